Background: an optimization exercise with open tools, aiming at small area, a short achievable clock period and few clock cycles. Do not read the settings as production practice.
At most, simulation tests tie the RTL to the original design; equivalence was not proved.
Order is by start time. A run may have started before the one above it ended, and the first run may already hold edits.
Some runs may be left out. An edit can pass the tests and still lose a function that they never use.
No functional check of the RTL was part of runs 2 to 6, 8, 10 to 16 and 18.
Power and IR drop assume default switching activity.

### flow/config.mk
export PLATFORM = sky130hd
export DESIGN_NAME = pass_comparator
export DESIGN_NICKNAME = pass_comparator
export VERILOG_FILES = /design/flow/design.v
export SDC_FILE = /design/flow/constraint.sdc
export NUM_CORES = 4
export LEC_CHECK = 0
export CAP_MARGIN = 20
export CORE_MARGIN = 2
export CORE_UTILIZATION = 40
export SLEW_MARGIN = 20
### flow/constraint.sdc
create_clock -name core_clock -period 70.0 [get_ports {clk}]
set_input_delay 14.0000 -clock core_clock [delete_from_list [all_inputs] [get_ports {clk}]]
set_output_delay 14.0000 -clock core_clock [all_outputs]
set_load 0.01 [all_outputs]
### flow/design.v
module pass_comparator (
    input  wire        clk,
    input  wire        rst,
    input  wire        start,
    input  wire        coded,       
    input  wire [1:0]  trap,        
    input  wire [1:0]  trap_tag,    
    input  wire [7:0]  p_len,       
    input  wire [7:0]  k_len,       
    output wire        ready,
    output wire        rd_en,
    output wire [6:0]  rd_addr,
    input  wire [63:0] p_value,
    input  wire [19:0] p_lii,
    input  wire [1:0]  p_tag,
    input  wire [63:0] k_value,
    input  wire [19:0] k_lii,
    input  wire [1:0]  k_tag,
    output reg         done,
    output reg  [3:0]  verdict,
    output reg  [7:0]  word,
    output reg  [63:0] sig
);
    localparam [1:0] TAG_BITS = 2'd0, TAG_INT = 2'd1, TAG_REAL64 = 2'd2, TAG_REAL32 = 2'd3;
    localparam [3:0] V_PASS       = 4'h0,
                     V_VALUE      = 4'h1,
                     V_CODE       = 4'h2,
                     V_INT_RANGE  = 4'h3,
                     V_REAL_RANGE = 4'h4,
                     V_REAL_NAN   = 4'h5,
                     V_LENGTH     = 4'h6,
                     V_INDEX      = 4'h7,
                     V_CODE_TRAP  = 4'h8,
                     V_RESIDUE    = 4'h9;
    localparam [7:0]  NO_WORD  = 8'hFF;
    localparam [16:0] CODE_A   = 17'd65521;
    localparam [63:0] CRC_POLY = 64'h42F0_E1EB_A9EA_3693;
    localparam [1:0] S_IDLE = 2'd0, S_READ = 2'd1, S_DRAIN = 2'd2;
    reg  [1:0]  state;
    reg  [7:0]  n_words;      
    reg  [7:0]  rd_cnt;       
    reg  [7:0]  chk_idx;      
    reg         chk_valid;    
    reg         full_check;   
    reg  [63:0] crc;
    assign ready   = (state == S_IDLE);
    assign rd_en   = (state == S_READ);
    assign rd_addr = rd_cnt[6:0];
    wire [10:0] p64_exp  = p_value[62:52];
    wire [51:0] p64_frac = p_value[51:0];
    reg  [63:0] enc64;
    reg  [56:0] sub64;
    always @* begin
        sub64 = {p64_frac, 5'b0};
        if (p64_exp == 11'h7FF)
            enc64 = {~p_value[63], p_value[62:0]};                
        else if (p64_exp != 11'd0)
            enc64 = {~p_value[63], p64_exp + 11'd5, p64_frac};
        else if (sub64[56])
            enc64 = {~p_value[63], 11'd5, sub64[55:4]};
        else if (sub64[55])
            enc64 = {~p_value[63], 11'd4, sub64[54:3]};
        else if (sub64[54])
            enc64 = {~p_value[63], 11'd3, sub64[53:2]};
        else if (sub64[53])
            enc64 = {~p_value[63], 11'd2, sub64[52:1]};
        else if (sub64[52])
            enc64 = {~p_value[63], 11'd1, sub64[51:0]};
        else
            enc64 = {~p_value[63], 11'd0, sub64[51:0]};           
    end
    wire [7:0]  p32_exp  = p_value[30:23];
    wire [22:0] p32_frac = p_value[22:0];
    reg  [31:0] enc32;
    reg  [27:0] sub32;
    always @* begin
        sub32 = {p32_frac, 5'b0};
        if (p32_exp == 8'hFF)
            enc32 = {~p_value[31], p_value[30:0]};
        else if (p32_exp != 8'd0)
            enc32 = {~p_value[31], p32_exp + 8'd5, p32_frac};
        else if (sub32[27])
            enc32 = {~p_value[31], 8'd5, sub32[26:4]};
        else if (sub32[26])
            enc32 = {~p_value[31], 8'd4, sub32[25:3]};
        else if (sub32[25])
            enc32 = {~p_value[31], 8'd3, sub32[24:2]};
        else if (sub32[24])
            enc32 = {~p_value[31], 8'd2, sub32[23:1]};
        else if (sub32[23])
            enc32 = {~p_value[31], 8'd1, sub32[22:0]};
        else
            enc32 = {~p_value[31], 8'd0, sub32[22:0]};
    end
    wire [63:0] enc_int = p_value * {47'd0, CODE_A};
    reg [63:0] enc_p;
    always @* begin
        case (p_tag)
            TAG_BITS:   enc_p = ~p_value;
            TAG_INT:    enc_p = enc_int;
            TAG_REAL64: enc_p = enc64;
            default:    enc_p = {32'd0, enc32};
        endcase
    end
    wire int_out_of_range = !((p_value[63:47] == 17'd0) ||
                              ((&p_value[63:47]) && (p_value[46:0] != 47'd0)));
    wire [63:0] k_mag     = k_value[63] ? (~k_value + 64'd1) : k_value;
    wire [16:0] k_rem     = k_mag % CODE_A;
    wire        k_not_code = (k_rem != 17'd0);
    wire p64_nan  = (p_value[62:52] == 11'h7FF) && (p_value[51:0] != 52'd0);
    wire k64_nan  = (k_value[62:52] == 11'h7FF) && (k_value[51:0] != 52'd0);
    wire p64_over = (p_value[62:52] != 11'h7FF) && (p_value[62:52] >= 11'd2042);
    wire p32_nan  = (p_value[30:23] == 8'hFF) && (p_value[22:0] != 23'd0);
    wire k32_nan  = (k_value[30:23] == 8'hFF) && (k_value[22:0] != 23'd0);
    wire p32_over = ((p_value[30:23] != 8'hFF) && (p_value[30:23] >= 8'd250))
                    || (p_value[63:32] != 32'd0);
    reg [3:0] word_verdict;
    always @* begin
        word_verdict = V_PASS;
        if (p_lii != k_lii || p_tag != k_tag)
            word_verdict = V_INDEX;
        else if (p_tag == TAG_INT && int_out_of_range)
            word_verdict = V_INT_RANGE;
        else if (p_tag == TAG_INT && k_not_code)
            word_verdict = V_CODE;
        else if (p_tag == TAG_REAL64 && (p64_nan || k64_nan))
            word_verdict = V_REAL_NAN;
        else if (p_tag == TAG_REAL64 && p64_over)
            word_verdict = V_REAL_RANGE;
        else if (p_tag == TAG_REAL32 && (p32_nan || k32_nan))
            word_verdict = V_REAL_NAN;
        else if (p_tag == TAG_REAL32 && p32_over)
            word_verdict = V_REAL_RANGE;
        else if (k_value != enc_p)
            word_verdict = V_VALUE;
    end
    reg [63:0] crc_next;
    integer b, i;
    always @* begin
        crc_next = crc;
        for (b = 0; b < 8; b = b + 1) begin
            for (i = 7; i >= 0; i = i - 1) begin
                if (crc_next[63] ^ p_value[8*b + i])
                    crc_next = {crc_next[62:0], 1'b0} ^ CRC_POLY;
                else
                    crc_next = {crc_next[62:0], 1'b0};
            end
        end
    end
    wire last_check = chk_valid && (chk_idx + 8'd1 == n_words);
    wire mismatch   = chk_valid && full_check && (word_verdict != V_PASS);
    always @(posedge clk) begin
        if (rst) begin
            state      <= S_IDLE;
            done       <= 1'b0;
            verdict    <= V_PASS;
            word       <= NO_WORD;
            sig        <= 64'd0;
            chk_valid  <= 1'b0;
            n_words    <= 8'd0;
            rd_cnt     <= 8'd0;
            chk_idx    <= 8'd0;
            full_check <= 1'b0;
            crc        <= 64'hFFFF_FFFF_FFFF_FFFF;
        end else begin
            done <= 1'b0;
            case (state)
                S_IDLE: begin
                    chk_valid <= 1'b0;
                    if (start) begin
                        n_words    <= p_len;
                        full_check <= coded;
                        rd_cnt     <= 8'd0;
                        chk_idx    <= 8'd0;
                        crc        <= 64'hFFFF_FFFF_FFFF_FFFF;
                        if (trap != 2'd0) begin
                            done <= 1'b1;
                            word <= NO_WORD;
                            sig  <= 64'd0;
                            case (trap)
                                2'd1:    verdict <= V_CODE_TRAP;
                                2'd2:    verdict <= (trap_tag == TAG_INT) ? V_INT_RANGE : V_REAL_RANGE;
                                default: verdict <= V_RESIDUE;
                            endcase
                        end else if (coded && p_len != k_len) begin
                            done    <= 1'b1;
                            verdict <= V_LENGTH;
                            word    <= NO_WORD;
                            sig     <= 64'd0;
                        end else if (p_len == 8'd0) begin
                            done    <= 1'b1;
                            verdict <= V_PASS;
                            word    <= NO_WORD;
                            sig     <= 64'd0;
                        end else begin
                            state <= S_READ;
                        end
                    end
                end
                S_READ, S_DRAIN: begin
                    if (state == S_READ) begin
                        rd_cnt    <= rd_cnt + 8'd1;
                        chk_valid <= 1'b1;
                        chk_idx   <= rd_cnt;
                        if (rd_cnt + 8'd1 == n_words)
                            state <= S_DRAIN;
                    end else begin
                        chk_valid <= 1'b0;
                    end
                    if (chk_valid) begin
                        crc <= crc_next;
                        if (mismatch) begin
                            done      <= 1'b1;
                            verdict   <= word_verdict;
                            word      <= chk_idx;
                            sig       <= 64'd0;
                            chk_valid <= 1'b0;
                            state     <= S_IDLE;
                        end else if (last_check) begin
                            done      <= 1'b1;
                            verdict   <= V_PASS;
                            word      <= NO_WORD;
                            sig       <= ~crc_next;
                            chk_valid <= 1'b0;
                            state     <= S_IDLE;
                        end
                    end
                end
                default: state <= S_IDLE;
            endcase
        end
    end
endmodule
### flow/run.sh
#!/bin/bash
# synth_recipe.tcl (not shown) runs the flow's synth.tcl, then flattens the netlist and writes it again
# the make line also repeats each setting of config.mk as NAME=value (left out here)
make -C /OpenROAD-flow-scripts/flow DESIGN_CONFIG=/design/flow/config.mk WORK_HOME=/design/flow/orfs CLKGATE_MAP_FILE= SYNTH_SCRIPT=/design/flow/synth_recipe.tcl finish
==> key figures, run 1 <==
Critical path
  – Crit path DAT: between 60 and 70 ns
  – Critical Path Max Stage Delay: around 0.72 ns
  – Most Frequent Cell on Critical Path: buf_4
  – R2r endpoint: crc[55]
  – Worst path buffer plus inverter count: 20
  – R2r setup slk: 51.88 ns
  – Crit path max fanout: 14
  – CP delay by family, top: simple AND/OR/NAND/NOR gates
  – Slowest cell on the critical path: or4_4
  – Crit Path Category: input pin to flip-flop
  – R2r startpoint: crc[59]
  – Crit end category: flip-flop
  – Req. time, crit path: about 70 ns
  – R2R depth: 45
  – CP Launch Type: input pin

Flow run
  – Max-cap violations: 0

Placement
  – Port bufs: 281
  – Post-DP HPWL: 225 mm
  – GP Congestion: between 0.9 and 1
  – Post-Place Worst Slack: -1.04 ns

Timing
  – Final Max Tran Viols: 0
  – Setup Skew: between 0.02 and 0.025 ns
  – Final Cycle Share: 97.0%
  – Final min period: approximately 68 ns
  – # setup viols final: 0
  – Peak Freq: about 15 MHz
  – Worst setup margin: around 2.1 ns
  – Worst Tran Pin Value: about 1.3 ns
  – Hold Vio Cnt, Final: 0
  – Slew headroom: between 15 and 20%

CTS
  – Total CTS buffers: 17
  – # H-tree levels: 4
  – Clock sinks: between 150 and 200
  – Clock Latency Late Sink: approximately 0.46 ns
  – Clk buf depth: 2
  – CTS Hold Bufs: 0
  – Clock slew seen by the registers of the worst setup and hold paths: roughly 0.070 ns
  – CTS tree: done
  – Clock root buffer master: clkbuf_16

Cells and area
  – Net count, final: between 10000 and 15000
  – Area grow syn2layout: 11.7%
  – Layout cell share with drive strength beyond 1: 18.7%
  – Fillers: 18225

GRT
  – Vias in the first global route: 68581
  – First-pass GRT wire length: between 400 and 500 mm
  – Initial antenna violation count: 37
  – Gr ovfl total: 0
  – Largest net degree at the start of global routing: about 110
  – GR Util All Layers: between 20% and 30%

Detailed routing
  – Via count: 71192
  – Residual DRC: 0
  – Drt total wl: approximately 270 mm
  – Drt first pass iters: 6
  – Antenna-violating nets left: 0
  – Vias per cell: just over 6
  – 1st-iter DRT viols: about 6300
  – Post-detailed-route wirelength per cell: 23.6 µm

Logic synthesis
  – Mux contribution to synthesized area: between 1.5 and 2%
  – Syn Inst Count: a little under 9000
  – Adder-cell share of the synthesized area: 16.5%
  – Syn avg cell area: 8.23 µm²
  – Xor and xnor area share after synthesis: 20.3%
  – FF+latch count, synth: between 150 and 200
  – Simple-gate share of the synthesized area: approximately 23%
  – Mapped Area: about 72000 µm²
  – Ys Warns: 1
  – Syn_nets: ~9700
  – Largest cells by area after synthesis: xnor2_1, fa_1, ha_1
  – Synth top area share: about 15%
  – EDFF count, synth: 0
  – Compound-gate portion of the synthesized area: between 20 and 30%
  – Cell taking the most area after synthesis: xnor2_1
  – Synth unique cells: roughly 220
  – Seq/Total Area, Yosys: between 4 and 5%
  – Most used DFF post-synth: dfxtp_1
  – Async SR Flop Fraction: 0%
  – Largest family of logic cells by synthesized area: compound AO/OA/AOI/OAI gates

Min path
  – Worst hold start: sig[18]
  – Worst hold path class: flip-flop to flip-flop
  – Worst hold stages: 1
  – WHS Endpoint: sig[18]

Floorplanning
  – Die area: 185000 µm²
  – Die height: approximately 430 µm
  – Core area: around 180000 µm²
  – Cell row count: about 160
  – Die W: approximately 430 µm
  – Initial core utilization: between 40% and 50%
  – # IOs: between 200 and 300

Run status
  – Status: complete, no violations
-- how the worst max path moves through the flow --
stage / start / to / slack (ns) / cells after the start
2_1_floorplan: k_value[0] / sig[8] / 5.21 / 183
3_3_place_gp: k_value[0] / sig[63] / -0.16 / 172
3_5_place_dp: k_value[0] / sig[20] / -1.04 / 169
4_1_cts: k_value[0] / sig[63] / 0.01 / 171
5_1_grt: k_value[0] / sig[63] / -0.23 / 185
6_report: k_value[32] / verdict[3] / 2.13 / 177
-- synthesized netlist by cell type (31+ instances only) --
cell and n:
o21ai_1 43, o21a_1 44, inv_1 524, buf_6 90
mux2i_1 65, o31a_1 35, a21oi_1 390, o31ai_1 68
nor2_1 538, o21bai_1 34, and2_1 67, a22oi_1 31
or2_2 43, nor4_1 105, o211ai_1 98, o21ai_0 276
o211a_1 79, xnor2_1 1210, or3_1 53, nand2b_1 115
ha_1 272, a31oi_1 97, and3_2 41, dfxtp_1 169
o221ai_1 65, and3_1 53, nand2_1 579, a21o_1 65
and2_2 42, buf_1 37, nor3_1 210, xor2_1 364
clkbuf_1 162, a211oi_1 159, nand3_1 253, nor3_2 32
fa_1 420, xnor2_2 32, nand4_1 101, or4_1 41
o2bb2ai_2 57, o22ai_1 115
-- layer usage --
metal / global-route usage (%) / vias to the layer above / part of all wire, %
met5: 0 / - / 0.052
met4: 11.1 / 22 / 4.2
met3: 2.76 / 498 / 6.1
met2: 46.8 / 2780 / 47
met1: 38.0 / 34950 / 43
li1: - / 32942 / -
-- kinds of logic (layout without fill, tap and decap cells) --
kind of cell	count (synthesis)	in the layout
other cells	0	25
xor+xnor	1625	1625
mux	122	122
flops	169	169
simple gates	2804	2804
buf+inv	929	1305
compound gates	2449	2449
fa+ha+maj	707	707
-- layout make-up --
| cell class | instances | area [µm²] | share of cell area, % |
|---|---|---|---|
| diodes | 25 | 62.6 | 0.0773 |
| clock buffers | 17 | 425 | 0.525 |
| clock inverters | 15 | 191 | 0.236 |
| inverters | 544 | 2060 | 2.54 |
| multi-input cells | 7707 | 65600 | 81.1 |
| flip-flops and latches | 169 | 3380 | 4.18 |
| well taps | 2370 | 2970 | 3.66 |
| repair buffers | 729 | 6230 | 7.70 |
-- registers in the layout (all words and copies together) (netlist names) --
| register | flops |
|---|---|
| crc | 64 |
| chk_valid | 1 |
| state | 2 |
| rd_cnt | 8 |
| n_words | 8 |
| chk_idx | 8 |
| word | 8 |
| sig | 64 |
| done | 1 |
| full_check | 1 |
| verdict | 4 |
-- layout by cell type, fill, tap and decap left out, types with 249 or more instances in the layout --
cell	count
ha_1	272
inv_1	522
o21ai_0	271
a21oi_1	385
buf_4	441
fa_1	420
clkdlybuf4s50_1	270
xnor2_1	1205
nor2_1	532
nand2_1	572
xor2_1	356
nand3_1	249
-- stage by stage --
stage	instance area (µm²)	util [%]	instances	setup TNS, ns	hold slack [ns]
5_1_grt	81000	44.9	11574	-14.19	0.485
6_report	81000	44.9	11576	0	0.470
4_1_cts	79200	43.9	11482	0	0.472
3_3_place_gp	78500	43.5	11448	-8.19	0.449
3_5_place_dp	78500	43.5	11448	-76.86	0.448
2_1_floorplan	72500	-	8805	0	0.469
-- worst register-to-register path: cells and delay by family, from the launching register on --
kind / cells / cell delay (ns)
XOR/XNOR: 33 / 15.34
buffers and inverters: 8 / 1.97
flip-flops: 1 / 0.35
AND/OR/NAND/NOR: 3 / 0.29
AO/OA/AOI/OAI: 1 / 0.11
-- what timing repair did --
item                                    4_1_cts  5_1_grt
endpoints found under the setup margin       80       80
pin swaps                                     2       42
setup buffers                                 2       67
gates cloned                                  0        0
gates resized for setup                      12      200
Testbench counts, summed over its fixed seeds: cycles 28,053.
Power of run 1 is left out: the tool's default activity adds up to more than one toggle a clock period on the data nets, which glitch-free logic cannot reach.
==> inputs of run 2 (changes only) <==
==> flow/design.v (replaced) <==
module pass_comparator (
    input  wire        clk,
    input  wire        rst,
    input  wire        start,
    input  wire        coded,
    input  wire [1:0]  trap,
    input  wire [1:0]  trap_tag,
    input  wire [7:0]  p_len,
    input  wire [7:0]  k_len,
    output wire        ready,
    output reg         rd_en,
    output wire [6:0]  rd_addr,
    input  wire [63:0] p_value,
    input  wire [19:0] p_lii,
    input  wire [1:0]  p_tag,
    input  wire [63:0] k_value,
    input  wire [19:0] k_lii,
    input  wire [1:0]  k_tag,
    output reg         done,
    output reg  [3:0]  verdict,
    output wire [7:0]  word,
    output wire [63:0] sig
);
    localparam [1:0] TAG_BITS = 2'd0, TAG_INT = 2'd1, TAG_REAL64 = 2'd2, TAG_REAL32 = 2'd3;
    localparam [3:0] V_PASS       = 4'h0,
                     V_VALUE      = 4'h1,
                     V_CODE       = 4'h2,
                     V_INT_RANGE  = 4'h3,
                     V_REAL_RANGE = 4'h4,
                     V_REAL_NAN   = 4'h5,
                     V_LENGTH     = 4'h6,
                     V_INDEX      = 4'h7,
                     V_CODE_TRAP  = 4'h8,
                     V_RESIDUE    = 4'h9;
    localparam [63:0] CRC_POLY = 64'h42F0_E1EB_A9EA_3693;
    reg         busy;         
    reg         md;           
    reg  [4:0]  mcnt;
    reg  [6:0]  a;            
    reg  [7:0]  n;            
    reg         chk_valid;    
    reg         full;         
    reg         wvalid;       
    reg  [63:0] ncrc;         
    reg  [15:0] r;            
    assign ready   = !busy;
    assign rd_addr = a;
    assign word    = wvalid ? {1'b0, a} : 8'hFF;
    assign sig     = ncrc;
    wire [63:0] p = p_value;
    wire [63:0] k = k_value;
    wire        is64   = p_tag[0] == 1'b0;           
    wire [10:0] e64    = p[62:52];
    wire [7:0]  e32    = p[30:23];
    wire        e64z   = (e64 == 11'd0);
    wire        e32z   = (e32 == 8'd0);
    wire        e64m   = (e64 == 11'h7FF);
    wire        e32m   = (e32 == 8'hFF);
    wire [4:0] lead = is64 ? p[51:47] : p[22:18];
    wire       sub  = is64 ? e64z : e32z;
    reg  [2:0] sh;         
    reg  [2:0] esub;       
    always @* begin
        if (!sub)          begin sh = 3'd0; esub = 3'd0; end
        else if (lead[4])  begin sh = 3'd1; esub = 3'd5; end
        else if (lead[3])  begin sh = 3'd2; esub = 3'd4; end
        else if (lead[2])  begin sh = 3'd3; esub = 3'd3; end
        else if (lead[1])  begin sh = 3'd4; esub = 3'd2; end
        else if (lead[0])  begin sh = 3'd5; esub = 3'd1; end
        else               begin sh = 3'd5; esub = 3'd0; end
    end
    wire [51:0] fsh = p[51:0] << sh;
    reg [63:0] enc_real;
    always @* begin
        if (is64) begin
            enc_real[63]    = ~p[63];
            enc_real[62:52] = e64m ? e64 : (e64z ? {8'd0, esub} : e64 + 11'd5);
            enc_real[51:0]  = fsh;
        end else begin
            enc_real[63:32] = 32'd0;
            enc_real[31]    = ~p[31];
            enc_real[30:23] = e32m ? e32 : (e32z ? {5'd0, esub} : e32 + 8'd5);
            enc_real[22:0]  = fsh[22:0];
        end
    end
    wire [63:0] o1 = k;
    wire [63:0] o2 = {p[59:0], 4'd0};
    wire [63:0] o3 = ~p;
    wire [63:0] o4 = ~{p[47:0], 16'd0};
    wire [63:0] s1 = o1 ^ o2 ^ o3;
    wire [63:0] c1 = {(o1[62:0] & o2[62:0]) | (o3[62:0] & (o1[62:0] | o2[62:0])), 1'b1};
    wire [63:0] x  = s1 ^ c1 ^ o4;
    wire [63:0] y  = {(s1[62:0] & c1[62:0]) | (o4[62:0] & (s1[62:0] | c1[62:0])), 1'b1};
    wire [63:0] s_int = x ^ y;
    wire [63:0] c_int = {(x[62:0] & y[62:0]) | ((x[62:0] | y[62:0]) & s_int[62:0]), 1'b0};
    wire        int_eq = (s_int == c_int);
    wire val_ok = (p_tag == TAG_BITS) ? (k == ~p) :
                  (p_tag == TAG_INT)  ? int_eq :
                                        (k == enc_real);
    wire idx_bad  = (p_lii != k_lii) || (p_tag != k_tag);
    wire int_oor  = !((p[63:47] == 17'd0) || ((&p[63:47]) && (p[46:0] != 47'd0)));
    wire p64_nan  = e64m && (p[51:0] != 52'd0);
    wire k64_nan  = (k[62:52] == 11'h7FF) && (k[51:0] != 52'd0);
    wire p64_over = !e64m && (e64 >= 11'd2042);
    wire p32_nan  = e32m && (p[22:0] != 23'd0);
    wire k32_nan  = (k[30:23] == 8'hFF) && (k[22:0] != 23'd0);
    wire p32_over = (!e32m && (e32 >= 8'd250)) || (p[63:32] != 32'd0);
    wire r_nan    = is64 ? (p64_nan || k64_nan) : (p32_nan || k32_nan);
    wire r_over   = is64 ? p64_over : p32_over;
    reg [3:0] wv;          
    always @* begin
        wv = V_PASS;
        if (idx_bad)                    wv = V_INDEX;
        else if (p_tag == TAG_INT) begin
            if (int_oor)                wv = V_INT_RANGE;
            else if (!int_eq)           wv = V_CODE;
        end else if (p_tag[1]) begin
            if (r_nan)                  wv = V_REAL_NAN;
            else if (r_over)            wv = V_REAL_RANGE;
            else if (!val_ok)           wv = V_VALUE;
        end else if (!val_ok)           wv = V_VALUE;
    end
    wire [63:0] ncrc_next;
    crc64_step u_crc (.c(ncrc), .v(p), .n(ncrc_next));
    wire [3:0]  chunk = k[63 - 4*mcnt[3:0] -: 4];
    wire [16:0] mt    = {1'b0, r[11:0], chunk} + {9'd0, r[15:12], 4'd0} - {13'd0, r[15:12]};
    wire [15:0] mz    = {mt[15:8], mt[7:0] + (mt[16] ? 8'd15 : 8'd0)};
    wire        k_code = k[63] ? (mz == 16'd50625) : (mz == 16'd0 || mz == 16'd65521);
    wire accept = start && !busy;
    wire last   = chk_valid && !rd_en;
    always @(posedge clk) begin
        ncrc      <= (chk_valid && busy) ? ncrc_next : 64'd0;
        chk_valid <= rd_en && !md;
        done      <= 1'b0;
        if (rst) begin
            busy      <= 1'b0;
            rd_en     <= 1'b0;
            chk_valid <= 1'b0;
            md        <= 1'b0;
        end else if (!busy) begin
            if (start) begin
                n      <= p_len;
                full   <= coded;
                a      <= 7'd0;
                wvalid <= 1'b0;
                if (trap != 2'd0) begin
                    done    <= 1'b1;
                    verdict <= (trap == 2'd1) ? V_CODE_TRAP :
                               (trap == 2'd2) ? ((trap_tag == TAG_INT) ? V_INT_RANGE : V_REAL_RANGE) :
                                                V_RESIDUE;
                end else if (coded && p_len != k_len) begin
                    done    <= 1'b1;
                    verdict <= V_LENGTH;
                end else if (p_len == 8'd0) begin
                    done    <= 1'b1;
                    verdict <= V_PASS;
                end else begin
                    busy  <= 1'b1;
                    rd_en <= 1'b1;
                end
            end
        end else if (md) begin
            rd_en <= 1'b0;
            mcnt  <= mcnt + 5'd1;
            if (mcnt[4])
                r <= 16'd0;
            else
                r <= mz;
            if (mcnt == 5'd15) begin
                done    <= 1'b1;
                verdict <= k_code ? V_VALUE : V_CODE;
                busy    <= 1'b0;
                md      <= 1'b0;
            end
        end else begin
            a     <= a + 7'd1;
            rd_en <= rd_en && ({1'b0, a} + 8'd1 != n);
            if (chk_valid && full && wv != V_PASS) begin
                a      <= a - 7'd1;
                wvalid <= 1'b1;
                if (wv == V_CODE) begin
                    md    <= 1'b1;
                    mcnt  <= 5'd31;
                    rd_en <= 1'b1;
                end else begin
                    done    <= 1'b1;
                    verdict <= wv;
                    busy    <= 1'b0;
                    rd_en   <= 1'b0;
                end
            end else if (last) begin
                done    <= 1'b1;
                verdict <= V_PASS;
                busy    <= 1'b0;
            end
        end
    end
endmodule
module crc64_step (input wire [63:0] c, input wire [63:0] v, output wire [63:0] n);
    wire [63:0] x;
    crc_x2 g56 (.a(c[56]), .b(v[0]), .y(x[56]));
    crc_x2 g57 (.a(c[57]), .b(v[1]), .y(x[57]));
    crc_x2 g58 (.a(c[58]), .b(v[2]), .y(x[58]));
    crc_x2 g59 (.a(c[59]), .b(v[3]), .y(x[59]));
    crc_x2 g60 (.a(c[60]), .b(v[4]), .y(x[60]));
    crc_x2 g61 (.a(c[61]), .b(v[5]), .y(x[61]));
    crc_x2 g62 (.a(c[62]), .b(v[6]), .y(x[62]));
    crc_x2 g63 (.a(c[63]), .b(v[7]), .y(x[63]));
    crc_x2 g48 (.a(c[48]), .b(v[8]), .y(x[48]));
    crc_x2 g49 (.a(c[49]), .b(v[9]), .y(x[49]));
    crc_x2 g50 (.a(c[50]), .b(v[10]), .y(x[50]));
    crc_x2 g51 (.a(c[51]), .b(v[11]), .y(x[51]));
    crc_x2 g52 (.a(c[52]), .b(v[12]), .y(x[52]));
    crc_x2 g53 (.a(c[53]), .b(v[13]), .y(x[53]));
    crc_x2 g54 (.a(c[54]), .b(v[14]), .y(x[54]));
    crc_x2 g55 (.a(c[55]), .b(v[15]), .y(x[55]));
    crc_x2 g40 (.a(c[40]), .b(v[16]), .y(x[40]));
    crc_x2 g41 (.a(c[41]), .b(v[17]), .y(x[41]));
    crc_x2 g42 (.a(c[42]), .b(v[18]), .y(x[42]));
    crc_x2 g43 (.a(c[43]), .b(v[19]), .y(x[43]));
    crc_x2 g44 (.a(c[44]), .b(v[20]), .y(x[44]));
    crc_x2 g45 (.a(c[45]), .b(v[21]), .y(x[45]));
    crc_x2 g46 (.a(c[46]), .b(v[22]), .y(x[46]));
    crc_x2 g47 (.a(c[47]), .b(v[23]), .y(x[47]));
    crc_x2 g32 (.a(c[32]), .b(v[24]), .y(x[32]));
    crc_x2 g33 (.a(c[33]), .b(v[25]), .y(x[33]));
    crc_x2 g34 (.a(c[34]), .b(v[26]), .y(x[34]));
    crc_x2 g35 (.a(c[35]), .b(v[27]), .y(x[35]));
    crc_x2 g36 (.a(c[36]), .b(v[28]), .y(x[36]));
    crc_x2 g37 (.a(c[37]), .b(v[29]), .y(x[37]));
    crc_x2 g38 (.a(c[38]), .b(v[30]), .y(x[38]));
    crc_x2 g39 (.a(c[39]), .b(v[31]), .y(x[39]));
    crc_x2 g24 (.a(c[24]), .b(v[32]), .y(x[24]));
    crc_x2 g25 (.a(c[25]), .b(v[33]), .y(x[25]));
    crc_x2 g26 (.a(c[26]), .b(v[34]), .y(x[26]));
    crc_x2 g27 (.a(c[27]), .b(v[35]), .y(x[27]));
    crc_x2 g28 (.a(c[28]), .b(v[36]), .y(x[28]));
    crc_x2 g29 (.a(c[29]), .b(v[37]), .y(x[29]));
    crc_x2 g30 (.a(c[30]), .b(v[38]), .y(x[30]));
    crc_x2 g31 (.a(c[31]), .b(v[39]), .y(x[31]));
    crc_x2 g16 (.a(c[16]), .b(v[40]), .y(x[16]));
    crc_x2 g17 (.a(c[17]), .b(v[41]), .y(x[17]));
    crc_x2 g18 (.a(c[18]), .b(v[42]), .y(x[18]));
    crc_x2 g19 (.a(c[19]), .b(v[43]), .y(x[19]));
    crc_x2 g20 (.a(c[20]), .b(v[44]), .y(x[20]));
    crc_x2 g21 (.a(c[21]), .b(v[45]), .y(x[21]));
    crc_x2 g22 (.a(c[22]), .b(v[46]), .y(x[22]));
    crc_x2 g23 (.a(c[23]), .b(v[47]), .y(x[23]));
    crc_x2 g8 (.a(c[8]), .b(v[48]), .y(x[8]));
    crc_x2 g9 (.a(c[9]), .b(v[49]), .y(x[9]));
    crc_x2 g10 (.a(c[10]), .b(v[50]), .y(x[10]));
    crc_x2 g11 (.a(c[11]), .b(v[51]), .y(x[11]));
    crc_x2 g12 (.a(c[12]), .b(v[52]), .y(x[12]));
    crc_x2 g13 (.a(c[13]), .b(v[53]), .y(x[13]));
    crc_x2 g14 (.a(c[14]), .b(v[54]), .y(x[14]));
    crc_x2 g15 (.a(c[15]), .b(v[55]), .y(x[15]));
    crc_x2 g0 (.a(c[0]), .b(v[56]), .y(x[0]));
    crc_x2 g1 (.a(c[1]), .b(v[57]), .y(x[1]));
    crc_x2 g2 (.a(c[2]), .b(v[58]), .y(x[2]));
    crc_x2 g3 (.a(c[3]), .b(v[59]), .y(x[3]));
    crc_x2 g4 (.a(c[4]), .b(v[60]), .y(x[4]));
    crc_x2 g5 (.a(c[5]), .b(v[61]), .y(x[5]));
    crc_x2 g6 (.a(c[6]), .b(v[62]), .y(x[6]));
    crc_x2 g7 (.a(c[7]), .b(v[63]), .y(x[7]));
    wire t64;
    crc_x2 g64 (.a(x[4]), .b(x[24]), .y(t64));
    wire t65;
    crc_x2 g65 (.a(x[7]), .b(x[63]), .y(t65));
    wire t66;
    crc_x2 g66 (.a(x[9]), .b(x[16]), .y(t66));
    wire t67;
    crc_x2 g67 (.a(x[17]), .b(x[18]), .y(t67));
    wire t68;
    crc_x2 g68 (.a(x[20]), .b(x[55]), .y(t68));
    wire t69;
    crc_x2 g69 (.a(x[19]), .b(x[54]), .y(t69));
    wire t70;
    crc_x2 g70 (.a(x[5]), .b(x[59]), .y(t70));
    wire t71;
    crc_x2 g71 (.a(x[37]), .b(x[42]), .y(t71));
    wire t72;
    crc_x2 g72 (.a(x[41]), .b(x[43]), .y(t72));
    wire t73;
    crc_x2 g73 (.a(x[31]), .b(x[45]), .y(t73));
    wire t74;
    crc_x2 g74 (.a(x[3]), .b(x[23]), .y(t74));
    wire t75;
    crc_x2 g75 (.a(x[8]), .b(x[12]), .y(t75));
    wire t76;
    crc_x2 g76 (.a(x[2]), .b(x[22]), .y(t76));
    wire t77;
    crc_x2 g77 (.a(x[30]), .b(x[44]), .y(t77));
    wire t78;
    crc_x2 g78 (.a(x[13]), .b(x[53]), .y(t78));
    wire t79;
    crc_x2 g79 (.a(x[0]), .b(x[28]), .y(t79));
    wire t80;
    crc_x2 g80 (.a(x[1]), .b(x[29]), .y(t80));
    wire t81;
    crc_x2 g81 (.a(x[51]), .b(x[58]), .y(t81));
    wire t82;
    crc_x2 g82 (.a(x[10]), .b(x[47]), .y(t82));
    wire t83;
    crc_x2 g83 (.a(x[11]), .b(x[48]), .y(t83));
    wire t84;
    crc_x2 g84 (.a(x[36]), .b(x[57]), .y(t84));
    wire t85;
    crc_x2 g85 (.a(x[14]), .b(x[50]), .y(t85));
    wire t86;
    crc_x2 g86 (.a(x[35]), .b(x[56]), .y(t86));
    wire t87;
    crc_x2 g87 (.a(x[32]), .b(x[34]), .y(t87));
    wire t88;
    crc_x2 g88 (.a(x[15]), .b(x[21]), .y(t88));
    wire t89;
    crc_x2 g89 (.a(x[6]), .b(x[39]), .y(t89));
    wire t90;
    crc_x2 g90 (.a(x[33]), .b(x[40]), .y(t90));
    wire t91;
    crc_x2 g91 (.a(x[46]), .b(t69), .y(t91));
    wire t92;
    crc_x2 g92 (.a(x[38]), .b(t73), .y(t92));
    wire t93;
    crc_x2 g93 (.a(x[52]), .b(t64), .y(t93));
    wire t94;
    crc_x2 g94 (.a(x[27]), .b(t72), .y(t94));
    wire t95;
    crc_x2 g95 (.a(x[49]), .b(t65), .y(t95));
    wire t96;
    crc_x2 g96 (.a(t67), .b(t75), .y(t96));
    wire t97;
    crc_x2 g97 (.a(t71), .b(t79), .y(t97));
    wire t98;
    crc_x2 g98 (.a(x[25]), .b(t66), .y(t98));
    wire t99;
    crc_x2 g99 (.a(x[62]), .b(t68), .y(t99));
    wire t100;
    crc_x2 g100 (.a(t70), .b(t77), .y(t100));
    wire t101;
    crc_x2 g101 (.a(t81), .b(t87), .y(t101));
    wire t102;
    crc_x2 g102 (.a(x[26]), .b(t82), .y(t102));
    wire t103;
    crc_x2 g103 (.a(x[61]), .b(t91), .y(t103));
    wire t104;
    crc_x2 g104 (.a(t78), .b(t86), .y(t104));
    wire t105;
    crc_x2 g105 (.a(x[60]), .b(t80), .y(t105));
    wire t106;
    crc_x2 g106 (.a(t74), .b(t85), .y(t106));
    wire t107;
    crc_x2 g107 (.a(x[34]), .b(t76), .y(t107));
    wire t108;
    crc_x2 g108 (.a(x[49]), .b(t84), .y(t108));
    wire t109;
    crc_x2 g109 (.a(x[11]), .b(x[35]), .y(t109));
    wire t110;
    crc_x2 g110 (.a(x[5]), .b(x[17]), .y(t110));
    wire t111;
    crc_x2 g111 (.a(x[38]), .b(t100), .y(t111));
    wire t112;
    crc_x2 g112 (.a(t80), .b(t83), .y(t112));
    wire t113;
    crc_x2 g113 (.a(x[16]), .b(x[25]), .y(t113));
    wire t114;
    crc_x2 g114 (.a(x[33]), .b(x[56]), .y(t114));
    wire t115;
    crc_x2 g115 (.a(x[44]), .b(t90), .y(t115));
    wire t116;
    crc_x2 g116 (.a(x[37]), .b(t88), .y(t116));
    wire t117;
    crc_x2 g117 (.a(x[18]), .b(t92), .y(t117));
    wire t118;
    crc_x2 g118 (.a(x[32]), .b(t76), .y(t118));
    wire t119;
    crc_x2 g119 (.a(x[12]), .b(t65), .y(t119));
    wire t120;
    crc_x2 g120 (.a(x[23]), .b(x[52]), .y(t120));
    wire t121;
    crc_x2 g121 (.a(x[36]), .b(t94), .y(t121));
    wire t122;
    crc_x2 g122 (.a(t74), .b(t88), .y(t122));
    wire t123;
    crc_x2 g123 (.a(x[13]), .b(x[15]), .y(t123));
    wire t124;
    crc_x2 g124 (.a(x[27]), .b(x[41]), .y(t124));
    wire t125;
    crc_x2 g125 (.a(x[21]), .b(t95), .y(t125));
    wire t126;
    crc_x2 g126 (.a(x[10]), .b(x[51]), .y(t126));
    wire t127;
    crc_x2 g127 (.a(x[57]), .b(t93), .y(t127));
    wire t128;
    crc_x2 g128 (.a(t64), .b(t72), .y(t128));
    wire t129;
    crc_x2 g129 (.a(x[1]), .b(t83), .y(t129));
    wire t130;
    crc_x2 g130 (.a(x[46]), .b(t70), .y(t130));
    wire t131;
    crc_x2 g131 (.a(x[8]), .b(t85), .y(t131));
    wire t132;
    crc_x2 g132 (.a(x[58]), .b(t89), .y(t132));
    wire t133;
    crc_x2 g133 (.a(x[15]), .b(t96), .y(t133));
    wire t134;
    crc_x2 g134 (.a(x[50]), .b(t75), .y(t134));
    wire t135;
    crc_x2 g135 (.a(x[6]), .b(t73), .y(t135));
    wire t136;
    crc_x2 g136 (.a(x[7]), .b(t66), .y(t136));
    wire t137;
    crc_x2 g137 (.a(x[14]), .b(x[40]), .y(t137));
    wire t138;
    crc_x2 g138 (.a(x[29]), .b(x[30]), .y(t138));
    wire t139;
    crc_x2 g139 (.a(t89), .b(t99), .y(t139));
    wire t140;
    crc_x2 g140 (.a(x[0]), .b(t84), .y(t140));
    wire t141;
    crc_x2 g141 (.a(x[28]), .b(t71), .y(t141));
    wire t142;
    crc_x2 g142 (.a(x[4]), .b(x[47]), .y(t142));
    wire t143;
    crc_x2 g143 (.a(x[22]), .b(x[34]), .y(t143));
    wire t144;
    crc_x2 g144 (.a(t77), .b(t101), .y(t144));
    wire t145;
    crc_x2 g145 (.a(x[48]), .b(t104), .y(t145));
    wire t146;
    crc_x2 g146 (.a(x[26]), .b(x[59]), .y(t146));
    wire t147;
    crc_x2 g147 (.a(x[3]), .b(t79), .y(t147));
    wire t148;
    crc_x2 g148 (.a(x[38]), .b(x[53]), .y(t148));
    wire t149;
    crc_x2 g149 (.a(x[40]), .b(t67), .y(t149));
    wire t150;
    crc_x2 g150 (.a(x[31]), .b(t74), .y(t150));
    wire t151;
    crc_x2 g151 (.a(x[19]), .b(x[46]), .y(t151));
    wire t152;
    crc_x2 g152 (.a(t82), .b(t116), .y(t152));
    wire t153;
    crc_x2 g153 (.a(x[19]), .b(t108), .y(t153));
    wire t154;
    crc_x2 g154 (.a(x[24]), .b(t81), .y(t154));
    wire t155;
    crc_x2 g155 (.a(x[21]), .b(t86), .y(t155));
    wire t156;
    crc_x2 g156 (.a(t78), .b(t105), .y(t156));
    wire t157;
    crc_x2 g157 (.a(x[54]), .b(t97), .y(t157));
    wire t158;
    crc_x2 g158 (.a(x[20]), .b(x[62]), .y(t158));
    wire t159;
    crc_x2 g159 (.a(t70), .b(t87), .y(t159));
    wire t160;
    crc_x2 g160 (.a(x[53]), .b(t67), .y(t160));
    wire t161;
    crc_x2 g161 (.a(t69), .b(t115), .y(t161));
    wire t162;
    crc_x2 g162 (.a(x[55]), .b(t80), .y(t162));
    wire t163;
    crc_x2 g163 (.a(x[42]), .b(t98), .y(t163));
    wire t164;
    crc_x2 g164 (.a(x[0]), .b(x[39]), .y(t164));
    wire t165;
    crc_x2 g165 (.a(x[57]), .b(t71), .y(t165));
    wire t166;
    crc_x2 g166 (.a(x[39]), .b(t79), .y(t166));
    wire t167;
    crc_x2 g167 (.a(x[60]), .b(t90), .y(t167));
    wire t168;
    crc_x2 g168 (.a(x[10]), .b(t107), .y(t168));
    wire t169;
    crc_x2 g169 (.a(x[21]), .b(t111), .y(t169));
    wire t170;
    crc_x2 g170 (.a(x[51]), .b(t66), .y(t170));
    wire t171;
    crc_x2 g171 (.a(t65), .b(t68), .y(t171));
    wire t172;
    crc_x2 g172 (.a(x[31]), .b(t114), .y(t172));
    wire t173;
    crc_x2 g173 (.a(x[22]), .b(x[32]), .y(t173));
    wire t174;
    crc_x2 g174 (.a(t78), .b(t103), .y(t174));
    wire t175;
    crc_x2 g175 (.a(t97), .b(t125), .y(t175));
    wire t176;
    crc_x2 g176 (.a(x[27]), .b(t111), .y(t176));
    wire t177;
    crc_x2 g177 (.a(x[26]), .b(x[61]), .y(t177));
    wire t178;
    crc_x2 g178 (.a(t94), .b(t134), .y(t178));
    wire t179;
    crc_x2 g179 (.a(t66), .b(t129), .y(t179));
    wire t180;
    crc_x2 g180 (.a(x[43]), .b(t106), .y(t180));
    wire t181;
    crc_x2 g181 (.a(x[3]), .b(x[63]), .y(t181));
    wire t182;
    crc_x2 g182 (.a(x[9]), .b(t144), .y(t182));
    wire t183;
    crc_x2 g183 (.a(x[16]), .b(t152), .y(t183));
    wire t184;
    crc_x2 g184 (.a(x[36]), .b(t122), .y(t184));
    wire t185;
    crc_x2 g185 (.a(x[59]), .b(t93), .y(t185));
    wire t186;
    crc_x2 g186 (.a(x[50]), .b(t95), .y(t186));
    wire t187;
    crc_x2 g187 (.a(t76), .b(t99), .y(t187));
    wire t188;
    crc_x2 g188 (.a(x[45]), .b(t74), .y(t188));
    wire t189;
    crc_x2 g189 (.a(t128), .b(t138), .y(t189));
    wire t190;
    crc_x2 g190 (.a(x[63]), .b(t64), .y(t190));
    wire t191;
    crc_x2 g191 (.a(x[63]), .b(t137), .y(t191));
    wire t192;
    crc_x2 g192 (.a(x[58]), .b(t84), .y(t192));
    wire t193;
    crc_x2 g193 (.a(x[29]), .b(x[52]), .y(t193));
    wire t194;
    crc_x2 g194 (.a(t91), .b(t120), .y(t194));
    wire t195;
    crc_x2 g195 (.a(x[12]), .b(t125), .y(t195));
    wire t196;
    crc_x2 g196 (.a(t90), .b(t124), .y(t196));
    wire t197;
    crc_x2 g197 (.a(x[50]), .b(t102), .y(t197));
    wire t198;
    crc_x2 g198 (.a(t113), .b(t141), .y(t198));
    wire t199;
    crc_x2 g199 (.a(x[60]), .b(t77), .y(t199));
    wire t200;
    crc_x2 g200 (.a(x[48]), .b(x[51]), .y(t200));
    wire t201;
    crc_x2 g201 (.a(x[2]), .b(t81), .y(t201));
    wire t202;
    crc_x2 g202 (.a(x[14]), .b(t67), .y(t202));
    wire t203;
    crc_x2 g203 (.a(x[23]), .b(t130), .y(t203));
    wire t204;
    crc_x2 g204 (.a(x[13]), .b(t165), .y(t204));
    wire t205;
    crc_x2 g205 (.a(x[8]), .b(x[45]), .y(t205));
    wire t206;
    crc_x2 g206 (.a(x[43]), .b(t68), .y(t206));
    wire t207;
    crc_x2 g207 (.a(x[24]), .b(x[55]), .y(t207));
    wire t208;
    crc_x2 g208 (.a(x[40]), .b(t103), .y(t208));
    wire t209;
    crc_x2 g209 (.a(x[47]), .b(t118), .y(t209));
    wire t210;
    crc_x2 g210 (.a(x[37]), .b(t112), .y(t210));
    wire t211;
    crc_x2 g211 (.a(t109), .b(t140), .y(t211));
    wire t212;
    crc_x2 g212 (.a(x[38]), .b(x[41]), .y(t212));
    wire t213;
    crc_x2 g213 (.a(x[20]), .b(x[33]), .y(t213));
    wire t214;
    crc_x2 g214 (.a(x[26]), .b(t126), .y(t214));
    wire t215;
    crc_x2 g215 (.a(x[11]), .b(t86), .y(t215));
    wire t216;
    crc_x2 g216 (.a(t76), .b(t101), .y(t216));
    wire t217;
    crc_x2 g217 (.a(t105), .b(t161), .y(t217));
    wire t218;
    crc_x2 g218 (.a(x[56]), .b(t96), .y(t218));
    wire t219;
    crc_x2 g219 (.a(x[42]), .b(t117), .y(t219));
    wire t220;
    crc_x2 g220 (.a(x[18]), .b(t169), .y(t220));
    wire t221;
    crc_x2 g221 (.a(x[17]), .b(t155), .y(t221));
    wire t222;
    crc_x2 g222 (.a(x[10]), .b(t208), .y(t222));
    wire t223;
    crc_x2 g223 (.a(x[25]), .b(t173), .y(t223));
    wire t224;
    crc_x2 g224 (.a(t122), .b(t164), .y(t224));
    wire t225;
    crc_x2 g225 (.a(x[26]), .b(t200), .y(t225));
    wire t226;
    crc_x2 g226 (.a(x[16]), .b(t89), .y(t226));
    wire t227;
    crc_x2 g227 (.a(t70), .b(t123), .y(t227));
    wire t228;
    crc_x2 g228 (.a(t110), .b(t183), .y(t228));
    wire t229;
    crc_x2 g229 (.a(x[54]), .b(t181), .y(t229));
    wire t230;
    crc_x2 g230 (.a(x[35]), .b(t194), .y(t230));
    wire t231;
    crc_x2 g231 (.a(x[58]), .b(t143), .y(t231));
    wire t232;
    crc_x2 g232 (.a(x[5]), .b(t108), .y(t232));
    wire t233;
    crc_x2 g233 (.a(t140), .b(t160), .y(t233));
    wire t234;
    crc_x2 g234 (.a(x[46]), .b(t98), .y(t234));
    wire t235;
    crc_x2 g235 (.a(x[33]), .b(t121), .y(t235));
    wire t236;
    crc_x2 g236 (.a(x[45]), .b(x[46]), .y(t236));
    wire t237;
    crc_x2 g237 (.a(t83), .b(t98), .y(t237));
    wire t238;
    crc_x2 g238 (.a(t77), .b(t119), .y(t238));
    wire t239;
    crc_x2 g239 (.a(t142), .b(t193), .y(t239));
    wire t240;
    crc_x2 g240 (.a(t81), .b(t92), .y(t240));
    wire t241;
    crc_x2 g241 (.a(x[4]), .b(x[58]), .y(t241));
    wire t242;
    crc_x2 g242 (.a(t83), .b(t123), .y(t242));
    wire t243;
    crc_x2 g243 (.a(x[20]), .b(x[49]), .y(t243));
    wire t244;
    crc_x2 g244 (.a(t162), .b(t170), .y(t244));
    wire t245;
    crc_x2 g245 (.a(x[15]), .b(t135), .y(t245));
    wire t246;
    crc_x2 g246 (.a(t99), .b(t245), .y(t246));
    wire t247;
    crc_x2 g247 (.a(x[44]), .b(t110), .y(t247));
    wire t248;
    crc_x2 g248 (.a(t88), .b(t96), .y(t248));
    wire t249;
    crc_x2 g249 (.a(t69), .b(t104), .y(t249));
    wire t250;
    crc_x2 g250 (.a(x[36]), .b(x[53]), .y(t250));
    wire t251;
    crc_x2 g251 (.a(t100), .b(t147), .y(t251));
    wire t252;
    crc_x2 g252 (.a(t75), .b(t82), .y(t252));
    wire t253;
    crc_x2 g253 (.a(x[32]), .b(t127), .y(t253));
    wire t254;
    crc_x2 g254 (.a(x[6]), .b(t98), .y(t254));
    wire t255;
    crc_x2 g255 (.a(x[9]), .b(x[13]), .y(t255));
    wire t256;
    crc_x2 g256 (.a(t85), .b(t135), .y(t256));
    wire t257;
    crc_x2 g257 (.a(x[25]), .b(x[37]), .y(t257));
    wire t258;
    crc_x2 g258 (.a(x[52]), .b(t97), .y(t258));
    wire t259;
    crc_x2 g259 (.a(t154), .b(t158), .y(t259));
    wire t260;
    crc_x2 g260 (.a(x[11]), .b(t175), .y(t260));
    wire t261;
    crc_x2 g261 (.a(t84), .b(t106), .y(t261));
    wire t262;
    crc_x2 g262 (.a(x[19]), .b(t172), .y(t262));
    wire t263;
    crc_x2 g263 (.a(t150), .b(t171), .y(t263));
    wire t264;
    crc_x2 g264 (.a(x[58]), .b(t78), .y(t264));
    wire t265;
    crc_x2 g265 (.a(x[61]), .b(t187), .y(t265));
    wire t266;
    crc_x2 g266 (.a(x[42]), .b(t91), .y(t266));
    wire t267;
    crc_x2 g267 (.a(x[1]), .b(t134), .y(t267));
    wire t268;
    crc_x2 g268 (.a(x[35]), .b(t212), .y(t268));
    wire t269;
    crc_x2 g269 (.a(t168), .b(t232), .y(t269));
    wire t270;
    crc_x2 g270 (.a(x[53]), .b(t191), .y(t270));
    wire t271;
    crc_x2 g271 (.a(t118), .b(t247), .y(t271));
    wire t272;
    crc_x2 g272 (.a(x[6]), .b(t112), .y(t272));
    wire t273;
    crc_x2 g273 (.a(t108), .b(t227), .y(t273));
    wire t274;
    crc_x2 g274 (.a(x[39]), .b(t271), .y(t274));
    wire t275;
    crc_x2 g275 (.a(x[41]), .b(t114), .y(t275));
    wire t276;
    crc_x2 g276 (.a(t199), .b(t249), .y(t276));
    wire t277;
    crc_x2 g277 (.a(x[5]), .b(t106), .y(t277));
    wire t278;
    crc_x2 g278 (.a(x[9]), .b(t141), .y(t278));
    wire t279;
    crc_x2 g279 (.a(t119), .b(t148), .y(t279));
    wire t280;
    crc_x2 g280 (.a(x[18]), .b(t109), .y(t280));
    wire t281;
    crc_x2 g281 (.a(t105), .b(t131), .y(t281));
    wire t282;
    crc_x2 g282 (.a(t68), .b(t223), .y(t282));
    wire t283;
    crc_x2 g283 (.a(x[33]), .b(t126), .y(t283));
    wire t284;
    crc_x2 g284 (.a(t115), .b(t180), .y(t284));
    wire t285;
    crc_x2 g285 (.a(t159), .b(t188), .y(t285));
    wire t286;
    crc_x2 g286 (.a(t120), .b(t153), .y(t286));
    wire t287;
    crc_x2 g287 (.a(x[36]), .b(t202), .y(t287));
    wire t288;
    crc_x2 g288 (.a(x[57]), .b(t216), .y(t288));
    wire t289;
    crc_x2 g289 (.a(t201), .b(t254), .y(t289));
    wire t290;
    crc_x2 g290 (.a(t94), .b(t195), .y(t290));
    wire t291;
    crc_x2 g291 (.a(x[2]), .b(t178), .y(t291));
    wire t292;
    crc_x2 g292 (.a(x[59]), .b(t121), .y(t292));
    wire t293;
    crc_x2 g293 (.a(t117), .b(t131), .y(t293));
    wire t294;
    crc_x2 g294 (.a(t72), .b(t260), .y(t294));
    wire t295;
    crc_x2 g295 (.a(x[1]), .b(t149), .y(t295));
    wire t296;
    crc_x2 g296 (.a(x[14]), .b(x[17]), .y(t296));
    wire t297;
    crc_x2 g297 (.a(x[6]), .b(x[18]), .y(t297));
    wire t298;
    crc_x2 g298 (.a(t113), .b(t151), .y(t298));
    wire t299;
    crc_x2 g299 (.a(x[7]), .b(t89), .y(t299));
    wire t300;
    crc_x2 g300 (.a(t179), .b(t287), .y(t300));
    wire t301;
    crc_x2 g301 (.a(t145), .b(t278), .y(t301));
    wire t302;
    crc_x2 g302 (.a(x[43]), .b(t136), .y(t302));
    wire t303;
    crc_x2 g303 (.a(x[7]), .b(t169), .y(t303));
    wire t304;
    crc_x2 g304 (.a(t64), .b(t85), .y(t304));
    wire t305;
    crc_x2 g305 (.a(t83), .b(t86), .y(t305));
    wire t306;
    crc_x2 g306 (.a(t86), .b(t214), .y(t306));
    wire t307;
    crc_x2 g307 (.a(x[28]), .b(x[61]), .y(t307));
    wire t308;
    crc_x2 g308 (.a(t173), .b(t185), .y(t308));
    wire t309;
    crc_x2 g309 (.a(t113), .b(t186), .y(t309));
    wire t310;
    crc_x2 g310 (.a(t132), .b(t196), .y(t310));
    wire t311;
    crc_x2 g311 (.a(t82), .b(t127), .y(t311));
    wire t312;
    crc_x2 g312 (.a(x[49]), .b(x[62]), .y(t312));
    wire t313;
    crc_x2 g313 (.a(t144), .b(t298), .y(t313));
    wire t314;
    crc_x2 g314 (.a(t104), .b(t234), .y(t314));
    wire t315;
    crc_x2 g315 (.a(x[30]), .b(t68), .y(t315));
    wire t316;
    crc_x2 g316 (.a(t102), .b(t133), .y(t316));
    wire t317;
    crc_x2 g317 (.a(t107), .b(t147), .y(t317));
    wire t318;
    crc_x2 g318 (.a(x[17]), .b(t174), .y(t318));
    wire t319;
    crc_x2 g319 (.a(t289), .b(t268), .y(t319));
    wire t320;
    crc_x2 g320 (.a(t319), .b(t175), .y(t320));
    wire t321;
    crc_x2 g321 (.a(t320), .b(t151), .y(t321));
    wire t322;
    crc_x2 g322 (.a(t321), .b(t146), .y(t322));
    wire t323;
    crc_x2 g323 (.a(t322), .b(t131), .y(t323));
    wire t324;
    crc_x2 g324 (.a(t323), .b(t93), .y(t324));
    wire t325;
    crc_x2 g325 (.a(t324), .b(t78), .y(t325));
    wire t326;
    crc_x2 g326 (.a(t325), .b(x[60]), .y(t326));
    crc_xn2 g327 (.a(t326), .b(x[34]), .y(n[0]));
    wire t328;
    crc_x2 g328 (.a(t317), .b(t243), .y(t328));
    wire t329;
    crc_x2 g329 (.a(t328), .b(t228), .y(t329));
    wire t330;
    crc_x2 g330 (.a(t329), .b(t190), .y(t330));
    wire t331;
    crc_x2 g331 (.a(t330), .b(t132), .y(t331));
    wire t332;
    crc_x2 g332 (.a(t331), .b(t121), .y(t332));
    wire t333;
    crc_x2 g333 (.a(t332), .b(t103), .y(t333));
    wire t334;
    crc_x2 g334 (.a(t333), .b(t80), .y(t334));
    crc_x2 g335 (.a(t334), .b(x[13]), .y(n[1]));
    wire t336;
    crc_x2 g336 (.a(t303), .b(t272), .y(t336));
    wire t337;
    crc_x2 g337 (.a(t336), .b(t198), .y(t337));
    wire t338;
    crc_x2 g338 (.a(t337), .b(t187), .y(t338));
    wire t339;
    crc_x2 g339 (.a(t338), .b(t149), .y(t339));
    wire t340;
    crc_x2 g340 (.a(t339), .b(t142), .y(t340));
    wire t341;
    crc_x2 g341 (.a(t340), .b(t106), .y(t341));
    crc_xn2 g342 (.a(t341), .b(x[35]), .y(n[2]));
    wire t343;
    crc_x2 g343 (.a(t225), .b(t218), .y(t343));
    wire t344;
    crc_x2 g344 (.a(t343), .b(t189), .y(t344));
    wire t345;
    crc_x2 g345 (.a(t344), .b(t184), .y(t345));
    wire t346;
    crc_x2 g346 (.a(t345), .b(t95), .y(t346));
    wire t347;
    crc_x2 g347 (.a(t346), .b(t92), .y(t347));
    wire t348;
    crc_x2 g348 (.a(t347), .b(t89), .y(t348));
    wire t349;
    crc_x2 g349 (.a(t348), .b(t76), .y(t349));
    wire t350;
    crc_x2 g350 (.a(t349), .b(x[60]), .y(t350));
    wire t351;
    crc_x2 g351 (.a(t350), .b(x[19]), .y(t351));
    crc_xn2 g352 (.a(t351), .b(x[5]), .y(n[3]));
    wire t353;
    crc_x2 g353 (.a(t288), .b(t270), .y(t353));
    wire t354;
    crc_x2 g354 (.a(t353), .b(t220), .y(t354));
    wire t355;
    crc_x2 g355 (.a(t354), .b(t177), .y(t355));
    wire t356;
    crc_x2 g356 (.a(t355), .b(t166), .y(t356));
    wire t357;
    crc_x2 g357 (.a(t356), .b(t150), .y(t357));
    wire t358;
    crc_x2 g358 (.a(t357), .b(t124), .y(t358));
    wire t359;
    crc_x2 g359 (.a(t358), .b(x[60]), .y(t359));
    wire t360;
    crc_x2 g360 (.a(t359), .b(x[35]), .y(t360));
    crc_x2 g361 (.a(t360), .b(x[20]), .y(n[4]));
    wire t362;
    crc_x2 g362 (.a(t310), .b(t308), .y(t362));
    wire t363;
    crc_x2 g363 (.a(t362), .b(t307), .y(t363));
    wire t364;
    crc_x2 g364 (.a(t363), .b(t184), .y(t364));
    wire t365;
    crc_x2 g365 (.a(t364), .b(t105), .y(t365));
    wire t366;
    crc_x2 g366 (.a(t365), .b(t73), .y(t366));
    wire t367;
    crc_x2 g367 (.a(t366), .b(t69), .y(t367));
    wire t368;
    crc_x2 g368 (.a(t367), .b(x[62]), .y(t368));
    wire t369;
    crc_x2 g369 (.a(t368), .b(x[42]), .y(t369));
    crc_xn2 g370 (.a(t369), .b(x[35]), .y(n[5]));
    wire t371;
    crc_x2 g371 (.a(t265), .b(t250), .y(t371));
    wire t372;
    crc_x2 g372 (.a(t371), .b(t203), .y(t372));
    wire t373;
    crc_x2 g373 (.a(t372), .b(t198), .y(t373));
    wire t374;
    crc_x2 g374 (.a(t373), .b(t189), .y(t374));
    wire t375;
    crc_x2 g375 (.a(t374), .b(t167), .y(t375));
    wire t376;
    crc_x2 g376 (.a(t375), .b(t87), .y(t376));
    crc_xn2 g377 (.a(t376), .b(t65), .y(n[6]));
    wire t378;
    crc_x2 g378 (.a(t318), .b(t312), .y(t378));
    wire t379;
    crc_x2 g379 (.a(t378), .b(t239), .y(t379));
    wire t380;
    crc_x2 g380 (.a(t379), .b(t201), .y(t380));
    wire t381;
    crc_x2 g381 (.a(t380), .b(t180), .y(t381));
    wire t382;
    crc_x2 g382 (.a(t381), .b(t172), .y(t382));
    wire t383;
    crc_x2 g383 (.a(t382), .b(t136), .y(t383));
    wire t384;
    crc_x2 g384 (.a(t383), .b(t100), .y(t384));
    crc_x2 g385 (.a(t384), .b(t79), .y(n[7]));
    wire t386;
    crc_x2 g386 (.a(t311), .b(t281), .y(t386));
    wire t387;
    crc_x2 g387 (.a(t386), .b(t246), .y(t387));
    wire t388;
    crc_x2 g388 (.a(t387), .b(t229), .y(t388));
    wire t389;
    crc_x2 g389 (.a(t388), .b(t200), .y(t389));
    wire t390;
    crc_x2 g390 (.a(t389), .b(t160), .y(t390));
    wire t391;
    crc_x2 g391 (.a(t390), .b(t100), .y(t391));
    crc_x2 g392 (.a(t391), .b(t87), .y(n[8]));
    wire t393;
    crc_x2 g393 (.a(t293), .b(t275), .y(t393));
    wire t394;
    crc_x2 g394 (.a(t393), .b(t242), .y(t394));
    wire t395;
    crc_x2 g395 (.a(t394), .b(t207), .y(t395));
    wire t396;
    crc_x2 g396 (.a(t395), .b(t177), .y(t396));
    wire t397;
    crc_x2 g397 (.a(t396), .b(t159), .y(t397));
    wire t398;
    crc_x2 g398 (.a(t397), .b(t157), .y(t398));
    crc_xn2 g399 (.a(t398), .b(x[30]), .y(n[9]));
    wire t400;
    crc_x2 g400 (.a(t291), .b(t264), .y(t400));
    wire t401;
    crc_x2 g401 (.a(t400), .b(t253), .y(t401));
    wire t402;
    crc_x2 g402 (.a(t401), .b(t172), .y(t402));
    wire t403;
    crc_x2 g403 (.a(t402), .b(t166), .y(t403));
    wire t404;
    crc_x2 g404 (.a(t403), .b(t162), .y(t404));
    wire t405;
    crc_x2 g405 (.a(t404), .b(t146), .y(t405));
    wire t406;
    crc_x2 g406 (.a(t405), .b(t116), .y(t406));
    wire t407;
    crc_x2 g407 (.a(t406), .b(t65), .y(t407));
    crc_xn2 g408 (.a(t407), .b(x[62]), .y(n[10]));
    wire t409;
    crc_x2 g409 (.a(t288), .b(t229), .y(t409));
    wire t410;
    crc_x2 g410 (.a(t409), .b(t176), .y(t410));
    wire t411;
    crc_x2 g411 (.a(t410), .b(t163), .y(t411));
    wire t412;
    crc_x2 g412 (.a(t411), .b(t156), .y(t412));
    wire t413;
    crc_x2 g413 (.a(t412), .b(t90), .y(t413));
    wire t414;
    crc_x2 g414 (.a(t413), .b(x[56]), .y(t414));
    wire t415;
    crc_x2 g415 (.a(t414), .b(x[28]), .y(t415));
    wire t416;
    crc_x2 g416 (.a(t415), .b(x[14]), .y(t416));
    crc_x2 g417 (.a(t416), .b(x[8]), .y(n[11]));
    wire t418;
    crc_x2 g418 (.a(t318), .b(t309), .y(t418));
    wire t419;
    crc_x2 g419 (.a(t418), .b(t283), .y(t419));
    wire t420;
    crc_x2 g420 (.a(t419), .b(t224), .y(t420));
    wire t421;
    crc_x2 g421 (.a(t420), .b(t207), .y(t421));
    wire t422;
    crc_x2 g422 (.a(t421), .b(t165), .y(t422));
    wire t423;
    crc_x2 g423 (.a(t422), .b(t138), .y(t423));
    wire t424;
    crc_x2 g424 (.a(t423), .b(t92), .y(t424));
    wire t425;
    crc_x2 g425 (.a(t424), .b(x[43]), .y(t425));
    crc_xn2 g426 (.a(t425), .b(x[8]), .y(n[12]));
    wire t427;
    crc_x2 g427 (.a(t295), .b(t294), .y(t427));
    wire t428;
    crc_x2 g428 (.a(t427), .b(t276), .y(t428));
    wire t429;
    crc_x2 g429 (.a(t428), .b(t209), .y(t429));
    wire t430;
    crc_x2 g430 (.a(t429), .b(t139), .y(t430));
    wire t431;
    crc_x2 g431 (.a(t430), .b(x[59]), .y(t431));
    crc_x2 g432 (.a(t431), .b(x[31]), .y(n[13]));
    wire t433;
    crc_x2 g433 (.a(t261), .b(t219), .y(t433));
    wire t434;
    crc_x2 g434 (.a(t433), .b(t217), .y(t434));
    wire t435;
    crc_x2 g435 (.a(t434), .b(t171), .y(t435));
    wire t436;
    crc_x2 g436 (.a(t435), .b(t118), .y(t436));
    wire t437;
    crc_x2 g437 (.a(t436), .b(t75), .y(t437));
    wire t438;
    crc_x2 g438 (.a(t437), .b(t72), .y(t438));
    wire t439;
    crc_x2 g439 (.a(t438), .b(x[61]), .y(t439));
    wire t440;
    crc_x2 g440 (.a(t439), .b(x[56]), .y(t440));
    wire t441;
    crc_x2 g441 (.a(t440), .b(x[48]), .y(t441));
    crc_xn2 g442 (.a(t441), .b(x[21]), .y(n[14]));
    wire t443;
    crc_x2 g443 (.a(t265), .b(t205), .y(t443));
    wire t444;
    crc_x2 g444 (.a(t443), .b(t204), .y(t444));
    wire t445;
    crc_x2 g445 (.a(t444), .b(t182), .y(t445));
    wire t446;
    crc_x2 g446 (.a(t445), .b(t151), .y(t446));
    wire t447;
    crc_x2 g447 (.a(t446), .b(t128), .y(t447));
    wire t448;
    crc_x2 g448 (.a(t447), .b(t122), .y(t448));
    wire t449;
    crc_x2 g449 (.a(t448), .b(t114), .y(t449));
    wire t450;
    crc_x2 g450 (.a(t449), .b(x[49]), .y(t450));
    crc_x2 g451 (.a(t450), .b(x[39]), .y(n[15]));
    wire t452;
    crc_x2 g452 (.a(t311), .b(t284), .y(t452));
    wire t453;
    crc_x2 g453 (.a(t452), .b(t231), .y(t453));
    wire t454;
    crc_x2 g454 (.a(t453), .b(t163), .y(t454));
    wire t455;
    crc_x2 g455 (.a(t454), .b(t158), .y(t455));
    wire t456;
    crc_x2 g456 (.a(t455), .b(t155), .y(t456));
    wire t457;
    crc_x2 g457 (.a(t456), .b(t130), .y(t457));
    wire t458;
    crc_x2 g458 (.a(t457), .b(t92), .y(t458));
    crc_x2 g459 (.a(t458), .b(x[63]), .y(n[16]));
    wire t460;
    crc_x2 g460 (.a(t302), .b(t286), .y(t460));
    wire t461;
    crc_x2 g461 (.a(t460), .b(t274), .y(t461));
    wire t462;
    crc_x2 g462 (.a(t461), .b(t242), .y(t462));
    wire t463;
    crc_x2 g463 (.a(t462), .b(t131), .y(t463));
    wire t464;
    crc_x2 g464 (.a(t463), .b(t97), .y(t464));
    wire t465;
    crc_x2 g465 (.a(t464), .b(t82), .y(t465));
    wire t466;
    crc_x2 g466 (.a(t465), .b(x[45]), .y(t466));
    crc_xn2 g467 (.a(t466), .b(x[38]), .y(n[17]));
    wire t468;
    crc_x2 g468 (.a(t284), .b(t243), .y(t468));
    wire t469;
    crc_x2 g469 (.a(t468), .b(t236), .y(t469));
    wire t470;
    crc_x2 g470 (.a(t469), .b(t210), .y(t470));
    wire t471;
    crc_x2 g471 (.a(t470), .b(t154), .y(t471));
    wire t472;
    crc_x2 g472 (.a(t471), .b(t148), .y(t472));
    wire t473;
    crc_x2 g473 (.a(t472), .b(t133), .y(t473));
    wire t474;
    crc_x2 g474 (.a(t473), .b(t89), .y(t474));
    wire t475;
    crc_x2 g475 (.a(t474), .b(t66), .y(t475));
    crc_xn2 g476 (.a(t475), .b(x[10]), .y(n[18]));
    wire t477;
    crc_x2 g477 (.a(t316), .b(t270), .y(t477));
    wire t478;
    crc_x2 g478 (.a(t477), .b(t199), .y(t478));
    wire t479;
    crc_x2 g479 (.a(t478), .b(t157), .y(t479));
    wire t480;
    crc_x2 g480 (.a(t479), .b(t132), .y(t480));
    wire t481;
    crc_x2 g481 (.a(t480), .b(t109), .y(t481));
    crc_xn2 g482 (.a(t481), .b(x[45]), .y(n[19]));
    wire t483;
    crc_x2 g483 (.a(t292), .b(t208), .y(t483));
    wire t484;
    crc_x2 g484 (.a(t483), .b(t136), .y(t484));
    wire t485;
    crc_x2 g485 (.a(t484), .b(t123), .y(t485));
    wire t486;
    crc_x2 g486 (.a(t485), .b(t117), .y(t486));
    wire t487;
    crc_x2 g487 (.a(t486), .b(t112), .y(t487));
    wire t488;
    crc_x2 g488 (.a(t487), .b(x[55]), .y(t488));
    crc_x2 g489 (.a(t488), .b(x[12]), .y(n[20]));
    wire t490;
    crc_x2 g490 (.a(t279), .b(t221), .y(t490));
    wire t491;
    crc_x2 g491 (.a(t490), .b(t197), .y(t491));
    wire t492;
    crc_x2 g492 (.a(t491), .b(t185), .y(t492));
    wire t493;
    crc_x2 g493 (.a(t492), .b(t182), .y(t493));
    wire t494;
    crc_x2 g494 (.a(t493), .b(t139), .y(t494));
    wire t495;
    crc_x2 g495 (.a(t494), .b(x[25]), .y(t495));
    crc_x2 g496 (.a(t495), .b(x[0]), .y(n[21]));
    wire t497;
    crc_x2 g497 (.a(t310), .b(t304), .y(t497));
    wire t498;
    crc_x2 g498 (.a(t497), .b(t269), .y(t498));
    wire t499;
    crc_x2 g499 (.a(t498), .b(t179), .y(t499));
    wire t500;
    crc_x2 g500 (.a(t499), .b(t117), .y(t500));
    wire t501;
    crc_x2 g501 (.a(t500), .b(t97), .y(t501));
    wire t502;
    crc_x2 g502 (.a(t501), .b(t91), .y(t502));
    crc_xn2 g503 (.a(t502), .b(x[56]), .y(n[22]));
    wire t504;
    crc_x2 g504 (.a(t253), .b(t224), .y(t504));
    wire t505;
    crc_x2 g505 (.a(t504), .b(t206), .y(t505));
    wire t506;
    crc_x2 g506 (.a(t505), .b(t191), .y(t506));
    wire t507;
    crc_x2 g507 (.a(t506), .b(t156), .y(t507));
    wire t508;
    crc_x2 g508 (.a(t507), .b(t110), .y(t508));
    wire t509;
    crc_x2 g509 (.a(t508), .b(t102), .y(t509));
    wire t510;
    crc_x2 g510 (.a(t509), .b(t75), .y(t510));
    wire t511;
    crc_x2 g511 (.a(t510), .b(t66), .y(t511));
    crc_xn2 g512 (.a(t511), .b(x[11]), .y(n[23]));
    wire t513;
    crc_x2 g513 (.a(t306), .b(t258), .y(t513));
    wire t514;
    crc_x2 g514 (.a(t513), .b(t186), .y(t514));
    wire t515;
    crc_x2 g515 (.a(t514), .b(t176), .y(t515));
    wire t516;
    crc_x2 g516 (.a(t515), .b(t167), .y(t516));
    wire t517;
    crc_x2 g517 (.a(t516), .b(t143), .y(t517));
    wire t518;
    crc_x2 g518 (.a(t517), .b(t133), .y(t518));
    wire t519;
    crc_x2 g519 (.a(t518), .b(t129), .y(t519));
    crc_x2 g520 (.a(t519), .b(t103), .y(n[24]));
    wire t521;
    crc_x2 g521 (.a(t307), .b(t291), .y(t521));
    wire t522;
    crc_x2 g522 (.a(t521), .b(t286), .y(t522));
    wire t523;
    crc_x2 g523 (.a(t522), .b(t170), .y(t523));
    wire t524;
    crc_x2 g524 (.a(t523), .b(t156), .y(t524));
    wire t525;
    crc_x2 g525 (.a(t524), .b(t139), .y(t525));
    wire t526;
    crc_x2 g526 (.a(t525), .b(t117), .y(t526));
    wire t527;
    crc_x2 g527 (.a(t526), .b(t109), .y(t527));
    wire t528;
    crc_x2 g528 (.a(t527), .b(x[47]), .y(t528));
    crc_xn2 g529 (.a(t528), .b(x[34]), .y(n[25]));
    wire t530;
    crc_x2 g530 (.a(t301), .b(t259), .y(t530));
    wire t531;
    crc_x2 g531 (.a(t530), .b(t238), .y(t531));
    wire t532;
    crc_x2 g532 (.a(t531), .b(t222), .y(t532));
    wire t533;
    crc_x2 g533 (.a(t532), .b(t193), .y(t533));
    wire t534;
    crc_x2 g534 (.a(t533), .b(t85), .y(t534));
    wire t535;
    crc_x2 g535 (.a(t534), .b(x[39]), .y(t535));
    wire t536;
    crc_x2 g536 (.a(t535), .b(x[36]), .y(t536));
    wire t537;
    crc_x2 g537 (.a(t536), .b(x[32]), .y(t537));
    wire t538;
    crc_x2 g538 (.a(t537), .b(x[21]), .y(t538));
    wire t539;
    crc_x2 g539 (.a(t538), .b(x[17]), .y(t539));
    wire t540;
    crc_x2 g540 (.a(t539), .b(x[3]), .y(t540));
    crc_xn2 g541 (.a(t540), .b(x[2]), .y(n[26]));
    wire t542;
    crc_x2 g542 (.a(t317), .b(t302), .y(t542));
    wire t543;
    crc_x2 g543 (.a(t542), .b(t280), .y(t543));
    wire t544;
    crc_x2 g544 (.a(t543), .b(t266), .y(t544));
    wire t545;
    crc_x2 g545 (.a(t544), .b(t246), .y(t545));
    wire t546;
    crc_x2 g546 (.a(t545), .b(t197), .y(t546));
    wire t547;
    crc_x2 g547 (.a(t546), .b(t192), .y(t547));
    wire t548;
    crc_x2 g548 (.a(t547), .b(t167), .y(t548));
    wire t549;
    crc_x2 g549 (.a(t548), .b(t138), .y(t549));
    crc_x2 g550 (.a(t549), .b(x[24]), .y(n[27]));
    wire t551;
    crc_x2 g551 (.a(t313), .b(t292), .y(t551));
    wire t552;
    crc_x2 g552 (.a(t551), .b(t263), .y(t552));
    wire t553;
    crc_x2 g553 (.a(t552), .b(t252), .y(t553));
    wire t554;
    crc_x2 g554 (.a(t553), .b(t221), .y(t554));
    wire t555;
    crc_x2 g555 (.a(t554), .b(t210), .y(t555));
    wire t556;
    crc_x2 g556 (.a(t555), .b(x[61]), .y(t556));
    crc_x2 g557 (.a(t556), .b(x[4]), .y(n[28]));
    wire t558;
    crc_x2 g558 (.a(t313), .b(t275), .y(t558));
    wire t559;
    crc_x2 g559 (.a(t558), .b(t256), .y(t559));
    wire t560;
    crc_x2 g560 (.a(t559), .b(t233), .y(t560));
    wire t561;
    crc_x2 g561 (.a(t560), .b(t158), .y(t561));
    wire t562;
    crc_x2 g562 (.a(t561), .b(t119), .y(t562));
    wire t563;
    crc_x2 g563 (.a(t562), .b(t83), .y(t563));
    wire t564;
    crc_x2 g564 (.a(t563), .b(x[47]), .y(t564));
    wire t565;
    crc_x2 g565 (.a(t564), .b(x[22]), .y(t565));
    crc_xn2 g566 (.a(t565), .b(x[5]), .y(n[29]));
    wire t567;
    crc_x2 g567 (.a(t248), .b(t230), .y(t567));
    wire t568;
    crc_x2 g568 (.a(t567), .b(t213), .y(t568));
    wire t569;
    crc_x2 g569 (.a(t568), .b(t204), .y(t569));
    wire t570;
    crc_x2 g570 (.a(t569), .b(t146), .y(t570));
    wire t571;
    crc_x2 g571 (.a(t570), .b(t135), .y(t571));
    wire t572;
    crc_x2 g572 (.a(t571), .b(t101), .y(t572));
    wire t573;
    crc_x2 g573 (.a(t572), .b(t95), .y(t573));
    wire t574;
    crc_x2 g574 (.a(t573), .b(x[48]), .y(t574));
    wire t575;
    crc_x2 g575 (.a(t574), .b(x[47]), .y(t575));
    crc_x2 g576 (.a(t575), .b(x[1]), .y(n[30]));
    wire t577;
    crc_x2 g577 (.a(t297), .b(t282), .y(t577));
    wire t578;
    crc_x2 g578 (.a(t577), .b(t235), .y(t578));
    wire t579;
    crc_x2 g579 (.a(t578), .b(t225), .y(t579));
    wire t580;
    crc_x2 g580 (.a(t579), .b(t142), .y(t580));
    wire t581;
    crc_x2 g581 (.a(t580), .b(t97), .y(t581));
    crc_xn2 g582 (.a(t581), .b(x[63]), .y(n[31]));
    wire t583;
    crc_x2 g583 (.a(t289), .b(t281), .y(t583));
    wire t584;
    crc_x2 g584 (.a(t583), .b(t203), .y(t584));
    wire t585;
    crc_x2 g585 (.a(t584), .b(t190), .y(t585));
    wire t586;
    crc_x2 g586 (.a(t585), .b(t145), .y(t586));
    wire t587;
    crc_x2 g587 (.a(t586), .b(t94), .y(t587));
    wire t588;
    crc_x2 g588 (.a(t587), .b(x[44]), .y(t588));
    wire t589;
    crc_x2 g589 (.a(t588), .b(x[33]), .y(t589));
    crc_x2 g590 (.a(t589), .b(x[0]), .y(n[32]));
    wire t591;
    crc_x2 g591 (.a(t268), .b(t241), .y(t591));
    wire t592;
    crc_x2 g592 (.a(t591), .b(t228), .y(t592));
    wire t593;
    crc_x2 g593 (.a(t592), .b(t205), .y(t593));
    wire t594;
    crc_x2 g594 (.a(t593), .b(t181), .y(t594));
    wire t595;
    crc_x2 g595 (.a(t594), .b(t174), .y(t595));
    wire t596;
    crc_x2 g596 (.a(t595), .b(t140), .y(t596));
    wire t597;
    crc_x2 g597 (.a(t596), .b(t77), .y(t597));
    wire t598;
    crc_x2 g598 (.a(t597), .b(x[50]), .y(t598));
    crc_xn2 g599 (.a(t598), .b(x[1]), .y(n[33]));
    wire t600;
    crc_x2 g600 (.a(t300), .b(t240), .y(t600));
    wire t601;
    crc_x2 g601 (.a(t600), .b(t142), .y(t601));
    wire t602;
    crc_x2 g602 (.a(t601), .b(t139), .y(t602));
    wire t603;
    crc_x2 g603 (.a(t602), .b(t130), .y(t603));
    wire t604;
    crc_x2 g604 (.a(t603), .b(t76), .y(t604));
    wire t605;
    crc_x2 g605 (.a(t604), .b(t71), .y(t605));
    crc_x2 g606 (.a(t605), .b(x[54]), .y(n[34]));
    wire t607;
    crc_x2 g607 (.a(t316), .b(t277), .y(t607));
    wire t608;
    crc_x2 g608 (.a(t607), .b(t166), .y(t608));
    wire t609;
    crc_x2 g609 (.a(t608), .b(t163), .y(t609));
    wire t610;
    crc_x2 g610 (.a(t609), .b(t145), .y(t610));
    wire t611;
    crc_x2 g611 (.a(t610), .b(t128), .y(t611));
    wire t612;
    crc_x2 g612 (.a(t611), .b(t101), .y(t612));
    wire t613;
    crc_x2 g613 (.a(t612), .b(x[55]), .y(t613));
    crc_x2 g614 (.a(t613), .b(x[40]), .y(n[35]));
    wire t615;
    crc_x2 g615 (.a(t306), .b(t273), .y(t615));
    wire t616;
    crc_x2 g616 (.a(t615), .b(t272), .y(t616));
    wire t617;
    crc_x2 g617 (.a(t616), .b(t202), .y(t617));
    wire t618;
    crc_x2 g618 (.a(t617), .b(t163), .y(t618));
    wire t619;
    crc_x2 g619 (.a(t618), .b(t161), .y(t619));
    wire t620;
    crc_x2 g620 (.a(t619), .b(t94), .y(t620));
    crc_x2 g621 (.a(t620), .b(t93), .y(n[36]));
    wire t622;
    crc_x2 g622 (.a(t255), .b(t248), .y(t622));
    wire t623;
    crc_x2 g623 (.a(t622), .b(t236), .y(t623));
    wire t624;
    crc_x2 g624 (.a(t623), .b(t211), .y(t624));
    wire t625;
    crc_x2 g625 (.a(t624), .b(t206), .y(t625));
    wire t626;
    crc_x2 g626 (.a(t625), .b(t190), .y(t626));
    wire t627;
    crc_x2 g627 (.a(t626), .b(t176), .y(t627));
    crc_x2 g628 (.a(t627), .b(t126), .y(n[37]));
    wire t629;
    crc_x2 g629 (.a(t267), .b(t250), .y(t629));
    wire t630;
    crc_x2 g630 (.a(t629), .b(t219), .y(t630));
    wire t631;
    crc_x2 g631 (.a(t630), .b(t215), .y(t631));
    wire t632;
    crc_x2 g632 (.a(t631), .b(t164), .y(t632));
    wire t633;
    crc_x2 g633 (.a(t632), .b(t107), .y(t633));
    wire t634;
    crc_x2 g634 (.a(t633), .b(t102), .y(t634));
    wire t635;
    crc_x2 g635 (.a(t634), .b(t95), .y(t635));
    wire t636;
    crc_x2 g636 (.a(t635), .b(t70), .y(t636));
    wire t637;
    crc_x2 g637 (.a(t636), .b(t64), .y(t637));
    wire t638;
    crc_x2 g638 (.a(t637), .b(x[51]), .y(t638));
    wire t639;
    crc_x2 g639 (.a(t638), .b(x[44]), .y(t639));
    crc_xn2 g640 (.a(t639), .b(x[41]), .y(n[38]));
    wire t641;
    crc_x2 g641 (.a(t290), .b(t285), .y(t641));
    wire t642;
    crc_x2 g642 (.a(t641), .b(t192), .y(t642));
    wire t643;
    crc_x2 g643 (.a(t642), .b(t166), .y(t643));
    wire t644;
    crc_x2 g644 (.a(t643), .b(t148), .y(t644));
    wire t645;
    crc_x2 g645 (.a(t644), .b(t137), .y(t645));
    wire t646;
    crc_x2 g646 (.a(t645), .b(t129), .y(t646));
    wire t647;
    crc_x2 g647 (.a(t646), .b(t64), .y(t647));
    wire t648;
    crc_x2 g648 (.a(t647), .b(x[54]), .y(t648));
    wire t649;
    crc_x2 g649 (.a(t648), .b(x[26]), .y(t649));
    crc_x2 g650 (.a(t649), .b(x[16]), .y(n[39]));
    wire t651;
    crc_x2 g651 (.a(t279), .b(t244), .y(t651));
    wire t652;
    crc_x2 g652 (.a(t651), .b(t164), .y(t652));
    wire t653;
    crc_x2 g653 (.a(t652), .b(t161), .y(t653));
    wire t654;
    crc_x2 g654 (.a(t653), .b(t143), .y(t654));
    wire t655;
    crc_x2 g655 (.a(t654), .b(t110), .y(t655));
    wire t656;
    crc_x2 g656 (.a(t655), .b(t88), .y(t656));
    wire t657;
    crc_x2 g657 (.a(t656), .b(x[52]), .y(t657));
    wire t658;
    crc_x2 g658 (.a(t657), .b(x[27]), .y(t658));
    wire t659;
    crc_x2 g659 (.a(t658), .b(x[26]), .y(t659));
    crc_xn2 g660 (.a(t659), .b(x[14]), .y(n[40]));
    wire t661;
    crc_x2 g661 (.a(t315), .b(t295), .y(t661));
    wire t662;
    crc_x2 g662 (.a(t661), .b(t226), .y(t662));
    wire t663;
    crc_x2 g663 (.a(t662), .b(t205), .y(t663));
    wire t664;
    crc_x2 g664 (.a(t663), .b(t168), .y(t664));
    wire t665;
    crc_x2 g665 (.a(t664), .b(t124), .y(t665));
    wire t666;
    crc_x2 g666 (.a(t665), .b(t120), .y(t666));
    wire t667;
    crc_x2 g667 (.a(t666), .b(t104), .y(t667));
    wire t668;
    crc_x2 g668 (.a(t667), .b(x[54]), .y(t668));
    wire t669;
    crc_x2 g669 (.a(t668), .b(x[28]), .y(t669));
    crc_x2 g670 (.a(t669), .b(x[15]), .y(n[41]));
    wire t671;
    crc_x2 g671 (.a(t266), .b(t207), .y(t671));
    wire t672;
    crc_x2 g672 (.a(t671), .b(t160), .y(t672));
    wire t673;
    crc_x2 g673 (.a(t672), .b(t155), .y(t673));
    wire t674;
    crc_x2 g674 (.a(t673), .b(t150), .y(t674));
    wire t675;
    crc_x2 g675 (.a(t674), .b(t137), .y(t675));
    wire t676;
    crc_x2 g676 (.a(t675), .b(t136), .y(t676));
    wire t677;
    crc_x2 g677 (.a(t676), .b(t84), .y(t677));
    wire t678;
    crc_x2 g678 (.a(t677), .b(x[41]), .y(t678));
    wire t679;
    crc_x2 g679 (.a(t678), .b(x[29]), .y(t679));
    wire t680;
    crc_x2 g680 (.a(t679), .b(x[28]), .y(t680));
    wire t681;
    crc_x2 g681 (.a(t680), .b(x[11]), .y(t681));
    crc_x2 g682 (.a(t681), .b(x[2]), .y(n[42]));
    wire t683;
    crc_x2 g683 (.a(t282), .b(t192), .y(t683));
    wire t684;
    crc_x2 g684 (.a(t683), .b(t189), .y(t684));
    wire t685;
    crc_x2 g685 (.a(t684), .b(t133), .y(t685));
    wire t686;
    crc_x2 g686 (.a(t685), .b(t82), .y(t686));
    wire t687;
    crc_x2 g687 (.a(t686), .b(t71), .y(t687));
    wire t688;
    crc_x2 g688 (.a(t687), .b(t69), .y(t688));
    wire t689;
    crc_x2 g689 (.a(t688), .b(x[56]), .y(t689));
    crc_x2 g690 (.a(t689), .b(x[3]), .y(n[43]));
    wire t691;
    crc_x2 g691 (.a(t262), .b(t241), .y(t691));
    wire t692;
    crc_x2 g692 (.a(t691), .b(t237), .y(t692));
    wire t693;
    crc_x2 g693 (.a(t692), .b(t220), .y(t693));
    wire t694;
    crc_x2 g694 (.a(t693), .b(t206), .y(t694));
    wire t695;
    crc_x2 g695 (.a(t694), .b(t204), .y(t695));
    wire t696;
    crc_x2 g696 (.a(t695), .b(x[26]), .y(t696));
    crc_x2 g697 (.a(t696), .b(x[23]), .y(n[44]));
    wire t698;
    crc_x2 g698 (.a(t314), .b(t274), .y(t698));
    wire t699;
    crc_x2 g699 (.a(t698), .b(t258), .y(t699));
    wire t700;
    crc_x2 g700 (.a(t699), .b(t178), .y(t700));
    wire t701;
    crc_x2 g701 (.a(t700), .b(t126), .y(t701));
    wire t702;
    crc_x2 g702 (.a(t701), .b(t73), .y(t702));
    wire t703;
    crc_x2 g703 (.a(t702), .b(t65), .y(t703));
    wire t704;
    crc_x2 g704 (.a(t703), .b(x[57]), .y(t704));
    wire t705;
    crc_x2 g705 (.a(t704), .b(x[20]), .y(t705));
    crc_x2 g706 (.a(t705), .b(x[4]), .y(n[45]));
    wire t707;
    crc_x2 g707 (.a(t309), .b(t285), .y(t707));
    wire t708;
    crc_x2 g708 (.a(t707), .b(t217), .y(t708));
    wire t709;
    crc_x2 g709 (.a(t708), .b(t211), .y(t709));
    wire t710;
    crc_x2 g710 (.a(t709), .b(t128), .y(t710));
    wire t711;
    crc_x2 g711 (.a(t710), .b(t82), .y(t711));
    wire t712;
    crc_x2 g712 (.a(t711), .b(t67), .y(t712));
    wire t713;
    crc_x2 g713 (.a(t712), .b(x[37]), .y(t713));
    crc_xn2 g714 (.a(t713), .b(x[2]), .y(n[46]));
    wire t715;
    crc_x2 g715 (.a(t300), .b(t251), .y(t715));
    wire t716;
    crc_x2 g716 (.a(t715), .b(t195), .y(t716));
    wire t717;
    crc_x2 g717 (.a(t716), .b(t78), .y(t717));
    wire t718;
    crc_x2 g718 (.a(t717), .b(t68), .y(t718));
    wire t719;
    crc_x2 g719 (.a(t718), .b(x[61]), .y(t719));
    wire t720;
    crc_x2 g720 (.a(t719), .b(x[52]), .y(t720));
    wire t721;
    crc_x2 g721 (.a(t720), .b(x[45]), .y(t721));
    crc_x2 g722 (.a(t721), .b(x[33]), .y(n[47]));
    wire t723;
    crc_x2 g723 (.a(t312), .b(t256), .y(t723));
    wire t724;
    crc_x2 g724 (.a(t723), .b(t218), .y(t724));
    wire t725;
    crc_x2 g725 (.a(t724), .b(t168), .y(t725));
    wire t726;
    crc_x2 g726 (.a(t725), .b(t156), .y(t726));
    wire t727;
    crc_x2 g727 (.a(t726), .b(t116), .y(t727));
    wire t728;
    crc_x2 g728 (.a(t727), .b(t91), .y(t728));
    crc_xn2 g729 (.a(t728), .b(x[4]), .y(n[48]));
    wire t730;
    crc_x2 g730 (.a(t280), .b(t277), .y(t730));
    wire t731;
    crc_x2 g731 (.a(t730), .b(t209), .y(t731));
    wire t732;
    crc_x2 g732 (.a(t731), .b(t171), .y(t732));
    wire t733;
    crc_x2 g733 (.a(t732), .b(t170), .y(t733));
    wire t734;
    crc_x2 g734 (.a(t733), .b(t123), .y(t734));
    wire t735;
    crc_x2 g735 (.a(t734), .b(t103), .y(t735));
    wire t736;
    crc_x2 g736 (.a(t735), .b(x[57]), .y(t736));
    wire t737;
    crc_x2 g737 (.a(t736), .b(x[38]), .y(t737));
    crc_xn2 g738 (.a(t737), .b(x[30]), .y(n[49]));
    wire t739;
    crc_x2 g739 (.a(t296), .b(t262), .y(t739));
    wire t740;
    crc_x2 g740 (.a(t739), .b(t252), .y(t740));
    wire t741;
    crc_x2 g741 (.a(t740), .b(t184), .y(t741));
    wire t742;
    crc_x2 g742 (.a(t741), .b(t139), .y(t742));
    wire t743;
    crc_x2 g743 (.a(t742), .b(t93), .y(t743));
    wire t744;
    crc_x2 g744 (.a(t743), .b(t81), .y(t744));
    wire t745;
    crc_x2 g745 (.a(t744), .b(x[48]), .y(t745));
    crc_x2 g746 (.a(t745), .b(x[16]), .y(n[50]));
    wire t747;
    crc_x2 g747 (.a(t237), .b(t159), .y(t747));
    wire t748;
    crc_x2 g748 (.a(t747), .b(t149), .y(t748));
    wire t749;
    crc_x2 g749 (.a(t748), .b(t127), .y(t749));
    wire t750;
    crc_x2 g750 (.a(t749), .b(t116), .y(t750));
    wire t751;
    crc_x2 g751 (.a(t750), .b(t95), .y(t751));
    wire t752;
    crc_x2 g752 (.a(t751), .b(t78), .y(t752));
    wire t753;
    crc_x2 g753 (.a(t752), .b(x[56]), .y(t753));
    wire t754;
    crc_x2 g754 (.a(t753), .b(x[22]), .y(t754));
    crc_x2 g755 (.a(t754), .b(x[20]), .y(n[51]));
    wire t756;
    crc_x2 g756 (.a(t283), .b(t255), .y(t756));
    wire t757;
    crc_x2 g757 (.a(t756), .b(t203), .y(t757));
    wire t758;
    crc_x2 g758 (.a(t757), .b(t157), .y(t758));
    wire t759;
    crc_x2 g759 (.a(t758), .b(t127), .y(t759));
    wire t760;
    crc_x2 g760 (.a(t759), .b(t119), .y(t760));
    wire t761;
    crc_x2 g761 (.a(t760), .b(t107), .y(t761));
    crc_xn2 g762 (.a(t761), .b(t67), .y(n[52]));
    wire t763;
    crc_x2 g763 (.a(t294), .b(t244), .y(t763));
    wire t764;
    crc_x2 g764 (.a(t763), .b(t197), .y(t764));
    wire t765;
    crc_x2 g765 (.a(t764), .b(t130), .y(t765));
    wire t766;
    crc_x2 g766 (.a(t765), .b(t74), .y(t766));
    wire t767;
    crc_x2 g767 (.a(t766), .b(x[18]), .y(t767));
    wire t768;
    crc_x2 g768 (.a(t767), .b(x[4]), .y(t768));
    crc_x2 g769 (.a(t768), .b(x[2]), .y(n[53]));
    wire t770;
    crc_x2 g770 (.a(t314), .b(t296), .y(t770));
    wire t771;
    crc_x2 g771 (.a(t770), .b(t290), .y(t771));
    wire t772;
    crc_x2 g772 (.a(t771), .b(t251), .y(t772));
    wire t773;
    crc_x2 g773 (.a(t772), .b(t231), .y(t773));
    wire t774;
    crc_x2 g774 (.a(t773), .b(t210), .y(t774));
    crc_xn2 g775 (.a(t774), .b(t102), .y(n[54]));
    wire t776;
    crc_x2 g776 (.a(t238), .b(t233), .y(t776));
    wire t777;
    crc_x2 g777 (.a(t776), .b(t194), .y(t777));
    wire t778;
    crc_x2 g778 (.a(t777), .b(t154), .y(t778));
    wire t779;
    crc_x2 g779 (.a(t778), .b(t152), .y(t779));
    wire t780;
    crc_x2 g780 (.a(t779), .b(t143), .y(t780));
    wire t781;
    crc_x2 g781 (.a(t780), .b(t124), .y(t781));
    wire t782;
    crc_x2 g782 (.a(t781), .b(t112), .y(t782));
    wire t783;
    crc_x2 g783 (.a(t782), .b(t98), .y(t783));
    crc_x2 g784 (.a(t783), .b(t73), .y(n[55]));
    wire t785;
    crc_x2 g785 (.a(t315), .b(t264), .y(t785));
    wire t786;
    crc_x2 g786 (.a(t785), .b(t230), .y(t786));
    wire t787;
    crc_x2 g787 (.a(t786), .b(t198), .y(t787));
    wire t788;
    crc_x2 g788 (.a(t787), .b(t129), .y(t788));
    wire t789;
    crc_x2 g789 (.a(t788), .b(t118), .y(t789));
    wire t790;
    crc_x2 g790 (.a(t789), .b(t102), .y(t790));
    wire t791;
    crc_x2 g791 (.a(t790), .b(t96), .y(t791));
    wire t792;
    crc_x2 g792 (.a(t791), .b(t92), .y(t792));
    wire t793;
    crc_x2 g793 (.a(t792), .b(x[59]), .y(t793));
    wire t794;
    crc_x2 g794 (.a(t793), .b(x[49]), .y(t794));
    crc_xn2 g795 (.a(t794), .b(x[24]), .y(n[56]));
    wire t796;
    crc_x2 g796 (.a(t305), .b(t263), .y(t796));
    wire t797;
    crc_x2 g797 (.a(t796), .b(t239), .y(t797));
    wire t798;
    crc_x2 g798 (.a(t797), .b(t235), .y(t798));
    wire t799;
    crc_x2 g799 (.a(t798), .b(t226), .y(t799));
    wire t800;
    crc_x2 g800 (.a(t799), .b(t157), .y(t800));
    wire t801;
    crc_x2 g801 (.a(t800), .b(t101), .y(t801));
    crc_xn2 g802 (.a(t801), .b(t96), .y(n[57]));
    wire t803;
    crc_x2 g803 (.a(t303), .b(t301), .y(t803));
    wire t804;
    crc_x2 g804 (.a(t803), .b(t162), .y(t804));
    wire t805;
    crc_x2 g805 (.a(t804), .b(t153), .y(t805));
    wire t806;
    crc_x2 g806 (.a(t805), .b(t96), .y(t806));
    wire t807;
    crc_x2 g807 (.a(t806), .b(t93), .y(t807));
    wire t808;
    crc_x2 g808 (.a(t807), .b(t90), .y(t808));
    wire t809;
    crc_x2 g809 (.a(t808), .b(t87), .y(t809));
    crc_x2 g810 (.a(t809), .b(x[43]), .y(n[58]));
    wire t811;
    crc_x2 g811 (.a(t293), .b(t276), .y(t811));
    wire t812;
    crc_x2 g812 (.a(t811), .b(t269), .y(t812));
    wire t813;
    crc_x2 g813 (.a(t812), .b(t257), .y(t813));
    wire t814;
    crc_x2 g814 (.a(t813), .b(t213), .y(t814));
    wire t815;
    crc_x2 g815 (.a(t814), .b(t132), .y(t815));
    wire t816;
    crc_x2 g816 (.a(t815), .b(t72), .y(t816));
    wire t817;
    crc_x2 g817 (.a(t816), .b(x[29]), .y(t817));
    crc_x2 g818 (.a(t817), .b(x[9]), .y(n[59]));
    wire t819;
    crc_x2 g819 (.a(t299), .b(t261), .y(t819));
    wire t820;
    crc_x2 g820 (.a(t819), .b(t222), .y(t820));
    wire t821;
    crc_x2 g821 (.a(t820), .b(t182), .y(t821));
    wire t822;
    crc_x2 g822 (.a(t821), .b(t146), .y(t822));
    wire t823;
    crc_x2 g823 (.a(t822), .b(t109), .y(t823));
    wire t824;
    crc_x2 g824 (.a(t823), .b(t92), .y(t824));
    wire t825;
    crc_x2 g825 (.a(t824), .b(t88), .y(t825));
    wire t826;
    crc_x2 g826 (.a(t825), .b(t71), .y(t826));
    crc_x2 g827 (.a(t826), .b(t68), .y(n[60]));
    wire t828;
    crc_x2 g828 (.a(t308), .b(t240), .y(t828));
    wire t829;
    crc_x2 g829 (.a(t828), .b(t215), .y(t829));
    wire t830;
    crc_x2 g830 (.a(t829), .b(t183), .y(t830));
    wire t831;
    crc_x2 g831 (.a(t830), .b(t167), .y(t831));
    wire t832;
    crc_x2 g832 (.a(t831), .b(t121), .y(t832));
    wire t833;
    crc_x2 g833 (.a(t832), .b(t99), .y(t833));
    wire t834;
    crc_x2 g834 (.a(t833), .b(t75), .y(t834));
    wire t835;
    crc_x2 g835 (.a(t834), .b(x[46]), .y(t835));
    wire t836;
    crc_x2 g836 (.a(t835), .b(x[39]), .y(t836));
    crc_x2 g837 (.a(t836), .b(x[7]), .y(n[61]));
    wire t838;
    crc_x2 g838 (.a(t305), .b(t304), .y(t838));
    wire t839;
    crc_x2 g839 (.a(t838), .b(t299), .y(t839));
    wire t840;
    crc_x2 g840 (.a(t839), .b(t209), .y(t840));
    wire t841;
    crc_x2 g841 (.a(t840), .b(t177), .y(t841));
    wire t842;
    crc_x2 g842 (.a(t841), .b(t153), .y(t842));
    wire t843;
    crc_x2 g843 (.a(t842), .b(t115), .y(t843));
    wire t844;
    crc_x2 g844 (.a(t843), .b(t110), .y(t844));
    wire t845;
    crc_x2 g845 (.a(t844), .b(t81), .y(t845));
    wire t846;
    crc_x2 g846 (.a(t845), .b(x[23]), .y(t846));
    wire t847;
    crc_x2 g847 (.a(t846), .b(x[12]), .y(t847));
    crc_x2 g848 (.a(t847), .b(x[0]), .y(n[62]));
    wire t849;
    crc_x2 g849 (.a(t297), .b(t273), .y(t849));
    wire t850;
    crc_x2 g850 (.a(t849), .b(t267), .y(t850));
    wire t851;
    crc_x2 g851 (.a(t850), .b(t259), .y(t851));
    wire t852;
    crc_x2 g852 (.a(t851), .b(t257), .y(t852));
    wire t853;
    crc_x2 g853 (.a(t852), .b(t196), .y(t853));
    wire t854;
    crc_x2 g854 (.a(t853), .b(t188), .y(t854));
    wire t855;
    crc_x2 g855 (.a(t854), .b(x[52]), .y(t855));
    wire t856;
    crc_x2 g856 (.a(t855), .b(x[48]), .y(t856));
    wire t857;
    crc_x2 g857 (.a(t856), .b(x[34]), .y(t857));
    crc_x2 g858 (.a(t857), .b(x[7]), .y(n[63]));
endmodule
module crc_x2 (input wire a, input wire b, output wire y);
    assign y = a ^ b;
endmodule
module crc_xn2 (input wire a, input wire b, output wire y);
    assign y = ~(a ^ b);
endmodule
--- a/flow/config.mk
+++ b/flow/config.mk
@@ -10,2 +10,3 @@
 export CORE_UTILIZATION = 40
 export SLEW_MARGIN = 20
+export SYNTH_HIERARCHICAL = 1
==> key figures, run 2 <==
Run status
  – Status: complete, no violations (unchanged)

GRT
  – Largest net degree at the start of global routing: 74 (was 109)
  – GR Util All Layers: 44.7% (was 28.4%)
  – First-pass GRT wire length: 197 mm (was 418 mm)
  – Vias in the first global route: 25171 (was 68581)
  – Gr ovfl total: 0 (unchanged)
  – Initial antenna violation count: 4 (was 37)

Detailed routing
  – Antenna-violating nets left: 0 (unchanged)
  – Drt first pass iters: 9 (was 6)
  – Residual DRC: 0 (unchanged)
  – Drt total wl: 144 mm (was 273 mm)
  – 1st-iter DRT viols: 3679 (was 6316)
  – Post-detailed-route wirelength per cell: 35.6 µm (was 23.6 µm)
  – Via count: 25097 (was 71192)
  – Vias per cell: 6.21 (was 6.15)

Cells and area
  – Layout cell share with drive strength beyond 1: 7.89% (was 18.7%)
  – Largest registers: ncrc (64), r (16), n (8) (was crc (64), sig (64))
  – Most frequent cells in the layout: xor2_1, inv_1, clkdlybuf4s50_1, xnor2_1, buf_4 (was xnor2_1, nand2_1, nor2_1, inv_1, buf_4)
  – Max FFs per register: between 60 and 70
  – Largest Register: ncrc
  – Fin cells: 4042 (was 11576)
  – Area grow syn2layout: 20.2% (was 11.7%)
  – Commonest non-fill, non-tap cell in the layout: xor2_1 (was xnor2_1)
  – Net count, final: 3681 (was 10056)
  – Final Core Density: 48.7% (was 44.9%)

CTS
  – Clock Latency Late Sink: 0.42 ns (was 0.46 ns)
  – CTS tree: done (unchanged)
  – Clock slew seen by the registers of the worst setup and hold paths: 0.10 ns (was 0.07 ns)
  – Clock sinks: 111 (was 169)
  – Total CTS buffers: 9 (was 17)
  – # H-tree levels: 3 (was 4)
  – Clock root buffer master: clkbuf_16 (unchanged)
  – Setup Buffers After CTS: 0 (was 2)
  – CTS Hold Bufs: 0 (unchanged)
  – Post-CTS sizing: 0 (was 12)
  – Clk buf depth: 2 (unchanged)

Logic synthesis
  – Mapped Area: 24600 µm² (was 72500 µm²)
  – Async SR Flop Fraction: 0% (unchanged)
  – Ys Warns: 7 (was 1)
  – Synth top cells by count: xor2_1, inv_1, xnor2_1 (was xnor2_1, nand2_1, nor2_1)
  – Largest cells by area after synthesis: xor2_1, fa_1, ha_1 (was xnor2_1, fa_1, ha_1)
  – Cell taking the most area after synthesis: xor2_1 (was xnor2_1)
  – Synth top area share: 32.2% (was 14.6%)
  – Cell with the most instances after synthesis: xor2_1 (was xnor2_1)
  – Syn Inst Count: 2919 (was 8805)
  – Syn avg cell area: 8.42 µm² (was 8.23 µm²)
  – Synth unique cells: 98 (was 221)
  – EDFF count, synth: 42 (was 0)
  – Seq/Total Area, Yosys: 10.8% (was 4.67%)
  – Syn_nets: 3346 (was 9693)
  – FF+latch count, synth: 111 (was 169)
  – Most used DFF post-synth: dfxtp_1 (unchanged)

Floorplanning
  – # IOs: 282 (unchanged)
  – Cell row count: 90 (was 156)
  – Die height: 252 µm (was 430 µm)
  – Core area: 60600 µm² (was 180000 µm²)
  – Initial core utilization: 40.6% (was 40.2%)
  – Die area: 63400 µm² (was 185000 µm²)
  – Die W: 252 µm (was 430 µm)

Timing
  – # setup viols final: 0 (unchanged)
  – Peak Freq: 45.9 MHz (was 14.7 MHz)
  – Worst Tran Pin Value: 1.20 ns (was 1.26 ns)
  – Slew headroom: 19.9% (was 15.4%)
  – RSZ-0062 raised after global routing: false
  – Final Cycle Share: 31.2% (was 97.0%)
  – Setup_tns: 0 ns (unchanged)
  – Final Max Tran Viols: 0 (unchanged)
  – Hold Vio Cnt, Final: 0 (unchanged)
  – Final min period: 21.81 ns (was 67.87 ns)
  – Setup Skew: 0.0189 ns (was 0.0226 ns)
  – Fin Hold WS: 0.529 ns (was 0.470 ns)

Critical path
  – R2R depth: 34 (was 45)
  – Crit path DAT: 22.09 ns (was 68.20 ns)
  – R2r endpoint: verdict[0] (was crc[55])
  – Crit Path Category: input pin to flip-flop (unchanged)
  – CP Launch Type: input pin (unchanged)
  – Crit end category: flip-flop (unchanged)
  – Critical Path Max Stage Delay: 0.79 ns (was 0.72 ns)
  – R2r startpoint: mcnt[0] (was crc[59])
  – Slowest cell on the critical path: clkdlybuf4s50_1 (was or4_4)
  – Most Frequent Cell on Critical Path: a21o_1 (was buf_4)
  – Crit path max fanout: 11 (was 14)
  – R2r setup slk: 61.01 ns (was 51.88 ns)
  – Req. time, crit path: 70.28 ns (was 70.34 ns)

Placement
  – Placed insts: 4025 (was 11448)
  – Post-DP HPWL: 115 mm (was 225 mm)
  – GP Congestion: 1.09 (was 0.985)
  – Port bufs: 281 (unchanged)

Min path
  – Worst hold stages: 2 (was 1)
  – Worst hold path class: flip-flop to flip-flop (unchanged)
  – Worst hold start: rd_en (was sig[18])
  – WHS Endpoint: chk_valid (was sig[18])

Flow run
  – Max-cap violations: 0 (unchanged)
[run 2: cell types whose count changed after synthesis, sizes merged, moves of 162 or more]
cell and delta:
xnor2 -1080, xor2 +535, nand2 -519, nor2 -483, a21oi -379, fa -311, o21ai -286, nand3 -227
nor3 -196, buf -177, inv -163, a211oi -162
[run 2: cells by family (layout without fill, tap and decap cells)]
group	after synthesis	after routing	synth area share, %
xor gates and xnor gates	1072	1072	38.3
buffers and inverters	480	820	7.56
AOI/OAI and AO/OA	355	355	10.4
DFF	111	111	10.8
muxes	95	95	4.96
other	0	1	0
adders and majority gates	231	231	15.1
and+or+nand+nor	575	575	12.9
[run 2: metrics by stage]
stage,worst slack [ns],instance area (µm²)
2_1_floorplan,49.68,24600
3_3_place_gp,48.22,29200
3_5_place_dp,48.01,29200
4_1_cts,48.43,29500
5_1_grt,47.80,29500
6_report,48.19,29500
[run 2: metal layers]
metal  global-route usage (%)  vias to the layer above  part of all wire, %
li1                         -                    10449                    -
met5                        0                        -                0.016
met2                     70.5                     1987                   44
met4                     41.8                        4                   12
met1                     49.7                    12005                   35
met3                     10.5                      652                  9.6
[run 2: critical path, delay by kind of cell]
family / cells / cell delay [ns]
buffers and inverters: 1 / 0.79
AND/OR/NAND/NOR: 3 / 0.24
multiplexers: 2 / 1.16
XOR/XNOR: 2 / 0.63
adder cells (fa/ha/maj): 3 / 0.90
AO/OA/AOI/OAI: 18 / 4.36
[run 2: cell type report]
class	count	area (µm²)
Fill cell	5815	31000
Multi-Input combinational cell	2328	20200
Clock buffer	9	225
Tap cell	782	978
Sequential cell	111	2650
Inverter	364	1370
Timing Repair Buffer	440	4000
Clock inverter	7	85.1
Antenna cell	1	2.50
[run 2: worst max path at each step]
| stage | from | endpoint | cells after the start |
|---|---|---|---|
| 4_1_cts | k_value[30] | verdict[0] | 29 |
| 2_1_floorplan | k_value[30] | verdict[0] | 29 |
| 5_1_grt | k_value[30] | verdict[0] | 29 |
| 3_5_place_dp | k_value[30] | verdict[0] | 29 |
| 3_3_place_gp | p_value[23] | a[6] | 25 |
| 6_report | k_value[30] | verdict[0] | 29 |
[run 2: per-module statistics from Yosys (local to each module, per instance), a selection]
| module | copies in the design | area, µm² | flip-flops and latches | cells |
|---|---|---|---|---|
| crc_x2 | 831 | 8.76 | 0 | 1 |
| crc_xn2 | 28 | 8.76 | 0 | 1 |
| pass_comparator | 1 | 17100 | 111 | 2060 |
Power of run 2 is not shown: the default activity estimate is doubtful for this run.
==> inputs of run 3 (changes only) <==
==> flow/design.v (replaced) <==
module pass_comparator (
    input  wire        clk,
    input  wire        rst,
    input  wire        start,
    input  wire        coded,
    input  wire [1:0]  trap,
    input  wire [1:0]  trap_tag,
    input  wire [7:0]  p_len,
    input  wire [7:0]  k_len,
    output wire        ready,
    output reg         rd_en,
    output wire [6:0]  rd_addr,
    input  wire [63:0] p_value,
    input  wire [19:0] p_lii,
    input  wire [1:0]  p_tag,
    input  wire [63:0] k_value,
    input  wire [19:0] k_lii,
    input  wire [1:0]  k_tag,
    output reg         done,
    output reg  [3:0]  verdict,
    output wire [7:0]  word,
    output wire [63:0] sig
);
    localparam [1:0] TAG_BITS = 2'd0, TAG_INT = 2'd1, TAG_REAL64 = 2'd2, TAG_REAL32 = 2'd3;
    localparam [3:0] V_PASS       = 4'h0,
                     V_VALUE      = 4'h1,
                     V_CODE       = 4'h2,
                     V_INT_RANGE  = 4'h3,
                     V_REAL_RANGE = 4'h4,
                     V_REAL_NAN   = 4'h5,
                     V_LENGTH     = 4'h6,
                     V_INDEX      = 4'h7,
                     V_CODE_TRAP  = 4'h8,
                     V_RESIDUE    = 4'h9;
    localparam [63:0] CRC_POLY = 64'h42F0_E1EB_A9EA_3693;
    reg         busy;         
    reg         md;           
    reg  [4:0]  mcnt;
    reg  [6:0]  a;            
    reg  [7:0]  n;            
    reg         chk_valid;    
    reg         full;         
    reg         wvalid;       
    reg  [63:0] ncrc;         
    reg  [16:0] r;            
    assign ready   = !busy;
    assign rd_addr = a;
    assign word    = wvalid ? {1'b0, a} : 8'hFF;
    assign sig     = ncrc;
    wire [63:0] p = p_value;
    wire [63:0] k = k_value;
    wire        is_int = (p_tag == TAG_INT);
    wire        is_real = p_tag[1];
    wire        is64   = !p_tag[0];                  
    wire [10:0] e64    = p[62:52];
    wire [7:0]  e32    = p[30:23];
    wire        e64z   = (e64 == 11'd0);
    wire        e32z   = (e32 == 8'd0);
    wire        e64m   = &e64;
    wire        e32m   = &e32;
    wire [4:0] lead = is64 ? p[51:47] : p[22:18];
    wire       sub  = is_real && (is64 ? e64z : e32z);
    wire       sh1  = sub && lead[4];
    wire       sh2  = sub && !lead[4] && lead[3];
    wire       sh3  = sub && !lead[4] && !lead[3] && lead[2];
    wire       sh4  = sub && !lead[4] && !lead[3] && !lead[2] && lead[1];
    wire       sh5  = sub && !lead[4] && !lead[3] && !lead[2] && !lead[1];
    wire       sh0  = !sub;
    wire [2:0] esub = {sh1 | sh2, sh3 | sh4, sh1 | sh3 | (sh5 & lead[0])};
    wire        hi0 = sh0 || !is64;
    wire [51:0] pl1 = {p[50:0], 1'b0};
    wire [51:0] pl2 = {p[49:0], 2'b0};
    wire [51:0] pl3 = {p[48:0], 3'b0};
    wire [51:0] pl4 = {p[47:0], 4'b0};
    wire [51:0] pl5 = {p[46:0], 5'b0};
    wire [51:0] psh;
    assign psh[22:0]  = ({23{sh0}} & p[22:0]) | ({23{sh1}} & pl1[22:0]) | ({23{sh2}} & pl2[22:0])
                      | ({23{sh3}} & pl3[22:0]) | ({23{sh4}} & pl4[22:0]) | ({23{sh5}} & pl5[22:0]);
    assign psh[51:23] = hi0 ? p[51:23] :
                        (({29{sh1}} & pl1[51:23]) | ({29{sh2}} & pl2[51:23]) | ({29{sh3}} & pl3[51:23])
                       | ({29{sh4}} & pl4[51:23]) | ({29{sh5}} & pl5[51:23]));
    wire [63:0] e = k ^ {p[63:52], psh};
    wire [10:0] x64 = e64m ? e64 : (e64z ? {8'd0, esub} : e64 + 11'd5);
    wire [7:0]  x32 = e32m ? e32 : (e32z ? {5'd0, esub} : e32 + 8'd5);
    wire ok_bits = &e;
    wire ok_r64  = e[63] && !(|e[51:0]) && (k[62:52] == x64);
    wire ok_r32  = !(|e[63:32]) && e[31] && !(|e[22:0]) && (k[30:23] == x32);
    wire int_eq;
    int_check u_int (.p(p), .k(k), .e(e), .eq(int_eq));
    wire val_ok = (p_tag == TAG_BITS) ? ok_bits :
                  (p_tag == TAG_INT)  ? int_eq :
                  is64                ? ok_r64 : ok_r32;
    wire idx_bad  = (p_lii != k_lii) || (p_tag != k_tag);
    wire int_oor  = !((p[63:47] == 17'd0) || ((&p[63:47]) && (p[46:0] != 47'd0)));
    wire p64_nan  = e64m && (p[51:0] != 52'd0);
    wire k64_nan  = (&k[62:52]) && (k[51:0] != 52'd0);
    wire p64_over = !e64m && (e64 >= 11'd2042);
    wire p32_nan  = e32m && (p[22:0] != 23'd0);
    wire k32_nan  = (&k[30:23]) && (k[22:0] != 23'd0);
    wire p32_over = (!e32m && (e32 >= 8'd250)) || (p[63:32] != 32'd0);
    wire r_nan    = is64 ? (p64_nan || k64_nan) : (p32_nan || k32_nan);
    wire r_over   = is64 ? p64_over : p32_over;
    reg [3:0] wv;          
    always @* begin
        wv = V_PASS;
        if (idx_bad)                    wv = V_INDEX;
        else if (is_int) begin
            if (int_oor)                wv = V_INT_RANGE;
            else if (!int_eq)           wv = V_CODE;
        end else if (is_real) begin
            if (r_nan)                  wv = V_REAL_NAN;
            else if (r_over)            wv = V_REAL_RANGE;
            else if (!val_ok)           wv = V_VALUE;
        end else if (!val_ok)           wv = V_VALUE;
    end
    wire [63:0] ncrc_next;
    crc64_step u_crc (.c(ncrc), .v(p), .n(ncrc_next));
    reg  [3:0]  creg;
    always @(posedge clk) begin
        case (mcnt[3:0])
            4'd1:  creg <= k[63:60];
            4'd2:  creg <= k[59:56];
            4'd3:  creg <= k[55:52];
            4'd4:  creg <= k[51:48];
            4'd5:  creg <= k[47:44];
            4'd6:  creg <= k[43:40];
            4'd7:  creg <= k[39:36];
            4'd8:  creg <= k[35:32];
            4'd9:  creg <= k[31:28];
            4'd10: creg <= k[27:24];
            4'd11: creg <= k[23:20];
            4'd12: creg <= k[19:16];
            4'd13: creg <= k[15:12];
            4'd14: creg <= k[11:8];
            4'd15: creg <= k[7:4];
            default: creg <= k[3:0];
        endcase
    end
    wire [16:0] mz;
    wire        k_code;
    mod_step u_mod (.c(creg), .k63(k[63]), .r(r), .mz(mz), .k_code(k_code));
    wire accept = start && !busy;
    wire last   = chk_valid && !rd_en;
    always @(posedge clk) begin
        ncrc      <= (chk_valid && busy) ? ncrc_next : 64'd0;
        chk_valid <= rd_en && !md;
        done      <= 1'b0;
        if (rst) begin
            busy      <= 1'b0;
            rd_en     <= 1'b0;
            chk_valid <= 1'b0;
            md        <= 1'b0;
        end else if (!busy) begin
            if (start) begin
                n      <= p_len;
                full   <= coded;
                a      <= 7'd0;
                wvalid <= 1'b0;
                if (trap != 2'd0) begin
                    done    <= 1'b1;
                    verdict <= (trap == 2'd1) ? V_CODE_TRAP :
                               (trap == 2'd2) ? ((trap_tag == TAG_INT) ? V_INT_RANGE : V_REAL_RANGE) :
                                                V_RESIDUE;
                end else if (coded && p_len != k_len) begin
                    done    <= 1'b1;
                    verdict <= V_LENGTH;
                end else if (p_len == 8'd0) begin
                    done    <= 1'b1;
                    verdict <= V_PASS;
                end else begin
                    busy  <= 1'b1;
                    rd_en <= 1'b1;
                end
            end
        end else if (md) begin
            rd_en <= 1'b0;
            mcnt  <= mcnt + 5'd1;
            if (mcnt[4:1] == 4'd0)
                r <= 17'd0;
            else
                r <= mz;
            if (mcnt == 5'd17) begin
                done    <= 1'b1;
                verdict <= k_code ? V_VALUE : V_CODE;
                busy    <= 1'b0;
                md      <= 1'b0;
            end
        end else begin
            a     <= a + 7'd1;
            rd_en <= rd_en && ({1'b0, a} + 8'd1 != n);
            if (chk_valid && full && wv != V_PASS) begin
                a      <= a - 7'd1;
                wvalid <= 1'b1;
                if (wv == V_CODE) begin
                    md    <= 1'b1;
                    mcnt  <= 5'd0;
                    rd_en <= 1'b1;
                end else begin
                    done    <= 1'b1;
                    verdict <= wv;
                    busy    <= 1'b0;
                    rd_en   <= 1'b0;
                end
            end else if (last) begin
                done    <= 1'b1;
                verdict <= V_PASS;
                busy    <= 1'b0;
            end
        end
    end
endmodule
module int_check (input wire [63:0] p, input wire [63:0] k, input wire [63:0] e, output wire eq);
    wire [63:0] q   = {p[59:0], 4'd0};
    wire [63:0] ia  = ~(e ^ q);
    wire [63:0] ib  = {(k[62:0] & q[62:0]) | (~p[62:0] & (k[62:0] | q[62:0])), 1'b1};
    wire [63:0] ic  = {p[47:0], 16'd0};
    wire [63:0] it  = ia ^ ib;
    wire [63:0] is  = it ^ ic;
    wire [63:0] icy = {(it[62:0] & ~ic[62:0]) | (~it[62:0] & ia[62:0]), 1'b0};
    assign eq = (is == icy);
endmodule
module mod_step (input wire [3:0] c, input wire k63, input wire [16:0] r,
                 output wire [16:0] mz, output wire k_code);
    wire [4:0] h = r[16:12];
    wire [7:0] f = {h[3:0], 4'd0} - {3'd0, h};       
    assign mz = {1'b0, r[11:0], c} + {9'd0, f};
    assign k_code = k63 ? (mz == 17'd50625) : (mz == 17'd0 || mz == 17'd65521);
endmodule
module crc64_step (input wire [63:0] c, input wire [63:0] v, output wire [63:0] n);
    wire [63:0] x;
    crc_x2 g56 (.a(c[56]), .b(v[0]), .y(x[56]));
    crc_x2 g57 (.a(c[57]), .b(v[1]), .y(x[57]));
    crc_x2 g58 (.a(c[58]), .b(v[2]), .y(x[58]));
    crc_x2 g59 (.a(c[59]), .b(v[3]), .y(x[59]));
    crc_x2 g60 (.a(c[60]), .b(v[4]), .y(x[60]));
    crc_x2 g61 (.a(c[61]), .b(v[5]), .y(x[61]));
    crc_x2 g62 (.a(c[62]), .b(v[6]), .y(x[62]));
    crc_x2 g63 (.a(c[63]), .b(v[7]), .y(x[63]));
    crc_x2 g48 (.a(c[48]), .b(v[8]), .y(x[48]));
    crc_x2 g49 (.a(c[49]), .b(v[9]), .y(x[49]));
    crc_x2 g50 (.a(c[50]), .b(v[10]), .y(x[50]));
    crc_x2 g51 (.a(c[51]), .b(v[11]), .y(x[51]));
    crc_x2 g52 (.a(c[52]), .b(v[12]), .y(x[52]));
    crc_x2 g53 (.a(c[53]), .b(v[13]), .y(x[53]));
    crc_x2 g54 (.a(c[54]), .b(v[14]), .y(x[54]));
    crc_x2 g55 (.a(c[55]), .b(v[15]), .y(x[55]));
    crc_x2 g40 (.a(c[40]), .b(v[16]), .y(x[40]));
    crc_x2 g41 (.a(c[41]), .b(v[17]), .y(x[41]));
    crc_x2 g42 (.a(c[42]), .b(v[18]), .y(x[42]));
    crc_x2 g43 (.a(c[43]), .b(v[19]), .y(x[43]));
    crc_x2 g44 (.a(c[44]), .b(v[20]), .y(x[44]));
    crc_x2 g45 (.a(c[45]), .b(v[21]), .y(x[45]));
    crc_x2 g46 (.a(c[46]), .b(v[22]), .y(x[46]));
    crc_x2 g47 (.a(c[47]), .b(v[23]), .y(x[47]));
    crc_x2 g32 (.a(c[32]), .b(v[24]), .y(x[32]));
    crc_x2 g33 (.a(c[33]), .b(v[25]), .y(x[33]));
    crc_x2 g34 (.a(c[34]), .b(v[26]), .y(x[34]));
    crc_x2 g35 (.a(c[35]), .b(v[27]), .y(x[35]));
    crc_x2 g36 (.a(c[36]), .b(v[28]), .y(x[36]));
    crc_x2 g37 (.a(c[37]), .b(v[29]), .y(x[37]));
    crc_x2 g38 (.a(c[38]), .b(v[30]), .y(x[38]));
    crc_x2 g39 (.a(c[39]), .b(v[31]), .y(x[39]));
    crc_x2 g24 (.a(c[24]), .b(v[32]), .y(x[24]));
    crc_x2 g25 (.a(c[25]), .b(v[33]), .y(x[25]));
    crc_x2 g26 (.a(c[26]), .b(v[34]), .y(x[26]));
    crc_x2 g27 (.a(c[27]), .b(v[35]), .y(x[27]));
    crc_x2 g28 (.a(c[28]), .b(v[36]), .y(x[28]));
    crc_x2 g29 (.a(c[29]), .b(v[37]), .y(x[29]));
    crc_x2 g30 (.a(c[30]), .b(v[38]), .y(x[30]));
    crc_x2 g31 (.a(c[31]), .b(v[39]), .y(x[31]));
    crc_x2 g16 (.a(c[16]), .b(v[40]), .y(x[16]));
    crc_x2 g17 (.a(c[17]), .b(v[41]), .y(x[17]));
    crc_x2 g18 (.a(c[18]), .b(v[42]), .y(x[18]));
    crc_x2 g19 (.a(c[19]), .b(v[43]), .y(x[19]));
    crc_x2 g20 (.a(c[20]), .b(v[44]), .y(x[20]));
    crc_x2 g21 (.a(c[21]), .b(v[45]), .y(x[21]));
    crc_x2 g22 (.a(c[22]), .b(v[46]), .y(x[22]));
    crc_x2 g23 (.a(c[23]), .b(v[47]), .y(x[23]));
    crc_x2 g8 (.a(c[8]), .b(v[48]), .y(x[8]));
    crc_x2 g9 (.a(c[9]), .b(v[49]), .y(x[9]));
    crc_x2 g10 (.a(c[10]), .b(v[50]), .y(x[10]));
    crc_x2 g11 (.a(c[11]), .b(v[51]), .y(x[11]));
    crc_x2 g12 (.a(c[12]), .b(v[52]), .y(x[12]));
    crc_x2 g13 (.a(c[13]), .b(v[53]), .y(x[13]));
    crc_x2 g14 (.a(c[14]), .b(v[54]), .y(x[14]));
    crc_x2 g15 (.a(c[15]), .b(v[55]), .y(x[15]));
    crc_x2 g0 (.a(c[0]), .b(v[56]), .y(x[0]));
    crc_x2 g1 (.a(c[1]), .b(v[57]), .y(x[1]));
    crc_x2 g2 (.a(c[2]), .b(v[58]), .y(x[2]));
    crc_x2 g3 (.a(c[3]), .b(v[59]), .y(x[3]));
    crc_x2 g4 (.a(c[4]), .b(v[60]), .y(x[4]));
    crc_x2 g5 (.a(c[5]), .b(v[61]), .y(x[5]));
    crc_x2 g6 (.a(c[6]), .b(v[62]), .y(x[6]));
    crc_x2 g7 (.a(c[7]), .b(v[63]), .y(x[7]));
    wire t64;
    crc_x2 g64 (.a(x[7]), .b(x[63]), .y(t64));
    wire t65;
    crc_x2 g65 (.a(x[4]), .b(x[24]), .y(t65));
    wire t66;
    crc_x2 g66 (.a(x[11]), .b(x[16]), .y(t66));
    wire t67;
    crc_x2 g67 (.a(x[17]), .b(x[18]), .y(t67));
    wire t68;
    crc_x2 g68 (.a(x[19]), .b(x[54]), .y(t68));
    wire t69;
    crc_x2 g69 (.a(x[20]), .b(x[55]), .y(t69));
    wire t70;
    crc_x2 g70 (.a(x[37]), .b(x[42]), .y(t70));
    wire t71;
    crc_x2 g71 (.a(x[5]), .b(x[59]), .y(t71));
    wire t72;
    crc_x2 g72 (.a(x[41]), .b(x[43]), .y(t72));
    wire t73;
    crc_x2 g73 (.a(x[2]), .b(x[22]), .y(t73));
    wire t74;
    crc_x2 g74 (.a(x[30]), .b(x[44]), .y(t74));
    wire t75;
    crc_x2 g75 (.a(x[3]), .b(x[23]), .y(t75));
    wire t76;
    crc_x2 g76 (.a(x[9]), .b(x[13]), .y(t76));
    wire t77;
    crc_x2 g77 (.a(x[31]), .b(x[45]), .y(t77));
    wire t78;
    crc_x2 g78 (.a(x[8]), .b(x[12]), .y(t78));
    wire t79;
    crc_x2 g79 (.a(x[1]), .b(x[29]), .y(t79));
    wire t80;
    crc_x2 g80 (.a(x[0]), .b(x[28]), .y(t80));
    wire t81;
    crc_x2 g81 (.a(x[51]), .b(x[58]), .y(t81));
    wire t82;
    crc_x2 g82 (.a(x[10]), .b(x[46]), .y(t82));
    wire t83;
    crc_x2 g83 (.a(x[34]), .b(x[53]), .y(t83));
    wire t84;
    crc_x2 g84 (.a(x[32]), .b(x[57]), .y(t84));
    wire t85;
    crc_x2 g85 (.a(x[14]), .b(x[50]), .y(t85));
    wire t86;
    crc_x2 g86 (.a(x[36]), .b(x[48]), .y(t86));
    wire t87;
    crc_x2 g87 (.a(x[33]), .b(x[56]), .y(t87));
    wire t88;
    crc_x2 g88 (.a(x[35]), .b(x[47]), .y(t88));
    wire t89;
    crc_x2 g89 (.a(x[15]), .b(x[21]), .y(t89));
    wire t90;
    crc_x2 g90 (.a(x[6]), .b(x[39]), .y(t90));
    wire t91;
    crc_x2 g91 (.a(x[38]), .b(x[40]), .y(t91));
    wire t92;
    crc_x2 g92 (.a(x[27]), .b(t72), .y(t92));
    wire t93;
    crc_x2 g93 (.a(x[49]), .b(t64), .y(t93));
    wire t94;
    crc_x2 g94 (.a(x[52]), .b(t65), .y(t94));
    wire t95;
    crc_x2 g95 (.a(t66), .b(t69), .y(t95));
    wire t96;
    crc_x2 g96 (.a(t70), .b(t80), .y(t96));
    wire t97;
    crc_x2 g97 (.a(t67), .b(t78), .y(t97));
    wire t98;
    crc_x2 g98 (.a(t68), .b(t77), .y(t98));
    wire t99;
    crc_x2 g99 (.a(x[25]), .b(t71), .y(t99));
    wire t100;
    crc_x2 g100 (.a(t75), .b(t81), .y(t100));
    wire t101;
    crc_x2 g101 (.a(t74), .b(t76), .y(t101));
    wire t102;
    crc_x2 g102 (.a(x[60]), .b(t73), .y(t102));
    wire t103;
    crc_x2 g103 (.a(x[26]), .b(t88), .y(t103));
    wire t104;
    crc_x2 g104 (.a(t85), .b(t87), .y(t104));
    wire t105;
    crc_x2 g105 (.a(t82), .b(t89), .y(t105));
    wire t106;
    crc_x2 g106 (.a(x[37]), .b(t79), .y(t106));
    wire t107;
    crc_x2 g107 (.a(x[10]), .b(x[15]), .y(t107));
    wire t108;
    crc_x2 g108 (.a(x[16]), .b(x[17]), .y(t108));
    wire t109;
    crc_x2 g109 (.a(t66), .b(t86), .y(t109));
    wire t110;
    crc_x2 g110 (.a(x[39]), .b(t84), .y(t110));
    wire t111;
    crc_x2 g111 (.a(x[56]), .b(t83), .y(t111));
    wire t112;
    crc_x2 g112 (.a(x[62]), .b(t94), .y(t112));
    wire t113;
    crc_x2 g113 (.a(x[26]), .b(x[51]), .y(t113));
    wire t114;
    crc_x2 g114 (.a(x[18]), .b(x[57]), .y(t114));
    wire t115;
    crc_x2 g115 (.a(x[1]), .b(x[52]), .y(t115));
    wire t116;
    crc_x2 g116 (.a(x[32]), .b(x[59]), .y(t116));
    wire t117;
    crc_x2 g117 (.a(x[36]), .b(x[61]), .y(t117));
    wire t118;
    crc_x2 g118 (.a(x[8]), .b(x[38]), .y(t118));
    wire t119;
    crc_x2 g119 (.a(x[27]), .b(x[41]), .y(t119));
    wire t120;
    crc_x2 g120 (.a(t65), .b(t72), .y(t120));
    wire t121;
    crc_x2 g121 (.a(x[40]), .b(t67), .y(t121));
    wire t122;
    crc_x2 g122 (.a(x[12]), .b(t64), .y(t122));
    wire t123;
    crc_x2 g123 (.a(x[5]), .b(t73), .y(t123));
    wire t124;
    crc_x2 g124 (.a(t79), .b(t91), .y(t124));
    wire t125;
    crc_x2 g125 (.a(x[49]), .b(t90), .y(t125));
    wire t126;
    crc_x2 g126 (.a(x[21]), .b(t75), .y(t126));
    wire t127;
    crc_x2 g127 (.a(x[34]), .b(t82), .y(t127));
    wire t128;
    crc_x2 g128 (.a(t88), .b(t95), .y(t128));
    wire t129;
    crc_x2 g129 (.a(x[0]), .b(x[50]), .y(t129));
    wire t130;
    crc_x2 g130 (.a(x[46]), .b(x[62]), .y(t130));
    wire t131;
    crc_x2 g131 (.a(x[28]), .b(x[35]), .y(t131));
    wire t132;
    crc_x2 g132 (.a(x[2]), .b(x[53]), .y(t132));
    wire t133;
    crc_x2 g133 (.a(x[29]), .b(x[30]), .y(t133));
    wire t134;
    crc_x2 g134 (.a(x[3]), .b(x[58]), .y(t134));
    wire t135;
    crc_x2 g135 (.a(x[18]), .b(x[61]), .y(t135));
    wire t136;
    crc_x2 g136 (.a(t69), .b(t90), .y(t136));
    wire t137;
    crc_x2 g137 (.a(x[60]), .b(t79), .y(t137));
    wire t138;
    crc_x2 g138 (.a(x[54]), .b(t71), .y(t138));
    wire t139;
    crc_x2 g139 (.a(x[19]), .b(t86), .y(t139));
    wire t140;
    crc_x2 g140 (.a(x[48]), .b(t99), .y(t140));
    wire t141;
    crc_x2 g141 (.a(x[48]), .b(t97), .y(t141));
    wire t142;
    crc_x2 g142 (.a(t78), .b(t92), .y(t142));
    wire t143;
    crc_x2 g143 (.a(t76), .b(t94), .y(t143));
    wire t144;
    crc_x2 g144 (.a(x[21]), .b(t101), .y(t144));
    wire t145;
    crc_x2 g145 (.a(x[31]), .b(t100), .y(t145));
    wire t146;
    crc_x2 g146 (.a(x[7]), .b(x[43]), .y(t146));
    wire t147;
    crc_x2 g147 (.a(x[33]), .b(x[45]), .y(t147));
    wire t148;
    crc_x2 g148 (.a(x[22]), .b(x[25]), .y(t148));
    wire t149;
    crc_x2 g149 (.a(x[4]), .b(x[47]), .y(t149));
    wire t150;
    crc_x2 g150 (.a(x[38]), .b(x[51]), .y(t150));
    wire t151;
    crc_x2 g151 (.a(x[15]), .b(x[24]), .y(t151));
    wire t152;
    crc_x2 g152 (.a(x[14]), .b(x[63]), .y(t152));
    wire t153;
    crc_x2 g153 (.a(x[6]), .b(x[62]), .y(t153));
    wire t154;
    crc_x2 g154 (.a(x[13]), .b(x[53]), .y(t154));
    wire t155;
    crc_x2 g155 (.a(x[42]), .b(x[44]), .y(t155));
    wire t156;
    crc_x2 g156 (.a(x[13]), .b(x[34]), .y(t156));
    wire t157;
    crc_x2 g157 (.a(t83), .b(t84), .y(t157));
    wire t158;
    crc_x2 g158 (.a(x[11]), .b(t74), .y(t158));
    wire t159;
    crc_x2 g159 (.a(x[9]), .b(t91), .y(t159));
    wire t160;
    crc_x2 g160 (.a(x[6]), .b(t81), .y(t160));
    wire t161;
    crc_x2 g161 (.a(t70), .b(t73), .y(t161));
    wire t162;
    crc_x2 g162 (.a(t68), .b(t108), .y(t162));
    wire t163;
    crc_x2 g163 (.a(x[56]), .b(t68), .y(t163));
    wire t164;
    crc_x2 g164 (.a(t67), .b(t74), .y(t164));
    wire t165;
    crc_x2 g165 (.a(t93), .b(t96), .y(t165));
    wire t166;
    crc_x2 g166 (.a(t103), .b(t111), .y(t166));
    wire t167;
    crc_x2 g167 (.a(t98), .b(t105), .y(t167));
    wire t168;
    crc_x2 g168 (.a(x[58]), .b(t98), .y(t168));
    wire t169;
    crc_x2 g169 (.a(x[26]), .b(t110), .y(t169));
    wire t170;
    crc_x2 g170 (.a(x[0]), .b(x[23]), .y(t170));
    wire t171;
    crc_x2 g171 (.a(x[33]), .b(x[40]), .y(t171));
    wire t172;
    crc_x2 g172 (.a(x[25]), .b(x[35]), .y(t172));
    wire t173;
    crc_x2 g173 (.a(x[29]), .b(x[52]), .y(t173));
    wire t174;
    crc_x2 g174 (.a(x[9]), .b(x[55]), .y(t174));
    wire t175;
    crc_x2 g175 (.a(x[8]), .b(x[16]), .y(t175));
    wire t176;
    crc_x2 g176 (.a(x[44]), .b(x[52]), .y(t176));
    wire t177;
    crc_x2 g177 (.a(x[10]), .b(x[36]), .y(t177));
    wire t178;
    crc_x2 g178 (.a(x[43]), .b(x[57]), .y(t178));
    wire t179;
    crc_x2 g179 (.a(x[46]), .b(x[59]), .y(t179));
    wire t180;
    crc_x2 g180 (.a(x[23]), .b(x[28]), .y(t180));
    wire t181;
    crc_x2 g181 (.a(x[0]), .b(x[5]), .y(t181));
    wire t182;
    crc_x2 g182 (.a(x[12]), .b(x[14]), .y(t182));
    wire t183;
    crc_x2 g183 (.a(x[17]), .b(x[40]), .y(t183));
    wire t184;
    crc_x2 g184 (.a(x[20]), .b(x[37]), .y(t184));
    wire t185;
    crc_x2 g185 (.a(x[1]), .b(t65), .y(t185));
    wire t186;
    crc_x2 g186 (.a(x[63]), .b(t65), .y(t186));
    wire t187;
    crc_x2 g187 (.a(t85), .b(t107), .y(t187));
    wire t188;
    crc_x2 g188 (.a(t70), .b(t84), .y(t188));
    wire t189;
    crc_x2 g189 (.a(t75), .b(t89), .y(t189));
    wire t190;
    crc_x2 g190 (.a(t66), .b(t82), .y(t190));
    wire t191;
    crc_x2 g191 (.a(x[47]), .b(t148), .y(t191));
    wire t192;
    crc_x2 g192 (.a(x[25]), .b(t116), .y(t192));
    wire t193;
    crc_x2 g193 (.a(x[4]), .b(t64), .y(t193));
    wire t194;
    crc_x2 g194 (.a(x[21]), .b(t74), .y(t194));
    wire t195;
    crc_x2 g195 (.a(x[41]), .b(t118), .y(t195));
    wire t196;
    crc_x2 g196 (.a(x[32]), .b(t86), .y(t196));
    wire t197;
    crc_x2 g197 (.a(t80), .b(t134), .y(t197));
    wire t198;
    crc_x2 g198 (.a(t71), .b(t80), .y(t198));
    wire t199;
    crc_x2 g199 (.a(x[9]), .b(t81), .y(t199));
    wire t200;
    crc_x2 g200 (.a(t87), .b(t89), .y(t200));
    wire t201;
    crc_x2 g201 (.a(x[20]), .b(t77), .y(t201));
    wire t202;
    crc_x2 g202 (.a(x[50]), .b(t114), .y(t202));
    wire t203;
    crc_x2 g203 (.a(x[49]), .b(t146), .y(t203));
    wire t204;
    crc_x2 g204 (.a(t120), .b(t133), .y(t204));
    wire t205;
    crc_x2 g205 (.a(t96), .b(t123), .y(t205));
    wire t206;
    crc_x2 g206 (.a(t104), .b(t125), .y(t206));
    wire t207;
    crc_x2 g207 (.a(x[38]), .b(t95), .y(t207));
    wire t208;
    crc_x2 g208 (.a(t77), .b(t138), .y(t208));
    wire t209;
    crc_x2 g209 (.a(t93), .b(t182), .y(t209));
    wire t210;
    crc_x2 g210 (.a(t66), .b(t121), .y(t210));
    wire t211;
    crc_x2 g211 (.a(t92), .b(t109), .y(t211));
    wire t212;
    crc_x2 g212 (.a(t72), .b(t102), .y(t212));
    wire t213;
    crc_x2 g213 (.a(t93), .b(t129), .y(t213));
    wire t214;
    crc_x2 g214 (.a(t90), .b(t97), .y(t214));
    wire t215;
    crc_x2 g215 (.a(t70), .b(t144), .y(t215));
    wire t216;
    crc_x2 g216 (.a(x[22]), .b(t112), .y(t216));
    wire t217;
    crc_x2 g217 (.a(t128), .b(t142), .y(t217));
    wire t218;
    crc_x2 g218 (.a(t115), .b(t141), .y(t218));
    wire t219;
    crc_x2 g219 (.a(x[25]), .b(x[55]), .y(t219));
    wire t220;
    crc_x2 g220 (.a(x[19]), .b(x[26]), .y(t220));
    wire t221;
    crc_x2 g221 (.a(x[24]), .b(x[57]), .y(t221));
    wire t222;
    crc_x2 g222 (.a(x[6]), .b(x[63]), .y(t222));
    wire t223;
    crc_x2 g223 (.a(x[45]), .b(x[54]), .y(t223));
    wire t224;
    crc_x2 g224 (.a(x[33]), .b(x[51]), .y(t224));
    wire t225;
    crc_x2 g225 (.a(x[27]), .b(x[35]), .y(t225));
    wire t226;
    crc_x2 g226 (.a(x[36]), .b(x[42]), .y(t226));
    wire t227;
    crc_x2 g227 (.a(x[31]), .b(x[58]), .y(t227));
    wire t228;
    crc_x2 g228 (.a(x[10]), .b(x[47]), .y(t228));
    wire t229;
    crc_x2 g229 (.a(x[39]), .b(x[61]), .y(t229));
    wire t230;
    crc_x2 g230 (.a(x[19]), .b(x[45]), .y(t230));
    wire t231;
    crc_x2 g231 (.a(x[7]), .b(x[12]), .y(t231));
    wire t232;
    crc_x2 g232 (.a(x[43]), .b(x[53]), .y(t232));
    wire t233;
    crc_x2 g233 (.a(x[2]), .b(x[60]), .y(t233));
    wire t234;
    crc_x2 g234 (.a(x[16]), .b(x[32]), .y(t234));
    wire t235;
    crc_x2 g235 (.a(x[60]), .b(t91), .y(t235));
    wire t236;
    crc_x2 g236 (.a(x[8]), .b(t69), .y(t236));
    wire t237;
    crc_x2 g237 (.a(t75), .b(t84), .y(t237));
    wire t238;
    crc_x2 g238 (.a(t117), .b(t180), .y(t238));
    wire t239;
    crc_x2 g239 (.a(x[14]), .b(t174), .y(t239));
    wire t240;
    crc_x2 g240 (.a(x[30]), .b(t135), .y(t240));
    wire t241;
    crc_x2 g241 (.a(t68), .b(t113), .y(t241));
    wire t242;
    crc_x2 g242 (.a(x[18]), .b(t71), .y(t242));
    wire t243;
    crc_x2 g243 (.a(t86), .b(t147), .y(t243));
    wire t244;
    crc_x2 g244 (.a(t64), .b(t69), .y(t244));
    wire t245;
    crc_x2 g245 (.a(t132), .b(t173), .y(t245));
    wire t246;
    crc_x2 g246 (.a(t113), .b(t149), .y(t246));
    wire t247;
    crc_x2 g247 (.a(t85), .b(t153), .y(t247));
    wire t248;
    crc_x2 g248 (.a(x[1]), .b(t154), .y(t248));
    wire t249;
    crc_x2 g249 (.a(t77), .b(t150), .y(t249));
    wire t250;
    crc_x2 g250 (.a(x[61]), .b(t130), .y(t250));
    wire t251;
    crc_x2 g251 (.a(t83), .b(t91), .y(t251));
    wire t252;
    crc_x2 g252 (.a(x[22]), .b(t89), .y(t252));
    wire t253;
    crc_x2 g253 (.a(x[24]), .b(t229), .y(t253));
    wire t254;
    crc_x2 g254 (.a(x[44]), .b(t170), .y(t254));
    wire t255;
    crc_x2 g255 (.a(x[36]), .b(t69), .y(t255));
    wire t256;
    crc_x2 g256 (.a(x[46]), .b(t76), .y(t256));
    wire t257;
    crc_x2 g257 (.a(x[3]), .b(t81), .y(t257));
    wire t258;
    crc_x2 g258 (.a(t76), .b(t176), .y(t258));
    wire t259;
    crc_x2 g259 (.a(t71), .b(t225), .y(t259));
    wire t260;
    crc_x2 g260 (.a(x[54]), .b(t87), .y(t260));
    wire t261;
    crc_x2 g261 (.a(x[20]), .b(t156), .y(t261));
    wire t262;
    crc_x2 g262 (.a(x[23]), .b(t73), .y(t262));
    wire t263;
    crc_x2 g263 (.a(x[52]), .b(t83), .y(t263));
    wire t264;
    crc_x2 g264 (.a(t151), .b(t156), .y(t264));
    wire t265;
    crc_x2 g265 (.a(t119), .b(t131), .y(t265));
    wire t266;
    crc_x2 g266 (.a(t78), .b(t228), .y(t266));
    wire t267;
    crc_x2 g267 (.a(t107), .b(t223), .y(t267));
    wire t268;
    crc_x2 g268 (.a(t78), .b(t155), .y(t268));
    wire t269;
    crc_x2 g269 (.a(x[20]), .b(t85), .y(t269));
    wire t270;
    crc_x2 g270 (.a(x[44]), .b(t147), .y(t270));
    wire t271;
    crc_x2 g271 (.a(t83), .b(t172), .y(t271));
    wire t272;
    crc_x2 g272 (.a(x[63]), .b(t88), .y(t272));
    wire t273;
    crc_x2 g273 (.a(t92), .b(t196), .y(t273));
    wire t274;
    crc_x2 g274 (.a(x[61]), .b(t127), .y(t274));
    wire t275;
    crc_x2 g275 (.a(t153), .b(t202), .y(t275));
    wire t276;
    crc_x2 g276 (.a(t104), .b(t201), .y(t276));
    wire t277;
    crc_x2 g277 (.a(t106), .b(t197), .y(t277));
    wire t278;
    crc_x2 g278 (.a(t137), .b(t189), .y(t278));
    wire t279;
    crc_x2 g279 (.a(t100), .b(t159), .y(t279));
    wire t280;
    crc_x2 g280 (.a(t97), .b(t255), .y(t280));
    wire t281;
    crc_x2 g281 (.a(t68), .b(t237), .y(t281));
    wire t282;
    crc_x2 g282 (.a(t101), .b(t250), .y(t282));
    wire t283;
    crc_x2 g283 (.a(t136), .b(t158), .y(t283));
    wire t284;
    crc_x2 g284 (.a(t124), .b(t157), .y(t284));
    wire t285;
    crc_x2 g285 (.a(t109), .b(t164), .y(t285));
    wire t286;
    crc_x2 g286 (.a(x[4]), .b(t247), .y(t286));
    wire t287;
    crc_x2 g287 (.a(x[31]), .b(t163), .y(t287));
    wire t288;
    crc_x2 g288 (.a(t124), .b(t135), .y(t288));
    wire t289;
    crc_x2 g289 (.a(x[7]), .b(t126), .y(t289));
    wire t290;
    crc_x2 g290 (.a(x[58]), .b(t126), .y(t290));
    wire t291;
    crc_x2 g291 (.a(x[17]), .b(t192), .y(t291));
    wire t292;
    crc_x2 g292 (.a(t98), .b(t179), .y(t292));
    wire t293;
    crc_x2 g293 (.a(t102), .b(t152), .y(t293));
    wire t294;
    crc_x2 g294 (.a(t105), .b(t117), .y(t294));
    wire t295;
    crc_x2 g295 (.a(x[47]), .b(t187), .y(t295));
    wire t296;
    crc_x2 g296 (.a(x[49]), .b(t100), .y(t296));
    wire t297;
    crc_x2 g297 (.a(t99), .b(t155), .y(t297));
    wire t298;
    crc_x2 g298 (.a(t92), .b(t186), .y(t298));
    wire t299;
    crc_x2 g299 (.a(t87), .b(t235), .y(t299));
    wire t300;
    crc_x2 g300 (.a(t127), .b(t159), .y(t300));
    wire t301;
    crc_x2 g301 (.a(t110), .b(t258), .y(t301));
    wire t302;
    crc_x2 g302 (.a(x[56]), .b(t193), .y(t302));
    wire t303;
    crc_x2 g303 (.a(t115), .b(t243), .y(t303));
    wire t304;
    crc_x2 g304 (.a(t122), .b(t191), .y(t304));
    wire t305;
    crc_x2 g305 (.a(t102), .b(t171), .y(t305));
    wire t306;
    crc_x2 g306 (.a(t106), .b(t270), .y(t306));
    wire t307;
    crc_x2 g307 (.a(x[13]), .b(t111), .y(t307));
    wire t308;
    crc_x2 g308 (.a(x[34]), .b(t120), .y(t308));
    wire t309;
    crc_x2 g309 (.a(t169), .b(t251), .y(t309));
    wire t310;
    crc_x2 g310 (.a(t114), .b(t206), .y(t310));
    wire t311;
    crc_x2 g311 (.a(t106), .b(t167), .y(t311));
    wire t312;
    crc_x2 g312 (.a(x[39]), .b(t166), .y(t312));
    wire t313;
    crc_x2 g313 (.a(t161), .b(t207), .y(t313));
    wire t314;
    crc_x2 g314 (.a(t194), .b(t291), .y(t314));
    wire t315;
    crc_x2 g315 (.a(t205), .b(t301), .y(t315));
    wire t316;
    crc_x2 g316 (.a(t112), .b(t200), .y(t316));
    wire t317;
    crc_x2 g317 (.a(t285), .b(t304), .y(t317));
    wire t318;
    crc_x2 g318 (.a(t144), .b(t209), .y(t318));
    wire t319;
    crc_x2 g319 (.a(x[48]), .b(t208), .y(t319));
    wire t320;
    crc_x2 g320 (.a(t162), .b(t294), .y(t320));
    wire t321;
    crc_x2 g321 (.a(x[50]), .b(t165), .y(t321));
    wire t322;
    crc_x2 g322 (.a(x[21]), .b(t165), .y(t322));
    wire t323;
    crc_x2 g323 (.a(t96), .b(t214), .y(t323));
    wire t324;
    crc_x2 g324 (.a(t177), .b(t213), .y(t324));
    wire t325;
    crc_x2 g325 (.a(x[57]), .b(t143), .y(t325));
    wire t326;
    crc_x2 g326 (.a(x[50]), .b(t142), .y(t326));
    wire t327;
    crc_x2 g327 (.a(t145), .b(t198), .y(t327));
    wire t328;
    crc_x2 g328 (.a(t168), .b(t310), .y(t328));
    wire t329;
    crc_x2 g329 (.a(t87), .b(t215), .y(t329));
    wire t330;
    crc_x2 g330 (.a(x[16]), .b(t85), .y(t330));
    wire t331;
    crc_x2 g331 (.a(t179), .b(t220), .y(t331));
    wire t332;
    crc_x2 g332 (.a(t233), .b(t160), .y(t332));
    wire t333;
    crc_x2 g333 (.a(t195), .b(t271), .y(t333));
    wire t334;
    crc_x2 g334 (.a(t330), .b(t331), .y(t334));
    wire t335;
    crc_x2 g335 (.a(t143), .b(t332), .y(t335));
    wire t336;
    crc_x2 g336 (.a(t333), .b(t334), .y(t336));
    wire t337;
    crc_x2 g337 (.a(t322), .b(t335), .y(t337));
    crc_xn2 g338 (.a(t336), .b(t337), .y(n[0]));
    wire t339;
    crc_x2 g339 (.a(x[47]), .b(t123), .y(t339));
    wire t340;
    crc_x2 g340 (.a(t125), .b(t261), .y(t340));
    wire t341;
    crc_x2 g341 (.a(t277), .b(t298), .y(t341));
    wire t342;
    crc_x2 g342 (.a(t339), .b(t340), .y(t342));
    wire t343;
    crc_x2 g343 (.a(t320), .b(t341), .y(t343));
    crc_x2 g344 (.a(t342), .b(t343), .y(n[1]));
    wire t345;
    crc_x2 g345 (.a(x[28]), .b(t124), .y(t345));
    wire t346;
    crc_x2 g346 (.a(t161), .b(t164), .y(t346));
    wire t347;
    crc_x2 g347 (.a(t128), .b(t140), .y(t347));
    wire t348;
    crc_x2 g348 (.a(t286), .b(t289), .y(t348));
    wire t349;
    crc_x2 g349 (.a(t345), .b(t346), .y(t349));
    wire t350;
    crc_x2 g350 (.a(t347), .b(t348), .y(t350));
    crc_xn2 g351 (.a(t349), .b(t350), .y(n[2]));
    wire t352;
    crc_x2 g352 (.a(x[5]), .b(x[38]), .y(t352));
    wire t353;
    crc_x2 g353 (.a(x[56]), .b(t77), .y(t353));
    wire t354;
    crc_x2 g354 (.a(t113), .b(t352), .y(t354));
    wire t355;
    crc_x2 g355 (.a(t93), .b(t102), .y(t355));
    wire t356;
    crc_x2 g356 (.a(t139), .b(t189), .y(t356));
    wire t357;
    crc_x2 g357 (.a(t353), .b(t354), .y(t357));
    wire t358;
    crc_x2 g358 (.a(t204), .b(t214), .y(t358));
    wire t359;
    crc_x2 g359 (.a(t355), .b(t356), .y(t359));
    wire t360;
    crc_x2 g360 (.a(t357), .b(t358), .y(t360));
    crc_xn2 g361 (.a(t359), .b(t360), .y(n[3]));
    wire t362;
    crc_x2 g362 (.a(x[20]), .b(x[35]), .y(t362));
    wire t363;
    crc_x2 g363 (.a(t119), .b(t135), .y(t363));
    wire t364;
    crc_x2 g364 (.a(t362), .b(t194), .y(t364));
    wire t365;
    crc_x2 g365 (.a(t363), .b(t293), .y(t365));
    wire t366;
    crc_x2 g366 (.a(t364), .b(t309), .y(t366));
    wire t367;
    crc_x2 g367 (.a(t327), .b(t365), .y(t367));
    crc_x2 g368 (.a(t366), .b(t367), .y(n[4]));
    wire t369;
    crc_x2 g369 (.a(x[42]), .b(t90), .y(t369));
    wire t370;
    crc_x2 g370 (.a(t116), .b(t117), .y(t370));
    wire t371;
    crc_x2 g371 (.a(t171), .b(t265), .y(t371));
    wire t372;
    crc_x2 g372 (.a(t369), .b(t370), .y(t372));
    wire t373;
    crc_x2 g373 (.a(t168), .b(t278), .y(t373));
    wire t374;
    crc_x2 g374 (.a(t371), .b(t372), .y(t374));
    wire t375;
    crc_x2 g375 (.a(t216), .b(t373), .y(t375));
    crc_xn2 g376 (.a(t374), .b(t375), .y(n[5]));
    wire t377;
    crc_x2 g377 (.a(t70), .b(t83), .y(t377));
    wire t378;
    crc_x2 g378 (.a(t130), .b(t234), .y(t378));
    wire t379;
    crc_x2 g379 (.a(t99), .b(t238), .y(t379));
    wire t380;
    crc_x2 g380 (.a(t244), .b(t377), .y(t380));
    wire t381;
    crc_x2 g381 (.a(t378), .b(t204), .y(t381));
    wire t382;
    crc_x2 g382 (.a(t305), .b(t379), .y(t382));
    wire t383;
    crc_x2 g383 (.a(t380), .b(t381), .y(t383));
    crc_xn2 g384 (.a(t382), .b(t383), .y(n[6]));
    wire t385;
    crc_x2 g385 (.a(t149), .b(t104), .y(t385));
    wire t386;
    crc_x2 g386 (.a(t162), .b(t203), .y(t386));
    wire t387;
    crc_x2 g387 (.a(t245), .b(t282), .y(t387));
    wire t388;
    crc_x2 g388 (.a(t385), .b(t386), .y(t388));
    wire t389;
    crc_x2 g389 (.a(t327), .b(t387), .y(t389));
    crc_x2 g390 (.a(t388), .b(t389), .y(n[7]));
    wire t391;
    crc_x2 g391 (.a(x[3]), .b(x[51]), .y(t391));
    wire t392;
    crc_x2 g392 (.a(t222), .b(t391), .y(t392));
    wire t393;
    crc_x2 g393 (.a(t137), .b(t157), .y(t393));
    wire t394;
    crc_x2 g394 (.a(t164), .b(t236), .y(t394));
    wire t395;
    crc_x2 g395 (.a(t392), .b(t112), .y(t395));
    wire t396;
    crc_x2 g396 (.a(t295), .b(t393), .y(t396));
    wire t397;
    crc_x2 g397 (.a(t394), .b(t319), .y(t397));
    wire t398;
    crc_x2 g398 (.a(t395), .b(t396), .y(t398));
    crc_x2 g399 (.a(t397), .b(t398), .y(n[8]));
    wire t400;
    crc_x2 g400 (.a(x[11]), .b(x[26]), .y(t400));
    wire t401;
    crc_x2 g401 (.a(x[32]), .b(x[55]), .y(t401));
    wire t402;
    crc_x2 g402 (.a(t400), .b(t401), .y(t402));
    wire t403;
    crc_x2 g403 (.a(t96), .b(t104), .y(t403));
    wire t404;
    crc_x2 g404 (.a(t195), .b(t240), .y(t404));
    wire t405;
    crc_x2 g405 (.a(t264), .b(t402), .y(t405));
    wire t406;
    crc_x2 g406 (.a(t403), .b(t404), .y(t406));
    wire t407;
    crc_x2 g407 (.a(t405), .b(t319), .y(t407));
    crc_xn2 g408 (.a(t406), .b(t407), .y(n[9]));
    wire t409;
    crc_x2 g409 (.a(x[13]), .b(x[55]), .y(t409));
    wire t410;
    crc_x2 g410 (.a(x[59]), .b(t64), .y(t410));
    wire t411;
    crc_x2 g411 (.a(t80), .b(t132), .y(t411));
    wire t412;
    crc_x2 g412 (.a(t227), .b(t409), .y(t412));
    wire t413;
    crc_x2 g413 (.a(t106), .b(t410), .y(t413));
    wire t414;
    crc_x2 g414 (.a(t411), .b(t412), .y(t414));
    wire t415;
    crc_x2 g415 (.a(t169), .b(t413), .y(t415));
    wire t416;
    crc_x2 g416 (.a(t414), .b(t316), .y(t416));
    wire t417;
    crc_x2 g417 (.a(t326), .b(t415), .y(t417));
    crc_xn2 g418 (.a(t416), .b(t417), .y(n[10]));
    wire t419;
    crc_x2 g419 (.a(x[27]), .b(x[28]), .y(t419));
    wire t420;
    crc_x2 g420 (.a(x[42]), .b(t175), .y(t420));
    wire t421;
    crc_x2 g421 (.a(t419), .b(t99), .y(t421));
    wire t422;
    crc_x2 g422 (.a(t101), .b(t257), .y(t422));
    wire t423;
    crc_x2 g423 (.a(t260), .b(t420), .y(t423));
    wire t424;
    crc_x2 g424 (.a(t284), .b(t293), .y(t424));
    wire t425;
    crc_x2 g425 (.a(t421), .b(t422), .y(t425));
    wire t426;
    crc_x2 g426 (.a(t423), .b(t424), .y(t426));
    crc_x2 g427 (.a(t425), .b(t426), .y(n[11]));
    wire t428;
    crc_x2 g428 (.a(t70), .b(t75), .y(t428));
    wire t429;
    crc_x2 g429 (.a(t108), .b(t118), .y(t429));
    wire t430;
    crc_x2 g430 (.a(t133), .b(t154), .y(t430));
    wire t431;
    crc_x2 g431 (.a(t178), .b(t219), .y(t431));
    wire t432;
    crc_x2 g432 (.a(t224), .b(t253), .y(t432));
    wire t433;
    crc_x2 g433 (.a(t428), .b(t429), .y(t433));
    wire t434;
    crc_x2 g434 (.a(t430), .b(t431), .y(t434));
    wire t435;
    crc_x2 g435 (.a(t167), .b(t213), .y(t435));
    wire t436;
    crc_x2 g436 (.a(t432), .b(t433), .y(t436));
    wire t437;
    crc_x2 g437 (.a(t434), .b(t435), .y(t437));
    crc_xn2 g438 (.a(t436), .b(t437), .y(n[12]));
    wire t439;
    crc_x2 g439 (.a(x[62]), .b(t88), .y(t439));
    wire t440;
    crc_x2 g440 (.a(t116), .b(t121), .y(t440));
    wire t441;
    crc_x2 g441 (.a(t248), .b(t439), .y(t441));
    wire t442;
    crc_x2 g442 (.a(t212), .b(t283), .y(t442));
    wire t443;
    crc_x2 g443 (.a(t287), .b(t440), .y(t443));
    wire t444;
    crc_x2 g444 (.a(t441), .b(t322), .y(t444));
    wire t445;
    crc_x2 g445 (.a(t442), .b(t443), .y(t445));
    crc_x2 g446 (.a(t444), .b(t445), .y(n[13]));
    wire t447;
    crc_x2 g447 (.a(t84), .b(t86), .y(t447));
    wire t448;
    crc_x2 g448 (.a(t98), .b(t104), .y(t448));
    wire t449;
    crc_x2 g449 (.a(t126), .b(t244), .y(t449));
    wire t450;
    crc_x2 g450 (.a(t268), .b(t447), .y(t450));
    wire t451;
    crc_x2 g451 (.a(t212), .b(t288), .y(t451));
    wire t452;
    crc_x2 g452 (.a(t448), .b(t449), .y(t452));
    wire t453;
    crc_x2 g453 (.a(t450), .b(t451), .y(t453));
    crc_xn2 g454 (.a(t452), .b(t453), .y(n[14]));
    wire t455;
    crc_x2 g455 (.a(t230), .b(t110), .y(t455));
    wire t456;
    crc_x2 g456 (.a(t161), .b(t200), .y(t456));
    wire t457;
    crc_x2 g457 (.a(t236), .b(t282), .y(t457));
    wire t458;
    crc_x2 g458 (.a(t296), .b(t308), .y(t458));
    wire t459;
    crc_x2 g459 (.a(t455), .b(t456), .y(t459));
    wire t460;
    crc_x2 g460 (.a(t457), .b(t458), .y(t460));
    crc_x2 g461 (.a(t459), .b(t460), .y(n[15]));
    wire t462;
    crc_x2 g462 (.a(x[16]), .b(t178), .y(t462));
    wire t463;
    crc_x2 g463 (.a(t272), .b(t462), .y(t463));
    wire t464;
    crc_x2 g464 (.a(t276), .b(t290), .y(t464));
    wire t465;
    crc_x2 g465 (.a(t297), .b(t300), .y(t465));
    wire t466;
    crc_x2 g466 (.a(t463), .b(t216), .y(t466));
    wire t467;
    crc_x2 g467 (.a(t464), .b(t465), .y(t467));
    crc_x2 g468 (.a(t466), .b(t467), .y(n[16]));
    wire t469;
    crc_x2 g469 (.a(x[17]), .b(x[23]), .y(t469));
    wire t470;
    crc_x2 g470 (.a(t118), .b(t230), .y(t470));
    wire t471;
    crc_x2 g471 (.a(t469), .b(t109), .y(t471));
    wire t472;
    crc_x2 g472 (.a(t203), .b(t470), .y(t472));
    wire t473;
    crc_x2 g473 (.a(t295), .b(t471), .y(t473));
    wire t474;
    crc_x2 g474 (.a(t472), .b(t315), .y(t474));
    crc_xn2 g475 (.a(t473), .b(t474), .y(n[17]));
    wire t476;
    crc_x2 g476 (.a(t151), .b(t232), .y(t476));
    wire t477;
    crc_x2 g477 (.a(t125), .b(t190), .y(t477));
    wire t478;
    crc_x2 g478 (.a(t269), .b(t476), .y(t478));
    wire t479;
    crc_x2 g479 (.a(t141), .b(t279), .y(t479));
    wire t480;
    crc_x2 g480 (.a(t306), .b(t477), .y(t480));
    wire t481;
    crc_x2 g481 (.a(t478), .b(t479), .y(t481));
    crc_xn2 g482 (.a(t480), .b(t481), .y(n[18]));
    wire t483;
    crc_x2 g483 (.a(x[40]), .b(x[53]), .y(t483));
    wire t484;
    crc_x2 g484 (.a(x[58]), .b(x[60]), .y(t484));
    wire t485;
    crc_x2 g485 (.a(t152), .b(t483), .y(t485));
    wire t486;
    crc_x2 g486 (.a(t484), .b(t103), .y(t486));
    wire t487;
    crc_x2 g487 (.a(t158), .b(t267), .y(t487));
    wire t488;
    crc_x2 g488 (.a(t485), .b(t486), .y(t488));
    wire t489;
    crc_x2 g489 (.a(t487), .b(t323), .y(t489));
    crc_xn2 g490 (.a(t488), .b(t489), .y(n[19]));
    wire t491;
    crc_x2 g491 (.a(x[15]), .b(x[55]), .y(t491));
    wire t492;
    crc_x2 g492 (.a(t76), .b(t231), .y(t492));
    wire t493;
    crc_x2 g493 (.a(t491), .b(t492), .y(t493));
    wire t494;
    crc_x2 g494 (.a(t211), .b(t288), .y(t494));
    wire t495;
    crc_x2 g495 (.a(t292), .b(t493), .y(t495));
    crc_x2 g496 (.a(t494), .b(t495), .y(n[20]));
    wire t497;
    crc_x2 g497 (.a(x[10]), .b(x[38]), .y(t497));
    wire t498;
    crc_x2 g498 (.a(t129), .b(t497), .y(t498));
    wire t499;
    crc_x2 g499 (.a(t122), .b(t136), .y(t499));
    wire t500;
    crc_x2 g500 (.a(t199), .b(t498), .y(t500));
    wire t501;
    crc_x2 g501 (.a(t112), .b(t166), .y(t501));
    wire t502;
    crc_x2 g502 (.a(t499), .b(t500), .y(t502));
    wire t503;
    crc_x2 g503 (.a(t314), .b(t501), .y(t503));
    crc_x2 g504 (.a(t502), .b(t503), .y(n[21]));
    wire t505;
    crc_x2 g505 (.a(t119), .b(t109), .y(t505));
    wire t506;
    crc_x2 g506 (.a(t185), .b(t205), .y(t506));
    wire t507;
    crc_x2 g507 (.a(t300), .b(t505), .y(t507));
    wire t508;
    crc_x2 g508 (.a(t506), .b(t507), .y(t508));
    crc_xn2 g509 (.a(t328), .b(t508), .y(n[22]));
    wire t510;
    crc_x2 g510 (.a(t152), .b(t181), .y(t510));
    wire t511;
    crc_x2 g511 (.a(t183), .b(t232), .y(t511));
    wire t512;
    crc_x2 g512 (.a(t95), .b(t266), .y(t512));
    wire t513;
    crc_x2 g513 (.a(t510), .b(t511), .y(t513));
    wire t514;
    crc_x2 g514 (.a(t143), .b(t169), .y(t514));
    wire t515;
    crc_x2 g515 (.a(t278), .b(t512), .y(t515));
    wire t516;
    crc_x2 g516 (.a(t513), .b(t514), .y(t516));
    crc_xn2 g517 (.a(t515), .b(t516), .y(n[23]));
    wire t518;
    crc_x2 g518 (.a(x[15]), .b(x[22]), .y(t518));
    wire t519;
    crc_x2 g519 (.a(t518), .b(t158), .y(t519));
    wire t520;
    crc_x2 g520 (.a(t241), .b(t259), .y(t520));
    wire t521;
    crc_x2 g521 (.a(t274), .b(t299), .y(t521));
    wire t522;
    crc_x2 g522 (.a(t519), .b(t520), .y(t522));
    wire t523;
    crc_x2 g523 (.a(t218), .b(t321), .y(t523));
    wire t524;
    crc_x2 g524 (.a(t521), .b(t522), .y(t524));
    crc_x2 g525 (.a(t523), .b(t524), .y(n[24]));
    wire t526;
    crc_x2 g526 (.a(x[2]), .b(x[19]), .y(t526));
    wire t527;
    crc_x2 g527 (.a(x[62]), .b(t76), .y(t527));
    wire t528;
    crc_x2 g528 (.a(t526), .b(t125), .y(t528));
    wire t529;
    crc_x2 g529 (.a(t137), .b(t202), .y(t529));
    wire t530;
    crc_x2 g530 (.a(t238), .b(t249), .y(t530));
    wire t531;
    crc_x2 g531 (.a(t263), .b(t527), .y(t531));
    wire t532;
    crc_x2 g532 (.a(t528), .b(t529), .y(t532));
    wire t533;
    crc_x2 g533 (.a(t530), .b(t531), .y(t533));
    wire t534;
    crc_x2 g534 (.a(t217), .b(t532), .y(t534));
    crc_xn2 g535 (.a(t533), .b(t534), .y(n[25]));
    wire t536;
    crc_x2 g536 (.a(x[62]), .b(t82), .y(t536));
    wire t537;
    crc_x2 g537 (.a(t131), .b(t183), .y(t537));
    wire t538;
    crc_x2 g538 (.a(t122), .b(t163), .y(t538));
    wire t539;
    crc_x2 g539 (.a(t196), .b(t245), .y(t539));
    wire t540;
    crc_x2 g540 (.a(t253), .b(t257), .y(t540));
    wire t541;
    crc_x2 g541 (.a(t269), .b(t536), .y(t541));
    wire t542;
    crc_x2 g542 (.a(t537), .b(t538), .y(t542));
    wire t543;
    crc_x2 g543 (.a(t539), .b(t540), .y(t543));
    wire t544;
    crc_x2 g544 (.a(t541), .b(t215), .y(t544));
    wire t545;
    crc_x2 g545 (.a(t542), .b(t543), .y(t545));
    crc_xn2 g546 (.a(t544), .b(t545), .y(n[26]));
    wire t547;
    crc_x2 g547 (.a(x[9]), .b(t133), .y(t547));
    wire t548;
    crc_x2 g548 (.a(t146), .b(t151), .y(t548));
    wire t549;
    crc_x2 g549 (.a(t226), .b(t95), .y(t549));
    wire t550;
    crc_x2 g550 (.a(t98), .b(t103), .y(t550));
    wire t551;
    crc_x2 g551 (.a(t127), .b(t197), .y(t551));
    wire t552;
    crc_x2 g552 (.a(t547), .b(t548), .y(t552));
    wire t553;
    crc_x2 g553 (.a(t275), .b(t305), .y(t553));
    wire t554;
    crc_x2 g554 (.a(t549), .b(t550), .y(t554));
    wire t555;
    crc_x2 g555 (.a(t551), .b(t552), .y(t555));
    wire t556;
    crc_x2 g556 (.a(t553), .b(t554), .y(t556));
    crc_x2 g557 (.a(t555), .b(t556), .y(n[27]));
    wire t558;
    crc_x2 g558 (.a(t106), .b(t139), .y(t558));
    wire t559;
    crc_x2 g559 (.a(t145), .b(t274), .y(t559));
    wire t560;
    crc_x2 g560 (.a(t302), .b(t558), .y(t560));
    wire t561;
    crc_x2 g561 (.a(t217), .b(t314), .y(t561));
    wire t562;
    crc_x2 g562 (.a(t559), .b(t560), .y(t562));
    crc_x2 g563 (.a(t561), .b(t562), .y(n[28]));
    wire t564;
    crc_x2 g564 (.a(x[19]), .b(x[41]), .y(t564));
    wire t565;
    crc_x2 g565 (.a(t130), .b(t181), .y(t565));
    wire t566;
    crc_x2 g566 (.a(t564), .b(t157), .y(t566));
    wire t567;
    crc_x2 g567 (.a(t160), .b(t565), .y(t567));
    wire t568;
    crc_x2 g568 (.a(t276), .b(t566), .y(t568));
    wire t569;
    crc_x2 g569 (.a(t567), .b(t317), .y(t569));
    crc_xn2 g570 (.a(t568), .b(t569), .y(n[29]));
    wire t571;
    crc_x2 g571 (.a(x[23]), .b(x[33]), .y(t571));
    wire t572;
    crc_x2 g572 (.a(t89), .b(t571), .y(t572));
    wire t573;
    crc_x2 g573 (.a(t93), .b(t103), .y(t573));
    wire t574;
    crc_x2 g574 (.a(t160), .b(t188), .y(t574));
    wire t575;
    crc_x2 g575 (.a(t261), .b(t572), .y(t575));
    wire t576;
    crc_x2 g576 (.a(t292), .b(t573), .y(t576));
    wire t577;
    crc_x2 g577 (.a(t574), .b(t575), .y(t577));
    wire t578;
    crc_x2 g578 (.a(t218), .b(t576), .y(t578));
    crc_x2 g579 (.a(t577), .b(t578), .y(n[30]));
    wire t580;
    crc_x2 g580 (.a(x[18]), .b(x[33]), .y(t580));
    wire t581;
    crc_x2 g581 (.a(t69), .b(t148), .y(t581));
    wire t582;
    crc_x2 g582 (.a(t222), .b(t580), .y(t582));
    wire t583;
    crc_x2 g583 (.a(t96), .b(t246), .y(t583));
    wire t584;
    crc_x2 g584 (.a(t581), .b(t582), .y(t584));
    wire t585;
    crc_x2 g585 (.a(t273), .b(t583), .y(t585));
    crc_xn2 g586 (.a(t584), .b(t585), .y(n[31]));
    wire t587;
    crc_x2 g587 (.a(x[35]), .b(t132), .y(t587));
    wire t588;
    crc_x2 g588 (.a(t175), .b(t104), .y(t588));
    wire t589;
    crc_x2 g589 (.a(t137), .b(t160), .y(t589));
    wire t590;
    crc_x2 g590 (.a(t254), .b(t256), .y(t590));
    wire t591;
    crc_x2 g591 (.a(t587), .b(t140), .y(t591));
    wire t592;
    crc_x2 g592 (.a(t298), .b(t588), .y(t592));
    wire t593;
    crc_x2 g593 (.a(t589), .b(t590), .y(t593));
    wire t594;
    crc_x2 g594 (.a(t591), .b(t592), .y(t594));
    crc_x2 g595 (.a(t593), .b(t594), .y(n[32]));
    wire t596;
    crc_x2 g596 (.a(x[4]), .b(x[5]), .y(t596));
    wire t597;
    crc_x2 g597 (.a(x[37]), .b(x[45]), .y(t597));
    wire t598;
    crc_x2 g598 (.a(x[57]), .b(t74), .y(t598));
    wire t599;
    crc_x2 g599 (.a(t129), .b(t134), .y(t599));
    wire t600;
    crc_x2 g600 (.a(t596), .b(t597), .y(t600));
    wire t601;
    crc_x2 g601 (.a(t195), .b(t248), .y(t601));
    wire t602;
    crc_x2 g602 (.a(t272), .b(t598), .y(t602));
    wire t603;
    crc_x2 g603 (.a(t599), .b(t600), .y(t603));
    wire t604;
    crc_x2 g604 (.a(t601), .b(t602), .y(t604));
    wire t605;
    crc_x2 g605 (.a(t603), .b(t320), .y(t605));
    crc_xn2 g606 (.a(t604), .b(t605), .y(n[33]));
    wire t607;
    crc_x2 g607 (.a(x[1]), .b(x[14]), .y(t607));
    wire t608;
    crc_x2 g608 (.a(t67), .b(t86), .y(t608));
    wire t609;
    crc_x2 g609 (.a(t90), .b(t130), .y(t609));
    wire t610;
    crc_x2 g610 (.a(t149), .b(t607), .y(t610));
    wire t611;
    crc_x2 g611 (.a(t199), .b(t608), .y(t611));
    wire t612;
    crc_x2 g612 (.a(t609), .b(t610), .y(t612));
    wire t613;
    crc_x2 g613 (.a(t208), .b(t611), .y(t613));
    wire t614;
    crc_x2 g614 (.a(t612), .b(t313), .y(t614));
    crc_x2 g615 (.a(t613), .b(t614), .y(n[34]));
    wire t616;
    crc_x2 g616 (.a(x[5]), .b(x[40]), .y(t616));
    wire t617;
    crc_x2 g617 (.a(x[42]), .b(t76), .y(t617));
    wire t618;
    crc_x2 g618 (.a(t80), .b(t219), .y(t618));
    wire t619;
    crc_x2 g619 (.a(t234), .b(t616), .y(t619));
    wire t620;
    crc_x2 g620 (.a(t100), .b(t120), .y(t620));
    wire t621;
    crc_x2 g621 (.a(t187), .b(t617), .y(t621));
    wire t622;
    crc_x2 g622 (.a(t618), .b(t619), .y(t622));
    wire t623;
    crc_x2 g623 (.a(t141), .b(t620), .y(t623));
    wire t624;
    crc_x2 g624 (.a(t621), .b(t622), .y(t624));
    wire t625;
    crc_x2 g625 (.a(t312), .b(t623), .y(t625));
    crc_x2 g626 (.a(t624), .b(t625), .y(n[35]));
    wire t627;
    crc_x2 g627 (.a(x[6]), .b(x[14]), .y(t627));
    wire t628;
    crc_x2 g628 (.a(x[35]), .b(x[49]), .y(t628));
    wire t629;
    crc_x2 g629 (.a(t79), .b(t87), .y(t629));
    wire t630;
    crc_x2 g630 (.a(t107), .b(t627), .y(t630));
    wire t631;
    crc_x2 g631 (.a(t628), .b(t121), .y(t631));
    wire t632;
    crc_x2 g632 (.a(t241), .b(t629), .y(t632));
    wire t633;
    crc_x2 g633 (.a(t630), .b(t211), .y(t633));
    wire t634;
    crc_x2 g634 (.a(t297), .b(t631), .y(t634));
    wire t635;
    crc_x2 g635 (.a(t632), .b(t325), .y(t635));
    wire t636;
    crc_x2 g636 (.a(t633), .b(t634), .y(t636));
    crc_x2 g637 (.a(t635), .b(t636), .y(n[36]));
    wire t638;
    crc_x2 g638 (.a(x[0]), .b(x[11]), .y(t638));
    wire t639;
    crc_x2 g639 (.a(x[45]), .b(t150), .y(t639));
    wire t640;
    crc_x2 g640 (.a(t178), .b(t638), .y(t640));
    wire t641;
    crc_x2 g641 (.a(t101), .b(t105), .y(t641));
    wire t642;
    crc_x2 g642 (.a(t186), .b(t259), .y(t642));
    wire t643;
    crc_x2 g643 (.a(t639), .b(t640), .y(t643));
    wire t644;
    crc_x2 g644 (.a(t280), .b(t641), .y(t644));
    wire t645;
    crc_x2 g645 (.a(t642), .b(t643), .y(t645));
    crc_x2 g646 (.a(t644), .b(t645), .y(n[37]));
    wire t647;
    crc_x2 g647 (.a(x[11]), .b(x[41]), .y(t647));
    wire t648;
    crc_x2 g648 (.a(t73), .b(t647), .y(t648));
    wire t649;
    crc_x2 g649 (.a(t185), .b(t242), .y(t649));
    wire t650;
    crc_x2 g650 (.a(t249), .b(t268), .y(t650));
    wire t651;
    crc_x2 g651 (.a(t648), .b(t649), .y(t651));
    wire t652;
    crc_x2 g652 (.a(t650), .b(t312), .y(t652));
    wire t653;
    crc_x2 g653 (.a(t324), .b(t651), .y(t653));
    crc_xn2 g654 (.a(t652), .b(t653), .y(n[38]));
    wire t655;
    crc_x2 g655 (.a(x[45]), .b(t80), .y(t655));
    wire t656;
    crc_x2 g656 (.a(t138), .b(t185), .y(t656));
    wire t657;
    crc_x2 g657 (.a(t655), .b(t209), .y(t657));
    wire t658;
    crc_x2 g658 (.a(t211), .b(t290), .y(t658));
    wire t659;
    crc_x2 g659 (.a(t656), .b(t309), .y(t659));
    wire t660;
    crc_x2 g660 (.a(t657), .b(t658), .y(t660));
    crc_x2 g661 (.a(t659), .b(t660), .y(n[39]));
    wire t662;
    crc_x2 g662 (.a(x[27]), .b(x[33]), .y(t662));
    wire t663;
    crc_x2 g663 (.a(x[39]), .b(t83), .y(t663));
    wire t664;
    crc_x2 g664 (.a(t113), .b(t176), .y(t664));
    wire t665;
    crc_x2 g665 (.a(t181), .b(t662), .y(t665));
    wire t666;
    crc_x2 g666 (.a(t122), .b(t124), .y(t666));
    wire t667;
    crc_x2 g667 (.a(t162), .b(t239), .y(t667));
    wire t668;
    crc_x2 g668 (.a(t252), .b(t663), .y(t668));
    wire t669;
    crc_x2 g669 (.a(t664), .b(t665), .y(t669));
    wire t670;
    crc_x2 g670 (.a(t666), .b(t667), .y(t670));
    wire t671;
    crc_x2 g671 (.a(t668), .b(t669), .y(t671));
    crc_xn2 g672 (.a(t670), .b(t671), .y(n[40]));
    wire t673;
    crc_x2 g673 (.a(x[30]), .b(t115), .y(t673));
    wire t674;
    crc_x2 g674 (.a(t175), .b(t121), .y(t674));
    wire t675;
    crc_x2 g675 (.a(t136), .b(t262), .y(t675));
    wire t676;
    crc_x2 g676 (.a(t265), .b(t267), .y(t676));
    wire t677;
    crc_x2 g677 (.a(t673), .b(t307), .y(t677));
    wire t678;
    crc_x2 g678 (.a(t674), .b(t675), .y(t678));
    wire t679;
    crc_x2 g679 (.a(t676), .b(t677), .y(t679));
    crc_x2 g680 (.a(t678), .b(t679), .y(n[41]));
    wire t681;
    crc_x2 g681 (.a(x[29]), .b(x[41]), .y(t681));
    wire t682;
    crc_x2 g682 (.a(x[46]), .b(t131), .y(t682));
    wire t683;
    crc_x2 g683 (.a(t132), .b(t221), .y(t683));
    wire t684;
    crc_x2 g684 (.a(t226), .b(t681), .y(t684));
    wire t685;
    crc_x2 g685 (.a(t239), .b(t682), .y(t685));
    wire t686;
    crc_x2 g686 (.a(t683), .b(t684), .y(t686));
    wire t687;
    crc_x2 g687 (.a(t210), .b(t287), .y(t687));
    wire t688;
    crc_x2 g688 (.a(t289), .b(t685), .y(t688));
    wire t689;
    crc_x2 g689 (.a(t686), .b(t687), .y(t689));
    crc_x2 g690 (.a(t688), .b(t689), .y(n[42]));
    wire t691;
    crc_x2 g691 (.a(t107), .b(t134), .y(t691));
    wire t692;
    crc_x2 g692 (.a(t163), .b(t188), .y(t692));
    wire t693;
    crc_x2 g693 (.a(t191), .b(t691), .y(t693));
    wire t694;
    crc_x2 g694 (.a(t204), .b(t280), .y(t694));
    wire t695;
    crc_x2 g695 (.a(t692), .b(t693), .y(t695));
    crc_x2 g696 (.a(t694), .b(t695), .y(n[43]));
    wire t697;
    crc_x2 g697 (.a(x[4]), .b(x[23]), .y(t697));
    wire t698;
    crc_x2 g698 (.a(x[43]), .b(t114), .y(t698));
    wire t699;
    crc_x2 g699 (.a(t220), .b(t227), .y(t699));
    wire t700;
    crc_x2 g700 (.a(t697), .b(t698), .y(t700));
    wire t701;
    crc_x2 g701 (.a(t699), .b(t140), .y(t701));
    wire t702;
    crc_x2 g702 (.a(t207), .b(t700), .y(t702));
    wire t703;
    crc_x2 g703 (.a(t701), .b(t702), .y(t703));
    crc_x2 g704 (.a(t329), .b(t703), .y(n[44]));
    wire t705;
    crc_x2 g705 (.a(x[51]), .b(x[53]), .y(t705));
    wire t706;
    crc_x2 g706 (.a(t82), .b(t108), .y(t706));
    wire t707;
    crc_x2 g707 (.a(t172), .b(t705), .y(t707));
    wire t708;
    crc_x2 g708 (.a(t201), .b(t706), .y(t708));
    wire t709;
    crc_x2 g709 (.a(t707), .b(t302), .y(t709));
    wire t710;
    crc_x2 g710 (.a(t708), .b(t315), .y(t710));
    wire t711;
    crc_x2 g711 (.a(t326), .b(t709), .y(t711));
    crc_x2 g712 (.a(t710), .b(t711), .y(n[45]));
    wire t713;
    crc_x2 g713 (.a(t88), .b(t233), .y(t713));
    wire t714;
    crc_x2 g714 (.a(t99), .b(t713), .y(t714));
    wire t715;
    crc_x2 g715 (.a(t210), .b(t281), .y(t715));
    wire t716;
    crc_x2 g716 (.a(t306), .b(t308), .y(t716));
    wire t717;
    crc_x2 g717 (.a(t714), .b(t324), .y(t717));
    wire t718;
    crc_x2 g718 (.a(t715), .b(t716), .y(t718));
    crc_xn2 g719 (.a(t717), .b(t718), .y(n[46]));
    wire t720;
    crc_x2 g720 (.a(x[3]), .b(x[53]), .y(t720));
    wire t721;
    crc_x2 g721 (.a(x[61]), .b(t67), .y(t721));
    wire t722;
    crc_x2 g722 (.a(t720), .b(t95), .y(t722));
    wire t723;
    crc_x2 g723 (.a(t198), .b(t721), .y(t723));
    wire t724;
    crc_x2 g724 (.a(t303), .b(t722), .y(t724));
    wire t725;
    crc_x2 g725 (.a(t723), .b(t318), .y(t725));
    crc_x2 g726 (.a(t724), .b(t725), .y(n[47]));
    wire t727;
    crc_x2 g727 (.a(x[49]), .b(t97), .y(t727));
    wire t728;
    crc_x2 g728 (.a(t102), .b(t286), .y(t728));
    wire t729;
    crc_x2 g729 (.a(t307), .b(t727), .y(t729));
    wire t730;
    crc_x2 g730 (.a(t311), .b(t728), .y(t730));
    crc_xn2 g731 (.a(t729), .b(t730), .y(n[48]));
    wire t732;
    crc_x2 g732 (.a(x[15]), .b(t64), .y(t732));
    wire t733;
    crc_x2 g733 (.a(t85), .b(t150), .y(t733));
    wire t734;
    crc_x2 g734 (.a(t123), .b(t240), .y(t734));
    wire t735;
    crc_x2 g735 (.a(t256), .b(t732), .y(t735));
    wire t736;
    crc_x2 g736 (.a(t733), .b(t128), .y(t736));
    wire t737;
    crc_x2 g737 (.a(t281), .b(t734), .y(t737));
    wire t738;
    crc_x2 g738 (.a(t735), .b(t736), .y(t738));
    crc_xn2 g739 (.a(t737), .b(t738), .y(n[49]));
    wire t740;
    crc_x2 g740 (.a(x[14]), .b(t108), .y(t740));
    wire t741;
    crc_x2 g741 (.a(t136), .b(t139), .y(t741));
    wire t742;
    crc_x2 g742 (.a(t266), .b(t740), .y(t742));
    wire t743;
    crc_x2 g743 (.a(t145), .b(t741), .y(t743));
    wire t744;
    crc_x2 g744 (.a(t742), .b(t316), .y(t744));
    crc_x2 g745 (.a(t743), .b(t744), .y(n[50]));
    wire t746;
    crc_x2 g746 (.a(t84), .b(t184), .y(t746));
    wire t747;
    crc_x2 g747 (.a(t93), .b(t111), .y(t747));
    wire t748;
    crc_x2 g748 (.a(t252), .b(t746), .y(t748));
    wire t749;
    crc_x2 g749 (.a(t140), .b(t143), .y(t749));
    wire t750;
    crc_x2 g750 (.a(t210), .b(t747), .y(t750));
    wire t751;
    crc_x2 g751 (.a(t748), .b(t749), .y(t751));
    crc_x2 g752 (.a(t750), .b(t751), .y(n[51]));
    wire t753;
    crc_x2 g753 (.a(t67), .b(t224), .y(t753));
    wire t754;
    crc_x2 g754 (.a(t96), .b(t122), .y(t754));
    wire t755;
    crc_x2 g755 (.a(t127), .b(t138), .y(t755));
    wire t756;
    crc_x2 g756 (.a(t262), .b(t753), .y(t756));
    wire t757;
    crc_x2 g757 (.a(t754), .b(t755), .y(t757));
    wire t758;
    crc_x2 g758 (.a(t756), .b(t325), .y(t758));
    crc_xn2 g759 (.a(t757), .b(t758), .y(n[52]));
    wire t760;
    crc_x2 g760 (.a(x[2]), .b(t72), .y(t760));
    wire t761;
    crc_x2 g761 (.a(t79), .b(t174), .y(t761));
    wire t762;
    crc_x2 g762 (.a(t126), .b(t190), .y(t762));
    wire t763;
    crc_x2 g763 (.a(t242), .b(t246), .y(t763));
    wire t764;
    crc_x2 g764 (.a(t760), .b(t761), .y(t764));
    wire t765;
    crc_x2 g765 (.a(t762), .b(t763), .y(t765));
    wire t766;
    crc_x2 g766 (.a(t764), .b(t321), .y(t766));
    crc_x2 g767 (.a(t765), .b(t766), .y(n[53]));
    wire t768;
    crc_x2 g768 (.a(x[17]), .b(x[22]), .y(t768));
    wire t769;
    crc_x2 g769 (.a(t768), .b(t92), .y(t769));
    wire t770;
    crc_x2 g770 (.a(t190), .b(t140), .y(t770));
    wire t771;
    crc_x2 g771 (.a(t166), .b(t277), .y(t771));
    wire t772;
    crc_x2 g772 (.a(t769), .b(t318), .y(t772));
    wire t773;
    crc_x2 g773 (.a(t770), .b(t771), .y(t773));
    crc_xn2 g774 (.a(t772), .b(t773), .y(n[54]));
    wire t775;
    crc_x2 g775 (.a(t119), .b(t170), .y(t775));
    wire t776;
    crc_x2 g776 (.a(t221), .b(t199), .y(t776));
    wire t777;
    crc_x2 g777 (.a(t263), .b(t775), .y(t777));
    wire t778;
    crc_x2 g778 (.a(t776), .b(t777), .y(t778));
    wire t779;
    crc_x2 g779 (.a(t311), .b(t317), .y(t779));
    crc_x2 g780 (.a(t778), .b(t779), .y(n[55]));
    wire t781;
    crc_x2 g781 (.a(x[24]), .b(x[30]), .y(t781));
    wire t782;
    crc_x2 g782 (.a(x[49]), .b(t82), .y(t782));
    wire t783;
    crc_x2 g783 (.a(t154), .b(t180), .y(t783));
    wire t784;
    crc_x2 g784 (.a(t781), .b(t103), .y(t784));
    wire t785;
    crc_x2 g785 (.a(t192), .b(t782), .y(t785));
    wire t786;
    crc_x2 g786 (.a(t783), .b(t168), .y(t786));
    wire t787;
    crc_x2 g787 (.a(t784), .b(t785), .y(t787));
    wire t788;
    crc_x2 g788 (.a(t218), .b(t313), .y(t788));
    wire t789;
    crc_x2 g789 (.a(t786), .b(t787), .y(t789));
    crc_xn2 g790 (.a(t788), .b(t789), .y(n[56]));
    wire t791;
    crc_x2 g791 (.a(x[34]), .b(t173), .y(t791));
    wire t792;
    crc_x2 g792 (.a(t193), .b(t260), .y(t792));
    wire t793;
    crc_x2 g793 (.a(t791), .b(t128), .y(t793));
    wire t794;
    crc_x2 g794 (.a(t145), .b(t273), .y(t794));
    wire t795;
    crc_x2 g795 (.a(t792), .b(t323), .y(t795));
    wire t796;
    crc_x2 g796 (.a(t793), .b(t794), .y(t796));
    crc_xn2 g797 (.a(t795), .b(t796), .y(n[57]));
    wire t798;
    crc_x2 g798 (.a(x[55]), .b(t71), .y(t798));
    wire t799;
    crc_x2 g799 (.a(t131), .b(t94), .y(t799));
    wire t800;
    crc_x2 g800 (.a(t97), .b(t139), .y(t800));
    wire t801;
    crc_x2 g801 (.a(t203), .b(t798), .y(t801));
    wire t802;
    crc_x2 g802 (.a(t284), .b(t799), .y(t802));
    wire t803;
    crc_x2 g803 (.a(t800), .b(t801), .y(t803));
    wire t804;
    crc_x2 g804 (.a(t802), .b(t803), .y(t804));
    crc_x2 g805 (.a(t329), .b(t804), .y(n[58]));
    wire t806;
    crc_x2 g806 (.a(x[5]), .b(x[29]), .y(t806));
    wire t807;
    crc_x2 g807 (.a(t118), .b(t177), .y(t807));
    wire t808;
    crc_x2 g808 (.a(t184), .b(t806), .y(t808));
    wire t809;
    crc_x2 g809 (.a(t101), .b(t271), .y(t809));
    wire t810;
    crc_x2 g810 (.a(t807), .b(t808), .y(t810));
    wire t811;
    crc_x2 g811 (.a(t212), .b(t809), .y(t811));
    wire t812;
    crc_x2 g812 (.a(t810), .b(t811), .y(t812));
    crc_x2 g813 (.a(t328), .b(t812), .y(n[59]));
    wire t814;
    crc_x2 g814 (.a(x[7]), .b(x[26]), .y(t814));
    wire t815;
    crc_x2 g815 (.a(x[34]), .b(x[35]), .y(t815));
    wire t816;
    crc_x2 g816 (.a(x[59]), .b(t85), .y(t816));
    wire t817;
    crc_x2 g817 (.a(t117), .b(t814), .y(t817));
    wire t818;
    crc_x2 g818 (.a(t815), .b(t188), .y(t818));
    wire t819;
    crc_x2 g819 (.a(t816), .b(t817), .y(t819));
    wire t820;
    crc_x2 g820 (.a(t167), .b(t279), .y(t820));
    wire t821;
    crc_x2 g821 (.a(t283), .b(t818), .y(t821));
    wire t822;
    crc_x2 g822 (.a(t819), .b(t820), .y(t822));
    crc_x2 g823 (.a(t821), .b(t822), .y(n[60]));
    wire t824;
    crc_x2 g824 (.a(x[7]), .b(x[36]), .y(t824));
    wire t825;
    crc_x2 g825 (.a(x[37]), .b(x[39]), .y(t825));
    wire t826;
    crc_x2 g826 (.a(t77), .b(t81), .y(t826));
    wire t827;
    crc_x2 g827 (.a(t116), .b(t824), .y(t827));
    wire t828;
    crc_x2 g828 (.a(t825), .b(t105), .y(t828));
    wire t829;
    crc_x2 g829 (.a(t826), .b(t827), .y(t829));
    wire t830;
    crc_x2 g830 (.a(t299), .b(t828), .y(t830));
    wire t831;
    crc_x2 g831 (.a(t829), .b(t216), .y(t831));
    wire t832;
    crc_x2 g832 (.a(t217), .b(t830), .y(t832));
    crc_x2 g833 (.a(t831), .b(t832), .y(n[61]));
    wire t834;
    crc_x2 g834 (.a(x[11]), .b(x[61]), .y(t834));
    wire t835;
    crc_x2 g835 (.a(t65), .b(t81), .y(t835));
    wire t836;
    crc_x2 g836 (.a(t84), .b(t183), .y(t836));
    wire t837;
    crc_x2 g837 (.a(t231), .b(t834), .y(t837));
    wire t838;
    crc_x2 g838 (.a(t103), .b(t123), .y(t838));
    wire t839;
    crc_x2 g839 (.a(t139), .b(t254), .y(t839));
    wire t840;
    crc_x2 g840 (.a(t835), .b(t836), .y(t840));
    wire t841;
    crc_x2 g841 (.a(t837), .b(t206), .y(t841));
    wire t842;
    crc_x2 g842 (.a(t838), .b(t839), .y(t842));
    wire t843;
    crc_x2 g843 (.a(t840), .b(t841), .y(t843));
    crc_x2 g844 (.a(t842), .b(t843), .y(n[62]));
    wire t845;
    crc_x2 g845 (.a(x[7]), .b(x[40]), .y(t845));
    wire t846;
    crc_x2 g846 (.a(t78), .b(t119), .y(t846));
    wire t847;
    crc_x2 g847 (.a(t184), .b(t845), .y(t847));
    wire t848;
    crc_x2 g848 (.a(t99), .b(t264), .y(t848));
    wire t849;
    crc_x2 g849 (.a(t846), .b(t847), .y(t849));
    wire t850;
    crc_x2 g850 (.a(t275), .b(t296), .y(t850));
    wire t851;
    crc_x2 g851 (.a(t303), .b(t848), .y(t851));
    wire t852;
    crc_x2 g852 (.a(t849), .b(t850), .y(t852));
    crc_x2 g853 (.a(t851), .b(t852), .y(n[63]));
endmodule
module crc_x2 (input wire a, input wire b, output wire y);
    assign y = a ^ b;
endmodule
module crc_xn2 (input wire a, input wire b, output wire y);
    assign y = ~(a ^ b);
endmodule
==> key figures, run 3 <==
Run status
  – Status: complete, no violations (unchanged)

Timing
  – Final Max Tran Viols: 0 (unchanged)
  – Worst Tran Pin Value: 1.23 ns (was 1.20 ns)
  – Peak Freq: 44.6 MHz (was 45.9 MHz)
  – Final min period: 22.40 ns (was 21.81 ns)
  – # setup viols final: 0 (unchanged)
  – Final Cycle Share: 32.0% (was 31.2%)
  – Setup_tns: 0 ns (unchanged)
  – RSZ-0062 raised after global routing: false (unchanged)
  – Hold Vio Cnt, Final: 0 (unchanged)
  – Setup Skew: 0.0188 ns (was 0.0189 ns)
  – Slew headroom: 17.5% (was 19.9%)

Floorplanning
  – Die area: 59100 µm² (was 63400 µm²)
  – Initial core utilization: 40.5% (was 40.6%)
  – Cell row count: 87 (was 90)
  – Die W: 243 µm (was 252 µm)
  – Die height: 243 µm (was 252 µm)
  – # IOs: 282 (unchanged)
  – Core area: 56500 µm² (was 60600 µm²)

Critical path
  – Critical Path Max Stage Delay: 0.84 ns (was 0.79 ns)
  – CP delay by family, top: simple AND/OR/NAND/NOR gates (was compound AO/OA/AOI/OAI gates)
  – CP Launch Type: input pin (unchanged)
  – Slowest cell on the critical path: clkdlybuf4s50_1 (unchanged)
  – R2R depth: 8 (was 34)
  – R2r endpoint: ncrc[56] (was verdict[0])
  – Crit path max fanout: 29 (was 11)
  – Worst path depth: 33 (was 29)
  – Crit end category: flip-flop (unchanged)
  – Crit Path Category: input pin to flip-flop (unchanged)
  – R2r startpoint: ncrc[18] (was mcnt[0])
  – Worst path buffer plus inverter count: 4 (was 1)
  – R2r setup slk: 65.58 ns (was 61.01 ns)
  – Req. time, crit path: 70.33 ns (was 70.28 ns)
  – Crit path DAT: 22.73 ns (was 22.09 ns)

Detailed routing
  – Drt first pass iters: 9 (unchanged)
  – Post-detailed-route wirelength per cell: 30.8 µm (was 35.6 µm)
  – Residual DRC: 0 (unchanged)
  – Via count: 23565 (was 25097)
  – Antenna-violating nets left: 0 (unchanged)
  – 1st-iter DRT viols: 2840 (was 3679)
  – Vias per cell: 6.03 (was 6.21)
  – Drt total wl: 120 mm (was 144 mm)

Logic synthesis
  – Ys Warns: 7 (unchanged)
  – Mapped Area: 22900 µm² (was 24600 µm²)
  – Synth top area share: 38.8% (was 32.2%)
  – Cell taking the most area after synthesis: xor2_1 (unchanged)
  – Largest cells by area after synthesis: xor2_1, xnor2_1, dfxtp_1 (was xor2_1, fa_1, ha_1)
  – FF+latch count, synth: 116 (was 111)
  – Seq/Total Area, Yosys: 12.0% (was 10.8%)
  – Syn_nets: 3107 (was 3346)
  – Async SR Flop Fraction: 0% (unchanged)
  – Syn Inst Count: 2867 (was 2919)
  – Cell with the most instances after synthesis: xor2_1 (unchanged)
  – Synth unique cells: 99 (was 98)
  – EDFF count, synth: 43 (was 42)
  – Synth top cells by count: xor2_1, xnor2_1, nand2_1 (was xor2_1, inv_1, xnor2_1)
  – Most used DFF post-synth: dfxtp_1 (unchanged)
  – Syn avg cell area: 7.97 µm² (was 8.42 µm²)

Power
  – Combinational fraction of design power: 70.1%
  – Power Density: 20.1 nW/µm²
  – Share of total power in sequential cells: roughly an eighth
  – Clock group share of total power: about 17%
  – Sw Share: between 50% and 60%
  – Pint: roughly 0.00027 W
  – Net switching power figure: slightly below 0.0003 W
  – Peak VDD IR: slightly below 0.00002 V
  – Pleak: approximately 11 nW

CTS
  – Clock root buffer master: clkbuf_16 (unchanged)
  – Total CTS buffers: 17 (was 9)
  – Post-CTS sizing: 0 (unchanged)
  – CTS tree: done (unchanged)
  – Clk buf depth: 2 (unchanged)
  – Clock sinks: 116 (was 111)
  – Setup Buffers After CTS: 0 (unchanged)
  – # H-tree levels: 4 (was 3)
  – CTS Hold Bufs: 0 (unchanged)
  – Clock slew seen by the registers of the worst setup and hold paths: 0.06 ns (was 0.10 ns)
  – Clock Latency Late Sink: 0.47 ns (was 0.42 ns)

GRT
  – Gr ovfl total: 0 (unchanged)
  – GR Util All Layers: 39.5% (was 44.7%)
  – Initial antenna violation count: 0 (was 4)
  – Largest net degree at the start of global routing: 78 (was 74)
  – Vias in the first global route: 22541 (was 25171)
  – First-pass GRT wire length: 168 mm (was 197 mm)

Cells and area
  – Area grow syn2layout: 20.9% (was 20.2%)
  – Commonest non-fill, non-tap cell in the layout: xor2_1 (unchanged)
  – Largest registers: ncrc (64), r (17), n (8) (was ncrc (64), r (16), n (8))
  – Max FFs per register: 64 (unchanged)
  – Largest Register: ncrc (unchanged)
  – Layout cell share with drive strength beyond 1: 8.08% (was 7.89%)
  – Ant diodes: 0 (was 1)
  – Final Core Density: 48.9% (was 48.7%)
  – Final instance area: 27600 µm² (was 29500 µm²)
  – Most frequent cells in the layout: xor2_1, clkdlybuf4s50_1, xnor2_1, nand2_1, nor2_1 (was xor2_1, inv_1, clkdlybuf4s50_1, xnor2_1, buf_4)
  – Net count, final: 3382 (was 3681)

Placement
  – Post-DP Area: 27000 µm² (was 29200 µm²)
  – Post-DP HPWL: 94.2 mm (was 115 mm)
  – GP Congestion: 1.09 (about the same)
  – Port bufs: 281 (unchanged)

Flow run
  – Max-cap violations: 0 (unchanged)

Min path
  – Worst hold start: rd_en (unchanged)
  – Worst hold stages: 2 (unchanged)
  – WHS Endpoint: chk_valid (unchanged)
  – Worst hold path class: flip-flop to flip-flop (unchanged)
==> run 3: cell types whose count changed after synthesis, sizes merged, moves of 48 or more <==
cell   previous run  this run
ha              122        42
inv             363        77
o21ai            65       133
nor2             89       137
nand2            90       184
fa              109         2
xor2            905      1014
==> run 3: area by class of cell <==
type	instances	area (µm²)
clock buffer	17	425
clock inverter	15	175
fill	5590	28900
inverter	77	289
multi-input combinational	2519	19300
sequential	116	2760
tap	756	946
timing repair buffer	411	3780
==> run 3: how the worst max path moves through the flow <==
| stage | startpoint | end | slack, ns |
|---|---|---|---|
| floorplan | p_value[23] | a[6] | 50.11 |
| detailed placement | p_value[52] | a[6] | 47.39 |
| global placement | p_value[52] | a[6] | 47.48 |
| finish | p_value[52] | a[6] | 47.60 |
| global route | p_value[52] | a[6] | 47.35 |
| CTS | p_value[52] | a[6] | 47.88 |
==> run 3: logic make-up after synthesis <==
kind of cell	synth area share (%)
AOI/OAI and AO/OA	13.2
xor gates and xnor gates	46.7
adders and majority gates	3.35
buffers and inverters	4.43
DFF	12.0
muxes	3.21
and+or+nand+nor	17.1
==> run 3: through the flow <==
| stage | setup slack, ns | hold slack [ns] | total power [W] | cells |
|---|---|---|---|---|
| 6_report | 47.60 | 0.537 | 0.000557 | 3911 |
| 5_1_grt | 47.35 | 0.556 | 0.000573 | 3911 |
| 4_1_cts | 47.88 | 0.529 | 0.000547 | 3911 |
| 3_5_place_dp | 47.39 | 0.522 | 0.000450 | 3879 |
| 3_3_place_gp | 47.48 | 0.498 | 0.000452 | 3879 |
| 2_1_floorplan | 50.11 | 0.486 | 0.000315 | 2867 |
==> run 3: routing by layer <==
metal	vias to the layer above	part of all wire, %	global-route usage [%]
li1	10412	-	-
met1	11284	39	48.2
met2	1486	46	63.9
met3	383	7.7	5.64
met4	0	8.0	27.7
met5	-	0	0
==> run 3: worst register-to-register path, delay by kind of cell, from the launching register on <==
| family | cells | cell delay, ns |
|---|---|---|
| XOR/XNOR | 7 | 3.79 |
| flip-flops | 1 | 0.36 |
| AND/OR/NAND/NOR | 1 | 0.20 |
==> run 3: power by group through the flow <==
stage / registers [W] / logic [W] / clock network [W]
2_1_floorplan: 0.0000727 / 0.000243 / 0
3_3_place_gp: 0.0000728 / 0.000379 / 0
4_1_cts: 0.0000714 / 0.000379 / 0.0000965
6_report: 0.0000714 / 0.000390 / 0.0000948
5_1_grt: 0.0000715 / 0.000403 / 0.0000987
3_5_place_dp: 0.0000728 / 0.000377 / 0
==> run 3: Yosys stat by module (local to each module, per instance), excerpt <==
module           times used  flops+latches  cells inside  area [µm²]
pass_comparator           1            116          1297       10500
int_check                 1              0           582        3810
mod_step                  1              0           134        1040
crc_x2                  826              0             1        8.76
crc_xn2                  28              0             1        8.76
==> inputs of run 4 (changes only) <==
==> flow/flow/run.sh (new file) <==
#!/bin/bash
# The standard layout (standard.sh), with every input and output port
# buffered by a plain buffer cell instead of the one buffer_ports picks itself.
set -euo pipefail
bash standard.sh synth > synth.log 2>&1
BUFFER_PORTS_ARGS="-buffer_cell sky130_fd_sc_hd__buf_1" bash standard.sh > layout.log 2>&1
==> flow/standard.sh (new file) <==
#!/bin/bash
# synth_recipe.tcl (not shown) runs the flow's synth.tcl, then flattens the netlist and writes it again
# the make line also repeats each setting of config.mk as NAME=value (left out here)
make -C /OpenROAD-flow-scripts/flow DESIGN_CONFIG=/design/flow/config.mk WORK_HOME=/design/flow/orfs CLKGATE_MAP_FILE= SYNTH_SCRIPT=/design/flow/synth_recipe.tcl "${@:-finish}"
removed: flow/run.sh
==> key figures, run 4 <==
Detailed routing
  – Post-detailed-route wirelength per cell: 29.3 µm (was 30.8 µm)
  – 1st-iter DRT viols: 3148 (was 2840)
  – Drt first pass iters: 9 (unchanged)
  – Drt total wl: 115 mm (was 120 mm)
  – Antenna-violating nets left: 0 (unchanged)
  – Via count: 23165 (was 23565)
  – Residual DRC: 0 (unchanged)
  – Vias per cell: 5.88 (was 6.03)

Logic synthesis
  – Mapped Area: 22900 µm² (unchanged)
  – Seq/Total Area, Yosys: 12.0% (unchanged)
  – Simple-gate share of the synthesized area: 17.1% (unchanged)
  – Syn Inst Count: 2867 (unchanged)
  – Synth top area share: 38.8% (unchanged)
  – Synth unique cells: 99 (unchanged)
  – Syn avg cell area: 7.97 µm² (unchanged)
  – Cell with the most instances after synthesis: xor2_1 (unchanged)
  – Compound-gate portion of the synthesized area: 13.2% (unchanged)
  – Ys Warns: 7 (unchanged)
  – Largest family of logic cells by synthesized area: XOR/XNOR gates (unchanged)
  – Largest cells by area after synthesis: xor2_1, xnor2_1, dfxtp_1 (unchanged)
  – Most used DFF post-synth: dfxtp_1 (unchanged)
  – Mux contribution to synthesized area: 3.21% (unchanged)
  – FF+latch count, synth: 116 (unchanged)
  – Async SR Flop Fraction: 0% (unchanged)
  – EDFF count, synth: 43 (unchanged)
  – Adder-cell share of the synthesized area: 3.35% (unchanged)
  – Syn_nets: 3107 (unchanged)
  – Xor and xnor area share after synthesis: 46.7% (unchanged)
  – Synth top cells by count: xor2_1, xnor2_1, nand2_1 (unchanged)
  – Cell taking the most area after synthesis: xor2_1 (unchanged)

Power
  – Pleak: 10.7 nW (was 11.3 nW)
  – Peak VDD IR: 0.0000214 V (was 0.0000193 V)
  – Power Density: 21.0 nW/µm² (was 20.1 nW/µm²)

GRT
  – Vias in the first global route: 21914 (was 22541)
  – First-pass GRT wire length: 161 mm (was 168 mm)
  – Gr ovfl total: 0 (unchanged)
  – Largest net degree at the start of global routing: 78 (unchanged)
  – Initial antenna violation count: 0 (unchanged)
  – GR Util All Layers: 37.9% (was 39.5%)

Floorplanning
  – Die height: 243 µm (unchanged)
  – Die area: 59100 µm² (unchanged)
  – # IOs: 282 (unchanged)
  – Core area: 56500 µm² (unchanged)
  – Die W: 243 µm (unchanged)
  – Cell row count: 87 (unchanged)
  – Initial core utilization: 40.5% (unchanged)

Timing
  – Final Max Tran Viols: 0 (unchanged)
  – RSZ-0062 raised after global routing: false (unchanged)
  – Worst Tran Pin Value: 1.17 ns (was 1.23 ns)
  – Slew headroom: 21.6% (was 17.5%)
  – Final Cycle Share: 31.5% (was 32.0%)
  – Peak Freq: 45.4 MHz (was 44.6 MHz)
  – Setup Skew: 0.0231 ns (was 0.0188 ns)
  – Hold Vio Cnt, Final: 0 (unchanged)
  – Setup_tns: 0 ns (unchanged)
  – # setup viols final: 0 (unchanged)
  – Final min period: 22.02 ns (was 22.40 ns)
  – Worst setup margin: 47.98 ns (was 47.60 ns)

Cells and area
  – Commonest non-fill, non-tap cell in the layout: xor2_1 (unchanged)
  – Final instance area: 26000 µm² (was 27600 µm²)
  – Max FFs per register: 64 (unchanged)
  – Fillers: 5787 (was 5590)
  – Largest registers: ncrc (64), r (17), n (8) (unchanged)
  – Final Core Density: 46.1% (was 48.9%)
  – Largest Register: ncrc (unchanged)
  – Most frequent cells in the layout: xor2_1, buf_1, xnor2_1, nand2_1, buf_4 (was xor2_1, clkdlybuf4s50_1, xnor2_1, nand2_1, nor2_1)
  – Net count, final: 3409 (was 3382)
  – Layout cell share with drive strength beyond 1: 8.74% (was 8.08%)
  – Area grow syn2layout: 13.8% (was 20.9%)
  – Ant diodes: 0 (unchanged)

Critical path
  – Most Frequent Cell on Critical Path: nor2_1
  – Crit path max fanout: 69 (was 29)
  – Setup crit start: p_tag[0] (was p_value[52])
  – Req. time, crit path: 70.35 ns (was 70.33 ns)
  – CP Launch Type: input pin (unchanged)
  – Crit end category: flip-flop (unchanged)
  – Crit Path Category: input pin to flip-flop (unchanged)
  – Critical Path Max Stage Delay: 0.84 ns (about the same)
  – Crit path DAT: 22.37 ns (was 22.73 ns)
  – Slowest cell on the critical path: and3b_1 (was clkdlybuf4s50_1)
  – R2r startpoint: ncrc[22] (was ncrc[18])

CTS
  – CTS tree: done (unchanged)
  – Clock Latency Late Sink: 0.49 ns (was 0.47 ns)
  – CTS Hold Bufs: 0 (unchanged)
  – Clock root buffer master: clkbuf_16 (unchanged)
  – Clock sinks: 116 (unchanged)
  – Total CTS buffers: 17 (unchanged)
  – Setup Buffers After CTS: 0 (unchanged)
  – Clock slew seen by the registers of the worst setup and hold paths: 0.06 ns (about the same)
  – Clk buf depth: 2 (unchanged)
  – # H-tree levels: 4 (unchanged)
  – Post-CTS sizing: 0 (unchanged)

Placement
  – Post-DP HPWL: 89.8 mm (was 94.2 mm)
  – Post-Place Worst Slack: 47.65 ns (was 47.39 ns)
  – GP Congestion: 1.06 (was 1.09)
  – Post-DP Area: 25400 µm² (was 27000 µm²)
  – Port bufs: 281 (unchanged)

Run status
  – Status: complete, no violations (unchanged)

Flow run
  – Max-cap violations: 0 (unchanged)

Min path
  – Worst hold start: rd_en (unchanged)
  – Worst hold path class: flip-flop to flip-flop (unchanged)
==> run 4: cell count changes in the layout (fill, tap and decap cells not counted), moves of 2 or more <==
| cell | before | now |
|---|---|---|
| clkinv_1 | 2 | 0 |
| clkbuf_2 | 0 | 4 |
| buf_4 | 130 | 157 |
| xor2_1 | 993 | 1000 |
| buf_1 | 0 | 277 |
| clkdlybuf4s50_1 | 279 | 0 |
| buf_2 | 2 | 0 |
| xor2_2 | 21 | 14 |
==> run 4: critical path: cells and delay by family <==
kind / cells / cell delay (ns)
AOI/OAI and AO/OA: 6 / 1.19
adders and majority gates: 2 / 0.63
and+or+nand+nor: 16 / 4.99
xor gates and xnor gates: 4 / 0.85
buffers and inverters: 2 / 0.65
==> run 4: report_power, final <==
part	internal (W)	total, W	switching (W)
registers	0.0000706	0.0000714	0.000000764
logic	0.000134	0.000382	0.000248
clock network	0.0000537	0.0000930	0.0000394
total	0.000258	0.000546	0.000288
==> run 4: cells by family after synthesis <==
logic type	Yosys count
xor gates and xnor gates	1215
buffers and inverters	232
DFF	116
adders and majority gates	64
AOI/OAI and AO/OA	446
and+or+nand+nor	727
muxes	67
==> run 4: layout make-up <==
| class | instances | area (µm²) | area share [%] |
|---|---|---|---|
| clock buffers | 19 | 443 | 1.70 |
| clock inverters | 13 | 145 | 0.558 |
| inverters | 77 | 289 | 1.11 |
| multi-input cells | 2519 | 19200 | 73.8 |
| flip-flops and latches | 116 | 2760 | 10.6 |
| well taps | 756 | 946 | 3.63 |
| repair buffers | 438 | 2240 | 8.60 |
==> run 4: metrics by stage <==
step	cells	hold slack, ns	power (W)
after floorplan	2867	0.486	0.000315
after global placement	3906	0.493	0.000447
after detailed placement	3906	0.510	0.000443
after CTS	3938	0.528	0.000538
after global routing	3938	0.560	0.000565
final	3938	0.532	0.000546
==> run 4: worst paths after layout <==
path              slack [ns]   endpoint  depth (start not counted)
setup / recovery       47.98       a[6]                         30
hold / removal          0.53  chk_valid                          2
hold reg to reg         0.53  chk_valid                          2
setup reg to reg       65.41   ncrc[59]                          9
==> run 4: per-layer routing <==
metal	GRT usage, %	vias to the layer above	wire [µm]
met5	0	-	0
met4	27.3	0	9860
met3	5.52	403	9420
met2	60.3	1429	51200
met1	46.8	10865	45000
li1	-	10468	-
==> run 4: per-module statistics from Yosys (local to each module, per instance), a selection <==
module | cell area (µm²) | flip-flops and latches | times used | cells inside
mod_step | 1040 | 0 | 1 | 134
crc_x2 | 8.76 | 0 | 826 | 1
crc_xn2 | 8.76 | 0 | 28 | 1
int_check | 3810 | 0 | 1 | 582
pass_comparator | 10500 | 116 | 1 | 1297
==> inputs of run 5 (changes only) <==
--- a/flow/design.v
+++ b/flow/design.v
@@ -3,9 +3,9 @@
     input  wire        rst,
     input  wire        start,
-    input  wire        coded,
-    input  wire [1:0]  trap,
-    input  wire [1:0]  trap_tag,
-    input  wire [7:0]  p_len,
-    input  wire [7:0]  k_len,
+    input  wire        coded,       
+    input  wire [1:0]  trap,        
+    input  wire [1:0]  trap_tag,    
+    input  wire [7:0]  p_len,       
+    input  wire [7:0]  k_len,       
     output wire        ready,
     output reg         rd_en,
@@ -33,10 +33,9 @@
                      V_CODE_TRAP  = 4'h8,
                      V_RESIDUE    = 4'h9;
-    localparam [63:0] CRC_POLY = 64'h42F0_E1EB_A9EA_3693;
     reg         busy;         
     reg         md;           
-    reg  [4:0]  mcnt;
+    reg  [4:0]  mcnt;         
     reg  [6:0]  a;            
-    reg  [7:0]  n;            
+    reg  [6:0]  n;            
     reg         chk_valid;    
     reg         full;         
@@ -44,29 +43,30 @@
     reg  [63:0] ncrc;         
     reg  [16:0] r;            
+    reg  [3:0]  creg;         
+    wire [6:0] am1 = a - 7'd1;
     assign ready   = !busy;
-    assign rd_addr = a;
-    assign word    = wvalid ? {1'b0, a} : 8'hFF;
+    assign rd_addr = md ? am1 : a;
+    assign word    = wvalid ? {1'b0, am1} : 8'hFF;
     assign sig     = ncrc;
     wire [63:0] p = p_value;
     wire [63:0] k = k_value;
-    wire        is_int = (p_tag == TAG_INT);
+    wire [63:0] e = k ^ p;
+    wire        is_int  = (p_tag == TAG_INT);
     wire        is_real = p_tag[1];
-    wire        is64   = !p_tag[0];                  
-    wire [10:0] e64    = p[62:52];
-    wire [7:0]  e32    = p[30:23];
-    wire        e64z   = (e64 == 11'd0);
-    wire        e32z   = (e32 == 8'd0);
-    wire        e64m   = &e64;
-    wire        e32m   = &e32;
+    wire        is64    = !p_tag[0];                 
+    wire [10:0] e64     = p[62:52];
+    wire [7:0]  e32     = p[30:23];
+    wire        e64z    = (e64 == 11'd0);
+    wire        e32z    = (e32 == 8'd0);
+    wire        e64m    = &e64;
+    wire        e32m    = &e32;
     wire [4:0] lead = is64 ? p[51:47] : p[22:18];
-    wire       sub  = is_real && (is64 ? e64z : e32z);
-    wire       sh1  = sub && lead[4];
-    wire       sh2  = sub && !lead[4] && lead[3];
-    wire       sh3  = sub && !lead[4] && !lead[3] && lead[2];
-    wire       sh4  = sub && !lead[4] && !lead[3] && !lead[2] && lead[1];
-    wire       sh5  = sub && !lead[4] && !lead[3] && !lead[2] && !lead[1];
-    wire       sh0  = !sub;
+    wire       sub  = is64 ? e64z : e32z;
+    wire       sh1  = lead[4];
+    wire       sh2  = !lead[4] && lead[3];
+    wire       sh3  = !lead[4] && !lead[3] && lead[2];
+    wire       sh4  = !lead[4] && !lead[3] && !lead[2] && lead[1];
+    wire       sh5  = !lead[4] && !lead[3] && !lead[2] && !lead[1];
     wire [2:0] esub = {sh1 | sh2, sh3 | sh4, sh1 | sh3 | (sh5 & lead[0])};
-    wire        hi0 = sh0 || !is64;
     wire [51:0] pl1 = {p[50:0], 1'b0};
     wire [51:0] pl2 = {p[49:0], 2'b0};
@@ -74,20 +74,18 @@
     wire [51:0] pl4 = {p[47:0], 4'b0};
     wire [51:0] pl5 = {p[46:0], 5'b0};
-    wire [51:0] psh;
-    assign psh[22:0]  = ({23{sh0}} & p[22:0]) | ({23{sh1}} & pl1[22:0]) | ({23{sh2}} & pl2[22:0])
-                      | ({23{sh3}} & pl3[22:0]) | ({23{sh4}} & pl4[22:0]) | ({23{sh5}} & pl5[22:0]);
-    assign psh[51:23] = hi0 ? p[51:23] :
-                        (({29{sh1}} & pl1[51:23]) | ({29{sh2}} & pl2[51:23]) | ({29{sh3}} & pl3[51:23])
-                       | ({29{sh4}} & pl4[51:23]) | ({29{sh5}} & pl5[51:23]));
-    wire [63:0] e = k ^ {p[63:52], psh};
+    wire [51:0] psh = ({52{sh1}} & pl1) | ({52{sh2}} & pl2) | ({52{sh3}} & pl3)
+                    | ({52{sh4}} & pl4) | ({52{sh5}} & pl5);
+    wire [51:0] es  = k[51:0] ^ psh;
+    wire frac64_ok = sub ? !(|es[51:0]) : !(|e[51:0]);
+    wire frac32_ok = sub ? !(|es[22:0]) : !(|e[22:0]);
     wire [10:0] x64 = e64m ? e64 : (e64z ? {8'd0, esub} : e64 + 11'd5);
     wire [7:0]  x32 = e32m ? e32 : (e32z ? {5'd0, esub} : e32 + 8'd5);
     wire ok_bits = &e;
-    wire ok_r64  = e[63] && !(|e[51:0]) && (k[62:52] == x64);
-    wire ok_r32  = !(|e[63:32]) && e[31] && !(|e[22:0]) && (k[30:23] == x32);
+    wire ok_r64  = e[63] && frac64_ok && (k[62:52] == x64);
+    wire ok_r32  = !(|e[63:32]) && e[31] && frac32_ok && (k[30:23] == x32);
     wire int_eq;
     int_check u_int (.p(p), .k(k), .e(e), .eq(int_eq));
     wire val_ok = (p_tag == TAG_BITS) ? ok_bits :
-                  (p_tag == TAG_INT)  ? int_eq :
+                  is_int              ? int_eq :
                   is64                ? ok_r64 : ok_r32;
     wire idx_bad  = (p_lii != k_lii) || (p_tag != k_tag);
@@ -114,7 +112,6 @@
         end else if (!val_ok)           wv = V_VALUE;
     end
-    wire [63:0] ncrc_next;
-    crc64_step u_crc (.c(ncrc), .v(p), .n(ncrc_next));
-    reg  [3:0]  creg;
+    wire [63:0] crc_next;
+    crc64_step u_crc (.c(ncrc), .v(p), .n(crc_next));
     always @(posedge clk) begin
         case (mcnt[3:0])
@@ -140,70 +137,57 @@
     wire        k_code;
     mod_step u_mod (.c(creg), .k63(k[63]), .r(r), .mz(mz), .k_code(k_code));
+    wire imm    = (trap != 2'd0) || (coded && p_len != k_len) || (p_len == 8'd0);
     wire accept = start && !busy;
-    wire last   = chk_valid && !rd_en;
+    wire run    = busy && !md;
+    wire fail   = run && chk_valid && full && (wv != V_PASS);
+    wire last   = run && chk_valid && !rd_en;
+    wire to_md  = fail && (wv == V_CODE);
+    wire md_end = md && (mcnt == 5'd17);
+    reg [3:0] v_start;
+    always @* begin
+        case (trap)
+            2'd1:    v_start = V_CODE_TRAP;
+            2'd2:    v_start = (trap_tag == TAG_INT) ? V_INT_RANGE : V_REAL_RANGE;
+            2'd3:    v_start = V_RESIDUE;
+            default: v_start = (coded && p_len != k_len) ? V_LENGTH : V_PASS;
+        endcase
+    end
     always @(posedge clk) begin
-        ncrc      <= (chk_valid && busy) ? ncrc_next : 64'd0;
-        chk_valid <= rd_en && !md;
-        done      <= 1'b0;
+        ncrc      <= (chk_valid && busy) ? ~crc_next : 64'd0;
+        mcnt      <= md ? mcnt + 5'd1 : 5'd0;
+        r         <= (md && mcnt[4:1] != 4'd0) ? mz : 17'd0;
+        verdict   <= !busy ? v_start : md ? (k_code ? V_VALUE : V_CODE) : (fail ? wv : V_PASS);
+        wvalid    <= busy && (md || fail);
+        if (!busy) begin
+            a <= accept ? 7'd0 : a;
+        end else if (run && !fail) begin
+            a <= a + 7'd1;
+        end
+        if (accept) begin
+            n    <= p_len[6:0];
+            full <= coded;
+        end
         if (rst) begin
             busy      <= 1'b0;
+            md        <= 1'b0;
             rd_en     <= 1'b0;
             chk_valid <= 1'b0;
-            md        <= 1'b0;
-        end else if (!busy) begin
-            if (start) begin
-                n      <= p_len;
-                full   <= coded;
-                a      <= 7'd0;
-                wvalid <= 1'b0;
-                if (trap != 2'd0) begin
-                    done    <= 1'b1;
-                    verdict <= (trap == 2'd1) ? V_CODE_TRAP :
-                               (trap == 2'd2) ? ((trap_tag == TAG_INT) ? V_INT_RANGE : V_REAL_RANGE) :
-                                                V_RESIDUE;
-                end else if (coded && p_len != k_len) begin
-                    done    <= 1'b1;
-                    verdict <= V_LENGTH;
-                end else if (p_len == 8'd0) begin
-                    done    <= 1'b1;
-                    verdict <= V_PASS;
-                end else begin
-                    busy  <= 1'b1;
-                    rd_en <= 1'b1;
-                end
-            end
-        end else if (md) begin
-            rd_en <= 1'b0;
-            mcnt  <= mcnt + 5'd1;
-            if (mcnt[4:1] == 4'd0)
-                r <= 17'd0;
-            else
-                r <= mz;
-            if (mcnt == 5'd17) begin
-                done    <= 1'b1;
-                verdict <= k_code ? V_VALUE : V_CODE;
-                busy    <= 1'b0;
-                md      <= 1'b0;
-            end
+            done      <= 1'b0;
         end else begin
-            a     <= a + 7'd1;
-            rd_en <= rd_en && ({1'b0, a} + 8'd1 != n);
-            if (chk_valid && full && wv != V_PASS) begin
-                a      <= a - 7'd1;
-                wvalid <= 1'b1;
-                if (wv == V_CODE) begin
-                    md    <= 1'b1;
-                    mcnt  <= 5'd0;
-                    rd_en <= 1'b1;
-                end else begin
-                    done    <= 1'b1;
-                    verdict <= wv;
-                    busy    <= 1'b0;
-                    rd_en   <= 1'b0;
-                end
-            end else if (last) begin
-                done    <= 1'b1;
-                verdict <= V_PASS;
-                busy    <= 1'b0;
+            chk_valid <= rd_en && !md;
+            if (!busy) begin
+                done  <= accept && imm;
+                busy  <= accept && !imm;
+                rd_en <= accept && !imm;
+            end else if (md) begin
+                done  <= md_end;
+                busy  <= !md_end;
+                md    <= !md_end;
+                rd_en <= 1'b0;
+            end else begin
+                done  <= (fail && !to_md) || (last && !fail);
+                busy  <= !((fail && !to_md) || (last && !fail));
+                md    <= to_md;
+                rd_en <= fail ? to_md : (rd_en && (a + 7'd1 != n));
             end
         end
@@ -841,5 +825,5 @@
     wire t337;
     crc_x2 g337 (.a(t322), .b(t335), .y(t337));
-    crc_xn2 g338 (.a(t336), .b(t337), .y(n[0]));
+    crc_x2 g338 (.a(t336), .b(t337), .y(n[0]));
     wire t339;
     crc_x2 g339 (.a(x[47]), .b(t123), .y(t339));
@@ -852,5 +836,5 @@
     wire t343;
     crc_x2 g343 (.a(t320), .b(t341), .y(t343));
-    crc_x2 g344 (.a(t342), .b(t343), .y(n[1]));
+    crc_xn2 g344 (.a(t342), .b(t343), .y(n[1]));
     wire t345;
     crc_x2 g345 (.a(x[28]), .b(t124), .y(t345));
@@ -865,5 +849,5 @@
     wire t350;
     crc_x2 g350 (.a(t347), .b(t348), .y(t350));
-    crc_xn2 g351 (.a(t349), .b(t350), .y(n[2]));
+    crc_x2 g351 (.a(t349), .b(t350), .y(n[2]));
     wire t352;
     crc_x2 g352 (.a(x[5]), .b(x[38]), .y(t352));
@@ -884,5 +868,5 @@
     wire t360;
     crc_x2 g360 (.a(t357), .b(t358), .y(t360));
-    crc_xn2 g361 (.a(t359), .b(t360), .y(n[3]));
+    crc_x2 g361 (.a(t359), .b(t360), .y(n[3]));
     wire t362;
     crc_x2 g362 (.a(x[20]), .b(x[35]), .y(t362));
@@ -897,5 +881,5 @@
     wire t367;
     crc_x2 g367 (.a(t327), .b(t365), .y(t367));
-    crc_x2 g368 (.a(t366), .b(t367), .y(n[4]));
+    crc_xn2 g368 (.a(t366), .b(t367), .y(n[4]));
     wire t369;
     crc_x2 g369 (.a(x[42]), .b(t90), .y(t369));
@@ -912,5 +896,5 @@
     wire t375;
     crc_x2 g375 (.a(t216), .b(t373), .y(t375));
-    crc_xn2 g376 (.a(t374), .b(t375), .y(n[5]));
+    crc_x2 g376 (.a(t374), .b(t375), .y(n[5]));
     wire t377;
     crc_x2 g377 (.a(t70), .b(t83), .y(t377));
@@ -927,5 +911,5 @@
     wire t383;
     crc_x2 g383 (.a(t380), .b(t381), .y(t383));
-    crc_xn2 g384 (.a(t382), .b(t383), .y(n[6]));
+    crc_x2 g384 (.a(t382), .b(t383), .y(n[6]));
     wire t385;
     crc_x2 g385 (.a(t149), .b(t104), .y(t385));
@@ -938,5 +922,5 @@
     wire t389;
     crc_x2 g389 (.a(t327), .b(t387), .y(t389));
-    crc_x2 g390 (.a(t388), .b(t389), .y(n[7]));
+    crc_xn2 g390 (.a(t388), .b(t389), .y(n[7]));
     wire t391;
     crc_x2 g391 (.a(x[3]), .b(x[51]), .y(t391));
@@ -955,5 +939,5 @@
     wire t398;
     crc_x2 g398 (.a(t395), .b(t396), .y(t398));
-    crc_x2 g399 (.a(t397), .b(t398), .y(n[8]));
+    crc_xn2 g399 (.a(t397), .b(t398), .y(n[8]));
     wire t400;
     crc_x2 g400 (.a(x[11]), .b(x[26]), .y(t400));
@@ -972,5 +956,5 @@
     wire t407;
     crc_x2 g407 (.a(t405), .b(t319), .y(t407));
-    crc_xn2 g408 (.a(t406), .b(t407), .y(n[9]));
+    crc_x2 g408 (.a(t406), .b(t407), .y(n[9]));
     wire t409;
     crc_x2 g409 (.a(x[13]), .b(x[55]), .y(t409));
@@ -991,5 +975,5 @@
     wire t417;
     crc_x2 g417 (.a(t326), .b(t415), .y(t417));
-    crc_xn2 g418 (.a(t416), .b(t417), .y(n[10]));
+    crc_x2 g418 (.a(t416), .b(t417), .y(n[10]));
     wire t419;
     crc_x2 g419 (.a(x[27]), .b(x[28]), .y(t419));
@@ -1008,5 +992,5 @@
     wire t426;
     crc_x2 g426 (.a(t423), .b(t424), .y(t426));
-    crc_x2 g427 (.a(t425), .b(t426), .y(n[11]));
+    crc_xn2 g427 (.a(t425), .b(t426), .y(n[11]));
     wire t428;
     crc_x2 g428 (.a(t70), .b(t75), .y(t428));
@@ -1029,5 +1013,5 @@
     wire t437;
     crc_x2 g437 (.a(t434), .b(t435), .y(t437));
-    crc_xn2 g438 (.a(t436), .b(t437), .y(n[12]));
+    crc_x2 g438 (.a(t436), .b(t437), .y(n[12]));
     wire t439;
     crc_x2 g439 (.a(x[62]), .b(t88), .y(t439));
@@ -1044,5 +1028,5 @@
     wire t445;
     crc_x2 g445 (.a(t442), .b(t443), .y(t445));
-    crc_x2 g446 (.a(t444), .b(t445), .y(n[13]));
+    crc_xn2 g446 (.a(t444), .b(t445), .y(n[13]));
     wire t447;
     crc_x2 g447 (.a(t84), .b(t86), .y(t447));
@@ -1059,5 +1043,5 @@
     wire t453;
     crc_x2 g453 (.a(t450), .b(t451), .y(t453));
-    crc_xn2 g454 (.a(t452), .b(t453), .y(n[14]));
+    crc_x2 g454 (.a(t452), .b(t453), .y(n[14]));
     wire t455;
     crc_x2 g455 (.a(t230), .b(t110), .y(t455));
@@ -1072,5 +1056,5 @@
     wire t460;
     crc_x2 g460 (.a(t457), .b(t458), .y(t460));
-    crc_x2 g461 (.a(t459), .b(t460), .y(n[15]));
+    crc_xn2 g461 (.a(t459), .b(t460), .y(n[15]));
     wire t462;
     crc_x2 g462 (.a(x[16]), .b(t178), .y(t462));
@@ -1085,5 +1069,5 @@
     wire t467;
     crc_x2 g467 (.a(t464), .b(t465), .y(t467));
-    crc_x2 g468 (.a(t466), .b(t467), .y(n[16]));
+    crc_xn2 g468 (.a(t466), .b(t467), .y(n[16]));
     wire t469;
     crc_x2 g469 (.a(x[17]), .b(x[23]), .y(t469));
@@ -1098,5 +1082,5 @@
     wire t474;
     crc_x2 g474 (.a(t472), .b(t315), .y(t474));
-    crc_xn2 g475 (.a(t473), .b(t474), .y(n[17]));
+    crc_x2 g475 (.a(t473), .b(t474), .y(n[17]));
     wire t476;
     crc_x2 g476 (.a(t151), .b(t232), .y(t476));
@@ -1111,5 +1095,5 @@
     wire t481;
     crc_x2 g481 (.a(t478), .b(t479), .y(t481));
-    crc_xn2 g482 (.a(t480), .b(t481), .y(n[18]));
+    crc_x2 g482 (.a(t480), .b(t481), .y(n[18]));
     wire t483;
     crc_x2 g483 (.a(x[40]), .b(x[53]), .y(t483));
@@ -1126,5 +1110,5 @@
     wire t489;
     crc_x2 g489 (.a(t487), .b(t323), .y(t489));
-    crc_xn2 g490 (.a(t488), .b(t489), .y(n[19]));
+    crc_x2 g490 (.a(t488), .b(t489), .y(n[19]));
     wire t491;
     crc_x2 g491 (.a(x[15]), .b(x[55]), .y(t491));
@@ -1137,5 +1121,5 @@
     wire t495;
     crc_x2 g495 (.a(t292), .b(t493), .y(t495));
-    crc_x2 g496 (.a(t494), .b(t495), .y(n[20]));
+    crc_xn2 g496 (.a(t494), .b(t495), .y(n[20]));
     wire t497;
     crc_x2 g497 (.a(x[10]), .b(x[38]), .y(t497));
@@ -1152,5 +1136,5 @@
     wire t503;
     crc_x2 g503 (.a(t314), .b(t501), .y(t503));
-    crc_x2 g504 (.a(t502), .b(t503), .y(n[21]));
+    crc_xn2 g504 (.a(t502), .b(t503), .y(n[21]));
     wire t505;
     crc_x2 g505 (.a(t119), .b(t109), .y(t505));
@@ -1161,5 +1145,5 @@
     wire t508;
     crc_x2 g508 (.a(t506), .b(t507), .y(t508));
-    crc_xn2 g509 (.a(t328), .b(t508), .y(n[22]));
+    crc_x2 g509 (.a(t328), .b(t508), .y(n[22]));
     wire t510;
     crc_x2 g510 (.a(t152), .b(t181), .y(t510));
@@ -1176,5 +1160,5 @@
     wire t516;
     crc_x2 g516 (.a(t513), .b(t514), .y(t516));
-    crc_xn2 g517 (.a(t515), .b(t516), .y(n[23]));
+    crc_x2 g517 (.a(t515), .b(t516), .y(n[23]));
     wire t518;
     crc_x2 g518 (.a(x[15]), .b(x[22]), .y(t518));
@@ -1191,5 +1175,5 @@
     wire t524;
     crc_x2 g524 (.a(t521), .b(t522), .y(t524));
-    crc_x2 g525 (.a(t523), .b(t524), .y(n[24]));
+    crc_xn2 g525 (.a(t523), .b(t524), .y(n[24]));
     wire t526;
     crc_x2 g526 (.a(x[2]), .b(x[19]), .y(t526));
@@ -1210,5 +1194,5 @@
     wire t534;
     crc_x2 g534 (.a(t217), .b(t532), .y(t534));
-    crc_xn2 g535 (.a(t533), .b(t534), .y(n[25]));
+    crc_x2 g535 (.a(t533), .b(t534), .y(n[25]));
     wire t536;
     crc_x2 g536 (.a(x[62]), .b(t82), .y(t536));
@@ -1231,5 +1215,5 @@
     wire t545;
     crc_x2 g545 (.a(t542), .b(t543), .y(t545));
-    crc_xn2 g546 (.a(t544), .b(t545), .y(n[26]));
+    crc_x2 g546 (.a(t544), .b(t545), .y(n[26]));
     wire t547;
     crc_x2 g547 (.a(x[9]), .b(t133), .y(t547));
@@ -1252,5 +1236,5 @@
     wire t556;
     crc_x2 g556 (.a(t553), .b(t554), .y(t556));
-    crc_x2 g557 (.a(t555), .b(t556), .y(n[27]));
+    crc_xn2 g557 (.a(t555), .b(t556), .y(n[27]));
     wire t558;
     crc_x2 g558 (.a(t106), .b(t139), .y(t558));
@@ -1263,5 +1247,5 @@
     wire t562;
     crc_x2 g562 (.a(t559), .b(t560), .y(t562));
-    crc_x2 g563 (.a(t561), .b(t562), .y(n[28]));
+    crc_xn2 g563 (.a(t561), .b(t562), .y(n[28]));
     wire t564;
     crc_x2 g564 (.a(x[19]), .b(x[41]), .y(t564));
@@ -1276,5 +1260,5 @@
     wire t569;
     crc_x2 g569 (.a(t567), .b(t317), .y(t569));
-    crc_xn2 g570 (.a(t568), .b(t569), .y(n[29]));
+    crc_x2 g570 (.a(t568), .b(t569), .y(n[29]));
     wire t571;
     crc_x2 g571 (.a(x[23]), .b(x[33]), .y(t571));
@@ -1293,5 +1277,5 @@
     wire t578;
     crc_x2 g578 (.a(t218), .b(t576), .y(t578));
-    crc_x2 g579 (.a(t577), .b(t578), .y(n[30]));
+    crc_xn2 g579 (.a(t577), .b(t578), .y(n[30]));
     wire t580;
     crc_x2 g580 (.a(x[18]), .b(x[33]), .y(t580));
@@ -1306,5 +1290,5 @@
     wire t585;
     crc_x2 g585 (.a(t273), .b(t583), .y(t585));
-    crc_xn2 g586 (.a(t584), .b(t585), .y(n[31]));
+    crc_x2 g586 (.a(t584), .b(t585), .y(n[31]));
     wire t587;
     crc_x2 g587 (.a(x[35]), .b(t132), .y(t587));
@@ -1323,5 +1307,5 @@
     wire t594;
     crc_x2 g594 (.a(t591), .b(t592), .y(t594));
-    crc_x2 g595 (.a(t593), .b(t594), .y(n[32]));
+    crc_xn2 g595 (.a(t593), .b(t594), .y(n[32]));
     wire t596;
     crc_x2 g596 (.a(x[4]), .b(x[5]), .y(t596));
@@ -1344,5 +1328,5 @@
     wire t605;
     crc_x2 g605 (.a(t603), .b(t320), .y(t605));
-    crc_xn2 g606 (.a(t604), .b(t605), .y(n[33]));
+    crc_x2 g606 (.a(t604), .b(t605), .y(n[33]));
     wire t607;
     crc_x2 g607 (.a(x[1]), .b(x[14]), .y(t607));
@@ -1361,5 +1345,5 @@
     wire t614;
     crc_x2 g614 (.a(t612), .b(t313), .y(t614));
-    crc_x2 g615 (.a(t613), .b(t614), .y(n[34]));
+    crc_xn2 g615 (.a(t613), .b(t614), .y(n[34]));
     wire t616;
     crc_x2 g616 (.a(x[5]), .b(x[40]), .y(t616));
@@ -1382,5 +1366,5 @@
     wire t625;
     crc_x2 g625 (.a(t312), .b(t623), .y(t625));
-    crc_x2 g626 (.a(t624), .b(t625), .y(n[35]));
+    crc_xn2 g626 (.a(t624), .b(t625), .y(n[35]));
     wire t627;
     crc_x2 g627 (.a(x[6]), .b(x[14]), .y(t627));
@@ -1403,5 +1387,5 @@
     wire t636;
     crc_x2 g636 (.a(t633), .b(t634), .y(t636));
-    crc_x2 g637 (.a(t635), .b(t636), .y(n[36]));
+    crc_xn2 g637 (.a(t635), .b(t636), .y(n[36]));
     wire t638;
     crc_x2 g638 (.a(x[0]), .b(x[11]), .y(t638));
@@ -1420,5 +1404,5 @@
     wire t645;
     crc_x2 g645 (.a(t642), .b(t643), .y(t645));
-    crc_x2 g646 (.a(t644), .b(t645), .y(n[37]));
+    crc_xn2 g646 (.a(t644), .b(t645), .y(n[37]));
     wire t647;
     crc_x2 g647 (.a(x[11]), .b(x[41]), .y(t647));
@@ -1435,5 +1419,5 @@
     wire t653;
     crc_x2 g653 (.a(t324), .b(t651), .y(t653));
-    crc_xn2 g654 (.a(t652), .b(t653), .y(n[38]));
+    crc_x2 g654 (.a(t652), .b(t653), .y(n[38]));
     wire t655;
     crc_x2 g655 (.a(x[45]), .b(t80), .y(t655));
@@ -1448,5 +1432,5 @@
     wire t660;
     crc_x2 g660 (.a(t657), .b(t658), .y(t660));
-    crc_x2 g661 (.a(t659), .b(t660), .y(n[39]));
+    crc_xn2 g661 (.a(t659), .b(t660), .y(n[39]));
     wire t662;
     crc_x2 g662 (.a(x[27]), .b(x[33]), .y(t662));
@@ -1469,5 +1453,5 @@
     wire t671;
     crc_x2 g671 (.a(t668), .b(t669), .y(t671));
-    crc_xn2 g672 (.a(t670), .b(t671), .y(n[40]));
+    crc_x2 g672 (.a(t670), .b(t671), .y(n[40]));
     wire t673;
     crc_x2 g673 (.a(x[30]), .b(t115), .y(t673));
@@ -1484,5 +1468,5 @@
     wire t679;
     crc_x2 g679 (.a(t676), .b(t677), .y(t679));
-    crc_x2 g680 (.a(t678), .b(t679), .y(n[41]));
+    crc_xn2 g680 (.a(t678), .b(t679), .y(n[41]));
     wire t681;
     crc_x2 g681 (.a(x[29]), .b(x[41]), .y(t681));
@@ -1503,5 +1487,5 @@
     wire t689;
     crc_x2 g689 (.a(t686), .b(t687), .y(t689));
-    crc_x2 g690 (.a(t688), .b(t689), .y(n[42]));
+    crc_xn2 g690 (.a(t688), .b(t689), .y(n[42]));
     wire t691;
     crc_x2 g691 (.a(t107), .b(t134), .y(t691));
@@ -1514,5 +1498,5 @@
     wire t695;
     crc_x2 g695 (.a(t692), .b(t693), .y(t695));
-    crc_x2 g696 (.a(t694), .b(t695), .y(n[43]));
+    crc_xn2 g696 (.a(t694), .b(t695), .y(n[43]));
     wire t697;
     crc_x2 g697 (.a(x[4]), .b(x[23]), .y(t697));
@@ -1529,5 +1513,5 @@
     wire t703;
     crc_x2 g703 (.a(t701), .b(t702), .y(t703));
-    crc_x2 g704 (.a(t329), .b(t703), .y(n[44]));
+    crc_xn2 g704 (.a(t329), .b(t703), .y(n[44]));
     wire t705;
     crc_x2 g705 (.a(x[51]), .b(x[53]), .y(t705));
@@ -1544,5 +1528,5 @@
     wire t711;
     crc_x2 g711 (.a(t326), .b(t709), .y(t711));
-    crc_x2 g712 (.a(t710), .b(t711), .y(n[45]));
+    crc_xn2 g712 (.a(t710), .b(t711), .y(n[45]));
     wire t713;
     crc_x2 g713 (.a(t88), .b(t233), .y(t713));
@@ -1557,5 +1541,5 @@
     wire t718;
     crc_x2 g718 (.a(t715), .b(t716), .y(t718));
-    crc_xn2 g719 (.a(t717), .b(t718), .y(n[46]));
+    crc_x2 g719 (.a(t717), .b(t718), .y(n[46]));
     wire t720;
     crc_x2 g720 (.a(x[3]), .b(x[53]), .y(t720));
@@ -1570,5 +1554,5 @@
     wire t725;
     crc_x2 g725 (.a(t723), .b(t318), .y(t725));
-    crc_x2 g726 (.a(t724), .b(t725), .y(n[47]));
+    crc_xn2 g726 (.a(t724), .b(t725), .y(n[47]));
     wire t727;
     crc_x2 g727 (.a(x[49]), .b(t97), .y(t727));
@@ -1579,5 +1563,5 @@
     wire t730;
     crc_x2 g730 (.a(t311), .b(t728), .y(t730));
-    crc_xn2 g731 (.a(t729), .b(t730), .y(n[48]));
+    crc_x2 g731 (.a(t729), .b(t730), .y(n[48]));
     wire t732;
     crc_x2 g732 (.a(x[15]), .b(t64), .y(t732));
@@ -1594,5 +1578,5 @@
     wire t738;
     crc_x2 g738 (.a(t735), .b(t736), .y(t738));
-    crc_xn2 g739 (.a(t737), .b(t738), .y(n[49]));
+    crc_x2 g739 (.a(t737), .b(t738), .y(n[49]));
     wire t740;
     crc_x2 g740 (.a(x[14]), .b(t108), .y(t740));
@@ -1605,5 +1589,5 @@
     wire t744;
     crc_x2 g744 (.a(t742), .b(t316), .y(t744));
-    crc_x2 g745 (.a(t743), .b(t744), .y(n[50]));
+    crc_xn2 g745 (.a(t743), .b(t744), .y(n[50]));
     wire t746;
     crc_x2 g746 (.a(t84), .b(t184), .y(t746));
@@ -1618,5 +1602,5 @@
     wire t751;
     crc_x2 g751 (.a(t748), .b(t749), .y(t751));
-    crc_x2 g752 (.a(t750), .b(t751), .y(n[51]));
+    crc_xn2 g752 (.a(t750), .b(t751), .y(n[51]));
     wire t753;
     crc_x2 g753 (.a(t67), .b(t224), .y(t753));
@@ -1631,5 +1615,5 @@
     wire t758;
     crc_x2 g758 (.a(t756), .b(t325), .y(t758));
-    crc_xn2 g759 (.a(t757), .b(t758), .y(n[52]));
+    crc_x2 g759 (.a(t757), .b(t758), .y(n[52]));
     wire t760;
     crc_x2 g760 (.a(x[2]), .b(t72), .y(t760));
@@ -1646,5 +1630,5 @@
     wire t766;
     crc_x2 g766 (.a(t764), .b(t321), .y(t766));
-    crc_x2 g767 (.a(t765), .b(t766), .y(n[53]));
+    crc_xn2 g767 (.a(t765), .b(t766), .y(n[53]));
     wire t768;
     crc_x2 g768 (.a(x[17]), .b(x[22]), .y(t768));
@@ -1659,5 +1643,5 @@
     wire t773;
     crc_x2 g773 (.a(t770), .b(t771), .y(t773));
-    crc_xn2 g774 (.a(t772), .b(t773), .y(n[54]));
+    crc_x2 g774 (.a(t772), .b(t773), .y(n[54]));
     wire t775;
     crc_x2 g775 (.a(t119), .b(t170), .y(t775));
@@ -1670,5 +1654,5 @@
     wire t779;
     crc_x2 g779 (.a(t311), .b(t317), .y(t779));
-    crc_x2 g780 (.a(t778), .b(t779), .y(n[55]));
+    crc_xn2 g780 (.a(t778), .b(t779), .y(n[55]));
     wire t781;
     crc_x2 g781 (.a(x[24]), .b(x[30]), .y(t781));
@@ -1689,5 +1673,5 @@
     wire t789;
     crc_x2 g789 (.a(t786), .b(t787), .y(t789));
-    crc_xn2 g790 (.a(t788), .b(t789), .y(n[56]));
+    crc_x2 g790 (.a(t788), .b(t789), .y(n[56]));
     wire t791;
     crc_x2 g791 (.a(x[34]), .b(t173), .y(t791));
@@ -1702,5 +1686,5 @@
     wire t796;
     crc_x2 g796 (.a(t793), .b(t794), .y(t796));
-    crc_xn2 g797 (.a(t795), .b(t796), .y(n[57]));
+    crc_x2 g797 (.a(t795), .b(t796), .y(n[57]));
     wire t798;
     crc_x2 g798 (.a(x[55]), .b(t71), .y(t798));
@@ -1717,5 +1701,5 @@
     wire t804;
     crc_x2 g804 (.a(t802), .b(t803), .y(t804));
-    crc_x2 g805 (.a(t329), .b(t804), .y(n[58]));
+    crc_xn2 g805 (.a(t329), .b(t804), .y(n[58]));
     wire t806;
     crc_x2 g806 (.a(x[5]), .b(x[29]), .y(t806));
@@ -1732,5 +1716,5 @@
     wire t812;
     crc_x2 g812 (.a(t810), .b(t811), .y(t812));
-    crc_x2 g813 (.a(t328), .b(t812), .y(n[59]));
+    crc_xn2 g813 (.a(t328), .b(t812), .y(n[59]));
     wire t814;
     crc_x2 g814 (.a(x[7]), .b(x[26]), .y(t814));
@@ -1751,5 +1735,5 @@
     wire t822;
     crc_x2 g822 (.a(t819), .b(t820), .y(t822));
-    crc_x2 g823 (.a(t821), .b(t822), .y(n[60]));
+    crc_xn2 g823 (.a(t821), .b(t822), .y(n[60]));
     wire t824;
     crc_x2 g824 (.a(x[7]), .b(x[36]), .y(t824));
@@ -1770,5 +1754,5 @@
     wire t832;
     crc_x2 g832 (.a(t217), .b(t830), .y(t832));
-    crc_x2 g833 (.a(t831), .b(t832), .y(n[61]));
+    crc_xn2 g833 (.a(t831), .b(t832), .y(n[61]));
     wire t834;
     crc_x2 g834 (.a(x[11]), .b(x[61]), .y(t834));
@@ -1791,5 +1775,5 @@
     wire t843;
     crc_x2 g843 (.a(t840), .b(t841), .y(t843));
-    crc_x2 g844 (.a(t842), .b(t843), .y(n[62]));
+    crc_xn2 g844 (.a(t842), .b(t843), .y(n[62]));
     wire t845;
     crc_x2 g845 (.a(x[7]), .b(x[40]), .y(t845));
@@ -1808,5 +1792,5 @@
     wire t852;
     crc_x2 g852 (.a(t849), .b(t850), .y(t852));
-    crc_x2 g853 (.a(t851), .b(t852), .y(n[63]));
+    crc_xn2 g853 (.a(t851), .b(t852), .y(n[63]));
 endmodule
 module crc_x2 (input wire a, input wire b, output wire y);
==> flow/run.sh (new file) <==
#!/bin/bash
# synth_recipe.tcl (not shown) runs the flow's synth.tcl, then flattens the netlist and writes it again
# the make line also repeats each setting of config.mk as NAME=value (left out here)
make -C /OpenROAD-flow-scripts/flow DESIGN_CONFIG=/design/flow/config.mk WORK_HOME=/design/flow/orfs CLKGATE_MAP_FILE= SYNTH_SCRIPT=/design/flow/synth_recipe.tcl finish
removed: flow/flow/run.sh
removed: flow/standard.sh
==> key figures, run 5 <==
Run status
  – Status: complete, no violations (unchanged)

Cells and area
  – Commonest non-fill, non-tap cell in the layout: xor2_1 (unchanged)
  – Final Core Density: 48.6% (was 46.1%)
  – Largest registers: ncrc (64), r (17) (was ncrc (64), r (17), n (8))
  – Layout cell share with drive strength beyond 1: 7.80% (was 8.74%)
  – Net count, final: 3426 (was 3409)
  – Max FFs per register: 64 (unchanged)
  – Largest Register: ncrc (unchanged)
  – Most frequent cells in the layout: xor2_1, clkdlybuf4s50_1, xnor2_1, nor2_1, nand2_1 (was xor2_1, buf_1, xnor2_1, nand2_1, buf_4)
  – Area grow syn2layout: 20.7% (was 13.8%)

Timing
  – Slew headroom: 17.7% (was 21.6%)
  – Setup Skew: 0.0196 ns (was 0.0231 ns)
  – Setup_tns: 0 ns (unchanged)
  – RSZ-0062 raised after global routing: false (unchanged)
  – Final Max Tran Viols: 0 (unchanged)
  – # setup viols final: 0 (unchanged)
  – Worst setup margin: 50.52 ns (was 47.98 ns)
  – Final Cycle Share: 27.8% (was 31.5%)
  – Final min period: 19.48 ns (was 22.02 ns)
  – Hold Vio Cnt, Final: 0 (unchanged)
  – Peak Freq: 51.3 MHz (was 45.4 MHz)
  – Fin Hold WS: 0.493 ns (was 0.532 ns)
  – Worst Tran Pin Value: 1.23 ns (was 1.17 ns)

CTS
  – # H-tree levels: 4 (unchanged)
  – Clock slew seen by the registers of the worst setup and hold paths: 0.06 ns (about the same)
  – CTS Hold Bufs: 0 (unchanged)
  – Clk buf depth: 2 (unchanged)
  – Total CTS buffers: 17 (unchanged)
  – Clock sinks: 115 (was 116)
  – Clock root buffer master: clkbuf_16 (unchanged)
  – CTS tree: done (unchanged)
  – Clock Latency Late Sink: 0.49 ns (about the same)
  – Setup Buffers After CTS: 0 (unchanged)
  – Post-CTS sizing: 0 (unchanged)

GRT
  – Largest net degree at the start of global routing: 73 (was 78)
  – Initial antenna violation count: 1 (was 0)
  – Gr ovfl total: 0 (unchanged)
  – GR Util All Layers: 40.9% (was 37.9%)
  – Vias in the first global route: 23016 (was 21914)
  – First-pass GRT wire length: 172 mm (was 161 mm)

Floorplanning
  – # IOs: 282 (unchanged)
  – Die height: 242 µm (was 243 µm)
  – Die area: 58400 µm² (was 59100 µm²)
  – Cell row count: 87 (unchanged)
  – Core area: 56200 µm² (was 56500 µm²)
  – Die W: 242 µm (was 243 µm)
  – Initial core utilization: 40.2% (was 40.5%)

Detailed routing
  – Antenna-violating nets left: 0 (unchanged)
  – Residual DRC: 0 (unchanged)
  – Post-detailed-route wirelength per cell: 31.2 µm (was 29.3 µm)
  – 1st-iter DRT viols: 2819 (was 3148)
  – Vias per cell: 6.02 (was 5.88)
  – Drt first pass iters: 8 (was 9)
  – Drt total wl: 123 mm (was 115 mm)
  – Via count: 23838 (was 23165)

Placement
  – Post-Place Worst Slack: 50.16 ns (was 47.65 ns)
  – GP Congestion: 1.13 (was 1.06)
  – Post-DP HPWL: 96.3 mm (was 89.8 mm)
  – Port bufs: 281 (unchanged)

Power
  – Net switching power figure: 0.000308 W (was 0.000288 W)
  – Sw Share: 53.7% (was 52.7%)
  – Pleak: 11.0 nW (was 10.7 nW)
  – Clock group share of total power: 15.1% (was 17.0%)
  – Peak VDD IR: 0.0000211 V (was 0.0000214 V)
  – Pint: 0.000265 W (was 0.000258 W)
  – Share of total power in sequential cells: 12.1% (was 13.1%)
  – Pwr Total: 0.000573 W (was 0.000546 W)
  – Power Density: 21.0 nW/µm² (about the same)
  – Combinational fraction of design power: 72.8% (was 69.9%)

Logic synthesis
  – Mapped Area: 22600 µm² (was 22900 µm²)
  – Synth top cells by count: xor2_1, xnor2_1, nor2_1 (was xor2_1, xnor2_1, nand2_1)
  – Syn avg cell area: 7.72 µm² (was 7.97 µm²)
  – Ys Warns: 7 (unchanged)
  – FF+latch count, synth: 115 (was 116)
  – Synth unique cells: 102 (was 99)
  – Seq/Total Area, Yosys: 10.9% (was 12.0%)
  – Syn_nets: 3161 (was 3107)
  – Cell taking the most area after synthesis: xor2_1 (unchanged)
  – EDFF count, synth: 15 (was 43)
  – Async SR Flop Fraction: 0% (unchanged)
  – Synth top area share: 40.0% (was 38.8%)
  – Syn Inst Count: 2926 (was 2867)
  – Largest cells by area after synthesis: xor2_1, dfxtp_1, xnor2_1 (was xor2_1, xnor2_1, dfxtp_1)
  – Cell with the most instances after synthesis: xor2_1 (unchanged)
  – Most used DFF post-synth: dfxtp_1 (unchanged)

Min path
  – Worst hold stages: 1 (was 2)
  – Worst hold path class: flip-flop to flip-flop (unchanged)
  – Worst hold start: mcnt[0] (was rd_en)
  – WHS Endpoint: mcnt[0] (was chk_valid)

Critical path
  – Crit Path Category: input pin to flip-flop (unchanged)
  – Crit path max fanout: 15 (was 69)
  – R2r endpoint: ncrc[2] (was ncrc[59])
  – R2r startpoint: ncrc[59] (was ncrc[22])
  – Req. time, crit path: 70.10 ns (was 70.35 ns)
  – R2r setup slk: 65.43 ns (was 65.41 ns)
  – Crit end category: flip-flop (unchanged)
  – R2R depth: 10 (was 9)
  – Crit path DAT: 19.59 ns (was 22.37 ns)
  – CP Launch Type: input pin (unchanged)

Flow run
  – Max-cap violations: 0 (unchanged)
-- run 5: cell types whose count changed after synthesis, sizes merged, moves of 27 or more --
cell / delta
nor2: +64
and3: -57
edfxtp: -28
mux2: -28
nor2b: -28
o22ai: -28
dfxtp: +27
-- run 5: layout make-up --
class	instances	area, µm²
fillers	5582	28900
multi-input cells	2576	19200
repair buffers	424	3870
flip-flops and latches	115	2450
well taps	756	946
clock buffers	19	433
inverters	57	214
clock inverters	13	109
diodes	2	5.00
-- run 5: cell families after synthesis --
group | Yosys count | synth area share, %
xor gates and xnor gates | 1257 | 49.0
buffers and inverters | 235 | 4.43
DFF | 115 | 10.9
and+or+nand+nor | 754 | 16.9
adders and majority gates | 59 | 3.08
muxes | 18 | 0.853
AOI/OAI and AO/OA | 488 | 14.9
-- run 5: worst max-delay path by stage --
stage | from | end | slack (ns) | cells after the start
after floorplan | p_value[5] | a[0] | 52.47 | 15
after detailed placement | p_value[6] | a[3] | 50.16 | 15
after global placement | p_value[6] | a[1] | 50.37 | 15
final | p_value[6] | a[6] | 50.52 | 15
after CTS | p_value[6] | a[6] | 50.66 | 15
after global routing | p_value[6] | a[6] | 50.33 | 15
-- run 5: power by group through the flow --
stage | clock [W] | sequential [W] | combinational (W)
2_1_floorplan | 0 | 0.0000700 | 0.000260
3_3_place_gp | 0 | 0.0000705 | 0.000404
3_5_place_dp | 0 | 0.0000705 | 0.000402
4_1_cts | 0.0000883 | 0.0000691 | 0.000405
5_1_grt | 0.0000900 | 0.0000692 | 0.000430
6_report | 0.0000866 | 0.0000691 | 0.000417
-- run 5: metal layers --
layer  wire, µm  part of all wire [%]  track usage [%]  up-vias
met5          0                     0                0        -
met4      11100                   9.0             32.0        0
met3       9200                   7.5             6.24      420
met2      56800                    46             67.0     1523
met1      46400                    38             47.8    11384
li1           -                     -                -    10511
-- run 5: stage by stage --
stage | std cells | instance area [µm²]
floorplan | 2926 | 22600
CTS | 3960 | 27300
global route | 3961 | 27300
finish | 3962 | 27300
global placement | 3928 | 26700
detailed placement | 3928 | 26700
-- run 5: worst max-delay path: stages --
cell             delay, ns
clkdlybuf4s50_1       1.17
xor2_1                0.25
xor2_1                0.22
ha_1                  0.34
xnor2_1               0.13
nor4_1                0.31
nand4_1               0.13
nor3_1                0.68
o2111ai_1             0.26
nor4_2                0.50
o21ai_0               0.17
a31oi_1               0.28
nor4bb_1              0.44
a21oi_2               0.15
o21bai_1              0.53
-- run 5: per-module statistics from Yosys (local to each module, per instance), a selection --
module           cell area (µm²)  copies in the design  flip-flops and latches  cells
pass_comparator            10300                     1                     115   1356
int_check                   3810                     1                       0    582
mod_step                    1040                     1                       0    134
crc_x2                      8.76                   818                       0      1
crc_xn2                     8.76                    36                       0      1
==> inputs of run 6 (changes only) <==
==> flow/flow/run.sh (new file) <==
#!/bin/bash
# The standard layout (standard.sh, its synthesis unchanged), with two
# changes to how the layout is made:
# - every input and output port is buffered by a plain buf_1 (repair may
#   resize it) instead of the delay buffer buffer_ports picks by itself;
set -euo pipefail
bash standard.sh synth > synth.log 2>&1
export BUFFER_PORTS_ARGS="-buffer_cell sky130_fd_sc_hd__buf_1"
export SETUP_SLACK_MARGIN=53
bash standard.sh floorplan > floorplan.log 2>&1
bash standard.sh place > place.log 2>&1
bash standard.sh cts > cts.log 2>&1
bash standard.sh route > route.log 2>&1
bash standard.sh finish > finish.log 2>&1
==> flow/standard.sh (new file) <==
#!/bin/bash
# synth_recipe.tcl (not shown) runs the flow's synth.tcl, then flattens the netlist and writes it again
# the make line also repeats each setting of config.mk as NAME=value (left out here)
make -C /OpenROAD-flow-scripts/flow DESIGN_CONFIG=/design/flow/config.mk WORK_HOME=/design/flow/orfs CLKGATE_MAP_FILE= SYNTH_SCRIPT=/design/flow/synth_recipe.tcl "${@:-finish}"
removed: flow/run.sh
==> key figures, run 6 <==
Floorplanning
  – Initial core utilization: 40.2% (unchanged)
  – # IOs: 282 (unchanged)
  – Core area: 56200 µm² (unchanged)
  – Die height: 242 µm (unchanged)
  – Die area: 58400 µm² (unchanged)
  – Die W: 242 µm (unchanged)
  – Cell row count: 87 (unchanged)

Timing
  – RSZ-0062 raised after global routing: true (was false)
  – Slew headroom: 23.5% (was 17.7%)
  – Setup_tns: 0 ns (unchanged)
  – Setup Skew: 0.0135 ns (was 0.0196 ns)
  – # setup viols final: 0 (unchanged)
  – Peak Freq: 57.3 MHz (was 51.3 MHz)
  – Worst Tran Pin Value: 1.14 ns (was 1.23 ns)
  – Final Max Tran Viols: 0 (unchanged)
  – Final min period: 17.45 ns (was 19.48 ns)
  – Hold Vio Cnt, Final: 0 (unchanged)
  – Final Cycle Share: 24.9% (was 27.8%)
  – Worst setup margin: 52.55 ns (was 50.52 ns)

Power
  – Peak VDD IR: 0.0000205 V (was 0.0000211 V)
  – Share of total power in sequential cells: 11.6% (was 12.1%)
  – Pint: 0.000278 W (was 0.000265 W)
  – Sw Share: 53.2% (was 53.7%)
  – Clock group share of total power: 15.3% (was 15.1%)
  – Power Density: 20.5 nW/µm² (was 21.0 nW/µm²)
  – Net switching power figure: 0.000316 W (was 0.000308 W)
  – Pleak: 11.7 nW (was 11.0 nW)
  – Combinational fraction of design power: 73.0% (was 72.8%)

Logic synthesis
  – Most used DFF post-synth: dfxtp_1 (unchanged)
  – EDFF count, synth: 15 (unchanged)
  – Syn avg cell area: 7.72 µm² (unchanged)
  – Mapped Area: 22600 µm² (unchanged)
  – Largest cells by area after synthesis: xor2_1, dfxtp_1, xnor2_1 (unchanged)
  – Cell with the most instances after synthesis: xor2_1 (unchanged)
  – Synth top cells by count: xor2_1, xnor2_1, nor2_1 (unchanged)
  – Async SR Flop Fraction: 0% (unchanged)
  – Syn Inst Count: 2926 (unchanged)
  – FF+latch count, synth: 115 (unchanged)
  – Synth unique cells: 102 (unchanged)
  – Syn_nets: 3161 (unchanged)
  – Cell taking the most area after synthesis: xor2_1 (unchanged)
  – Seq/Total Area, Yosys: 10.9% (unchanged)
  – Ys Warns: 7 (unchanged)
  – Synth top area share: 40.0% (unchanged)

Cells and area
  – Layout cell share with drive strength beyond 1: 18.1% (was 7.80%)
  – Ant diodes: 0 (was 2)
  – Area grow syn2layout: 28.0% (was 20.7%)
  – Most frequent cells in the layout: xor2_1, buf_1, buf_4, xnor2_1, nor2_1 (was xor2_1, clkdlybuf4s50_1, xnor2_1, nor2_1, nand2_1)
  – Max FFs per register: 64 (unchanged)
  – Fin cells: 4095 (was 3962)
  – Largest Register: ncrc (unchanged)
  – Final Core Density: 51.5% (was 48.6%)
  – Largest registers: ncrc (64), r (17) (unchanged)
  – Commonest non-fill, non-tap cell in the layout: xor2_1 (unchanged)
  – Net count, final: 3561 (was 3426)

Detailed routing
  – Residual DRC: 0 (unchanged)
  – Post-detailed-route wirelength per cell: 30.9 µm (was 31.2 µm)
  – Drt total wl: 127 mm (was 123 mm)
  – Via count: 24557 (was 23838)
  – 1st-iter DRT viols: 2772 (was 2819)
  – Drt first pass iters: 6 (was 8)
  – Vias per cell: 6.00 (was 6.02)
  – Antenna-violating nets left: 0 (unchanged)

Flow run
  – Max-cap violations: 0 (unchanged)

Critical path
  – Crit path max fanout: 7 (was 15)
  – CP Launch Type: input pin (unchanged)
  – Crit end category: flip-flop (unchanged)
  – Req. time, crit path: 70.16 ns (was 70.10 ns)
  – Crit path DAT: 17.61 ns (was 19.59 ns)
  – Crit Path Category: input pin to flip-flop (unchanged)

CTS
  – Clock root buffer master: clkbuf_16 (unchanged)
  – # H-tree levels: 4 (unchanged)
  – Clock Latency Late Sink: 0.49 ns (about the same)
  – Total CTS buffers: 17 (unchanged)
  – Clock slew seen by the registers of the worst setup and hold paths: 0.06 ns (about the same)
  – Clock sinks: 115 (unchanged)
  – CTS tree: done (unchanged)
  – Clk buf depth: 2 (unchanged)

Placement
  – Port bufs: 281 (unchanged)
  – GP Congestion: 1.10 (was 1.13)
  – Placed insts: 3946 (was 3928)
  – Post-DP HPWL: 94.0 mm (was 96.3 mm)
  – Post-Place Worst Slack: 51.06 ns (was 50.16 ns)

Min path
  – Worst hold path class: flip-flop to flip-flop (unchanged)

Run status
  – Status: complete, no violations (unchanged)

GRT
  – Vias in the first global route: 22764 (was 23016)
  – GR Util All Layers: 40.9% (about the same)
  – Initial antenna violation count: 1 (unchanged)
  – First-pass GRT wire length: 171 mm (was 172 mm)
  – Gr ovfl total: 0 (unchanged)
  – Largest net degree at the start of global routing: 67 (was 73)
[run 6: cell counts after synthesis]
Identical to the previous run, type by type.
[run 6: modules after synthesis (local to each module, per instance), a selection]
module           area [µm²]  copies in the design  cells  flops+latches
pass_comparator       10300                     1   1356            115
int_check              3810                     1    582              0
mod_step               1040                     1    134              0
crc_x2                 8.76                   818      1              0
crc_xn2                8.76                    36      1              0
[run 6: path summary, 6_finish.rpt]
check / slack [ns] / cells after the start / startpoint / end
max reg2reg: 65.98 / 14 / r[16] / verdict[1]
min: 0.51 / 1 / mcnt[0] / mcnt[0]
max: 52.55 / 13 / k_value[2] / a[3]
min reg2reg: 0.51 / 1 / mcnt[0] / mcnt[0]
[run 6: worst max-delay path, cell delays in order]
cell and delay, ns:
buf_1 0.49, xor2_1 0.39, ha_1 0.31, xor2_1 0.18, nand4_1 0.18, nor3_4 0.35, o2111ai_2 0.20, nor4_4 0.40
o21ai_1 0.14, a31oi_2 0.27, nor4bb_4 0.31, a21oi_4 0.11, o21bai_4 0.27
[run 6: what timing repair did]
action                     CTS  global route
resized for setup          248           155
setup buffers               35            70
setup endpoints to repair   58            39
cloned                       5             7
pin swaps                   32            39
hold buffers                 0             0
[run 6: metrics by stage]
stage / power (W) / area, µm² / hold slack (ns)
2_1_floorplan: 0.000331 / 22800 / 0.451
3_5_place_dp: 0.000463 / 25200 / 0.493
5_1_grt: 0.000611 / 28900 / 0.559
3_3_place_gp: 0.000469 / 25200 / 0.474
6_report: 0.000594 / 28900 / 0.512
4_1_cts: 0.000571 / 27400 / 0.506
[run 6: per-layer routing]
layer | vias to the layer above | global-route usage (%) | share of wire, %
met5 | - | 0 | 0
met1 | 11651 | 48.1 | 36
met2 | 1630 | 66.2 | 45
met3 | 555 | 6.68 | 8.5
met4 | 0 | 32.2 | 9.7
li1 | 10721 | - | -
[run 6: logic make-up (layout without fill, tap and decap cells)]
group | after synthesis | after routing | synth area share [%]
fa+ha+maj | 59 | 59 | 3.08
mux | 18 | 18 | 0.853
xor+xnor | 1257 | 1257 | 49.0
buf+inv | 235 | 645 | 4.43
flops | 115 | 115 | 10.9
compound gates | 488 | 490 | 14.9
simple gates | 754 | 755 | 16.9
[run 6: cell type report]
class	count	area, µm²
fillers	5557	27200
flip-flops and latches	115	2450
inverters	57	218
multi-input cells	2579	20900
repair buffers	556	3850
clock inverters	15	155
clock buffers	17	425
well taps	756	946
[run 6: power by group through the flow]
stage | registers (W) | clock network, W | logic, W
3_5_place_dp | 0.0000705 | 0 | 0.000393
5_1_grt | 0.0000692 | 0.0000949 | 0.000447
3_3_place_gp | 0.0000705 | 0 | 0.000399
2_1_floorplan | 0.0000700 | 0 | 0.000261
4_1_cts | 0.0000690 | 0.0000929 | 0.000409
6_report | 0.0000691 | 0.0000911 | 0.000434
==> inputs of run 7 (changes only) <==
--- a/flow/design.v
+++ b/flow/design.v
@@ -207,6 +207,28 @@
                  output wire [16:0] mz, output wire k_code);
     wire [4:0] h = r[16:12];
-    wire [7:0] f = {h[3:0], 4'd0} - {3'd0, h};       
-    assign mz = {1'b0, r[11:0], c} + {9'd0, f};
+    reg  [7:0] f;                                    
+    always @* begin
+        case (h)
+            5'd0:  f = 8'd0;    5'd1:  f = 8'd15;   5'd2:  f = 8'd30;   5'd3:  f = 8'd45;
+            5'd4:  f = 8'd60;   5'd5:  f = 8'd75;   5'd6:  f = 8'd90;   5'd7:  f = 8'd105;
+            5'd8:  f = 8'd120;  5'd9:  f = 8'd135;  5'd10: f = 8'd150;  5'd11: f = 8'd165;
+            5'd12: f = 8'd180;  5'd13: f = 8'd195;  5'd14: f = 8'd210;  5'd15: f = 8'd225;
+            default: f = 8'd240;
+        endcase
+    end
+    wire [15:0] x  = {r[11:0], c};
+    wire [16:0] cy;
+    assign cy[0] = 1'b0;
+    genvar i;
+    generate for (i = 0; i < 16; i = i + 1) begin : g
+        if (i < 8) begin : fa
+            assign mz[i]   = x[i] ^ f[i] ^ cy[i];
+            assign cy[i+1] = (x[i] & f[i]) | (cy[i] & (x[i] | f[i]));
+        end else begin : ha
+            assign mz[i]   = x[i] ^ cy[i];
+            assign cy[i+1] = x[i] & cy[i];
+        end
+    end endgenerate
+    assign mz[16] = cy[16];
     assign k_code = k63 ? (mz == 17'd50625) : (mz == 17'd0 || mz == 17'd65521);
 endmodule
==> flow/flow/run.sh (replaced) <==
#!/bin/bash
# The standard layout (standard.sh, its synthesis unchanged), except that
# every input and output port is buffered by a plain buf_1 (repair may resize
# it) instead of the delay buffer buffer_ports picks by itself.
# Each step's full output goes to a log file of its own here.
set -euo pipefail
bash standard.sh synth > synth.log 2>&1
export BUFFER_PORTS_ARGS="-buffer_cell sky130_fd_sc_hd__buf_1"
bash standard.sh floorplan > floorplan.log 2>&1
bash standard.sh place > place.log 2>&1
bash standard.sh cts > cts.log 2>&1
bash standard.sh route > route.log 2>&1
bash standard.sh finish > finish.log 2>&1
--- a/flow/config.mk
+++ b/flow/config.mk
@@ -9,4 +9,5 @@
 export CORE_MARGIN = 2
 export CORE_UTILIZATION = 40
+export GPL_TIMING_DRIVEN = 0
 export SLEW_MARGIN = 20
 export SYNTH_HIERARCHICAL = 1
==> key figures, run 7 <==
Power
  – Power Density: 22.7 nW/µm² (was 20.5 nW/µm²)
  – Combinational fraction of design power: 70.9% (was 73.0%)
  – Pleak: 9.70 nW (was 11.7 nW)
  – Peak VDD IR: 0.0000166 V (was 0.0000205 V)
  – Clock group share of total power: 16.7% (was 15.3%)
  – Pint: 0.000253 W (was 0.000278 W)
  – Share of total power in sequential cells: 12.4% (was 11.6%)
  – Sw Share: 54.3% (was 53.2%)
  – Net switching power figure: 0.000300 W (was 0.000316 W)

Logic synthesis
  – Cell with the most instances after synthesis: xor2_1 (unchanged)
  – Simple-gate share of the synthesized area: 14.9% (was 16.9%)
  – EDFF count, synth: 15 (unchanged)
  – Synth top area share: 41.4% (was 40.0%)
  – Syn Inst Count: 2734 (was 2926)
  – Mapped Area: 21400 µm² (was 22600 µm²)
  – Async SR Flop Fraction: 0% (unchanged)
  – Syn_nets: 2977 (was 3161)
  – Cell taking the most area after synthesis: xor2_1 (unchanged)
  – Adder-cell share of the synthesized area: 3.92% (was 3.08%)
  – Seq/Total Area, Yosys: 11.4% (was 10.9%)
  – FF+latch count, synth: 115 (unchanged)
  – Largest family of logic cells by synthesized area: XOR/XNOR gates (unchanged)
  – Synth top cells by count: xor2_1, xnor2_1, nor2_1 (unchanged)
  – Xor and xnor area share after synthesis: 51.4% (was 49.0%)
  – Largest cells by area after synthesis: xor2_1, xnor2_1, dfxtp_1 (was xor2_1, dfxtp_1, xnor2_1)
  – Syn avg cell area: 7.84 µm² (was 7.72 µm²)
  – Mux contribution to synthesized area: 2.73% (was 0.853%)
  – Most used DFF post-synth: dfxtp_1 (unchanged)
  – Synth unique cells: 93 (was 102)
  – Compound-gate portion of the synthesized area: 11.4% (was 14.9%)
  – Ys Warns: 8 (was 7)

GRT
  – Gr ovfl total: 0 (unchanged)
  – Initial antenna violation count: 3 (was 1)
  – Vias in the first global route: 21188 (was 22764)
  – GR Util All Layers: 40.0% (was 40.9%)
  – Largest net degree at the start of global routing: 17 (was 67)
  – First-pass GRT wire length: 157 mm (was 171 mm)

Timing
  – Worst Tran Pin Value: 1.29 ns (was 1.14 ns)
  – Final Max Tran Viols: 0 (unchanged)
  – Setup_tns: 0 ns (unchanged)
  – RSZ-0062 raised after global routing: false (was true)
  – Hold Vio Cnt, Final: 0 (unchanged)
  – Slew headroom: 13.4% (was 23.5%)
  – Final min period: 19.71 ns (was 17.45 ns)
  – Peak Freq: 50.7 MHz (was 57.3 MHz)
  – Setup Skew: 0.0206 ns (was 0.0135 ns)
  – Final Cycle Share: 28.2% (was 24.9%)
  – # setup viols final: 0 (unchanged)

Detailed routing
  – M1 WL: 42.4 mm (was 46.0 mm)
  – Top Metal Used: met5 (was met4)
  – Drt total wl: 114 mm (was 127 mm)
  – Met2 WL: 49.7 mm (was 57.5 mm)
  – Post-detailed-route wirelength per cell: 30.4 µm (was 30.9 µm)
  – Vias per cell: 5.86 (was 6.00)
  – 1st-iter DRT viols: 2398 (was 2772)
  – Via count: 21964 (was 24557)
  – Residual DRC: 0 (unchanged)
  – Drt first pass iters: 7 (was 6)
  – Antenna-violating nets left: 0 (unchanged)
  – Metal3 WL: 10.7 mm (was 10.8 mm)

Critical path
  – CP Launch Type: input pin (unchanged)
  – R2r setup slk: 63.60 ns (was 65.98 ns)
  – Crit end category: flip-flop (unchanged)
  – R2r endpoint: verdict[1] (unchanged)
  – R2r startpoint: r[16] (unchanged)
  – Crit path DAT: 19.81 ns (was 17.61 ns)
  – Setup crit start: p_value[22] (was k_value[2])
  – Crit path max fanout: 10 (was 7)
  – Crit Path Category: input pin to flip-flop (unchanged)
  – Req. time, crit path: 70.10 ns (was 70.16 ns)
  – R2R depth: 26 (was 14)

CTS
  – Post-CTS sizing: 0 (was 248)
  – Clock Latency Late Sink: 0.49 ns (about the same)
  – CTS tree: done (unchanged)
  – Clock slew seen by the registers of the worst setup and hold paths: 0.07 ns (was 0.06 ns)
  – Total CTS buffers: 17 (unchanged)
  – Clk buf depth: 2 (unchanged)
  – CTS Hold Bufs: 0 (unchanged)
  – Clock root buffer master: clkbuf_16 (unchanged)
  – Setup Buffers After CTS: 0 (was 35)
  – Clock sinks: 115 (unchanged)
  – # H-tree levels: 4 (unchanged)

Floorplanning
  – # IOs: 282 (unchanged)
  – Initial core utilization: 40.6% (was 40.2%)
  – Core area: 52800 µm² (was 56200 µm²)
  – Die W: 235 µm (was 242 µm)
  – Cell row count: 84 (was 87)
  – Die height: 235 µm (was 242 µm)
  – Die area: 55500 µm² (was 58400 µm²)

Min path
  – Worst hold start: mcnt[0] (unchanged)
  – WHS Endpoint: mcnt[0] (unchanged)
  – Worst hold stages: 1 (unchanged)
  – Worst hold path class: flip-flop to flip-flop (unchanged)

Cells and area
  – Largest registers: ncrc (64), r (17) (unchanged)
  – Sequential Area: 2450 µm² (unchanged)
  – Fillers: 5545 (was 5557)
  – Largest Register: ncrc (unchanged)
  – Area occupied by multi-input gates: 18400 µm² (was 20900 µm²)
  – Layout cell share with drive strength beyond 1: 5.37% (was 18.1%)
  – Most frequent cells in the layout: xor2_1, buf_1, xnor2_1, nor2_1, nand2_1 (was xor2_1, buf_1, buf_4, xnor2_1, nor2_1)
  – Max FFs per register: 64 (unchanged)
  – Net count, final: 3286 (was 3561)
  – Area grow syn2layout: 13.6% (was 28.0%)
  – Final Core Density: 46.2% (was 51.5%)
  – Commonest non-fill, non-tap cell in the layout: xor2_1 (unchanged)

Flow run
  – Max-cap violations: 0 (unchanged)

Placement
  – Post-DP HPWL: 91.9 mm (was 94.0 mm)
  – GP Congestion: 1.12 (was 1.10)
  – Port bufs: 281 (unchanged)

Run status
  – Status: complete, no violations (unchanged)
## run 7: cell count changes in the layout (fill, tap and decap cells not counted), sizes merged, moves of 21 or more
cell,change
buf,-198
clkbuf,+75
a21oi,-52
o21ai,+36
mux2i,+35
a221oi,-33
o2111ai,+26
nand3,-23
inv,+21
xor2,-21
## run 7: worst max path at each step
stage | to | cells after the start
final | a[3] | 17
after detailed placement | a[3] | 18
after global routing | a[3] | 17
after global placement | a[3] | 16
after floorplan | a[0] | 16
after CTS | a[3] | 18
## run 7: area by class of cell
cell class / instances / share of cell area (%)
Multi-Input combinational cell: 2406 / 75.6
Clock inverter: 15 / 0.663
Clock buffer: 17 / 1.75
Timing Repair Buffer: 290 / 4.77
Buffer: 141 / 2.53
Inverter: 72 / 1.11
Tap cell: 688 / 3.53
Sequential cell: 115 / 10.1
Antenna cell: 2 / 0.0205
## run 7: metal layers
| layer | vias up | global-route usage (%) |
|---|---|---|
| met3 | 438 | 8.35 |
| met5 | - | 0 |
| met2 | 1485 | 62.8 |
| li1 | 9758 | - |
| met4 | 2 | 33.0 |
| met1 | 10281 | 47.0 |
## run 7: metrics by stage
stage	hold slack [ns]	setup WS, ns	instance area [µm²]	std cells	total power [W]
after global routing	0.511	50.07	24400	3744	0.000570
after floorplan	0.430	52.49	21400	2734	0.000324
after detailed placement	0.458	49.99	23700	3711	0.000444
after CTS	0.475	50.50	24300	3743	0.000538
final	0.475	50.29	24400	3746	0.000552
after global placement	0.449	49.93	23300	3703	0.000446
## run 7: critical path, cell delays in order
cell       delay, ns
buf_1           0.86
buf_2           0.39
buf_1           0.44
xor2_1          0.45
xor2_1          0.30
nor2_1          0.06
o21ai_0         0.22
xnor2_1         0.25
nor4_4          0.19
o2111ai_1       0.18
nor4_2          0.64
nand2_1         0.10
a21boi_0        0.31
o211ai_1        0.26
o21ai_2         0.24
nand2_2         0.10
o21ai_0         0.79
## run 7: power groups by stage
stage / Clock [W] / Combinational [W] / Sequential (W)
detailed placement: 0 / 0.000374 / 0.0000699
global route: 0.0000963 / 0.000405 / 0.0000685
floorplan: 0 / 0.000254 / 0.0000699
finish: 0.0000922 / 0.000392 / 0.0000684
CTS: 0.0000936 / 0.000376 / 0.0000684
global placement: 0 / 0.000376 / 0.0000699
## run 7: cell families after synthesis
family,Yosys count
buf+inv,213
xor+xnor,1255
compound gates,379
fa+ha+maj,67
mux,55
flops,115
simple gates,650
## run 7: modules after synthesis (local to each module, per instance), excerpt
module	cells inside	flops+latches
crc_xn2	1	0
mod_step	63	0
crc_x2	1	0
int_check	582	0
pass_comparator	1235	115
Testbench counts for the RTL of run 7, summed over its fixed seeds: cycles 28,467.
==> inputs of run 8 (changes only) <==
--- a/flow/design.v
+++ b/flow/design.v
@@ -42,10 +42,8 @@
     reg         wvalid;       
     reg  [63:0] ncrc;         
-    reg  [16:0] r;            
-    reg  [3:0]  creg;         
-    wire [6:0] am1 = a - 7'd1;
+    wire [6:0] am2 = a - 7'd2;
     assign ready   = !busy;
-    assign rd_addr = md ? am1 : a;
-    assign word    = wvalid ? {1'b0, am1} : 8'hFF;
+    assign rd_addr = md ? am2 : a;               
+    assign word    = wvalid ? {1'b0, am2} : 8'hFF;
     assign sig     = ncrc;
     wire [63:0] p = p_value;
@@ -114,22 +112,25 @@
     wire [63:0] crc_next;
     crc64_step u_crc (.c(ncrc), .v(p), .n(crc_next));
-    always @(posedge clk) begin
+    wire [16:0] r    = ncrc[16:0];      
+    wire [3:0]  creg = ncrc[20:17];     
+    reg  [3:0]  chunk;
+    always @* begin
         case (mcnt[3:0])
-            4'd1:  creg <= k[63:60];
-            4'd2:  creg <= k[59:56];
-            4'd3:  creg <= k[55:52];
-            4'd4:  creg <= k[51:48];
-            4'd5:  creg <= k[47:44];
-            4'd6:  creg <= k[43:40];
-            4'd7:  creg <= k[39:36];
-            4'd8:  creg <= k[35:32];
-            4'd9:  creg <= k[31:28];
-            4'd10: creg <= k[27:24];
-            4'd11: creg <= k[23:20];
-            4'd12: creg <= k[19:16];
-            4'd13: creg <= k[15:12];
-            4'd14: creg <= k[11:8];
-            4'd15: creg <= k[7:4];
-            default: creg <= k[3:0];
+            4'd1:  chunk = k[63:60];
+            4'd2:  chunk = k[59:56];
+            4'd3:  chunk = k[55:52];
+            4'd4:  chunk = k[51:48];
+            4'd5:  chunk = k[47:44];
+            4'd6:  chunk = k[43:40];
+            4'd7:  chunk = k[39:36];
+            4'd8:  chunk = k[35:32];
+            4'd9:  chunk = k[31:28];
+            4'd10: chunk = k[27:24];
+            4'd11: chunk = k[23:20];
+            4'd12: chunk = k[19:16];
+            4'd13: chunk = k[15:12];
+            4'd14: chunk = k[11:8];
+            4'd15: chunk = k[7:4];
+            default: chunk = k[3:0];
         endcase
     end
@@ -137,11 +138,16 @@
     wire        k_code;
     mod_step u_mod (.c(creg), .k63(k[63]), .r(r), .mz(mz), .k_code(k_code));
+    wire [16:0] r_next = (mcnt[4:1] != 4'd0) ? mz : 17'd0;
     wire imm    = (trap != 2'd0) || (coded && p_len != k_len) || (p_len == 8'd0);
     wire accept = start && !busy;
     wire run    = busy && !md;
-    wire fail   = run && chk_valid && full && (wv != V_PASS);
+    wire cf     = run && chk_valid && full;
     wire last   = run && chk_valid && !rd_en;
-    wire to_md  = fail && (wv == V_CODE);
-    wire md_end = md && (mcnt == 5'd17);
+    wire more   = rd_en && (a + 7'd1 != n);
+    wire is_code = is_int && !idx_bad && !int_oor && !int_eq;
+    wire bad     = (wv != V_PASS);
+    wire l_md    = cf && is_code;
+    wire l_fail  = cf && bad && !is_code;
+    wire md_end  = md && (mcnt == 5'd17);
     reg [3:0] v_start;
     always @* begin
@@ -154,12 +160,12 @@
     end
     always @(posedge clk) begin
-        ncrc      <= (chk_valid && busy) ? ~crc_next : 64'd0;
+        ncrc      <= md ? {~crc_next[63:21], chunk, r_next} :
+                     (chk_valid && busy) ? ~crc_next : 64'd0;
         mcnt      <= md ? mcnt + 5'd1 : 5'd0;
-        r         <= (md && mcnt[4:1] != 4'd0) ? mz : 17'd0;
-        verdict   <= !busy ? v_start : md ? (k_code ? V_VALUE : V_CODE) : (fail ? wv : V_PASS);
-        wvalid    <= busy && (md || fail);
+        verdict   <= !busy ? v_start : md ? (k_code ? V_VALUE : V_CODE) : (cf ? wv : V_PASS);
+        wvalid    <= busy && (md || (cf && bad));
         if (!busy) begin
             a <= accept ? 7'd0 : a;
-        end else if (run && !fail) begin
+        end else if (run) begin
             a <= a + 7'd1;
         end
@@ -186,8 +192,8 @@
                 rd_en <= 1'b0;
             end else begin
-                done  <= (fail && !to_md) || (last && !fail);
-                busy  <= !((fail && !to_md) || (last && !fail));
-                md    <= to_md;
-                rd_en <= fail ? to_md : (rd_en && (a + 7'd1 != n));
+                done  <= l_fail || (last && !l_md);
+                busy  <= !(l_fail || (last && !l_md));
+                md    <= l_md;
+                rd_en <= l_md || (more && !l_fail);
             end
         end
==> flow/flow/run.sh (replaced) <==
#!/bin/bash
# The standard layout (standard.sh, its synthesis unchanged), with two
# changes to how the layout is made:
# - every input and output port is buffered by a plain buf_1 (repair may
#   resize it) instead of the delay buffer buffer_ports picks by itself;
set -euo pipefail
bash standard.sh synth > synth.log 2>&1
export BUFFER_PORTS_ARGS="-buffer_cell sky130_fd_sc_hd__buf_1"
export SETUP_SLACK_MARGIN=52.5
bash standard.sh floorplan > floorplan.log 2>&1
bash standard.sh place > place.log 2>&1
bash standard.sh cts > cts.log 2>&1
bash standard.sh route > route.log 2>&1
bash standard.sh finish > finish.log 2>&1
--- a/flow/config.mk
+++ b/flow/config.mk
@@ -9,5 +9,4 @@
 export CORE_MARGIN = 2
 export CORE_UTILIZATION = 40
-export GPL_TIMING_DRIVEN = 0
 export SLEW_MARGIN = 20
 export SYNTH_HIERARCHICAL = 1
==> key figures, run 8 <==
Placement
  – Port bufs: 281 (unchanged)
  – Post-DP HPWL: 98.1 mm (was 91.9 mm)
  – GP Congestion: 1.09 (was 1.12)

Floorplanning
  – Core area: 53700 µm² (was 52800 µm²)
  – Die area: 56100 µm² (was 55500 µm²)
  – # IOs: 282 (unchanged)
  – Die height: 237 µm (was 235 µm)
  – Cell row count: 85 (was 84)
  – Die W: 237 µm (was 235 µm)
  – Initial core utilization: 40.3% (was 40.6%)

Critical path
  – Slowest cell on the critical path: xor2_2 (was buf_1)
  – Worst path buffer plus inverter count: 3 (unchanged)
  – Crit end category: flip-flop (unchanged)
  – Crit path DAT: 17.87 ns (was 19.81 ns)
  – Most Frequent Cell on Critical Path: xor2_1
  – Crit Path Category: input pin to flip-flop (unchanged)
  – Crit path cell chain: buf_1 > buf_8 > xor2_1 > buf_4 > xor2_2 > xor2_2 > xor2_1 > xor2_1 > xor2_1 > xor2_1 > nor2_1 (was buf_1 > buf_2 > buf_1 > xor2_1 > xor2_1 > nor2_1 > o21ai_0 > xnor2_1 > nor4_4 > o2111ai_1 > nor4_2 > nand2_1 > a21boi_0 > o211ai_1 > o21ai_2 > nand2_2 > o21ai_0)
  – Req. time, crit path: 70.26 ns (was 70.10 ns)
  – CP delay by family, top: XOR/XNOR gates (was compound AO/OA/AOI/OAI gates)
  – Crit path max fanout: 13 (was 10)
  – CP Launch Type: input pin (unchanged)
  – Critical Path Max Stage Delay: 0.59 ns (was 0.86 ns)

Timing
  – Worst Tran Pin Value: 1.14 ns (was 1.29 ns)
  – Final min period: 17.61 ns (was 19.71 ns)
  – # setup viols final: 0 (unchanged)
  – Peak Freq: 56.8 MHz (was 50.7 MHz)
  – Slew headroom: 23.0% (was 13.4%)
  – Fin Hold WS: 0.475 ns (about the same)
  – Hold Vio Cnt, Final: 0 (unchanged)
  – Setup_tns: 0 ns (unchanged)
  – Final Max Tran Viols: 0 (unchanged)
  – Final Cycle Share: 25.2% (was 28.2%)
  – RSZ-0062 raised after global routing: true (was false)
  – Setup Skew: 0.0218 ns (was 0.0206 ns)

Logic synthesis
  – Syn Inst Count: 2813 (was 2734)
  – Async SR Flop Fraction: 0% (unchanged)
  – Syn_nets: 3057 (was 2977)
  – Synth top cells by count: xor2_1, xnor2_1, nand2_1 (was xor2_1, xnor2_1, nor2_1)
  – Seq/Total Area, Yosys: 9.38% (was 11.4%)
  – Cell taking the most area after synthesis: xor2_1 (unchanged)
  – FF+latch count, synth: 94 (was 115)
  – Synth unique cells: 90 (was 93)
  – Ys Warns: 8 (unchanged)
  – EDFF count, synth: 15 (unchanged)
  – Cell with the most instances after synthesis: xor2_1 (unchanged)
  – Largest cells by area after synthesis: xor2_1, xnor2_1, dfxtp_1 (unchanged)
  – Synth top area share: 41.3% (was 41.4%)
  – Syn avg cell area: 7.70 µm² (was 7.84 µm²)
  – Mapped Area: 21700 µm² (was 21400 µm²)
  – Most used DFF post-synth: dfxtp_1 (unchanged)

CTS
  – Clock root buffer master: clkbuf_16 (unchanged)
  – Clock slew seen by the registers of the worst setup and hold paths: 0.10 ns (was 0.07 ns)
  – CTS tree: done (unchanged)
  – Clk buf depth: 2 (unchanged)
  – CTS Hold Bufs: 0 (unchanged)
  – Clock Latency Late Sink: 0.41 ns (was 0.49 ns)
  – Clock sinks: 94 (was 115)
  – # H-tree levels: 3 (was 4)
  – Total CTS buffers: 9 (was 17)
  – Setup Buffers After CTS: 0 (unchanged)

GRT
  – Gr ovfl total: 0 (unchanged)
  – First-pass GRT wire length: 172 mm (was 157 mm)
  – GR Util All Layers: 43.1% (was 40.0%)
  – Met3 Track Usage GR: 8.52% (was 8.35%)
  – Largest net degree at the start of global routing: 68 (was 17)
  – Vias in the first global route: 22749 (was 21188)
  – Met2 usage: 69.3% (was 62.8%)
  – Most Crowded Layer GR: met2 (unchanged)
  – Initial antenna violation count: 2 (was 3)
  – Met1 GRT Util: 49.3% (was 47.0%)

Detailed routing
  – Drt first pass iters: 8 (was 7)
  – Residual DRC: 0 (unchanged)
  – Via count: 23521 (was 21964)
  – Antenna-violating nets left: 0 (unchanged)
  – Drt total wl: 125 mm (was 114 mm)
  – Post-detailed-route wirelength per cell: 32.9 µm (was 30.4 µm)
  – 1st-iter DRT viols: 3197 (was 2398)
  – Vias per cell: 6.19 (was 5.86)

Power
  – Peak VDD IR: 0.0000169 V (was 0.0000166 V)
  – Pleak: 10.2 nW (was 9.70 nW)
  – Power Density: 21.1 nW/µm² (was 22.7 nW/µm²)

Min path
  – Worst hold path class: flip-flop to flip-flop (unchanged)

Cells and area
  – Area grow syn2layout: 16.5% (was 13.6%)
  – Largest Register: ncrc (unchanged)
  – Most frequent cells in the layout: xor2_1, buf_1, xnor2_1, nand2_1, nor2_1 (was xor2_1, buf_1, xnor2_1, nor2_1, nand2_1)
  – Net count, final: 3342 (was 3286)
  – Ant diodes: 0 (was 2)
  – Layout cell share with drive strength beyond 1: 11.6% (was 5.37%)
  – Commonest non-fill, non-tap cell in the layout: xor2_1 (unchanged)
  – Largest registers: ncrc (64), a (7), n (7) (was ncrc (64), r (17))
  – Max FFs per register: 64 (unchanged)

Flow run
  – Max-cap violations: 0 (unchanged)

Run status
  – Status: complete, no violations (unchanged)
-- run 8: cell count changes in the layout (fill, tap and decap cells not counted), sizes merged, moves of 13 or more --
cell | previous run | this run
o2111ai | 29 | 11
nor2 | 196 | 168
clkbuf | 116 | 39
nand4 | 52 | 69
inv | 81 | 67
a21oi | 49 | 65
nor2b | 10 | 27
dfxtp | 100 | 79
a22oi | 10 | 28
buf | 332 | 407
o21ai | 176 | 158
mux2 | 11 | 24
xnor2 | 240 | 201
-- run 8: what timing repair did --
| item | in CTS | in global routing |
|---|---|---|
| gates cloned | 0 | 1 |
| gates resized for setup | 59 | 85 |
| pin swaps | 0 | 2 |
| hold endpoints to repair | 0 | 0 |
| endpoints found under the setup margin | 26 | 26 |
-- run 8: per-stage QoR --
| stage | total power, W | utilization, % | setup WS, ns | instances | instance area, µm² |
|---|---|---|---|---|---|
| 3_5_place_dp | 0.000458 | 45.1 | 51.48 | 3782 | 24200 |
| 6_report | 0.000533 | 47.0 | 52.39 | 3799 | 25200 |
| 4_1_cts | 0.000518 | 46.2 | 52.50 | 3798 | 24800 |
| 2_1_floorplan | 0.000320 | - | 52.95 | 2813 | 21700 |
| 3_3_place_gp | 0.000461 | 45.1 | 51.43 | 3781 | 24200 |
| 5_1_grt | 0.000548 | 47.0 | 52.47 | 3799 | 25200 |
-- run 8: worst paths after layout --
check                                  end  slack [ns]       start  depth (start not counted)
worst max register to register  verdict[1]       63.26    ncrc[12]                         26
worst min register to register     mcnt[0]        0.48     mcnt[0]                          1
worst min-delay path               mcnt[0]        0.48     mcnt[0]                          1
worst max-delay path              ncrc[29]       52.39  p_value[7]                         11
-- run 8: cells by family after synthesis --
family / Yosys count / synth area share (%)
fa+ha+maj: 68 / 3.94
xor+xnor: 1227 / 49.8
compound gates: 435 / 13.5
buf+inv: 227 / 4.16
simple gates: 706 / 16.5
mux: 56 / 2.80
flops: 94 / 9.38
-- run 8: layer usage --
| metal | share of wire, % | vias to the layer above |
|---|---|---|
| li1 | - | 10100 |
| met1 | 36 | 11192 |
| met2 | 44 | 1694 |
| met3 | 9.3 | 533 |
| met4 | 11 | 2 |
| met5 | 0.010 | - |
-- run 8: worst reg2reg max path: stages, from the launching register on --
cell and delay, ns:
dfxtp_1 0.43, inv_1 0.14, ha_1 0.32, nor2b_1 0.14, fa_1 0.42, fa_1 0.45
fa_1 0.40, inv_1 0.09, fa_1 0.20, fa_1 0.20, fa_1 0.18, inv_1 0.05
fa_1 0.40, ha_1 0.19, ha_1 0.18, ha_1 0.19, ha_1 0.18, ha_1 0.19
ha_1 0.18, ha_1 0.18, ha_1 0.22, or4_4 0.55, nor4_4 0.18, a21oi_1 0.12
o31ai_2 0.47, o21ai_0 0.18, a22o_1 0.20
-- run 8: power breakdown --
group          switching [W]  internal, W
Clock              0.0000298    0.0000254
Sequential        0.00000103    0.0000558
Combinational       0.000275     0.000146
-- run 8: final cells by class --
type                    count  area, µm²
fillers                  5496      28500
multi-input cells        2492      19400
repair buffers            438       2390
flip-flops and latches     94       2030
well taps                 696        871
inverters                  63        236
clock buffers               9        225
clock inverters             7       75.1
-- run 8: Yosys stat by module, one instance, submodules excluded, a selection --
module | cell area, µm² | flip-flops and latches | cells inside
crc_xn2 | 8.76 | 0 | 1
mod_step | 548 | 0 | 63
int_check | 3810 | 0 | 582
pass_comparator | 9840 | 94 | 1314
crc_x2 | 8.76 | 0 | 1
==> inputs of run 9 (changes only) <==
==> flow/design.v: back to that of run 7 <==
--- a/flow/flow/run.sh
+++ b/flow/flow/run.sh
@@ -7,5 +7,5 @@
 bash standard.sh synth > synth.log 2>&1
 export BUFFER_PORTS_ARGS="-buffer_cell sky130_fd_sc_hd__buf_1"
-export SETUP_SLACK_MARGIN=52.5
+export SETUP_SLACK_MARGIN=51.5
 bash standard.sh floorplan > floorplan.log 2>&1
 bash standard.sh place > place.log 2>&1
==> key figures, run 9 <==
Logic synthesis
  – EDFF count, synth: 15 (unchanged)
  – Synth top area share: 41.4% (was 41.3%)
  – Cell taking the most area after synthesis: xor2_1 (unchanged)
  – Seq/Total Area, Yosys: 11.4% (was 9.38%)
  – Most used DFF post-synth: dfxtp_1 (unchanged)
  – Mapped Area: 21400 µm² (was 21700 µm²)
  – Synth top cells by count: xor2_1, xnor2_1, nor2_1 (was xor2_1, xnor2_1, nand2_1)
  – Largest cells by area after synthesis: xor2_1, xnor2_1, dfxtp_1 (unchanged)
  – Syn Inst Count: 2734 (was 2813)
  – Synth unique cells: 93 (was 90)
  – Async SR Flop Fraction: 0% (unchanged)
  – Syn_nets: 2977 (was 3057)
  – Syn avg cell area: 7.84 µm² (was 7.70 µm²)
  – Ys Warns: 8 (unchanged)
  – FF+latch count, synth: 115 (was 94)
  – Cell with the most instances after synthesis: xor2_1 (unchanged)

Power
  – Power Density: 22.8 nW/µm² (was 21.1 nW/µm²)
  – Peak VDD IR: 0.0000195 V (was 0.0000169 V)
  – Pleak: 10.1 nW (was 10.2 nW)

Critical path
  – Critical Path Max Stage Delay: 0.60 ns (was 0.59 ns)
  – Req. time, crit path: 70.14 ns (was 70.26 ns)
  – Slowest cell on the critical path: clkdlybuf4s15_1 (was xor2_2)
  – Crit path cell chain: clkdlybuf4s15_1 > xor2_2 > xor2_1 > nor2_1 > o21ai_0 > or3b_1 > a211oi_2 > o2111ai_1 > nor4_2 > nand2_1 > a31oi_1 > a31o_2 > nand2_2 > o21ai_2 (was buf_1 > buf_8 > xor2_1 > buf_4 > xor2_2 > xor2_2 > xor2_1 > xor2_1 > xor2_1 > xor2_1 > nor2_1)
  – Crit path max fanout: 13 (unchanged)
  – CP Launch Type: input pin (unchanged)
  – Crit path DAT: 18.46 ns (was 17.87 ns)
  – Crit Path Category: input pin to flip-flop (unchanged)
  – Crit end category: flip-flop (unchanged)
  – CP delay by family, top: compound AO/OA/AOI/OAI gates (was XOR/XNOR gates)
  – Worst path buffer plus inverter count: 1 (was 3)

Detailed routing
  – Antenna-violating nets left: 0 (unchanged)
  – Drt total wl: 116 mm (was 125 mm)
  – Residual DRC: 0 (unchanged)
  – Post-detailed-route wirelength per cell: 31.1 µm (was 32.9 µm)
  – Metal3 WL: 9.14 mm (was 11.6 mm)
  – Top Metal Used: met4 (was met5)
  – Vias per cell: 5.97 (was 6.19)
  – 1st-iter DRT viols: 2601 (was 3197)
  – Via count: 22315 (was 23521)
  – Met2 WL: 52.5 mm (was 55.2 mm)
  – Drt first pass iters: 8 (unchanged)
  – M1 WL: 43.1 mm (was 44.7 mm)

Floorplanning
  – Die area: 55500 µm² (was 56100 µm²)
  – Die height: 235 µm (was 237 µm)
  – # IOs: 282 (unchanged)
  – Cell row count: 84 (was 85)
  – Initial core utilization: 40.6% (was 40.3%)
  – Core area: 52800 µm² (was 53700 µm²)
  – Die W: 235 µm (was 237 µm)

CTS
  – Clock slew seen by the registers of the worst setup and hold paths: 0.07 ns (was 0.10 ns)
  – Clock sinks: 115 (was 94)
  – Clock Latency Late Sink: 0.48 ns (was 0.41 ns)
  – # H-tree levels: 4 (was 3)
  – Clock root buffer master: clkbuf_16 (unchanged)
  – CTS tree: done (unchanged)
  – Total CTS buffers: 17 (was 9)
  – Clk buf depth: 2 (unchanged)
  – Setup Buffers After CTS: 0 (unchanged)

Cells and area
  – Area grow syn2layout: 14.6% (was 16.5%)
  – Final instance area: 24600 µm² (was 25200 µm²)
  – Largest Register: ncrc (unchanged)
  – Most frequent cells in the layout: xor2_1, buf_1, xnor2_1, nor2_1, nand2_1 (was xor2_1, buf_1, xnor2_1, nand2_1, nor2_1)
  – Fin cells: 3735 (was 3799)
  – Layout cell share with drive strength beyond 1: 7.81% (was 11.6%)
  – Net count, final: 3277 (was 3342)
  – Ant diodes: 0 (unchanged)
  – Commonest non-fill, non-tap cell in the layout: xor2_1 (unchanged)
  – Max FFs per register: 64 (unchanged)
  – Largest registers: ncrc (64), r (17) (was ncrc (64), a (7), n (7))

Placement
  – Post-DP HPWL: 91.3 mm (was 98.1 mm)
  – Port bufs: 281 (unchanged)
  – Post-DP Area: 23900 µm² (was 24200 µm²)
  – Placed insts: 3702 (was 3782)
  – GP Congestion: 1.08 (was 1.09)

Timing
  – Worst Tran Pin Value: 1.24 ns (was 1.14 ns)
  – # setup viols final: 0 (unchanged)
  – Final Max Tran Viols: 0 (unchanged)
  – Setup_tns: 0 ns (unchanged)
  – Hold Vio Cnt, Final: 0 (unchanged)
  – Final min period: 18.32 ns (was 17.61 ns)
  – Setup Skew: 0.0170 ns (was 0.0218 ns)
  – RSZ-0062 raised after global routing: false (was true)
  – Peak Freq: 54.6 MHz (was 56.8 MHz)
  – Slew headroom: 17.1% (was 23.0%)
  – Final Cycle Share: 26.2% (was 25.2%)

Flow run
  – Max-cap violations: 0 (unchanged)

GRT
  – First-pass GRT wire length: 162 mm (was 172 mm)
  – GR Util All Layers: 40.9% (was 43.1%)
  – Vias in the first global route: 21704 (was 22749)
  – Initial antenna violation count: 1 (was 2)
  – Largest net degree at the start of global routing: 65 (was 68)
  – Gr ovfl total: 0 (unchanged)

Run status
  – Status: complete, no violations (unchanged)

Min path
  – Worst hold path class: flip-flop to flip-flop (unchanged)
## run 9: cell count changes after synthesis, moves of 18 or more
cell       before  now
clkbuf_1      125   99
dfxtp_1        79  100
nand4_1        69   51
nor2_1        168  196
o2111ai_1      11   29
o21ai_0       154  172
xnor2_1       201  240
## run 9: report_power, final
| group | leakage, nW | switching, W | total, W | internal [W] |
|---|---|---|---|---|
| sequential | 0.958 | 0.00000108 | 0.0000690 | 0.0000679 |
| combinational | 8.83 | 0.000259 | 0.000398 | 0.000139 |
| clock | 0.288 | 0.0000419 | 0.0000922 | 0.0000504 |
| total | 10.1 | 0.000302 | 0.000559 | 0.000257 |
## run 9: cell families after synthesis
kind of cell    share of synthesized area (%)
buf+inv                                  4.14
compound gates                           11.4
xor+xnor                                 51.4
mux                                      2.73
simple gates                             14.9
fa+ha+maj                                3.92
flops                                    11.4
## run 9: final cells by class
cell class              count  area (µm²)
clock buffers              17         425
clock inverters            15         160
fillers                  5388       28200
inverters                  72         270
multi-input cells        2406       18300
flip-flops and latches    115        2450
well taps                 688         861
repair buffers            422        2120
## run 9: worst paths after layout
kind	start	slack (ns)	end	cells past startpoint
max	p_value[53]	51.68	a[0]	14
min	mcnt[0]	0.47	mcnt[0]	1
max reg2reg	r[12]	63.38	verdict[1]	26
min reg2reg	mcnt[0]	0.47	mcnt[0]	1
## run 9: per-stage QoR
| step | hold slack [ns] | utilization, % | power, W | setup slack (ns) |
|---|---|---|---|---|
| after global placement | 0.444 | 45.3 | 0.000457 | 50.66 |
| after global routing | 0.518 | 46.6 | 0.000577 | 51.52 |
| final | 0.474 | 46.6 | 0.000559 | 51.68 |
| after detailed placement | 0.465 | 45.4 | 0.000455 | 50.66 |
| after CTS | 0.478 | 46.5 | 0.000549 | 51.58 |
| after floorplan | 0.430 | - | 0.000324 | 52.49 |
## run 9: what timing repair did
item / in CTS / in global routing
endpoints found under the hold margin: 0 / 0
hold buffers: 0 / 0
resized for setup: 2 / 5
endpoints found under the setup margin: 7 / 8
## run 9: worst reg2reg max path, stage by stage (launching register included)
cell and delay, ns:
dfxtp_1 0.37, inv_1 0.10, ha_1 0.33, nor2b_1 0.15
fa_1 0.40, fa_1 0.43, fa_1 0.40, inv_1 0.10
fa_1 0.20, fa_1 0.21, fa_1 0.18, inv_1 0.05
fa_1 0.40, ha_1 0.19, ha_1 0.18, ha_1 0.18
ha_1 0.18, ha_1 0.18, ha_1 0.18, ha_1 0.18
ha_1 0.21, or4_4 0.56, nor4_4 0.16, a21oi_1 0.12
o31ai_2 0.47, o22ai_1 0.17, a22o_1 0.22
## run 9: metal layers
metal,up-vias,GRT usage (%)
li1,9757,-
met1,10623,47.2
met2,1493,66.3
met3,442,6.74
met4,0,34.5
met5,-,0
## run 9: modules after synthesis (local to each module, per instance), a selection
| module | times used | flops+latches | cells |
|---|---|---|---|
| crc_x2 | 818 | 0 | 1 |
| pass_comparator | 1 | 115 | 1235 |
| int_check | 1 | 0 | 582 |
| crc_xn2 | 36 | 0 | 1 |
| mod_step | 1 | 0 | 63 |
Testbench counts for the RTL of run 9, summed over its fixed seeds: cycles 28,467.
==> inputs of run 10 (changes only) <==
==> flow/design.v: back to that of run 8 <==
--- a/flow/flow/run.sh
+++ b/flow/flow/run.sh
@@ -7,5 +7,5 @@
 bash standard.sh synth > synth.log 2>&1
 export BUFFER_PORTS_ARGS="-buffer_cell sky130_fd_sc_hd__buf_1"
-export SETUP_SLACK_MARGIN=51.5
+export SETUP_SLACK_MARGIN=52.5
 bash standard.sh floorplan > floorplan.log 2>&1
 bash standard.sh place > place.log 2>&1
--- a/flow/config.mk
+++ b/flow/config.mk
@@ -8,5 +8,6 @@
 export CAP_MARGIN = 20
 export CORE_MARGIN = 2
-export CORE_UTILIZATION = 40
+export CORE_UTILIZATION = 55
+export PLACE_DENSITY = 0.75
 export SLEW_MARGIN = 20
 export SYNTH_HIERARCHICAL = 1
==> key figures, run 10 <==
Run status
  – Status: complete, no violations (unchanged)

Timing
  – Worst setup margin: 52.35 ns (was 51.68 ns)
  – Peak Freq: 56.6 MHz (was 54.6 MHz)
  – # setup viols final: 0 (unchanged)
  – Final Max Tran Viols: 0 (unchanged)
  – RSZ-0062 raised after global routing: true (was false)
  – Worst Tran Pin Value: 1.25 ns (was 1.24 ns)
  – Fin Hold WS: 0.477 ns (was 0.474 ns)
  – Hold Vio Cnt, Final: 0 (unchanged)
  – Setup Skew: 0.00521 ns (was 0.0170 ns)
  – Final min period: 17.65 ns (was 18.32 ns)
  – Setup_tns: 0 ns (unchanged)
  – Final Cycle Share: 25.2% (was 26.2%)
  – Slew headroom: 16.4% (was 17.1%)

Floorplanning
  – Cell row count: 72 (was 84)
  – Die W: 202 µm (was 235 µm)
  – Core area: 38700 µm² (was 52800 µm²)
  – # IOs: 282 (unchanged)
  – Die area: 41000 µm² (was 55500 µm²)
  – Die height: 202 µm (was 235 µm)
  – Initial core utilization: 55.9% (was 40.6%)

Power
  – Peak VDD IR: 0.0000189 V (was 0.0000195 V)
  – Pwr Total: 0.000524 W (was 0.000559 W)
  – Pint: 0.000226 W (was 0.000257 W)
  – Net switching power figure: 0.000298 W (was 0.000302 W)
  – Clock group share of total power: 10.2% (was 16.5%)
  – Sw Share: 56.9% (was 54.1%)
  – Combinational fraction of design power: 79.0% (was 71.2%)
  – Pleak: 10.1 nW (about the same)
  – Share of total power in sequential cells: 10.9% (was 12.3%)
  – Power Density: 21.1 nW/µm² (was 22.8 nW/µm²)

Detailed routing
  – Drt first pass iters: 13 (was 8)
  – Post-detailed-route wirelength per cell: 31.5 µm (was 31.1 µm)
  – 1st-iter DRT viols: 4044 (was 2601)
  – Vias per cell: 6.79 (was 5.97)
  – Via count: 24455 (was 22315)
  – Drt total wl: 113 mm (was 116 mm)
  – Antenna-violating nets left: 0 (unchanged)
  – Residual DRC: 0 (unchanged)

Cells and area
  – Max FFs per register: 64 (unchanged)
  – Largest registers: ncrc (64), a (7), n (7) (was ncrc (64), r (17))
  – Layout cell share with drive strength beyond 1: 10.7% (was 7.81%)
  – Fin cells: 3600 (was 3735)
  – Fillers: 3477 (was 5388)
  – Commonest non-fill, non-tap cell in the layout: xor2_1 (unchanged)
  – Area grow syn2layout: 14.4% (was 14.6%)
  – Most frequent cells in the layout: xor2_1, buf_1, xnor2_1, nand2_1, nor2_1 (was xor2_1, buf_1, xnor2_1, nor2_1, nand2_1)
  – Largest Register: ncrc (unchanged)
  – Area occupied by multi-input gates: 19400 µm² (was 18300 µm²)
  – Net count, final: 3318 (was 3277)
  – Sequential Area: 2030 µm² (was 2450 µm²)

Logic synthesis
  – Cell with the most instances after synthesis: xor2_1 (unchanged)
  – FF+latch count, synth: 94 (was 115)
  – Syn_nets: 3057 (was 2977)
  – Most used DFF post-synth: dfxtp_1 (unchanged)
  – Syn avg cell area: 7.70 µm² (was 7.84 µm²)
  – Mapped Area: 21700 µm² (was 21400 µm²)
  – Synth top cells by count: xor2_1, xnor2_1, nand2_1 (was xor2_1, xnor2_1, nor2_1)
  – EDFF count, synth: 15 (unchanged)
  – Async SR Flop Fraction: 0% (unchanged)
  – Cell taking the most area after synthesis: xor2_1 (unchanged)
  – Syn Inst Count: 2813 (was 2734)
  – Synth unique cells: 90 (was 93)
  – Synth top area share: 41.3% (was 41.4%)
  – Seq/Total Area, Yosys: 9.38% (was 11.4%)
  – Largest cells by area after synthesis: xor2_1, xnor2_1, dfxtp_1 (unchanged)
  – Ys Warns: 8 (unchanged)

GRT
  – Largest net degree at the start of global routing: 68 (was 65)
  – Gr ovfl total: 0 (unchanged)
  – First-pass GRT wire length: 160 mm (was 162 mm)
  – GR Util All Layers: 53.5% (was 40.9%)
  – Initial antenna violation count: 5 (was 1)
  – Vias in the first global route: 23427 (was 21704)

Critical path
  – Crit path max fanout: 18 (was 13)
  – R2r setup slk: 63.16 ns (was 63.38 ns)
  – Crit Path Category: input pin to flip-flop (unchanged)
  – R2r endpoint: verdict[1] (unchanged)
  – CP Launch Type: input pin (unchanged)
  – Req. time, crit path: 70.25 ns (was 70.14 ns)
  – Crit end category: flip-flop (unchanged)
  – R2r startpoint: ncrc[12] (was r[12])
  – Crit path DAT: 17.91 ns (was 18.46 ns)
  – R2R depth: 26 (unchanged)

CTS
  – Clock Latency Late Sink: 0.40 ns (was 0.48 ns)
  – # H-tree levels: 3 (was 4)
  – Clock sinks: 94 (was 115)
  – Clk buf depth: 2 (unchanged)
  – CTS Hold Bufs: 0 (unchanged)
  – CTS tree: done (unchanged)
  – Clock slew seen by the registers of the worst setup and hold paths: 0.08 ns (was 0.07 ns)
  – Clock root buffer master: clkbuf_16 (unchanged)
  – Total CTS buffers: 9 (was 17)

Placement
  – GP Congestion: 1.22 (was 1.08)
  – Post-DP HPWL: 85.9 mm (was 91.3 mm)
  – Placed insts: 3577 (was 3702)
  – Port bufs: 281 (unchanged)
  – Post-Place Worst Slack: 51.58 ns (was 50.66 ns)

Min path
  – Worst hold start: mcnt[0] (unchanged)
  – WHS Endpoint: mcnt[0] (unchanged)
  – Worst hold stages: 1 (unchanged)
  – Worst hold path class: flip-flop to flip-flop (unchanged)

Flow run
  – Max-cap violations: 0 (unchanged)
[run 10: cell count changes after synthesis, moves of 18 or more]
cell,before,now
xnor2_1,240,201
nor2_1,196,168
clkbuf_1,99,125
dfxtp_1,100,79
nand4_1,51,69
o2111ai_1,29,11
o21ai_0,172,154
[run 10: repair_timing]
item,in CTS,in global routing
pin swaps,0,8
endpoints found under the setup margin,21,31
gates cloned,0,1
setup buffers,0,3
resized for setup,33,111
[run 10: worst max-delay path by stage]
stage / startpoint / end / cells after the start
2_1_floorplan: p_value[53] / busy / 15
3_3_place_gp: p_value[5] / done / 16
3_5_place_dp: p_value[7] / done / 16
4_1_cts: p_value[57] / ncrc[11] / 10
5_1_grt: p_value[61] / done / 16
6_report: p_value[19] / ncrc[1] / 12
[run 10: per-module statistics from Yosys (local to each module, per instance), a selection]
module	copies in the design	cells inside
crc_x2	818	1
mod_step	1	63
crc_xn2	36	1
int_check	1	582
pass_comparator	1	1314
[run 10: final cells by class]
| class | instances | share of cell area, % |
|---|---|---|
| well taps | 518 | 2.61 |
| multi-input cells | 2493 | 78.2 |
| inverters | 63 | 0.954 |
| clock buffers | 9 | 0.909 |
| clock inverters | 7 | 0.298 |
| diodes | 3 | 0.0303 |
| flip-flops and latches | 94 | 8.20 |
| repair buffers | 413 | 8.75 |
[run 10: metrics by stage]
step,utilization [%],instance area (µm²)
5_1_grt,64.0,24800
3_5_place_dp,61.3,23800
4_1_cts,62.5,24200
2_1_floorplan,-,21700
3_3_place_gp,61.3,23700
6_report,64.0,24800
[run 10: power by group through the flow]
stage / clock, W / sequential (W) / combinational [W]
after floorplan: 0 / 0.0000577 / 0.000262
after global placement: 0 / 0.0000580 / 0.000381
after detailed placement: 0 / 0.0000581 / 0.000382
after CTS: 0.0000539 / 0.0000568 / 0.000386
after global routing: 0.0000558 / 0.0000570 / 0.000423
final: 0.0000532 / 0.0000569 / 0.000414
[run 10: routing by layer]
metal	vias up	share of wire, %	track usage [%]
met5	-	0.070	2.26
met4	6	12	49.6
met3	843	14	18.3
met2	2339	42	79.8
met1	11199	33	59.6
li1	10068	-	-
[run 10: logic make-up after synthesis]
family	share of synthesized area (%)
flip-flops	9.38
buffers and inverters	4.16
AO/OA/AOI/OAI	13.5
XOR/XNOR	49.8
adder cells (fa/ha/maj)	3.94
multiplexers	2.80
AND/OR/NAND/NOR	16.5
[run 10: worst max-delay path, stage by stage]
cell and delay [ns]:
buf_1 0.08, buf_4 0.38, xor2_1 0.19, buf_4 0.25
xor2_1 0.17, buf_4 0.19, xor2_1 0.98, xor2_1 0.29
xor2_1 0.77, xor2_1 0.30, xnor2_1 0.16, o21ai_0 0.11
==> inputs of run 11 (changes only) <==
--- a/flow/design.v
+++ b/flow/design.v
@@ -59,11 +59,24 @@
     wire        e64m    = &e64;
     wire        e32m    = &e32;
-    wire [4:0] lead = is64 ? p[51:47] : p[22:18];
-    wire       sub  = is64 ? e64z : e32z;
-    wire       sh1  = lead[4];
-    wire       sh2  = !lead[4] && lead[3];
-    wire       sh3  = !lead[4] && !lead[3] && lead[2];
-    wire       sh4  = !lead[4] && !lead[3] && !lead[2] && lead[1];
-    wire       sh5  = !lead[4] && !lead[3] && !lead[2] && !lead[1];
+    wire       k64  = !k_tag[0];
+    wire [4:0] l64  = p[51:47];
+    wire [4:0] l32  = p[22:18];
+    wire [4:0] s64  = {!l64[4] && !l64[3] && !l64[2] && !l64[1],
+                       !l64[4] && !l64[3] && !l64[2] && l64[1],
+                       !l64[4] && !l64[3] && l64[2],
+                       !l64[4] && l64[3],
+                       l64[4]};
+    wire [4:0] s32  = {!l32[4] && !l32[3] && !l32[2] && !l32[1],
+                       !l32[4] && !l32[3] && !l32[2] && l32[1],
+                       !l32[4] && !l32[3] && l32[2],
+                       !l32[4] && l32[3],
+                       l32[4]};
+    wire [4:0] shs  = k64 ? s64 : s32;
+    wire [4:0] lead = k64 ? l64 : l32;
+    wire       sh1  = shs[0];
+    wire       sh2  = shs[1];
+    wire       sh3  = shs[2];
+    wire       sh4  = shs[3];
+    wire       sh5  = shs[4];
     wire [2:0] esub = {sh1 | sh2, sh3 | sh4, sh1 | sh3 | (sh5 & lead[0])};
     wire [51:0] pl1 = {p[50:0], 1'b0};
@@ -75,6 +88,6 @@
                     | ({52{sh4}} & pl4) | ({52{sh5}} & pl5);
     wire [51:0] es  = k[51:0] ^ psh;
-    wire frac64_ok = sub ? !(|es[51:0]) : !(|e[51:0]);
-    wire frac32_ok = sub ? !(|es[22:0]) : !(|e[22:0]);
+    wire frac64_ok = e64z ? !(|es[51:0]) : !(|e[51:0]);
+    wire frac32_ok = e32z ? !(|es[22:0]) : !(|e[22:0]);
     wire [10:0] x64 = e64m ? e64 : (e64z ? {8'd0, esub} : e64 + 11'd5);
     wire [7:0]  x32 = e32m ? e32 : (e32z ? {5'd0, esub} : e32 + 8'd5);
--- a/flow/config.mk
+++ b/flow/config.mk
@@ -8,6 +8,5 @@
 export CAP_MARGIN = 20
 export CORE_MARGIN = 2
-export CORE_UTILIZATION = 55
-export PLACE_DENSITY = 0.75
+export CORE_UTILIZATION = 40
 export SLEW_MARGIN = 20
 export SYNTH_HIERARCHICAL = 1
==> key figures, run 11 <==
Power
  – Sw Share: 56.8% (was 56.9%)
  – Net switching power figure: 0.000299 W (was 0.000298 W)
  – Clock group share of total power: 10.4% (was 10.2%)
  – Peak VDD IR: 0.0000137 V (was 0.0000189 V)
  – Combinational fraction of design power: 78.7% (was 79.0%)
  – Pint: 0.000227 W (was 0.000226 W)
  – Pleak: 10.1 nW (about the same)
  – Power Density: 21.0 nW/µm² (was 21.1 nW/µm²)
  – Share of total power in sequential cells: 10.9% (about the same)

Detailed routing
  – Top Metal Used: met5 (unchanged)
  – Via count: 22974 (was 24455)
  – Drt first pass iters: 10 (was 13)
  – 1st-iter DRT viols: 3039 (was 4044)
  – Drt total wl: 119 mm (was 113 mm)
  – Post-detailed-route wirelength per cell: 31.5 µm (about the same)
  – Met2 WL: 52.9 mm (was 47.0 mm)
  – Vias per cell: 6.08 (was 6.79)
  – Residual DRC: 0 (unchanged)
  – Antenna-violating nets left: 0 (unchanged)
  – M1 WL: 45.0 mm (was 36.9 mm)
  – Metal3 WL: 10.1 mm (was 15.9 mm)

CTS
  – Clk buf depth: 2 (unchanged)
  – Clock sinks: 94 (unchanged)
  – Clock root buffer master: clkbuf_16 (unchanged)
  – Clock slew seen by the registers of the worst setup and hold paths: 0.08 ns (about the same)
  – CTS Hold Bufs: 0 (unchanged)
  – CTS tree: done (unchanged)
  – Total CTS buffers: 9 (unchanged)
  – Clock Latency Late Sink: 0.41 ns (was 0.40 ns)
  – # H-tree levels: 3 (unchanged)

Placement
  – Placed insts: 3740 (was 3577)
  – Post-DP HPWL: 94.2 mm (was 85.9 mm)
  – GP Congestion: 1.10 (was 1.22)
  – Port bufs: 281 (unchanged)
  – Post-DP Area: 24000 µm² (was 23800 µm²)

Floorplanning
  – Initial core utilization: 40.5% (was 55.9%)
  – Die area: 55300 µm² (was 41000 µm²)
  – Cell row count: 84 (was 72)
  – Core area: 52800 µm² (was 38700 µm²)
  – # IOs: 282 (unchanged)
  – Die height: 235 µm (was 202 µm)
  – Die W: 235 µm (was 202 µm)

Critical path
  – Critical Path Max Stage Delay: 0.85 ns (was 0.98 ns)
  – Most Frequent Cell on Critical Path: xor2_1 (unchanged)
  – CP Launch Type: input pin (unchanged)
  – Slowest cell on the critical path: xor2_1 (unchanged)
  – Crit end category: flip-flop (unchanged)
  – R2r setup slk: 63.24 ns (was 63.16 ns)
  – Crit path cell chain: buf_1 > buf_4 > xor2_2 > buf_4 > xor2_1 > xor2_1 > xor2_1 > xor2_1 > xor2_1 > xnor2_1 > nor2_1 (was buf_1 > buf_4 > xor2_1 > buf_4 > xor2_1 > buf_4 > xor2_1 > xor2_1 > xor2_1 > xor2_1 > xnor2_1 > o21ai_0)
  – Req. time, crit path: 70.27 ns (was 70.25 ns)
  – Crit path DAT: 17.89 ns (was 17.91 ns)
  – Crit Path Category: input pin to flip-flop (unchanged)
  – Crit path max fanout: 17 (was 18)
  – Setup crit start: p_value[32] (was p_value[19])
  – R2r startpoint: ncrc[12] (unchanged)

Cells and area
  – Final instance area: 25000 µm² (was 24800 µm²)
  – Largest Register: ncrc (unchanged)
  – Fillers: 5440 (was 3477)
  – Most frequent cells in the layout: xor2_1, buf_1, xnor2_1, nand2_1, nor2_1 (unchanged)
  – Net count, final: 3331 (was 3318)
  – Sequential Area: 2030 µm² (unchanged)
  – Layout cell share with drive strength beyond 1: 10.9% (was 10.7%)
  – Area grow syn2layout: 17.0% (was 14.4%)
  – Largest registers: ncrc (64), a (7), n (7) (unchanged)
  – Commonest non-fill, non-tap cell in the layout: xor2_1 (unchanged)
  – Final Core Density: 47.4% (was 64.0%)
  – Area occupied by multi-input gates: 19000 µm² (was 19400 µm²)
  – Fin cells: 3781 (was 3600)
  – Max FFs per register: 64 (unchanged)

Timing
  – # setup viols final: 0 (unchanged)
  – RSZ-0062 raised after global routing: false (was true)
  – Final min period: 17.61 ns (was 17.65 ns)
  – Final Max Tran Viols: 0 (unchanged)
  – Hold Vio Cnt, Final: 0 (unchanged)
  – Peak Freq: 56.8 MHz (was 56.6 MHz)
  – Setup_tns: 0 ns (unchanged)
  – Slew headroom: 23.2% (was 16.4%)
  – Worst Tran Pin Value: 1.15 ns (was 1.25 ns)
  – Final Cycle Share: 25.2% (about the same)
  – Setup Skew: 0.0154 ns (was 0.00521 ns)

Flow run
  – Max-cap violations: 0 (unchanged)

Logic synthesis
  – Synth unique cells: 95 (was 90)
  – FF+latch count, synth: 94 (unchanged)
  – Ys Warns: 8 (unchanged)
  – Largest cells by area after synthesis: xor2_1, xnor2_1, dfxtp_1 (unchanged)
  – Synth top area share: 41.4% (was 41.3%)
  – Async SR Flop Fraction: 0% (unchanged)
  – Mapped Area: 21400 µm² (was 21700 µm²)
  – Cell with the most instances after synthesis: xor2_1 (unchanged)
  – Syn_nets: 3019 (was 3057)
  – Syn Inst Count: 2775 (was 2813)
  – Seq/Total Area, Yosys: 9.50% (was 9.38%)
  – Most used DFF post-synth: dfxtp_1 (unchanged)
  – Cell taking the most area after synthesis: xor2_1 (unchanged)
  – EDFF count, synth: 15 (unchanged)
  – Synth top cells by count: xor2_1, xnor2_1, nand2_1 (unchanged)
  – Syn avg cell area: 7.71 µm² (was 7.70 µm²)

Run status
  – Status: complete, no violations (unchanged)

GRT
  – First-pass GRT wire length: 164 mm (was 160 mm)
  – Initial antenna violation count: 2 (was 5)
  – Vias in the first global route: 21894 (was 23427)
  – GR Util All Layers: 41.4% (was 53.5%)
  – Largest net degree at the start of global routing: 63 (was 68)
  – Gr ovfl total: 0 (unchanged)

Min path
  – Worst hold path class: flip-flop to flip-flop (unchanged)
  – Worst hold start: mcnt[0] (unchanged)
run 11: changes by cell type after synthesis, sizes merged, moves of 17 or more:
cell and delta:
mux2i -25, a221oi +28, mux2 -19, nor2b -17, xnor2 +18, o21ai -30
run 11: power groups by stage:
stage | clock, W | sequential (W) | combinational, W
2_1_floorplan | 0 | 0.0000577 | 0.000260
3_3_place_gp | 0 | 0.0000583 | 0.000394
3_5_place_dp | 0 | 0.0000584 | 0.000392
4_1_cts | 0.0000563 | 0.0000571 | 0.000397
5_1_grt | 0.0000570 | 0.0000573 | 0.000428
6_report | 0.0000546 | 0.0000572 | 0.000414
run 11: path summary, 6_finish.rpt:
check                to  cells past startpoint
max            ncrc[61]                     11
max reg2reg  verdict[0]                     27
min             mcnt[0]                      1
min reg2reg     mcnt[0]                      1
run 11: metal layers:
| metal | global-route usage, % | vias to the layer above |
|---|---|---|
| met5 | 0 | - |
| met3 | 6.57 | 429 |
| met2 | 66.9 | 1520 |
| li1 | - | 10063 |
| met4 | 31.8 | 2 |
| met1 | 49.4 | 10960 |
run 11: per-module statistics from Yosys, one instance, submodules excluded, excerpt:
module / cells / copies in the design / flops+latches / area (µm²)
mod_step: 63 / 1 / 0 / 548
pass_comparator: 1276 / 1 / 94 / 9560
int_check: 582 / 1 / 0 / 3810
crc_xn2: 1 / 36 / 0 / 8.76
crc_x2: 1 / 818 / 0 / 8.76
run 11: metrics by stage:
step / worst slack, ns / power (W) / hold WS [ns]
after floorplan: 52.73 / 0.000318 / 0.430
after global placement: 51.42 / 0.000452 / 0.443
after detailed placement: 51.48 / 0.000450 / 0.458
after CTS: 52.50 / 0.000510 / 0.477
after global routing: 52.47 / 0.000542 / 0.494
final: 52.39 / 0.000525 / 0.473
run 11: repair_timing:
action / 4_1_cts / 5_1_grt
gates resized for setup: 39 / 86
setup endpoints to repair: 26 / 13
setup buffers: 1 / 22
gates cloned: 0 / 1
pin swaps: 1 / 8
run 11: area by class of cell:
| class | instances | area share (%) |
|---|---|---|
| sequential | 94 | 8.12 |
| tap | 688 | 3.44 |
| multi-input combinational | 2447 | 76.0 |
| clock inverter | 7 | 0.265 |
| antenna | 1 | 0.0100 |
| timing repair buffer | 466 | 10.2 |
| clock buffer | 9 | 0.900 |
| inverter | 69 | 1.03 |
run 11: worst max-delay path: cells and delay by family:
| family | cells | cell delay, ns |
|---|---|---|
| buf+inv | 3 | 0.65 |
| xor+xnor | 7 | 3.14 |
| simple gates | 1 | 0.06 |
run 11: logic make-up (layout without fill, tap and decap cells):
group | Yosys count | after routing | share of synthesized area (%)
AOI/OAI and AO/OA | 435 | 435 | 14.2
xor gates and xnor gates | 1234 | 1234 | 50.7
adders and majority gates | 68 | 68 | 3.99
buffers and inverters | 234 | 551 | 4.49
DFF | 94 | 94 | 9.50
muxes | 12 | 12 | 0.649
other | 0 | 1 | 0
and+or+nand+nor | 698 | 698 | 16.5
==> inputs of run 12 (changes only) <==
--- a/flow/design.v
+++ b/flow/design.v
@@ -59,24 +59,11 @@
     wire        e64m    = &e64;
     wire        e32m    = &e32;
-    wire       k64  = !k_tag[0];
-    wire [4:0] l64  = p[51:47];
-    wire [4:0] l32  = p[22:18];
-    wire [4:0] s64  = {!l64[4] && !l64[3] && !l64[2] && !l64[1],
-                       !l64[4] && !l64[3] && !l64[2] && l64[1],
-                       !l64[4] && !l64[3] && l64[2],
-                       !l64[4] && l64[3],
-                       l64[4]};
-    wire [4:0] s32  = {!l32[4] && !l32[3] && !l32[2] && !l32[1],
-                       !l32[4] && !l32[3] && !l32[2] && l32[1],
-                       !l32[4] && !l32[3] && l32[2],
-                       !l32[4] && l32[3],
-                       l32[4]};
-    wire [4:0] shs  = k64 ? s64 : s32;
-    wire [4:0] lead = k64 ? l64 : l32;
-    wire       sh1  = shs[0];
-    wire       sh2  = shs[1];
-    wire       sh3  = shs[2];
-    wire       sh4  = shs[3];
-    wire       sh5  = shs[4];
+    wire [4:0] lead = is64 ? p[51:47] : p[22:18];
+    wire       sub  = is64 ? e64z : e32z;
+    wire       sh1  = lead[4];
+    wire       sh2  = !lead[4] && lead[3];
+    wire       sh3  = !lead[4] && !lead[3] && lead[2];
+    wire       sh4  = !lead[4] && !lead[3] && !lead[2] && lead[1];
+    wire       sh5  = !lead[4] && !lead[3] && !lead[2] && !lead[1];
     wire [2:0] esub = {sh1 | sh2, sh3 | sh4, sh1 | sh3 | (sh5 & lead[0])};
     wire [51:0] pl1 = {p[50:0], 1'b0};
@@ -88,6 +75,6 @@
                     | ({52{sh4}} & pl4) | ({52{sh5}} & pl5);
     wire [51:0] es  = k[51:0] ^ psh;
-    wire frac64_ok = e64z ? !(|es[51:0]) : !(|e[51:0]);
-    wire frac32_ok = e32z ? !(|es[22:0]) : !(|e[22:0]);
+    wire frac64_ok = sub ? !(|es[51:0]) : !(|e[51:0]);
+    wire frac32_ok = sub ? !(|es[22:0]) : !(|e[22:0]);
     wire [10:0] x64 = e64m ? e64 : (e64z ? {8'd0, esub} : e64 + 11'd5);
     wire [7:0]  x32 = e32m ? e32 : (e32z ? {5'd0, esub} : e32 + 8'd5);
--- a/flow/config.mk
+++ b/flow/config.mk
@@ -9,4 +9,5 @@
 export CORE_MARGIN = 2
 export CORE_UTILIZATION = 40
+export GPL_TIMING_DRIVEN = 0
 export SLEW_MARGIN = 20
 export SYNTH_HIERARCHICAL = 1
==> key figures, run 12 <==
Logic synthesis
  – Mapped Area: 21700 µm² (was 21400 µm²)
  – Synth top area share: 41.3% (was 41.4%)
  – Syn avg cell area: 7.70 µm² (was 7.71 µm²)
  – Ys Warns: 8 (unchanged)
  – Most used DFF post-synth: dfxtp_1 (unchanged)
  – Synth unique cells: 90 (was 95)
  – Synth top cells by count: xor2_1, xnor2_1, nand2_1 (unchanged)
  – Syn Inst Count: 2813 (was 2775)
  – Async SR Flop Fraction: 0% (unchanged)
  – FF+latch count, synth: 94 (unchanged)
  – Seq/Total Area, Yosys: 9.38% (was 9.50%)
  – Cell with the most instances after synthesis: xor2_1 (unchanged)
  – EDFF count, synth: 15 (unchanged)
  – Syn_nets: 3057 (was 3019)
  – Largest cells by area after synthesis: xor2_1, xnor2_1, dfxtp_1 (unchanged)
  – Cell taking the most area after synthesis: xor2_1 (unchanged)

GRT
  – First-pass GRT wire length: 177 mm (was 164 mm)
  – Gr ovfl total: 0 (unchanged)
  – GR Util All Layers: 45.4% (was 41.4%)
  – Vias in the first global route: 22591 (was 21894)
  – Largest net degree at the start of global routing: 19 (was 63)
  – Initial antenna violation count: 3 (was 2)

Cells and area
  – Most frequent cells in the layout: xor2_1, buf_1, xnor2_1, nand2_1, nor2_1 (unchanged)
  – Layout cell share with drive strength beyond 1: 15.0% (was 10.9%)
  – Final Core Density: 49.1% (was 47.4%)
  – Fin cells: 3834 (was 3781)
  – Largest registers: ncrc (64), a (7), n (7) (unchanged)
  – Max FFs per register: 64 (unchanged)
  – Largest Register: ncrc (unchanged)
  – Commonest non-fill, non-tap cell in the layout: xor2_1 (unchanged)
  – Fillers: 5469 (was 5440)
  – Area grow syn2layout: 21.7% (was 17.0%)
  – Net count, final: 3375 (was 3331)

Min path
  – Worst hold path class: flip-flop to flip-flop (unchanged)

Detailed routing
  – Post-detailed-route wirelength per cell: 34.0 µm (was 31.5 µm)
  – Vias per cell: 6.09 (was 6.08)
  – Via count: 23367 (was 22974)
  – 1st-iter DRT viols: 2723 (was 3039)
  – Drt total wl: 130 mm (was 119 mm)
  – Drt first pass iters: 9 (was 10)
  – Antenna-violating nets left: 0 (unchanged)
  – Residual DRC: 0 (unchanged)

Placement
  – Placed insts: 3807 (was 3740)
  – Post-DP HPWL: 106 mm (was 94.2 mm)
  – Port bufs: 281 (unchanged)
  – GP Congestion: 1.11 (was 1.10)

Floorplanning
  – Die height: 237 µm (was 235 µm)
  – # IOs: 282 (unchanged)
  – Initial core utilization: 40.3% (was 40.5%)
  – Die area: 56100 µm² (was 55300 µm²)
  – Core area: 53700 µm² (was 52800 µm²)
  – Cell row count: 85 (was 84)
  – Die W: 237 µm (was 235 µm)

Critical path
  – Crit end category: flip-flop (unchanged)
  – Critical Path Max Stage Delay: 0.72 ns (was 0.85 ns)
  – Crit Path Category: input pin to flip-flop (unchanged)
  – Worst path buffer plus inverter count: 1 (was 3)
  – CP Launch Type: input pin (unchanged)
  – Crit path max fanout: 7 (was 17)
  – CP delay by family, top: XOR/XNOR gates (unchanged)
  – Crit path cell chain: buf_2 > xor2_2 > xor2_2 > xor2_2 > xor2_1 > xor2_1 > xor2_1 > xor2_1 > o22ai_1 (was buf_1 > buf_4 > xor2_2 > buf_4 > xor2_1 > xor2_1 > xor2_1 > xor2_1 > xor2_1 > xnor2_1 > nor2_1)
  – Req. time, crit path: 70.26 ns (was 70.27 ns)
  – Crit path DAT: 17.88 ns (was 17.89 ns)
  – Most Frequent Cell on Critical Path: xor2_1 (unchanged)
  – Slowest cell on the critical path: xor2_2 (was xor2_1)

Timing
  – # setup viols final: 0 (unchanged)
  – Worst Tran Pin Value: 1.15 ns (about the same)
  – RSZ-0062 raised after global routing: true (was false)
  – Final Max Tran Viols: 0 (unchanged)
  – Setup_tns: 0 ns (unchanged)
  – Fin Hold WS: 0.478 ns (was 0.473 ns)
  – Slew headroom: 23.1% (was 23.2%)
  – Peak Freq: 56.8 MHz (about the same)
  – Setup Skew: 0.0150 ns (was 0.0154 ns)
  – Hold Vio Cnt, Final: 0 (unchanged)
  – Final min period: 17.62 ns (was 17.61 ns)
  – Final Cycle Share: 25.2% (about the same)

CTS
  – Clock sinks: 94 (unchanged)
  – CTS tree: done (unchanged)
  – Clock Latency Late Sink: 0.41 ns (about the same)
  – Clock slew seen by the registers of the worst setup and hold paths: 0.09 ns (was 0.08 ns)
  – Clock root buffer master: clkbuf_16 (unchanged)
  – CTS Hold Bufs: 0 (unchanged)
  – Total CTS buffers: 9 (unchanged)
  – Clk buf depth: 2 (unchanged)
  – # H-tree levels: 3 (unchanged)

Power
  – Clock group share of total power: 10.4% (about the same)
  – Power Density: 20.7 nW/µm² (was 21.0 nW/µm²)
  – Peak VDD IR: 0.0000157 V (was 0.0000137 V)
  – Share of total power in sequential cells: 10.4% (was 10.9%)
  – Pwr Total: 0.000545 W (was 0.000525 W)
  – Combinational fraction of design power: 79.3% (was 78.7%)
  – Pleak: 10.4 nW (was 10.1 nW)
  – Sw Share: 57.6% (was 56.8%)
  – Net switching power figure: 0.000314 W (was 0.000299 W)
  – Pint: 0.000231 W (was 0.000227 W)

Flow run
  – Max-cap violations: 0 (unchanged)

Run status
  – Status: complete, no violations (unchanged)
[run 12: changes by cell type after synthesis, sizes merged, moves of 17 or more]
cell	delta
nor2b	+17
xnor2	-18
o21ai	+30
mux2i	+25
mux2	+19
a221oi	-28
[run 12: worst paths after layout]
kind                                 start         end  slack [ns]  depth (start not counted)
worst min-delay path               mcnt[0]     mcnt[0]        0.48                          1
worst max-delay path            p_value[2]    ncrc[18]       52.38                          9
worst min register to register     mcnt[0]     mcnt[0]        0.48                          1
worst max register to register    ncrc[16]  verdict[1]       63.30                         26
[run 12: logic make-up after synthesis]
logic type,share of synthesized area [%]
compound gates,13.5
xor+xnor,49.8
fa+ha+maj,3.94
buf+inv,4.16
flops,9.38
mux,2.80
simple gates,16.5
[run 12: layer usage]
layer / wire (µm) / share of wire, % / up-vias / track usage (%)
met3: 10800 / 8.3 / 594 / 9.55
met1: 46700 / 36 / 11035 / 50.4
met4: 15500 / 12 / 2 / 43.2
li1: - / - / 10112 / -
met5: 13 / 0.010 / - / 0
met2: 57400 / 44 / 1624 / 72.1
[run 12: power by group through the flow]
stage | clock network (W) | registers [W] | logic (W)
6_report | 0.0000565 | 0.0000565 | 0.000432
5_1_grt | 0.0000590 | 0.0000566 | 0.000443
4_1_cts | 0.0000572 | 0.0000565 | 0.000412
3_5_place_dp | 0 | 0.0000578 | 0.000403
3_3_place_gp | 0 | 0.0000577 | 0.000405
2_1_floorplan | 0 | 0.0000577 | 0.000262
[run 12: area by class of cell]
cell class | instances | area (µm²) | area share [%]
multi-input cells | 2492 | 20600 | 78.1
diodes | 2 | 5.00 | 0.0190
plain buffers | 164 | 877 | 3.33
clock buffers | 9 | 225 | 0.854
well taps | 696 | 871 | 3.30
flip-flops and latches | 94 | 2030 | 7.71
clock inverters | 7 | 88.8 | 0.337
repair buffers | 307 | 1430 | 5.43
inverters | 63 | 236 | 0.897
[run 12: Yosys stat by module (local to each module, per instance), a selection]
| module | cell area [µm²] | flops+latches | times used |
|---|---|---|---|
| crc_xn2 | 8.76 | 0 | 36 |
| mod_step | 548 | 0 | 1 |
| int_check | 3810 | 0 | 1 |
| pass_comparator | 9840 | 94 | 1 |
| crc_x2 | 8.76 | 0 | 818 |
[run 12: per-stage QoR]
| step | setup slack (ns) | area (µm²) |
|---|---|---|
| 2_1_floorplan | 52.95 | 21700 |
| 6_report | 52.38 | 26400 |
| 4_1_cts | 52.46 | 25500 |
| 3_5_place_dp | 50.57 | 24200 |
| 5_1_grt | 52.42 | 26400 |
| 3_3_place_gp | 49.99 | 23600 |
[run 12: what timing repair did]
action                     in CTS  in global routing
pin swaps                       3                  7
setup buffers                   4                  3
setup endpoints to repair      66                 18
gates resized for setup       212                240
==> inputs of run 13 (changes only) <==
--- a/flow/design.v
+++ b/flow/design.v
@@ -19,5 +19,5 @@
     output reg         done,
     output reg  [3:0]  verdict,
-    output wire [7:0]  word,
+    output reg  [7:0]  word,
     output wire [63:0] sig
 );
@@ -33,5 +33,5 @@
                      V_CODE_TRAP  = 4'h8,
                      V_RESIDUE    = 4'h9;
-    reg         busy;         
+    reg         idle;         
     reg         md;           
     reg  [4:0]  mcnt;         
@@ -39,18 +39,18 @@
     reg  [6:0]  n;            
     reg         chk_valid;    
+    reg         cv2;          
     reg         full;         
-    reg         wvalid;       
     reg  [63:0] ncrc;         
-    wire [6:0] am2 = a - 7'd2;
-    assign ready   = !busy;
-    assign rd_addr = md ? am2 : a;               
-    assign word    = wvalid ? {1'b0, am2} : 8'hFF;
+    reg  [63:0] p;
+    reg  [63:0] k;
+    reg  [1:0]  tag;
+    reg         idx_bad;      
+    assign ready   = idle;
+    assign rd_addr = a;
     assign sig     = ncrc;
-    wire [63:0] p = p_value;
-    wire [63:0] k = k_value;
-    wire [63:0] e = k ^ p;
-    wire        is_int  = (p_tag == TAG_INT);
-    wire        is_real = p_tag[1];
-    wire        is64    = !p_tag[0];                 
+    wire busy = !idle;
+    wire        is_int  = (tag == TAG_INT);
+    wire        is_real = tag[1];
+    wire        is64    = !tag[0];                   
     wire [10:0] e64     = p[62:52];
     wire [7:0]  e32     = p[30:23];
@@ -60,5 +60,5 @@
     wire        e32m    = &e32;
     wire [4:0] lead = is64 ? p[51:47] : p[22:18];
-    wire       sub  = is64 ? e64z : e32z;
+    wire       sub  = is_real && (is64 ? e64z : e32z);
     wire       sh1  = lead[4];
     wire       sh2  = !lead[4] && lead[3];
@@ -67,25 +67,22 @@
     wire       sh5  = !lead[4] && !lead[3] && !lead[2] && !lead[1];
     wire [2:0] esub = {sh1 | sh2, sh3 | sh4, sh1 | sh3 | (sh5 & lead[0])};
-    wire [51:0] pl1 = {p[50:0], 1'b0};
-    wire [51:0] pl2 = {p[49:0], 2'b0};
-    wire [51:0] pl3 = {p[48:0], 3'b0};
-    wire [51:0] pl4 = {p[47:0], 4'b0};
-    wire [51:0] pl5 = {p[46:0], 5'b0};
-    wire [51:0] psh = ({52{sh1}} & pl1) | ({52{sh2}} & pl2) | ({52{sh3}} & pl3)
-                    | ({52{sh4}} & pl4) | ({52{sh5}} & pl5);
-    wire [51:0] es  = k[51:0] ^ psh;
-    wire frac64_ok = sub ? !(|es[51:0]) : !(|e[51:0]);
-    wire frac32_ok = sub ? !(|es[22:0]) : !(|e[22:0]);
+    wire [51:0] psh = ({52{sh1}} & {p[50:0], 1'b0}) | ({52{sh2}} & {p[49:0], 2'b0})
+                    | ({52{sh3}} & {p[48:0], 3'b0}) | ({52{sh4}} & {p[47:0], 4'b0})
+                    | ({52{sh5}} & {p[46:0], 5'b0});
+    wire        sub_hi = sub && is64;
+    wire [63:0] ps = {p[63:52],
+                      sub_hi ? psh[51:23] : p[51:23],
+                      sub    ? psh[22:0]  : p[22:0]};
+    wire [63:0] e  = k ^ ps;
     wire [10:0] x64 = e64m ? e64 : (e64z ? {8'd0, esub} : e64 + 11'd5);
     wire [7:0]  x32 = e32m ? e32 : (e32z ? {5'd0, esub} : e32 + 8'd5);
     wire ok_bits = &e;
-    wire ok_r64  = e[63] && frac64_ok && (k[62:52] == x64);
-    wire ok_r32  = !(|e[63:32]) && e[31] && frac32_ok && (k[30:23] == x32);
+    wire ok_r64  = e[63] && !(|e[51:0]) && (k[62:52] == x64);
+    wire ok_r32  = !(|e[63:32]) && e[31] && !(|e[22:0]) && (k[30:23] == x32);
     wire int_eq;
     int_check u_int (.p(p), .k(k), .e(e), .eq(int_eq));
-    wire val_ok = (p_tag == TAG_BITS) ? ok_bits :
-                  is_int              ? int_eq :
-                  is64                ? ok_r64 : ok_r32;
-    wire idx_bad  = (p_lii != k_lii) || (p_tag != k_tag);
+    wire val_ok = (tag == TAG_BITS) ? ok_bits :
+                  is_int            ? int_eq :
+                  is64              ? ok_r64 : ok_r32;
     wire int_oor  = !((p[63:47] == 17'd0) || ((&p[63:47]) && (p[46:0] != 47'd0)));
     wire p64_nan  = e64m && (p[51:0] != 52'd0);
@@ -112,24 +109,23 @@
     wire [63:0] crc_next;
     crc64_step u_crc (.c(ncrc), .v(p), .n(crc_next));
-    wire [16:0] r    = ncrc[16:0];      
-    wire [3:0]  creg = ncrc[20:17];     
+    wire [16:0] r = ncrc[16:0];         
     reg  [3:0]  chunk;
     always @* begin
         case (mcnt[3:0])
-            4'd1:  chunk = k[63:60];
-            4'd2:  chunk = k[59:56];
-            4'd3:  chunk = k[55:52];
-            4'd4:  chunk = k[51:48];
-            4'd5:  chunk = k[47:44];
-            4'd6:  chunk = k[43:40];
-            4'd7:  chunk = k[39:36];
-            4'd8:  chunk = k[35:32];
-            4'd9:  chunk = k[31:28];
-            4'd10: chunk = k[27:24];
-            4'd11: chunk = k[23:20];
-            4'd12: chunk = k[19:16];
-            4'd13: chunk = k[15:12];
-            4'd14: chunk = k[11:8];
-            4'd15: chunk = k[7:4];
+            4'd2:  chunk = k[63:60];
+            4'd3:  chunk = k[59:56];
+            4'd4:  chunk = k[55:52];
+            4'd5:  chunk = k[51:48];
+            4'd6:  chunk = k[47:44];
+            4'd7:  chunk = k[43:40];
+            4'd8:  chunk = k[39:36];
+            4'd9:  chunk = k[35:32];
+            4'd10: chunk = k[31:28];
+            4'd11: chunk = k[27:24];
+            4'd12: chunk = k[23:20];
+            4'd13: chunk = k[19:16];
+            4'd14: chunk = k[15:12];
+            4'd15: chunk = k[11:8];
+            4'd0:  chunk = k[7:4];
             default: chunk = k[3:0];
         endcase
@@ -137,17 +133,16 @@
     wire [16:0] mz;
     wire        k_code;
-    mod_step u_mod (.c(creg), .k63(k[63]), .r(r), .mz(mz), .k_code(k_code));
+    mod_step u_mod (.c(chunk), .k63(k[63]), .r(r), .mz(mz), .k_code(k_code));
     wire [16:0] r_next = (mcnt[4:1] != 4'd0) ? mz : 17'd0;
     wire imm    = (trap != 2'd0) || (coded && p_len != k_len) || (p_len == 8'd0);
-    wire accept = start && !busy;
+    wire accept = start && idle;
     wire run    = busy && !md;
-    wire cf     = run && chk_valid && full;
-    wire last   = run && chk_valid && !rd_en;
-    wire more   = rd_en && (a + 7'd1 != n);
-    wire is_code = is_int && !idx_bad && !int_oor && !int_eq;
-    wire bad     = (wv != V_PASS);
-    wire l_md    = cf && is_code;
-    wire l_fail  = cf && bad && !is_code;
-    wire md_end  = md && (mcnt == 5'd17);
+    wire cf     = run && cv2 && full;             
+    wire last   = run && cv2 && !chk_valid;       
+    wire bad    = (wv != V_PASS);
+    wire to_md  = cf && (wv == V_CODE);
+    wire fail   = cf && bad && !to_md;
+    wire md_end = md && (mcnt == 5'd17);
+    wire [6:0] am2 = a - 7'd2;
     reg [3:0] v_start;
     always @* begin
@@ -160,14 +155,11 @@
     end
     always @(posedge clk) begin
-        ncrc      <= md ? {~crc_next[63:21], chunk, r_next} :
-                     (chk_valid && busy) ? ~crc_next : 64'd0;
-        mcnt      <= md ? mcnt + 5'd1 : 5'd0;
-        verdict   <= !busy ? v_start : md ? (k_code ? V_VALUE : V_CODE) : (cf ? wv : V_PASS);
-        wvalid    <= busy && (md || (cf && bad));
-        if (!busy) begin
-            a <= accept ? 7'd0 : a;
-        end else if (run) begin
-            a <= a + 7'd1;
-        end
+        p       <= p_value;
+        k       <= k_value;
+        tag     <= p_tag;
+        idx_bad <= (p_lii != k_lii) || (p_tag != k_tag);
+        ncrc    <= md ? {~crc_next[63:17], r_next} :
+                   (cv2 && busy) ? ~crc_next : 64'd0;
+        mcnt    <= md ? mcnt + 5'd1 : 5'd0;
         if (accept) begin
             n    <= p_len[6:0];
@@ -175,25 +167,52 @@
         end
         if (rst) begin
-            busy      <= 1'b0;
+            idle      <= 1'b1;
             md        <= 1'b0;
             rd_en     <= 1'b0;
             chk_valid <= 1'b0;
+            cv2       <= 1'b0;
             done      <= 1'b0;
         end else begin
             chk_valid <= rd_en && !md;
-            if (!busy) begin
-                done  <= accept && imm;
-                busy  <= accept && !imm;
-                rd_en <= accept && !imm;
+            cv2       <= chk_valid && busy && !md;
+            done      <= 1'b0;
+            if (idle) begin
+                if (start) begin
+                    a       <= 7'd0;
+                    verdict <= v_start;
+                    word    <= 8'hFF;
+                    done    <= imm;
+                    idle    <= imm;
+                    rd_en   <= !imm;
+                end
             end else if (md) begin
-                done  <= md_end;
-                busy  <= !md_end;
-                md    <= !md_end;
                 rd_en <= 1'b0;
+                if (md_end) begin
+                    done    <= 1'b1;
+                    idle    <= 1'b1;
+                    md      <= 1'b0;
+                    verdict <= k_code ? V_VALUE : V_CODE;
+                    word    <= {1'b0, a};
+                end
             end else begin
-                done  <= l_fail || (last && !l_md);
-                busy  <= !(l_fail || (last && !l_md));
-                md    <= l_md;
-                rd_en <= l_md || (more && !l_fail);
+                a     <= a + 7'd1;
+                rd_en <= rd_en && (a + 7'd1 != n);
+                if (to_md) begin
+                    md    <= 1'b1;
+                    a     <= am2;
+                    rd_en <= 1'b1;
+                end else if (fail) begin
+                    done    <= 1'b1;
+                    idle    <= 1'b1;
+                    rd_en   <= 1'b0;
+                    verdict <= wv;
+                    word    <= {1'b0, am2};
+                end else if (last) begin
+                    done    <= 1'b1;
+                    idle    <= 1'b1;
+                    rd_en   <= 1'b0;
+                    verdict <= V_PASS;
+                    word    <= 8'hFF;
+                end
             end
         end
==> flow/flow/run.sh (replaced) <==
#!/bin/bash
# The standard layout (standard.sh, its synthesis unchanged), except that
# every input and output port is buffered by a plain buf_1 (repair may resize
# it) instead of the delay buffer buffer_ports picks by itself.
# Each step's full output goes to a log file of its own here.
set -euo pipefail
bash standard.sh synth > synth.log 2>&1
export BUFFER_PORTS_ARGS="-buffer_cell sky130_fd_sc_hd__buf_1"
bash standard.sh floorplan > floorplan.log 2>&1
bash standard.sh place > place.log 2>&1
bash standard.sh cts > cts.log 2>&1
bash standard.sh route > route.log 2>&1
bash standard.sh finish > finish.log 2>&1
--- a/flow/config.mk
+++ b/flow/config.mk
@@ -9,5 +9,4 @@
 export CORE_MARGIN = 2
 export CORE_UTILIZATION = 40
-export GPL_TIMING_DRIVEN = 0
 export SLEW_MARGIN = 20
 export SYNTH_HIERARCHICAL = 1
==> key figures, run 13 <==
Run status
  – Status: complete, no violations (unchanged)

Min path
  – Worst hold start: mcnt[0] (unchanged)
  – WHS Endpoint: mcnt[0] (unchanged)
  – Worst hold path class: flip-flop to flip-flop (unchanged)
  – Worst hold stages: 1 (unchanged)

Logic synthesis
  – Cell with the most instances after synthesis: xor2_1 (unchanged)
  – Syn_nets: 3158 (was 3057)
  – Largest cells by area after synthesis: xor2_1, dfxtp_1, xnor2_1 (was xor2_1, xnor2_1, dfxtp_1)
  – Cell taking the most area after synthesis: xor2_1 (unchanged)
  – EDFF count, synth: 27 (was 15)
  – Syn avg cell area: 8.35 µm² (was 7.70 µm²)
  – Synth top area share: 34.3% (was 41.3%)
  – Mapped Area: 24300 µm² (was 21700 µm²)
  – Synth top cells by count: xor2_1, xnor2_1, dfxtp_1 (was xor2_1, xnor2_1, nand2_1)
  – FF+latch count, synth: 233 (was 94)
  – Async SR Flop Fraction: 0% (unchanged)
  – Synth unique cells: 90 (unchanged)
  – Syn Inst Count: 2914 (was 2813)
  – Seq/Total Area, Yosys: 20.3% (was 9.38%)
  – Ys Warns: 8 (unchanged)
  – Most used DFF post-synth: dfxtp_1 (unchanged)

Placement
  – Post-Place Worst Slack: 54.21 ns (was 50.57 ns)
  – Port bufs: 281 (unchanged)
  – Post-DP HPWL: 90.5 mm (was 106 mm)
  – GP Congestion: 1.08 (was 1.11)

Cells and area
  – Area grow syn2layout: 14.0% (was 21.7%)
  – Layout cell share with drive strength beyond 1: 7.39% (was 15.0%)
  – Fillers: 5995 (was 5469)
  – Most frequent cells in the layout: xor2_1, buf_1, xnor2_1, dfxtp_1, nor2_1 (was xor2_1, buf_1, xnor2_1, nand2_1, nor2_1)
  – Commonest non-fill, non-tap cell in the layout: xor2_1 (unchanged)
  – Net count, final: 3458 (was 3375)
  – Largest registers: k (64), ncrc (64), p (64) (was ncrc (64), a (7), n (7))

GRT
  – Met1 GRT Util: 45.8% (was 50.4%)
  – GR Util All Layers: 35.7% (was 45.4%)
  – Largest net degree at the start of global routing: 56 (was 19)
  – Initial antenna violation count: 1 (was 3)
  – Gr ovfl total: 0 (unchanged)
  – Met3 Track Usage GR: 4.96% (was 9.55%)
  – First-pass GRT wire length: 162 mm (was 177 mm)
  – Most Crowded Layer GR: met2 (unchanged)
  – Vias in the first global route: 22131 (was 22591)
  – Met2 usage: 56.7% (was 72.1%)

Critical path
  – Worst path buffer plus inverter count: 1 (unchanged)
  – Critical Path Max Stage Delay: 0.68 ns (was 0.72 ns)
  – Crit path DAT: 1.51 ns (was 17.88 ns)
  – R2r startpoint: p[23] (was ncrc[16])
  – CP Launch Type: flip-flop (was input pin)
  – Req. time, crit path: 56.00 ns (was 70.26 ns)
  – CP delay by family, top: flip-flops (was XOR/XNOR gates)
  – Crit end category: output pin (was flip-flop)
  – Slowest cell on the critical path: edfxtp_1 (was xor2_2)
  – Crit path cell chain: buf_1 (was buf_2 > xor2_2 > xor2_2 > xor2_2 > xor2_1 > xor2_1 > xor2_1 > xor2_1 > o22ai_1)
  – Crit path max fanout: 14 (was 7)
  – R2r endpoint: word[7] (was verdict[1])
  – R2R depth: 21 (was 26)
  – Crit Path Category: flip-flop to output pin (was input pin to flip-flop)
  – R2r setup slk: 61.84 ns (was 63.30 ns)

Timing
  – Final Cycle Share: 22.2% (was 25.2%)
  – # setup viols final: 0 (unchanged)
  – Worst Tran Pin Value: 1.25 ns (was 1.15 ns)
  – Hold Vio Cnt, Final: 0 (unchanged)
  – Slew headroom: 16.2% (was 23.1%)
  – Setup Skew: 0.0278 ns (was 0.0150 ns)
  – Final Max Tran Viols: 0 (unchanged)
  – RSZ-0062 raised after global routing: false (was true)
  – Final min period: 15.51 ns (was 17.62 ns)
  – Peak Freq: 64.5 MHz (was 56.8 MHz)
  – Setup_tns: 0 ns (unchanged)
  – Worst setup margin: 54.49 ns (was 52.38 ns)

Detailed routing
  – Vias per cell: 5.86 (was 6.09)
  – Drt total wl: 116 mm (was 130 mm)
  – Post-detailed-route wirelength per cell: 28.9 µm (was 34.0 µm)
  – Residual DRC: 0 (unchanged)
  – Via count: 23549 (was 23367)
  – Drt first pass iters: 9 (unchanged)
  – 1st-iter DRT viols: 2981 (was 2723)
  – Antenna-violating nets left: 0 (unchanged)

CTS
  – Post-CTS sizing: 0 (was 212)
  – Clock sinks: 233 (was 94)
  – Setup Buffers After CTS: 0 (was 4)
  – Total CTS buffers: 27 (was 9)
  – Clock slew seen by the registers of the worst setup and hold paths: 0.06 ns (was 0.09 ns)
  – Clock root buffer master: clkbuf_16 (unchanged)
  – CTS Hold Bufs: 0 (unchanged)
  – CTS tree: done (unchanged)
  – Clock Latency Late Sink: 0.62 ns (was 0.41 ns)
  – # H-tree levels: 1 (was 3)
  – Clk buf depth: 3 (was 2)

Power
  – Pleak: 11.2 nW (was 10.4 nW)
  – Power Density: 24.3 nW/µm² (was 20.7 nW/µm²)
  – Peak VDD IR: 0.0000204 V (was 0.0000157 V)

Floorplanning
  – Cell row count: 90 (was 85)
  – Die height: 251 µm (was 237 µm)
  – Die area: 62800 µm² (was 56100 µm²)
  – Initial core utilization: 40.4% (was 40.3%)
  – Core area: 60200 µm² (was 53700 µm²)
  – # IOs: 282 (unchanged)
  – Die W: 251 µm (was 237 µm)

Flow run
  – Max-cap violations: 0 (unchanged)
run 13: changes by cell type after synthesis, sizes merged, moves of 26 or more:
cell / delta
xor2: -70
nand2: -44
nor3: +26
dfxtp: +127
a222oi: +30
o21ai: -27
clkbuf: -37
nand4: -27
nor3b: +36
inv: +43
run 13: report_power, final:
part / internal [W] / total [W] / leakage, nW / switching [W]
Clock: 0.0000799 / 0.000148 / 0.441 / 0.0000679
Sequential: 0.000140 / 0.000152 / 1.94 / 0.0000124
Combinational: 0.000136 / 0.000373 / 8.77 / 0.000238
Total: 0.000355 / 0.000673 / 11.2 / 0.000318
run 13: modules after synthesis (local to each module, per instance), excerpt:
module / flops+latches / cells / times used
pass_comparator: 233 / 1415 / 1
crc_xn2: 0 / 1 / 36
crc_x2: 0 / 1 / 818
int_check: 0 / 582 / 1
mod_step: 0 / 63 / 1
run 13: worst max-delay path by stage:
stage                         from         end  slack, ns  cells past startpoint
after floorplan           k_len[1]       rd_en      54.73                      8
after global placement       start        a[6]      54.21                      5
after detailed placement     start        a[0]      54.21                      5
after CTS                     a[4]  rd_addr[4]      54.49                      1
after global routing          a[4]  rd_addr[4]      54.47                      1
final                         a[3]  rd_addr[3]      54.49                      1
run 13: layout make-up:
class	count	area, µm²	area share, %
diodes	1	2.50	0.00903
flip-flops and latches	233	4930	17.8
clock buffers	31	721	2.60
multi-input cells	2423	18400	66.3
repair buffers	423	2120	7.65
well taps	782	978	3.53
clock inverters	19	189	0.682
inverters	106	398	1.44
run 13: routing by layer:
metal / vias to the layer above / wire (µm)
met5: - / 0
met4: 0 / 8820
met3: 367 / 9410
met2: 1401 / 51500
met1: 11181 / 46400
li1: 10600 / -
run 13: cells by family after synthesis:
kind of cell | synth area share, %
adder cells (fa/ha/maj) | 3.51
XOR/XNOR | 42.6
AND/OR/NAND/NOR | 15.3
multiplexers | 1.10
flip-flops | 20.3
buffers and inverters | 4.45
AO/OA/AOI/OAI | 12.7
run 13: through the flow:
step           total power [W]  area [µm²]  hold slack (ns)  instances  util (%)
2_1_floorplan         0.000396       24300            0.431       2914         -
3_3_place_gp          0.000519       26800            0.474       3967      44.5
3_5_place_dp          0.000515       26800            0.471       3967      44.5
4_1_cts               0.000666       27700            0.492       4017      46.0
5_1_grt               0.000696       27700            0.525       4018      46.0
6_report              0.000673       27700            0.496       4018      46.0
==> inputs of run 14 (changes only) <==
--- a/flow/design.v
+++ b/flow/design.v
@@ -136,5 +136,4 @@
     wire [16:0] r_next = (mcnt[4:1] != 4'd0) ? mz : 17'd0;
     wire imm    = (trap != 2'd0) || (coded && p_len != k_len) || (p_len == 8'd0);
-    wire accept = start && idle;
     wire run    = busy && !md;
     wire cf     = run && cv2 && full;             
@@ -162,7 +161,10 @@
                    (cv2 && busy) ? ~crc_next : 64'd0;
         mcnt    <= md ? mcnt + 5'd1 : 5'd0;
-        if (accept) begin
-            n    <= p_len[6:0];
-            full <= coded;
+        if (idle) begin
+            n       <= p_len[6:0];
+            full    <= coded;
+            a       <= 7'd0;
+            verdict <= v_start;
+            word    <= 8'hFF;
         end
         if (rst) begin
@@ -178,12 +180,7 @@
             done      <= 1'b0;
             if (idle) begin
-                if (start) begin
-                    a       <= 7'd0;
-                    verdict <= v_start;
-                    word    <= 8'hFF;
-                    done    <= imm;
-                    idle    <= imm;
-                    rd_en   <= !imm;
-                end
+                done  <= start && imm;
+                idle  <= !start || imm;
+                rd_en <= start && !imm;
             end else if (md) begin
                 rd_en <= 1'b0;
==> key figures, run 14 <==
CTS
  – Clock Latency Late Sink: 0.60 ns (was 0.62 ns)
  – # H-tree levels: 1 (unchanged)
  – Setup Buffers After CTS: 0 (unchanged)
  – Clock slew seen by the registers of the worst setup and hold paths: 0.06 ns (about the same)
  – Total CTS buffers: 28 (was 27)
  – Clock root buffer master: clkbuf_16 (unchanged)
  – Clock sinks: 233 (unchanged)
  – CTS Hold Bufs: 0 (unchanged)
  – Post-CTS sizing: 0 (unchanged)
  – CTS tree: done (unchanged)
  – Clk buf depth: 3 (unchanged)

Critical path
  – Crit path cell chain: buf_1 (unchanged)
  – Crit end category: output pin (unchanged)
  – CP Launch Type: flip-flop (unchanged)
  – R2r startpoint: tag[0] (was p[23])
  – Crit Path Category: flip-flop to output pin (unchanged)
  – Slowest cell on the critical path: dfxtp_1 (was edfxtp_1)
  – Crit path max fanout: 13 (was 14)
  – R2R depth: 23 (was 21)
  – CP delay by family, top: flip-flops (unchanged)
  – Critical Path Max Stage Delay: 0.64 ns (was 0.68 ns)
  – R2r endpoint: done (was word[7])
  – R2r setup slk: 60.85 ns (was 61.84 ns)
  – Worst path buffer plus inverter count: 1 (unchanged)
  – Req. time, crit path: 56.00 ns (about the same)
  – Crit path DAT: 1.46 ns (was 1.51 ns)

Cells and area
  – Final instance area: 27500 µm² (was 27700 µm²)
  – Fillers: 6070 (was 5995)
  – Ant diodes: 0 (was 1)
  – Largest registers: k (64), ncrc (64), p (64) (unchanged)
  – Most frequent cells in the layout: xor2_1, buf_1, dfxtp_1, nor2_1, xnor2_1 (was xor2_1, buf_1, xnor2_1, dfxtp_1, nor2_1)
  – Commonest non-fill, non-tap cell in the layout: xor2_1 (unchanged)
  – Layout cell share with drive strength beyond 1: 7.88% (was 7.39%)
  – Net count, final: 3470 (was 3458)
  – Area grow syn2layout: 14.6% (was 14.0%)

Placement
  – Post-DP Area: 26600 µm² (was 26800 µm²)
  – GP Congestion: 1.06 (was 1.08)
  – Port bufs: 281 (unchanged)
  – Post-DP HPWL: 89.3 mm (was 90.5 mm)

Logic synthesis
  – Syn_nets: 3155 (was 3158)
  – Synth unique cells: 94 (was 90)
  – Syn Inst Count: 2911 (was 2914)
  – Synth top cells by count: xor2_1, dfxtp_1, nor2_1 (was xor2_1, xnor2_1, dfxtp_1)
  – Largest family of logic cells by synthesized area: XOR/XNOR gates (unchanged)
  – Simple-gate share of the synthesized area: 14.0% (was 15.3%)
  – Synth top area share: 35.5% (was 34.3%)
  – Mapped Area: 24000 µm² (was 24300 µm²)
  – Async SR Flop Fraction: 0% (unchanged)
  – Mux contribution to synthesized area: 2.39% (was 1.10%)
  – Compound-gate portion of the synthesized area: 12.8% (was 12.7%)
  – Largest cells by area after synthesis: xor2_1, dfxtp_1, xnor2_1 (unchanged)
  – Seq/Total Area, Yosys: 19.8% (was 20.3%)
  – Syn avg cell area: 8.25 µm² (was 8.35 µm²)
  – Adder-cell share of the synthesized area: 3.55% (was 3.51%)
  – Most used DFF post-synth: dfxtp_1 (unchanged)
  – Ys Warns: 8 (unchanged)
  – Cell with the most instances after synthesis: xor2_1 (unchanged)
  – Xor and xnor area share after synthesis: 43.6% (was 42.6%)
  – FF+latch count, synth: 233 (unchanged)
  – EDFF count, synth: 9 (was 27)
  – Cell taking the most area after synthesis: xor2_1 (unchanged)

Floorplanning
  – Core area: 59200 µm² (was 60200 µm²)
  – Initial core utilization: 40.5% (was 40.4%)
  – Die W: 249 µm (was 251 µm)
  – Cell row count: 89 (was 90)
  – Die area: 62000 µm² (was 62800 µm²)
  – # IOs: 282 (unchanged)
  – Die height: 249 µm (was 251 µm)

GRT
  – Largest net degree at the start of global routing: 48 (was 56)
  – GR Util All Layers: 36.0% (was 35.7%)
  – Initial antenna violation count: 0 (was 1)
  – Vias in the first global route: 22278 (was 22131)
  – First-pass GRT wire length: 163 mm (was 162 mm)
  – Gr ovfl total: 0 (unchanged)

Run status
  – Status: complete, no violations (unchanged)

Timing
  – Peak Freq: 64.7 MHz (was 64.5 MHz)
  – Final Cycle Share: 22.1% (was 22.2%)
  – RSZ-0062 raised after global routing: false (unchanged)
  – Worst Tran Pin Value: 1.14 ns (was 1.25 ns)
  – Fin Hold WS: 0.464 ns (was 0.496 ns)
  – Final min period: 15.46 ns (was 15.51 ns)
  – Final Max Tran Viols: 0 (unchanged)
  – Hold Vio Cnt, Final: 0 (unchanged)
  – Setup Skew: 0.0179 ns (was 0.0278 ns)
  – # setup viols final: 0 (unchanged)
  – Slew headroom: 24.0% (was 16.2%)
  – Setup_tns: 0 ns (unchanged)

Min path
  – Worst hold start: mcnt[0] (unchanged)
  – WHS Endpoint: mcnt[0] (unchanged)
  – Worst hold path class: flip-flop to flip-flop (unchanged)
  – Worst hold stages: 1 (unchanged)

Detailed routing
  – Drt total wl: 116 mm (about the same)
  – Drt first pass iters: 10 (was 9)
  – Vias per cell: 5.84 (was 5.86)
  – Antenna-violating nets left: 0 (unchanged)
  – 1st-iter DRT viols: 3380 (was 2981)
  – Residual DRC: 0 (unchanged)
  – Post-detailed-route wirelength per cell: 28.9 µm (about the same)
  – Via count: 23495 (was 23549)

Flow run
  – Max-cap violations: 0 (unchanged)

Power
  – Power Density: 24.3 nW/µm² (about the same)
  – Peak VDD IR: 0.0000227 V (was 0.0000204 V)
  – Pleak: 11.3 nW (was 11.2 nW)
-- run 14: cell types whose count changed in the layout (fill, tap and decap cells not counted), moves of 11 or more --
cell	before	now
a22oi_1	47	30
nor4_1	75	55
mux2_2	9	32
a21oi_1	57	102
dfxtp_1	206	224
edfxtp_1	27	9
nor2_1	183	216
nor3b_1	39	6
nor2b_1	20	9
a211oi_1	29	12
nor3_1	57	44
o31ai_1	2	13
xor2_1	946	965
and4_1	24	7
-- run 14: metrics by stage --
stage               std cells  utilization, %  worst slack, ns  total power, W
global placement         3969            44.8            54.20        0.000511
detailed placement       3969            44.8            54.09        0.000508
global route             4021            46.4            54.43        0.000694
CTS                      4021            46.4            54.53        0.000663
finish                   4021            46.4            54.54        0.000670
floorplan                2911               -            54.63        0.000393
-- run 14: cells by family (layout without fill, tap and decap cells) --
group,count (synthesis),count (layout)
XOR/XNOR,1191,1191
AND/OR/NAND/NOR,669,669
AO/OA/AOI/OAI,470,470
adder cells (fa/ha/maj),68,68
flip-flops,233,233
multiplexers,52,52
buffers and inverters,228,565
-- run 14: routing by layer --
layer  GRT usage [%]  share of wire, %
met5               0                 0
met4            22.6               7.4
met3            6.57               9.4
met2            55.0                43
met1            46.9                41
-- run 14: per-module statistics from Yosys, one instance, submodules excluded, excerpt --
| module | cells | copies in the design | flops+latches |
|---|---|---|---|
| pass_comparator | 1412 | 1 | 233 |
| crc_xn2 | 1 | 36 | 0 |
| mod_step | 63 | 1 | 0 |
| int_check | 582 | 1 | 0 |
| crc_x2 | 1 | 818 | 0 |
-- run 14: cell type report --
type | instances | area, µm² | share of cell area, %
clock buffers | 39 | 823 | 2.99
repair buffers | 414 | 2050 | 7.46
multi-input cells | 2450 | 18400 | 66.9
well taps | 773 | 967 | 3.51
clock inverters | 13 | 126 | 0.459
inverters | 99 | 372 | 1.35
flip-flops and latches | 233 | 4750 | 17.3
-- run 14: worst max-delay path by stage --
stage                 end  depth (start not counted)  startpoint  slack (ns)
5_1_grt           word[0]                          7         rst       54.43
2_1_floorplan       rd_en                          8    k_len[3]       54.63
3_3_place_gp      word[0]                          7         rst       54.20
6_report       rd_addr[3]                          1        a[3]       54.54
4_1_cts        rd_addr[3]                          1        a[3]       54.53
3_5_place_dp      word[0]                          7         rst       54.09
-- run 14: where the power goes --
group / internal (W) / switching [W]
clock network: 0.0000864 / 0.0000647
logic: 0.000135 / 0.000233
registers: 0.000138 / 0.0000124
total: 0.000360 / 0.000310
==> inputs of run 15 (changes only) <==
==> flow/flow/run.sh (replaced) <==
#!/bin/bash
# The standard layout (standard.sh, its synthesis unchanged), with two
# changes to how the layout is made:
# - every input and output port is buffered by a plain buf_1 (repair may
#   resize it) instead of the delay buffer buffer_ports picks by itself;
set -euo pipefail
bash standard.sh synth > synth.log 2>&1
export BUFFER_PORTS_ARGS="-buffer_cell sky130_fd_sc_hd__buf_1"
export SETUP_SLACK_MARGIN=54.9
bash standard.sh floorplan > floorplan.log 2>&1
bash standard.sh place > place.log 2>&1
bash standard.sh cts > cts.log 2>&1
bash standard.sh route > route.log 2>&1
bash standard.sh finish > finish.log 2>&1
==> key figures, run 15 <==
Timing
  – # setup viols final: 0 (unchanged)
  – Setup Skew: 0.0147 ns (was 0.0179 ns)
  – RSZ-0062 raised after global routing: true (was false)
  – Final Cycle Share: 21.7% (was 22.1%)
  – Peak Freq: 65.7 MHz (was 64.7 MHz)
  – Hold Vio Cnt, Final: 0 (unchanged)
  – Setup_tns: 0 ns (unchanged)
  – Worst Tran Pin Value: 1.27 ns (was 1.14 ns)
  – Slew headroom: 14.9% (was 24.0%)
  – Final Max Tran Viols: 0 (unchanged)
  – Final min period: 15.21 ns (was 15.46 ns)

Logic synthesis
  – Most used DFF post-synth: dfxtp_1 (unchanged)
  – Ys Warns: 8 (unchanged)
  – Cell with the most instances after synthesis: xor2_1 (unchanged)
  – Synth top cells by count: xor2_1, dfxtp_1, nor2_1 (unchanged)
  – EDFF count, synth: 9 (unchanged)
  – Synth top area share: 35.5% (unchanged)
  – Async SR Flop Fraction: 0% (unchanged)
  – Synth unique cells: 94 (unchanged)
  – Mapped Area: 24000 µm² (unchanged)
  – FF+latch count, synth: 233 (unchanged)
  – Syn avg cell area: 8.25 µm² (unchanged)
  – Cell taking the most area after synthesis: xor2_1 (unchanged)
  – Largest cells by area after synthesis: xor2_1, dfxtp_1, xnor2_1 (unchanged)
  – Seq/Total Area, Yosys: 19.8% (unchanged)
  – Syn_nets: 3155 (unchanged)
  – Syn Inst Count: 2911 (unchanged)

GRT
  – Vias in the first global route: 22330 (was 22278)
  – Initial antenna violation count: 0 (unchanged)
  – Gr ovfl total: 0 (unchanged)
  – Largest net degree at the start of global routing: 48 (unchanged)
  – GR Util All Layers: 36.1% (was 36.0%)
  – First-pass GRT wire length: 164 mm (was 163 mm)

Detailed routing
  – Drt first pass iters: 10 (unchanged)
  – Vias per cell: 5.83 (was 5.84)
  – 1st-iter DRT viols: 3534 (was 3380)
  – Post-detailed-route wirelength per cell: 28.7 µm (was 28.9 µm)
  – Antenna-violating nets left: 0 (unchanged)
  – Residual DRC: 0 (unchanged)
  – Drt total wl: 117 mm (was 116 mm)
  – Via count: 23737 (was 23495)

Cells and area
  – Ant diodes: 0 (unchanged)
  – Area occupied by multi-input gates: 18400 µm² (about the same)
  – Sequential Area: 4950 µm² (was 4750 µm²)
  – Area grow syn2layout: 19.2% (was 14.6%)
  – Net count, final: 3521 (was 3470)
  – Largest registers: k (64), ncrc (64), p (64) (unchanged)
  – Layout cell share with drive strength beyond 1: 14.4% (was 7.88%)
  – Fin cells: 4071 (was 4021)
  – Final Core Density: 48.3% (was 46.4%)
  – Commonest non-fill, non-tap cell in the layout: xor2_1 (unchanged)
  – Fillers: 5831 (was 6070)
  – Most frequent cells in the layout: xor2_1, nor2_1, xnor2_1, buf_1, buf_4 (was xor2_1, buf_1, dfxtp_1, nor2_1, xnor2_1)

CTS
  – CTS tree: done (unchanged)
  – Clock Latency Late Sink: 0.62 ns (was 0.60 ns)
  – Clock root buffer master: clkbuf_16 (unchanged)
  – Clk buf depth: 3 (unchanged)
  – Clock slew seen by the registers of the worst setup and hold paths: 0.07 ns (was 0.06 ns)
  – Clock sinks: 233 (unchanged)
  – # H-tree levels: 1 (unchanged)
  – Total CTS buffers: 29 (was 28)

Critical path
  – Req. time, crit path: 56.00 ns (about the same)
  – R2r endpoint: done (unchanged)
  – R2r setup slk: 60.78 ns (was 60.85 ns)
  – R2r startpoint: tag[0] (unchanged)
  – Crit Path Category: flip-flop to output pin (unchanged)
  – Crit path DAT: 1.21 ns (was 1.46 ns)
  – CP Launch Type: flip-flop (unchanged)
  – CP delay by family, top: flip-flops (unchanged)
  – Slowest cell on the critical path: edfxtp_1 (was dfxtp_1)
  – Crit end category: output pin (unchanged)
  – Crit path cell chain: clkbuf_2 (was buf_1)
  – Crit path max fanout: 2 (was 13)
  – Worst path buffer plus inverter count: 1 (unchanged)
  – R2R depth: 22 (was 23)
  – Worst path depth: 1 (unchanged)
  – Critical Path Max Stage Delay: 0.44 ns (was 0.64 ns)

Power
  – Pleak: 12.0 nW (was 11.3 nW)
  – Peak VDD IR: 0.0000196 V (was 0.0000227 V)
  – Power Density: 23.2 nW/µm² (was 24.3 nW/µm²)

Floorplanning
  – Cell row count: 89 (unchanged)
  – Initial core utilization: 40.5% (unchanged)
  – Die height: 249 µm (unchanged)
  – Die area: 62000 µm² (unchanged)
  – Core area: 59200 µm² (unchanged)
  – Die W: 249 µm (unchanged)
  – # IOs: 282 (unchanged)

Min path
  – Worst hold stages: 1 (unchanged)
  – Worst hold path class: flip-flop to flip-flop (unchanged)
  – WHS Endpoint: mcnt[0] (unchanged)
  – Worst hold start: mcnt[0] (unchanged)

Placement
  – Post-DP HPWL: 88.8 mm (was 89.3 mm)
  – GP Congestion: 1.06 (about the same)
  – Placed insts: 3960 (was 3969)
  – Port bufs: 281 (unchanged)

Run status
  – Status: complete, no violations (unchanged)

Flow run
  – Max-cap violations: 0 (unchanged)
-- run 15: cell counts after synthesis --
Identical to the previous run, type by type.
-- run 15: final cells by class --
type	instances	area share (%)
clock buffer	36	2.66
sequential	233	17.3
inverter	99	1.30
tap	773	3.38
timing repair buffer	464	10.4
multi-input combinational	2450	64.4
clock inverter	16	0.546
-- run 15: power by group --
| part | total, W | internal [W] | switching, W |
|---|---|---|---|
| logic | 0.000367 | 0.000134 | 0.000233 |
| clock network | 0.000149 | 0.0000845 | 0.0000643 |
| registers | 0.000150 | 0.000137 | 0.0000130 |
-- run 15: how the worst max path moves through the flow --
stage	start	end	slack (ns)
CTS	a[0]	rd_addr[0]	54.77
global route	a[0]	rd_addr[0]	54.77
global placement	rst	word[0]	54.26
finish	a[0]	rd_addr[0]	54.79
detailed placement	rst	word[0]	54.19
floorplan	k_len[6]	rd_en	54.74
-- run 15: per-module statistics from Yosys (local to each module, per instance), a selection --
module,area (µm²),flops+latches
pass_comparator,12200,233
int_check,3810,0
mod_step,558,0
crc_x2,8.76,0
crc_xn2,8.76,0
-- run 15: cells by family (layout without fill, tap and decap cells) --
group | after synthesis | count (layout) | synth area share [%]
DFF | 233 | 233 | 19.8
xor gates and xnor gates | 1191 | 1191 | 43.6
muxes | 52 | 52 | 2.39
adders and majority gates | 68 | 68 | 3.55
AOI/OAI and AO/OA | 470 | 470 | 12.8
and+or+nand+nor | 669 | 669 | 14.0
buffers and inverters | 228 | 615 | 3.84
-- run 15: per-layer routing --
metal / vias to the layer above / part of all wire (%) / GRT usage [%]
met5: - / 0 / 0
met4: 0 / 6.6 / 20.6
met3: 339 / 10 / 6.89
met2: 1566 / 43 / 55.7
met1: 11175 / 40 / 47.0
li1: 10657 / - / -
-- run 15: timing repair --
| action | in CTS | in global routing |
|---|---|---|
| hold buffers | 0 | 0 |
| resized for setup | 269 | 26 |
| setup buffers | 52 | 7 |
| hold endpoints to repair | 0 | 0 |
| setup endpoints to repair | 87 | 59 |
-- run 15: through the flow --
| stage | setup slack [ns] | total power, W | cell area (µm²) | hold slack (ns) |
|---|---|---|---|---|
| 2_1_floorplan | 54.74 | 0.000393 | 24100 | 0.430 |
| 3_3_place_gp | 54.26 | 0.000509 | 26500 | 0.452 |
| 3_5_place_dp | 54.19 | 0.000506 | 26500 | 0.463 |
| 4_1_cts | 54.77 | 0.000658 | 28500 | 0.477 |
| 5_1_grt | 54.77 | 0.000688 | 28600 | 0.498 |
| 6_report | 54.79 | 0.000666 | 28600 | 0.473 |
==> inputs of run 16 (changes only) <==
==> flow/flow/run.sh (replaced) <==
#!/bin/bash
# The standard layout (standard.sh, its synthesis unchanged), except that
# every input and output port is buffered by a plain buf_1 (repair may resize
# it) instead of the delay buffer buffer_ports picks by itself.
# Each step's full output goes to a log file of its own here.
set -euo pipefail
bash standard.sh synth > synth.log 2>&1
export BUFFER_PORTS_ARGS="-buffer_cell sky130_fd_sc_hd__buf_1"
bash standard.sh floorplan > floorplan.log 2>&1
bash standard.sh place > place.log 2>&1
bash standard.sh cts > cts.log 2>&1
bash standard.sh route > route.log 2>&1
bash standard.sh finish > finish.log 2>&1
--- a/flow/config.mk
+++ b/flow/config.mk
@@ -9,4 +9,5 @@
 export CORE_MARGIN = 2
 export CORE_UTILIZATION = 40
+export GPL_TIMING_DRIVEN = 0
 export SLEW_MARGIN = 20
 export SYNTH_HIERARCHICAL = 1
==> key figures, run 16 <==
Critical path
  – R2R depth: 25 (was 22)
  – Crit path DAT: 1.61 ns (was 1.21 ns)
  – Crit end category: output pin (unchanged)
  – CP delay by family, top: flip-flops (unchanged)
  – Slowest cell on the critical path: dfxtp_1 (was edfxtp_1)
  – Crit path max fanout: 14 (was 2)
  – Worst path buffer plus inverter count: 1 (unchanged)
  – Critical Path Max Stage Delay: 0.76 ns (was 0.44 ns)
  – Crit path cell chain: buf_1 (was clkbuf_2)
  – Crit Path Category: flip-flop to output pin (unchanged)
  – Worst path depth: 1 (unchanged)
  – CP Launch Type: flip-flop (unchanged)
  – Req. time, crit path: 56.00 ns (about the same)

GRT
  – GR Util All Layers: 37.0% (was 36.1%)
  – Vias in the first global route: 22401 (was 22330)
  – Gr ovfl total: 0 (unchanged)
  – Largest net degree at the start of global routing: 17 (was 48)
  – Initial antenna violation count: 2 (was 0)
  – First-pass GRT wire length: 166 mm (was 164 mm)

CTS
  – # H-tree levels: 1 (unchanged)
  – CTS Hold Bufs: 0 (unchanged)
  – Clock sinks: 233 (unchanged)
  – Post-CTS sizing: 0 (was 269)
  – Clock slew seen by the registers of the worst setup and hold paths: 0.06 ns (was 0.07 ns)
  – Clock Latency Late Sink: 0.64 ns (was 0.62 ns)
  – CTS tree: done (unchanged)
  – Clk buf depth: 3 (unchanged)
  – Setup Buffers After CTS: 0 (was 52)
  – Total CTS buffers: 28 (was 29)
  – Clock root buffer master: clkbuf_16 (unchanged)

Logic synthesis
  – Syn Inst Count: 2911 (unchanged)
  – Largest cells by area after synthesis: xor2_1, dfxtp_1, xnor2_1 (unchanged)
  – EDFF count, synth: 9 (unchanged)
  – Synth top area share: 35.5% (unchanged)
  – Async SR Flop Fraction: 0% (unchanged)
  – Syn avg cell area: 8.25 µm² (unchanged)
  – Synth unique cells: 94 (unchanged)
  – FF+latch count, synth: 233 (unchanged)
  – Most used DFF post-synth: dfxtp_1 (unchanged)
  – Ys Warns: 8 (unchanged)
  – Cell with the most instances after synthesis: xor2_1 (unchanged)
  – Synth top cells by count: xor2_1, dfxtp_1, nor2_1 (unchanged)
  – Seq/Total Area, Yosys: 19.8% (unchanged)
  – Mapped Area: 24000 µm² (unchanged)
  – Syn_nets: 3155 (unchanged)
  – Cell taking the most area after synthesis: xor2_1 (unchanged)

Placement
  – Post-DP Area: 26400 µm² (was 26500 µm²)
  – Port bufs: 281 (unchanged)
  – Post-Place Worst Slack: 54.24 ns (was 54.19 ns)
  – GP Congestion: 1.08 (was 1.06)
  – Post-DP HPWL: 94.8 mm (was 88.8 mm)

Detailed routing
  – Via count: 23844 (was 23737)
  – Post-detailed-route wirelength per cell: 29.8 µm (was 28.7 µm)
  – 1st-iter DRT viols: 3449 (was 3534)
  – Residual DRC: 0 (unchanged)
  – Antenna-violating nets left: 0 (unchanged)
  – Drt total wl: 120 mm (was 117 mm)
  – Drt first pass iters: 9 (was 10)
  – Vias per cell: 5.93 (was 5.83)

Timing
  – Worst Tran Pin Value: 1.24 ns (was 1.27 ns)
  – Hold Vio Cnt, Final: 0 (unchanged)
  – Slew headroom: 16.8% (was 14.9%)
  – Final min period: 15.61 ns (was 15.21 ns)
  – Final Max Tran Viols: 0 (unchanged)
  – # setup viols final: 0 (unchanged)
  – Peak Freq: 64.1 MHz (was 65.7 MHz)
  – Worst setup margin: 54.39 ns (was 54.79 ns)
  – RSZ-0062 raised after global routing: false (was true)
  – Final Cycle Share: 22.3% (was 21.7%)
  – Setup_tns: 0 ns (unchanged)
  – Setup Skew: 0.0467 ns (was 0.0147 ns)

Power
  – Power Density: 24.8 nW/µm² (was 23.2 nW/µm²)
  – Pwr Total: 0.000679 W (was 0.000666 W)
  – Peak VDD IR: 0.0000225 V (was 0.0000196 V)
  – Pleak: 11.0 nW (was 12.0 nW)

Floorplanning
  – Core area: 59200 µm² (unchanged)
  – Die W: 249 µm (unchanged)
  – # IOs: 282 (unchanged)
  – Cell row count: 89 (unchanged)
  – Die area: 62000 µm² (unchanged)
  – Die height: 249 µm (unchanged)
  – Initial core utilization: 40.5% (unchanged)

Min path
  – Worst hold path class: flip-flop to flip-flop (unchanged)
  – Worst hold stages: 1 (unchanged)

Cells and area
  – Area grow syn2layout: 14.1% (was 19.2%)
  – Commonest non-fill, non-tap cell in the layout: xor2_1 (unchanged)
  – Most frequent cells in the layout: xor2_1, buf_1, dfxtp_1, nor2_1, xnor2_1 (was xor2_1, nor2_1, xnor2_1, buf_1, buf_4)
  – Fillers: 6080 (was 5831)
  – Layout cell share with drive strength beyond 1: 6.03% (was 14.4%)
  – Largest registers: k (64), ncrc (64), p (64) (unchanged)
  – Net count, final: 3472 (was 3521)
  – Final instance area: 27400 µm² (was 28600 µm²)

Run status
  – Status: complete, no violations (unchanged)

Flow run
  – Max-cap violations: 0 (unchanged)
==> run 16: changes by cell type in the layout (fill, tap and decap cells not counted), moves of 4 or more <==
cell      previous run  this run
clkbuf_8             1         5
buf_1              193       296
buf_4              184         2
buf_2               12        35
buf_6               72         8
clkbuf_1             6        75
dfxtp_2             48         0
inv_6                0         4
dfxtp_1            140       224
xor2_1             970       938
dfxtp_4             36         0
xor2_2               4        36
==> run 16: metal layers <==
| layer | GRT usage (%) | up-vias | routed length, µm |
|---|---|---|---|
| li1 | - | 10541 | - |
| met3 | 6.97 | 431 | 11500 |
| met5 | 0 | - | 0 |
| met2 | 56.8 | 1661 | 51500 |
| met4 | 25.7 | 0 | 9910 |
| met1 | 46.9 | 11211 | 47000 |
==> run 16: per-module statistics from Yosys, one instance, submodules excluded, excerpt <==
module	area [µm²]	cells
crc_xn2	8.76	1
pass_comparator	12200	1412
crc_x2	8.76	1
mod_step	558	63
int_check	3810	582
==> run 16: cells by family after synthesis <==
| family | share of synthesized area (%) |
|---|---|
| compound gates | 12.8 |
| xor+xnor | 43.6 |
| fa+ha+maj | 3.55 |
| buf+inv | 3.84 |
| flops | 19.8 |
| mux | 2.39 |
| simple gates | 14.0 |
==> run 16: path summary, 6_finish.rpt <==
kind | from | to | slack, ns
setup / recovery | idle | ready | 54.39
hold / removal | mcnt[0] | mcnt[0] | 0.49
setup reg to reg | p[51] | done | 60.29
hold reg to reg | mcnt[0] | mcnt[0] | 0.49
==> run 16: area by class of cell <==
cell class,instances,area (µm²),area share [%]
Antenna cell,1,2.50,0.00913
Tap cell,773,967,3.53
Inverter,99,372,1.36
Sequential cell,233,4750,17.4
Timing Repair Buffer,287,1120,4.10
Clock inverter,19,259,0.945
Multi-Input combinational cell,2450,18600,67.9
Buffer,129,551,2.01
Clock buffer,33,769,2.81
==> run 16: stage by stage <==
stage / std cells / hold WS [ns] / util [%]
2_1_floorplan: 2911 / 0.430 / -
6_report: 4024 / 0.495 / 46.3
4_1_cts: 4023 / 0.488 / 46.2
3_5_place_dp: 3971 / 0.474 / 44.5
3_3_place_gp: 3965 / 0.464 / 44.0
5_1_grt: 4023 / 0.513 / 46.2
==> run 16: worst register-to-register path, stage by stage, from the launching register on <==
cell,delay [ns]
dfxtp_1,0.88
clkbuf_1,0.42
mux2_2,0.27
clkbuf_1,0.49
buf_2,0.39
buf_1,0.51
a222oi_1,0.22
o2bb2ai_1,0.19
xnor2_1,0.57
xor2_1,0.15
ha_1,0.34
xnor2_1,0.13
nor4_1,0.31
nand4_1,0.14
nor3_1,0.63
o2111ai_1,0.29
nor4_2,0.60
o21bai_1,0.24
nor4_1,0.22
nand4_1,0.13
nor4b_1,0.99
o22ai_1,0.44
o21ai_2,0.33
buf_2,0.28
a31oi_1,0.18
a41o_1,0.24
==> run 16: power breakdown <==
part,internal [W],switching [W],leakage [nW]
Sequential,0.000138,0.0000177,1.95
Combinational,0.000130,0.000229,8.55
Clock,0.0000948,0.0000685,0.496
==> inputs of run 17 (changes only) <==
--- a/flow/design.v
+++ b/flow/design.v
@@ -167,5 +167,21 @@
             verdict <= v_start;
             word    <= 8'hFF;
+        end else if (md) begin
+            if (md_end) begin
+                verdict <= k_code ? V_VALUE : V_CODE;
+                word    <= {1'b0, a};
+            end
+        end else begin
+            a <= to_md ? am2 : a + 7'd1;
+            if (fail) begin
+                verdict <= wv;
+                word    <= {1'b0, am2};
+            end else if (last) begin
+                verdict <= V_PASS;
+                word    <= 8'hFF;
+            end
         end
+    end
+    always @(posedge clk) begin
         if (rst) begin
             idle      <= 1'b1;
@@ -178,5 +194,4 @@
             chk_valid <= rd_en && !md;
             cv2       <= chk_valid && busy && !md;
-            done      <= 1'b0;
             if (idle) begin
                 done  <= start && imm;
@@ -184,32 +199,13 @@
                 rd_en <= start && !imm;
             end else if (md) begin
+                done  <= md_end;
+                idle  <= md_end;
+                md    <= !md_end;
                 rd_en <= 1'b0;
-                if (md_end) begin
-                    done    <= 1'b1;
-                    idle    <= 1'b1;
-                    md      <= 1'b0;
-                    verdict <= k_code ? V_VALUE : V_CODE;
-                    word    <= {1'b0, a};
-                end
             end else begin
-                a     <= a + 7'd1;
-                rd_en <= rd_en && (a + 7'd1 != n);
-                if (to_md) begin
-                    md    <= 1'b1;
-                    a     <= am2;
-                    rd_en <= 1'b1;
-                end else if (fail) begin
-                    done    <= 1'b1;
-                    idle    <= 1'b1;
-                    rd_en   <= 1'b0;
-                    verdict <= wv;
-                    word    <= {1'b0, am2};
-                end else if (last) begin
-                    done    <= 1'b1;
-                    idle    <= 1'b1;
-                    rd_en   <= 1'b0;
-                    verdict <= V_PASS;
-                    word    <= 8'hFF;
-                end
+                done  <= fail || (last && !to_md);
+                idle  <= fail || (last && !to_md);
+                md    <= to_md;
+                rd_en <= to_md || (rd_en && (a + 7'd1 != n) && !fail && !last);
             end
         end
--- a/flow/config.mk
+++ b/flow/config.mk
@@ -9,5 +9,4 @@
 export CORE_MARGIN = 2
 export CORE_UTILIZATION = 40
-export GPL_TIMING_DRIVEN = 0
 export SLEW_MARGIN = 20
 export SYNTH_HIERARCHICAL = 1
==> key figures, run 17 <==
Run status
  – Status: complete, no violations (unchanged)

Timing
  – Final Max Tran Viols: 0 (unchanged)
  – Hold Vio Cnt, Final: 0 (unchanged)
  – Slew headroom: 17.3% (was 16.8%)
  – # setup viols final: 0 (unchanged)
  – Final Cycle Share: 22.0% (was 22.3%)
  – Worst Tran Pin Value: 1.24 ns (about the same)
  – Setup Skew: 0.0302 ns (was 0.0467 ns)
  – Final min period: 15.37 ns (was 15.61 ns)
  – RSZ-0062 raised after global routing: false (unchanged)
  – Peak Freq: 65.1 MHz (was 64.1 MHz)
  – Worst setup margin: 54.63 ns (was 54.39 ns)
  – Setup_tns: 0 ns (unchanged)
  – Fin Hold WS: 0.471 ns (was 0.495 ns)

Cells and area
  – Most frequent cells in the layout: xor2_1, buf_1, xnor2_1, dfxtp_1, nor2_1 (was xor2_1, buf_1, dfxtp_1, nor2_1, xnor2_1)
  – Layout cell share with drive strength beyond 1: 7.13% (was 6.03%)
  – Fin cells: 3885 (was 4024)
  – Largest registers: k (64), ncrc (64), p (64) (unchanged)
  – Ant diodes: 0 (was 1)
  – Commonest non-fill, non-tap cell in the layout: xor2_1 (unchanged)
  – Area grow syn2layout: 14.1% (about the same)
  – Net count, final: 3336 (was 3472)

Floorplanning
  – Cell row count: 89 (unchanged)
  – # IOs: 282 (unchanged)
  – Die W: 247 µm (was 249 µm)
  – Die area: 61100 µm² (was 62000 µm²)
  – Die height: 247 µm (was 249 µm)
  – Initial core utilization: 40.3% (was 40.5%)
  – Core area: 58700 µm² (was 59200 µm²)

Logic synthesis
  – Syn_nets: 3038 (was 3155)
  – Async SR Flop Fraction: 0% (unchanged)
  – Cell taking the most area after synthesis: xor2_1 (unchanged)
  – Syn Inst Count: 2794 (was 2911)
  – Seq/Total Area, Yosys: 20.2% (was 19.8%)
  – FF+latch count, synth: 233 (unchanged)
  – Most used DFF post-synth: dfxtp_1 (unchanged)
  – Synth top area share: 35.9% (was 35.5%)
  – Synth top cells by count: xor2_1, xnor2_1, dfxtp_1 (was xor2_1, dfxtp_1, nor2_1)
  – Largest cells by area after synthesis: xor2_1, dfxtp_1, xnor2_1 (unchanged)
  – Syn avg cell area: 8.46 µm² (was 8.25 µm²)
  – Synth unique cells: 98 (was 94)
  – Ys Warns: 8 (unchanged)
  – Mapped Area: 23600 µm² (was 24000 µm²)
  – EDFF count, synth: 12 (was 9)
  – Cell with the most instances after synthesis: xor2_1 (unchanged)

GRT
  – Vias in the first global route: 21038 (was 22401)
  – Largest net degree at the start of global routing: 51 (was 17)
  – Initial antenna violation count: 0 (was 2)
  – Met2 usage: 51.4% (was 56.8%)
  – Met3 Track Usage GR: 8.65% (was 6.97%)
  – First-pass GRT wire length: 152 mm (was 166 mm)
  – Gr ovfl total: 0 (unchanged)
  – Met1 GRT Util: 46.8% (was 46.9%)
  – GR Util All Layers: 34.6% (was 37.0%)
  – Most Crowded Layer GR: met2 (unchanged)

Detailed routing
  – Post-detailed-route wirelength per cell: 28.2 µm (was 29.8 µm)
  – Drt first pass iters: 10 (was 9)
  – Via count: 22679 (was 23844)
  – Drt total wl: 109 mm (was 120 mm)
  – Antenna-violating nets left: 0 (unchanged)
  – Vias per cell: 5.84 (was 5.93)
  – Residual DRC: 0 (unchanged)
  – 1st-iter DRT viols: 3524 (was 3449)

Critical path
  – Crit Path Category: flip-flop to output pin (unchanged)
  – Crit path cell chain: buf_1 (unchanged)
  – Req. time, crit path: 56.00 ns (about the same)
  – Crit path max fanout: 11 (was 14)
  – Crit path DAT: 1.37 ns (was 1.61 ns)
  – Slowest cell on the critical path: dfxtp_1 (unchanged)
  – Worst path depth: 1 (unchanged)
  – R2R depth: 29 (was 25)
  – CP delay by family, top: flip-flops (unchanged)
  – Worst path buffer plus inverter count: 1 (unchanged)
  – Crit end category: output pin (unchanged)
  – CP Launch Type: flip-flop (unchanged)
  – Critical Path Max Stage Delay: 0.55 ns (was 0.76 ns)

Placement
  – GP Congestion: 1.05 (was 1.08)
  – Post-DP HPWL: 83.2 mm (was 94.8 mm)
  – Port bufs: 281 (unchanged)
  – Placed insts: 3832 (was 3971)
  – Post-Place Worst Slack: 54.36 ns (was 54.24 ns)

Flow run
  – Max-cap violations: 0 (unchanged)

CTS
  – Post-CTS sizing: 0 (unchanged)
  – CTS Hold Bufs: 0 (unchanged)
  – Clock sinks: 233 (unchanged)
  – CTS tree: done (unchanged)
  – Clock root buffer master: clkbuf_16 (unchanged)
  – Clock slew seen by the registers of the worst setup and hold paths: 0.06 ns (about the same)
  – Total CTS buffers: 30 (was 28)
  – Clk buf depth: 3 (unchanged)
  – # H-tree levels: 1 (unchanged)
  – Clock Latency Late Sink: 0.60 ns (was 0.64 ns)
  – Setup Buffers After CTS: 0 (unchanged)

Min path
  – Worst hold stages: 1 (unchanged)
  – Worst hold path class: flip-flop to flip-flop (unchanged)
-- run 17: changes by cell type after synthesis, sizes merged, moves of 7 or more --
cell,previous run,this run
o21ai,137,120
a211o,7,0
xnor2,215,226
a222oi,41,48
nand3,37,29
nor2,217,195
nand4b,3,10
o31ai,13,4
inv,99,73
a22oi,30,20
nand4,43,36
a21oi,104,91
o211ai,14,5
-- run 17: stage by stage --
stage | area [µm²] | util (%)
2_1_floorplan | 23600 | -
3_3_place_gp | 26000 | 44.2
3_5_place_dp | 26000 | 44.2
4_1_cts | 27000 | 46.0
5_1_grt | 27000 | 46.0
6_report | 27000 | 46.0
-- run 17: per-module statistics from Yosys, one instance, submodules excluded, a selection --
module	copies in the design	cells	flops+latches
mod_step	1	63	0
pass_comparator	1	1295	233
int_check	1	582	0
crc_xn2	36	1	0
crc_x2	818	1	0
-- run 17: layer usage --
layer | part of all wire [%] | vias up
met4 | 5.4 | 0
li1 | - | 10084
met5 | 0 | -
met3 | 12 | 355
met1 | 41 | 10671
met2 | 42 | 1569
-- run 17: cell families (layout without fill, tap and decap cells) --
family          count (synthesis)  count (layout)  share of synthesized area [%]
xor+xnor                     1199            1199                           44.6
simple gates                  628             628                           13.6
compound gates                409             409                           11.6
flops                         233             233                           20.2
buf+inv                       200             518                           3.64
fa+ha+maj                      68              68                           3.61
mux                            57              57                           2.72
-- run 17: final timing paths --
path,start,to,slack (ns)
max,a[3],rd_addr[3],54.63
min,mcnt[0],mcnt[0],0.47
max reg2reg,mcnt[0],verdict[1],62.01
min reg2reg,mcnt[0],mcnt[0],0.47
-- run 17: cell type report --
| class | count | area [µm²] |
|---|---|---|
| inverters | 75 | 282 |
| multi-input cells | 2361 | 18100 |
| well taps | 773 | 967 |
| flip-flops and latches | 233 | 4780 |
| clock inverters | 14 | 183 |
| fillers | 5870 | 31700 |
| clock buffers | 38 | 822 |
| repair buffers | 391 | 1880 |
Testbench counts for the RTL of run 17, summed over its fixed seeds: cycles 28,851.
Power of run 17 is left out: the tool's default activity adds up to more than one toggle a clock period on the data nets, which glitch-free logic cannot reach.
==> inputs of run 18 (changes only) <==
--- a/flow/design.v
+++ b/flow/design.v
@@ -50,83 +50,20 @@
     assign sig     = ncrc;
     wire busy = !idle;
-    wire        is_int  = (tag == TAG_INT);
-    wire        is_real = tag[1];
-    wire        is64    = !tag[0];                   
-    wire [10:0] e64     = p[62:52];
-    wire [7:0]  e32     = p[30:23];
-    wire        e64z    = (e64 == 11'd0);
-    wire        e32z    = (e32 == 8'd0);
-    wire        e64m    = &e64;
-    wire        e32m    = &e32;
-    wire [4:0] lead = is64 ? p[51:47] : p[22:18];
-    wire       sub  = is_real && (is64 ? e64z : e32z);
-    wire       sh1  = lead[4];
-    wire       sh2  = !lead[4] && lead[3];
-    wire       sh3  = !lead[4] && !lead[3] && lead[2];
-    wire       sh4  = !lead[4] && !lead[3] && !lead[2] && lead[1];
-    wire       sh5  = !lead[4] && !lead[3] && !lead[2] && !lead[1];
-    wire [2:0] esub = {sh1 | sh2, sh3 | sh4, sh1 | sh3 | (sh5 & lead[0])};
-    wire [51:0] psh = ({52{sh1}} & {p[50:0], 1'b0}) | ({52{sh2}} & {p[49:0], 2'b0})
-                    | ({52{sh3}} & {p[48:0], 3'b0}) | ({52{sh4}} & {p[47:0], 4'b0})
-                    | ({52{sh5}} & {p[46:0], 5'b0});
-    wire        sub_hi = sub && is64;
-    wire [63:0] ps = {p[63:52],
-                      sub_hi ? psh[51:23] : p[51:23],
-                      sub    ? psh[22:0]  : p[22:0]};
-    wire [63:0] e  = k ^ ps;
-    wire [10:0] x64 = e64m ? e64 : (e64z ? {8'd0, esub} : e64 + 11'd5);
-    wire [7:0]  x32 = e32m ? e32 : (e32z ? {5'd0, esub} : e32 + 8'd5);
-    wire ok_bits = &e;
-    wire ok_r64  = e[63] && !(|e[51:0]) && (k[62:52] == x64);
-    wire ok_r32  = !(|e[63:32]) && e[31] && !(|e[22:0]) && (k[30:23] == x32);
-    wire int_eq;
-    int_check u_int (.p(p), .k(k), .e(e), .eq(int_eq));
-    wire val_ok = (tag == TAG_BITS) ? ok_bits :
-                  is_int            ? int_eq :
-                  is64              ? ok_r64 : ok_r32;
-    wire int_oor  = !((p[63:47] == 17'd0) || ((&p[63:47]) && (p[46:0] != 47'd0)));
-    wire p64_nan  = e64m && (p[51:0] != 52'd0);
-    wire k64_nan  = (&k[62:52]) && (k[51:0] != 52'd0);
-    wire p64_over = !e64m && (e64 >= 11'd2042);
-    wire p32_nan  = e32m && (p[22:0] != 23'd0);
-    wire k32_nan  = (&k[30:23]) && (k[22:0] != 23'd0);
-    wire p32_over = (!e32m && (e32 >= 8'd250)) || (p[63:32] != 32'd0);
-    wire r_nan    = is64 ? (p64_nan || k64_nan) : (p32_nan || k32_nan);
-    wire r_over   = is64 ? p64_over : p32_over;
-    reg [3:0] wv;          
-    always @* begin
-        wv = V_PASS;
-        if (idx_bad)                    wv = V_INDEX;
-        else if (is_int) begin
-            if (int_oor)                wv = V_INT_RANGE;
-            else if (!int_eq)           wv = V_CODE;
-        end else if (is_real) begin
-            if (r_nan)                  wv = V_REAL_NAN;
-            else if (r_over)            wv = V_REAL_RANGE;
-            else if (!val_ok)           wv = V_VALUE;
-        end else if (!val_ok)           wv = V_VALUE;
-    end
+    wire [3:0] wv;         
+    word_check u_chk (.p(p), .k(k), .tag(tag), .idx_bad(idx_bad), .wv(wv));
     wire [63:0] crc_next;
     crc64_step u_crc (.c(ncrc), .v(p), .n(crc_next));
     wire [16:0] r = ncrc[16:0];         
-    reg  [3:0]  chunk;
+    reg  [7:0]  chunk;
     always @* begin
-        case (mcnt[3:0])
-            4'd2:  chunk = k[63:60];
-            4'd3:  chunk = k[59:56];
-            4'd4:  chunk = k[55:52];
-            4'd5:  chunk = k[51:48];
-            4'd6:  chunk = k[47:44];
-            4'd7:  chunk = k[43:40];
-            4'd8:  chunk = k[39:36];
-            4'd9:  chunk = k[35:32];
-            4'd10: chunk = k[31:28];
-            4'd11: chunk = k[27:24];
-            4'd12: chunk = k[23:20];
-            4'd13: chunk = k[19:16];
-            4'd14: chunk = k[15:12];
-            4'd15: chunk = k[11:8];
-            4'd0:  chunk = k[7:4];
-            default: chunk = k[3:0];
+        case (mcnt[2:0])
+            3'd2:    chunk = k[63:56];
+            3'd3:    chunk = k[55:48];
+            3'd4:    chunk = k[47:40];
+            3'd5:    chunk = k[39:32];
+            3'd6:    chunk = k[31:24];
+            3'd7:    chunk = k[23:16];
+            3'd0:    chunk = k[15:8];
+            default: chunk = k[7:0];
         endcase
     end
@@ -134,5 +71,5 @@
     wire        k_code;
     mod_step u_mod (.c(chunk), .k63(k[63]), .r(r), .mz(mz), .k_code(k_code));
-    wire [16:0] r_next = (mcnt[4:1] != 4'd0) ? mz : 17'd0;
+    wire [16:0] r_next = (mcnt[3:1] != 3'd0) ? mz : 17'd0;
     wire imm    = (trap != 2'd0) || (coded && p_len != k_len) || (p_len == 8'd0);
     wire run    = busy && !md;
@@ -142,5 +79,5 @@
     wire to_md  = cf && (wv == V_CODE);
     wire fail   = cf && bad && !to_md;
-    wire md_end = md && (mcnt == 5'd17);
+    wire md_end = md && (mcnt == 5'd9);
     wire [6:0] am2 = a - 7'd2;
     reg [3:0] v_start;
@@ -212,4 +149,71 @@
     end
 endmodule
+module word_check (input wire [63:0] p, input wire [63:0] k, input wire [1:0] tag,
+                   input wire idx_bad, output reg [3:0] wv);
+    localparam [1:0] TAG_BITS = 2'd0, TAG_INT = 2'd1, TAG_REAL64 = 2'd2, TAG_REAL32 = 2'd3;
+    localparam [3:0] V_PASS       = 4'h0,
+                     V_VALUE      = 4'h1,
+                     V_CODE       = 4'h2,
+                     V_INT_RANGE  = 4'h3,
+                     V_REAL_RANGE = 4'h4,
+                     V_REAL_NAN   = 4'h5,
+                     V_INDEX      = 4'h7;
+    wire        is_int  = (tag == TAG_INT);
+    wire        is_real = tag[1];
+    wire        is64    = !tag[0];                   
+    wire [10:0] e64     = p[62:52];
+    wire [7:0]  e32     = p[30:23];
+    wire        e64z    = (e64 == 11'd0);
+    wire        e32z    = (e32 == 8'd0);
+    wire        e64m    = &e64;
+    wire        e32m    = &e32;
+    wire [4:0] lead = is64 ? p[51:47] : p[22:18];
+    wire       sub  = is_real && (is64 ? e64z : e32z);
+    wire       sh1  = lead[4];
+    wire       sh2  = !lead[4] && lead[3];
+    wire       sh3  = !lead[4] && !lead[3] && lead[2];
+    wire       sh4  = !lead[4] && !lead[3] && !lead[2] && lead[1];
+    wire       sh5  = !lead[4] && !lead[3] && !lead[2] && !lead[1];
+    wire [2:0] esub = {sh1 | sh2, sh3 | sh4, sh1 | sh3 | (sh5 & lead[0])};
+    wire [51:0] psh = ({52{sh1}} & {p[50:0], 1'b0}) | ({52{sh2}} & {p[49:0], 2'b0})
+                    | ({52{sh3}} & {p[48:0], 3'b0}) | ({52{sh4}} & {p[47:0], 4'b0})
+                    | ({52{sh5}} & {p[46:0], 5'b0});
+    wire        sub_hi = sub && is64;
+    wire [63:0] ps = {p[63:52],
+                      sub_hi ? psh[51:23] : p[51:23],
+                      sub    ? psh[22:0]  : p[22:0]};
+    wire [63:0] e  = k ^ ps;
+    wire [10:0] x64 = e64m ? e64 : (e64z ? {8'd0, esub} : e64 + 11'd5);
+    wire [7:0]  x32 = e32m ? e32 : (e32z ? {5'd0, esub} : e32 + 8'd5);
+    wire ok_bits = &e;
+    wire ok_r64  = e[63] && !(|e[51:0]) && (k[62:52] == x64);
+    wire ok_r32  = !(|e[63:32]) && e[31] && !(|e[22:0]) && (k[30:23] == x32);
+    wire int_eq;
+    int_check u_int (.p(p), .k(k), .e(e), .eq(int_eq));
+    wire val_ok = (tag == TAG_BITS) ? ok_bits :
+                  is_int            ? int_eq :
+                  is64              ? ok_r64 : ok_r32;
+    wire int_oor  = !((p[63:47] == 17'd0) || ((&p[63:47]) && (p[46:0] != 47'd0)));
+    wire p64_nan  = e64m && (p[51:0] != 52'd0);
+    wire k64_nan  = (&k[62:52]) && (k[51:0] != 52'd0);
+    wire p64_over = !e64m && (e64 >= 11'd2042);
+    wire p32_nan  = e32m && (p[22:0] != 23'd0);
+    wire k32_nan  = (&k[30:23]) && (k[22:0] != 23'd0);
+    wire p32_over = (!e32m && (e32 >= 8'd250)) || (p[63:32] != 32'd0);
+    wire r_nan    = is64 ? (p64_nan || k64_nan) : (p32_nan || k32_nan);
+    wire r_over   = is64 ? p64_over : p32_over;
+    always @* begin
+        wv = V_PASS;
+        if (idx_bad)                    wv = V_INDEX;
+        else if (is_int) begin
+            if (int_oor)                wv = V_INT_RANGE;
+            else if (!int_eq)           wv = V_CODE;
+        end else if (is_real) begin
+            if (r_nan)                  wv = V_REAL_NAN;
+            else if (r_over)            wv = V_REAL_RANGE;
+            else if (!val_ok)           wv = V_VALUE;
+        end else if (!val_ok)           wv = V_VALUE;
+    end
+endmodule
 module int_check (input wire [63:0] p, input wire [63:0] k, input wire [63:0] e, output wire eq);
     wire [63:0] q   = {p[59:0], 4'd0};
@@ -222,31 +226,30 @@
     assign eq = (is == icy);
 endmodule
-module mod_step (input wire [3:0] c, input wire k63, input wire [16:0] r,
+module mod_step (input wire [7:0] c, input wire k63, input wire [16:0] r,
                  output wire [16:0] mz, output wire k_code);
-    wire [4:0] h = r[16:12];
-    reg  [7:0] f;                                    
-    always @* begin
-        case (h)
-            5'd0:  f = 8'd0;    5'd1:  f = 8'd15;   5'd2:  f = 8'd30;   5'd3:  f = 8'd45;
-            5'd4:  f = 8'd60;   5'd5:  f = 8'd75;   5'd6:  f = 8'd90;   5'd7:  f = 8'd105;
-            5'd8:  f = 8'd120;  5'd9:  f = 8'd135;  5'd10: f = 8'd150;  5'd11: f = 8'd165;
-            5'd12: f = 8'd180;  5'd13: f = 8'd195;  5'd14: f = 8'd210;  5'd15: f = 8'd225;
-            default: f = 8'd240;
-        endcase
-    end
-    wire [15:0] x  = {r[11:0], c};
-    wire [16:0] cy;
-    assign cy[0] = 1'b0;
+    wire [8:0]  h  = r[16:8];
+    wire [12:0] ha = {h, 4'd0};
+    wire [12:0] hb = ~{4'd0, h};
+    wire [12:0] f;
+    wire [13:0] cf;
+    assign cf[0] = 1'b1;
+    wire [15:0] x  = {r[7:0], c};
+    wire [16:0] cx;
+    assign cx[0] = 1'b0;
     genvar i;
-    generate for (i = 0; i < 16; i = i + 1) begin : g
-        if (i < 8) begin : fa
-            assign mz[i]   = x[i] ^ f[i] ^ cy[i];
-            assign cy[i+1] = (x[i] & f[i]) | (cy[i] & (x[i] | f[i]));
+    generate for (i = 0; i < 13; i = i + 1) begin : gf
+        assign f[i]    = ha[i] ^ hb[i] ^ cf[i];
+        assign cf[i+1] = (ha[i] & hb[i]) | (cf[i] & (ha[i] | hb[i]));
+    end endgenerate
+    generate for (i = 0; i < 16; i = i + 1) begin : gx
+        if (i < 13) begin : fa
+            assign mz[i]   = x[i] ^ f[i] ^ cx[i];
+            assign cx[i+1] = (x[i] & f[i]) | (cx[i] & (x[i] | f[i]));
         end else begin : ha
-            assign mz[i]   = x[i] ^ cy[i];
-            assign cy[i+1] = x[i] & cy[i];
+            assign mz[i]   = x[i] ^ cx[i];
+            assign cx[i+1] = x[i] & cx[i];
         end
     end endgenerate
-    assign mz[16] = cy[16];
+    assign mz[16] = cx[16];
     assign k_code = k63 ? (mz == 17'd50625) : (mz == 17'd0 || mz == 17'd65521);
 endmodule
==> key figures, run 18 <==
Timing
  – Setup Skew: 0.0331 ns (was 0.0302 ns)
  – Peak Freq: 64.6 MHz (was 65.1 MHz)
  – Worst Tran Pin Value: 1.33 ns (was 1.24 ns)
  – # setup viols final: 0 (unchanged)
  – Final min period: 15.47 ns (was 15.37 ns)
  – Final Cycle Share: 22.1% (was 22.0%)
  – Setup_tns: 0 ns (unchanged)
  – Slew headroom: 10.3% (was 17.3%)
  – Hold Vio Cnt, Final: 0 (unchanged)
  – RSZ-0062 raised after global routing: false (unchanged)
  – Final Max Tran Viols: 0 (unchanged)

Logic synthesis
  – Async SR Flop Fraction: 0% (unchanged)
  – FF+latch count, synth: 233 (unchanged)
  – Cell with the most instances after synthesis: xor2_1 (unchanged)
  – Most used DFF post-synth: dfxtp_1 (unchanged)
  – Cell taking the most area after synthesis: xor2_1 (unchanged)
  – EDFF count, synth: 12 (unchanged)
  – Synth top area share: 36.1% (was 35.9%)
  – Largest cells by area after synthesis: xor2_1, dfxtp_1, xnor2_1 (unchanged)
  – Seq/Total Area, Yosys: 19.9% (was 20.2%)
  – Synth unique cells: 95 (was 98)
  – Mapped Area: 24100 µm² (was 23600 µm²)
  – Syn Inst Count: 2870 (was 2794)
  – Syn_nets: 3123 (was 3038)
  – Syn avg cell area: 8.39 µm² (was 8.46 µm²)
  – Ys Warns: 8 (unchanged)
  – Synth top cells by count: xor2_1, dfxtp_1, nor2_1 (was xor2_1, xnor2_1, dfxtp_1)

GRT
  – Largest net degree at the start of global routing: 55 (was 51)
  – Gr ovfl total: 0 (unchanged)
  – Initial antenna violation count: 3 (was 0)
  – GR Util All Layers: 35.2% (was 34.6%)
  – Vias in the first global route: 21378 (was 21038)
  – First-pass GRT wire length: 158 mm (was 152 mm)

Power
  – Power Density: between 20 and 25 nW/µm²
  – Pleak: ~11 nW
  – Peak VDD IR: between 0.000015 and 0.00002 V

Detailed routing
  – Antenna-violating nets left: 0 (unchanged)
  – Via count: 22503 (was 22679)
  – Drt first pass iters: 10 (unchanged)
  – 1st-iter DRT viols: 2693 (was 3524)
  – Post-detailed-route wirelength per cell: 28.6 µm (was 28.2 µm)
  – Drt total wl: 113 mm (was 109 mm)
  – Vias per cell: 5.68 (was 5.84)
  – Residual DRC: 0 (unchanged)

CTS
  – Setup Buffers After CTS: 0 (unchanged)
  – Clock slew seen by the registers of the worst setup and hold paths: 0.07 ns (was 0.06 ns)
  – Clock root buffer master: clkbuf_16 (unchanged)
  – # H-tree levels: 1 (unchanged)
  – Clock Latency Late Sink: 0.62 ns (was 0.60 ns)
  – CTS Hold Bufs: 0 (unchanged)
  – Clk buf depth: 3 (unchanged)
  – CTS tree: done (unchanged)
  – Clock sinks: 233 (unchanged)
  – Post-CTS sizing: 0 (unchanged)
  – Total CTS buffers: 27 (was 30)

Critical path
  – Crit end category: output pin (unchanged)
  – Crit Path Category: flip-flop to output pin (unchanged)
  – Req. time, crit path: 56.00 ns (about the same)
  – Slowest cell on the critical path: dfxtp_1 (unchanged)
  – Crit path cell chain: buf_1 (unchanged)
  – Crit path DAT: 1.47 ns (was 1.37 ns)
  – Worst path buffer plus inverter count: 1 (unchanged)
  – CP Launch Type: flip-flop (unchanged)
  – Crit path max fanout: 11 (unchanged)
  – Critical Path Max Stage Delay: 0.64 ns (was 0.55 ns)
  – CP delay by family, top: flip-flops (unchanged)

Placement
  – Port bufs: 281 (unchanged)
  – Post-DP Area: 26400 µm² (was 26000 µm²)
  – Post-DP HPWL: 88.6 mm (was 83.2 mm)
  – GP Congestion: 1.06 (was 1.05)

Floorplanning
  – Die W: 249 µm (was 247 µm)
  – Initial core utilization: 40.6% (was 40.3%)
  – Die area: 62200 µm² (was 61100 µm²)
  – Core area: 59200 µm² (was 58700 µm²)
  – Die height: 249 µm (was 247 µm)
  – # IOs: 282 (unchanged)
  – Cell row count: 89 (unchanged)

Min path
  – Worst hold path class: flip-flop to flip-flop (unchanged)

Cells and area
  – Largest registers: k (64), ncrc (64), p (64) (unchanged)
  – Layout cell share with drive strength beyond 1: 7.60% (was 7.13%)
  – Final instance area: 27300 µm² (was 27000 µm²)
  – Commonest non-fill, non-tap cell in the layout: xor2_1 (unchanged)
  – Net count, final: 3418 (was 3336)
  – Most frequent cells in the layout: xor2_1, buf_1, dfxtp_1, nor2_1, xnor2_1 (was xor2_1, buf_1, xnor2_1, dfxtp_1, nor2_1)
  – Area grow syn2layout: 13.6% (was 14.1%)

Run status
  – Status: complete, no violations (unchanged)

Flow run
  – Max-cap violations: 0 (unchanged)
run 18: worst register-to-register path: cells and delay by family (launching register included):
family                     cells  cell delay (ns)
and+or+nand+nor                6             1.45
DFF                            1             0.89
AOI/OAI and AO/OA              4             0.75
adders and majority gates     17             5.69
buffers and inverters          5             0.42
run 18: cells by family after synthesis:
group                    share of synthesized area [%]
multiplexers                                      3.22
AND/OR/NAND/NOR                                   13.4
XOR/XNOR                                          43.8
buffers and inverters                             4.43
adder cells (fa/ha/maj)                           4.32
flip-flops                                        19.9
AO/OA/AOI/OAI                                     10.9
other                                           0.0156
run 18: metrics by stage:
step,util [%],total power (W),std cells,hold slack [ns],worst slack [ns]
global route,46.2,0.000689,3959,0.483,54.49
detailed placement,44.6,0.000507,3909,0.447,54.58
floorplan,-,0.000392,2870,0.429,54.97
CTS,46.1,0.000660,3958,0.456,54.52
finish,46.2,0.000667,3959,0.460,54.53
global placement,44.6,0.000509,3908,0.437,54.60
run 18: final timing paths:
path,start,to,slack [ns],depth (start not counted)
worst min-delay path,word[7],word[7],0.46,2
worst max-delay path,a[3],rd_addr[3],54.53,1
worst max register to register,mcnt[2],verdict[1],60.51,32
worst min register to register,word[7],word[7],0.46,2
run 18: metal layers:
metal  up-vias  track usage (%)  routed length [µm]
met3       351             5.64                9160
met5         -                0                   0
met4         0             24.1                9280
met2      1344             54.3               48800
met1     10569             44.9               45900
li1      10239                -                   -
run 18: power breakdown:
part	switching [W]	total, W	leakage [nW]	internal (W)
registers	0.0000146	0.000153	1.96	0.000138
logic	0.000229	0.000363	8.81	0.000134
clock network	0.0000658	0.000150	0.437	0.0000843
run 18: cell type report:
type,count,area [µm²]
inverter,100,375
multi-input combinational,2396,18300
fill,6003,31900
antenna,1,2.50
timing repair buffer,407,2000
clock buffer,33,708
sequential,233,4780
tap,773,967
clock inverter,16,199
run 18: per-module statistics from Yosys, one instance, submodules excluded, a selection:
module	times used	cell area, µm²
pass_comparator	1	7090
crc_xn2	36	8.76
int_check	1	3810
crc_x2	818	8.76
word_check	1	4970
mod_step	1	736
==> inputs of run 19 (changes only) <==
==> flow/design.v: back to that of run 17 <==
--- a/flow/config.mk
+++ b/flow/config.mk
@@ -9,4 +9,6 @@
 export CORE_MARGIN = 2
 export CORE_UTILIZATION = 40
+export CTS_CLUSTER_DIAMETER = 100
+export CTS_CLUSTER_SIZE = 20
 export SLEW_MARGIN = 20
 export SYNTH_HIERARCHICAL = 1
==> key figures, run 19 <==
Run status
  – Status: complete, no violations (unchanged)

Timing
  – Setup Skew: 0.0316 ns (was 0.0331 ns)
  – Worst Tran Pin Value: 1.26 ns (was 1.33 ns)
  – Peak Freq: 64.9 MHz (was 64.6 MHz)
  – Slew headroom: 15.5% (was 10.3%)
  – Final Cycle Share: 22.0% (was 22.1%)
  – Setup_tns: 0 ns (unchanged)
  – RSZ-0062 raised after global routing: false (unchanged)
  – Final Max Tran Viols: 0 (unchanged)
  – Hold Vio Cnt, Final: 0 (unchanged)
  – # setup viols final: 0 (unchanged)
  – Final min period: 15.40 ns (was 15.47 ns)

GRT
  – Met1 GRT Util: 46.8% (was 44.9%)
  – First-pass GRT wire length: 151 mm (was 158 mm)
  – Met3 Track Usage GR: 9.43% (was 5.64%)
  – Initial antenna violation count: 0 (was 3)
  – Largest net degree at the start of global routing: 51 (was 55)
  – Met2 usage: 50.9% (was 54.3%)
  – GR Util All Layers: 34.5% (was 35.2%)
  – Gr ovfl total: 0 (unchanged)
  – Vias in the first global route: 20883 (was 21378)
  – Most Crowded Layer GR: met2 (unchanged)

Critical path
  – R2R depth: 29 (was 32)
  – Crit end category: output pin (unchanged)
  – Setup crit start: a[3] (unchanged)
  – Critical Path Max Stage Delay: 0.57 ns (was 0.64 ns)
  – Req. time, crit path: 56.00 ns (about the same)
  – CP delay by family, top: flip-flops (unchanged)
  – R2r endpoint: verdict[1] (unchanged)
  – Crit path cell chain: buf_1 (unchanged)
  – Worst path buffer plus inverter count: 1 (unchanged)
  – Crit path DAT: 1.40 ns (was 1.47 ns)
  – Slowest cell on the critical path: dfxtp_1 (unchanged)
  – Crit path max fanout: 11 (unchanged)
  – Crit Path Category: flip-flop to output pin (unchanged)
  – CP Launch Type: flip-flop (unchanged)
  – R2r setup slk: 62.00 ns (was 60.51 ns)
  – R2r startpoint: mcnt[0] (was mcnt[2])

Placement
  – Post-DP Area: 26000 µm² (was 26400 µm²)
  – GP Congestion: 1.05 (was 1.06)
  – Port bufs: 281 (unchanged)
  – Post-DP HPWL: 83.2 mm (was 88.6 mm)

Min path
  – WHS Endpoint: word[2] (was word[7])
  – Worst hold stages: 1 (was 2)
  – Worst hold path class: flip-flop to flip-flop (unchanged)
  – Worst hold start: word[2] (was word[7])

CTS
  – Clock Latency Late Sink: 0.59 ns (was 0.62 ns)
  – Total CTS buffers: 20 (was 27)
  – Setup Buffers After CTS: 0 (unchanged)
  – Clock slew seen by the registers of the worst setup and hold paths: 0.09 ns (was 0.07 ns)
  – Clock root buffer master: clkbuf_16 (unchanged)
  – # H-tree levels: 1 (unchanged)
  – CTS tree: done (unchanged)
  – Clock sinks: 233 (unchanged)
  – Clk buf depth: 3 (unchanged)
  – Post-CTS sizing: 0 (unchanged)
  – CTS Hold Bufs: 0 (unchanged)

Logic synthesis
  – Most used DFF post-synth: dfxtp_1 (unchanged)
  – EDFF count, synth: 12 (unchanged)
  – Largest cells by area after synthesis: xor2_1, dfxtp_1, xnor2_1 (unchanged)
  – Syn Inst Count: 2794 (was 2870)
  – Seq/Total Area, Yosys: 20.2% (was 19.9%)
  – Synth unique cells: 98 (was 95)
  – Synth top area share: 35.9% (was 36.1%)
  – Syn_nets: 3038 (was 3123)
  – Cell with the most instances after synthesis: xor2_1 (unchanged)
  – Cell taking the most area after synthesis: xor2_1 (unchanged)
  – Async SR Flop Fraction: 0% (unchanged)
  – Synth top cells by count: xor2_1, xnor2_1, dfxtp_1 (was xor2_1, dfxtp_1, nor2_1)
  – Syn avg cell area: 8.46 µm² (was 8.39 µm²)
  – Ys Warns: 8 (unchanged)
  – FF+latch count, synth: 233 (unchanged)
  – Mapped Area: 23600 µm² (was 24100 µm²)

Detailed routing
  – 1st-iter DRT viols: 3605 (was 2693)
  – Via count: 22533 (was 22503)
  – Post-detailed-route wirelength per cell: 28.2 µm (was 28.6 µm)
  – Drt total wl: 109 mm (was 113 mm)
  – Antenna-violating nets left: 0 (unchanged)
  – Drt first pass iters: 11 (was 10)
  – Residual DRC: 0 (unchanged)
  – Vias per cell: 5.83 (was 5.68)

Cells and area
  – Ant diodes: 0 (was 1)
  – Net count, final: 3325 (was 3418)
  – Commonest non-fill, non-tap cell in the layout: xor2_1 (unchanged)
  – Most frequent cells in the layout: xor2_1, buf_1, xnor2_1, dfxtp_1, nor2_1 (was xor2_1, buf_1, dfxtp_1, nor2_1, xnor2_1)
  – Layout cell share with drive strength beyond 1: 6.76% (was 7.60%)
  – Largest registers: k (64), ncrc (64), p (64) (unchanged)
  – Area grow syn2layout: 12.8% (was 13.6%)
  – Final instance area: 26700 µm² (was 27300 µm²)

Floorplanning
  – Die area: 61100 µm² (was 62200 µm²)
  – # IOs: 282 (unchanged)
  – Initial core utilization: 40.3% (was 40.6%)
  – Die W: 247 µm (was 249 µm)
  – Cell row count: 89 (unchanged)
  – Die height: 247 µm (was 249 µm)
  – Core area: 58700 µm² (was 59200 µm²)

Flow run
  – Max-cap violations: 0 (unchanged)
## run 19: logic make-up after synthesis
kind of cell	count (synthesis)	share of synthesized area, %
XOR/XNOR	1199	44.6
AND/OR/NAND/NOR	628	13.6
AO/OA/AOI/OAI	409	11.6
buffers and inverters	200	3.64
flip-flops	233	20.2
adder cells (fa/ha/maj)	68	3.61
multiplexers	57	2.72
## run 19: Yosys stat by module, one instance, submodules excluded, excerpt
| module | cells | times used | area, µm² | flops+latches |
|---|---|---|---|---|
| mod_step | 63 | 1 | 558 | 0 |
| pass_comparator | 1295 | 1 | 11800 | 233 |
| crc_xn2 | 1 | 36 | 8.76 | 0 |
| crc_x2 | 1 | 818 | 8.76 | 0 |
| int_check | 582 | 1 | 3810 | 0 |
## run 19: metrics by stage
| step | setup WS, ns | std cells | utilization, % | hold slack (ns) |
|---|---|---|---|---|
| floorplan | 54.87 | 2794 | - | 0.430 |
| global placement | 54.45 | 3832 | 44.2 | 0.453 |
| detailed placement | 54.36 | 3832 | 44.2 | 0.462 |
| CTS | 54.58 | 3866 | 45.4 | 0.483 |
| global route | 54.53 | 3866 | 45.4 | 0.510 |
| finish | 54.60 | 3866 | 45.4 | 0.479 |
## run 19: layout make-up
| type | count | area (µm²) |
|---|---|---|
| Clock buffer | 23 | 532 |
| Clock inverter | 11 | 148 |
| Fill cell | 5901 | 32000 |
| Inverter | 75 | 282 |
| Multi-Input combinational cell | 2361 | 18100 |
| Sequential cell | 233 | 4780 |
| Tap cell | 773 | 967 |
| Timing Repair Buffer | 390 | 1870 |
## run 19: routing by layer
metal  share of wire [%]  wire (µm)  vias to the layer above
met1                  41      44500                    10570
met5                   0          0                        -
met4                 5.1       5620                        0
met2                  41      45200                     1597
li1                    -          -                    10037
met3                  13      13900                      329
## run 19: worst max-delay path by stage
stage	endpoint	slack (ns)	cells after the start
6_report	rd_addr[3]	54.60	1
5_1_grt	rd_addr[3]	54.53	1
4_1_cts	rd_addr[3]	54.58	1
3_5_place_dp	rd_en	54.36	9
3_3_place_gp	rd_en	54.45	9
2_1_floorplan	rd_en	54.87	8
Testbench counts for the RTL of run 19, summed over its fixed seeds: cycles 28,851.
Power of run 19 is left out: the tool's default activity adds up to more than one toggle a clock period on the data nets, which glitch-free logic cannot reach.
==> inputs of run 20 (changes only) <==
--- a/flow/config.mk
+++ b/flow/config.mk
@@ -6,9 +6,7 @@
 export NUM_CORES = 4
 export LEC_CHECK = 0
-export CAP_MARGIN = 20
+export CAP_MARGIN = 5
 export CORE_MARGIN = 2
 export CORE_UTILIZATION = 40
-export CTS_CLUSTER_DIAMETER = 100
-export CTS_CLUSTER_SIZE = 20
-export SLEW_MARGIN = 20
+export SLEW_MARGIN = 5
 export SYNTH_HIERARCHICAL = 1
==> key figures, run 20 <==
CTS
  – Clock Latency Late Sink: 0.60 ns (was 0.59 ns)
  – Clock sinks: 233 (unchanged)
  – Post-CTS sizing: 0 (unchanged)
  – # H-tree levels: 1 (unchanged)
  – Clock slew seen by the registers of the worst setup and hold paths: 0.06 ns (was 0.09 ns)
  – Clk buf depth: 3 (unchanged)
  – CTS tree: done (unchanged)
  – Total CTS buffers: 28 (was 20)
  – Setup Buffers After CTS: 0 (unchanged)
  – Clock root buffer master: clkbuf_16 (unchanged)
  – CTS Hold Bufs: 0 (unchanged)

Cells and area
  – Commonest non-fill, non-tap cell in the layout: xor2_1 (unchanged)
  – Layout cell share with drive strength beyond 1: 6.98% (was 6.76%)
  – Area grow syn2layout: 13.6% (was 12.8%)
  – Ant diodes: 0 (unchanged)
  – Largest registers: k (64), ncrc (64), p (64) (unchanged)
  – Net count, final: 3333 (was 3325)
  – Most frequent cells in the layout: xor2_1, buf_1, xnor2_1, dfxtp_1, nor2_1 (unchanged)
  – Fin cells: 3882 (was 3866)
  – Final instance area: 26900 µm² (was 26700 µm²)

Timing
  – RSZ-0062 raised after global routing: false (unchanged)
  – Hold Vio Cnt, Final: 0 (unchanged)
  – # setup viols final: 0 (unchanged)
  – Final Max Tran Viols: 0 (unchanged)
  – Slew headroom: 12.6% (was 15.5%)
  – Final Cycle Share: 22.0% (about the same)
  – Worst Tran Pin Value: 1.31 ns (was 1.26 ns)
  – Setup Skew: 0.0408 ns (was 0.0316 ns)
  – Worst setup margin: 54.62 ns (was 54.60 ns)
  – Peak Freq: 65.0 MHz (was 64.9 MHz)
  – Final min period: 15.38 ns (was 15.40 ns)
  – Setup_tns: 0 ns (unchanged)

Logic synthesis
  – Async SR Flop Fraction: 0% (unchanged)
  – EDFF count, synth: 12 (unchanged)
  – Syn avg cell area: 8.46 µm² (unchanged)
  – Seq/Total Area, Yosys: 20.2% (unchanged)
  – Synth unique cells: 98 (unchanged)
  – Ys Warns: 8 (unchanged)
  – Cell with the most instances after synthesis: xor2_1 (unchanged)
  – Syn_nets: 3038 (unchanged)
  – Syn Inst Count: 2794 (unchanged)
  – Synth top cells by count: xor2_1, xnor2_1, dfxtp_1 (unchanged)
  – Largest cells by area after synthesis: xor2_1, dfxtp_1, xnor2_1 (unchanged)
  – FF+latch count, synth: 233 (unchanged)
  – Most used DFF post-synth: dfxtp_1 (unchanged)
  – Cell taking the most area after synthesis: xor2_1 (unchanged)
  – Mapped Area: 23600 µm² (unchanged)
  – Synth top area share: 35.9% (unchanged)

Placement
  – GP Congestion: 1.05 (unchanged)
  – Post-DP HPWL: 83.3 mm (was 83.2 mm)
  – Placed insts: 3832 (unchanged)
  – Post-Place Worst Slack: 54.38 ns (was 54.36 ns)
  – Post-DP Area: 26000 µm² (about the same)
  – Port bufs: 281 (unchanged)

Floorplanning
  – Die area: 61100 µm² (unchanged)
  – Die W: 247 µm (unchanged)
  – Core area: 58700 µm² (unchanged)
  – Die height: 247 µm (unchanged)
  – # IOs: 282 (unchanged)
  – Initial core utilization: 40.3% (unchanged)
  – Cell row count: 89 (unchanged)

Critical path
  – Crit end category: output pin (unchanged)
  – Worst path buffer plus inverter count: 1 (unchanged)
  – Setup crit start: a[3] (unchanged)
  – CP delay by family, top: flip-flops (unchanged)
  – Critical Path Max Stage Delay: 0.54 ns (was 0.57 ns)
  – Crit path cell chain: buf_1 (unchanged)
  – R2R depth: 29 (unchanged)
  – Crit path DAT: 1.38 ns (was 1.40 ns)
  – Slowest cell on the critical path: dfxtp_1 (unchanged)
  – Crit Path Category: flip-flop to output pin (unchanged)
  – Worst path depth: 1 (unchanged)
  – R2r endpoint: verdict[1] (unchanged)
  – R2r startpoint: mcnt[1] (was mcnt[0])
  – Crit path max fanout: 11 (unchanged)
  – Worst setup path endpoint: rd_addr[3] (unchanged)
  – CP Launch Type: flip-flop (unchanged)
  – Req. time, crit path: 56.00 ns (about the same)
  – R2r setup slk: 61.94 ns (was 62.00 ns)

Detailed routing
  – Residual DRC: 0 (unchanged)
  – Via count: 22864 (was 22533)
  – Drt total wl: 110 mm (was 109 mm)
  – 1st-iter DRT viols: 3741 (was 3605)
  – Drt first pass iters: 13 (was 11)
  – Post-detailed-route wirelength per cell: 28.2 µm (about the same)
  – Vias per cell: 5.89 (was 5.83)
  – Antenna-violating nets left: 0 (unchanged)

Flow run
  – Max-cap violations: 0 (unchanged)

Min path
  – Worst hold path class: flip-flop to flip-flop (unchanged)

GRT
  – Largest net degree at the start of global routing: 51 (unchanged)
  – First-pass GRT wire length: 152 mm (was 151 mm)
  – Vias in the first global route: 20966 (was 20883)
  – GR Util All Layers: 34.6% (was 34.5%)
  – Initial antenna violation count: 1 (was 0)
  – Gr ovfl total: 0 (unchanged)

Run status
  – Status: complete, no violations (unchanged)
run 20: per-stage QoR:
| step | hold slack (ns) | util, % |
|---|---|---|
| floorplan | 0.430 | - |
| global placement | 0.453 | 44.2 |
| detailed placement | 0.461 | 44.2 |
| CTS | 0.475 | 45.8 |
| global route | 0.505 | 45.8 |
| finish | 0.469 | 45.8 |
run 20: how the worst min path moves through the flow:
stage             from  endpoint  slack (ns)  cells after the start
2_1_floorplan  mcnt[0]   mcnt[0]        0.43                      1
3_3_place_gp   mcnt[0]   mcnt[0]        0.45                      1
3_5_place_dp   word[2]   word[2]        0.46                      1
4_1_cts        word[2]   word[2]        0.47                      1
5_1_grt        word[3]   word[3]        0.50                      1
6_report       word[2]   word[2]        0.47                      1
run 20: cell type report:
| cell class | count | area [µm²] |
|---|---|---|
| clock buffer | 39 | 813 |
| clock inverter | 11 | 85.1 |
| fill | 5884 | 31800 |
| inverter | 75 | 282 |
| multi-input combinational | 2361 | 18000 |
| sequential | 233 | 4780 |
| tap | 773 | 967 |
| timing repair buffer | 390 | 1870 |
run 20: layer usage:
metal  up-vias  routed length (µm)  global-route usage, %
met3       359               13400                   8.64
met1     10769               44900                   47.4
met5         -                  11                      0
met2      1662               45300                   51.0
met4         2                5890                   15.1
li1      10072                   -                      -
run 20: kinds of logic (layout without fill, tap and decap cells):
family | count (synthesis) | after routing | share of synthesized area [%]
buffers and inverters | 200 | 515 | 3.64
xor gates and xnor gates | 1199 | 1199 | 44.6
and+or+nand+nor | 628 | 628 | 13.6
DFF | 233 | 233 | 20.2
AOI/OAI and AO/OA | 409 | 409 | 11.6
muxes | 57 | 57 | 2.72
adders and majority gates | 68 | 68 | 3.61
run 20: per-module statistics from Yosys, one instance, submodules excluded, a selection:
module	flops+latches	cells inside
int_check	0	582
mod_step	0	63
crc_xn2	0	1
crc_x2	0	1
pass_comparator	233	1295
Power of run 20 is left out for the same reason.
==> inputs of run 21 (changes only) <==
--- a/flow/config.mk
+++ b/flow/config.mk
@@ -9,4 +9,6 @@
 export CORE_MARGIN = 2
 export CORE_UTILIZATION = 40
+export CTS_CLUSTER_DIAMETER = 100
+export CTS_CLUSTER_SIZE = 20
 export SLEW_MARGIN = 5
 export SYNTH_HIERARCHICAL = 1
==> key figures, run 21 <==
Timing
  – RSZ-0062 raised after global routing: false (unchanged)
  – Setup_tns: 0 ns (unchanged)
  – Slew headroom: 16.1% (was 12.6%)
  – Hold Vio Cnt, Final: 0 (unchanged)
  – Final Cycle Share: 22.0% (about the same)
  – Final Max Tran Viols: 0 (unchanged)
  – Worst Tran Pin Value: 1.25 ns (was 1.31 ns)
  – # setup viols final: 0 (unchanged)
  – Setup Skew: 0.0204 ns (was 0.0408 ns)
  – Peak Freq: 64.9 MHz (was 65.0 MHz)
  – Final min period: 15.40 ns (was 15.38 ns)

CTS
  – Clock slew seen by the registers of the worst setup and hold paths: 0.08 ns (was 0.06 ns)
  – Clock sinks: 233 (unchanged)
  – CTS tree: done (unchanged)
  – CTS Hold Bufs: 0 (unchanged)
  – Post-CTS sizing: 0 (unchanged)
  – Clock Latency Late Sink: 0.57 ns (was 0.60 ns)
  – Clock root buffer master: clkbuf_16 (unchanged)
  – Clk buf depth: 3 (unchanged)
  – Total CTS buffers: 20 (was 28)
  – Setup Buffers After CTS: 0 (unchanged)
  – # H-tree levels: 1 (unchanged)

Detailed routing
  – M1 WL: 45.1 mm (was 44.9 mm)
  – Antenna-violating nets left: 0 (unchanged)
  – Metal3 WL: 13.3 mm (was 13.4 mm)
  – Drt first pass iters: 12 (was 13)
  – Top Metal Used: met5 (unchanged)
  – Post-detailed-route wirelength per cell: 28.2 µm (about the same)
  – 1st-iter DRT viols: 3704 (was 3741)
  – Vias per cell: 5.86 (was 5.89)
  – Residual DRC: 0 (unchanged)
  – Drt total wl: 109 mm (was 110 mm)
  – Met2 WL: 44.9 mm (was 45.3 mm)
  – Via count: 22660 (was 22864)

Critical path
  – CP delay by family, top: flip-flops (unchanged)
  – Req. time, crit path: 56.00 ns (about the same)
  – CP Launch Type: flip-flop (unchanged)
  – Crit end category: output pin (unchanged)
  – Crit path cell chain: buf_1 (unchanged)
  – Worst path buffer plus inverter count: 1 (unchanged)
  – Crit Path Category: flip-flop to output pin (unchanged)
  – Crit path DAT: 1.40 ns (was 1.38 ns)
  – Slowest cell on the critical path: dfxtp_1 (unchanged)
  – Crit path max fanout: 11 (unchanged)
  – Critical Path Max Stage Delay: 0.56 ns (was 0.54 ns)

Min path
  – Worst hold path class: flip-flop to flip-flop (unchanged)

Cells and area
  – Net count, final: 3325 (was 3333)
  – Fillers: 5891 (was 5884)
  – Ant diodes: 0 (unchanged)
  – Area grow syn2layout: 12.6% (was 13.6%)
  – Layout cell share with drive strength beyond 1: 6.60% (was 6.98%)
  – Largest registers: k (64), ncrc (64), p (64) (unchanged)
  – Commonest non-fill, non-tap cell in the layout: xor2_1 (unchanged)
  – Most frequent cells in the layout: xor2_1, buf_1, xnor2_1, dfxtp_1, nor2_1 (unchanged)

Flow run
  – Max-cap violations: 0 (unchanged)

Logic synthesis
  – Cell with the most instances after synthesis: xor2_1 (unchanged)
  – Most used DFF post-synth: dfxtp_1 (unchanged)
  – Synth unique cells: 98 (unchanged)
  – Mapped Area: 23600 µm² (unchanged)
  – Seq/Total Area, Yosys: 20.2% (unchanged)
  – Synth top cells by count: xor2_1, xnor2_1, dfxtp_1 (unchanged)
  – Syn Inst Count: 2794 (unchanged)
  – Synth top area share: 35.9% (unchanged)
  – Cell taking the most area after synthesis: xor2_1 (unchanged)
  – Largest cells by area after synthesis: xor2_1, dfxtp_1, xnor2_1 (unchanged)
  – Async SR Flop Fraction: 0% (unchanged)
  – FF+latch count, synth: 233 (unchanged)
  – EDFF count, synth: 12 (unchanged)
  – Syn_nets: 3038 (unchanged)
  – Syn avg cell area: 8.46 µm² (unchanged)
  – Ys Warns: 8 (unchanged)

GRT
  – Largest net degree at the start of global routing: 51 (unchanged)
  – First-pass GRT wire length: 152 mm (about the same)
  – Initial antenna violation count: 1 (unchanged)
  – GR Util All Layers: 34.5% (was 34.6%)
  – Vias in the first global route: 20833 (was 20966)
  – Gr ovfl total: 0 (unchanged)

Floorplanning
  – Die W: 247 µm (unchanged)
  – Initial core utilization: 40.3% (unchanged)
  – Cell row count: 89 (unchanged)
  – Die height: 247 µm (unchanged)
  – # IOs: 282 (unchanged)
  – Core area: 58700 µm² (unchanged)
  – Die area: 61100 µm² (unchanged)

Placement
  – GP Congestion: 1.05 (unchanged)
  – Post-DP HPWL: 83.3 mm (unchanged)
  – Port bufs: 281 (unchanged)

Run status
  – Status: complete, no violations (unchanged)
run 21: through the flow:
stage | std cells | area [µm²] | util, % | hold WS [ns] | setup WS, ns
6_report | 3866 | 26600 | 45.4 | 0.475 | 54.60
5_1_grt | 3866 | 26600 | 45.4 | 0.509 | 54.54
4_1_cts | 3866 | 26600 | 45.4 | 0.481 | 54.59
3_5_place_dp | 3832 | 26000 | 44.2 | 0.461 | 54.38
3_3_place_gp | 3832 | 26000 | 44.2 | 0.453 | 54.45
2_1_floorplan | 2794 | 23600 | - | 0.430 | 54.87
run 21: worst paths after layout:
path	start	slack, ns	to	cells past startpoint
worst min register to register	word[2]	0.47	word[2]	1
worst max-delay path	a[3]	54.60	rd_addr[3]	1
worst max register to register	mcnt[0]	62.04	verdict[1]	29
worst min-delay path	word[2]	0.47	word[2]	1
run 21: cells by family (layout without fill, tap and decap cells):
| logic type | after synthesis | after routing | share of synthesized area [%] |
|---|---|---|---|
| xor gates and xnor gates | 1199 | 1199 | 44.6 |
| and+or+nand+nor | 628 | 628 | 13.6 |
| AOI/OAI and AO/OA | 409 | 409 | 11.6 |
| DFF | 233 | 233 | 20.2 |
| buffers and inverters | 200 | 499 | 3.64 |
| adders and majority gates | 68 | 68 | 3.61 |
| muxes | 57 | 57 | 2.72 |
run 21: modules after synthesis, one instance, submodules excluded, a selection:
| module | times used | cells inside |
|---|---|---|
| pass_comparator | 1 | 1295 |
| mod_step | 1 | 63 |
| int_check | 1 | 582 |
| crc_xn2 | 36 | 1 |
| crc_x2 | 818 | 1 |
run 21: layout make-up:
class,count,area (µm²),area share [%]
sequential,233,4780,18.0
inverter,75,282,1.06
tap,773,967,3.63
clock buffer,23,522,1.96
timing repair buffer,390,1870,7.03
multi-input combinational,2361,18000,67.8
clock inverter,11,149,0.559
run 21: layer usage:
metal / track usage (%) / up-vias
met5: 0 / -
li1: - / 10070
met3: 9.08 / 334
met4: 14.9 / 2
met1: 47.1 / 10686
met2: 50.7 / 1568
Power of run 21 is left out for the same reason.
==> inputs of run 22 (changes only) <==
--- a/flow/config.mk
+++ b/flow/config.mk
@@ -6,9 +6,9 @@
 export NUM_CORES = 4
 export LEC_CHECK = 0
-export CAP_MARGIN = 5
+export CAP_MARGIN = 0
 export CORE_MARGIN = 2
 export CORE_UTILIZATION = 40
-export CTS_CLUSTER_DIAMETER = 100
-export CTS_CLUSTER_SIZE = 20
-export SLEW_MARGIN = 5
+export CTS_CLUSTER_DIAMETER = 130
+export CTS_CLUSTER_SIZE = 28
+export SLEW_MARGIN = 0
 export SYNTH_HIERARCHICAL = 1
==> key figures, run 22 <==
Run status
  – Status: complete, no violations (unchanged)

Logic synthesis
  – Largest family of logic cells by synthesized area: XOR/XNOR gates (unchanged)
  – Ys Warns: 8 (unchanged)
  – Compound-gate portion of the synthesized area: 11.6% (unchanged)
  – Synth top area share: 35.9% (unchanged)
  – Mapped Area: 23600 µm² (unchanged)
  – EDFF count, synth: 12 (unchanged)
  – FF+latch count, synth: 233 (unchanged)
  – Mux contribution to synthesized area: 2.72% (unchanged)
  – Cell taking the most area after synthesis: xor2_1 (unchanged)
  – Xor and xnor area share after synthesis: 44.6% (unchanged)
  – Adder-cell share of the synthesized area: 3.61% (unchanged)
  – Seq/Total Area, Yosys: 20.2% (unchanged)
  – Most used DFF post-synth: dfxtp_1 (unchanged)
  – Cell with the most instances after synthesis: xor2_1 (unchanged)
  – Syn_nets: 3038 (unchanged)
  – Async SR Flop Fraction: 0% (unchanged)
  – Syn Inst Count: 2794 (unchanged)
  – Synth top cells by count: xor2_1, xnor2_1, dfxtp_1 (unchanged)
  – Synth unique cells: 98 (unchanged)
  – Largest cells by area after synthesis: xor2_1, dfxtp_1, xnor2_1 (unchanged)
  – Simple-gate share of the synthesized area: 13.6% (unchanged)
  – Syn avg cell area: 8.46 µm² (unchanged)

GRT
  – First-pass GRT wire length: 152 mm (about the same)
  – Vias in the first global route: 20789 (was 20833)
  – Met1 GRT Util: 47.6% (was 47.1%)
  – Met2 usage: 51.0% (was 50.7%)
  – Initial antenna violation count: 0 (was 1)
  – Largest net degree at the start of global routing: 51 (unchanged)
  – Most Crowded Layer GR: met2 (unchanged)
  – GR Util All Layers: 34.5% (about the same)
  – Met3 Track Usage GR: 8.29% (was 9.08%)
  – Gr ovfl total: 0 (unchanged)

Timing
  – # setup viols final: 0 (unchanged)
  – Setup_tns: 0 ns (unchanged)
  – Peak Freq: 65.0 MHz (was 64.9 MHz)
  – Final Cycle Share: 22.0% (about the same)
  – Worst Tran Pin Value: 1.31 ns (was 1.25 ns)
  – Hold Vio Cnt, Final: 0 (unchanged)
  – Setup Skew: 0.0481 ns (was 0.0204 ns)
  – Final Max Tran Viols: 0 (unchanged)
  – Slew headroom: 12.4% (was 16.1%)
  – RSZ-0062 raised after global routing: false (unchanged)
  – Final min period: 15.38 ns (was 15.40 ns)

Detailed routing
  – Drt total wl: 109 mm (about the same)
  – Drt first pass iters: 10 (was 12)
  – 1st-iter DRT viols: 3570 (was 3704)
  – Antenna-violating nets left: 0 (unchanged)
  – Vias per cell: 5.86 (about the same)
  – Post-detailed-route wirelength per cell: 28.4 µm (was 28.2 µm)
  – Residual DRC: 0 (unchanged)
  – Via count: 22596 (was 22660)

CTS
  – Clk buf depth: 3 (unchanged)
  – Clock sinks: 233 (unchanged)
  – Clock root buffer master: clkbuf_16 (unchanged)
  – CTS Hold Bufs: 0 (unchanged)
  – Setup Buffers After CTS: 0 (unchanged)
  – Post-CTS sizing: 0 (unchanged)
  – Clock Latency Late Sink: 0.56 ns (was 0.57 ns)
  – CTS tree: done (unchanged)
  – Total CTS buffers: 14 (was 20)
  – Clock slew seen by the registers of the worst setup and hold paths: 0.10 ns (was 0.08 ns)
  – # H-tree levels: 1 (unchanged)

Critical path
  – R2r startpoint: mcnt[1] (was mcnt[0])
  – Crit end category: output pin (unchanged)
  – Crit path cell chain: buf_1 (unchanged)
  – CP delay by family, top: flip-flops (unchanged)
  – Slowest cell on the critical path: dfxtp_1 (unchanged)
  – R2r endpoint: verdict[1] (unchanged)
  – Crit path max fanout: 11 (unchanged)
  – R2R depth: 29 (unchanged)
  – Req. time, crit path: 56.00 ns (about the same)
  – CP Launch Type: flip-flop (unchanged)
  – R2r setup slk: 62.04 ns (about the same)
  – Crit path DAT: 1.38 ns (was 1.40 ns)
  – Critical Path Max Stage Delay: 0.57 ns (was 0.56 ns)
  – Worst path buffer plus inverter count: 1 (unchanged)
  – Crit Path Category: flip-flop to output pin (unchanged)

Floorplanning
  – Die area: 61100 µm² (unchanged)
  – Cell row count: 89 (unchanged)
  – # IOs: 282 (unchanged)
  – Die W: 247 µm (unchanged)
  – Initial core utilization: 40.3% (unchanged)
  – Die height: 247 µm (unchanged)
  – Core area: 58700 µm² (unchanged)

Cells and area
  – Commonest non-fill, non-tap cell in the layout: xor2_1 (unchanged)
  – Most frequent cells in the layout: xor2_1, buf_1, xnor2_1, dfxtp_1, nor2_1 (unchanged)
  – Largest registers: k (64), ncrc (64), p (64) (unchanged)
  – Ant diodes: 0 (unchanged)
  – Sequential Area: 4780 µm² (unchanged)
  – Net count, final: 3319 (was 3325)
  – Layout cell share with drive strength beyond 1: 6.23% (was 6.60%)
  – Fillers: 5908 (was 5891)
  – Final Core Density: 45.0% (was 45.4%)
  – Area occupied by multi-input gates: 18000 µm² (unchanged)
  – Area grow syn2layout: 11.8% (was 12.6%)

Placement
  – Post-DP HPWL: 83.3 mm (unchanged)
  – Port bufs: 281 (unchanged)
  – GP Congestion: 1.05 (unchanged)

Min path
  – Worst hold stages: 1 (unchanged)
  – WHS Endpoint: word[2] (unchanged)
  – Worst hold path class: flip-flop to flip-flop (unchanged)
  – Worst hold start: word[2] (unchanged)

Flow run
  – Max-cap violations: 0 (unchanged)
==> run 22: cell counts after synthesis <==
Identical to the previous run, type by type.
==> run 22: stage by stage <==
stage	hold WS, ns	cell area (µm²)	worst slack [ns]	std cells
2_1_floorplan	0.430	23600	54.87	2794
3_3_place_gp	0.453	26000	54.45	3832
3_5_place_dp	0.461	26000	54.38	3832
4_1_cts	0.487	26400	54.61	3853
5_1_grt	0.513	26400	54.54	3853
6_report	0.480	26400	54.62	3853
==> run 22: cell families (layout without fill, tap and decap cells) <==
family                     Yosys count  in the layout
AOI/OAI and AO/OA                  409            409
and+or+nand+nor                    628            628
muxes                               57             57
xor gates and xnor gates          1199           1199
DFF                                233            233
adders and majority gates           68             68
buffers and inverters              200            486
==> run 22: worst max path at each step <==
stage | cells past startpoint | slack, ns | from | to
CTS | 1 | 54.61 | a[3] | rd_addr[3]
global route | 1 | 54.54 | a[3] | rd_addr[3]
floorplan | 8 | 54.87 | k_len[3] | rd_en
finish | 1 | 54.62 | a[3] | rd_addr[3]
global placement | 9 | 54.45 | p_len[3] | rd_en
detailed placement | 9 | 54.38 | p_len[3] | idle
==> run 22: final cells by class <==
cell class / instances / share of cell area, %
clock buffers: 16 / 1.43
repair buffers: 390 / 7.09
clock inverters: 5 / 0.346
inverters: 75 / 1.07
flip-flops and latches: 233 / 18.1
well taps: 773 / 3.66
multi-input cells: 2361 / 68.3
==> run 22: worst register-to-register path: cells and delay by family, from the launching register on <==
family | cells | cell delay, ns
AO/OA/AOI/OAI | 7 | 2.28
adder cells (fa/ha/maj) | 17 | 4.35
buffers and inverters | 2 | 0.14
flip-flops | 1 | 0.42
AND/OR/NAND/NOR | 3 | 0.53
==> run 22: per-module statistics from Yosys (local to each module, per instance), excerpt <==
| module | flip-flops and latches | area, µm² | cells inside | times used |
|---|---|---|---|---|
| crc_x2 | 0 | 8.76 | 1 | 818 |
| mod_step | 0 | 558 | 63 | 1 |
| int_check | 0 | 3810 | 582 | 1 |
| crc_xn2 | 0 | 8.76 | 1 | 36 |
| pass_comparator | 233 | 11800 | 1295 | 1 |
==> run 22: layer usage <==
metal	vias to the layer above	part of all wire, %
met1	10646	41
met5	-	0
met2	1599	41
met4	0	4.9
li1	10044	-
met3	307	12
Power of run 22 is left out for the same reason.

[afterwards: timing with drivers on the ports]
The results above use ideal ports. As a check the final layouts listed here were re-extracted and re-timed, cells and wires unchanged.
Step 1 sets driving cells, clkbuf_16 on the clock port and buf_2 on the other inputs (assumed; they add their load-dependent delay and slew).
Step 2 also shifts input and output timing later by t, the mid clock arrival at the registers, as if the neighbouring blocks saw the same clock.
Three values: ideal, step 1, step 2; two values: the first two.
run | t, ns | slack for setup (ns) | worst setup path at the end | clock arrival spread, ns
run 1 | 0.494 | 2.132 / 2.157 / 1.663 | input to register | 0.022 / 0.023
run 2 | 0.475 | 48.190 / 48.234 / 47.759 | input to register | 0.021 / 0.021
run 3 | 0.522 | 47.597 / 47.619 / 47.097 | input to register | 0.019 / 0.019
run 4 | 0.544 | 47.982 / 48.022 / 47.478 | input to register | 0.023 / 0.023
run 5 | 0.538 | 50.519 / 50.552 / 50.014 | input to register | 0.019 / 0.019
run 6 | 0.546 | 52.553 / 52.584 / 52.038 | input to register | 0.014 / 0.013
run 7 | 0.540 | 50.291 / 50.318 / 49.778 | input to register | 0.021 / 0.021
run 8 | 0.454 | 52.390 / 52.420 / 51.966 | input to register | 0.022 / 0.022
run 9 | 0.538 | 51.685 / 51.722 / 51.184 | input to register | 0.017 / 0.017
run 10 | 0.456 | 52.346 / 52.379 / 51.923 | input to register | 0.006 / 0.006
run 11 | 0.467 | 52.389 / 52.421 / 51.955 | input to register | 0.015 / 0.015
run 12 | 0.462 | 52.380 / 52.416 / 51.954 | input to register | 0.017 / 0.017
run 13 | 0.667 | 54.493 / 54.430 / 54.145 | input to register | 0.029 / 0.029
run 14 | 0.660 | 54.544 / 54.479 / 53.984 | input to register | 0.025 / 0.026
run 15 | 0.675 | 54.788 / 54.722 / 54.348 | input to register | 0.015 / 0.015
run 16 | 0.673 | 54.387 / 54.328 / 54.051 | input to register | 0.048 / 0.048
run 17 | 0.648 | 54.632 / 54.570 / 54.322 | input to register | 0.030 / 0.030
run 18 | 0.669 | 54.531 / 54.465 / 54.554 | input to register | 0.033 / 0.033
run 19 | 0.639 | 54.601 / 54.539 / 54.335 | input to register | 0.032 / 0.032
run 20 | 0.643 | 54.620 / 54.555 / 54.350 | input to register | 0.045 / 0.045
run 21 | 0.629 | 54.597 / 54.533 / 54.318 | input to register | 0.021 / 0.021
run 22 | 0.600 | 54.624 / 54.564 / 54.386 | input to register | 0.048 / 0.048
After both steps setup and hold are still met in every run listed. The setup slack of run 14, which loses most, moves by -0.065 ns with the drivers and by -0.560 ns with both steps.
